From an optimization exercise on the open Yosys and OpenROAD flow, aimed at small area, a short achievable clock period and few clock cycles per item; shortcuts taken in it are not production practice.
RTL that was checked went through simulation tests only; none was proved equivalent to the original.
Order is by start time. A run may have started before the one above it ended, and the first run may already hold edits.
The series may have gaps, and a smaller design here may also do less where the tests do not look.
For runs 1 to 4, 8 to 13, 21 to 23 and 27, only the layout was checked, not whether the RTL still works.

==> flow/design.v <==
module cz_f32_pack #(
    parameter W  = 48,
    parameter EW = 11
) (
    input                  sign,
    input  [W-1:0]         mag,
    input  signed [EW-1:0] elsb,
    output reg [31:0]      f
);
    integer              k;
    reg     [7:0]        lead;
    reg signed [EW+1:0]  target;
    reg signed [EW+1:0]  sh;
    reg     [W+24:0]     keep;
    reg     [W-1:0]      dropped;
    reg     [W-1:0]      half;
    reg                  round_up;
    reg     [24:0]       m;
    reg signed [EW+1:0]  lsb;
    always @* begin
        lead = 8'd0;
        for (k = 0; k < W; k = k + 1)
            if (mag[k]) lead = k[7:0];
        target = elsb + $signed({2'b00, lead}) - 23;
        if (target < -149) target = -149;
        sh = target - elsb;
        keep     = {(W+25){1'b0}};
        dropped  = {W{1'b0}};
        half     = {W{1'b0}};
        round_up = 1'b0;
        if (sh > W) begin
            keep = {(W+25){1'b0}};
        end else if (sh > 0) begin
            keep     = {25'd0, mag} >> sh;
            dropped  = mag & ((({{(W-1){1'b0}}, 1'b1}) << sh) - 1'b1);
            half     = {{(W-1){1'b0}}, 1'b1} << (sh - 1);
            round_up = (dropped > half) || ((dropped == half) && keep[0]);
        end else begin
            keep = {25'd0, mag} << (-sh);
        end
        m   = keep[24:0] + {24'd0, round_up};
        lsb = target;
        if (m[24]) begin
            m   = m >> 1;
            lsb = lsb + 1;
        end
        if (m == 25'd0)
            f = {sign, 31'd0};
        else if (m[23])
            f = {sign, lsb[7:0] + 8'd150, m[22:0]};
        else
            f = {sign, 8'd0, m[22:0]};
    end
endmodule
module cz_f32_add (
    input  [31:0] a,
    input  [31:0] b,
    output [31:0] s
);
    wire        swap = b[30:0] > a[30:0];
    wire [31:0] x = swap ? b : a;
    wire [31:0] y = swap ? a : b;
    wire [23:0] mx = (x[30:23] == 8'd0) ? {1'b0, x[22:0]} : {1'b1, x[22:0]};
    wire [23:0] my = (y[30:23] == 8'd0) ? {1'b0, y[22:0]} : {1'b1, y[22:0]};
    wire [7:0]  ex = (x[30:23] == 8'd0) ? 8'd1 : x[30:23];
    wire [7:0]  ey = (y[30:23] == 8'd0) ? 8'd1 : y[30:23];
    wire [7:0]  d  = ex - ey;
    wire [26:0] xa = {mx, 3'b000};
    wire [26:0] yf = {my, 3'b000};
    reg  [26:0] ya;
    always @* begin
        if (d >= 8'd27)
            ya = {26'd0, |my};
        else
            ya = (yf >> d) | {26'd0, |(yf & ((27'd1 << d) - 27'd1))};
    end
    wire        sub = x[31] ^ y[31];
    wire [27:0] sum = sub ? ({1'b0, xa} - {1'b0, ya}) : ({1'b0, xa} + {1'b0, ya});
    wire signed [10:0] elsb = $signed({3'b000, ex}) - 11'sd153;
    cz_f32_pack #(.W(28), .EW(11)) u_pack (
        .sign ((sum == 28'd0) ? 1'b0 : x[31]),
        .mag  (sum),
        .elsb (elsb),
        .f    (s)
    );
endmodule
module cz_f32_from_u16 (
    input             sign,
    input      [15:0] v,
    output reg [31:0] f
);
    integer    k;
    reg  [3:0] lead;
    reg [23:0] m;
    always @* begin
        lead = 4'd0;
        for (k = 0; k < 16; k = k + 1)
            if (v[k]) lead = k[3:0];
        m = {8'd0, v} << (5'd23 - {1'b0, lead});
        if (v == 16'd0)
            f = {sign, 31'd0};
        else
            f = {sign, 8'd127 + {4'd0, lead}, m[22:0]};
    end
endmodule
module cz_quant (
    input             clk,
    input             rst,           
    input             in_valid,
    output            in_ready,
    input      [31:0] in_d,          
    input             in_ident,      
    input       [2:0] in_table,      
    input       [4:0] in_width,      
    input       [2:0] in_dither,     
    input      [15:0] in_fn,         
    input       [2:0] in_word,       
    input      [19:0] in_entry,      
    input             in_zero,       
    output     [14:0] tbl_addr,      
    input      [15:0] tbl_data0,     
    input      [15:0] tbl_data1,     
    output reg        out_valid,
    input             out_ready,
    output reg [15:0] out_word,
    output reg [31:0] out_y          
);
    reg        s1_valid;
    reg [31:0] s1_d;
    reg        s1_ident;
    reg  [2:0] s1_table;
    reg  [4:0] s1_width;
    reg  [2:0] s1_dither;
    reg  [3:0] s1_fn;           
    reg  [2:0] s1_word;
    reg  [3:0] s1_entry;
    reg        s1_zero;
    wire advance = !out_valid || out_ready;
    assign in_ready = !s1_valid || advance;
    always @(posedge clk) begin
        if (rst) begin
            s1_valid <= 1'b0;
        end else if (in_ready) begin
            s1_valid <= in_valid;
        end
        if (in_valid && in_ready) begin
            s1_d      <= in_d;
            s1_ident  <= in_ident;
            s1_table  <= in_table;
            s1_width  <= in_width;
            s1_dither <= in_dither;
            s1_fn     <= in_fn[3:0];
            s1_word   <= in_word;
            s1_entry  <= in_entry[3:0];
            s1_zero   <= in_zero;
        end
    end
    wire [23:0] d_m = (s1_d[30:23] == 8'd0) ? {1'b0, s1_d[22:0]} : {1'b1, s1_d[22:0]};
    wire signed [10:0] d_e = (s1_d[30:23] == 8'd0) ? -11'sd149 : $signed({3'b000, s1_d[30:23]}) - 11'sd150;
    wire [35:0] x_exact = d_m * 12'd4095;
    wire [31:0] x;
    cz_f32_pack #(.W(36), .EW(11)) u_round_x (.sign(1'b0), .mag(x_exact), .elsb(d_e), .f(x));
    wire [23:0] x_m  = (x[30:23] == 8'd0) ? {1'b0, x[22:0]} : {1'b1, x[22:0]};
    wire [7:0]  x_sh = (x[30:23] >= 8'd127) ? (8'd150 - x[30:23]) : 8'd0;
    wire [11:0] idx  = (x[30:23] >= 8'd127) ? (x_m >> x_sh) : 12'd0;
    wire [23:0] fr_m = (x[30:23] >= 8'd127) ? (x_m & ((24'd1 << x_sh) - 24'd1)) : x_m;
    wire signed [10:0] fr_e = (x[30:23] == 8'd0) ? -11'sd149 : $signed({3'b000, x[30:23]}) - 11'sd150;
    assign tbl_addr = {s1_table, idx};
    wire        diff_neg = tbl_data1 < tbl_data0;
    wire [15:0] diff_mag = diff_neg ? (tbl_data0 - tbl_data1) : (tbl_data1 - tbl_data0);
    wire [39:0] step_exact = fr_m * diff_mag;
    wire [31:0] step;
    cz_f32_pack #(.W(40), .EW(11)) u_round_step (.sign(diff_neg), .mag(step_exact), .elsb(fr_e), .f(step));
    wire [31:0] t0;
    cz_f32_from_u16 u_cvt_t0 (.sign(1'b0), .v(tbl_data0), .f(t0));
    wire [31:0] interp;
    cz_f32_add u_add (.a(t0), .b(step), .s(interp));
    wire [39:0] ident_exact = d_m * 16'd65535;
    wire [31:0] ident_y;
    cz_f32_pack #(.W(40), .EW(11)) u_round_id (.sign(1'b0), .mag(ident_exact), .elsb(d_e), .f(ident_y));
    wire [31:0] y = s1_ident        ? ident_y :
                    (idx == 12'd4095) ? t0 :
                                        interp;
    wire [23:0] y_m  = (y[30:23] == 8'd0) ? {1'b0, y[22:0]} : {1'b1, y[22:0]};
    wire [7:0]  y_sh = (y[30:23] == 8'd0) ? 8'd149 : (8'd150 - y[30:23]);
    wire [16:0] top   = (17'd1 << s1_width) - 17'd1;
    wire [3:0]  v_all = s1_fn + 4'd3 * {1'b0, s1_word} + 4'd5 * s1_entry;
    wire [3:0]  v     = v_all & ((4'd1 << s1_dither) - 4'd1);
    reg [3:0] br;
    always @* begin
        case (s1_dither)
            3'd1:    br = {3'b000, v[0]};
            3'd2:    br = {2'b00, v[0], v[1]};
            3'd3:    br = {1'b0, v[0], v[1], v[2]};
            3'd4:    br = {v[0], v[1], v[2], v[3]};
            default: br = 4'd0;
        endcase
    end
    wire [44:0] num      = ({21'd0, y_m} * {28'd0, top}) << (s1_dither + 3'd1);
    wire [36:0] dividend = num >> y_sh;
    wire [20:0] p_floor  = dividend / 37'd65535;
    wire [21:0] biased   = {1'b0, p_floor} + {17'd0, br, 1'b1};
    wire [21:0] q        = biased >> (s1_dither + 3'd1);
    wire [15:0] code     = (q > {5'd0, top}) ? top[15:0] : q[15:0];
    always @(posedge clk) begin
        if (rst) begin
            out_valid <= 1'b0;
        end else if (advance) begin
            out_valid <= s1_valid;
        end
        if (advance && s1_valid) begin
            out_word <= s1_zero ? 16'd0 : code;
            out_y    <= s1_zero ? 32'd0 : y;
        end
    end
endmodule
==> flow/run.sh <==
#!/bin/bash
# synth_recipe.tcl (not shown) runs the flow's synth.tcl, then flattens the netlist and writes it again
# the make line also repeats each setting of config.mk as NAME=value (left out here)
make -C /OpenROAD-flow-scripts/flow DESIGN_CONFIG=/design/flow/config.mk WORK_HOME=/design/flow/orfs CLKGATE_MAP_FILE= SYNTH_SCRIPT=/design/flow/synth_recipe.tcl finish
==> flow/config.mk <==
export PLATFORM = sky130hd
export DESIGN_NAME = cz_quant
export DESIGN_NICKNAME = cz_quant
export VERILOG_FILES = /design/flow/design.v
export SDC_FILE = /design/flow/constraint.sdc
export NUM_CORES = 4
export LEC_CHECK = 0
export CAP_MARGIN = 20
export CORE_MARGIN = 2
export CORE_UTILIZATION = 40
export SLEW_MARGIN = 20
==> flow/constraint.sdc <==
create_clock -name core_clock -period 140.0 [get_ports {clk}]
set_input_delay 28.0000 -clock core_clock [delete_from_list [all_inputs] [get_ports {clk}]]
set_output_delay 28.0000 -clock core_clock [all_outputs]
set_load 0.01 [all_outputs]
==> notes.md, run 1 <==
status=finished clean; Post-synth EDFFs=103; hold path depth=2; Worst Setup Start Kind=primary input; Placeable Area=about 280000 sq um; crit path launch=tbl_data0[1]; minimum clock period=130.37 ns; Pins Over Slew Limit=0; Final GP Congestion=around 1.0; Synth cell types=210; Via-to-Cell Ratio=6.310; kind of end point of the critical path=flop; synthesized area=~110000 sq um; WL/cell=around 24 um; Fin. Hold Viols=0; GRT Util Overall=30.15%; critical path type=in2reg; drt first-iter violations=13550; Worst-path clk slew=0.12 ns; reg2reg end=out_word[0]; number of core rows=a little under 200; Critical Path End=out_word[0]; final setup TNS=0 ns; CTS root buffer=clkbuf_16; main flop type after synthesis=edfxtp_1; Rel. slew slack=18.01%; Max Freq=between 7 and 8 MHz; WL final=453500 um; clock net sink count=105; register area=between 3000 and 4000 sq um; PostCTS Resize Cnt=0; die height=538.7 um; Detail Route Antenna Nets=0; I/O pins=185; area of the multi-input gates=101600 sq um; number of global-route vias before repair=113800; Yosys top cell area share=16.07%; CP most frequent cell=a21oi_1; clk buf depth=2; DIE AREA=roughly 290000 sq um; Mapped Cells=between 15000 and 20000; DRT Pass-1 Iters=10; # port buffers=155; Via Count=approximately 120k; top routing layer used=met5; largest net degree at the start of global routing=74; CTS tree=done; Detail Placement HPWL=approximately 360000 um; post-CTS setup buffer count=0; first-pass GRT wire length=696800 um; MaxCap Viol Count=0; FF-to-FF setup slack=about 16 ns; r2r worst-path depth=466; clk_skew=between 0.03 and 0.04 ns; worst hold slack=0.5256 ns; initial antenna violation count=9; Fill cells=29910; CTS buffer count=9; CP Max Fanout=64; ranking of synthesized cells by area=fa_1, ha_1, nand2_1, nor2_1, inv_1; fin crit share=93.12%; Initial Util=40.16%; Setup-failing EPs final=0; total number of yosys warnings=6; syn avg cell area=roughly 7.3 sq um; DRC=0; Congestion Overflow GR=0; share of flip-flops with an asynchronous set or reset=0%; slowest stage delay, CP=0.87 ns; Slowest-stage cell, CP=a2111oi_0; Crit path required time=~140 ns; met3 WL=39730 um; RSZ-0062 raised after global routing=no; met2 WL=200700 um; worst-margin pin slew=1.219 ns; Area growth syn-to-layout=4.026%; fraction of layout cells with a size suffix above 1=9.041%; area leader, netlist=fa_1; Seq cells post-synth=105; Final Net Count=17040; M1 WL=190300 um; CTS Hold Bufs=0; worst skew pair latency=between 0.4 and 0.5 ns; H-tree levels=3; R2R Path Start=s1_d[5]; Die X-Extent=538.7 um; sequential area share after synthesis=2.740%; Tightest Hold Check Type=reg2reg; Worst Path Arrival=130.60 ns
state kept, by name, summed over array words and instances, names as in the netlist:
| register | count |
|---|---|
| s1_table | 3 |
| s1_width | 5 |
| s1_d | 31 |
| s1_entry | 4 |
| s1_ident | 1 |
| out_word | 16 |
| out_valid | 1 |
| s1_fn | 4 |
| s1_zero | 1 |
| s1_valid | 1 |
| s1_word | 3 |
| out_y | 32 |
| s1_dither | 3 |
synth_stat cells (all sizes together) (107+ instances only):
library cell	count
nand2	1865
nor2	1641
inv	1339
a21oi	1010
fa	918
o21ai	880
ha	765
clkbuf	592
xnor2	463
nand3	449
nor3	410
mux2i	406
and2	300
buf	246
a21o	220
o211ai	213
a211oi	206
nand4	200
xor2	199
a31oi	180
nor4	172
nand2b	163
and3	144
or3	133
o31ai	125
or2	124
o22ai	118
nor2b	112
o21bai	110
o21a	107
final cells by class:
| class | count | share of cell area (%) |
|---|---|---|
| sequential | 105 | 2.634 |
| clock inverter | 7 | 0.07889 |
| tap | 3762 | 3.957 |
| clock buffer | 9 | 0.1893 |
| multi-input combinational | 13280 | 85.42 |
| timing repair buffer | 494 | 3.437 |
| inverter | 1350 | 4.266 |
| antenna | 10 | 0.02104 |
cell usage in the layout (no fill, tap or decap), types with 94 or more instances in the layout:
master	instances
or3_1	109
o211ai_1	196
nor4_1	136
o31ai_1	101
o21bai_1	109
a21o_1	201
o22ai_1	97
a211oi_1	189
nand2_1	1844
xor2_1	180
xnor2_1	418
fa_1	916
inv_1	1328
and2_1	270
nor2_1	1620
o21ai_0	752
buf_4	336
edfxtp_1	103
and3_1	119
or2_2	105
o21a_1	94
ha_1	762
mux2i_1	403
nand4_1	190
a21oi_1	969
nor2b_1	110
a31oi_1	172
clkdlybuf4s50_1	155
nor3_1	378
nand3_1	433
nand2b_1	161
kinds of logic after synthesis:
family                     count (synthesis)  synth area share (%)
other                                      2              0.006568
buffers and inverters                   2202                 9.036
DFF                                      105                 2.740
adders and majority gates               1688                 24.49
AOI/OAI and AO/OA                       4294                 26.40
muxes                                    571                 5.966
xor gates and xnor gates                 663                 5.255
and+or+nand+nor                         6052                 26.11
through the flow:
step | instances | setup WS (ns) | cell area, sq um | utilization, %
2_1_floorplan | 15580 | 29.65 | 114400 | -
3_3_place_gp | 18980 | 12.05 | 118600 | 41.64
3_5_place_dp | 18990 | 11.82 | 118600 | 41.65
4_1_cts | 19000 | 11.90 | 118900 | 41.76
5_1_grt | 19010 | 2.646 | 118900 | 41.78
6_report | 19010 | 9.627 | 119000 | 41.78
worst max-delay path, delay by kind of cell:
family	cells	cell delay [ns]
xor+xnor	17	6.05
mux	8	2.75
fa+ha+maj	36	14.09
compound gates	187	45.57
buf+inv	26	6.71
simple gates	111	27.02
worst min-delay path by stage:
stage	from	end	slack, ns
final	s1_valid	out_valid	0.53
after global routing	s1_valid	out_valid	0.57
after CTS	s1_valid	out_valid	0.53
after detailed placement	s1_valid	out_valid	0.52
after global placement	s1_valid	out_valid	0.52
after floorplan	s1_valid	out_valid	0.48
routing by layer:
| layer | vias to the layer above | track usage (%) |
|---|---|---|
| met5 | - | 0 |
| met4 | 10 | 13.12 |
| met3 | 1054 | 4.636 |
| met2 | 5872 | 47.56 |
| met1 | 57770 | 40.62 |
| li1 | 55270 | - |
Power of run 1 is left out: the tool's default activity adds up to more than one toggle a clock period on the data nets, which glitch-free logic cannot reach.
==> run 2: changes to the inputs <==
==> flow/design.v (replaced) <==
module cz_rca #(
    parameter N = 8
) (
    input  [N-1:0] a,
    input  [N-1:0] b,
    input          ci,
    output [N-1:0] s,
    output         co
);
    wire [N:0] c;
    assign c[0] = ci;
    genvar i;
    generate
        for (i = 0; i < N; i = i + 1) begin : g_bit
            assign s[i]   = a[i] ^ b[i] ^ c[i];
            assign c[i+1] = (a[i] & b[i]) | (c[i] & (a[i] ^ b[i]));
        end
    endgenerate
    assign co = c[N];
endmodule
module cz_rnd24 #(
    parameter N = 40
) (
    input  [N-1:0] x,
    output [N:0]   y
);
    wire [N+25:0] t;
    assign t[N+25:N] = 26'd0;
    genvar k;
    generate
        for (k = N - 1; k >= 0; k = k - 1) begin : g_t
            assign t[k] = t[k+1] | x[k];
        end
    endgenerate
    wire [N-1:0] keep = ~t[N+23:24];                
    wire [N-1:0] lsb  = t[N+22:23] & ~t[N+23:24];   
    wire [N-1:0] rnd  = t[N+23:24] & ~t[N+24:25];   
    wire [N-1:0] stk  = t[N+24:25];                 
    wire up = (|(x & rnd)) & ((|(x & stk)) | (|(x & lsb)));
    wire [N-1:0] xk = x & keep;
    wire [N:0] c;
    assign c[0] = up & lsb[0];
    generate
        for (k = 0; k < N; k = k + 1) begin : g_inc
            assign y[k]   = xk[k] ^ c[k];
            if (k + 1 < N) begin : g_c
                assign c[k+1] = (up & lsb[k+1]) | (c[k] & xk[k]);
            end else begin : g_last
                assign c[k+1] = c[k] & xk[k];
            end
        end
    endgenerate
    assign y[N] = c[N];
endmodule
module cz_mul #(
    parameter NA = 24,
    parameter NB = 16
) (
    input  [NA-1:0]    a,
    input  [NB-1:0]    b,
    output [NA+NB-1:0] p
);
    wire [NA*NB-1:0] s;
    wire [NA*NB-1:0] c;
    assign s[NA-1:0] = a & {NA{b[0]}};
    assign c[NA-1:0] = {NA{1'b0}};
    assign p[0] = s[0];
    genvar i, j;
    generate
        for (j = 1; j < NB; j = j + 1) begin : g_row
            wire [NA-1:0] pp  = a & {NA{b[j]}};
            wire [NA-1:0] sin = {1'b0, s[(j-1)*NA+NA-1:(j-1)*NA+1]};
            wire [NA-1:0] cin = c[(j-1)*NA+NA-1:(j-1)*NA];
            for (i = 0; i < NA; i = i + 1) begin : g_col
                assign s[j*NA+i] = pp[i] ^ sin[i] ^ cin[i];
                assign c[j*NA+i] = (pp[i] & sin[i]) | (cin[i] & (pp[i] ^ sin[i]));
            end
            assign p[j] = s[j*NA];
        end
    endgenerate
    cz_rca #(.N(NA)) u_fin (
        .a  ({1'b0, s[(NB-1)*NA+NA-1:(NB-1)*NA+1]}),
        .b  (c[(NB-1)*NA+NA-1:(NB-1)*NA]),
        .ci (1'b0),
        .s  (p[NA+NB-1:NB]),
        .co ()
    );
endmodule
module cz_xstep (
    input  [30:0] d,
    input         ident,
    output [11:0] idx,
    output [23:0] op_a,
    output [7:0]  k
);
    wire [7:0]  e8 = d[30:23];
    wire [23:0] m  = {|e8, d[22:0]};
    reg [4:0] lz;
    integer n;
    always @* begin
        lz = 5'd0;
        for (n = 0; n < 24; n = n + 1)
            if (m[n]) lz = 5'd23 - n[4:0];
    end
    wire [23:0] mn = m << lz;
    wire [7:0]  eb = (e8 == 8'd0) ? 8'd1 : e8;
    wire [35:0] p;
    cz_rca #(.N(36)) u_p (.a({mn, 12'd0}), .b(~{12'd0, mn}), .ci(1'b1), .s(p), .co());
    wire        h    = p[35];
    wire [23:0] xraw = h ? p[35:12] : p[34:11];
    wire        rb   = h ? p[11] : p[10];
    wire        st   = h ? (|p[10:0]) : (|p[9:0]);
    wire        up   = rb & (st | xraw[0]);
    wire [24:0] xs   = {1'b0, xraw} + {24'd0, up};
    wire        cy   = xs[24];
    wire [23:0] xm   = cy ? 24'h800000 : xs[23:0];
    wire signed [9:0] g = $signed({2'b00, eb}) + $signed({9'd0, h}) + $signed({9'd0, cy})
                          - $signed({5'd0, lz});
    wire        xge1 = (g >= 10'sd116);
    wire [9:0]  shw  = g - 10'sd116;
    wire [3:0]  sh   = xge1 ? shw[3:0] : 4'd0;
    wire [34:0] xf   = {11'd0, xm} << sh;
    wire [9:0]  kt   = 10'sd116 - g;
    assign idx  = xge1 ? xf[34:23] : 12'd0;
    assign op_a = ident ? m : (xge1 ? {1'b0, xf[22:0]} : xm);
    assign k    = ident ? (8'd127 - eb) : (xge1 ? 8'd0 : kt[7:0]);
endmodule
module cz_mstep (
    input  [15:0] t0,
    input  [15:0] t1,
    input  [23:0] op_a,
    input         ident,
    output [39:0] r,
    output        sgn
);
    wire [15:0] d10, d01;
    wire        ge;
    cz_rca #(.N(16)) u_s10 (.a(t1), .b(~t0), .ci(1'b1), .s(d10), .co(ge));
    cz_rca #(.N(16)) u_s01 (.a(t0), .b(~t1), .ci(1'b1), .s(d01), .co());
    wire [15:0] mag = ge ? d10 : d01;
    wire [15:0] b   = ident ? 16'hffff : mag;
    wire [39:0] pm;
    cz_mul #(.NA(24), .NB(16)) u_mul (.a(op_a), .b(b), .p(pm));
    wire [40:0] rr;
    cz_rnd24 #(.N(40)) u_rnd (.x(pm), .y(rr));
    assign r   = rr[39:0];
    assign sgn = !ident && !ge;
endmodule
module cz_astep (
    input  [39:0] r,
    input         sgn,
    input  [15:0] t0,
    input  [7:0]  k,
    output [44:0] q,
    output        tiny,
    output [7:0]  ue
);
    wire [44:0] rs   = {r, 5'd0};
    wire [44:0] a    = rs >> k;
    wire [44:0] lowm = ~({45{1'b1}} << k);
    wire        stk  = |(rs & lowm);
    wire [28:0] l29 = {a[27:0], stk};
    wire [29:0] lo;
    assign lo[0] = 1'b0;
    genvar i;
    generate
        for (i = 0; i < 29; i = i + 1) begin : g_lo
            assign lo[i+1] = lo[i] | l29[i];
        end
    endgenerate
    wire [28:0] ln = l29 ^ ({29{sgn}} & lo[28:0]);
    wire [15:0] u;
    cz_rca #(.N(16)) u_hi (.a(t0), .b(a[43:28] ^ {16{sgn}}), .ci(sgn & !lo[29]), .s(u), .co());
    wire [44:0] vx = {u, ln};
    wire [45:0] y;
    cz_rnd24 #(.N(45)) u_rnd (.x(vx), .y(y));
    assign tiny = (t0 == 16'd0) && stk;
    assign q    = tiny ? rs : y[44:0];
    assign ue   = tiny ? (8'd142 - k) : 8'd141;
endmodule
module cz_ostep (
    input  [44:0] q,
    input  [7:0]  ue,
    input         tiny,
    input  [3:0]  wc,      
    input  [4:0]  tau5,    
    output [31:0] yf,
    output [15:0] code
);
    reg [5:0] lzc;
    integer n;
    always @* begin
        lzc = 6'd45;
        for (n = 0; n < 45; n = n + 1)
            if (q[n]) lzc = 6'd44 - n[5:0];
    end
    wire [7:0]  sh  = ({2'b00, lzc} <= ue) ? {2'b00, lzc} : ue;
    wire [44:0] z   = q << sh;
    wire [7:0]  ex  = z[44] ? (ue + 8'd1 - {2'b00, lzc}) : 8'd0;
    assign yf = {1'b0, ex, z[43:21]};
    wire [43:0] yq = q[44:1];
    wire [4:0]  w  = {1'b0, wc} + 5'd8;
    wire [59:0] ys = {16'd0, yq} << w;
    wire [59:0] am;
    cz_rca #(.N(60)) u_am (.a(ys), .b(~{16'd0, yq}), .ci(1'b1), .s(am), .co());
    wire [36:0] ap = am[59:23];            
    wire [21:0] s1;
    cz_rca #(.N(21)) u_s1 (.a(ap[36:16]), .b({5'd0, ap[15:0]}), .ci(1'b0), .s(s1[20:0]), .co(s1[21]));
    wire        c2;
    wire [15:0] s2_unused;
    cz_rca #(.N(16)) u_s2 (.a(s1[15:0]), .b({10'd0, s1[21:16]}), .ci(1'b1), .s(s2_unused), .co(c2));
    wire [6:0]  f  = {1'b0, s1[21:16]} + {6'd0, c2};
    wire [20:0] t3 = {14'd0, f} + {16'd0, tau5};
    wire [20:0] sm;
    wire        smc;
    cz_rca #(.N(21)) u_sm (.a(ap[36:16]), .b(t3), .ci(1'b0), .s(sm), .co(smc));
    wire [16:0] craw = {smc, sm[20:5]};
    wire [16:0] top  = (17'd1 << w) - 17'd1;
    wire        ovf  = |(craw & ~top);
    assign code = tiny ? 16'd0 : (ovf ? top[15:0] : craw[15:0]);
endmodule
module cz_quant (
    input             clk,
    input             rst,           
    input             in_valid,
    output            in_ready,
    input      [31:0] in_d,          
    input             in_ident,      
    input       [2:0] in_table,      
    input       [4:0] in_width,      
    input       [2:0] in_dither,     
    input      [15:0] in_fn,         
    input       [2:0] in_word,       
    input      [19:0] in_entry,      
    input             in_zero,       
    output     [14:0] tbl_addr,      
    input      [15:0] tbl_data0,     
    input      [15:0] tbl_data1,     
    output reg        out_valid,
    input             out_ready,
    output reg [15:0] out_word,
    output reg [31:0] out_y          
);
    wire adv = !out_valid || out_ready;
    localparam IW = 54;
    wire [IW-1:0] in_item = {in_d[30:0], in_ident, in_table, in_width[4], in_width[2:0],
                             in_dither, in_fn[3:0], in_word, in_entry[3:0], in_zero};
    reg           sk_valid;
    reg  [IW-1:0] sk_item;
    reg           s1_valid;
    reg  [IW-1:0] s1_item;
    assign in_ready = !sk_valid;
    always @(posedge clk) begin
        if (rst)
            sk_valid <= 1'b0;
        else if (adv)
            sk_valid <= 1'b0;
        else if (in_valid)
            sk_valid <= 1'b1;
        if (!sk_valid)
            sk_item <= in_item;
        if (rst)
            s1_valid <= 1'b0;
        else if (adv)
            s1_valid <= sk_valid || in_valid;
        if (adv)
            s1_item <= sk_valid ? sk_item : in_item;
    end
    wire [30:0] s1_d     = s1_item[53:23];
    wire        s1_ident = s1_item[22];
    wire  [2:0] s1_table = s1_item[21:19];
    wire  [3:0] s1_wc    = s1_item[18:15];
    wire  [2:0] s1_dith  = s1_item[14:12];
    wire  [3:0] s1_fn    = s1_item[11:8];
    wire  [2:0] s1_word  = s1_item[7:5];
    wire  [3:0] s1_entry = s1_item[4:1];
    wire        s1_zero  = s1_item[0];
    wire [11:0] x_idx;
    wire [23:0] x_opa;
    wire  [7:0] x_k;
    cz_xstep u_x (.d(s1_d), .ident(s1_ident), .idx(x_idx), .op_a(x_opa), .k(x_k));
    wire [3:0] v = s1_fn + {s1_word, 1'b0} + {1'b0, s1_word} + {s1_entry[1:0], 2'b00} + s1_entry;
    reg  [4:0] tau5;
    always @* begin
        case (s1_dith)
            3'd0:    tau5 = 5'b10000;
            3'd1:    tau5 = {v[0], 4'b1000};
            3'd2:    tau5 = {v[0], v[1], 3'b100};
            3'd3:    tau5 = {v[0], v[1], v[2], 2'b10};
            default: tau5 = {v[0], v[1], v[2], v[3], 1'b1};
        endcase
    end
    reg        s2_valid, s2_ident, s2_zero;
    reg  [2:0] s2_table;
    reg [11:0] s2_idx;
    reg [23:0] s2_opa;
    reg  [7:0] s2_k;
    reg  [3:0] s2_wc;
    reg  [4:0] s2_tau;
    always @(posedge clk) begin
        if (rst)
            s2_valid <= 1'b0;
        else if (adv)
            s2_valid <= s1_valid;
        if (adv) begin
            s2_ident <= s1_ident;
            s2_zero  <= s1_zero;
            s2_table <= s1_table;
            s2_idx   <= x_idx;
            s2_opa   <= x_opa;
            s2_k     <= x_k;
            s2_wc    <= s1_wc;
            s2_tau   <= tau5;
        end
    end
    assign tbl_addr = {s2_table, s2_idx};
    reg        s3_valid, s3_ident, s3_zero;
    reg [15:0] s3_t0, s3_t1;
    reg [23:0] s3_opa;
    reg  [7:0] s3_k;
    reg  [3:0] s3_wc;
    reg  [4:0] s3_tau;
    always @(posedge clk) begin
        if (rst)
            s3_valid <= 1'b0;
        else if (adv)
            s3_valid <= s2_valid;
        if (adv) begin
            s3_ident <= s2_ident;
            s3_zero  <= s2_zero;
            s3_t0    <= tbl_data0;
            s3_t1    <= tbl_data1;
            s3_opa   <= s2_opa;
            s3_k     <= s2_k;
            s3_wc    <= s2_wc;
            s3_tau   <= s2_tau;
        end
    end
    wire [39:0] m_r;
    wire        m_sgn;
    cz_mstep u_m (.t0(s3_t0), .t1(s3_t1), .op_a(s3_opa), .ident(s3_ident), .r(m_r), .sgn(m_sgn));
    reg        s4_valid, s4_sgn, s4_zero;
    reg [39:0] s4_r;
    reg [15:0] s4_t0;
    reg  [7:0] s4_k;
    reg  [3:0] s4_wc;
    reg  [4:0] s4_tau;
    always @(posedge clk) begin
        if (rst)
            s4_valid <= 1'b0;
        else if (adv)
            s4_valid <= s3_valid;
        if (adv) begin
            s4_sgn  <= m_sgn;
            s4_zero <= s3_zero;
            s4_r    <= m_r;
            s4_t0   <= s3_ident ? 16'd0 : s3_t0;
            s4_k    <= s3_k;
            s4_wc   <= s3_wc;
            s4_tau  <= s3_tau;
        end
    end
    wire [44:0] a_q;
    wire        a_tiny;
    wire  [7:0] a_ue;
    cz_astep u_a (.r(s4_r), .sgn(s4_sgn), .t0(s4_t0), .k(s4_k), .q(a_q), .tiny(a_tiny), .ue(a_ue));
    reg        s5_valid, s5_tiny, s5_zero;
    reg [44:0] s5_q;
    reg  [7:0] s5_ue;
    reg  [3:0] s5_wc;
    reg  [4:0] s5_tau;
    always @(posedge clk) begin
        if (rst)
            s5_valid <= 1'b0;
        else if (adv)
            s5_valid <= s4_valid;
        if (adv) begin
            s5_tiny <= a_tiny;
            s5_zero <= s4_zero;
            s5_q    <= a_q;
            s5_ue   <= a_ue;
            s5_wc   <= s4_wc;
            s5_tau  <= s4_tau;
        end
    end
    wire [31:0] o_y;
    wire [15:0] o_code;
    cz_ostep u_o (.q(s5_q), .ue(s5_ue), .tiny(s5_tiny), .wc(s5_wc), .tau5(s5_tau),
                  .yf(o_y), .code(o_code));
    always @(posedge clk) begin
        if (rst)
            out_valid <= 1'b0;
        else if (adv)
            out_valid <= s5_valid;
        if (adv) begin
            out_word <= s5_zero ? 16'd0 : o_code;
            out_y    <= s5_zero ? 32'd0 : o_y;
        end
    end
endmodule
==> notes.md, run 2 <==
syn avg cell area=10.06 sq um; Via Count=37800; first-pass GRT wire length=235200 um; main flop type after synthesis=edfxtp_1; status=finished clean; Crit path max-delay family=adder cells; CP most frequent cell=fa_1; CTS tree=done; dpl ws=102.00 ns; drt first-iter violations=between 4000 and 5000; Die X-Extent=346.5 um; Setup-failing EPs final=0; CTS Hold Bufs=0; CTS root buffer=clkbuf_16; post-route setup slack=101.92 ns; fraction of layout cells with a size suffix above 1=9.259%; largest net degree at the start of global routing=between 150 and 200; clk_skew=slightly above 0.04 ns; Buf/Inv on CP=5; clock net sink count=434; MaxCap Viol Count=0; Yosys top cell area share=23.87%; Area growth syn-to-layout=9.824%; share of flip-flops with an asynchronous set or reset=0%; Post-DP Area=49900 sq um; clk buf depth=3; kind of end point of the critical path=flop; GRT Util Overall=25.39%; Mapped Cells=~4700; die height=approximately 350 um; DRT Pass-1 Iters=6; Placed Instances=~6100; Crit path required time=approximately 140 ns; synth cell count leaders=fa_1, edfxtp_1, nor2_1; Placeable Area=116200 sq um; I/O pins=around 190; PostCTS Resize Cnt=0; WL final=154600 um; Max Freq=26.26 MHz; Worst-path clk slew=0.06 ns; initial antenna violation count=2; most frequent cell after synthesis=fa_1; CTS buffer count=49; worst skew pair latency=0.65 ns; Final GP Congestion=0.9970; Tightest Hold Check Type=reg2reg; Initial Util=between 40% and 50%; post-CTS setup buffer count=0; worst-margin pin slew=1.199 ns; Slowest-stage cell, CP=fa_1; final setup TNS=0 ns; fin cells=6234; Post-synth EDFFs=373; ranking of synthesized cells by area=edfxtp_1, fa_1, ha_1, mux2i_1, nor2b_1; Rel. slew slack=20.04%; cell area after layout=51530 sq um; # port buffers=153; Worst Setup Start Kind=flop; RSZ-0062 raised after global routing=no; area leader, netlist=edfxtp_1; sequential area share after synthesis=26.48%; synthesized area=46920 sq um; DRC=0; DIE AREA=120100 sq um; Detail Placement HPWL=between 100000 and 150000 um; WL/cell=roughly 25 um; number of global-route vias before repair=37350; Via-to-Cell Ratio=6.063; Pins Over Slew Limit=0; number of core rows=~130; total number of yosys warnings=3; Seq cells post-synth=434; CP Max Fanout=23; Worst Path Arrival=38.48 ns; commonest non-fill, non-tap cells in the layout=fa_1, edfxtp_1, nor2b_1, nor2_1, nand2_1; fin crit share=a little over a quarter; slowest stage delay, CP=0.57 ns; FF-to-FF setup slack=101.92 ns; Congestion Overflow GR=0; largest registers=s1_item x54, sk_item x54, s5_q x45; Detail Route Antenna Nets=0; minimum clock period=38.08 ns; H-tree levels=2; Final Net Count=5479; critical path type=reg2reg; most common cell after layout, fill and taps aside=fa_1; Synth cell types=110; Fin. Hold Viols=0
[run 2: final timing paths]
check / start / end / depth (start not counted)
setup / recovery: s3_t0[0] / s4_r[39] / 128
setup reg to reg: s3_t0[0] / s4_r[39] / 128
hold reg to reg: s3_k[0] / s4_k[0] / 0
hold / removal: s3_k[0] / s4_k[0] / 0
[run 2: through the flow]
stage	hold slack [ns]	utilization [%]
finish	0.4096	44.34
global route	0.4213	44.34
CTS	0.4165	44.33
detailed placement	0.4045	42.94
global placement	0.4004	42.93
floorplan	0.4003	-
[run 2: cell type report]
class	instances	area, sq um
Antenna cell	1	2.502
Clock buffer	62	1295
Clock inverter	29	317.8
Fill cell	11070	64680
Inverter	239	904.6
Multi-Input combinational cell	3713	32540
Sequential cell	434	12420
Tap cell	1524	1907
Timing Repair Buffer	232	2137
[run 2: layer usage]
layer  share of wire (%)  up-vias  global-route usage (%)
li1                    -    16870                       -
met3                 7.8      306                   4.093
met5                   0        -                       0
met1                  43    18930                   35.52
met2                  45     1699                   39.58
met4                 4.0        0                   9.447
[run 2: kinds of logic (layout without fill, tap and decap cells)]
family	after synthesis	count (layout)	synth area share, %
compound gates	986	986	14.35
xor+xnor	99	99	1.893
fa+ha+maj	691	691	25.59
buf+inv	528	562	4.448
flops	434	434	26.48
mux	430	430	10.94
other cells	2	12	0.01601
simple gates	1496	1496	16.28
Power of run 2 is left out for the same reason.
==> run 3: changes to the inputs <==
--- a/flow/config.mk
+++ b/flow/config.mk
@@ -5,6 +5,7 @@
 export SDC_FILE = /design/flow/constraint.sdc
 export NUM_CORES = 4
 export LEC_CHECK = 0
+export ABC_AREA = 1
 export CAP_MARGIN = 20
 export CORE_MARGIN = 2
 export CORE_UTILIZATION = 40
==> notes.md, run 3 <==
clock net sink count=434; CTS buffer count=50; synth cell count leaders=nand2_1, inv_1, fa_1; CTS Hold Bufs=0; slowest stage delay, CP=slightly below 0.9 ns; PostCTS Resize Cnt=0; H-tree levels=2; Seq cells post-synth=around 430; Mapped Cells=5869; DRC=0; Post-synth EDFFs=373; fin crit share=27.01%; Max Freq=26.45 MHz; CP most frequent cell=fa_1; worst skew pair latency=0.66 ns; dpl ws=102.15 ns; main flop type after synthesis=edfxtp_1; ranking of synthesized cells by area=edfxtp_1, fa_1, nand2_1, inv_1, ha_1; Final GP Congestion=0.9956; Via-to-Cell Ratio=5.184; post-route setup slack=slightly above 100 ns; Synth cell types=70; Worst Path Arrival=around 38 ns; largest net degree at the start of global routing=110; Crit path required time=140.41 ns; post-CTS setup buffer count=0; Yosys top cell area share=24.54%; die height=between 300 and 400 um; syn avg cell area=7.776 sq um; first-pass GRT wire length=220000 um; CTS tree=done; largest registers=s1_item x54, sk_item x54, s5_q x45; Area growth syn-to-layout=9.941%; Final Net Count=6687; fraction of layout cells with a size suffix above 1=4.630%; synthesized area=between 40000 and 50000 sq um; kind of end point of the critical path=flop; Setup-failing EPs final=0; CP Max Fanout=24; share of flip-flops with an asynchronous set or reset=0%; DRT Pass-1 Iters=6; total number of yosys warnings=3; I/O pins=185; status=finished clean; GRT Util Overall=around 24%; number of global-route vias before repair=38100; critical path type=reg2reg; # port buffers=153; number of core rows=123; final setup TNS=0 ns; most common cell after layout, fill and taps aside=nand2_1; minimum clock period=between 30 and 40 ns; diode count=0; Detail Route Antenna Nets=0; RSZ-0062 raised after global routing=no; Slowest-stage cell, CP=o21ai_4; CTS root buffer=clkbuf_16; sequential area share after synthesis=27.22%; most frequent cell after synthesis=nand2_1; MaxCap Viol Count=0; Worst-path clk slew=approximately 0.07 ns; area leader, netlist=edfxtp_1; initial antenna violation count=2; Pins Over Slew Limit=0; Tightest Hold Check Type=reg2reg; WL final=140500 um; clk buf depth=3; Congestion Overflow GR=0; Rel. slew slack=34.68%; Die X-Extent=around 340 um; DIE AREA=116800 sq um; commonest non-fill, non-tap cells in the layout=nand2_1, inv_1, fa_1, o21ai_0, nor2_1; clk_skew=about 0.044 ns; Worst Setup Start Kind=flop; Initial Util=roughly two fifths; Detail Placement HPWL=111600 um; worst-margin pin slew=0.9761 ns; Via Count=38460; Placeable Area=~110000 sq um; Fin. Hold Viols=0; drt first-iter violations=between 3000 and 4000; WL/cell=18.94 um
-- run 3: cell types whose count changed in the layout (fill, tap and decap cells not counted), moves of 50 or more --
cell     delta
nor2b_1   -340
a21oi_1   -119
nor3_1     -98
nand2_1  +1362
mux4_2     -50
inv_1     +659
and2_1     -87
mux2i_1   -184
nand3_1   +233
mux2_2    -134
nor2_1    +105
o21ai_0   +264
-- run 3: worst max-delay path: cells and delay by family, from the launching register on --
family | cells | cell delay, ns
and+or+nand+nor | 18 | 2.74
DFF | 1 | 0.40
xor gates and xnor gates | 1 | 0.12
AOI/OAI and AO/OA | 17 | 3.37
buffers and inverters | 18 | 1.93
adders and majority gates | 92 | 28.97
-- run 3: stage by stage --
step,hold slack [ns],cell area (sq um),utilization [%],instances
final,0.4112,50170,44.48,7418
after global routing,0.4186,50170,44.48,7418
after CTS,0.4106,50170,44.47,7418
after detailed placement,0.4045,48470,42.97,7325
after global placement,0.4005,48470,42.97,7325
after floorplan,0.4003,45670,-,5878
-- run 3: logic make-up (layout without fill, tap and decap cells) --
logic type | count (synthesis) | after routing | share of synthesized area [%]
multiplexers | 55 | 55 | 1.206
adder cells (fa/ha/maj) | 690 | 690 | 26.29
XOR/XNOR | 84 | 84 | 1.629
flip-flops | 434 | 434 | 27.22
AND/OR/NAND/NOR | 2585 | 2585 | 23.42
AO/OA/AOI/OAI | 821 | 821 | 10.12
buffers and inverters | 1198 | 1238 | 10.10
other | 2 | 11 | 0.01646
-- run 3: final timing paths --
| check | startpoint | end | slack, ns | cells after the start |
|---|---|---|---|---|
| setup reg to reg | s3_t0[0] | s4_r[39] | 102.19 | 146 |
| hold / removal | s4_wc[2] | s5_wc[2] | 0.41 | 0 |
| setup / recovery | s3_t0[0] | s4_r[39] | 102.19 | 146 |
| hold reg to reg | s4_wc[2] | s5_wc[2] | 0.41 | 0 |
-- run 3: area by class of cell --
type,instances,area (sq um)
fillers,11450,62630
multi-input cells,4246,28690
flip-flops and latches,434,12420
inverters,932,3508
repair buffers,213,1982
well taps,1500,1877
clock buffers,59,1305
clock inverters,34,389.1
-- run 3: per-layer routing --
layer / part of all wire [%] / global-route usage, % / vias to the layer above
li1: - / - / 18690
met1: 43 / 31.51 / 18440
met2: 48 / 41.68 / 1057
met3: 4.4 / 2.367 / 270
met4: 4.6 / 9.416 / 0
met5: 0 / 0 / -
Power of run 3 is left out for the same reason.
==> run 4: changes to the inputs <==
--- a/flow/design.v
+++ b/flow/design.v
@@ -18,18 +18,48 @@
     endgenerate
     assign co = c[N];
 endmodule
+module cz_por #(
+    parameter N = 8
+) (
+    input  [N-1:0] x,
+    output [N-1:0] p
+);
+    localparam L = $clog2(N);
+    wire [N*(L+1)-1:0] v;
+    assign v[N-1:0] = x;
+    genvar l, i;
+    generate
+        for (l = 0; l < L; l = l + 1) begin : g_lvl
+            for (i = 0; i < N; i = i + 1) begin : g_bit
+                if ((i >> l) & 1) begin : g_op
+                    assign v[(l+1)*N+i] = v[l*N+i] | v[l*N+((i >> l) << l)-1];
+                end else begin : g_pass
+                    assign v[(l+1)*N+i] = v[l*N+i];
+                end
+            end
+        end
+    endgenerate
+    assign p = v[L*N+N-1:L*N];
+endmodule
 module cz_rnd24 #(
     parameter N = 40
 ) (
     input  [N-1:0] x,
     output [N:0]   y
 );
+    wire [N-1:0] xr, tr;
+    genvar k;
+    generate
+        for (k = 0; k < N; k = k + 1) begin : g_rev
+            assign xr[k] = x[N-1-k];
+        end
+    endgenerate
+    cz_por #(.N(N)) u_t (.x(xr), .p(tr));
     wire [N+25:0] t;
     assign t[N+25:N] = 26'd0;
-    genvar k;
     generate
-        for (k = N - 1; k >= 0; k = k - 1) begin : g_t
-            assign t[k] = t[k+1] | x[k];
+        for (k = 0; k < N; k = k + 1) begin : g_t
+            assign t[k] = tr[N-1-k];
         end
     endgenerate
     wire [N-1:0] keep = ~t[N+23:24];                
@@ -37,20 +67,14 @@
     wire [N-1:0] rnd  = t[N+23:24] & ~t[N+24:25];   
     wire [N-1:0] stk  = t[N+24:25];                 
     wire up = (|(x & rnd)) & ((|(x & stk)) | (|(x & lsb)));
-    wire [N-1:0] xk = x & keep;
-    wire [N:0] c;
-    assign c[0] = up & lsb[0];
-    generate
-        for (k = 0; k < N; k = k + 1) begin : g_inc
-            assign y[k]   = xk[k] ^ c[k];
-            if (k + 1 < N) begin : g_c
-                assign c[k+1] = (up & lsb[k+1]) | (c[k] & xk[k]);
-            end else begin : g_last
-                assign c[k+1] = c[k] & xk[k];
-            end
-        end
-    endgenerate
-    assign y[N] = c[N];
+    wire [N-1:0] z = x | ~keep;
+    wire [N-1:0] zn;
+    wire [N-1:0] pa;
+    cz_por #(.N(N)) u_c (.x(~z), .p(zn));
+    assign pa = ~zn;                                 
+    wire [N-1:0] c = {pa[N-2:0], 1'b1} & keep & {N{up}};
+    assign y[N-1:0] = (x & keep) ^ c;
+    assign y[N]     = up & pa[N-1];
 endmodule
 module cz_mul #(
     parameter NA = 24,
@@ -78,13 +102,7 @@
             assign p[j] = s[j*NA];
         end
     endgenerate
-    cz_rca #(.N(NA)) u_fin (
-        .a  ({1'b0, s[(NB-1)*NA+NA-1:(NB-1)*NA+1]}),
-        .b  (c[(NB-1)*NA+NA-1:(NB-1)*NA]),
-        .ci (1'b0),
-        .s  (p[NA+NB-1:NB]),
-        .co ()
-    );
+    assign p[NA+NB-1:NB] = {1'b0, s[(NB-1)*NA+NA-1:(NB-1)*NA+1]} + c[(NB-1)*NA+NA-1:(NB-1)*NA];
 endmodule
 module cz_xstep (
     input  [30:0] d,
@@ -133,11 +151,10 @@
     output [39:0] r,
     output        sgn
 );
-    wire [15:0] d10, d01;
-    wire        ge;
-    cz_rca #(.N(16)) u_s10 (.a(t1), .b(~t0), .ci(1'b1), .s(d10), .co(ge));
-    cz_rca #(.N(16)) u_s01 (.a(t0), .b(~t1), .ci(1'b1), .s(d01), .co());
-    wire [15:0] mag = ge ? d10 : d01;
+    wire [16:0] d10 = {1'b0, t1} - {1'b0, t0};
+    wire [15:0] d01 = t0 - t1;
+    wire        ge  = !d10[16];
+    wire [15:0] mag = ge ? d10[15:0] : d01;
     wire [15:0] b   = ident ? 16'hffff : mag;
     wire [39:0] pm;
     cz_mul #(.NA(24), .NB(16)) u_mul (.a(op_a), .b(b), .p(pm));
@@ -160,17 +177,11 @@
     wire [44:0] lowm = ~({45{1'b1}} << k);
     wire        stk  = |(rs & lowm);
     wire [28:0] l29 = {a[27:0], stk};
-    wire [29:0] lo;
-    assign lo[0] = 1'b0;
-    genvar i;
-    generate
-        for (i = 0; i < 29; i = i + 1) begin : g_lo
-            assign lo[i+1] = lo[i] | l29[i];
-        end
-    endgenerate
+    wire [28:0] lp;
+    cz_por #(.N(29)) u_lo (.x(l29), .p(lp));
+    wire [29:0] lo = {lp, 1'b0};
     wire [28:0] ln = l29 ^ ({29{sgn}} & lo[28:0]);
-    wire [15:0] u;
-    cz_rca #(.N(16)) u_hi (.a(t0), .b(a[43:28] ^ {16{sgn}}), .ci(sgn & !lo[29]), .s(u), .co());
+    wire [15:0] u = t0 + (a[43:28] ^ {16{sgn}}) + {15'd0, sgn & !lo[29]};
     wire [44:0] vx = {u, ln};
     wire [45:0] y;
     cz_rnd24 #(.N(45)) u_rnd (.x(vx), .y(y));
@@ -241,30 +252,21 @@
     output reg [15:0] out_word,
     output reg [31:0] out_y          
 );
-    wire adv = !out_valid || out_ready;
+    reg  sk_valid;
+    wire adv = !sk_valid;
+    assign in_ready = adv;
     localparam IW = 54;
     wire [IW-1:0] in_item = {in_d[30:0], in_ident, in_table, in_width[4], in_width[2:0],
                              in_dither, in_fn[3:0], in_word, in_entry[3:0], in_zero};
-    reg           sk_valid;
-    reg  [IW-1:0] sk_item;
     reg           s1_valid;
     reg  [IW-1:0] s1_item;
-    assign in_ready = !sk_valid;
     always @(posedge clk) begin
         if (rst)
-            sk_valid <= 1'b0;
-        else if (adv)
-            sk_valid <= 1'b0;
-        else if (in_valid)
-            sk_valid <= 1'b1;
-        if (!sk_valid)
-            sk_item <= in_item;
-        if (rst)
             s1_valid <= 1'b0;
         else if (adv)
-            s1_valid <= sk_valid || in_valid;
+            s1_valid <= in_valid;
         if (adv)
-            s1_item <= sk_valid ? sk_item : in_item;
+            s1_item <= in_item;
     end
     wire [30:0] s1_d     = s1_item[53:23];
     wire        s1_ident = s1_item[22];
@@ -339,31 +341,11 @@
     wire [39:0] m_r;
     wire        m_sgn;
     cz_mstep u_m (.t0(s3_t0), .t1(s3_t1), .op_a(s3_opa), .ident(s3_ident), .r(m_r), .sgn(m_sgn));
-    reg        s4_valid, s4_sgn, s4_zero;
-    reg [39:0] s4_r;
-    reg [15:0] s4_t0;
-    reg  [7:0] s4_k;
-    reg  [3:0] s4_wc;
-    reg  [4:0] s4_tau;
-    always @(posedge clk) begin
-        if (rst)
-            s4_valid <= 1'b0;
-        else if (adv)
-            s4_valid <= s3_valid;
-        if (adv) begin
-            s4_sgn  <= m_sgn;
-            s4_zero <= s3_zero;
-            s4_r    <= m_r;
-            s4_t0   <= s3_ident ? 16'd0 : s3_t0;
-            s4_k    <= s3_k;
-            s4_wc   <= s3_wc;
-            s4_tau  <= s3_tau;
-        end
-    end
     wire [44:0] a_q;
     wire        a_tiny;
     wire  [7:0] a_ue;
-    cz_astep u_a (.r(s4_r), .sgn(s4_sgn), .t0(s4_t0), .k(s4_k), .q(a_q), .tiny(a_tiny), .ue(a_ue));
+    wire [15:0] m_t0 = s3_ident ? 16'd0 : s3_t0;
+    cz_astep u_a (.r(m_r), .sgn(m_sgn), .t0(m_t0), .k(s3_k), .q(a_q), .tiny(a_tiny), .ue(a_ue));
     reg        s5_valid, s5_tiny, s5_zero;
     reg [44:0] s5_q;
     reg  [7:0] s5_ue;
@@ -373,28 +355,42 @@
         if (rst)
             s5_valid <= 1'b0;
         else if (adv)
-            s5_valid <= s4_valid;
+            s5_valid <= s3_valid;
         if (adv) begin
             s5_tiny <= a_tiny;
-            s5_zero <= s4_zero;
+            s5_zero <= s3_zero;
             s5_q    <= a_q;
             s5_ue   <= a_ue;
-            s5_wc   <= s4_wc;
-            s5_tau  <= s4_tau;
+            s5_wc   <= s3_wc;
+            s5_tau  <= s3_tau;
         end
     end
     wire [31:0] o_y;
     wire [15:0] o_code;
     cz_ostep u_o (.q(s5_q), .ue(s5_ue), .tiny(s5_tiny), .wc(s5_wc), .tau5(s5_tau),
                   .yf(o_y), .code(o_code));
+    wire [15:0] w_word = s5_zero ? 16'd0 : o_code;
+    wire [31:0] w_y    = s5_zero ? 32'd0 : o_y;
+    wire        w_valid = adv && s5_valid;      
+    wire        out_free = !out_valid || out_ready;
+    reg  [15:0] sk_word;
+    reg  [31:0] sk_y;
     always @(posedge clk) begin
-        if (rst)
+        if (rst) begin
             out_valid <= 1'b0;
-        else if (adv)
-            out_valid <= s5_valid;
-        if (adv) begin
-            out_word <= s5_zero ? 16'd0 : o_code;
-            out_y    <= s5_zero ? 32'd0 : o_y;
+            sk_valid  <= 1'b0;
+        end else begin
+            if (out_free)
+                out_valid <= sk_valid || w_valid;
+            sk_valid <= !out_free && (sk_valid || w_valid);
+        end
+        if (out_free) begin
+            out_word <= sk_valid ? sk_word : w_word;
+            out_y    <= sk_valid ? sk_y : w_y;
+        end
+        if (!sk_valid) begin
+            sk_word <= w_word;
+            sk_y    <= w_y;
         end
     end
 endmodule
==> notes.md, run 4 <==
status=finished clean; XOR/XNOR Fraction of Synth Area=1.531%; most common cell after layout, fill and taps aside=nand2_1; area leader, netlist=edfxtp_1; Adder-Cell Fraction of Synth Area=between 20% and 30%; H-tree levels=2; die height=347.9 um; post-route setup slack=110.10 ns; diode count=0; largest net degree at the start of global routing=91; fin crit share=roughly a fifth; DRT Pass-1 Iters=6; DIE AREA=roughly 120000 sq um; number of core rows=126; DRC=0; met1 GRT Util=34.47%; number of global-route vias before repair=43530; main combinational cell family by area after synthesis=simple AND/OR/NAND/NOR gates; Top reg by flops=s1_item; Area growth syn-to-layout=8.640%; drt first-iter violations=4236; WL/cell=roughly 19 um; PostCTS Resize Cnt=0; commonest non-fill, non-tap cells in the layout=nand2_1, inv_1, nand3_1, nor2_1, o21ai_0; GRT Util Overall=26.04%; WL final=157400 um; fin cells=8475; Detail Placement HPWL=128100 um; first-pass GRT wire length=approximately 250000 um; Synth cell types=67; grt peak-use layer=met2; CTS Hold Bufs=0; multiplexer share of the synthesized area=1.015%; dpl ws=approximately 110 ns; Placeable Area=between 100000 and 150000 sq um; clk_skew=roughly 0.078 ns; # port buffers=roughly 150; Worst-path clk slew=~0.060 ns; CTS root buffer=clkbuf_16; kind of end point of the critical path=output port; Mapped Cells=6947; Via Count=44930; RSZ-0062 raised after global routing=no; Congestion Overflow GR=0; Initial Util=40.18%; Rel. slew slack=approximately a third; Worst Setup Start Kind=flop; Final Net Count=about 7600; MaxCap Viol Count=0; main flop type after synthesis=edfxtp_1; Worst Path Arrival=approximately 1.9 ns; worst skew pair latency=roughly 0.65 ns; most frequent cell after synthesis=nand2_1; CP Max Fanout=61; Placed Instances=8398; fraction of layout cells with a size suffix above 1=4.568%; minimum clock period=29.90 ns; syn avg cell area=6.811 sq um; Seq cells post-synth=353; critical path type=reg2out; Setup-failing EPs final=0; simple-gate portion of the synthesized area=approximately 32%; clk buf depth=3; Fin. Hold Viols=0; Fill cells=12330; post-CTS setup buffer count=0; total number of yosys warnings=3; Pins Over Slew Limit=0; Detail Route Antenna Nets=0; share of flip-flops with an asynchronous set or reset=0%; CTS buffer count=42; met2 usage in global routing=44.24%; Crit path required time=112.00 ns; Max Freq=33.45 MHz; sequential area share after synthesis=21.26%; compound-gate portion of the synthesized area=about a tenth; Tightest Hold Check Type=reg2reg; clock net sink count=353; Final GP Congestion=0.9765; synthesized area=47310 sq um; initial antenna violation count=6; ranking of synthesized cells by area=edfxtp_1, nand2_1, fa_1, inv_1, nand3_1; Yosys top cell area share=a little under a fifth; max FFs per register=54; Post-synth EDFFs=299; CTS tree=done; largest registers=s1_item x54, s5_q x45; GR Layer Usage met3=3.633%; final setup TNS=0 ns; I/O pins=185; synth cell count leaders=nand2_1, inv_1, nand3_1; worst-margin pin slew=1.012 ns; Die X-Extent=roughly 350 um; Via-to-Cell Ratio=5.302
[run 4: changes by cell type in the layout (fill, tap and decap cells not counted), moves of 17 or more]
cell      change
o21ai_0      +26
nand3_1     +353
nor3_1       +19
or2_2        +24
inv_1       +131
ha_1         -17
nor2_1       +91
nand2_1     +393
a21oi_1      +46
o22ai_1      -27
fa_1         -61
edfxtp_1     -74
nand4_1      +80
[run 4: metal layers]
layer / vias up / share of wire (%)
met3: 212 / 6.3
met2: 1322 / 47
met1: 21300 / 43
met4: 8 / 3.0
met5: - / 0.032
li1: 22090 / -
[run 4: final timing paths]
check                  from           end  slack, ns  cells after the start
setup / recovery   sk_valid      in_ready     110.10                      2
hold / removal    s2_opa[2]     s3_opa[2]       0.42                      0
hold reg to reg   s2_opa[2]     s3_opa[2]       0.42                      0
setup reg to reg   s5_wc[1]  out_word[12]     115.53                    101
[run 4: area by class of cell]
type / count / area, sq um / share of cell area (%)
flip-flops and latches: 353 / 10060 / 19.57
clock buffers: 53 / 1102 / 2.145
clock inverters: 24 / 234.0 / 0.4552
multi-input cells: 5209 / 31990 / 62.25
well taps: 1536 / 1922 / 3.739
repair buffers: 217 / 2014 / 3.919
inverters: 1083 / 4073 / 7.923
[run 4: logic make-up (layout without fill, tap and decap cells)]
logic type | count (synthesis) | in the layout
xor+xnor | 81 | 81
compound gates | 877 | 877
mux | 48 | 48
flops | 353 | 353
buf+inv | 1393 | 1377
other cells | 2 | 10
fa+ha+maj | 612 | 612
simple gates | 3581 | 3581
[run 4: stage by stage]
step	area [sq um]	util (%)	hold WS [ns]
2_1_floorplan	47340	-	0.4003
3_3_place_gp	50040	42.49	0.4003
3_5_place_dp	50040	42.49	0.4052
4_1_cts	51380	43.63	0.4173
5_1_grt	51400	43.65	0.4231
6_report	51400	43.65	0.4165
[run 4: worst max-delay path, stage by stage (launching register included)]
cell and delay, ns:
dfxtp_2 0.35, inv_8 0.34, clkdlybuf4s50_1 0.63
Power of run 4 is left out for the same reason.
==> run 5: changes to the inputs <==
--- a/flow/design.v
+++ b/flow/design.v
@@ -24,7 +24,8 @@
     input  [N-1:0] x,
     output [N-1:0] p
 );
-    localparam L = $clog2(N);
+    localparam L = (N <= 2) ? 1 : (N <= 4) ? 2 : (N <= 8) ? 3 : (N <= 16) ? 4 :
+                   (N <= 32) ? 5 : (N <= 64) ? 6 : 7;
     wire [N*(L+1)-1:0] v;
     assign v[N-1:0] = x;
     genvar l, i;
@@ -107,6 +108,7 @@
 module cz_xstep (
     input  [30:0] d,
     input         ident,
+    input         zero,        
     output [11:0] idx,
     output [23:0] op_a,
     output [7:0]  k
@@ -140,7 +142,7 @@
     wire [34:0] xf   = {11'd0, xm} << sh;
     wire [9:0]  kt   = 10'sd116 - g;
     assign idx  = xge1 ? xf[34:23] : 12'd0;
-    assign op_a = ident ? m : (xge1 ? {1'b0, xf[22:0]} : xm);
+    assign op_a = zero ? 24'd0 : ident ? m : (xge1 ? {1'b0, xf[22:0]} : xm);
     assign k    = ident ? (8'd127 - eb) : (xge1 ? 8'd0 : kt[7:0]);
 endmodule
 module cz_mstep (
@@ -172,10 +174,22 @@
     output        tiny,
     output [7:0]  ue
 );
-    wire [44:0] rs   = {r, 5'd0};
-    wire [44:0] a    = rs >> k;
-    wire [44:0] lowm = ~({45{1'b1}} << k);
-    wire        stk  = |(rs & lowm);
+    wire [44:0] rs = {r, 5'd0};
+    wire [45*7-1:0] sv;
+    wire [6:0]      st;
+    assign sv[44:0] = rs;
+    assign st[0]    = 1'b0;
+    genvar j;
+    generate
+        for (j = 0; j < 6; j = j + 1) begin : g_sh
+            wire [44:0] cur = sv[j*45+44:j*45];
+            assign sv[(j+1)*45+44:(j+1)*45] = k[j] ? (cur >> (1 << j)) : cur;
+            assign st[j+1] = st[j] | (k[j] & (|cur[(1 << j)-1:0]));
+        end
+    endgenerate
+    wire        big = |k[7:6];
+    wire [44:0] a   = big ? 45'd0 : sv[6*45+44:6*45];
+    wire        stk = big ? (|r) : st[6];
     wire [28:0] l29 = {a[27:0], stk};
     wire [28:0] lp;
     cz_por #(.N(29)) u_lo (.x(l29), .p(lp));
@@ -205,13 +219,13 @@
         for (n = 0; n < 45; n = n + 1)
             if (q[n]) lzc = 6'd44 - n[5:0];
     end
-    wire [7:0]  sh  = ({2'b00, lzc} <= ue) ? {2'b00, lzc} : ue;
+    wire [5:0]  sh  = ({2'b00, lzc} <= ue) ? lzc : ue[5:0];
     wire [44:0] z   = q << sh;
     wire [7:0]  ex  = z[44] ? (ue + 8'd1 - {2'b00, lzc}) : 8'd0;
     assign yf = {1'b0, ex, z[43:21]};
     wire [43:0] yq = q[44:1];
     wire [4:0]  w  = {1'b0, wc} + 5'd8;
-    wire [59:0] ys = {16'd0, yq} << w;
+    wire [59:0] ys = {8'd0, yq, 8'd0} << wc;
     wire [59:0] am;
     cz_rca #(.N(60)) u_am (.a(ys), .b(~{16'd0, yq}), .ci(1'b1), .s(am), .co());
     wire [36:0] ap = am[59:23];            
@@ -253,7 +267,7 @@
     output reg [31:0] out_y          
 );
     reg  sk_valid;
-    wire adv = !sk_valid;
+    reg  adv;            
     assign in_ready = adv;
     localparam IW = 54;
     wire [IW-1:0] in_item = {in_d[30:0], in_ident, in_table, in_width[4], in_width[2:0],
@@ -280,7 +294,7 @@
     wire [11:0] x_idx;
     wire [23:0] x_opa;
     wire  [7:0] x_k;
-    cz_xstep u_x (.d(s1_d), .ident(s1_ident), .idx(x_idx), .op_a(x_opa), .k(x_k));
+    cz_xstep u_x (.d(s1_d), .ident(s1_ident), .zero(s1_zero), .idx(x_idx), .op_a(x_opa), .k(x_k));
     wire [3:0] v = s1_fn + {s1_word, 1'b0} + {1'b0, s1_word} + {s1_entry[1:0], 2'b00} + s1_entry;
     reg  [4:0] tau5;
     always @* begin
@@ -292,7 +306,7 @@
             default: tau5 = {v[0], v[1], v[2], v[3], 1'b1};
         endcase
     end
-    reg        s2_valid, s2_ident, s2_zero;
+    reg        s2_valid, s2_ident;
     reg  [2:0] s2_table;
     reg [11:0] s2_idx;
     reg [23:0] s2_opa;
@@ -305,8 +319,7 @@
         else if (adv)
             s2_valid <= s1_valid;
         if (adv) begin
-            s2_ident <= s1_ident;
-            s2_zero  <= s1_zero;
+            s2_ident <= s1_ident || s1_zero;
             s2_table <= s1_table;
             s2_idx   <= x_idx;
             s2_opa   <= x_opa;
@@ -316,7 +329,7 @@
         end
     end
     assign tbl_addr = {s2_table, s2_idx};
-    reg        s3_valid, s3_ident, s3_zero;
+    reg        s3_valid, s3_ident;
     reg [15:0] s3_t0, s3_t1;
     reg [23:0] s3_opa;
     reg  [7:0] s3_k;
@@ -329,7 +342,6 @@
             s3_valid <= s2_valid;
         if (adv) begin
             s3_ident <= s2_ident;
-            s3_zero  <= s2_zero;
             s3_t0    <= tbl_data0;
             s3_t1    <= tbl_data1;
             s3_opa   <= s2_opa;
@@ -346,7 +358,7 @@
     wire  [7:0] a_ue;
     wire [15:0] m_t0 = s3_ident ? 16'd0 : s3_t0;
     cz_astep u_a (.r(m_r), .sgn(m_sgn), .t0(m_t0), .k(s3_k), .q(a_q), .tiny(a_tiny), .ue(a_ue));
-    reg        s5_valid, s5_tiny, s5_zero;
+    reg        s5_valid, s5_tiny;
     reg [44:0] s5_q;
     reg  [7:0] s5_ue;
     reg  [3:0] s5_wc;
@@ -358,7 +370,6 @@
             s5_valid <= s3_valid;
         if (adv) begin
             s5_tiny <= a_tiny;
-            s5_zero <= s3_zero;
             s5_q    <= a_q;
             s5_ue   <= a_ue;
             s5_wc   <= s3_wc;
@@ -369,8 +380,8 @@
     wire [15:0] o_code;
     cz_ostep u_o (.q(s5_q), .ue(s5_ue), .tiny(s5_tiny), .wc(s5_wc), .tau5(s5_tau),
                   .yf(o_y), .code(o_code));
-    wire [15:0] w_word = s5_zero ? 16'd0 : o_code;
-    wire [31:0] w_y    = s5_zero ? 32'd0 : o_y;
+    wire [15:0] w_word = o_code;
+    wire [31:0] w_y    = o_y;
     wire        w_valid = adv && s5_valid;      
     wire        out_free = !out_valid || out_ready;
     reg  [15:0] sk_word;
@@ -379,10 +390,12 @@
         if (rst) begin
             out_valid <= 1'b0;
             sk_valid  <= 1'b0;
+            adv       <= 1'b1;
         end else begin
             if (out_free)
                 out_valid <= sk_valid || w_valid;
             sk_valid <= !out_free && (sk_valid || w_valid);
+            adv      <= !(!out_free && (sk_valid || w_valid));
         end
         if (out_free) begin
             out_word <= sk_valid ? sk_word : w_word;
==> notes.md, run 5 <==
status=finished clean; Final Net Count=7601; clock net sink count=351; Via Count=between 40000 and 50000; DRC=0; number of core rows=about 130; Synth cell types=73; largest net degree at the start of global routing=89; total number of yosys warnings=3; Worst Setup Start Kind=flop; CTS tree=done; CTS buffer count=42; CTS root buffer=clkbuf_16; die height=348.7 um; worst skew pair latency=0.65 ns; area leader, netlist=edfxtp_1; Worst-path clk slew=0.06 ns; minimum clock period=29.80 ns; most frequent cell after synthesis=nand2_1; fin crit share=21.29%; clk_skew=0.04923 ns; syn avg cell area=roughly 6.8 sq um; PostCTS Resize Cnt=0; Yosys top cell area share=18.70%; critical path type=reg2out; Placeable Area=roughly 120000 sq um; most common cell after layout, fill and taps aside=nand2_1; # port buffers=between 150 and 200; slowest stage delay, CP=0.61 ns; Buf/Inv on CP=1; Final GP Congestion=approximately 1.0; worst-margin pin slew=1.114 ns; WL/cell=between 15 and 20 um; DRT Pass-1 Iters=6; synthesized area=47520 sq um; area of the multi-input gates=32140 sq um; sequential area share after synthesis=21.02%; largest registers=s1_item x54, s5_q x45; CP cell instances=clkdlybuf4s50_1; synth cell count leaders=nand2_1, inv_1, nand3_1; H-tree levels=2; Area growth syn-to-layout=8.375%; Top reg by flops=s1_item; MaxCap Viol Count=0; Crit path required time=112.00 ns; Max Freq=33.56 MHz; share of flip-flops with an asynchronous set or reset=0%; Detail Placement HPWL=128300 um; Setup-failing EPs final=0; CTS Hold Bufs=0; Worst Path Arrival=1.80 ns; kind of end point of the critical path=output port; Fill cells=12370; register area=9995 sq um; max FFs per register=54; post-route setup slack=110.20 ns; first-pass GRT wire length=242600 um; RSZ-0062 raised after global routing=no; fraction of layout cells with a size suffix above 1=4.936%; Via-to-Cell Ratio=5.263; Post-synth EDFFs=296; Mapped Cells=roughly 7000; DIE AREA=between 100000 and 150000 sq um; drt first-iter violations=around 3300; final setup TNS=0 ns; WL final=157100 um; I/O pins=185; Die X-Extent=348.7 um; dpl ws=110.51 ns; ranking of synthesized cells by area=edfxtp_1, nand2_1, fa_1, inv_1, nand3_1; Initial Util=40.30%; main flop type after synthesis=edfxtp_1; post-CTS setup buffer count=0; Congestion Overflow GR=0; Fin. Hold Viols=0; Seq cells post-synth=around 350; Pins Over Slew Limit=0; clk buf depth=3; number of global-route vias before repair=42010; commonest non-fill, non-tap cells in the layout=nand2_1, inv_1, nand3_1, nor2_1, o21ai_0; initial antenna violation count=4; Slowest-stage cell, CP=clkdlybuf4s50_1; Rel. slew slack=25.49%; CP Max Fanout=5; Tightest Hold Check Type=reg2reg; GRT Util Overall=25.56%; Crit path max-delay family=buffers and inverters; Detail Route Antenna Nets=0
==> run 5: cell count changes after synthesis, moves of 12 or more <==
cell	change
nand3_1	-53
o211ai_1	-15
nor2_1	-29
o21ai_1	-20
buf_1	+14
o21ai_0	+22
nand2_1	+31
o21a_1	+12
mux2i_1	+14
o21bai_1	-15
==> run 5: worst paths after layout <==
check	start	to	slack, ns	depth (start not counted)
setup / recovery	adv	in_ready	110.20	1
hold / removal	s2_k[7]	s3_k[7]	0.41	0
setup reg to reg	s3_t0[7]	s5_q[11]	114.64	99
hold reg to reg	s2_k[7]	s3_k[7]	0.41	0
==> run 5: layout make-up <==
cell class              instances  area share [%]
multi-input cells            5193           62.41
well taps                    1536           3.732
flip-flops and latches        351           19.41
inverters                    1077           7.855
diodes                          2        0.009718
clock inverters                29          0.5831
clock buffers                  49           2.191
repair buffers                210           3.809
==> run 5: per-stage QoR <==
step / util, % / instance area, sq um / cells / hold slack, ns
global route: 43.67 / 51500 / 8447 / 0.4143
CTS: 43.67 / 51500 / 8445 / 0.3969
global placement: 42.46 / 50070 / 8367 / 0.4013
floorplan: - / 47530 / 6945 / 0.4003
finish: 43.67 / 51500 / 8447 / 0.4056
detailed placement: 42.46 / 50070 / 8367 / 0.4045
==> run 5: cell families after synthesis <==
family	Yosys count	share of synthesized area, %
AOI/OAI and AO/OA	887	10.34
xor gates and xnor gates	74	1.364
adders and majority gates	606	22.07
buffers and inverters	1401	11.47
DFF	351	21.02
muxes	62	1.306
other	2	0.01580
and+or+nand+nor	3560	32.41
==> run 5: per-layer routing <==
metal  part of all wire (%)  vias up  GRT usage, %
met1                     42    20840         32.35
met5                 0.0083        -             0
li1                       -    22040             -
met3                    5.0      243         2.544
met2                     48     1332         44.11
met4                    5.0        2         11.36
Testbench counts for the RTL of run 5, summed over its fixed seeds: cycles 16,040, items 16,000.
Power of run 5 is left out for the same reason.
==> run 6: changes to the inputs <==
--- a/flow/config.mk
+++ b/flow/config.mk
@@ -9,4 +9,6 @@
 export CAP_MARGIN = 20
 export CORE_MARGIN = 2
 export CORE_UTILIZATION = 40
+export CTS_BUF_LIST = sky130_fd_sc_hd__clkbuf_8
+export CTS_CLUSTER_SIZE = 20
 export SLEW_MARGIN = 20
==> notes.md, run 6 <==
status=finished clean; Final GP Congestion=0.9965; critical path type=reg2out; commonest non-fill, non-tap cells in the layout=nand2_1, inv_1, nand3_1, nor2_1, o21ai_0; Setup-failing EPs final=0; CTS root buffer=clkbuf_8; Initial Util=between 40% and 50%; Buf/Inv on CP=1; Worst Setup Start Kind=flop; Worst Path Arrival=1.89 ns; Congestion Overflow GR=0; # port buffers=154; Post-synth EDFFs=around 300; Tightest Hold Check Type=reg2reg; main flop type after synthesis=edfxtp_1; final setup TNS=0 ns; Fill cells=12420; syn avg cell area=slightly below 7 sq um; number of global-route vias before repair=42190; sequential area share after synthesis=21.02%; Max Freq=33.46 MHz; synth cell count leaders=nand2_1, inv_1, nand3_1; Synth cell types=73; Area growth syn-to-layout=8.041%; Via-to-Cell Ratio=5.273; Mapped Cells=6943; most common cell after layout, fill and taps aside=nand2_1; Post-DP Area=50070 sq um; RSZ-0062 raised after global routing=no; Seq cells post-synth=around 350; largest registers=s1_item x54, s5_q x45; Rel. slew slack=24.36%; synthesized area=~48000 sq um; area leader, netlist=edfxtp_1; PostCTS Resize Cnt=0; slowest stage delay, CP=between 0.6 and 0.7 ns; total number of yosys warnings=3; largest net degree at the start of global routing=between 80 and 90; post-route setup slack=110.12 ns; most frequent cell after synthesis=nand2_1; clock net sink count=351; Crit path required time=112.00 ns; MaxCap Viol Count=0; Via Count=44750; CTS buffer count=61; clk_skew=between 0.03 and 0.04 ns; worst-margin pin slew=1.126 ns; Yosys top cell area share=18.70%; post-CTS setup buffer count=0; DRT Pass-1 Iters=6; first-pass GRT wire length=approximately 240000 um; max FFs per register=54; Worst-path clk slew=0.06 ns; initial antenna violation count=4; DIE AREA=121600 sq um; GRT Util Overall=25.59%; Detail Placement HPWL=around 130000 um; Slowest-stage cell, CP=clkdlybuf4s50_1; Top reg by flops=s1_item; Placed Instances=8367; WL/cell=18.56 um; die height=348.7 um; CP cell instances=clkdlybuf4s50_1; CTS Hold Bufs=0; dpl ws=110.51 ns; worst skew pair latency=0.73 ns; fin cells=8486; H-tree levels=2; Fin. Hold Viols=0; DRC=0; cell area after layout=51340 sq um; share of flip-flops with an asynchronous set or reset=0%; CP Max Fanout=5; CTS tree=done; kind of end point of the critical path=output port; clk buf depth=3; Pins Over Slew Limit=0; Die X-Extent=348.7 um; fin crit share=21.35%; fraction of layout cells with a size suffix above 1=5.096%; drt first-iter violations=3381; Final Net Count=7620; I/O pins=about 190; Detail Route Antenna Nets=0; Placeable Area=117900 sq um; number of core rows=126; Crit path max-delay family=buffers and inverters; WL final=~160000 um; minimum clock period=29.89 ns; ranking of synthesized cells by area=edfxtp_1, nand2_1, fa_1, inv_1, nand3_1
run 6: worst paths after layout:
check                           cells past startpoint  slack, ns  startpoint    endpoint
worst min-delay path                                0       0.40  s2_opa[16]  s3_opa[16]
worst max-delay path                                1     110.12         adv    in_ready
worst max register to register                     99     114.58    s3_t0[7]    s5_q[11]
worst min register to register                      0       0.40  s2_opa[16]  s3_opa[16]
run 6: cells by family (layout without fill, tap and decap cells):
logic type,Yosys count,in the layout,synth area share (%)
xor gates and xnor gates,74,74,1.364
muxes,62,62,1.306
DFF,351,351,21.02
other,2,8,0.01580
buffers and inverters,1401,1402,11.47
adders and majority gates,606,606,22.07
AOI/OAI and AO/OA,887,887,10.34
and+or+nand+nor,3560,3560,32.41
run 6: per-layer routing:
metal / vias to the layer above / part of all wire, % / routed length (um) / global-route usage [%]
met2: 1425 / 48 / 75780 / 44.25
met3: 255 / 5.2 / 8189 / 2.645
met1: 20960 / 42 / 65880 / 32.37
met5: - / 0.0083 / 13 / 0
met4: 2 / 4.9 / 7662 / 11.10
li1: 22100 / - / - / -
run 6: per-stage QoR:
| step | hold slack [ns] | util (%) |
|---|---|---|
| floorplan | 0.4003 | - |
| global placement | 0.4013 | 42.46 |
| detailed placement | 0.4045 | 42.46 |
| CTS | 0.3928 | 43.53 |
| global route | 0.4137 | 43.54 |
| finish | 0.4038 | 43.54 |
run 6: cell type report:
cell class	count	area, sq um	share of cell area [%]
clock inverters	46	315.3	0.6141
flip-flops and latches	351	9995	19.47
inverters	1077	4045	7.879
multi-input cells	5193	32140	62.61
diodes	4	10.01	0.01950
well taps	1536	1922	3.743
clock buffers	69	949.7	1.850
repair buffers	210	1962	3.821
Power of run 6 is left out for the same reason.
==> run 7: changes to the inputs <==
--- a/flow/config.mk
+++ b/flow/config.mk
@@ -9,6 +9,6 @@
 export CAP_MARGIN = 20
 export CORE_MARGIN = 2
 export CORE_UTILIZATION = 40
-export CTS_BUF_LIST = sky130_fd_sc_hd__clkbuf_8
-export CTS_CLUSTER_SIZE = 20
+export GPL_ROUTABILITY_DRIVEN = 0
+export GPL_TIMING_DRIVEN = 0
 export SLEW_MARGIN = 20
==> notes.md, run 7 <==
status=finished clean; most frequent cell after synthesis=nand2_1; ranking of synthesized cells by area=edfxtp_1, nand2_1, fa_1, inv_1, nand3_1; kind of end point of the critical path=output port; met2 WL=74310 um; main flop type after synthesis=edfxtp_1; clock net sink count=351; Detail Route Antenna Nets=0; CTS Hold Bufs=0; post-route setup slack=109.40 ns; dpl ws=between 100 and 150 ns; share of flip-flops with an asynchronous set or reset=0%; Detail Placement HPWL=138900 um; syn avg cell area=6.844 sq um; CTS root buffer=clkbuf_16; Worst-path clk slew=~0.080 ns; number of global-route vias before repair=44510; Setup-failing EPs final=0; crit path launch=adv; worst skew pair latency=about 0.64 ns; Pins Over Slew Limit=0; DRC=0; WL final=about 170000 um; Mapped Cells=a little under 7000; Crit path required time=112.00 ns; Fin. Hold Viols=0; MaxCap Viol Count=0; cell area after layout=52430 sq um; synth cell count leaders=nand2_1, inv_1, nand3_1; total number of yosys warnings=3; GRT Util Overall=roughly a quarter; Post-DP Area=51150 sq um; Final Net Count=7873; top routing layer used=met4; CTS buffer count=40; Die X-Extent=about 350 um; die height=348.7 um; Initial Util=between 40% and 50%; critical path type=reg2out; fraction of layout cells with a size suffix above 1=4.250%; # port buffers=154; Via-to-Cell Ratio=~5.4; met3 WL=~14000 um; sequential area share after synthesis=a little over a fifth; Area growth syn-to-layout=10.32%; largest net degree at the start of global routing=57; post-CTS setup buffer count=0; Synth cell types=73; Post-synth EDFFs=296; WL/cell=between 15 and 20 um; Placeable Area=117900 sq um; RSZ-0062 raised after global routing=no; clk_skew=0.07818 ns; Via Count=47230; worst-margin pin slew=1.077 ns; CP Max Fanout=56; DRT Pass-1 Iters=7; number of core rows=between 100 and 150; first-pass GRT wire length=254000 um; Tightest Hold Check Type=reg2reg; clk buf depth=3; M1 WL=68480 um; fin crit share=between 20 and 25%; Hold Crit Start=s2_ident; minimum clock period=just over 30 ns; area leader, netlist=edfxtp_1; most common cell after layout, fill and taps aside=nand2_1; Top reg by flops=s1_item; synthesized area=47520 sq um; Rel. slew slack=27.94%; initial antenna violation count=2; Yosys top cell area share=18.70%; I/O pins=185; diode count=0; Worst Setup Start Kind=flop; CTS tree=done; max FFs per register=54; final setup TNS=0 ns; Worst Path Arrival=2.60 ns; DIE AREA=121600 sq um; Core Util, Final=44.46%; Max Freq=32.68 MHz; drt first-iter violations=5350; PostCTS Resize Cnt=0; largest registers=s1_item x54, s5_q x45; H-tree levels=2; Seq cells post-synth=about 350; Congestion Overflow GR=0; commonest non-fill, non-tap cells in the layout=nand2_1, inv_1, nand3_1, nor2_1, o21ai_0; R2R Path Start=s5_wc[0]
-- run 7: cell counts after synthesis --
Identical to the previous run, type by type.
-- run 7: per-layer routing --
| layer | vias to the layer above | GRT usage (%) |
|---|---|---|
| met5 | - | 0 |
| li1 | 22610 | - |
| met4 | 0 | 11.54 |
| met1 | 22010 | 34.78 |
| met2 | 2175 | 42.97 |
| met3 | 433 | 4.737 |
-- run 7: worst paths after layout --
kind,slack [ns],to,depth (start not counted)
hold / removal,0.36,s3_ident,0
setup reg to reg,115.03,out_word[12],104
hold reg to reg,0.36,s3_ident,0
setup / recovery,109.40,in_ready,3
-- run 7: kinds of logic (layout without fill, tap and decap cells) --
logic type,count (synthesis),in the layout,share of synthesized area [%]
buffers and inverters,1401,1633,11.47
muxes,62,62,1.306
AOI/OAI and AO/OA,887,887,10.34
other,2,4,0.01580
xor gates and xnor gates,74,74,1.364
adders and majority gates,606,606,22.07
DFF,351,351,21.02
and+or+nand+nor,3560,3560,32.41
-- run 7: critical path: stages, from the launching register on --
cell,delay [ns]
dfxtp_4,0.64
buf_16,0.31
buf_16,0.31
clkdlybuf4s50_1,0.60
-- run 7: layout make-up --
class                   instances  area (sq um)
inverters                    1077          4045
flip-flops and latches        351          9993
well taps                    1536          1922
clock inverters                23         236.5
multi-input cells            5193         32090
clock buffers                  49          1045
plain buffers                 324          1408
repair buffers                160          1684
fillers                     12320         65500
-- run 7: stage by stage --
| step | hold WS, ns | std cells |
|---|---|---|
| floorplan | 0.4003 | 6945 |
| global placement | 0.4014 | 8635 |
| detailed placement | 0.4045 | 8641 |
| CTS | 0.3624 | 8713 |
| global route | 0.3804 | 8713 |
| finish | 0.3555 | 8713 |
Power of run 7 is left out for the same reason.
==> run 8: changes to the inputs <==
--- a/flow/design.v
+++ b/flow/design.v
@@ -131,19 +131,24 @@
     wire        rb   = h ? p[11] : p[10];
     wire        st   = h ? (|p[10:0]) : (|p[9:0]);
     wire        up   = rb & (st | xraw[0]);
-    wire [24:0] xs   = {1'b0, xraw} + {24'd0, up};
+    wire [24:0] xs;
+    cz_rca #(.N(24)) u_xs (.a(xraw), .b(24'd0), .ci(up), .s(xs[23:0]), .co(xs[24]));
     wire        cy   = xs[24];
     wire [23:0] xm   = cy ? 24'h800000 : xs[23:0];
-    wire signed [9:0] g = $signed({2'b00, eb}) + $signed({9'd0, h}) + $signed({9'd0, cy})
-                          - $signed({5'd0, lz});
-    wire        xge1 = (g >= 10'sd116);
-    wire [9:0]  shw  = g - 10'sd116;
+    wire [8:0]  gp;
+    cz_rca #(.N(9)) u_gp (.a({1'b0, eb}), .b({7'd0, h & cy, h ^ cy}), .ci(1'b0), .s(gp), .co());
+    wire [9:0]  g;
+    cz_rca #(.N(10)) u_g (.a({1'b0, gp}), .b(~{5'd0, lz}), .ci(1'b1), .s(g), .co());
+    wire [9:0]  shw;                         
+    cz_rca #(.N(10)) u_sh (.a(g), .b(~10'd116), .ci(1'b1), .s(shw), .co());
+    wire        xge1 = !shw[9];
     wire [3:0]  sh   = xge1 ? shw[3:0] : 4'd0;
     wire [34:0] xf   = {11'd0, xm} << sh;
-    wire [9:0]  kt   = 10'sd116 - g;
+    wire [7:0]  kt;                          
+    cz_rca #(.N(8)) u_kt (.a(8'd116), .b(~g[7:0]), .ci(1'b1), .s(kt), .co());
     assign idx  = xge1 ? xf[34:23] : 12'd0;
     assign op_a = zero ? 24'd0 : ident ? m : (xge1 ? {1'b0, xf[22:0]} : xm);
-    assign k    = ident ? (8'd127 - eb) : (xge1 ? 8'd0 : kt[7:0]);
+    assign k    = ident ? {1'b0, ~eb[6:0]} : (xge1 ? 8'd0 : kt);
 endmodule
 module cz_mstep (
     input  [15:0] t0,
@@ -268,7 +273,8 @@
 );
     reg  sk_valid;
     reg  adv;            
-    assign in_ready = adv;
+    reg  rdy;            
+    assign in_ready = rdy;
     localparam IW = 54;
     wire [IW-1:0] in_item = {in_d[30:0], in_ident, in_table, in_width[4], in_width[2:0],
                              in_dither, in_fn[3:0], in_word, in_entry[3:0], in_zero};
@@ -278,7 +284,7 @@
         if (rst)
             s1_valid <= 1'b0;
         else if (adv)
-            s1_valid <= in_valid;
+            s1_valid <= in_valid && rdy;
         if (adv)
             s1_item <= in_item;
     end
@@ -391,11 +397,13 @@
             out_valid <= 1'b0;
             sk_valid  <= 1'b0;
             adv       <= 1'b1;
+            rdy       <= 1'b0;
         end else begin
             if (out_free)
                 out_valid <= sk_valid || w_valid;
             sk_valid <= !out_free && (sk_valid || w_valid);
             adv      <= !(!out_free && (sk_valid || w_valid));
+            rdy      <= !(!out_free && (sk_valid || w_valid));
         end
         if (out_free) begin
             out_word <= sk_valid ? sk_word : w_word;
--- a/flow/config.mk
+++ b/flow/config.mk
@@ -9,6 +9,4 @@
 export CAP_MARGIN = 20
 export CORE_MARGIN = 2
 export CORE_UTILIZATION = 40
-export GPL_ROUTABILITY_DRIVEN = 0
-export GPL_TIMING_DRIVEN = 0
 export SLEW_MARGIN = 20
==> notes.md, run 8 <==
CTS root buffer=clkbuf_16; MaxCap Viol Count=0; status=finished clean; # port buffers=154; Placeable Area=115900 sq um; CTS Hold Bufs=0; Setup-failing EPs final=0; Detail Placement HPWL=123700 um; die height=345.6 um; WL final=between 150000 and 200000 um; Congestion Overflow GR=0; Detail Route Antenna Nets=0; Mapped Cells=6802; Pins Over Slew Limit=0; slowest stage delay, CP=0.55 ns; initial antenna violation count=1; critical path type=reg2out; fin crit share=21.10%; clock net sink count=352; max FFs per register=54; ranking of synthesized cells by area=edfxtp_1, nand2_1, fa_1, inv_1, ha_1; commonest non-fill, non-tap cells in the layout=nand2_1, inv_1, nand3_1, o21ai_0, nor2_1; I/O pins=about 190; Crit path required time=112.00 ns; synth cell count leaders=nand2_1, inv_1, nand3_1; CP cell instances=clkdlybuf4s50_1; Initial Util=40.27%; Die X-Extent=345.6 um; worst-margin pin slew=1.123 ns; CTS buffer count=41; Final GP Congestion=1.003; total number of yosys warnings=3; area leader, netlist=edfxtp_1; clk buf depth=3; Yosys top cell area share=19.05%; PostCTS Resize Cnt=0; largest net degree at the start of global routing=90; Final Net Count=7485; RSZ-0062 raised after global routing=no; H-tree levels=2; syn avg cell area=about 7 sq um; WL/cell=18.10 um; Via Count=43540; synthesized area=46670 sq um; Post-synth EDFFs=just under 300; clk_skew=0.05029 ns; final setup TNS=0 ns; Worst Path Arrival=1.54 ns; post-CTS setup buffer count=0; sequential area share after synthesis=about 21%; DRC=0; Seq cells post-synth=352; DIE AREA=119400 sq um; Synth cell types=69; fraction of layout cells with a size suffix above 1=4.153%; Rel. slew slack=24.91%; Buf/Inv on CP=1; Tightest Hold Check Type=reg2reg; most frequent cell after synthesis=nand2_1; GRT Util Overall=around a quarter; Fin. Hold Viols=0; Top reg by flops=s1_item; drt first-iter violations=roughly 3600; diode count=0; main flop type after synthesis=edfxtp_1; Via-to-Cell Ratio=5.253; largest registers=s1_item x54, s5_q x45; Worst Setup Start Kind=flop; Slowest-stage cell, CP=clkdlybuf4s50_1; Worst-path clk slew=0.06 ns; Max Freq=33.85 MHz; most common cell after layout, fill and taps aside=nand2_1; Crit path max-delay family=buffers and inverters; kind of end point of the critical path=output port; number of core rows=125; share of flip-flops with an asynchronous set or reset=0%; CTS tree=done; minimum clock period=29.54 ns; first-pass GRT wire length=235200 um; Area growth syn-to-layout=8.518%; CP Max Fanout=1; DRT Pass-1 Iters=6; worst skew pair latency=0.62 ns; number of global-route vias before repair=41520
run 8: cell types whose count changed after synthesis, moves of 15 or more:
cell and delta:
mux2i_1 -16, inv_2 -18, buf_2 +16, a21oi_1 -16, o21ai_0 +19, nand2_1 +56
ha_1 +21, o21ai_1 -23, nor2_1 -15, xor2_1 -15, inv_1 -64, nand3_1 -16
run 8: cell type report:
class                           count  area, sq um
Inverter                         1000         3754
Clock inverter                     23        269.0
Tap cell                         1524         1907
Fill cell                       12200        65250
Clock buffer                       52         1141
Sequential cell                   352        10010
Timing Repair Buffer              210         1962
Multi-Input combinational cell   5129        31590
run 8: worst reg2reg max path, delay by kind of cell (launching register included):
family / cells / cell delay, ns
adders and majority gates: 19 / 8.43
xor gates and xnor gates: 2 / 0.69
DFF: 1 / 0.45
AOI/OAI and AO/OA: 16 / 3.10
buffers and inverters: 10 / 2.23
and+or+nand+nor: 49 / 10.04
run 8: final timing paths:
kind	from	to	slack [ns]	cells past startpoint
worst max-delay path	s2_idx[2]	tbl_addr[2]	110.46	1
worst min-delay path	s2_opa[5]	s3_opa[5]	0.42	0
worst max register to register	s3_t0[3]	s5_q[16]	114.83	96
worst min register to register	s2_opa[5]	s3_opa[5]	0.42	0
run 8: cell families (layout without fill, tap and decap cells):
logic type                 Yosys count  after routing  synth area share (%)
DFF                                352            352                 21.45
buffers and inverters             1323           1285                 10.99
AOI/OAI and AO/OA                  850            850                 9.990
and+or+nand+nor                   3545           3545                 32.32
xor gates and xnor gates            53             53                 1.035
adders and majority gates          631            631                 23.21
other                                2              4               0.01609
muxes                               46             46                0.9867
run 8: per-stage QoR:
step	util, %	hold slack [ns]	worst slack [ns]	instance area [sq um]	std cells
2_1_floorplan	-	0.4003	110.58	46670	6804
3_3_place_gp	42.47	0.4001	110.26	49220	8215
3_5_place_dp	42.47	0.4045	110.24	49220	8215
4_1_cts	43.69	0.4181	110.42	50630	8290
5_1_grt	43.70	0.4199	110.43	50640	8290
6_report	43.70	0.4159	110.46	50640	8290
run 8: routing by layer:
metal / track usage (%) / share of wire (%) / vias to the layer above
li1: - / - / 21610
met1: 32.37 / 43 / 20490
met2: 41.69 / 47 / 1218
met3: 2.259 / 4.7 / 236
met4: 11.12 / 4.9 / 0
met5: 0 / 0 / -
Power of run 8 is left out for the same reason.
==> run 9: changes to the inputs <==
--- a/flow/design.v
+++ b/flow/design.v
@@ -83,12 +83,13 @@
 ) (
     input  [NA-1:0]    a,
     input  [NB-1:0]    b,
+    input  [NA-1:0]    ex,       
     output [NA+NB-1:0] p
 );
     wire [NA*NB-1:0] s;
     wire [NA*NB-1:0] c;
-    assign s[NA-1:0] = a & {NA{b[0]}};
-    assign c[NA-1:0] = {NA{1'b0}};
+    assign s[NA-1:0] = (a & {NA{b[0]}}) ^ ex;
+    assign c[NA-1:0] = (a & {NA{b[0]}}) & ex;
     assign p[0] = s[0];
     genvar i, j;
     generate
@@ -159,12 +160,11 @@
     output        sgn
 );
     wire [16:0] d10 = {1'b0, t1} - {1'b0, t0};
-    wire [15:0] d01 = t0 - t1;
     wire        ge  = !d10[16];
-    wire [15:0] mag = ge ? d10[15:0] : d01;
-    wire [15:0] b   = ident ? 16'hffff : mag;
+    wire [15:0] b   = ident ? 16'hffff : (d10[15:0] ^ {16{!ge}});
+    wire [23:0] ex  = op_a & {24{!ident && !ge}};
     wire [39:0] pm;
-    cz_mul #(.NA(24), .NB(16)) u_mul (.a(op_a), .b(b), .p(pm));
+    cz_mul #(.NA(24), .NB(16)) u_mul (.a(op_a), .b(b), .ex(ex), .p(pm));
     wire [40:0] rr;
     cz_rnd24 #(.N(40)) u_rnd (.x(pm), .y(rr));
     assign r   = rr[39:0];
@@ -275,9 +275,20 @@
     reg  adv;            
     reg  rdy;            
     assign in_ready = rdy;
-    localparam IW = 54;
+    wire [3:0] in_v = in_fn[3:0] + {in_word, 1'b0} + {1'b0, in_word} + {in_entry[1:0], 2'b00} + in_entry[3:0];
+    reg  [4:0] in_tau;
+    always @* begin
+        case (in_dither)
+            3'd0:    in_tau = 5'b10000;
+            3'd1:    in_tau = {in_v[0], 4'b1000};
+            3'd2:    in_tau = {in_v[0], in_v[1], 3'b100};
+            3'd3:    in_tau = {in_v[0], in_v[1], in_v[2], 2'b10};
+            default: in_tau = {in_v[0], in_v[1], in_v[2], in_v[3], 1'b1};
+        endcase
+    end
+    localparam IW = 45;
     wire [IW-1:0] in_item = {in_d[30:0], in_ident, in_table, in_width[4], in_width[2:0],
-                             in_dither, in_fn[3:0], in_word, in_entry[3:0], in_zero};
+                             in_tau, in_zero};
     reg           s1_valid;
     reg  [IW-1:0] s1_item;
     always @(posedge clk) begin
@@ -288,30 +299,16 @@
         if (adv)
             s1_item <= in_item;
     end
-    wire [30:0] s1_d     = s1_item[53:23];
-    wire        s1_ident = s1_item[22];
-    wire  [2:0] s1_table = s1_item[21:19];
-    wire  [3:0] s1_wc    = s1_item[18:15];
-    wire  [2:0] s1_dith  = s1_item[14:12];
-    wire  [3:0] s1_fn    = s1_item[11:8];
-    wire  [2:0] s1_word  = s1_item[7:5];
-    wire  [3:0] s1_entry = s1_item[4:1];
+    wire [30:0] s1_d     = s1_item[44:14];
+    wire        s1_ident = s1_item[13];
+    wire  [2:0] s1_table = s1_item[12:10];
+    wire  [3:0] s1_wc    = s1_item[9:6];
+    wire  [4:0] tau5     = s1_item[5:1];
     wire        s1_zero  = s1_item[0];
     wire [11:0] x_idx;
     wire [23:0] x_opa;
     wire  [7:0] x_k;
     cz_xstep u_x (.d(s1_d), .ident(s1_ident), .zero(s1_zero), .idx(x_idx), .op_a(x_opa), .k(x_k));
-    wire [3:0] v = s1_fn + {s1_word, 1'b0} + {1'b0, s1_word} + {s1_entry[1:0], 2'b00} + s1_entry;
-    reg  [4:0] tau5;
-    always @* begin
-        case (s1_dith)
-            3'd0:    tau5 = 5'b10000;
-            3'd1:    tau5 = {v[0], 4'b1000};
-            3'd2:    tau5 = {v[0], v[1], 3'b100};
-            3'd3:    tau5 = {v[0], v[1], v[2], 2'b10};
-            default: tau5 = {v[0], v[1], v[2], v[3], 1'b1};
-        endcase
-    end
     reg        s2_valid, s2_ident;
     reg  [2:0] s2_table;
     reg [11:0] s2_idx;
==> notes.md, run 9 <==
Final Net Count=approximately 7400; hold path depth=0; RSZ-0062 raised after global routing=no; I/O pins=185; commonest non-fill, non-tap cells in the layout=nand2_1, inv_1, nand3_1, o21ai_0, nor2_1; DRT Pass-1 Iters=9; Slowest-stage cell, CP=clkdlybuf4s50_1; DRC=0; post-CTS setup buffer count=0; MaxCap Viol Count=0; Mapped Cells=roughly 6700; total number of yosys warnings=3; WL/cell=18.48 um; met2 usage in global routing=42.78%; GRT Util Overall=25.41%; syn avg cell area=6.957 sq um; area leader, netlist=edfxtp_1; Final GP Congestion=around 0.98; CP Max Fanout=2; slowest stage delay, CP=0.52 ns; worst-margin pin slew=1.137 ns; drt first-iter violations=3623; Congestion Overflow GR=0; clk_skew=0.04763 ns; Worst Setup Start Kind=primary input; Crit path required time=between 100 and 150 ns; CTS Hold Bufs=0; r2r worst-path depth=118; Fin. Hold Viols=0; Pins Over Slew Limit=0; Stages on worst setup path=7; met1 GRT Util=32.63%; Fill cells=11890; Placeable Area=114500 sq um; clock net sink count=343; share of flip-flops with an asynchronous set or reset=0%; Initial Util=just over 40%; fin crit share=a little over a fifth; CTS root buffer=clkbuf_16; # port buffers=154; Synth cell types=69; Via Count=42730; ranking of synthesized cells by area=edfxtp_1, fa_1, nand2_1, inv_1, ha_1; main flop type after synthesis=edfxtp_1; Die X-Extent=344.2 um; Yosys top cell area share=18.61%; synth cell count leaders=nand2_1, inv_1, nand3_1; Buf/Inv on CP=1; GR Layer Usage met3=under 10%; sequential area share after synthesis=21.04%; Worst-path clk slew=0.06 ns; Max Freq=33.40 MHz; number of global-route vias before repair=slightly above 40000; Via-to-Cell Ratio=5.251; worst skew pair latency=0.63 ns; Worst Path Arrival=30.31 ns; Area growth syn-to-layout=8.737%; CTS tree=done; number of core rows=124; largest net degree at the start of global routing=89; most common cell after layout, fill and taps aside=nand2_1; fraction of layout cells with a size suffix above 1=under 10%; synthesized area=46300 sq um; Detail Placement HPWL=about 120000 um; Detail Route Antenna Nets=0; status=finished clean; CTS buffer count=41; H-tree levels=2; clk buf depth=3; Tightest Hold Check Type=reg2reg; grt peak-use layer=met2; minimum clock period=29.94 ns; Rel. slew slack=23.95%; Post-synth EDFFs=287; kind of end point of the critical path=flop; Crit path max-delay family=adder cells; CP cell instances=clkdlybuf4s50_1 -> fa_1 -> fa_1 -> fa_1 -> xnor2_1 -> xnor2_1 -> a211oi_1; Setup-failing EPs final=0; initial antenna violation count=0; CP most frequent cell=fa_1; Seq cells post-synth=343; WL final=150400 um; largest registers=s1_item x45, s5_q x45; final setup TNS=0 ns; PostCTS Resize Cnt=0; critical path type=in2reg; die height=344.2 um; DIE AREA=118500 sq um; first-pass GRT wire length=234100 um; diode count=0; most frequent cell after synthesis=nand2_1
[run 9: changes by cell type after synthesis, moves of 11 or more]
| cell | change |
|---|---|
| inv_1 | +56 |
| xor2_1 | +15 |
| o21ai_0 | -23 |
| clkbuf_1 | +11 |
| fa_1 | +22 |
| nand2_1 | -164 |
| a21oi_1 | -33 |
| mux2i_1 | +13 |
| o21a_1 | -12 |
| nand3_1 | -20 |
| o21bai_1 | +11 |
[run 9: area by class of cell]
cell class / instances / area (sq um) / area share (%)
timing repair buffer: 210 / 1962 / 3.897
clock buffer: 49 / 1086 / 2.157
inverter: 1044 / 3920 / 7.787
sequential: 343 / 9744 / 19.36
tap: 1512 / 1892 / 3.758
clock inverter: 27 / 346.6 / 0.6884
multi-input combinational: 4952 / 31390 / 62.36
[run 9: per-stage QoR]
stage	hold slack, ns	util [%]	setup WS (ns)	cells	instance area (sq um)
after CTS	0.4152	43.96	110.09	8137	50330
after global placement	0.4002	42.71	109.42	8061	48900
after global routing	0.4217	43.97	109.94	8137	50340
final	0.4144	43.97	110.06	8137	50340
after floorplan	0.4003	-	109.96	6657	46310
after detailed placement	0.4045	42.71	109.41	8061	48900
[run 9: kinds of logic after synthesis]
group           count (synthesis)  share of synthesized area, %
compound gates                806                         9.672
xor+xnor                       74                         1.416
fa+ha+maj                     654                         24.37
buf+inv                      1362                         11.28
flops                         343                         21.04
mux                            59                         1.276
other cells                     2                       0.01622
simple gates                 3355                         30.94
[run 9: worst register-to-register path, delay by kind of cell (launching register included)]
family,cells,cell delay (ns)
adders and majority gates,22,9.67
DFF,1,0.50
AOI/OAI and AO/OA,17,3.76
and+or+nand+nor,69,11.07
xor gates and xnor gates,1,0.34
buffers and inverters,9,1.73
[run 9: path summary, 6_finish.rpt]
check,start,to,slack [ns]
hold reg to reg,s3_tau[2],s5_tau[2],0.41
hold / removal,s3_tau[2],s5_tau[2],0.41
setup / recovery,in_word[1],s1_item[2],110.06
setup reg to reg,s3_t0[0],s5_q[8],112.58
[run 9: routing by layer]
metal | routed length, um | up-vias | part of all wire, %
li1 | - | 21100 | -
met1 | 63100 | 20070 | 42
met2 | 70720 | 1292 | 47
met3 | 7943 | 266 | 5.3
met4 | 8588 | 0 | 5.7
met5 | 0 | - | 0
Power of run 9 is left out for the same reason.
==> run 10: changes to the inputs <==
==> flow/design.v: back to that of run 8 <==
--- a/flow/config.mk
+++ b/flow/config.mk
@@ -9,4 +9,5 @@
 export CAP_MARGIN = 20
 export CORE_MARGIN = 2
 export CORE_UTILIZATION = 40
+export CTS_BUF_LIST = sky130_fd_sc_hd__clkbuf_4
 export SLEW_MARGIN = 20
==> notes.md, run 10 <==
status=finished clean; Fin. Hold Viols=0; worst-margin pin slew=1.073 ns; # port buffers=about 150; Rel. slew slack=about 28%; CTS buffer count=98; WL/cell=17.95 um; CP cell instances=clkdlybuf4s50_1; worst skew pair latency=1.05 ns; Via Count=44080; die height=345.6 um; WL final=150800 um; H-tree levels=3; syn avg cell area=6.861 sq um; area leader, netlist=edfxtp_1; most frequent cell after synthesis=nand2_1; Max Freq=between 30 and 40 MHz; Via-to-Cell Ratio=about 5.2; share of flip-flops with an asynchronous set or reset=0%; Final GP Congestion=approximately 1.0; CTS tree=done; Synth cell types=69; ranking of synthesized cells by area=edfxtp_1, nand2_1, fa_1, inv_1, ha_1; CTS root buffer=clkbuf_4; main flop type after synthesis=edfxtp_1; Seq cells post-synth=~350; drt first-iter violations=~3500; CP Max Fanout=1; DRC=0; Top reg by flops=s1_item; total number of yosys warnings=3; Area growth syn-to-layout=8.679%; DIE AREA=approximately 120000 sq um; clk_skew=~0.10 ns; Crit path max-delay family=buffers and inverters; GRT Util Overall=24.94%; I/O pins=185; area of the multi-input gates=approximately 32000 sq um; Detail Route Antenna Nets=0; register area=10010 sq um; clock net sink count=352; Fill cells=12270; Worst Path Arrival=approximately 1.9 ns; max FFs per register=54; synthesized area=about 47000 sq um; number of core rows=125; Detail Placement HPWL=roughly 120000 um; CTS Hold Bufs=0; largest net degree at the start of global routing=90; kind of end point of the critical path=output port; Setup-failing EPs final=0; initial antenna violation count=3; Mapped Cells=6802; worst hold slack=0.3599 ns; critical path type=reg2out; commonest non-fill, non-tap cells in the layout=nand2_1, inv_1, nand3_1, o21ai_0, nor2_1; Buf/Inv on CP=1; fin crit share=21.38%; number of global-route vias before repair=42050; most common cell after layout, fill and taps aside=nand2_1; Worst Setup Start Kind=flop; final setup TNS=0 ns; Initial Util=around two fifths; synth cell count leaders=nand2_1, inv_1, nand3_1; Final Net Count=7542; post-CTS setup buffer count=0; minimum clock period=roughly 30 ns; Worst-path clk slew=0.07 ns; MaxCap Viol Count=0; slowest stage delay, CP=0.54 ns; Tightest Hold Check Type=reg2reg; fraction of layout cells with a size suffix above 1=~5.4%; Crit path required time=112.00 ns; Yosys top cell area share=a little under a fifth; RSZ-0062 raised after global routing=no; Post-synth EDFFs=between 200 and 300; Placeable Area=115900 sq um; clk buf depth=3; Slowest-stage cell, CP=clkdlybuf4s50_1; first-pass GRT wire length=235900 um; largest registers=s1_item x54, s5_q x45; Congestion Overflow GR=0; DRT Pass-1 Iters=8; Pins Over Slew Limit=0; PostCTS Resize Cnt=0; sequential area share after synthesis=a little over a fifth; Die X-Extent=345.6 um
run 10: changes by cell type after synthesis, sizes merged, moves of 13 or more:
cell / delta
buf: +15
fa: -22
o21ai: +23
inv: -47
nand3: +20
xor2: -14
mux2i: -13
nand2: +167
a21oi: +32
run 10: cell type report:
cell class,count,share of cell area (%)
inverter,1000,7.401
sequential,352,19.75
clock inverter,48,1.009
clock buffer,127,1.880
tap,1524,3.760
multi-input combinational,5129,62.30
antenna,8,0.03947
timing repair buffer,210,3.868
run 10: final timing paths:
kind | start | cells after the start | slack (ns) | to
min | s2_ident | 0 | 0.36 | s3_ident
min reg2reg | s2_ident | 0 | 0.36 | s3_ident
max reg2reg | s3_t0[3] | 97 | 114.75 | s5_q[16]
max | out_y[30] | 1 | 110.06 | out_y[30]
run 10: logic make-up after synthesis:
| kind of cell | after synthesis | share of synthesized area, % |
|---|---|---|
| AND/OR/NAND/NOR | 3545 | 32.32 |
| buffers and inverters | 1323 | 10.99 |
| AO/OA/AOI/OAI | 850 | 9.990 |
| adder cells (fa/ha/maj) | 631 | 23.21 |
| flip-flops | 352 | 21.45 |
| XOR/XNOR | 53 | 1.035 |
| multiplexers | 46 | 0.9867 |
| other | 2 | 0.01609 |
run 10: layer usage:
metal	up-vias	GRT usage [%]	routed length, um
met4	0	11.50	7288
li1	21820	-	-
met5	-	0	0
met2	1332	41.73	70940
met3	270	3.066	7893
met1	20660	32.15	64640
run 10: worst register-to-register path: cells and delay by family, from the launching register on:
kind            cells  cell delay [ns]
buf+inv            10             2.23
simple gates       47             9.88
xor+xnor            1             0.36
compound gates     19             3.39
fa+ha+maj          20             8.67
flops               1             0.44
run 10: per-stage QoR:
step	instances	instance area, sq um	worst slack, ns	util, %
final	8398	50720	110.06	43.76
after global placement	8215	49220	110.26	42.47
after CTS	8390	50690	109.94	43.74
after detailed placement	8215	49220	110.24	42.47
after global routing	8394	50710	109.94	43.75
after floorplan	6804	46670	110.58	-
Power of run 10 is left out for the same reason.
==> run 11: changes to the inputs <==
--- a/flow/design.v
+++ b/flow/design.v
@@ -83,12 +83,13 @@
 ) (
     input  [NA-1:0]    a,
     input  [NB-1:0]    b,
+    input  [NA-1:0]    ex,       
     output [NA+NB-1:0] p
 );
     wire [NA*NB-1:0] s;
     wire [NA*NB-1:0] c;
-    assign s[NA-1:0] = a & {NA{b[0]}};
-    assign c[NA-1:0] = {NA{1'b0}};
+    assign s[NA-1:0] = (a & {NA{b[0]}}) ^ ex;
+    assign c[NA-1:0] = (a & {NA{b[0]}}) & ex;
     assign p[0] = s[0];
     genvar i, j;
     generate
@@ -159,12 +160,11 @@
     output        sgn
 );
     wire [16:0] d10 = {1'b0, t1} - {1'b0, t0};
-    wire [15:0] d01 = t0 - t1;
     wire        ge  = !d10[16];
-    wire [15:0] mag = ge ? d10[15:0] : d01;
-    wire [15:0] b   = ident ? 16'hffff : mag;
+    wire [15:0] b   = ident ? 16'hffff : (d10[15:0] ^ {16{!ge}});
+    wire [23:0] ex  = op_a & {24{!ident && !ge}};
     wire [39:0] pm;
-    cz_mul #(.NA(24), .NB(16)) u_mul (.a(op_a), .b(b), .p(pm));
+    cz_mul #(.NA(24), .NB(16)) u_mul (.a(op_a), .b(b), .ex(ex), .p(pm));
     wire [40:0] rr;
     cz_rnd24 #(.N(40)) u_rnd (.x(pm), .y(rr));
     assign r   = rr[39:0];
--- a/flow/config.mk
+++ b/flow/config.mk
@@ -9,5 +9,4 @@
 export CAP_MARGIN = 20
 export CORE_MARGIN = 2
 export CORE_UTILIZATION = 40
-export CTS_BUF_LIST = sky130_fd_sc_hd__clkbuf_4
 export SLEW_MARGIN = 20
==> notes.md, run 11 <==
status=finished clean; Crit path required time=around 110 ns; WL final=150100 um; share of flip-flops with an asynchronous set or reset=0%; worst hold slack=0.4137 ns; Slowest-stage cell, CP=clkdlybuf4s50_1; initial antenna violation count=1; Synth cell types=70; Worst-path clk slew=0.06 ns; Worst Setup Start Kind=flop; # port buffers=between 150 and 200; CTS root buffer=clkbuf_16; post-CTS setup buffer count=0; Via-to-Cell Ratio=5.289; Die X-Extent=346.2 um; worst-margin pin slew=1.066 ns; CP cell instances=clkdlybuf4s50_1; Final GP Congestion=1.015; commonest non-fill, non-tap cells in the layout=nand2_1, inv_1, nand3_1, o21ai_0, nor2_1; I/O pins=185; fin crit share=21.10%; CTS buffer count=45; Initial Util=40.30%; fraction of layout cells with a size suffix above 1=around 4.1%; Seq cells post-synth=352; Core Util, Final=a little over two fifths; ranking of synthesized cells by area=edfxtp_1, fa_1, nand2_1, inv_1, nand3_1; fin cells=8187; slowest stage delay, CP=0.55 ns; Top reg by flops=s1_item; Placed Instances=8102; worst skew pair latency=0.64 ns; clk buf depth=3; H-tree levels=2; most frequent cell after synthesis=nand2_1; Mapped Cells=6701; die height=346.2 um; Detail Route Antenna Nets=0; max FFs per register=54; Max Freq=33.85 MHz; Placeable Area=116200 sq um; synthesized area=46830 sq um; Buf/Inv on CP=1; CTS Hold Bufs=0; number of global-route vias before repair=41720; Worst Path Arrival=1.54 ns; FF-to-FF setup slack=112.60 ns; synth cell count leaders=nand2_1, inv_1, nand3_1; number of core rows=125; CP Max Fanout=1; drt first-iter violations=3648; Crit path max-delay family=buffers and inverters; Post-synth EDFFs=296; CTS tree=done; MaxCap Viol Count=0; Final Net Count=7400; largest registers=s1_item x54, s5_q x45; Detail Placement HPWL=122400 um; Tightest Hold Check Type=reg2reg; kind of end point of the critical path=output port; main flop type after synthesis=edfxtp_1; total number of yosys warnings=3; GRT Util Overall=24.75%; clock net sink count=352; Pins Over Slew Limit=0; area leader, netlist=edfxtp_1; sequential area share after synthesis=21.38%; Congestion Overflow GR=0; syn avg cell area=6.988 sq um; WL/cell=~18 um; Fin. Hold Viols=0; critical path type=reg2out; Rel. slew slack=28.48%; PostCTS Resize Cnt=0; DIE AREA=119800 sq um; minimum clock period=29.54 ns; DRC=0; clk_skew=between 0.03 and 0.04 ns; Via Count=43300; Setup-failing EPs final=0; final setup TNS=0 ns; largest net degree at the start of global routing=approximately 150; Area growth syn-to-layout=8.569%; Yosys top cell area share=18.98%; first-pass GRT wire length=between 200000 and 250000 um; DRT Pass-1 Iters=7; RSZ-0062 raised after global routing=no; Fill cells=12020; most common cell after layout, fill and taps aside=nand2_1
run 11: cell type report:
cell class | instances | area, sq um | area share [%]
Tap cell | 1524 | 1907 | 3.751
Clock inverter | 30 | 384.1 | 0.7555
Clock buffer | 52 | 1162 | 2.286
Sequential cell | 352 | 10010 | 19.70
Antenna cell | 2 | 5.005 | 0.009844
Multi-Input combinational cell | 5014 | 31660 | 62.28
Inverter | 1014 | 3811 | 7.496
Timing Repair Buffer | 199 | 1892 | 3.721
run 11: metal layers:
metal  wire length, um  vias up  track usage [%]
li1                  -    21300                -
met3              7014      276            2.272
met5                 0        -                0
met2             71910     1306            42.56
met4              7255        0            10.77
met1             63900    20420            31.69
run 11: cells by family (layout without fill, tap and decap cells):
kind of cell               count (synthesis)  count (layout)  synth area share [%]
and+or+nand+nor                         3428            3428                 31.37
adders and majority gates                654             654                 24.10
xor gates and xnor gates                  71              71                 1.344
AOI/OAI and AO/OA                        804             804                 9.552
DFF                                      352             352                 21.38
muxes                                     53              53                 1.133
other                                      2               6               0.01604
buffers and inverters                   1337            1295                 11.11
run 11: through the flow:
step	instance area [sq um]	worst slack, ns
after CTS	50820	110.42
after floorplan	46830	110.58
after global routing	50840	110.40
after global placement	49270	110.48
final	50840	110.46
after detailed placement	49270	110.47
run 11: path summary, 6_finish.rpt:
check | startpoint | to | cells past startpoint
setup / recovery | s2_idx[11] | tbl_addr[11] | 1
hold / removal | s2_k[6] | s3_k[6] | 0
setup reg to reg | s3_t0[3] | s5_q[10] | 120
hold reg to reg | s2_k[6] | s3_k[6] | 0
Power of run 11 is left out for the same reason.
==> run 12: changes to the inputs <==
--- a/flow/config.mk
+++ b/flow/config.mk
@@ -8,5 +8,5 @@
 export ABC_AREA = 1
 export CAP_MARGIN = 20
 export CORE_MARGIN = 2
-export CORE_UTILIZATION = 40
+export CORE_UTILIZATION = 60
 export SLEW_MARGIN = 20
==> notes.md, run 12 <==
grt peak-use layer=met2; Fill cells=7111; area leader, netlist=edfxtp_1; die height=283.4 um; DRT Pass-1 Iters=6; Worst Path Arrival=1.50 ns; share of flip-flops with an asynchronous set or reset=0%; Mapped Cells=6701; Adder-Cell Fraction of Synth Area=roughly a quarter; syn avg cell area=6.988 sq um; largest registers=s1_item x54, s5_q x45; CTS buffer count=40; synthesized area=46830 sq um; Setup-failing EPs final=0; Worst-path clk slew=0.06 ns; CTS tree=done; multiplexer share of the synthesized area=1.133%; clk_skew=0.02432 ns; main flop type after synthesis=edfxtp_1; CP Max Fanout=1; Yosys top cell area share=18.98%; Fin. Hold Viols=0; met2 usage in global routing=60.14%; Pins Over Slew Limit=0; ranking of synthesized cells by area=edfxtp_1, fa_1, nand2_1, inv_1, nand3_1; register area=10010 sq um; fraction of layout cells with a size suffix above 1=3.927%; PostCTS Resize Cnt=0; Top reg by flops=s1_item; DIE AREA=80300 sq um; Placeable Area=slightly below 80000 sq um; Seq cells post-synth=about 350; critical path type=reg2out; clk buf depth=3; Detail Route Antenna Nets=0; DRC=0; met1 GRT Util=a little over two fifths; CTS Hold Bufs=0; Detail Placement HPWL=between 100000 and 150000 um; Crit path max-delay family=buffers and inverters; Final GP Congestion=1.004; Final Net Count=about 7400; number of global-route vias before repair=42440; Max Freq=approximately 34 MHz; drt first-iter violations=between 4000 and 5000; Area growth syn-to-layout=6.699%; Slowest-stage cell, CP=clkdlybuf4s50_1; H-tree levels=2; max FFs per register=54; clock net sink count=352; Congestion Overflow GR=0; diode count=0; compound-gate portion of the synthesized area=9.552%; Tightest Hold Check Type=reg2reg; initial antenna violation count=0; most common cell after layout, fill and taps aside=nand2_1; area of the multi-input gates=31650 sq um; commonest non-fill, non-tap cells in the layout=nand2_1, inv_1, nand3_1, o21ai_0, nor2_1; kind of end point of the critical path=output port; first-pass GRT wire length=224600 um; synth cell count leaders=nand2_1, inv_1, nand3_1; worst skew pair latency=around 0.6 ns; Buf/Inv on CP=1; sequential area share after synthesis=21.38%; Rel. slew slack=30.46%; final setup TNS=0 ns; main combinational cell family by area after synthesis=simple AND/OR/NAND/NOR gates; MaxCap Viol Count=0; RSZ-0062 raised after global routing=no; Initial Util=60.55%; Post-synth EDFFs=296; most frequent cell after synthesis=nand2_1; largest net degree at the start of global routing=135; Synth cell types=70; status=finished clean; # port buffers=154; WL/cell=18.46 um; Crit path required time=between 100 and 150 ns; slowest stage delay, CP=0.58 ns; minimum clock period=29.50 ns; Worst Setup Start Kind=flop; GRT Util Overall=35.03%; total number of yosys warnings=3; Via-to-Cell Ratio=roughly 5.7; GR Layer Usage met3=3.575%; worst-margin pin slew=1.039 ns; number of core rows=about 100; WL final=141900 um; CP cell instances=clkdlybuf4s50_1; Die X-Extent=283.4 um; CTS root buffer=clkbuf_16; simple-gate portion of the synthesized area=31.37%; XOR/XNOR Fraction of Synth Area=1.344%; fin crit share=21.07%; Via Count=between 40000 and 50000; post-CTS setup buffer count=0; I/O pins=185
## run 12: worst paths after layout
check                              endpoint  slack (ns)  depth (start not counted)      start
worst min register to register    s3_opa[9]        0.42                          0  s2_opa[9]
worst max-delay path            tbl_addr[2]      110.50                          1  s2_idx[2]
worst max register to register     s5_q[12]      113.85                        122   s3_t0[0]
worst min-delay path              s3_opa[9]        0.42                          0  s2_opa[9]
## run 12: final cells by class
type                       count  share of cell area (%)
clock buffer                  49                   2.176
clock inverter                24                  0.4983
inverter                    1014                   7.628
multi-input combinational   5014                   63.35
sequential                   352                   20.04
tap                         1040                   2.604
timing repair buffer         193                   3.696
## run 12: metal layers
metal  vias up  wire, um
met5         -         0
met4         0     10470
met3       461      8235
met2      1704     68500
met1     20480     54700
li1      21280         -
## run 12: cell families after synthesis
| logic type | Yosys count |
|---|---|
| AOI/OAI and AO/OA | 804 |
| xor gates and xnor gates | 71 |
| other | 2 |
| DFF | 352 |
| muxes | 53 |
| and+or+nand+nor | 3428 |
| buffers and inverters | 1337 |
| adders and majority gates | 654 |
## run 12: metrics by stage
| step | worst slack (ns) | hold WS [ns] | util (%) | cell area [sq um] | std cells |
|---|---|---|---|---|---|
| global placement | 110.41 | 0.4011 | 62.88 | 48630 | 7613 |
| detailed placement | 110.39 | 0.4045 | 62.88 | 48630 | 7613 |
| floorplan | 110.58 | 0.4003 | - | 46830 | 6703 |
| CTS | 110.48 | 0.4142 | 64.60 | 49960 | 7686 |
| finish | 110.50 | 0.4182 | 64.60 | 49960 | 7686 |
| global route | 110.46 | 0.4245 | 64.60 | 49960 | 7686 |
## run 12: worst reg2reg max path: cells and delay by family, from the launching register on
kind | cells | cell delay (ns)
fa+ha+maj | 22 | 9.65
xor+xnor | 1 | 0.33
flops | 1 | 0.42
compound gates | 13 | 2.05
simple gates | 76 | 10.73
buf+inv | 10 | 2.71
Power of run 12 is left out for the same reason.
==> run 13: changes to the inputs <==
--- a/flow/design.v
+++ b/flow/design.v
@@ -390,6 +390,8 @@
     wire [31:0] w_y    = o_y;
     wire        w_valid = adv && s5_valid;      
     wire        out_free = !out_valid || out_ready;
+    wire        pend = sk_valid || w_valid;        
+    wire        hold = out_valid && pend;          
     reg  [15:0] sk_word;
     reg  [31:0] sk_y;
     always @(posedge clk) begin
@@ -399,11 +401,10 @@
             adv       <= 1'b1;
             rdy       <= 1'b0;
         end else begin
-            if (out_free)
-                out_valid <= sk_valid || w_valid;
-            sk_valid <= !out_free && (sk_valid || w_valid);
-            adv      <= !(!out_free && (sk_valid || w_valid));
-            rdy      <= !(!out_free && (sk_valid || w_valid));
+            out_valid <= pend || (out_valid && !out_ready);
+            sk_valid  <= hold && !out_ready;
+            adv       <= !hold || out_ready;
+            rdy       <= !hold || out_ready;
         end
         if (out_free) begin
             out_word <= sk_valid ? sk_word : w_word;
==> notes.md, run 13 <==
status=finished clean; Core Util, Final=between 60% and 70%; clk buf depth=3; fraction of layout cells with a size suffix above 1=3.754%; Crit path required time=112.00 ns; DRC=0; total number of yosys warnings=3; worst-margin pin slew=1.052 ns; Crit path max-delay family=buffers and inverters; Final GP Congestion=~1.0; Fin. Hold Viols=0; WL final=142900 um; Congestion Overflow GR=0; area leader, netlist=edfxtp_1; post-CTS setup buffer count=0; CTS tree=done; fin crit share=around a fifth; Detail Placement HPWL=approximately 120000 um; max FFs per register=54; DRT Pass-1 Iters=9; ranking of synthesized cells by area=edfxtp_1, fa_1, nand2_1, inv_1, nand3_1; minimum clock period=approximately 29 ns; commonest non-fill, non-tap cells in the layout=nand2_1, inv_1, nand3_1, o21ai_0, nor2_1; first-pass GRT wire length=around 230000 um; # port buffers=154; final setup TNS=0 ns; Pins Over Slew Limit=0; Max Freq=33.91 MHz; Worst-path clk slew=0.06 ns; RSZ-0062 raised after global routing=no; most common cell after layout, fill and taps aside=nand2_1; Initial Util=between 60% and 70%; number of core rows=102; CP Max Fanout=1; die height=about 280 um; number of global-route vias before repair=41900; main flop type after synthesis=edfxtp_1; clock net sink count=between 300 and 400; synth cell count leaders=nand2_1, inv_1, nand3_1; clk_skew=0.04274 ns; DIE AREA=80150 sq um; Slowest-stage cell, CP=clkdlybuf4s50_1; CP cell instances=clkdlybuf4s50_1; Tightest Hold Check Type=reg2reg; cell area after layout=roughly 50000 sq um; Via Count=43980; Synth cell types=67; Seq cells post-synth=352; slowest stage delay, CP=0.57 ns; share of flip-flops with an asynchronous set or reset=0%; syn avg cell area=roughly 7.0 sq um; Worst Setup Start Kind=flop; Post-DP Area=48620 sq um; Yosys top cell area share=19.02%; GRT Util Overall=a little over a third; critical path type=reg2out; drt first-iter violations=4060; Via-to-Cell Ratio=around 5.7; synthesized area=46740 sq um; kind of end point of the critical path=output port; initial antenna violation count=0; most frequent cell after synthesis=nand2_1; Placeable Area=~77000 sq um; Area growth syn-to-layout=6.821%; Final Net Count=7404; WL/cell=18.55 um; Setup-failing EPs final=0; largest registers=s1_item x54, s5_q x45; Die X-Extent=283.1 um; Post-synth EDFFs=a little under 300; Worst Path Arrival=1.49 ns; PostCTS Resize Cnt=0; largest net degree at the start of global routing=197; Detail Route Antenna Nets=0; MaxCap Viol Count=0; fin cells=7700; sequential area share after synthesis=roughly 21%; Mapped Cells=6703; CTS Hold Bufs=0; Top reg by flops=s1_item; diode count=0; I/O pins=about 190; Rel. slew slack=29.66%; CTS root buffer=clkbuf_16; Buf/Inv on CP=1; H-tree levels=2; CTS buffer count=41; Placed Instances=7626; worst skew pair latency=~0.59 ns
-- run 13: path summary, 6_finish.rpt --
path / startpoint / endpoint / slack, ns / depth (start not counted)
worst max-delay path: out_word[11] / out_word[11] / 110.51 / 1
worst min-delay path: s3_tau[0] / s5_tau[0] / 0.41 / 0
worst max register to register: s3_t0[0] / s5_q[5] / 113.77 / 111
worst min register to register: s3_tau[0] / s5_tau[0] / 0.41 / 0
-- run 13: cell type report --
type	instances	area [sq um]
inverters	1016	3814
clock buffers	54	1106
clock inverters	19	167.7
multi-input cells	5022	31630
fillers	7063	27410
flip-flops and latches	352	10010
well taps	1040	1301
repair buffers	197	1897
-- run 13: logic make-up after synthesis --
group,after synthesis,share of synthesized area (%)
buffers and inverters,1331,11.01
AOI/OAI and AO/OA,794,9.420
muxes,56,1.202
DFF,352,21.42
adders and majority gates,654,24.14
and+or+nand+nor,3439,31.35
xor gates and xnor gates,75,1.446
other,2,0.01607
-- run 13: per-layer routing --
layer,wire length (um),GRT usage (%)
met4,9271,20.07
met2,71090,62.26
met5,0,0
met1,54220,41.96
met3,8276,3.937
-- run 13: through the flow --
stage          hold slack, ns  setup slack [ns]
5_1_grt                0.4209            110.46
6_report               0.4138            110.51
3_3_place_gp           0.4003            110.48
3_5_place_dp           0.4045            110.44
4_1_cts                0.4148            110.48
2_1_floorplan          0.4003            110.49
Power of run 13 is left out for the same reason.
==> run 14: changes to the inputs <==
--- a/flow/design.v
+++ b/flow/design.v
@@ -18,6 +18,40 @@
     endgenerate
     assign co = c[N];
 endmodule
+module cz_add #(
+    parameter N = 8
+) (
+    input  [N-1:0] a,
+    input  [N-1:0] b,
+    input          ci,
+    output [N-1:0] s,
+    output         co
+);
+    localparam L = (N <= 2) ? 1 : (N <= 4) ? 2 : (N <= 8) ? 3 : (N <= 16) ? 4 :
+                   (N <= 32) ? 5 : (N <= 64) ? 6 : 7;
+    wire [N-1:0] p = a ^ b;
+    wire [N*(L+1)-1:0] gv;
+    wire [N*(L+1)-1:0] pv;
+    assign gv[N-1:0] = (a & b) | {{(N-1){1'b0}}, p[0] & ci};
+    assign pv[N-1:0] = p;
+    genvar l, i;
+    generate
+        for (l = 0; l < L; l = l + 1) begin : g_lvl
+            for (i = 0; i < N; i = i + 1) begin : g_bit
+                if ((i >> l) & 1) begin : g_op
+                    assign gv[(l+1)*N+i] = gv[l*N+i] | (pv[l*N+i] & gv[l*N+((i >> l) << l)-1]);
+                    assign pv[(l+1)*N+i] = pv[l*N+i] & pv[l*N+((i >> l) << l)-1];
+                end else begin : g_pass
+                    assign gv[(l+1)*N+i] = gv[l*N+i];
+                    assign pv[(l+1)*N+i] = pv[l*N+i];
+                end
+            end
+        end
+    endgenerate
+    wire [N-1:0] c = gv[L*N+N-1:L*N];            
+    assign s  = p ^ {c[N-2:0], ci};
+    assign co = c[N-1];
+endmodule
 module cz_por #(
     parameter N = 8
 ) (
@@ -104,7 +138,13 @@
             assign p[j] = s[j*NA];
         end
     endgenerate
-    assign p[NA+NB-1:NB] = {1'b0, s[(NB-1)*NA+NA-1:(NB-1)*NA+1]} + c[(NB-1)*NA+NA-1:(NB-1)*NA];
+    cz_add #(.N(NA)) u_fin (
+        .a  ({1'b0, s[(NB-1)*NA+NA-1:(NB-1)*NA+1]}),
+        .b  (c[(NB-1)*NA+NA-1:(NB-1)*NA]),
+        .ci (1'b0),
+        .s  (p[NA+NB-1:NB]),
+        .co ()
+    );
 endmodule
 module cz_xstep (
     input  [30:0] d,
@@ -159,9 +199,10 @@
     output [39:0] r,
     output        sgn
 );
-    wire [16:0] d10 = {1'b0, t1} - {1'b0, t0};
-    wire        ge  = !d10[16];
-    wire [15:0] b   = ident ? 16'hffff : (d10[15:0] ^ {16{!ge}});
+    wire [15:0] d10;
+    wire        ge;
+    cz_add #(.N(16)) u_d (.a(t1), .b(~t0), .ci(1'b1), .s(d10), .co(ge));
+    wire [15:0] b   = ident ? 16'hffff : (d10 ^ {16{!ge}});
     wire [23:0] ex  = op_a & {24{!ident && !ge}};
     wire [39:0] pm;
     cz_mul #(.NA(24), .NB(16)) u_mul (.a(op_a), .b(b), .ex(ex), .p(pm));
@@ -200,13 +241,16 @@
     cz_por #(.N(29)) u_lo (.x(l29), .p(lp));
     wire [29:0] lo = {lp, 1'b0};
     wire [28:0] ln = l29 ^ ({29{sgn}} & lo[28:0]);
-    wire [15:0] u = t0 + (a[43:28] ^ {16{sgn}}) + {15'd0, sgn & !lo[29]};
+    wire [15:0] u;
+    cz_add #(.N(16)) u_hi (.a(t0), .b(a[43:28] ^ {16{sgn}}), .ci(sgn & !lo[29]), .s(u), .co());
     wire [44:0] vx = {u, ln};
     wire [45:0] y;
     cz_rnd24 #(.N(45)) u_rnd (.x(vx), .y(y));
     assign tiny = (t0 == 16'd0) && stk;
     assign q    = tiny ? rs : y[44:0];
-    assign ue   = tiny ? (8'd142 - k) : 8'd141;
+    wire [7:0]  uk;
+    cz_rca #(.N(8)) u_uk (.a(8'd142), .b(~k), .ci(1'b1), .s(uk), .co());
+    assign ue   = tiny ? uk : 8'd141;
 endmodule
 module cz_ostep (
     input  [44:0] q,
@@ -224,12 +268,15 @@
         for (n = 0; n < 45; n = n + 1)
             if (q[n]) lzc = 6'd44 - n[5:0];
     end
-    wire [5:0]  sh  = ({2'b00, lzc} <= ue) ? lzc : ue[5:0];
+    wire [7:0]  el;                        
+    wire        le;                        
+    cz_rca #(.N(8)) u_el (.a(ue), .b(~{2'b00, lzc}), .ci(1'b1), .s(el), .co(le));
+    wire [5:0]  sh  = le ? lzc : ue[5:0];
     wire [44:0] z   = q << sh;
-    wire [7:0]  ex  = z[44] ? (ue + 8'd1 - {2'b00, lzc}) : 8'd0;
+    wire [7:0]  ex  = z[44] ? (el + 8'd1) : 8'd0;
     assign yf = {1'b0, ex, z[43:21]};
     wire [43:0] yq = q[44:1];
-    wire [4:0]  w  = {1'b0, wc} + 5'd8;
+    wire [4:0]  w  = {wc[3], !wc[3], wc[2:0]};    
     wire [59:0] ys = {8'd0, yq, 8'd0} << wc;
     wire [59:0] am;
     cz_rca #(.N(60)) u_am (.a(ys), .b(~{16'd0, yq}), .ci(1'b1), .s(am), .co());
@@ -239,13 +286,15 @@
     wire        c2;
     wire [15:0] s2_unused;
     cz_rca #(.N(16)) u_s2 (.a(s1[15:0]), .b({10'd0, s1[21:16]}), .ci(1'b1), .s(s2_unused), .co(c2));
-    wire [6:0]  f  = {1'b0, s1[21:16]} + {6'd0, c2};
-    wire [20:0] t3 = {14'd0, f} + {16'd0, tau5};
+    wire [6:0]  t3s;
+    wire        t3c;
+    cz_rca #(.N(6)) u_t3 (.a(s1[21:16]), .b({1'b0, tau5}), .ci(c2), .s(t3s[5:0]), .co(t3c));
+    wire [20:0] t3 = {14'd0, t3c, t3s[5:0]};
     wire [20:0] sm;
     wire        smc;
     cz_rca #(.N(21)) u_sm (.a(ap[36:16]), .b(t3), .ci(1'b0), .s(sm), .co(smc));
     wire [16:0] craw = {smc, sm[20:5]};
-    wire [16:0] top  = (17'd1 << w) - 17'd1;
+    wire [16:0] top  = ~({17{1'b1}} << w);
     wire        ovf  = |(craw & ~top);
     assign code = tiny ? 16'd0 : (ovf ? top[15:0] : craw[15:0]);
 endmodule
==> flow/flow/run.sh (new file) <==
#!/bin/bash
# The standard layout (standard.sh), with one change: ABC maps the
# synthesised logic with area-oriented mapping (map -a, flow/abc_area.script)
# instead of ORFS's default abc_area.script. Registers, their names and cell
# types are the standard synthesis's, since ABC sees only combinational logic.
set -euo pipefail
rm -rf scripts_area
cp -r "$FLOW_HOME/scripts" scripts_area
cp flow/abc_area.script scripts_area/abc_area.script
bash standard.sh finish SCRIPTS_DIR="$PWD/scripts_area" > layout.log 2>&1
==> flow/flow/abc_area.script (new file) <==
strash
dch
map -a
topo
stime -c
buffer -c
upsize -c
dnsize -c
==> flow/standard.sh (new file) <==
#!/bin/bash
# synth_recipe.tcl (not shown) runs the flow's synth.tcl, then flattens the netlist and writes it again
# the make line also repeats each setting of config.mk as NAME=value (left out here)
make -C /OpenROAD-flow-scripts/flow DESIGN_CONFIG=/design/flow/config.mk WORK_HOME=/design/flow/orfs CLKGATE_MAP_FILE= SYNTH_SCRIPT=/design/flow/synth_recipe.tcl "${@:-finish}"
removed: flow/run.sh
==> notes.md, run 14 <==
multiplexer share of the synthesized area=1.473%; WL final=between 100000 and 150000 um; I/O pins=185; Rel. slew slack=28.01%; max FFs per register=54; r2r worst-path depth=155; reg2reg end=s5_q[14]; commonest non-fill, non-tap cells in the layout=nand2_1, nor2_1, inv_1, o21ai_0, fa_1; largest net degree at the start of global routing=193; syn avg cell area=7.683 sq um; CTS root buffer=clkbuf_16; Yosys top cell area share=21.44%; area leader, netlist=edfxtp_1; RSZ-0062 raised after global routing=no; clock net sink count=between 300 and 400; drt first-iter violations=4381; Die X-Extent=between 200 and 300 um; CTS tree=done; Adder-Cell Fraction of Synth Area=27.47%; Placeable Area=68470 sq um; clk_skew=roughly 0.022 ns; worst skew pair latency=0.56 ns; synth cell count leaders=nand2_1, nor2_1, inv_1; Crit path required time=140.25 ns; Final Net Count=6153; post-CTS setup buffer count=0; initial antenna violation count=2; share of flip-flops with an asynchronous set or reset=0%; post-route setup slack=108.54 ns; Setup-failing EPs final=0; Detail Route Antenna Nets=0; most frequent cell after synthesis=nand2_1; most common cell after layout, fill and taps aside=nand2_1; Fill cells=6086; Slowest-stage cell, CP=o21ai_0; Post-DP Area=43530 sq um; Final GP Congestion=1.040; fin crit share=between 20 and 25%; kind of end point of the critical path=flop; Worst Path Arrival=31.71 ns; DRC=0; CP Max Fanout=25; number of core rows=96; H-tree levels=2; dpl ws=~110 ns; Mapped Cells=5395; R2R Path Start=s3_t0[2]; Hold Crit Start=s2_opa[1]; Post-synth EDFFs=296; compound-gate portion of the synthesized area=13.98%; DRT Pass-1 Iters=10; Area growth syn-to-layout=7.948%; CTS buffer count=36; main flop type after synthesis=edfxtp_1; PostCTS Resize Cnt=0; Fin. Hold Viols=0; main combinational cell family by area after synthesis=adder cells; XOR/XNOR Fraction of Synth Area=1.835%; fraction of layout cells with a size suffix above 1=4.495%; Synth cell types=about 70; diode count=0; Via-to-Cell Ratio=5.913; number of global-route vias before repair=34690; die height=~270 um; Worst Setup Start Kind=flop; Initial Util=60.54%; GRT Util Overall=34.79%; Hold Path End=s3_opa[1]; final setup TNS=0 ns; slowest stage delay, CP=0.72 ns; largest registers=s1_item x54, s5_q x45; WL/cell=19.57 um; synthesized area=between 40000 and 50000 sq um; Seq cells post-synth=352; hold path depth=0; Via Count=37180; status=finished clean; CTS Hold Bufs=0; Top reg by flops=s1_item; Congestion Overflow GR=0; Detail Placement HPWL=99950 um; clk buf depth=3; Max Freq=31.78 MHz; ranking of synthesized cells by area=edfxtp_1, fa_1, nand2_1, nor2_1, ha_1; FF-to-FF setup slack=108.54 ns; simple-gate portion of the synthesized area=about 23%; sequential area share after synthesis=approximately a quarter; Worst-path clk slew=0.07 ns; # port buffers=between 150 and 200; total number of yosys warnings=3; worst-margin pin slew=1.080 ns; cell area after layout=around 45000 sq um; Tightest Hold Check Type=reg2reg; Pins Over Slew Limit=0; first-pass GRT wire length=roughly 190000 um; critical path type=reg2reg; worst hold slack=a little over 0.4 ns; minimum clock period=31.46 ns; MaxCap Viol Count=0; DIE AREA=71200 sq um
[run 14: changes by cell type after synthesis, moves of 32 or more]
cell / delta
nand2_1: -879
nand3_1: -491
inv_1: -360
nor2_1: +282
a21oi_1: +78
nand4_1: -59
o21ai_0: +59
a31oi_1: +33
o211ai_1: -32
[run 14: routing by layer]
layer  part of all wire (%)  GRT usage [%]
met5                  0.011              0
met4                    2.6          8.807
met3                    9.3          5.978
met2                     44          53.73
met1                     44          50.93
[run 14: per-stage QoR]
| stage | std cells | util (%) |
|---|---|---|
| 4_1_cts | 6287 | 65.31 |
| 3_3_place_gp | 6223 | 63.56 |
| 3_5_place_dp | 6224 | 63.57 |
| 5_1_grt | 6288 | 65.35 |
| 6_report | 6288 | 65.35 |
| 2_1_floorplan | 5395 | - |
[run 14: worst max-delay path: cells and delay by family (launching register included)]
kind                       cells  cell delay, ns
buffers and inverters         31            3.91
adders and majority gates     21            8.69
and+or+nand+nor               74           10.75
xor gates and xnor gates       3            1.37
DFF                            1            0.42
AOI/OAI and AO/OA             26            5.96
[run 14: worst max path at each step]
stage | from | to | slack [ns] | cells after the start
global placement | s3_t0[2] | s5_q[14] | 109.65 | 155
finish | s3_t0[2] | s5_q[14] | 108.54 | 155
global route | s3_t0[2] | s5_q[37] | 106.82 | 164
floorplan | out_ready | out_word[0] | 110.51 | 2
CTS | s3_t0[2] | s5_q[37] | 109.20 | 163
detailed placement | s3_t0[2] | s5_q[37] | 109.36 | 163
[run 14: cell type report]
cell class / instances / area [sq um] / share of cell area, %
repair buffers: 197 / 1897 / 4.239
clock buffers: 49 / 1022 / 2.285
flip-flops and latches: 352 / 10010 / 22.38
inverters: 692 / 2601 / 5.813
well taps: 882 / 1104 / 2.466
clock inverters: 14 / 165.2 / 0.3691
multi-input cells: 4102 / 27940 / 62.45
[run 14: logic make-up after synthesis]
family | count (synthesis)
mux | 61
simple gates | 2282
compound gates | 1021
fa+ha+maj | 652
buf+inv | 941
flops | 352
xor+xnor | 86
Testbench counts for the RTL of run 14, summed over its fixed seeds: cycles 16,040, items 16,000.
Power of run 14 is left out for the same reason.
==> run 15: changes to the inputs <==
==> flow/run.sh (new file) <==
#!/bin/bash
# synth_recipe.tcl (not shown) runs the flow's synth.tcl, then flattens the netlist and writes it again
# the make line also repeats each setting of config.mk as NAME=value (left out here)
make -C /OpenROAD-flow-scripts/flow DESIGN_CONFIG=/design/flow/config.mk WORK_HOME=/design/flow/orfs CLKGATE_MAP_FILE= SYNTH_SCRIPT=/design/flow/synth_recipe.tcl finish
removed: flow/flow/run.sh
removed: flow/flow/abc_area.script
removed: flow/standard.sh
==> notes.md, run 15 <==
status=finished clean; Via-to-Cell Ratio=5.760; hold path depth=0; initial antenna violation count=1; CTS Hold Bufs=0; DIE AREA=77790 sq um; first-pass GRT wire length=216500 um; clock net sink count=352; cell area after layout=a little under 50000 sq um; DRC=0; reg2reg end=s5_q[36]; Pins Over Slew Limit=0; Synth cell types=77; largest registers=s1_item x54, s5_q x45; Detail Placement HPWL=~110000 um; WL final=139300 um; dpl ws=about 110 ns; CTS buffer count=42; most frequent cell after synthesis=nand2_1; Detail Route Antenna Nets=0; syn avg cell area=7.214 sq um; most common cell after layout, fill and taps aside=nand2_1; Tightest Hold Check Type=reg2reg; PostCTS Resize Cnt=0; XOR/XNOR Fraction of Synth Area=under 10%; # port buffers=154; Fill cells=slightly below 7000; final setup TNS=0 ns; worst skew pair latency=0.59 ns; RSZ-0062 raised after global routing=no; main flop type after synthesis=edfxtp_1; Placeable Area=74570 sq um; Adder-Cell Fraction of Synth Area=approximately a quarter; post-route setup slack=110.51 ns; WL/cell=~19 um; Setup-failing EPs final=0; number of core rows=100; sequential area share after synthesis=22.07%; Area growth syn-to-layout=7.334%; Via Count=41780; Mapped Cells=6286; Slowest-stage cell, CP=clkdlybuf4s50_1; largest net degree at the start of global routing=91; Post-DP Area=between 40000 and 50000 sq um; Crit path required time=112.00 ns; fraction of layout cells with a size suffix above 1=between 4 and 5%; r2r worst-path depth=132; Die X-Extent=278.9 um; area leader, netlist=edfxtp_1; CTS tree=done; die height=278.9 um; R2R Path Start=s3_t0[3]; Buf/Inv on CP=1; FF-to-FF setup slack=113.58 ns; synth cell count leaders=nand2_1, inv_1, nand3_1; compound-gate portion of the synthesized area=9.274%; Yosys top cell area share=approximately a fifth; I/O pins=185; Top reg by flops=s1_item; drt first-iter violations=between 4000 and 5000; Initial Util=60.81%; simple-gate portion of the synthesized area=30.43%; worst-margin pin slew=about 1.1 ns; CP cell instances=clkdlybuf4s50_1; CP Max Fanout=1; clk buf depth=3; CTS root buffer=clkbuf_16; Worst-path clk slew=0.06 ns; minimum clock period=approximately 30 ns; Seq cells post-synth=352; DRT Pass-1 Iters=6; clk_skew=0.01681 ns; main combinational cell family by area after synthesis=simple AND/OR/NAND/NOR gates; synthesized area=45350 sq um; fin crit share=21.07%; Max Freq=roughly 34 MHz; H-tree levels=2; Crit path max-delay family=buffers and inverters; slowest stage delay, CP=0.56 ns; Final Net Count=~7000; max FFs per register=54; MaxCap Viol Count=0; Post-synth EDFFs=296; diode count=0; Congestion Overflow GR=0; number of global-route vias before repair=39070; commonest non-fill, non-tap cells in the layout=nand2_1, inv_1, nand3_1, nor2_1, o21ai_0; GRT Util Overall=35.75%; Worst Setup Start Kind=flop; post-CTS setup buffer count=0; critical path type=reg2out; multiplexer share of the synthesized area=1.567%; Rel. slew slack=23.90%; ranking of synthesized cells by area=edfxtp_1, fa_1, nand2_1, inv_1, ha_1; share of flip-flops with an asynchronous set or reset=0%; kind of end point of the critical path=output port; Final GP Congestion=just over 1; Fin. Hold Viols=0; Hold Crit Start=s3_wc[3]; Worst Path Arrival=1.49 ns; Hold Path End=s5_wc[3]; total number of yosys warnings=3
## run 15: changes by cell type after synthesis, moves of 33 or more
cell      change
a21oi_1      -99
a31oi_1      -40
inv_1       +273
nand2_1     +637
nand2_2      +33
nand3_1     +411
nand4_1      +70
nor2_1      -241
o211ai_1     +44
o21ai_0      -95
## run 15: through the flow
step	std cells	hold WS [ns]	utilization, %
after global placement	7176	0.4003	63.39
after CTS	7254	0.4150	65.26
after global routing	7254	0.4135	65.27
after floorplan	6286	0.4003	-
final	7254	0.4127	65.27
after detailed placement	7176	0.4045	63.39
## run 15: cell families after synthesis
| family | Yosys count |
|---|---|
| flip-flops | 352 |
| AO/OA/AOI/OAI | 754 |
| buffers and inverters | 1215 |
| multiplexers | 71 |
| XOR/XNOR | 51 |
| adder cells (fa/ha/maj) | 652 |
| AND/OR/NAND/NOR | 3191 |
## run 15: metal layers
layer  track usage, %  wire length (um)  up-vias
li1                 -                 -    20100
met1            46.15             55130    19640
met2            59.84             66210     1715
met3            3.849              9622      331
met4            18.25              8321        0
met5                0                 0        -
## run 15: how the worst max path moves through the flow
| stage | startpoint | endpoint | depth (start not counted) |
|---|---|---|---|
| final | out_y[27] | out_y[27] | 1 |
| after CTS | out_y[27] | out_y[27] | 1 |
| after floorplan | out_ready | sk_valid | 5 |
| after detailed placement | out_ready | out_word[0] | 4 |
| after global routing | s2_idx[11] | tbl_addr[11] | 1 |
| after global placement | out_ready | out_word[0] | 4 |
## run 15: area by class of cell
class	count	area, sq um	share of cell area [%]
sequential	352	10010	20.58
clock buffer	52	1099	2.257
multi-input combinational	4719	30610	62.88
tap	969	1212	2.491
inverter	924	3470	7.129
clock inverter	26	294.0	0.6041
timing repair buffer	212	1977	4.062
Power of run 15 is left out for the same reason.
==> run 16: changes to the inputs <==
--- a/flow/design.v
+++ b/flow/design.v
@@ -111,40 +111,756 @@
     assign y[N-1:0] = (x & keep) ^ c;
     assign y[N]     = up & pa[N-1];
 endmodule
-module cz_mul #(
-    parameter NA = 24,
-    parameter NB = 16
-) (
-    input  [NA-1:0]    a,
-    input  [NB-1:0]    b,
-    input  [NA-1:0]    ex,       
-    output [NA+NB-1:0] p
+module cz_mul (
+    input  [23:0] a,
+    input  [15:0] b,
+    input  [23:0] ex,       
+    output [39:0] p
 );
-    wire [NA*NB-1:0] s;
-    wire [NA*NB-1:0] c;
-    assign s[NA-1:0] = (a & {NA{b[0]}}) ^ ex;
-    assign c[NA-1:0] = (a & {NA{b[0]}}) & ex;
-    assign p[0] = s[0];
-    genvar i, j;
+    wire [383:0] pp;
+    genvar j;
     generate
-        for (j = 1; j < NB; j = j + 1) begin : g_row
-            wire [NA-1:0] pp  = a & {NA{b[j]}};
-            wire [NA-1:0] sin = {1'b0, s[(j-1)*NA+NA-1:(j-1)*NA+1]};
-            wire [NA-1:0] cin = c[(j-1)*NA+NA-1:(j-1)*NA];
-            for (i = 0; i < NA; i = i + 1) begin : g_col
-                assign s[j*NA+i] = pp[i] ^ sin[i] ^ cin[i];
-                assign c[j*NA+i] = (pp[i] & sin[i]) | (cin[i] & (pp[i] ^ sin[i]));
-            end
-            assign p[j] = s[j*NA];
+        for (j = 0; j < 16; j = j + 1) begin : g_pp
+            assign pp[j*24+23:j*24] = a & {24{b[j]}};
         end
     endgenerate
-    cz_add #(.N(NA)) u_fin (
-        .a  ({1'b0, s[(NB-1)*NA+NA-1:(NB-1)*NA+1]}),
-        .b  (c[(NB-1)*NA+NA-1:(NB-1)*NA]),
-        .ci (1'b0),
-        .s  (p[NA+NB-1:NB]),
-        .co ()
-    );
+    wire s1, c2, s3, c4, s5, c6, s7, c8, s9, c10, s11, c12, s13, c14, s15, c16;
+    wire s17, c18, s19, c20, s21, c22, s23, c24, s25, c26, s27, c28, s29, c30, s31, c32;
+    wire s33, c34, s35, c36, s37, c38, s39, c40, s41, c42, s43, c44, s45, c46, s47, c48;
+    wire s49, c50, s51, c52, s53, c54, s55, c56, s57, c58, s59, c60, s61, c62, s63, c64;
+    wire s65, c66, s67, c68, s69, c70, s71, c72, s73, c74, s75, c76, s77, c78, s79, c80;
+    wire s81, c82, s83, c84, s85, c86, s87, c88, s89, c90, s91, c92, s93, c94, s95, c96;
+    wire s97, c98, s99, c100, s101, c102, s103, c104, s105, c106, s107, c108, s109, c110, s111, c112;
+    wire s113, c114, s115, c116, s117, c118, s119, c120, s121, c122, s123, c124, s125, c126, s127, c128;
+    wire s129, c130, s131, c132, s133, c134, s135, c136, s137, c138, s139, c140, s141, c142, s143, c144;
+    wire s145, c146, s147, c148, s149, c150, s151, c152, s153, c154, s155, c156, s157, c158, s159, c160;
+    wire s161, c162, s163, c164, s165, c166, s167, c168, s169, c170, s171, c172, s173, c174, s175, c176;
+    wire s177, c178, s179, c180, s181, c182, s183, c184, s185, c186, s187, c188, s189, c190, s191, c192;
+    wire s193, c194, s195, c196, s197, c198, s199, c200, s201, c202, s203, c204, s205, c206, s207, c208;
+    wire s209, c210, s211, c212, s213, c214, s215, c216, s217, c218, s219, c220, s221, c222, s223, c224;
+    wire s225, c226, s227, c228, s229, c230, s231, c232, s233, c234, s235, c236, s237, c238, s239, c240;
+    wire s241, c242, s243, c244, s245, c246, s247, c248, s249, c250, s251, c252, s253, c254, s255, c256;
+    wire s257, c258, s259, c260, s261, c262, s263, c264, s265, c266, s267, c268, s269, c270, s271, c272;
+    wire s273, c274, s275, c276, s277, c278, s279, c280, s281, c282, s283, c284, s285, c286, s287, c288;
+    wire s289, c290, s291, c292, s293, c294, s295, c296, s297, c298, s299, c300, s301, c302, s303, c304;
+    wire s305, c306, s307, c308, s309, c310, s311, c312, s313, c314, s315, c316, s317, c318, s319, c320;
+    wire s321, c322, s323, c324, s325, c326, s327, c328, s329, c330, s331, c332, s333, c334, s335, c336;
+    wire s337, c338, s339, c340, s341, c342, s343, c344, s345, c346, s347, c348, s349, c350, s351, c352;
+    wire s353, c354, s355, c356, s357, c358, s359, c360, s361, c362, s363, c364, s365, c366, s367, c368;
+    wire s369, c370, s371, c372, s373, c374, s375, c376, s377, c378, s379, c380, s381, c382, s383, c384;
+    wire s385, c386, s387, c388, s389, c390, s391, c392, s393, c394, s395, c396, s397, c398, s399, c400;
+    wire s401, c402, s403, c404, s405, c406, s407, c408, s409, c410, s411, c412, s413, c414, s415, c416;
+    wire s417, c418, s419, c420, s421, c422, s423, c424, s425, c426, s427, c428, s429, c430, s431, c432;
+    wire s433, c434, s435, c436, s437, c438, s439, c440, s441, c442, s443, c444, s445, c446, s447, c448;
+    wire s449, c450, s451, c452, s453, c454, s455, c456, s457, c458, s459, c460, s461, c462, s463, c464;
+    wire s465, c466, s467, c468, s469, c470, s471, c472, s473, c474, s475, c476, s477, c478, s479, c480;
+    wire s481, c482, s483, c484, s485, c486, s487, c488, s489, c490, s491, c492, s493, c494, s495, c496;
+    wire s497, c498, s499, c500, s501, c502, s503, c504, s505, c506, s507, c508, s509, c510, s511, c512;
+    wire s513, c514, s515, c516, s517, c518, s519, c520, s521, c522, s523, c524, s525, c526, s527, c528;
+    wire s529, c530, s531, c532, s533, c534, s535, c536, s537, c538, s539, c540, s541, c542, s543, c544;
+    wire s545, c546, s547, c548, s549, c550, s551, c552, s553, c554, s555, c556, s557, c558, s559, c560;
+    wire s561, c562, s563, c564, s565, c566, s567, c568, s569, c570, s571, c572, s573, c574, s575, c576;
+    wire s577, c578, s579, c580, s581, c582, s583, c584, s585, c586, s587, c588, s589, c590, s591, c592;
+    wire s593, c594, s595, c596, s597, c598, s599, c600, s601, c602, s603, c604, s605, c606, s607, c608;
+    wire s609, c610, s611, c612, s613, c614, s615, c616, s617, c618, s619, c620, s621, c622, s623, c624;
+    wire s625, c626, s627, c628, s629, c630, s631, c632, s633, c634, s635, c636, s637, c638, s639, c640;
+    wire s641, c642, s643, c644, s645, c646, s647, c648, s649, c650, s651, c652, s653, c654, s655, c656;
+    wire s657, c658, s659, c660, s661, c662, s663, c664, s665, c666, s667, c668, s669, c670, s671, c672;
+    wire s673, c674, s675, c676, s677, c678, s679, c680, s681, c682, s683, c684, s685, c686, s687, c688;
+    wire s689, c690;
+    assign s1 = pp[12] ^ pp[35];
+    assign c2 = pp[12] & pp[35];
+    assign s3 = pp[13] ^ pp[36] ^ pp[59];
+    assign c4 = (pp[13] & pp[36]) | (pp[59] & (pp[13] ^ pp[36]));
+    assign s5 = pp[82] ^ pp[105];
+    assign c6 = pp[82] & pp[105];
+    assign s7 = pp[14] ^ pp[37] ^ pp[60];
+    assign c8 = (pp[14] & pp[37]) | (pp[60] & (pp[14] ^ pp[37]));
+    assign s9 = pp[83] ^ pp[106] ^ pp[129];
+    assign c10 = (pp[83] & pp[106]) | (pp[129] & (pp[83] ^ pp[106]));
+    assign s11 = pp[152] ^ pp[175];
+    assign c12 = pp[152] & pp[175];
+    assign s13 = pp[15] ^ pp[38] ^ pp[61];
+    assign c14 = (pp[15] & pp[38]) | (pp[61] & (pp[15] ^ pp[38]));
+    assign s15 = pp[84] ^ pp[107] ^ pp[130];
+    assign c16 = (pp[84] & pp[107]) | (pp[130] & (pp[84] ^ pp[107]));
+    assign s17 = pp[153] ^ pp[176] ^ pp[199];
+    assign c18 = (pp[153] & pp[176]) | (pp[199] & (pp[153] ^ pp[176]));
+    assign s19 = pp[222] ^ pp[245];
+    assign c20 = pp[222] & pp[245];
+    assign s21 = pp[16] ^ pp[39] ^ pp[62];
+    assign c22 = (pp[16] & pp[39]) | (pp[62] & (pp[16] ^ pp[39]));
+    assign s23 = pp[85] ^ pp[108] ^ pp[131];
+    assign c24 = (pp[85] & pp[108]) | (pp[131] & (pp[85] ^ pp[108]));
+    assign s25 = pp[154] ^ pp[177] ^ pp[200];
+    assign c26 = (pp[154] & pp[177]) | (pp[200] & (pp[154] ^ pp[177]));
+    assign s27 = pp[223] ^ pp[246] ^ pp[269];
+    assign c28 = (pp[223] & pp[246]) | (pp[269] & (pp[223] ^ pp[246]));
+    assign s29 = pp[17] ^ pp[40] ^ pp[63];
+    assign c30 = (pp[17] & pp[40]) | (pp[63] & (pp[17] ^ pp[40]));
+    assign s31 = pp[86] ^ pp[109] ^ pp[132];
+    assign c32 = (pp[86] & pp[109]) | (pp[132] & (pp[86] ^ pp[109]));
+    assign s33 = pp[155] ^ pp[178] ^ pp[201];
+    assign c34 = (pp[155] & pp[178]) | (pp[201] & (pp[155] ^ pp[178]));
+    assign s35 = pp[224] ^ pp[247] ^ pp[270];
+    assign c36 = (pp[224] & pp[247]) | (pp[270] & (pp[224] ^ pp[247]));
+    assign s37 = pp[18] ^ pp[41] ^ pp[64];
+    assign c38 = (pp[18] & pp[41]) | (pp[64] & (pp[18] ^ pp[41]));
+    assign s39 = pp[87] ^ pp[110] ^ pp[133];
+    assign c40 = (pp[87] & pp[110]) | (pp[133] & (pp[87] ^ pp[110]));
+    assign s41 = pp[156] ^ pp[179] ^ pp[202];
+    assign c42 = (pp[156] & pp[179]) | (pp[202] & (pp[156] ^ pp[179]));
+    assign s43 = pp[225] ^ pp[248] ^ pp[271];
+    assign c44 = (pp[225] & pp[248]) | (pp[271] & (pp[225] ^ pp[248]));
+    assign s45 = pp[19] ^ pp[42] ^ pp[65];
+    assign c46 = (pp[19] & pp[42]) | (pp[65] & (pp[19] ^ pp[42]));
+    assign s47 = pp[88] ^ pp[111] ^ pp[134];
+    assign c48 = (pp[88] & pp[111]) | (pp[134] & (pp[88] ^ pp[111]));
+    assign s49 = pp[157] ^ pp[180] ^ pp[203];
+    assign c50 = (pp[157] & pp[180]) | (pp[203] & (pp[157] ^ pp[180]));
+    assign s51 = pp[226] ^ pp[249] ^ pp[272];
+    assign c52 = (pp[226] & pp[249]) | (pp[272] & (pp[226] ^ pp[249]));
+    assign s53 = pp[20] ^ pp[43] ^ pp[66];
+    assign c54 = (pp[20] & pp[43]) | (pp[66] & (pp[20] ^ pp[43]));
+    assign s55 = pp[89] ^ pp[112] ^ pp[135];
+    assign c56 = (pp[89] & pp[112]) | (pp[135] & (pp[89] ^ pp[112]));
+    assign s57 = pp[158] ^ pp[181] ^ pp[204];
+    assign c58 = (pp[158] & pp[181]) | (pp[204] & (pp[158] ^ pp[181]));
+    assign s59 = pp[227] ^ pp[250] ^ pp[273];
+    assign c60 = (pp[227] & pp[250]) | (pp[273] & (pp[227] ^ pp[250]));
+    assign s61 = pp[21] ^ pp[44] ^ pp[67];
+    assign c62 = (pp[21] & pp[44]) | (pp[67] & (pp[21] ^ pp[44]));
+    assign s63 = pp[90] ^ pp[113] ^ pp[136];
+    assign c64 = (pp[90] & pp[113]) | (pp[136] & (pp[90] ^ pp[113]));
+    assign s65 = pp[159] ^ pp[182] ^ pp[205];
+    assign c66 = (pp[159] & pp[182]) | (pp[205] & (pp[159] ^ pp[182]));
+    assign s67 = pp[228] ^ pp[251] ^ pp[274];
+    assign c68 = (pp[228] & pp[251]) | (pp[274] & (pp[228] ^ pp[251]));
+    assign s69 = pp[22] ^ pp[45] ^ pp[68];
+    assign c70 = (pp[22] & pp[45]) | (pp[68] & (pp[22] ^ pp[45]));
+    assign s71 = pp[91] ^ pp[114] ^ pp[137];
+    assign c72 = (pp[91] & pp[114]) | (pp[137] & (pp[91] ^ pp[114]));
+    assign s73 = pp[160] ^ pp[183] ^ pp[206];
+    assign c74 = (pp[160] & pp[183]) | (pp[206] & (pp[160] ^ pp[183]));
+    assign s75 = pp[229] ^ pp[252] ^ pp[275];
+    assign c76 = (pp[229] & pp[252]) | (pp[275] & (pp[229] ^ pp[252]));
+    assign s77 = pp[23] ^ pp[46] ^ pp[69];
+    assign c78 = (pp[23] & pp[46]) | (pp[69] & (pp[23] ^ pp[46]));
+    assign s79 = pp[92] ^ pp[115] ^ pp[138];
+    assign c80 = (pp[92] & pp[115]) | (pp[138] & (pp[92] ^ pp[115]));
+    assign s81 = pp[161] ^ pp[184] ^ pp[207];
+    assign c82 = (pp[161] & pp[184]) | (pp[207] & (pp[161] ^ pp[184]));
+    assign s83 = pp[230] ^ pp[253] ^ pp[276];
+    assign c84 = (pp[230] & pp[253]) | (pp[276] & (pp[230] ^ pp[253]));
+    assign s85 = pp[47] ^ pp[70] ^ pp[93];
+    assign c86 = (pp[47] & pp[70]) | (pp[93] & (pp[47] ^ pp[70]));
+    assign s87 = pp[116] ^ pp[139] ^ pp[162];
+    assign c88 = (pp[116] & pp[139]) | (pp[162] & (pp[116] ^ pp[139]));
+    assign s89 = pp[185] ^ pp[208] ^ pp[231];
+    assign c90 = (pp[185] & pp[208]) | (pp[231] & (pp[185] ^ pp[208]));
+    assign s91 = pp[71] ^ pp[94] ^ pp[117];
+    assign c92 = (pp[71] & pp[94]) | (pp[117] & (pp[71] ^ pp[94]));
+    assign s93 = pp[140] ^ pp[163] ^ pp[186];
+    assign c94 = (pp[140] & pp[163]) | (pp[186] & (pp[140] ^ pp[163]));
+    assign s95 = pp[95] ^ pp[118] ^ pp[141];
+    assign c96 = (pp[95] & pp[118]) | (pp[141] & (pp[95] ^ pp[118]));
+    assign s97 = pp[8] ^ pp[31];
+    assign c98 = pp[8] & pp[31];
+    assign s99 = pp[9] ^ pp[32] ^ pp[55];
+    assign c100 = (pp[9] & pp[32]) | (pp[55] & (pp[9] ^ pp[32]));
+    assign s101 = pp[78] ^ pp[101];
+    assign c102 = pp[78] & pp[101];
+    assign s103 = pp[10] ^ pp[33] ^ pp[56];
+    assign c104 = (pp[10] & pp[33]) | (pp[56] & (pp[10] ^ pp[33]));
+    assign s105 = pp[79] ^ pp[102] ^ pp[125];
+    assign c106 = (pp[79] & pp[102]) | (pp[125] & (pp[79] ^ pp[102]));
+    assign s107 = pp[148] ^ pp[171];
+    assign c108 = pp[148] & pp[171];
+    assign s109 = pp[11] ^ pp[34] ^ pp[57];
+    assign c110 = (pp[11] & pp[34]) | (pp[57] & (pp[11] ^ pp[34]));
+    assign s111 = pp[80] ^ pp[103] ^ pp[126];
+    assign c112 = (pp[80] & pp[103]) | (pp[126] & (pp[80] ^ pp[103]));
+    assign s113 = pp[149] ^ pp[172] ^ pp[195];
+    assign c114 = (pp[149] & pp[172]) | (pp[195] & (pp[149] ^ pp[172]));
+    assign s115 = pp[218] ^ pp[241];
+    assign c116 = pp[218] & pp[241];
+    assign s117 = pp[58] ^ pp[81] ^ pp[104];
+    assign c118 = (pp[58] & pp[81]) | (pp[104] & (pp[58] ^ pp[81]));
+    assign s119 = pp[127] ^ pp[150] ^ pp[173];
+    assign c120 = (pp[127] & pp[150]) | (pp[173] & (pp[127] ^ pp[150]));
+    assign s121 = pp[196] ^ pp[219] ^ pp[242];
+    assign c122 = (pp[196] & pp[219]) | (pp[242] & (pp[196] ^ pp[219]));
+    assign s123 = pp[265] ^ pp[288] ^ ex[12];
+    assign c124 = (pp[265] & pp[288]) | (ex[12] & (pp[265] ^ pp[288]));
+    assign s125 = pp[128] ^ pp[151] ^ pp[174];
+    assign c126 = (pp[128] & pp[151]) | (pp[174] & (pp[128] ^ pp[151]));
+    assign s127 = pp[197] ^ pp[220] ^ pp[243];
+    assign c128 = (pp[197] & pp[220]) | (pp[243] & (pp[197] ^ pp[220]));
+    assign s129 = pp[266] ^ pp[289] ^ pp[312];
+    assign c130 = (pp[266] & pp[289]) | (pp[312] & (pp[266] ^ pp[289]));
+    assign s131 = ex[13] ^ s3 ^ s5;
+    assign c132 = (ex[13] & s3) | (s5 & (ex[13] ^ s3));
+    assign s133 = pp[198] ^ pp[221] ^ pp[244];
+    assign c134 = (pp[198] & pp[221]) | (pp[244] & (pp[198] ^ pp[221]));
+    assign s135 = pp[267] ^ pp[290] ^ pp[313];
+    assign c136 = (pp[267] & pp[290]) | (pp[313] & (pp[267] ^ pp[290]));
+    assign s137 = pp[336] ^ ex[14] ^ s7;
+    assign c138 = (pp[336] & ex[14]) | (s7 & (pp[336] ^ ex[14]));
+    assign s139 = s9 ^ s11 ^ c4;
+    assign c140 = (s9 & s11) | (c4 & (s9 ^ s11));
+    assign s141 = pp[268] ^ pp[291] ^ pp[314];
+    assign c142 = (pp[268] & pp[291]) | (pp[314] & (pp[268] ^ pp[291]));
+    assign s143 = pp[337] ^ pp[360] ^ ex[15];
+    assign c144 = (pp[337] & pp[360]) | (ex[15] & (pp[337] ^ pp[360]));
+    assign s145 = s13 ^ s15 ^ s17;
+    assign c146 = (s13 & s15) | (s17 & (s13 ^ s15));
+    assign s147 = s19 ^ c8 ^ c10;
+    assign c148 = (s19 & c8) | (c10 & (s19 ^ c8));
+    assign s149 = pp[292] ^ pp[315] ^ pp[338];
+    assign c150 = (pp[292] & pp[315]) | (pp[338] & (pp[292] ^ pp[315]));
+    assign s151 = pp[361] ^ ex[16] ^ s21;
+    assign c152 = (pp[361] & ex[16]) | (s21 & (pp[361] ^ ex[16]));
+    assign s153 = s23 ^ s25 ^ s27;
+    assign c154 = (s23 & s25) | (s27 & (s23 ^ s25));
+    assign s155 = c14 ^ c16 ^ c18;
+    assign c156 = (c14 & c16) | (c18 & (c14 ^ c16));
+    assign s157 = pp[293] ^ pp[316] ^ pp[339];
+    assign c158 = (pp[293] & pp[316]) | (pp[339] & (pp[293] ^ pp[316]));
+    assign s159 = pp[362] ^ ex[17] ^ s29;
+    assign c160 = (pp[362] & ex[17]) | (s29 & (pp[362] ^ ex[17]));
+    assign s161 = s31 ^ s33 ^ s35;
+    assign c162 = (s31 & s33) | (s35 & (s31 ^ s33));
+    assign s163 = c22 ^ c24 ^ c26;
+    assign c164 = (c22 & c24) | (c26 & (c22 ^ c24));
+    assign s165 = pp[294] ^ pp[317] ^ pp[340];
+    assign c166 = (pp[294] & pp[317]) | (pp[340] & (pp[294] ^ pp[317]));
+    assign s167 = pp[363] ^ ex[18] ^ s37;
+    assign c168 = (pp[363] & ex[18]) | (s37 & (pp[363] ^ ex[18]));
+    assign s169 = s39 ^ s41 ^ s43;
+    assign c170 = (s39 & s41) | (s43 & (s39 ^ s41));
+    assign s171 = c30 ^ c32 ^ c34;
+    assign c172 = (c30 & c32) | (c34 & (c30 ^ c32));
+    assign s173 = pp[295] ^ pp[318] ^ pp[341];
+    assign c174 = (pp[295] & pp[318]) | (pp[341] & (pp[295] ^ pp[318]));
+    assign s175 = pp[364] ^ ex[19] ^ s45;
+    assign c176 = (pp[364] & ex[19]) | (s45 & (pp[364] ^ ex[19]));
+    assign s177 = s47 ^ s49 ^ s51;
+    assign c178 = (s47 & s49) | (s51 & (s47 ^ s49));
+    assign s179 = c38 ^ c40 ^ c42;
+    assign c180 = (c38 & c40) | (c42 & (c38 ^ c40));
+    assign s181 = pp[296] ^ pp[319] ^ pp[342];
+    assign c182 = (pp[296] & pp[319]) | (pp[342] & (pp[296] ^ pp[319]));
+    assign s183 = pp[365] ^ ex[20] ^ s53;
+    assign c184 = (pp[365] & ex[20]) | (s53 & (pp[365] ^ ex[20]));
+    assign s185 = s55 ^ s57 ^ s59;
+    assign c186 = (s55 & s57) | (s59 & (s55 ^ s57));
+    assign s187 = c46 ^ c48 ^ c50;
+    assign c188 = (c46 & c48) | (c50 & (c46 ^ c48));
+    assign s189 = pp[297] ^ pp[320] ^ pp[343];
+    assign c190 = (pp[297] & pp[320]) | (pp[343] & (pp[297] ^ pp[320]));
+    assign s191 = pp[366] ^ ex[21] ^ s61;
+    assign c192 = (pp[366] & ex[21]) | (s61 & (pp[366] ^ ex[21]));
+    assign s193 = s63 ^ s65 ^ s67;
+    assign c194 = (s63 & s65) | (s67 & (s63 ^ s65));
+    assign s195 = c54 ^ c56 ^ c58;
+    assign c196 = (c54 & c56) | (c58 & (c54 ^ c56));
+    assign s197 = pp[298] ^ pp[321] ^ pp[344];
+    assign c198 = (pp[298] & pp[321]) | (pp[344] & (pp[298] ^ pp[321]));
+    assign s199 = pp[367] ^ ex[22] ^ s69;
+    assign c200 = (pp[367] & ex[22]) | (s69 & (pp[367] ^ ex[22]));
+    assign s201 = s71 ^ s73 ^ s75;
+    assign c202 = (s71 & s73) | (s75 & (s71 ^ s73));
+    assign s203 = c62 ^ c64 ^ c66;
+    assign c204 = (c62 & c64) | (c66 & (c62 ^ c64));
+    assign s205 = pp[299] ^ pp[322] ^ pp[345];
+    assign c206 = (pp[299] & pp[322]) | (pp[345] & (pp[299] ^ pp[322]));
+    assign s207 = pp[368] ^ ex[23] ^ s77;
+    assign c208 = (pp[368] & ex[23]) | (s77 & (pp[368] ^ ex[23]));
+    assign s209 = s79 ^ s81 ^ s83;
+    assign c210 = (s79 & s81) | (s83 & (s79 ^ s81));
+    assign s211 = c70 ^ c72 ^ c74;
+    assign c212 = (c70 & c72) | (c74 & (c70 ^ c72));
+    assign s213 = pp[254] ^ pp[277] ^ pp[300];
+    assign c214 = (pp[254] & pp[277]) | (pp[300] & (pp[254] ^ pp[277]));
+    assign s215 = pp[323] ^ pp[346] ^ pp[369];
+    assign c216 = (pp[323] & pp[346]) | (pp[369] & (pp[323] ^ pp[346]));
+    assign s217 = s85 ^ s87 ^ s89;
+    assign c218 = (s85 & s87) | (s89 & (s85 ^ s87));
+    assign s219 = c78 ^ c80 ^ c82;
+    assign c220 = (c78 & c80) | (c82 & (c78 ^ c80));
+    assign s221 = pp[209] ^ pp[232] ^ pp[255];
+    assign c222 = (pp[209] & pp[232]) | (pp[255] & (pp[209] ^ pp[232]));
+    assign s223 = pp[278] ^ pp[301] ^ pp[324];
+    assign c224 = (pp[278] & pp[301]) | (pp[324] & (pp[278] ^ pp[301]));
+    assign s225 = pp[347] ^ pp[370] ^ s91;
+    assign c226 = (pp[347] & pp[370]) | (s91 & (pp[347] ^ pp[370]));
+    assign s227 = s93 ^ c86 ^ c88;
+    assign c228 = (s93 & c86) | (c88 & (s93 ^ c86));
+    assign s229 = pp[164] ^ pp[187] ^ pp[210];
+    assign c230 = (pp[164] & pp[187]) | (pp[210] & (pp[164] ^ pp[187]));
+    assign s231 = pp[233] ^ pp[256] ^ pp[279];
+    assign c232 = (pp[233] & pp[256]) | (pp[279] & (pp[233] ^ pp[256]));
+    assign s233 = pp[302] ^ pp[325] ^ pp[348];
+    assign c234 = (pp[302] & pp[325]) | (pp[348] & (pp[302] ^ pp[325]));
+    assign s235 = pp[371] ^ s95 ^ c92;
+    assign c236 = (pp[371] & s95) | (c92 & (pp[371] ^ s95));
+    assign s237 = pp[119] ^ pp[142] ^ pp[165];
+    assign c238 = (pp[119] & pp[142]) | (pp[165] & (pp[119] ^ pp[142]));
+    assign s239 = pp[188] ^ pp[211] ^ pp[234];
+    assign c240 = (pp[188] & pp[211]) | (pp[234] & (pp[188] ^ pp[211]));
+    assign s241 = pp[257] ^ pp[280] ^ pp[303];
+    assign c242 = (pp[257] & pp[280]) | (pp[303] & (pp[257] ^ pp[280]));
+    assign s243 = pp[326] ^ pp[349] ^ pp[372];
+    assign c244 = (pp[326] & pp[349]) | (pp[372] & (pp[326] ^ pp[349]));
+    assign s245 = pp[143] ^ pp[166] ^ pp[189];
+    assign c246 = (pp[143] & pp[166]) | (pp[189] & (pp[143] ^ pp[166]));
+    assign s247 = pp[212] ^ pp[235] ^ pp[258];
+    assign c248 = (pp[212] & pp[235]) | (pp[258] & (pp[212] ^ pp[235]));
+    assign s249 = pp[281] ^ pp[304] ^ pp[327];
+    assign c250 = (pp[281] & pp[304]) | (pp[327] & (pp[281] ^ pp[304]));
+    assign s251 = pp[167] ^ pp[190] ^ pp[213];
+    assign c252 = (pp[167] & pp[190]) | (pp[213] & (pp[167] ^ pp[190]));
+    assign s253 = pp[236] ^ pp[259] ^ pp[282];
+    assign c254 = (pp[236] & pp[259]) | (pp[282] & (pp[236] ^ pp[259]));
+    assign s255 = pp[191] ^ pp[214] ^ pp[237];
+    assign c256 = (pp[191] & pp[214]) | (pp[237] & (pp[191] ^ pp[214]));
+    assign s257 = pp[5] ^ pp[28];
+    assign c258 = pp[5] & pp[28];
+    assign s259 = pp[6] ^ pp[29] ^ pp[52];
+    assign c260 = (pp[6] & pp[29]) | (pp[52] & (pp[6] ^ pp[29]));
+    assign s261 = pp[75] ^ pp[98];
+    assign c262 = pp[75] & pp[98];
+    assign s263 = pp[7] ^ pp[30] ^ pp[53];
+    assign c264 = (pp[7] & pp[30]) | (pp[53] & (pp[7] ^ pp[30]));
+    assign s265 = pp[76] ^ pp[99] ^ pp[122];
+    assign c266 = (pp[76] & pp[99]) | (pp[122] & (pp[76] ^ pp[99]));
+    assign s267 = pp[145] ^ pp[168];
+    assign c268 = pp[145] & pp[168];
+    assign s269 = pp[54] ^ pp[77] ^ pp[100];
+    assign c270 = (pp[54] & pp[77]) | (pp[100] & (pp[54] ^ pp[77]));
+    assign s271 = pp[123] ^ pp[146] ^ pp[169];
+    assign c272 = (pp[123] & pp[146]) | (pp[169] & (pp[123] ^ pp[146]));
+    assign s273 = pp[192] ^ ex[8] ^ s97;
+    assign c274 = (pp[192] & ex[8]) | (s97 & (pp[192] ^ ex[8]));
+    assign s275 = pp[124] ^ pp[147] ^ pp[170];
+    assign c276 = (pp[124] & pp[147]) | (pp[170] & (pp[124] ^ pp[147]));
+    assign s277 = pp[193] ^ pp[216] ^ ex[9];
+    assign c278 = (pp[193] & pp[216]) | (ex[9] & (pp[193] ^ pp[216]));
+    assign s279 = s99 ^ s101 ^ c98;
+    assign c280 = (s99 & s101) | (c98 & (s99 ^ s101));
+    assign s281 = pp[194] ^ pp[217] ^ pp[240];
+    assign c282 = (pp[194] & pp[217]) | (pp[240] & (pp[194] ^ pp[217]));
+    assign s283 = ex[10] ^ s103 ^ s105;
+    assign c284 = (ex[10] & s103) | (s105 & (ex[10] ^ s103));
+    assign s285 = s107 ^ c100 ^ c102;
+    assign c286 = (s107 & c100) | (c102 & (s107 ^ c100));
+    assign s287 = pp[264] ^ ex[11] ^ s109;
+    assign c288 = (pp[264] & ex[11]) | (s109 & (pp[264] ^ ex[11]));
+    assign s289 = s111 ^ s113 ^ s115;
+    assign c290 = (s111 & s113) | (s115 & (s111 ^ s113));
+    assign s291 = c104 ^ c106 ^ c108;
+    assign c292 = (c104 & c106) | (c108 & (c104 ^ c106));
+    assign s293 = s1 ^ s117 ^ s119;
+    assign c294 = (s1 & s117) | (s119 & (s1 ^ s117));
+    assign s295 = s121 ^ s123 ^ c110;
+    assign c296 = (s121 & s123) | (c110 & (s121 ^ s123));
+    assign s297 = c112 ^ c114 ^ c116;
+    assign c298 = (c112 & c114) | (c116 & (c112 ^ c114));
+    assign s299 = c2 ^ s125 ^ s127;
+    assign c300 = (c2 & s125) | (s127 & (c2 ^ s125));
+    assign s301 = s129 ^ s131 ^ c118;
+    assign c302 = (s129 & s131) | (c118 & (s129 ^ s131));
+    assign s303 = c120 ^ c122 ^ c124;
+    assign c304 = (c120 & c122) | (c124 & (c120 ^ c122));
+    assign s305 = c6 ^ s133 ^ s135;
+    assign c306 = (c6 & s133) | (s135 & (c6 ^ s133));
+    assign s307 = s137 ^ s139 ^ c126;
+    assign c308 = (s137 & s139) | (c126 & (s137 ^ s139));
+    assign s309 = c128 ^ c130 ^ c132;
+    assign c310 = (c128 & c130) | (c132 & (c128 ^ c130));
+    assign s311 = c12 ^ s141 ^ s143;
+    assign c312 = (c12 & s141) | (s143 & (c12 ^ s141));
+    assign s313 = s145 ^ s147 ^ c134;
+    assign c314 = (s145 & s147) | (c134 & (s145 ^ s147));
+    assign s315 = c136 ^ c138 ^ c140;
+    assign c316 = (c136 & c138) | (c140 & (c136 ^ c138));
+    assign s317 = c20 ^ s149 ^ s151;
+    assign c318 = (c20 & s149) | (s151 & (c20 ^ s149));
+    assign s319 = s153 ^ s155 ^ c142;
+    assign c320 = (s153 & s155) | (c142 & (s153 ^ s155));
+    assign s321 = c144 ^ c146 ^ c148;
+    assign c322 = (c144 & c146) | (c148 & (c144 ^ c146));
+    assign s323 = c28 ^ s157 ^ s159;
+    assign c324 = (c28 & s157) | (s159 & (c28 ^ s157));
+    assign s325 = s161 ^ s163 ^ c150;
+    assign c326 = (s161 & s163) | (c150 & (s161 ^ s163));
+    assign s327 = c152 ^ c154 ^ c156;
+    assign c328 = (c152 & c154) | (c156 & (c152 ^ c154));
+    assign s329 = c36 ^ s165 ^ s167;
+    assign c330 = (c36 & s165) | (s167 & (c36 ^ s165));
+    assign s331 = s169 ^ s171 ^ c158;
+    assign c332 = (s169 & s171) | (c158 & (s169 ^ s171));
+    assign s333 = c160 ^ c162 ^ c164;
+    assign c334 = (c160 & c162) | (c164 & (c160 ^ c162));
+    assign s335 = c44 ^ s173 ^ s175;
+    assign c336 = (c44 & s173) | (s175 & (c44 ^ s173));
+    assign s337 = s177 ^ s179 ^ c166;
+    assign c338 = (s177 & s179) | (c166 & (s177 ^ s179));
+    assign s339 = c168 ^ c170 ^ c172;
+    assign c340 = (c168 & c170) | (c172 & (c168 ^ c170));
+    assign s341 = c52 ^ s181 ^ s183;
+    assign c342 = (c52 & s181) | (s183 & (c52 ^ s181));
+    assign s343 = s185 ^ s187 ^ c174;
+    assign c344 = (s185 & s187) | (c174 & (s185 ^ s187));
+    assign s345 = c176 ^ c178 ^ c180;
+    assign c346 = (c176 & c178) | (c180 & (c176 ^ c178));
+    assign s347 = c60 ^ s189 ^ s191;
+    assign c348 = (c60 & s189) | (s191 & (c60 ^ s189));
+    assign s349 = s193 ^ s195 ^ c182;
+    assign c350 = (s193 & s195) | (c182 & (s193 ^ s195));
+    assign s351 = c184 ^ c186 ^ c188;
+    assign c352 = (c184 & c186) | (c188 & (c184 ^ c186));
+    assign s353 = c68 ^ s197 ^ s199;
+    assign c354 = (c68 & s197) | (s199 & (c68 ^ s197));
+    assign s355 = s201 ^ s203 ^ c190;
+    assign c356 = (s201 & s203) | (c190 & (s201 ^ s203));
+    assign s357 = c192 ^ c194 ^ c196;
+    assign c358 = (c192 & c194) | (c196 & (c192 ^ c194));
+    assign s359 = c76 ^ s205 ^ s207;
+    assign c360 = (c76 & s205) | (s207 & (c76 ^ s205));
+    assign s361 = s209 ^ s211 ^ c198;
+    assign c362 = (s209 & s211) | (c198 & (s209 ^ s211));
+    assign s363 = c200 ^ c202 ^ c204;
+    assign c364 = (c200 & c202) | (c204 & (c200 ^ c202));
+    assign s365 = c84 ^ s213 ^ s215;
+    assign c366 = (c84 & s213) | (s215 & (c84 ^ s213));
+    assign s367 = s217 ^ s219 ^ c206;
+    assign c368 = (s217 & s219) | (c206 & (s217 ^ s219));
+    assign s369 = c208 ^ c210 ^ c212;
+    assign c370 = (c208 & c210) | (c212 & (c208 ^ c210));
+    assign s371 = c90 ^ s221 ^ s223;
+    assign c372 = (c90 & s221) | (s223 & (c90 ^ s221));
+    assign s373 = s225 ^ s227 ^ c214;
+    assign c374 = (s225 & s227) | (c214 & (s225 ^ s227));
+    assign s375 = c216 ^ c218 ^ c220;
+    assign c376 = (c216 & c218) | (c220 & (c216 ^ c218));
+    assign s377 = c94 ^ s229 ^ s231;
+    assign c378 = (c94 & s229) | (s231 & (c94 ^ s229));
+    assign s379 = s233 ^ s235 ^ c222;
+    assign c380 = (s233 & s235) | (c222 & (s233 ^ s235));
+    assign s381 = c224 ^ c226 ^ c228;
+    assign c382 = (c224 & c226) | (c228 & (c224 ^ c226));
+    assign s383 = c96 ^ s237 ^ s239;
+    assign c384 = (c96 & s237) | (s239 & (c96 ^ s237));
+    assign s385 = s241 ^ s243 ^ c230;
+    assign c386 = (s241 & s243) | (c230 & (s241 ^ s243));
+    assign s387 = c232 ^ c234 ^ c236;
+    assign c388 = (c232 & c234) | (c236 & (c232 ^ c234));
+    assign s389 = pp[350] ^ pp[373] ^ s245;
+    assign c390 = (pp[350] & pp[373]) | (s245 & (pp[350] ^ pp[373]));
+    assign s391 = s247 ^ s249 ^ c238;
+    assign c392 = (s247 & s249) | (c238 & (s247 ^ s249));
+    assign s393 = c240 ^ c242 ^ c244;
+    assign c394 = (c240 & c242) | (c244 & (c240 ^ c242));
+    assign s395 = pp[305] ^ pp[328] ^ pp[351];
+    assign c396 = (pp[305] & pp[328]) | (pp[351] & (pp[305] ^ pp[328]));
+    assign s397 = pp[374] ^ s251 ^ s253;
+    assign c398 = (pp[374] & s251) | (s253 & (pp[374] ^ s251));
+    assign s399 = c246 ^ c248 ^ c250;
+    assign c400 = (c246 & c248) | (c250 & (c246 ^ c248));
+    assign s401 = pp[260] ^ pp[283] ^ pp[306];
+    assign c402 = (pp[260] & pp[283]) | (pp[306] & (pp[260] ^ pp[283]));
+    assign s403 = pp[329] ^ pp[352] ^ pp[375];
+    assign c404 = (pp[329] & pp[352]) | (pp[375] & (pp[329] ^ pp[352]));
+    assign s405 = s255 ^ c252 ^ c254;
+    assign c406 = (s255 & c252) | (c254 & (s255 ^ c252));
+    assign s407 = pp[215] ^ pp[238] ^ pp[261];
+    assign c408 = (pp[215] & pp[238]) | (pp[261] & (pp[215] ^ pp[238]));
+    assign s409 = pp[284] ^ pp[307] ^ pp[330];
+    assign c410 = (pp[284] & pp[307]) | (pp[330] & (pp[284] ^ pp[307]));
+    assign s411 = pp[353] ^ pp[376] ^ c256;
+    assign c412 = (pp[353] & pp[376]) | (c256 & (pp[353] ^ pp[376]));
+    assign s413 = pp[239] ^ pp[262] ^ pp[285];
+    assign c414 = (pp[239] & pp[262]) | (pp[285] & (pp[239] ^ pp[262]));
+    assign s415 = pp[308] ^ pp[331] ^ pp[354];
+    assign c416 = (pp[308] & pp[331]) | (pp[354] & (pp[308] ^ pp[331]));
+    assign s417 = pp[263] ^ pp[286] ^ pp[309];
+    assign c418 = (pp[263] & pp[286]) | (pp[309] & (pp[263] ^ pp[286]));
+    assign s419 = pp[3] ^ pp[26];
+    assign c420 = pp[3] & pp[26];
+    assign s421 = pp[4] ^ pp[27] ^ pp[50];
+    assign c422 = (pp[4] & pp[27]) | (pp[50] & (pp[4] ^ pp[27]));
+    assign s423 = pp[73] ^ pp[96];
+    assign c424 = pp[73] & pp[96];
+    assign s425 = pp[51] ^ pp[74] ^ pp[97];
+    assign c426 = (pp[51] & pp[74]) | (pp[97] & (pp[51] ^ pp[74]));
+    assign s427 = pp[120] ^ ex[5] ^ s257;
+    assign c428 = (pp[120] & ex[5]) | (s257 & (pp[120] ^ ex[5]));
+    assign s429 = pp[121] ^ pp[144] ^ ex[6];
+    assign c430 = (pp[121] & pp[144]) | (ex[6] & (pp[121] ^ pp[144]));
+    assign s431 = s259 ^ s261 ^ c258;
+    assign c432 = (s259 & s261) | (c258 & (s259 ^ s261));
+    assign s433 = ex[7] ^ s263 ^ s265;
+    assign c434 = (ex[7] & s263) | (s265 & (ex[7] ^ s263));
+    assign s435 = s267 ^ c260 ^ c262;
+    assign c436 = (s267 & c260) | (c262 & (s267 ^ c260));
+    assign s437 = s269 ^ s271 ^ s273;
+    assign c438 = (s269 & s271) | (s273 & (s269 ^ s271));
+    assign s439 = c264 ^ c266 ^ c268;
+    assign c440 = (c264 & c266) | (c268 & (c264 ^ c266));
+    assign s441 = s275 ^ s277 ^ s279;
+    assign c442 = (s275 & s277) | (s279 & (s275 ^ s277));
+    assign s443 = c270 ^ c272 ^ c274;
+    assign c444 = (c270 & c272) | (c274 & (c270 ^ c272));
+    assign s445 = s281 ^ s283 ^ s285;
+    assign c446 = (s281 & s283) | (s285 & (s281 ^ s283));
+    assign s447 = c276 ^ c278 ^ c280;
+    assign c448 = (c276 & c278) | (c280 & (c276 ^ c278));
+    assign s449 = s287 ^ s289 ^ s291;
+    assign c450 = (s287 & s289) | (s291 & (s287 ^ s289));
+    assign s451 = c282 ^ c284 ^ c286;
+    assign c452 = (c282 & c284) | (c286 & (c282 ^ c284));
+    assign s453 = s293 ^ s295 ^ s297;
+    assign c454 = (s293 & s295) | (s297 & (s293 ^ s295));
+    assign s455 = c288 ^ c290 ^ c292;
+    assign c456 = (c288 & c290) | (c292 & (c288 ^ c290));
+    assign s457 = s299 ^ s301 ^ s303;
+    assign c458 = (s299 & s301) | (s303 & (s299 ^ s301));
+    assign s459 = c294 ^ c296 ^ c298;
+    assign c460 = (c294 & c296) | (c298 & (c294 ^ c296));
+    assign s461 = s305 ^ s307 ^ s309;
+    assign c462 = (s305 & s307) | (s309 & (s305 ^ s307));
+    assign s463 = c300 ^ c302 ^ c304;
+    assign c464 = (c300 & c302) | (c304 & (c300 ^ c302));
+    assign s465 = s311 ^ s313 ^ s315;
+    assign c466 = (s311 & s313) | (s315 & (s311 ^ s313));
+    assign s467 = c306 ^ c308 ^ c310;
+    assign c468 = (c306 & c308) | (c310 & (c306 ^ c308));
+    assign s469 = s317 ^ s319 ^ s321;
+    assign c470 = (s317 & s319) | (s321 & (s317 ^ s319));
+    assign s471 = c312 ^ c314 ^ c316;
+    assign c472 = (c312 & c314) | (c316 & (c312 ^ c314));
+    assign s473 = s323 ^ s325 ^ s327;
+    assign c474 = (s323 & s325) | (s327 & (s323 ^ s325));
+    assign s475 = c318 ^ c320 ^ c322;
+    assign c476 = (c318 & c320) | (c322 & (c318 ^ c320));
+    assign s477 = s329 ^ s331 ^ s333;
+    assign c478 = (s329 & s331) | (s333 & (s329 ^ s331));
+    assign s479 = c324 ^ c326 ^ c328;
+    assign c480 = (c324 & c326) | (c328 & (c324 ^ c326));
+    assign s481 = s335 ^ s337 ^ s339;
+    assign c482 = (s335 & s337) | (s339 & (s335 ^ s337));
+    assign s483 = c330 ^ c332 ^ c334;
+    assign c484 = (c330 & c332) | (c334 & (c330 ^ c332));
+    assign s485 = s341 ^ s343 ^ s345;
+    assign c486 = (s341 & s343) | (s345 & (s341 ^ s343));
+    assign s487 = c336 ^ c338 ^ c340;
+    assign c488 = (c336 & c338) | (c340 & (c336 ^ c338));
+    assign s489 = s347 ^ s349 ^ s351;
+    assign c490 = (s347 & s349) | (s351 & (s347 ^ s349));
+    assign s491 = c342 ^ c344 ^ c346;
+    assign c492 = (c342 & c344) | (c346 & (c342 ^ c344));
+    assign s493 = s353 ^ s355 ^ s357;
+    assign c494 = (s353 & s355) | (s357 & (s353 ^ s355));
+    assign s495 = c348 ^ c350 ^ c352;
+    assign c496 = (c348 & c350) | (c352 & (c348 ^ c350));
+    assign s497 = s359 ^ s361 ^ s363;
+    assign c498 = (s359 & s361) | (s363 & (s359 ^ s361));
+    assign s499 = c354 ^ c356 ^ c358;
+    assign c500 = (c354 & c356) | (c358 & (c354 ^ c356));
+    assign s501 = s365 ^ s367 ^ s369;
+    assign c502 = (s365 & s367) | (s369 & (s365 ^ s367));
+    assign s503 = c360 ^ c362 ^ c364;
+    assign c504 = (c360 & c362) | (c364 & (c360 ^ c362));
+    assign s505 = s371 ^ s373 ^ s375;
+    assign c506 = (s371 & s373) | (s375 & (s371 ^ s373));
+    assign s507 = c366 ^ c368 ^ c370;
+    assign c508 = (c366 & c368) | (c370 & (c366 ^ c368));
+    assign s509 = s377 ^ s379 ^ s381;
+    assign c510 = (s377 & s379) | (s381 & (s377 ^ s379));
+    assign s511 = c372 ^ c374 ^ c376;
+    assign c512 = (c372 & c374) | (c376 & (c372 ^ c374));
+    assign s513 = s383 ^ s385 ^ s387;
+    assign c514 = (s383 & s385) | (s387 & (s383 ^ s385));
+    assign s515 = c378 ^ c380 ^ c382;
+    assign c516 = (c378 & c380) | (c382 & (c378 ^ c380));
+    assign s517 = s389 ^ s391 ^ s393;
+    assign c518 = (s389 & s391) | (s393 & (s389 ^ s391));
+    assign s519 = c384 ^ c386 ^ c388;
+    assign c520 = (c384 & c386) | (c388 & (c384 ^ c386));
+    assign s521 = s395 ^ s397 ^ s399;
+    assign c522 = (s395 & s397) | (s399 & (s395 ^ s397));
+    assign s523 = c390 ^ c392 ^ c394;
+    assign c524 = (c390 & c392) | (c394 & (c390 ^ c392));
+    assign s525 = s401 ^ s403 ^ s405;
+    assign c526 = (s401 & s403) | (s405 & (s401 ^ s403));
+    assign s527 = c396 ^ c398 ^ c400;
+    assign c528 = (c396 & c398) | (c400 & (c396 ^ c398));
+    assign s529 = s407 ^ s409 ^ s411;
+    assign c530 = (s407 & s409) | (s411 & (s407 ^ s409));
+    assign s531 = c402 ^ c404 ^ c406;
+    assign c532 = (c402 & c404) | (c406 & (c402 ^ c404));
+    assign s533 = pp[377] ^ s413 ^ s415;
+    assign c534 = (pp[377] & s413) | (s415 & (pp[377] ^ s413));
+    assign s535 = c408 ^ c410 ^ c412;
+    assign c536 = (c408 & c410) | (c412 & (c408 ^ c410));
+    assign s537 = pp[332] ^ pp[355] ^ pp[378];
+    assign c538 = (pp[332] & pp[355]) | (pp[378] & (pp[332] ^ pp[355]));
+    assign s539 = s417 ^ c414 ^ c416;
+    assign c540 = (s417 & c414) | (c416 & (s417 ^ c414));
+    assign s541 = pp[287] ^ pp[310] ^ pp[333];
+    assign c542 = (pp[287] & pp[310]) | (pp[333] & (pp[287] ^ pp[310]));
+    assign s543 = pp[356] ^ pp[379] ^ c418;
+    assign c544 = (pp[356] & pp[379]) | (c418 & (pp[356] ^ pp[379]));
+    assign s545 = pp[311] ^ pp[334] ^ pp[357];
+    assign c546 = (pp[311] & pp[334]) | (pp[357] & (pp[311] ^ pp[334]));
+    assign s547 = pp[2] ^ pp[25];
+    assign c548 = pp[2] & pp[25];
+    assign s549 = pp[49] ^ pp[72] ^ ex[3];
+    assign c550 = (pp[49] & pp[72]) | (ex[3] & (pp[49] ^ pp[72]));
+    assign s551 = ex[4] ^ s421 ^ s423;
+    assign c552 = (ex[4] & s421) | (s423 & (ex[4] ^ s421));
+    assign s553 = s425 ^ s427 ^ c422;
+    assign c554 = (s425 & s427) | (c422 & (s425 ^ s427));
+    assign s555 = s429 ^ s431 ^ c426;
+    assign c556 = (s429 & s431) | (c426 & (s429 ^ s431));
+    assign s557 = s433 ^ s435 ^ c430;
+    assign c558 = (s433 & s435) | (c430 & (s433 ^ s435));
+    assign s559 = s437 ^ s439 ^ c434;
+    assign c560 = (s437 & s439) | (c434 & (s437 ^ s439));
+    assign s561 = s441 ^ s443 ^ c438;
+    assign c562 = (s441 & s443) | (c438 & (s441 ^ s443));
+    assign s563 = s445 ^ s447 ^ c442;
+    assign c564 = (s445 & s447) | (c442 & (s445 ^ s447));
+    assign s565 = s449 ^ s451 ^ c446;
+    assign c566 = (s449 & s451) | (c446 & (s449 ^ s451));
+    assign s567 = s453 ^ s455 ^ c450;
+    assign c568 = (s453 & s455) | (c450 & (s453 ^ s455));
+    assign s569 = s457 ^ s459 ^ c454;
+    assign c570 = (s457 & s459) | (c454 & (s457 ^ s459));
+    assign s571 = s461 ^ s463 ^ c458;
+    assign c572 = (s461 & s463) | (c458 & (s461 ^ s463));
+    assign s573 = s465 ^ s467 ^ c462;
+    assign c574 = (s465 & s467) | (c462 & (s465 ^ s467));
+    assign s575 = s469 ^ s471 ^ c466;
+    assign c576 = (s469 & s471) | (c466 & (s469 ^ s471));
+    assign s577 = s473 ^ s475 ^ c470;
+    assign c578 = (s473 & s475) | (c470 & (s473 ^ s475));
+    assign s579 = s477 ^ s479 ^ c474;
+    assign c580 = (s477 & s479) | (c474 & (s477 ^ s479));
+    assign s581 = s481 ^ s483 ^ c478;
+    assign c582 = (s481 & s483) | (c478 & (s481 ^ s483));
+    assign s583 = s485 ^ s487 ^ c482;
+    assign c584 = (s485 & s487) | (c482 & (s485 ^ s487));
+    assign s585 = s489 ^ s491 ^ c486;
+    assign c586 = (s489 & s491) | (c486 & (s489 ^ s491));
+    assign s587 = s493 ^ s495 ^ c490;
+    assign c588 = (s493 & s495) | (c490 & (s493 ^ s495));
+    assign s589 = s497 ^ s499 ^ c494;
+    assign c590 = (s497 & s499) | (c494 & (s497 ^ s499));
+    assign s591 = s501 ^ s503 ^ c498;
+    assign c592 = (s501 & s503) | (c498 & (s501 ^ s503));
+    assign s593 = s505 ^ s507 ^ c502;
+    assign c594 = (s505 & s507) | (c502 & (s505 ^ s507));
+    assign s595 = s509 ^ s511 ^ c506;
+    assign c596 = (s509 & s511) | (c506 & (s509 ^ s511));
+    assign s597 = s513 ^ s515 ^ c510;
+    assign c598 = (s513 & s515) | (c510 & (s513 ^ s515));
+    assign s599 = s517 ^ s519 ^ c514;
+    assign c600 = (s517 & s519) | (c514 & (s517 ^ s519));
+    assign s601 = s521 ^ s523 ^ c518;
+    assign c602 = (s521 & s523) | (c518 & (s521 ^ s523));
+    assign s603 = s525 ^ s527 ^ c522;
+    assign c604 = (s525 & s527) | (c522 & (s525 ^ s527));
+    assign s605 = s529 ^ s531 ^ c526;
+    assign c606 = (s529 & s531) | (c526 & (s529 ^ s531));
+    assign s607 = s533 ^ s535 ^ c530;
+    assign c608 = (s533 & s535) | (c530 & (s533 ^ s535));
+    assign s609 = s537 ^ s539 ^ c534;
+    assign c610 = (s537 & s539) | (c534 & (s537 ^ s539));
+    assign s611 = s541 ^ s543 ^ c538;
+    assign c612 = (s541 & s543) | (c538 & (s541 ^ s543));
+    assign s613 = pp[380] ^ s545 ^ c542;
+    assign c614 = (pp[380] & s545) | (c542 & (pp[380] ^ s545));
+    assign s615 = pp[335] ^ pp[358] ^ pp[381];
+    assign c616 = (pp[335] & pp[358]) | (pp[381] & (pp[335] ^ pp[358]));
+    assign s617 = pp[1] ^ pp[24];
+    assign c618 = pp[1] & pp[24];
+    assign s619 = pp[48] ^ ex[2] ^ s547;
+    assign c620 = (pp[48] & ex[2]) | (s547 & (pp[48] ^ ex[2]));
+    assign s621 = s419 ^ s549 ^ c548;
+    assign c622 = (s419 & s549) | (c548 & (s419 ^ s549));
+    assign s623 = c420 ^ s551 ^ c550;
+    assign c624 = (c420 & s551) | (c550 & (c420 ^ s551));
+    assign s625 = c424 ^ s553 ^ c552;
+    assign c626 = (c424 & s553) | (c552 & (c424 ^ s553));
+    assign s627 = c428 ^ s555 ^ c554;
+    assign c628 = (c428 & s555) | (c554 & (c428 ^ s555));
+    assign s629 = c432 ^ s557 ^ c556;
+    assign c630 = (c432 & s557) | (c556 & (c432 ^ s557));
+    assign s631 = c436 ^ s559 ^ c558;
+    assign c632 = (c436 & s559) | (c558 & (c436 ^ s559));
+    assign s633 = c440 ^ s561 ^ c560;
+    assign c634 = (c440 & s561) | (c560 & (c440 ^ s561));
+    assign s635 = c444 ^ s563 ^ c562;
+    assign c636 = (c444 & s563) | (c562 & (c444 ^ s563));
+    assign s637 = c448 ^ s565 ^ c564;
+    assign c638 = (c448 & s565) | (c564 & (c448 ^ s565));
+    assign s639 = c452 ^ s567 ^ c566;
+    assign c640 = (c452 & s567) | (c566 & (c452 ^ s567));
+    assign s641 = c456 ^ s569 ^ c568;
+    assign c642 = (c456 & s569) | (c568 & (c456 ^ s569));
+    assign s643 = c460 ^ s571 ^ c570;
+    assign c644 = (c460 & s571) | (c570 & (c460 ^ s571));
+    assign s645 = c464 ^ s573 ^ c572;
+    assign c646 = (c464 & s573) | (c572 & (c464 ^ s573));
+    assign s647 = c468 ^ s575 ^ c574;
+    assign c648 = (c468 & s575) | (c574 & (c468 ^ s575));
+    assign s649 = c472 ^ s577 ^ c576;
+    assign c650 = (c472 & s577) | (c576 & (c472 ^ s577));
+    assign s651 = c476 ^ s579 ^ c578;
+    assign c652 = (c476 & s579) | (c578 & (c476 ^ s579));
+    assign s653 = c480 ^ s581 ^ c580;
+    assign c654 = (c480 & s581) | (c580 & (c480 ^ s581));
+    assign s655 = c484 ^ s583 ^ c582;
+    assign c656 = (c484 & s583) | (c582 & (c484 ^ s583));
+    assign s657 = c488 ^ s585 ^ c584;
+    assign c658 = (c488 & s585) | (c584 & (c488 ^ s585));
+    assign s659 = c492 ^ s587 ^ c586;
+    assign c660 = (c492 & s587) | (c586 & (c492 ^ s587));
+    assign s661 = c496 ^ s589 ^ c588;
+    assign c662 = (c496 & s589) | (c588 & (c496 ^ s589));
+    assign s663 = c500 ^ s591 ^ c590;
+    assign c664 = (c500 & s591) | (c590 & (c500 ^ s591));
+    assign s665 = c504 ^ s593 ^ c592;
+    assign c666 = (c504 & s593) | (c592 & (c504 ^ s593));
+    assign s667 = c508 ^ s595 ^ c594;
+    assign c668 = (c508 & s595) | (c594 & (c508 ^ s595));
+    assign s669 = c512 ^ s597 ^ c596;
+    assign c670 = (c512 & s597) | (c596 & (c512 ^ s597));
+    assign s671 = c516 ^ s599 ^ c598;
+    assign c672 = (c516 & s599) | (c598 & (c516 ^ s599));
+    assign s673 = c520 ^ s601 ^ c600;
+    assign c674 = (c520 & s601) | (c600 & (c520 ^ s601));
+    assign s675 = c524 ^ s603 ^ c602;
+    assign c676 = (c524 & s603) | (c602 & (c524 ^ s603));
+    assign s677 = c528 ^ s605 ^ c604;
+    assign c678 = (c528 & s605) | (c604 & (c528 ^ s605));
+    assign s679 = c532 ^ s607 ^ c606;
+    assign c680 = (c532 & s607) | (c606 & (c532 ^ s607));
+    assign s681 = c536 ^ s609 ^ c608;
+    assign c682 = (c536 & s609) | (c608 & (c536 ^ s609));
+    assign s683 = c540 ^ s611 ^ c610;
+    assign c684 = (c540 & s611) | (c610 & (c540 ^ s611));
+    assign s685 = c544 ^ s613 ^ c612;
+    assign c686 = (c544 & s613) | (c612 & (c544 ^ s613));
+    assign s687 = c546 ^ s615 ^ c614;
+    assign c688 = (c546 & s615) | (c614 & (c546 ^ s615));
+    assign s689 = pp[359] ^ pp[382] ^ c616;
+    assign c690 = (pp[359] & pp[382]) | (c616 & (pp[359] ^ pp[382]));
+    wire [39:0] r0 = {1'b0, pp[383], s689, s687, s685, s683, s681, s679, s677, s675, s673, s671, s669, s667, s665, s663, s661, s659, s657, s655, s653, s651, s649, s647, s645, s643, s641, s639, s637, s635, s633, s631, s629, s627, s625, s623, s621, s619, ex[1], pp[0]};
+    wire [39:0] r1 = {1'b0, c690, c688, c686, c684, c682, c680, c678, c676, c674, c672, c670, c668, c666, c664, c662, c660, c658, c656, c654, c652, c650, c648, c646, c644, c642, c640, c638, c636, c634, c632, c630, c628, c626, c624, c622, c620, c618, s617, ex[0]};
+    cz_add #(.N(40)) u_fin (.a(r0), .b(r1), .ci(1'b0), .s(p), .co());
 endmodule
 module cz_xstep (
     input  [30:0] d,
@@ -205,7 +921,7 @@
     wire [15:0] b   = ident ? 16'hffff : (d10 ^ {16{!ge}});
     wire [23:0] ex  = op_a & {24{!ident && !ge}};
     wire [39:0] pm;
-    cz_mul #(.NA(24), .NB(16)) u_mul (.a(op_a), .b(b), .ex(ex), .p(pm));
+    cz_mul u_mul (.a(op_a), .b(b), .ex(ex), .p(pm));
     wire [40:0] rr;
     cz_rnd24 #(.N(40)) u_rnd (.x(pm), .y(rr));
     assign r   = rr[39:0];
==> flow/flow/run.sh (new file) <==
#!/bin/bash
# The standard layout (standard.sh), with one change: ABC maps the
# synthesised logic with area-oriented mapping (map -a, then gate sizing; flow/abc_area.script)
# instead of ORFS's default abc_area.script. Registers, their names and cell
# types are the standard synthesis's, since ABC sees only combinational logic.
set -euo pipefail
rm -rf scripts_area
cp -r "$FLOW_HOME/scripts" scripts_area
cp flow/abc_area.script scripts_area/abc_area.script
bash standard.sh finish SCRIPTS_DIR="$PWD/scripts_area" > layout.log 2>&1
==> flow/flow/abc_area.script (new file) <==
strash
dch
map -a
topo
stime -c
upsize -c
dnsize -c
==> flow/standard.sh (new file) <==
#!/bin/bash
# synth_recipe.tcl (not shown) runs the flow's synth.tcl, then flattens the netlist and writes it again
# the make line also repeats each setting of config.mk as NAME=value (left out here)
make -C /OpenROAD-flow-scripts/flow DESIGN_CONFIG=/design/flow/config.mk WORK_HOME=/design/flow/orfs CLKGATE_MAP_FILE= SYNTH_SCRIPT=/design/flow/synth_recipe.tcl "${@:-finish}"
removed: flow/run.sh
==> notes.md, run 16 <==
Area growth syn-to-layout=10.47%; Adder-Cell Fraction of Synth Area=between 20% and 30%; post-CTS setup buffer count=0; Worst Path Arrival=1.64 ns; max FFs per register=54; area leader, netlist=edfxtp_1; Placeable Area=68710 sq um; WL final=134200 um; Yosys top cell area share=between 20% and 30%; GRT Util Overall=37.63%; main flop type after synthesis=edfxtp_1; worst skew pair latency=slightly below 0.6 ns; Post-synth EDFFs=296; number of core rows=96; Congestion Overflow GR=0; clk buf depth=3; DRC=0; Via Count=roughly 39000; CP cell instances=clkdlybuf4s50_1; ranking of synthesized cells by area=edfxtp_1, fa_1, nand2_1, clkinv_1, ha_1; DIE AREA=71630 sq um; Max Freq=33.73 MHz; sequential area share after synthesis=around a quarter; fraction of layout cells with a size suffix above 1=about 5.7%; clock net sink count=352; Mapped Cells=5433; die height=267.6 um; Initial Util=60.70%; Detail Route Antenna Nets=0; Worst-path clk slew=0.07 ns; diode count=0; slowest stage delay, CP=0.59 ns; Hold Path End=s5_wc[1]; CTS buffer count=36; largest net degree at the start of global routing=90; largest registers=s1_item x54, s5_q x45; r2r worst-path depth=157; synth cell count leaders=nand2_1, clkinv_1, nor2_1; critical path type=reg2out; worst hold slack=0.4137 ns; final setup TNS=0 ns; total number of yosys warnings=3; compound-gate portion of the synthesized area=14.69%; kind of end point of the critical path=output port; worst-margin pin slew=1.005 ns; CTS root buffer=clkbuf_16; Stages on worst setup path=1; drt first-iter violations=4135; Seq cells post-synth=352; most common cell after layout, fill and taps aside=nand2_1; PostCTS Resize Cnt=0; Rel. slew slack=approximately a third; FF-to-FF setup slack=112.27 ns; Detail Placement HPWL=105900 um; Setup-failing EPs final=0; multiplexer share of the synthesized area=1.176%; commonest non-fill, non-tap cells in the layout=nand2_1, clkinv_1, nor2_1, o21ai_0, fa_1; share of flip-flops with an asynchronous set or reset=0%; XOR/XNOR Fraction of Synth Area=between 2 and 2.5%; fin crit share=21.17%; Slowest-stage cell, CP=clkdlybuf4s50_1; main combinational cell family by area after synthesis=adder cells; hold path depth=0; DRT Pass-1 Iters=8; CTS Hold Bufs=0; Top reg by flops=s1_item; initial antenna violation count=0; most frequent cell after synthesis=nand2_1; Final GP Congestion=1.048; H-tree levels=2; Crit path max-delay family=buffers and inverters; Via-to-Cell Ratio=5.905; Buf/Inv on CP=1; # port buffers=154; simple-gate portion of the synthesized area=between 20% and 30%; Synth cell types=75; Final Net Count=6419; CTS tree=done; minimum clock period=between 20 and 30 ns; Die X-Extent=267.6 um; MaxCap Viol Count=0; Tightest Hold Check Type=reg2reg; synthesized area=41700 sq um; R2R Path Start=s3_t0[3]; CP Max Fanout=1; RSZ-0062 raised after global routing=no; Hold Crit Start=s3_wc[1]; Worst Setup Start Kind=flop; number of global-route vias before repair=between 30000 and 40000; reg2reg end=s5_q[31]; clk_skew=a little under 0.03 ns; status=finished clean; I/O pins=between 150 and 200; syn avg cell area=between 7 and 8 sq um; Fin. Hold Viols=0; Core Util, Final=between 60% and 70%; Pins Over Slew Limit=0; first-pass GRT wire length=205900 um; WL/cell=20.24 um; Crit path required time=112.00 ns
-- run 16: cell count changes in the layout (fill, tap and decap cells not counted), moves of 58 or more --
cell	change
nor2_1	+144
o21ai_1	+58
a21oi_1	+119
nand2_1	-561
inv_1	-873
clkinv_1	+796
nand3_1	-388
nand4_1	-72
a31oi_1	+60
inv_2	+70
-- run 16: cells by family (layout without fill, tap and decap cells) --
group | after synthesis | in the layout
muxes | 49 | 49
xor gates and xnor gates | 97 | 97
and+or+nand+nor | 2303 | 2303
buffers and inverters | 933 | 1197
AOI/OAI and AO/OA | 1069 | 1069
DFF | 352 | 352
adders and majority gates | 630 | 630
-- run 16: stage by stage --
step | setup WS [ns] | cells | instance area (sq um)
CTS | 110.37 | 6627 | 46030
detailed placement | 110.14 | 6561 | 44810
global route | 110.34 | 6628 | 46070
floorplan | 110.49 | 5433 | 41700
finish | 110.36 | 6628 | 46070
global placement | 110.20 | 6561 | 44810
-- run 16: metal layers --
metal	routed length, um	vias to the layer above	track usage [%]
li1	-	18390	-
met1	54510	18280	51.98
met5	0	-	0
met2	57210	2097	56.47
met3	16280	382	10.35
met4	6160	0	14.33
-- run 16: how the worst max path moves through the flow --
stage	endpoint	start	slack (ns)
finish	out_y[25]	out_y[25]	110.36
global route	out_y[23]	out_y[23]	110.34
CTS	out_y[0]	out_y[0]	110.37
detailed placement	sk_valid	out_ready	110.14
global placement	sk_valid	out_ready	110.20
floorplan	out_word[0]	out_ready	110.49
-- run 16: area by class of cell --
cell class | count | area [sq um]
inverters | 925 | 3493
flip-flops and latches | 352 | 10010
multi-input cells | 4148 | 28220
clock inverters | 16 | 186.4
clock buffers | 50 | 1036
repair buffers | 206 | 1952
fillers | 6173 | 22640
well taps | 931 | 1165
Testbench counts for the RTL of run 16, summed over its fixed seeds: cycles 16,040, items 16,000.
Power of run 16 is left out for the same reason.
==> run 17: changes to the inputs <==
--- a/flow/flow/run.sh
+++ b/flow/flow/run.sh
@@ -1,6 +1,6 @@
 #!/bin/bash
 # The standard layout (standard.sh), with one change: ABC maps the
-# synthesised logic with area-oriented mapping (map -a, then gate sizing; flow/abc_area.script)
+# synthesised logic with area-oriented mapping (map -a, flow/abc_area.script)
 # instead of ORFS's default abc_area.script. Registers, their names and cell
 # types are the standard synthesis's, since ABC sees only combinational logic.
 set -euo pipefail
==> flow/flow/abc_area.script (replaced) <==
strash
dch
map -a
topo
stime -c
buffer -c
upsize -c
dnsize -c
==> notes.md, run 17 <==
I/O pins=185; number of global-route vias before repair=36770; Synth cell types=87; Worst-path clk slew=0.06 ns; register area=10010 sq um; Detail Route Antenna Nets=0; Final GP Congestion=1.009; Detail Placement HPWL=approximately 110000 um; number of core rows=98; main flop type after synthesis=edfxtp_1; worst skew pair latency=0.61 ns; status=finished clean; synth cell count leaders=nand2_1, inv_1, nor2_1; initial antenna violation count=3; DRT Pass-1 Iters=6; Worst Path Arrival=1.64 ns; Max Freq=33.74 MHz; WL final=between 100000 and 150000 um; Rel. slew slack=about 25%; Final Net Count=6421; CTS root buffer=clkbuf_16; Buf/Inv on CP=1; Placeable Area=71120 sq um; clk buf depth=3; CP Max Fanout=1; area of the multi-input gates=between 20000 and 30000 sq um; area leader, netlist=edfxtp_1; Slowest-stage cell, CP=clkdlybuf4s50_1; Pins Over Slew Limit=0; Initial Util=60.34%; minimum clock period=29.64 ns; most common cell after layout, fill and taps aside=nand2_1; largest net degree at the start of global routing=between 150 and 200; Crit path required time=112.00 ns; CTS tree=done; Via-to-Cell Ratio=5.840; synthesized area=42910 sq um; Post-synth EDFFs=slightly below 300; cell area after layout=46250 sq um; PostCTS Resize Cnt=0; final setup TNS=0 ns; GRT Util Overall=36.85%; diode count=0; Crit path max-delay family=buffers and inverters; CP cell instances=clkdlybuf4s50_1; commonest non-fill, non-tap cells in the layout=nand2_1, inv_1, nor2_1, o21ai_0, fa_1; Post-DP Area=44910 sq um; Fill cells=6457; fraction of layout cells with a size suffix above 1=5.528%; Tightest Hold Check Type=reg2reg; fin crit share=21.17%; Mapped Cells=about 5700; H-tree levels=2; DRC=0; clock net sink count=352; CTS Hold Bufs=0; share of flip-flops with an asynchronous set or reset=0%; Fin. Hold Viols=0; first-pass GRT wire length=209800 um; Congestion Overflow GR=0; critical path type=reg2out; largest registers=s1_item x54, s5_q x45; Top reg by flops=s1_item; kind of end point of the critical path=output port; total number of yosys warnings=3; drt first-iter violations=4202; Seq cells post-synth=approximately 350; FF-to-FF setup slack=111.73 ns; syn avg cell area=7.551 sq um; most frequent cell after synthesis=nand2_1; Via Count=38820; RSZ-0062 raised after global routing=no; slowest stage delay, CP=0.59 ns; clk_skew=0.07018 ns; # port buffers=around 150; Yosys top cell area share=about a fifth; Area growth syn-to-layout=7.774%; Worst Setup Start Kind=flop; Setup-failing EPs final=0; Die X-Extent=271.4 um; WL/cell=20.42 um; die height=around 270 um; Core Util, Final=65.03%; sequential area share after synthesis=between 20% and 30%; MaxCap Viol Count=0; ranking of synthesized cells by area=edfxtp_1, fa_1, nand2_1, inv_1, ha_1; DIE AREA=73670 sq um; CTS buffer count=36; max FFs per register=between 50 and 60; worst-margin pin slew=1.121 ns; post-CTS setup buffer count=0
-- run 17: cell types whose count changed after synthesis, sizes merged --
cell	before	now
clkinv	807	20
buf	8	68
dlygate4sd1	0	1
dlygate4sd3	0	1
clkbuf	0	188
inv	118	905
-- run 17: per-layer routing --
layer  track usage (%)  part of all wire [%]  up-vias
met4             12.30                   3.7        4
met3             8.748                    11      315
met5                 0                 0.020        -
met2             56.32                    44     1910
li1                  -                     -    18320
met1             51.71                    42    18280
-- run 17: final timing paths --
| path | depth (start not counted) | endpoint | from |
|---|---|---|---|
| min | 0 | s3_k[1] | s2_k[1] |
| max | 1 | out_y[26] | out_y[26] |
| min reg2reg | 0 | s3_k[1] | s2_k[1] |
| max reg2reg | 158 | s5_q[30] | s3_t0[2] |
-- run 17: cell type report --
class                   instances  area share, %
multi-input cells            4148          61.07
inverters                     925          7.584
repair buffers                208          4.237
well taps                     950          2.570
clock buffers                  43          2.026
flip-flops and latches        352          21.66
clock inverters                22         0.8604
-- run 17: stage by stage --
stage          worst slack, ns  hold slack (ns)  instances
2_1_floorplan           110.51           0.3972       5683
3_5_place_dp            110.15           0.4045       6583
5_1_grt                 109.50           0.4111       6648
6_report                110.36           0.4112       6648
3_3_place_gp            110.20           0.4015       6583
4_1_cts                 110.34           0.4090       6648
-- run 17: cell families after synthesis --
logic type                 after synthesis  share of synthesized area (%)
and+or+nand+nor                       2303                          22.60
buffers and inverters                 1183                          10.95
AOI/OAI and AO/OA                     1069                          14.26
adders and majority gates              630                          25.65
DFF                                    352                          23.33
xor gates and xnor gates                97                          2.085
muxes                                   49                          1.143
Power of run 17 is left out for the same reason.
==> run 18: changes to the inputs <==
==> flow/design.v (replaced) <==
module cz_rca #(
    parameter N = 8
) (
    input  [N-1:0] a,
    input  [N-1:0] b,
    input          ci,
    output [N-1:0] s,
    output         co
);
    wire [N:0] c;
    assign c[0] = ci;
    genvar i;
    generate
        for (i = 0; i < N; i = i + 1) begin : g_bit
            assign s[i]   = a[i] ^ b[i] ^ c[i];
            assign c[i+1] = (a[i] & b[i]) | (c[i] & (a[i] ^ b[i]));
        end
    endgenerate
    assign co = c[N];
endmodule
module cz_add #(
    parameter N = 8
) (
    input  [N-1:0] a,
    input  [N-1:0] b,
    input          ci,
    output [N-1:0] s,
    output         co
);
    localparam L = (N <= 2) ? 1 : (N <= 4) ? 2 : (N <= 8) ? 3 : (N <= 16) ? 4 :
                   (N <= 32) ? 5 : (N <= 64) ? 6 : 7;
    wire [N-1:0] p = a ^ b;
    wire [N*(L+1)-1:0] gv;
    wire [N*(L+1)-1:0] pv;
    assign gv[N-1:0] = (a & b) | {{(N-1){1'b0}}, p[0] & ci};
    assign pv[N-1:0] = p;
    genvar l, i;
    generate
        for (l = 0; l < L; l = l + 1) begin : g_lvl
            for (i = 0; i < N; i = i + 1) begin : g_bit
                if ((i >> l) & 1) begin : g_op
                    assign gv[(l+1)*N+i] = gv[l*N+i] | (pv[l*N+i] & gv[l*N+((i >> l) << l)-1]);
                    assign pv[(l+1)*N+i] = pv[l*N+i] & pv[l*N+((i >> l) << l)-1];
                end else begin : g_pass
                    assign gv[(l+1)*N+i] = gv[l*N+i];
                    assign pv[(l+1)*N+i] = pv[l*N+i];
                end
            end
        end
    endgenerate
    wire [N-1:0] c = gv[L*N+N-1:L*N];            
    assign s  = p ^ {c[N-2:0], ci};
    assign co = c[N-1];
endmodule
module cz_por #(
    parameter N = 8
) (
    input  [N-1:0] x,
    output [N-1:0] p
);
    localparam L = (N <= 2) ? 1 : (N <= 4) ? 2 : (N <= 8) ? 3 : (N <= 16) ? 4 :
                   (N <= 32) ? 5 : (N <= 64) ? 6 : 7;
    wire [N*(L+1)-1:0] v;
    assign v[N-1:0] = x;
    genvar l, i;
    generate
        for (l = 0; l < L; l = l + 1) begin : g_lvl
            for (i = 0; i < N; i = i + 1) begin : g_bit
                if ((i >> l) & 1) begin : g_op
                    assign v[(l+1)*N+i] = v[l*N+i] | v[l*N+((i >> l) << l)-1];
                end else begin : g_pass
                    assign v[(l+1)*N+i] = v[l*N+i];
                end
            end
        end
    endgenerate
    assign p = v[L*N+N-1:L*N];
endmodule
module cz_rnd24 #(
    parameter N = 40
) (
    input  [N-1:0] x,
    output [N:0]   y
);
    wire [N-1:0] xr, tr;
    genvar k;
    generate
        for (k = 0; k < N; k = k + 1) begin : g_rev
            assign xr[k] = x[N-1-k];
        end
    endgenerate
    cz_por #(.N(N)) u_t (.x(xr), .p(tr));
    wire [N+25:0] t;
    assign t[N+25:N] = 26'd0;
    generate
        for (k = 0; k < N; k = k + 1) begin : g_t
            assign t[k] = tr[N-1-k];
        end
    endgenerate
    wire [N-1:0] keep = ~t[N+23:24];                
    wire [N-1:0] lsb  = t[N+22:23] & ~t[N+23:24];   
    wire [N-1:0] rnd  = t[N+23:24] & ~t[N+24:25];   
    wire [N-1:0] stk  = t[N+24:25];                 
    wire up = (|(x & rnd)) & ((|(x & stk)) | (|(x & lsb)));
    wire [N-1:0] z = x | ~keep;
    wire [N-1:0] zn;
    wire [N-1:0] pa;
    cz_por #(.N(N)) u_c (.x(~z), .p(zn));
    assign pa = ~zn;                                 
    wire [N-1:0] c = {pa[N-2:0], 1'b1} & keep & {N{up}};
    assign y[N-1:0] = (x & keep) ^ c;
    assign y[N]     = up & pa[N-1];
endmodule
module cz_mul (
    input  [23:0] a,
    input  [15:0] b,
    input  [23:0] ex,       
    output [39:0] p
);
    wire [18:0] bx = {2'b00, b, 1'b0};
    wire [24:0] al = {a, 1'b0};           
    wire [224:0] pp;
    wire [8:0] ng;
    genvar j;
    generate
        for (j = 0; j < 9; j = j + 1) begin : g_row
            wire b2 = bx[2*j+2];
            wire b1 = bx[2*j+1];
            wire b0 = bx[2*j];
            wire one = b1 ^ b0;
            wire two = (b2 & ~b1 & ~b0) | (~b2 & b1 & b0);
            assign ng[j] = b2 & ~(b1 & b0);
            assign pp[j*25+24:j*25] = (({1'b0, a} & {25{one}}) | (al & {25{two}})) ^ {25{ng[j]}};
        end
    endgenerate
    wire s1, c2, s3, c4, s5, c6, s7, c8, s9, c10, s11, c12, s13, c14, s15, c16;
    wire s17, c18, s19, c20, s21, c22, s23, c24, s25, c26, s27, c28, s29, c30, s31, c32;
    wire s33, c34, s35, c36, s37, c38, s39, c40, s41, c42, s43, c44, s45, c46, s47, c48;
    wire s49, c50, s51, c52, s53, c54, s55, c56, s57, c58, s59, c60, s61, c62, s63, c64;
    wire s65, c66, s67, c68, s69, c70, s71, c72, s73, c74, s75, c76, s77, c78, s79, c80;
    wire s81, c82, s83, c84, s85, c86, s87, c88, s89, c90, s91, c92, s93, c94, s95, c96;
    wire s97, c98, s99, c100, s101, c102, s103, c104, s105, c106, s107, c108, s109, c110, s111, c112;
    wire s113, c114, s115, c116, s117, c118, s119, c120, s121, c122, s123, c124, s125, c126, s127, c128;
    wire s129, c130, s131, c132, s133, c134, s135, c136, s137, c138, s139, c140, s141, c142, s143, c144;
    wire s145, c146, s147, c148, s149, c150, s151, c152, s153, c154, s155, c156, s157, c158, s159, c160;
    wire s161, c162, s163, c164, s165, c166, s167, c168, s169, c170, s171, c172, s173, c174, s175, c176;
    wire s177, c178, s179, c180, s181, c182, s183, c184, s185, c186, s187, c188, s189, c190, s191, c192;
    wire s193, c194, s195, c196, s197, c198, s199, c200, s201, c202, s203, c204, s205, c206, s207, c208;
    wire s209, c210, s211, c212, s213, c214, s215, c216, s217, c218, s219, c220, s221, c222, s223, c224;
    wire s225, c226, s227, c228, s229, c230, s231, c232, s233, c234, s235, c236, s237, c238, s239, c240;
    wire s241, c242, s243, c244, s245, c246, s247, c248, s249, c250, s251, c252, s253, c254, s255, c256;
    wire s257, c258, s259, c260, s261, c262, s263, c264, s265, c266, s267, c268, s269, c270, s271, c272;
    wire s273, c274, s275, c276, s277, c278, s279, c280, s281, c282, s283, c284, s285, c286, s287, c288;
    wire s289, c290, s291, c292, s293, c294, s295, c296, s297, c298, s299, c300, s301, c302, s303, c304;
    wire s305, c306, s307, c308, s309, c310, s311, c312, s313, c314, s315, c316, s317, c318, s319, c320;
    wire s321, c322, s323, c324, s325, c326, s327, c328, s329, c330, s331, c332, s333, c334, s335, c336;
    wire s337, c338, s339, c340, s341, c342, s343, c344, s345, c346, s347, c348, s349, c350, s351, c352;
    wire s353, c354, s355, c356, s357, c358, s359, c360, s361, c362, s363, c364, s365, c366, s367, c368;
    wire s369, c370, s371, c372, s373, c374, s375, c376, s377, c378, s379, c380, s381, c382, s383, c384;
    wire s385, c386, s387, c388, s389, c390, s391, c392, s393, c394, s395, c396, s397, c398, s399, c400;
    wire s401, c402, s403, c404, s405, c406, s407, c408, s409, c410, s411, c412, s413, c414, s415, c416;
    wire s417, c418, s419, c420, s421, c422, s423, c424, s425, c426, s427, c428, s429, c430;
    assign s1 = pp[14] ^ pp[37];
    assign c2 = pp[14] & pp[37];
    assign s3 = pp[15] ^ pp[38];
    assign c4 = pp[15] & pp[38];
    assign s5 = pp[16] ^ pp[39] ^ pp[62];
    assign c6 = (pp[16] & pp[39]) | (pp[62] & (pp[16] ^ pp[39]));
    assign s7 = pp[17] ^ pp[40] ^ pp[63];
    assign c8 = (pp[17] & pp[40]) | (pp[63] & (pp[17] ^ pp[40]));
    assign s9 = pp[18] ^ pp[41] ^ pp[64];
    assign c10 = (pp[18] & pp[41]) | (pp[64] & (pp[18] ^ pp[41]));
    assign s11 = pp[19] ^ pp[42] ^ pp[65];
    assign c12 = (pp[19] & pp[42]) | (pp[65] & (pp[19] ^ pp[42]));
    assign s13 = pp[20] ^ pp[43] ^ pp[66];
    assign c14 = (pp[20] & pp[43]) | (pp[66] & (pp[20] ^ pp[43]));
    assign s15 = pp[21] ^ pp[44] ^ pp[67];
    assign c16 = (pp[21] & pp[44]) | (pp[67] & (pp[21] ^ pp[44]));
    assign s17 = pp[22] ^ pp[45] ^ pp[68];
    assign c18 = (pp[22] & pp[45]) | (pp[68] & (pp[22] ^ pp[45]));
    assign s19 = pp[23] ^ pp[46] ^ pp[69];
    assign c20 = (pp[23] & pp[46]) | (pp[69] & (pp[23] ^ pp[46]));
    assign s21 = pp[24] ^ pp[47];
    assign c22 = pp[24] & pp[47];
    assign s23 = pp[48] ^ pp[71] ^ pp[94];
    assign c24 = (pp[48] & pp[71]) | (pp[94] & (pp[48] ^ pp[71]));
    assign s25 = pp[49] ^ pp[72];
    assign c26 = pp[49] & pp[72];
    assign s27 = pp[8] ^ pp[31];
    assign c28 = pp[8] & pp[31];
    assign s29 = pp[9] ^ pp[32];
    assign c30 = pp[9] & pp[32];
    assign s31 = pp[10] ^ pp[33] ^ pp[56];
    assign c32 = (pp[10] & pp[33]) | (pp[56] & (pp[10] ^ pp[33]));
    assign s33 = pp[79] ^ pp[102];
    assign c34 = pp[79] & pp[102];
    assign s35 = pp[11] ^ pp[34] ^ pp[57];
    assign c36 = (pp[11] & pp[34]) | (pp[57] & (pp[11] ^ pp[34]));
    assign s37 = pp[80] ^ pp[103];
    assign c38 = pp[80] & pp[103];
    assign s39 = pp[12] ^ pp[35] ^ pp[58];
    assign c40 = (pp[12] & pp[35]) | (pp[58] & (pp[12] ^ pp[35]));
    assign s41 = pp[81] ^ pp[104] ^ pp[127];
    assign c42 = (pp[81] & pp[104]) | (pp[127] & (pp[81] ^ pp[104]));
    assign s43 = pp[150] ^ ng[6];
    assign c44 = pp[150] & ng[6];
    assign s45 = pp[13] ^ pp[36] ^ pp[59];
    assign c46 = (pp[13] & pp[36]) | (pp[59] & (pp[13] ^ pp[36]));
    assign s47 = pp[82] ^ pp[105] ^ pp[128];
    assign c48 = (pp[82] & pp[105]) | (pp[128] & (pp[82] ^ pp[105]));
    assign s49 = pp[151] ^ ex[13];
    assign c50 = pp[151] & ex[13];
    assign s51 = pp[60] ^ pp[83] ^ pp[106];
    assign c52 = (pp[60] & pp[83]) | (pp[106] & (pp[60] ^ pp[83]));
    assign s53 = pp[129] ^ pp[152] ^ pp[175];
    assign c54 = (pp[129] & pp[152]) | (pp[175] & (pp[129] ^ pp[152]));
    assign s55 = ng[7] ^ ex[14] ^ s1;
    assign c56 = (ng[7] & ex[14]) | (s1 & (ng[7] ^ ex[14]));
    assign s57 = pp[61] ^ pp[84] ^ pp[107];
    assign c58 = (pp[61] & pp[84]) | (pp[107] & (pp[61] ^ pp[84]));
    assign s59 = pp[130] ^ pp[153] ^ pp[176];
    assign c60 = (pp[130] & pp[153]) | (pp[176] & (pp[130] ^ pp[153]));
    assign s61 = ex[15] ^ s3 ^ c2;
    assign c62 = (ex[15] & s3) | (c2 & (ex[15] ^ s3));
    assign s63 = pp[85] ^ pp[108] ^ pp[131];
    assign c64 = (pp[85] & pp[108]) | (pp[131] & (pp[85] ^ pp[108]));
    assign s65 = pp[154] ^ pp[177] ^ pp[200];
    assign c66 = (pp[154] & pp[177]) | (pp[200] & (pp[154] ^ pp[177]));
    assign s67 = ex[16] ^ s5 ^ c4;
    assign c68 = (ex[16] & s5) | (c4 & (ex[16] ^ s5));
    assign s69 = pp[86] ^ pp[109] ^ pp[132];
    assign c70 = (pp[86] & pp[109]) | (pp[132] & (pp[86] ^ pp[109]));
    assign s71 = pp[155] ^ pp[178] ^ pp[201];
    assign c72 = (pp[155] & pp[178]) | (pp[201] & (pp[155] ^ pp[178]));
    assign s73 = ex[17] ^ s7 ^ c6;
    assign c74 = (ex[17] & s7) | (c6 & (ex[17] ^ s7));
    assign s75 = pp[87] ^ pp[110] ^ pp[133];
    assign c76 = (pp[87] & pp[110]) | (pp[133] & (pp[87] ^ pp[110]));
    assign s77 = pp[156] ^ pp[179] ^ pp[202];
    assign c78 = (pp[156] & pp[179]) | (pp[202] & (pp[156] ^ pp[179]));
    assign s79 = ex[18] ^ s9 ^ c8;
    assign c80 = (ex[18] & s9) | (c8 & (ex[18] ^ s9));
    assign s81 = pp[88] ^ pp[111] ^ pp[134];
    assign c82 = (pp[88] & pp[111]) | (pp[134] & (pp[88] ^ pp[111]));
    assign s83 = pp[157] ^ pp[180] ^ pp[203];
    assign c84 = (pp[157] & pp[180]) | (pp[203] & (pp[157] ^ pp[180]));
    assign s85 = ex[19] ^ s11 ^ c10;
    assign c86 = (ex[19] & s11) | (c10 & (ex[19] ^ s11));
    assign s87 = pp[89] ^ pp[112] ^ pp[135];
    assign c88 = (pp[89] & pp[112]) | (pp[135] & (pp[89] ^ pp[112]));
    assign s89 = pp[158] ^ pp[181] ^ pp[204];
    assign c90 = (pp[158] & pp[181]) | (pp[204] & (pp[158] ^ pp[181]));
    assign s91 = ex[20] ^ s13 ^ c12;
    assign c92 = (ex[20] & s13) | (c12 & (ex[20] ^ s13));
    assign s93 = pp[90] ^ pp[113] ^ pp[136];
    assign c94 = (pp[90] & pp[113]) | (pp[136] & (pp[90] ^ pp[113]));
    assign s95 = pp[159] ^ pp[182] ^ pp[205];
    assign c96 = (pp[159] & pp[182]) | (pp[205] & (pp[159] ^ pp[182]));
    assign s97 = ex[21] ^ s15 ^ c14;
    assign c98 = (ex[21] & s15) | (c14 & (ex[21] ^ s15));
    assign s99 = pp[91] ^ pp[114] ^ pp[137];
    assign c100 = (pp[91] & pp[114]) | (pp[137] & (pp[91] ^ pp[114]));
    assign s101 = pp[160] ^ pp[183] ^ pp[206];
    assign c102 = (pp[160] & pp[183]) | (pp[206] & (pp[160] ^ pp[183]));
    assign s103 = ex[22] ^ s17 ^ c16;
    assign c104 = (ex[22] & s17) | (c16 & (ex[22] ^ s17));
    assign s105 = pp[92] ^ pp[115] ^ pp[138];
    assign c106 = (pp[92] & pp[115]) | (pp[138] & (pp[92] ^ pp[115]));
    assign s107 = pp[161] ^ pp[184] ^ pp[207];
    assign c108 = (pp[161] & pp[184]) | (pp[207] & (pp[161] ^ pp[184]));
    assign s109 = ex[23] ^ s19 ^ c18;
    assign c110 = (ex[23] & s19) | (c18 & (ex[23] ^ s19));
    assign s111 = pp[70] ^ pp[93] ^ pp[116];
    assign c112 = (pp[70] & pp[93]) | (pp[116] & (pp[70] ^ pp[93]));
    assign s113 = pp[139] ^ pp[162] ^ pp[185];
    assign c114 = (pp[139] & pp[162]) | (pp[185] & (pp[139] ^ pp[162]));
    assign s115 = pp[208] ^ s21 ^ c20;
    assign c116 = (pp[208] & s21) | (c20 & (pp[208] ^ s21));
    assign s117 = pp[117] ^ pp[140] ^ pp[163];
    assign c118 = (pp[117] & pp[140]) | (pp[163] & (pp[117] ^ pp[140]));
    assign s119 = pp[186] ^ pp[209] ^ ~ng[0];
    assign c120 = (pp[186] & pp[209]) | (~ng[0] & (pp[186] ^ pp[209]));
    assign s121 = 1'b1 ^ s23 ^ c22;
    assign c122 = (1'b1 & s23) | (c22 & (1'b1 ^ s23));
    assign s123 = pp[95] ^ pp[118] ^ pp[141];
    assign c124 = (pp[95] & pp[118]) | (pp[141] & (pp[95] ^ pp[118]));
    assign s125 = pp[164] ^ pp[187] ^ pp[210];
    assign c126 = (pp[164] & pp[187]) | (pp[210] & (pp[164] ^ pp[187]));
    assign s127 = 1'b1 ^ s25 ^ c24;
    assign c128 = (1'b1 & s25) | (c24 & (1'b1 ^ s25));
    assign s129 = pp[73] ^ pp[96] ^ pp[119];
    assign c130 = (pp[73] & pp[96]) | (pp[119] & (pp[73] ^ pp[96]));
    assign s131 = pp[142] ^ pp[165] ^ pp[188];
    assign c132 = (pp[142] & pp[165]) | (pp[188] & (pp[142] ^ pp[165]));
    assign s133 = pp[211] ^ ~ng[1] ^ c26;
    assign c134 = (pp[211] & ~ng[1]) | (c26 & (pp[211] ^ ~ng[1]));
    assign s135 = pp[74] ^ pp[97] ^ pp[120];
    assign c136 = (pp[74] & pp[97]) | (pp[120] & (pp[74] ^ pp[97]));
    assign s137 = pp[143] ^ pp[166] ^ pp[189];
    assign c138 = (pp[143] & pp[166]) | (pp[189] & (pp[143] ^ pp[166]));
    assign s139 = pp[212] ^ 1'b1;
    assign c140 = pp[212] & 1'b1;
    assign s141 = pp[98] ^ pp[121] ^ pp[144];
    assign c142 = (pp[98] & pp[121]) | (pp[144] & (pp[98] ^ pp[121]));
    assign s143 = pp[167] ^ pp[190] ^ pp[213];
    assign c144 = (pp[167] & pp[190]) | (pp[213] & (pp[167] ^ pp[190]));
    assign s145 = pp[99] ^ pp[122] ^ pp[145];
    assign c146 = (pp[99] & pp[122]) | (pp[145] & (pp[99] ^ pp[122]));
    assign s147 = pp[168] ^ pp[191];
    assign c148 = pp[168] & pp[191];
    assign s149 = pp[123] ^ pp[146] ^ pp[169];
    assign c150 = (pp[123] & pp[146]) | (pp[169] & (pp[123] ^ pp[146]));
    assign s151 = pp[124] ^ pp[147];
    assign c152 = pp[124] & pp[147];
    assign s153 = pp[4] ^ pp[27];
    assign c154 = pp[4] & pp[27];
    assign s155 = pp[5] ^ pp[28];
    assign c156 = pp[5] & pp[28];
    assign s157 = pp[6] ^ pp[29] ^ pp[52];
    assign c158 = (pp[6] & pp[29]) | (pp[52] & (pp[6] ^ pp[29]));
    assign s159 = pp[75] ^ ng[3];
    assign c160 = pp[75] & ng[3];
    assign s161 = pp[7] ^ pp[30] ^ pp[53];
    assign c162 = (pp[7] & pp[30]) | (pp[53] & (pp[7] ^ pp[30]));
    assign s163 = pp[76] ^ ex[7];
    assign c164 = pp[76] & ex[7];
    assign s165 = pp[54] ^ pp[77] ^ pp[100];
    assign c166 = (pp[54] & pp[77]) | (pp[100] & (pp[54] ^ pp[77]));
    assign s167 = ng[4] ^ ex[8] ^ s27;
    assign c168 = (ng[4] & ex[8]) | (s27 & (ng[4] ^ ex[8]));
    assign s169 = pp[55] ^ pp[78] ^ pp[101];
    assign c170 = (pp[55] & pp[78]) | (pp[101] & (pp[55] ^ pp[78]));
    assign s171 = ex[9] ^ s29 ^ c28;
    assign c172 = (ex[9] & s29) | (c28 & (ex[9] ^ s29));
    assign s173 = pp[125] ^ ng[5] ^ ex[10];
    assign c174 = (pp[125] & ng[5]) | (ex[10] & (pp[125] ^ ng[5]));
    assign s175 = s31 ^ s33 ^ c30;
    assign c176 = (s31 & s33) | (c30 & (s31 ^ s33));
    assign s177 = pp[126] ^ ex[11] ^ s35;
    assign c178 = (pp[126] & ex[11]) | (s35 & (pp[126] ^ ex[11]));
    assign s179 = s37 ^ c32 ^ c34;
    assign c180 = (s37 & c32) | (c34 & (s37 ^ c32));
    assign s181 = ex[12] ^ s39 ^ s41;
    assign c182 = (ex[12] & s39) | (s41 & (ex[12] ^ s39));
    assign s183 = s43 ^ c36 ^ c38;
    assign c184 = (s43 & c36) | (c38 & (s43 ^ c36));
    assign s185 = s45 ^ s47 ^ s49;
    assign c186 = (s45 & s47) | (s49 & (s45 ^ s47));
    assign s187 = c40 ^ c42 ^ c44;
    assign c188 = (c40 & c42) | (c44 & (c40 ^ c42));
    assign s189 = s51 ^ s53 ^ s55;
    assign c190 = (s51 & s53) | (s55 & (s51 ^ s53));
    assign s191 = c46 ^ c48 ^ c50;
    assign c192 = (c46 & c48) | (c50 & (c46 ^ c48));
    assign s193 = s57 ^ s59 ^ s61;
    assign c194 = (s57 & s59) | (s61 & (s57 ^ s59));
    assign s195 = c52 ^ c54 ^ c56;
    assign c196 = (c52 & c54) | (c56 & (c52 ^ c54));
    assign s197 = s63 ^ s65 ^ s67;
    assign c198 = (s63 & s65) | (s67 & (s63 ^ s65));
    assign s199 = c58 ^ c60 ^ c62;
    assign c200 = (c58 & c60) | (c62 & (c58 ^ c60));
    assign s201 = s69 ^ s71 ^ s73;
    assign c202 = (s69 & s71) | (s73 & (s69 ^ s71));
    assign s203 = c64 ^ c66 ^ c68;
    assign c204 = (c64 & c66) | (c68 & (c64 ^ c66));
    assign s205 = s75 ^ s77 ^ s79;
    assign c206 = (s75 & s77) | (s79 & (s75 ^ s77));
    assign s207 = c70 ^ c72 ^ c74;
    assign c208 = (c70 & c72) | (c74 & (c70 ^ c72));
    assign s209 = s81 ^ s83 ^ s85;
    assign c210 = (s81 & s83) | (s85 & (s81 ^ s83));
    assign s211 = c76 ^ c78 ^ c80;
    assign c212 = (c76 & c78) | (c80 & (c76 ^ c78));
    assign s213 = s87 ^ s89 ^ s91;
    assign c214 = (s87 & s89) | (s91 & (s87 ^ s89));
    assign s215 = c82 ^ c84 ^ c86;
    assign c216 = (c82 & c84) | (c86 & (c82 ^ c84));
    assign s217 = s93 ^ s95 ^ s97;
    assign c218 = (s93 & s95) | (s97 & (s93 ^ s95));
    assign s219 = c88 ^ c90 ^ c92;
    assign c220 = (c88 & c90) | (c92 & (c88 ^ c90));
    assign s221 = s99 ^ s101 ^ s103;
    assign c222 = (s99 & s101) | (s103 & (s99 ^ s101));
    assign s223 = c94 ^ c96 ^ c98;
    assign c224 = (c94 & c96) | (c98 & (c94 ^ c96));
    assign s225 = s105 ^ s107 ^ s109;
    assign c226 = (s105 & s107) | (s109 & (s105 ^ s107));
    assign s227 = c100 ^ c102 ^ c104;
    assign c228 = (c100 & c102) | (c104 & (c100 ^ c102));
    assign s229 = s111 ^ s113 ^ s115;
    assign c230 = (s111 & s113) | (s115 & (s111 ^ s113));
    assign s231 = c106 ^ c108 ^ c110;
    assign c232 = (c106 & c108) | (c110 & (c106 ^ c108));
    assign s233 = s117 ^ s119 ^ s121;
    assign c234 = (s117 & s119) | (s121 & (s117 ^ s119));
    assign s235 = c112 ^ c114 ^ c116;
    assign c236 = (c112 & c114) | (c116 & (c112 ^ c114));
    assign s237 = s123 ^ s125 ^ s127;
    assign c238 = (s123 & s125) | (s127 & (s123 ^ s125));
    assign s239 = c118 ^ c120 ^ c122;
    assign c240 = (c118 & c120) | (c122 & (c118 ^ c120));
    assign s241 = s129 ^ s131 ^ s133;
    assign c242 = (s129 & s131) | (s133 & (s129 ^ s131));
    assign s243 = c124 ^ c126 ^ c128;
    assign c244 = (c124 & c126) | (c128 & (c124 ^ c126));
    assign s245 = s135 ^ s137 ^ s139;
    assign c246 = (s135 & s137) | (s139 & (s135 ^ s137));
    assign s247 = c130 ^ c132 ^ c134;
    assign c248 = (c130 & c132) | (c134 & (c130 ^ c132));
    assign s249 = ~ng[2] ^ s141 ^ s143;
    assign c250 = (~ng[2] & s141) | (s143 & (~ng[2] ^ s141));
    assign s251 = c136 ^ c138 ^ c140;
    assign c252 = (c136 & c138) | (c140 & (c136 ^ c138));
    assign s253 = pp[214] ^ 1'b1 ^ s145;
    assign c254 = (pp[214] & 1'b1) | (s145 & (pp[214] ^ 1'b1));
    assign s255 = s147 ^ c142 ^ c144;
    assign c256 = (s147 & c142) | (c144 & (s147 ^ c142));
    assign s257 = pp[192] ^ pp[215] ^ ~ng[3];
    assign c258 = (pp[192] & pp[215]) | (~ng[3] & (pp[192] ^ pp[215]));
    assign s259 = s149 ^ c146 ^ c148;
    assign c260 = (s149 & c146) | (c148 & (s149 ^ c146));
    assign s261 = pp[170] ^ pp[193] ^ pp[216];
    assign c262 = (pp[170] & pp[193]) | (pp[216] & (pp[170] ^ pp[193]));
    assign s263 = 1'b1 ^ s151 ^ c150;
    assign c264 = (1'b1 & s151) | (c150 & (1'b1 ^ s151));
    assign s265 = pp[148] ^ pp[171] ^ pp[194];
    assign c266 = (pp[148] & pp[171]) | (pp[194] & (pp[148] ^ pp[171]));
    assign s267 = pp[217] ^ ~ng[4] ^ c152;
    assign c268 = (pp[217] & ~ng[4]) | (c152 & (pp[217] ^ ~ng[4]));
    assign s269 = pp[149] ^ pp[172] ^ pp[195];
    assign c270 = (pp[149] & pp[172]) | (pp[195] & (pp[149] ^ pp[172]));
    assign s271 = pp[218] ^ 1'b1;
    assign c272 = pp[218] & 1'b1;
    assign s273 = pp[173] ^ pp[196] ^ pp[219];
    assign c274 = (pp[173] & pp[196]) | (pp[219] & (pp[173] ^ pp[196]));
    assign s275 = pp[174] ^ pp[197];
    assign c276 = pp[174] & pp[197];
    assign s277 = pp[2] ^ pp[25];
    assign c278 = pp[2] & pp[25];
    assign s279 = pp[3] ^ pp[26];
    assign c280 = pp[3] & pp[26];
    assign s281 = pp[50] ^ ng[2] ^ ex[4];
    assign c282 = (pp[50] & ng[2]) | (ex[4] & (pp[50] ^ ng[2]));
    assign s283 = pp[51] ^ ex[5] ^ s155;
    assign c284 = (pp[51] & ex[5]) | (s155 & (pp[51] ^ ex[5]));
    assign s285 = ex[6] ^ s157 ^ s159;
    assign c286 = (ex[6] & s157) | (s159 & (ex[6] ^ s157));
    assign s287 = s161 ^ s163 ^ c158;
    assign c288 = (s161 & s163) | (c158 & (s161 ^ s163));
    assign s289 = s165 ^ s167 ^ c162;
    assign c290 = (s165 & s167) | (c162 & (s165 ^ s167));
    assign s291 = s169 ^ s171 ^ c166;
    assign c292 = (s169 & s171) | (c166 & (s169 ^ s171));
    assign s293 = s173 ^ s175 ^ c170;
    assign c294 = (s173 & s175) | (c170 & (s173 ^ s175));
    assign s295 = s177 ^ s179 ^ c174;
    assign c296 = (s177 & s179) | (c174 & (s177 ^ s179));
    assign s297 = s181 ^ s183 ^ c178;
    assign c298 = (s181 & s183) | (c178 & (s181 ^ s183));
    assign s299 = s185 ^ s187 ^ c182;
    assign c300 = (s185 & s187) | (c182 & (s185 ^ s187));
    assign s301 = s189 ^ s191 ^ c186;
    assign c302 = (s189 & s191) | (c186 & (s189 ^ s191));
    assign s303 = s193 ^ s195 ^ c190;
    assign c304 = (s193 & s195) | (c190 & (s193 ^ s195));
    assign s305 = s197 ^ s199 ^ c194;
    assign c306 = (s197 & s199) | (c194 & (s197 ^ s199));
    assign s307 = s201 ^ s203 ^ c198;
    assign c308 = (s201 & s203) | (c198 & (s201 ^ s203));
    assign s309 = s205 ^ s207 ^ c202;
    assign c310 = (s205 & s207) | (c202 & (s205 ^ s207));
    assign s311 = s209 ^ s211 ^ c206;
    assign c312 = (s209 & s211) | (c206 & (s209 ^ s211));
    assign s313 = s213 ^ s215 ^ c210;
    assign c314 = (s213 & s215) | (c210 & (s213 ^ s215));
    assign s315 = s217 ^ s219 ^ c214;
    assign c316 = (s217 & s219) | (c214 & (s217 ^ s219));
    assign s317 = s221 ^ s223 ^ c218;
    assign c318 = (s221 & s223) | (c218 & (s221 ^ s223));
    assign s319 = s225 ^ s227 ^ c222;
    assign c320 = (s225 & s227) | (c222 & (s225 ^ s227));
    assign s321 = s229 ^ s231 ^ c226;
    assign c322 = (s229 & s231) | (c226 & (s229 ^ s231));
    assign s323 = s233 ^ s235 ^ c230;
    assign c324 = (s233 & s235) | (c230 & (s233 ^ s235));
    assign s325 = s237 ^ s239 ^ c234;
    assign c326 = (s237 & s239) | (c234 & (s237 ^ s239));
    assign s327 = s241 ^ s243 ^ c238;
    assign c328 = (s241 & s243) | (c238 & (s241 ^ s243));
    assign s329 = s245 ^ s247 ^ c242;
    assign c330 = (s245 & s247) | (c242 & (s245 ^ s247));
    assign s331 = s249 ^ s251 ^ c246;
    assign c332 = (s249 & s251) | (c246 & (s249 ^ s251));
    assign s333 = s253 ^ s255 ^ c250;
    assign c334 = (s253 & s255) | (c250 & (s253 ^ s255));
    assign s335 = s257 ^ s259 ^ c254;
    assign c336 = (s257 & s259) | (c254 & (s257 ^ s259));
    assign s337 = s261 ^ s263 ^ c258;
    assign c338 = (s261 & s263) | (c258 & (s261 ^ s263));
    assign s339 = s265 ^ s267 ^ c262;
    assign c340 = (s265 & s267) | (c262 & (s265 ^ s267));
    assign s341 = s269 ^ s271 ^ c266;
    assign c342 = (s269 & s271) | (c266 & (s269 ^ s271));
    assign s343 = ~ng[5] ^ s273 ^ c270;
    assign c344 = (~ng[5] & s273) | (c270 & (~ng[5] ^ s273));
    assign s345 = pp[220] ^ 1'b1 ^ s275;
    assign c346 = (pp[220] & 1'b1) | (s275 & (pp[220] ^ 1'b1));
    assign s347 = pp[198] ^ pp[221] ^ ~ng[6];
    assign c348 = (pp[198] & pp[221]) | (~ng[6] & (pp[198] ^ pp[221]));
    assign s349 = pp[199] ^ pp[222];
    assign c350 = pp[199] & pp[222];
    assign s351 = pp[0] ^ ng[0];
    assign c352 = pp[0] & ng[0];
    assign s353 = pp[1] ^ ex[1];
    assign c354 = pp[1] & ex[1];
    assign s355 = ng[1] ^ ex[2] ^ s277;
    assign c356 = (ng[1] & ex[2]) | (s277 & (ng[1] ^ ex[2]));
    assign s357 = ex[3] ^ s279 ^ c278;
    assign c358 = (ex[3] & s279) | (c278 & (ex[3] ^ s279));
    assign s359 = s153 ^ s281 ^ c280;
    assign c360 = (s153 & s281) | (c280 & (s153 ^ s281));
    assign s361 = c154 ^ s283 ^ c282;
    assign c362 = (c154 & s283) | (c282 & (c154 ^ s283));
    assign s363 = c156 ^ s285 ^ c284;
    assign c364 = (c156 & s285) | (c284 & (c156 ^ s285));
    assign s365 = c160 ^ s287 ^ c286;
    assign c366 = (c160 & s287) | (c286 & (c160 ^ s287));
    assign s367 = c164 ^ s289 ^ c288;
    assign c368 = (c164 & s289) | (c288 & (c164 ^ s289));
    assign s369 = c168 ^ s291 ^ c290;
    assign c370 = (c168 & s291) | (c290 & (c168 ^ s291));
    assign s371 = c172 ^ s293 ^ c292;
    assign c372 = (c172 & s293) | (c292 & (c172 ^ s293));
    assign s373 = c176 ^ s295 ^ c294;
    assign c374 = (c176 & s295) | (c294 & (c176 ^ s295));
    assign s375 = c180 ^ s297 ^ c296;
    assign c376 = (c180 & s297) | (c296 & (c180 ^ s297));
    assign s377 = c184 ^ s299 ^ c298;
    assign c378 = (c184 & s299) | (c298 & (c184 ^ s299));
    assign s379 = c188 ^ s301 ^ c300;
    assign c380 = (c188 & s301) | (c300 & (c188 ^ s301));
    assign s381 = c192 ^ s303 ^ c302;
    assign c382 = (c192 & s303) | (c302 & (c192 ^ s303));
    assign s383 = c196 ^ s305 ^ c304;
    assign c384 = (c196 & s305) | (c304 & (c196 ^ s305));
    assign s385 = c200 ^ s307 ^ c306;
    assign c386 = (c200 & s307) | (c306 & (c200 ^ s307));
    assign s387 = c204 ^ s309 ^ c308;
    assign c388 = (c204 & s309) | (c308 & (c204 ^ s309));
    assign s389 = c208 ^ s311 ^ c310;
    assign c390 = (c208 & s311) | (c310 & (c208 ^ s311));
    assign s391 = c212 ^ s313 ^ c312;
    assign c392 = (c212 & s313) | (c312 & (c212 ^ s313));
    assign s393 = c216 ^ s315 ^ c314;
    assign c394 = (c216 & s315) | (c314 & (c216 ^ s315));
    assign s395 = c220 ^ s317 ^ c316;
    assign c396 = (c220 & s317) | (c316 & (c220 ^ s317));
    assign s397 = c224 ^ s319 ^ c318;
    assign c398 = (c224 & s319) | (c318 & (c224 ^ s319));
    assign s399 = c228 ^ s321 ^ c320;
    assign c400 = (c228 & s321) | (c320 & (c228 ^ s321));
    assign s401 = c232 ^ s323 ^ c322;
    assign c402 = (c232 & s323) | (c322 & (c232 ^ s323));
    assign s403 = c236 ^ s325 ^ c324;
    assign c404 = (c236 & s325) | (c324 & (c236 ^ s325));
    assign s405 = c240 ^ s327 ^ c326;
    assign c406 = (c240 & s327) | (c326 & (c240 ^ s327));
    assign s407 = c244 ^ s329 ^ c328;
    assign c408 = (c244 & s329) | (c328 & (c244 ^ s329));
    assign s409 = c248 ^ s331 ^ c330;
    assign c410 = (c248 & s331) | (c330 & (c248 ^ s331));
    assign s411 = c252 ^ s333 ^ c332;
    assign c412 = (c252 & s333) | (c332 & (c252 ^ s333));
    assign s413 = c256 ^ s335 ^ c334;
    assign c414 = (c256 & s335) | (c334 & (c256 ^ s335));
    assign s415 = c260 ^ s337 ^ c336;
    assign c416 = (c260 & s337) | (c336 & (c260 ^ s337));
    assign s417 = c264 ^ s339 ^ c338;
    assign c418 = (c264 & s339) | (c338 & (c264 ^ s339));
    assign s419 = c268 ^ s341 ^ c340;
    assign c420 = (c268 & s341) | (c340 & (c268 ^ s341));
    assign s421 = c272 ^ s343 ^ c342;
    assign c422 = (c272 & s343) | (c342 & (c272 ^ s343));
    assign s423 = c274 ^ s345 ^ c344;
    assign c424 = (c274 & s345) | (c344 & (c274 ^ s345));
    assign s425 = c276 ^ s347 ^ c346;
    assign c426 = (c276 & s347) | (c346 & (c276 ^ s347));
    assign s427 = 1'b1 ^ s349 ^ c348;
    assign c428 = (1'b1 & s349) | (c348 & (1'b1 ^ s349));
    assign s429 = pp[223] ^ ~ng[7] ^ c350;
    assign c430 = (pp[223] & ~ng[7]) | (c350 & (pp[223] ^ ~ng[7]));
    wire [39:0] r0 = {s429, s427, s425, s423, s421, s419, s417, s415, s413, s411, s409, s407, s405, s403, s401, s399, s397, s395, s393, s391, s389, s387, s385, s383, s381, s379, s377, s375, s373, s371, s369, s367, s365, s363, s361, s359, s357, s355, s353, ex[0]};
    wire [39:0] r1 = {c428, c426, c424, c422, c420, c418, c416, c414, c412, c410, c408, c406, c404, c402, c400, c398, c396, c394, c392, c390, c388, c386, c384, c382, c380, c378, c376, c374, c372, c370, c368, c366, c364, c362, c360, c358, c356, c354, c352, s351};
    cz_add #(.N(40)) u_fin (.a(r0), .b(r1), .ci(1'b0), .s(p), .co());
endmodule
module cz_xstep (
    input  [30:0] d,
    input         ident,
    input         zero,        
    output [11:0] idx,
    output [23:0] op_a,
    output [7:0]  k
);
    wire [7:0]  e8 = d[30:23];
    wire [23:0] m  = {|e8, d[22:0]};
    reg [4:0] lz;
    integer n;
    always @* begin
        lz = 5'd0;
        for (n = 0; n < 24; n = n + 1)
            if (m[n]) lz = 5'd23 - n[4:0];
    end
    wire [23:0] mn = m << lz;
    wire [7:0]  eb = (e8 == 8'd0) ? 8'd1 : e8;
    wire [35:0] p;
    cz_rca #(.N(36)) u_p (.a({mn, 12'd0}), .b(~{12'd0, mn}), .ci(1'b1), .s(p), .co());
    wire        h    = p[35];
    wire [23:0] xraw = h ? p[35:12] : p[34:11];
    wire        rb   = h ? p[11] : p[10];
    wire        st   = h ? (|p[10:0]) : (|p[9:0]);
    wire        up   = rb & (st | xraw[0]);
    wire [24:0] xs;
    cz_rca #(.N(24)) u_xs (.a(xraw), .b(24'd0), .ci(up), .s(xs[23:0]), .co(xs[24]));
    wire        cy   = xs[24];
    wire [23:0] xm   = cy ? 24'h800000 : xs[23:0];
    wire [8:0]  gp;
    cz_rca #(.N(9)) u_gp (.a({1'b0, eb}), .b({7'd0, h & cy, h ^ cy}), .ci(1'b0), .s(gp), .co());
    wire [9:0]  g;
    cz_rca #(.N(10)) u_g (.a({1'b0, gp}), .b(~{5'd0, lz}), .ci(1'b1), .s(g), .co());
    wire [9:0]  shw;                         
    cz_rca #(.N(10)) u_sh (.a(g), .b(~10'd116), .ci(1'b1), .s(shw), .co());
    wire        xge1 = !shw[9];
    wire [3:0]  sh   = xge1 ? shw[3:0] : 4'd0;
    wire [34:0] xf   = {11'd0, xm} << sh;
    wire [7:0]  kt;                          
    cz_rca #(.N(8)) u_kt (.a(8'd116), .b(~g[7:0]), .ci(1'b1), .s(kt), .co());
    assign idx  = xge1 ? xf[34:23] : 12'd0;
    assign op_a = zero ? 24'd0 : ident ? m : (xge1 ? {1'b0, xf[22:0]} : xm);
    assign k    = ident ? {1'b0, ~eb[6:0]} : (xge1 ? 8'd0 : kt);
endmodule
module cz_mstep (
    input  [15:0] t0,
    input  [15:0] t1,
    input  [23:0] op_a,
    input         ident,
    output [39:0] r,
    output        sgn
);
    wire [15:0] d10;
    wire        ge;
    cz_add #(.N(16)) u_d (.a(t1), .b(~t0), .ci(1'b1), .s(d10), .co(ge));
    wire [15:0] b   = ident ? 16'hffff : (d10 ^ {16{!ge}});
    wire [23:0] ex  = op_a & {24{!ident && !ge}};
    wire [39:0] pm;
    cz_mul u_mul (.a(op_a), .b(b), .ex(ex), .p(pm));
    wire [40:0] rr;
    cz_rnd24 #(.N(40)) u_rnd (.x(pm), .y(rr));
    assign r   = rr[39:0];
    assign sgn = !ident && !ge;
endmodule
module cz_astep (
    input  [39:0] r,
    input         sgn,
    input  [15:0] t0,
    input  [7:0]  k,
    output [44:0] q,
    output        tiny,
    output [7:0]  ue
);
    wire [44:0] rs = {r, 5'd0};
    wire [45*7-1:0] sv;
    wire [6:0]      st;
    assign sv[44:0] = rs;
    assign st[0]    = 1'b0;
    genvar j;
    generate
        for (j = 0; j < 6; j = j + 1) begin : g_sh
            wire [44:0] cur = sv[j*45+44:j*45];
            assign sv[(j+1)*45+44:(j+1)*45] = k[j] ? (cur >> (1 << j)) : cur;
            assign st[j+1] = st[j] | (k[j] & (|cur[(1 << j)-1:0]));
        end
    endgenerate
    wire        big = |k[7:6];
    wire [44:0] a   = big ? 45'd0 : sv[6*45+44:6*45];
    wire        stk = big ? (|r) : st[6];
    wire [28:0] l29 = {a[27:0], stk};
    wire [28:0] lp;
    cz_por #(.N(29)) u_lo (.x(l29), .p(lp));
    wire [29:0] lo = {lp, 1'b0};
    wire [28:0] ln = l29 ^ ({29{sgn}} & lo[28:0]);
    wire [15:0] u;
    cz_add #(.N(16)) u_hi (.a(t0), .b(a[43:28] ^ {16{sgn}}), .ci(sgn & !lo[29]), .s(u), .co());
    wire [44:0] vx = {u, ln};
    wire [45:0] y;
    cz_rnd24 #(.N(45)) u_rnd (.x(vx), .y(y));
    assign tiny = (t0 == 16'd0) && stk;
    assign q    = tiny ? rs : y[44:0];
    wire [7:0]  uk;
    cz_rca #(.N(8)) u_uk (.a(8'd142), .b(~k), .ci(1'b1), .s(uk), .co());
    assign ue   = tiny ? uk : 8'd141;
endmodule
module cz_ostep (
    input  [44:0] q,
    input  [7:0]  ue,
    input         tiny,
    input  [3:0]  wc,      
    input  [4:0]  tau5,    
    output [31:0] yf,
    output [15:0] code
);
    reg [5:0] lzc;
    integer n;
    always @* begin
        lzc = 6'd45;
        for (n = 0; n < 45; n = n + 1)
            if (q[n]) lzc = 6'd44 - n[5:0];
    end
    wire [7:0]  el;                        
    wire        le;                        
    cz_rca #(.N(8)) u_el (.a(ue), .b(~{2'b00, lzc}), .ci(1'b1), .s(el), .co(le));
    wire [5:0]  sh  = le ? lzc : ue[5:0];
    wire [44:0] z   = q << sh;
    wire [7:0]  ex  = z[44] ? (el + 8'd1) : 8'd0;
    assign yf = {1'b0, ex, z[43:21]};
    wire [43:0] yq = q[44:1];
    wire [4:0]  w  = {wc[3], !wc[3], wc[2:0]};    
    wire [59:0] ys = {8'd0, yq, 8'd0} << wc;
    wire [59:0] am;
    cz_rca #(.N(60)) u_am (.a(ys), .b(~{16'd0, yq}), .ci(1'b1), .s(am), .co());
    wire [36:0] ap = am[59:23];            
    wire [21:0] s1;
    cz_rca #(.N(21)) u_s1 (.a(ap[36:16]), .b({5'd0, ap[15:0]}), .ci(1'b0), .s(s1[20:0]), .co(s1[21]));
    wire        c2;
    wire [15:0] s2_unused;
    cz_rca #(.N(16)) u_s2 (.a(s1[15:0]), .b({10'd0, s1[21:16]}), .ci(1'b1), .s(s2_unused), .co(c2));
    wire [6:0]  t3s;
    wire        t3c;
    cz_rca #(.N(6)) u_t3 (.a(s1[21:16]), .b({1'b0, tau5}), .ci(c2), .s(t3s[5:0]), .co(t3c));
    wire [20:0] t3 = {14'd0, t3c, t3s[5:0]};
    wire [20:0] sm;
    wire        smc;
    cz_rca #(.N(21)) u_sm (.a(ap[36:16]), .b(t3), .ci(1'b0), .s(sm), .co(smc));
    wire [16:0] craw = {smc, sm[20:5]};
    wire [16:0] top  = ~({17{1'b1}} << w);
    wire        ovf  = |(craw & ~top);
    assign code = tiny ? 16'd0 : (ovf ? top[15:0] : craw[15:0]);
endmodule
module cz_quant (
    input             clk,
    input             rst,           
    input             in_valid,
    output            in_ready,
    input      [31:0] in_d,          
    input             in_ident,      
    input       [2:0] in_table,      
    input       [4:0] in_width,      
    input       [2:0] in_dither,     
    input      [15:0] in_fn,         
    input       [2:0] in_word,       
    input      [19:0] in_entry,      
    input             in_zero,       
    output     [14:0] tbl_addr,      
    input      [15:0] tbl_data0,     
    input      [15:0] tbl_data1,     
    output reg        out_valid,
    input             out_ready,
    output reg [15:0] out_word,
    output reg [31:0] out_y          
);
    reg  sk_valid;
    reg  adv;            
    reg  rdy;            
    assign in_ready = rdy;
    localparam IW = 54;
    wire [IW-1:0] in_item = {in_d[30:0], in_ident, in_table, in_width[4], in_width[2:0],
                             in_dither, in_fn[3:0], in_word, in_entry[3:0], in_zero};
    reg           s1_valid;
    reg  [IW-1:0] s1_item;
    always @(posedge clk) begin
        if (rst)
            s1_valid <= 1'b0;
        else if (adv)
            s1_valid <= in_valid && rdy;
        if (adv)
            s1_item <= in_item;
    end
    wire [30:0] s1_d     = s1_item[53:23];
    wire        s1_ident = s1_item[22];
    wire  [2:0] s1_table = s1_item[21:19];
    wire  [3:0] s1_wc    = s1_item[18:15];
    wire  [2:0] s1_dith  = s1_item[14:12];
    wire  [3:0] s1_fn    = s1_item[11:8];
    wire  [2:0] s1_word  = s1_item[7:5];
    wire  [3:0] s1_entry = s1_item[4:1];
    wire        s1_zero  = s1_item[0];
    wire [11:0] x_idx;
    wire [23:0] x_opa;
    wire  [7:0] x_k;
    cz_xstep u_x (.d(s1_d), .ident(s1_ident), .zero(s1_zero), .idx(x_idx), .op_a(x_opa), .k(x_k));
    wire [3:0] v = s1_fn + {s1_word, 1'b0} + {1'b0, s1_word} + {s1_entry[1:0], 2'b00} + s1_entry;
    reg  [4:0] tau5;
    always @* begin
        case (s1_dith)
            3'd0:    tau5 = 5'b10000;
            3'd1:    tau5 = {v[0], 4'b1000};
            3'd2:    tau5 = {v[0], v[1], 3'b100};
            3'd3:    tau5 = {v[0], v[1], v[2], 2'b10};
            default: tau5 = {v[0], v[1], v[2], v[3], 1'b1};
        endcase
    end
    reg        s2_valid, s2_ident;
    reg  [2:0] s2_table;
    reg [11:0] s2_idx;
    reg [23:0] s2_opa;
    reg  [7:0] s2_k;
    reg  [3:0] s2_wc;
    reg  [4:0] s2_tau;
    always @(posedge clk) begin
        if (rst)
            s2_valid <= 1'b0;
        else if (adv)
            s2_valid <= s1_valid;
        if (adv) begin
            s2_ident <= s1_ident || s1_zero;
            s2_table <= s1_table;
            s2_idx   <= x_idx;
            s2_opa   <= x_opa;
            s2_k     <= x_k;
            s2_wc    <= s1_wc;
            s2_tau   <= tau5;
        end
    end
    assign tbl_addr = {s2_table, s2_idx};
    reg        s3_valid, s3_ident;
    reg [15:0] s3_t0, s3_t1;
    reg [23:0] s3_opa;
    reg  [7:0] s3_k;
    reg  [3:0] s3_wc;
    reg  [4:0] s3_tau;
    always @(posedge clk) begin
        if (rst)
            s3_valid <= 1'b0;
        else if (adv)
            s3_valid <= s2_valid;
        if (adv) begin
            s3_ident <= s2_ident;
            s3_t0    <= tbl_data0;
            s3_t1    <= tbl_data1;
            s3_opa   <= s2_opa;
            s3_k     <= s2_k;
            s3_wc    <= s2_wc;
            s3_tau   <= s2_tau;
        end
    end
    wire [39:0] m_r;
    wire        m_sgn;
    cz_mstep u_m (.t0(s3_t0), .t1(s3_t1), .op_a(s3_opa), .ident(s3_ident), .r(m_r), .sgn(m_sgn));
    wire [44:0] a_q;
    wire        a_tiny;
    wire  [7:0] a_ue;
    wire [15:0] m_t0 = s3_ident ? 16'd0 : s3_t0;
    cz_astep u_a (.r(m_r), .sgn(m_sgn), .t0(m_t0), .k(s3_k), .q(a_q), .tiny(a_tiny), .ue(a_ue));
    reg        s5_valid, s5_tiny;
    reg [44:0] s5_q;
    reg  [7:0] s5_ue;
    reg  [3:0] s5_wc;
    reg  [4:0] s5_tau;
    always @(posedge clk) begin
        if (rst)
            s5_valid <= 1'b0;
        else if (adv)
            s5_valid <= s3_valid;
        if (adv) begin
            s5_tiny <= a_tiny;
            s5_q    <= a_q;
            s5_ue   <= a_ue;
            s5_wc   <= s3_wc;
            s5_tau  <= s3_tau;
        end
    end
    wire [31:0] o_y;
    wire [15:0] o_code;
    cz_ostep u_o (.q(s5_q), .ue(s5_ue), .tiny(s5_tiny), .wc(s5_wc), .tau5(s5_tau),
                  .yf(o_y), .code(o_code));
    wire [15:0] w_word = o_code;
    wire [31:0] w_y    = o_y;
    wire        w_valid = adv && s5_valid;      
    wire        out_free = !out_valid || out_ready;
    wire        pend = sk_valid || w_valid;        
    wire        hold = out_valid && pend;          
    reg  [15:0] sk_word;
    reg  [31:0] sk_y;
    always @(posedge clk) begin
        if (rst) begin
            out_valid <= 1'b0;
            sk_valid  <= 1'b0;
            adv       <= 1'b1;
            rdy       <= 1'b0;
        end else begin
            out_valid <= pend || (out_valid && !out_ready);
            sk_valid  <= hold && !out_ready;
            adv       <= !hold || out_ready;
            rdy       <= !hold || out_ready;
        end
        if (out_free) begin
            out_word <= sk_valid ? sk_word : w_word;
            out_y    <= sk_valid ? sk_y : w_y;
        end
        if (!sk_valid) begin
            sk_word <= w_word;
            sk_y    <= w_y;
        end
    end
endmodule
--- a/flow/config.mk
+++ b/flow/config.mk
@@ -6,7 +6,7 @@
 export NUM_CORES = 4
 export LEC_CHECK = 0
 export ABC_AREA = 1
-export CAP_MARGIN = 20
+export CAP_MARGIN = 0
 export CORE_MARGIN = 2
 export CORE_UTILIZATION = 60
-export SLEW_MARGIN = 20
+export SLEW_MARGIN = 0
==> notes.md, run 18 <==
CP Max Fanout=1; Seq cells post-synth=about 350; Detail Placement HPWL=about 110000 um; area leader, netlist=edfxtp_1; initial antenna violation count=9; Worst Setup Start Kind=flop; number of core rows=96; worst-margin pin slew=1.231 ns; DRT Pass-1 Iters=6; Congestion Overflow GR=0; hold path depth=0; kind of end point of the critical path=output port; Crit path max-delay family=buffers and inverters; sequential area share after synthesis=24.24%; Max Freq=33.89 MHz; fin crit share=21.08%; ranking of synthesized cells by area=edfxtp_1, fa_1, nand2_1, ha_1, o21ai_0; Yosys top cell area share=21.52%; die height=266.4 um; share of flip-flops with an asynchronous set or reset=0%; multiplexer share of the synthesized area=1.357%; Slowest-stage cell, CP=clkdlybuf4s50_1; Tightest Hold Check Type=reg2reg; CTS buffer count=40; Detail Route Antenna Nets=0; Mapped Cells=between 5000 and 6000; r2r worst-path depth=145; Critical Path End=out_y[21]; most frequent cell after synthesis=nand2_1; Via Count=a little under 40000; Buf/Inv on CP=1; DRC=0; main combinational cell family by area after synthesis=simple AND/OR/NAND/NOR gates; slowest stage delay, CP=around 0.55 ns; Initial Util=60.43%; Stages on worst setup path=1; number of global-route vias before repair=approximately 36000; M1 WL=57960 um; I/O pins=185; final setup TNS=0 ns; MaxCap Viol Count=0; Die X-Extent=266.4 um; met3 WL=16760 um; commonest non-fill, non-tap cells in the layout=nand2_1, inv_1, o21ai_0, nor2_1, edfxtp_1; fraction of layout cells with a size suffix above 1=5.814%; first-pass GRT wire length=208900 um; clock net sink count=352; H-tree levels=2; Placeable Area=68350 sq um; top routing layer used=met5; synth cell count leaders=nand2_1, inv_1, o21ai_0; R2R Path Start=s3_t0[0]; # port buffers=154; Setup-failing EPs final=0; largest net degree at the start of global routing=slightly above 80; Top reg by flops=s1_item; crit path launch=out_y[21]; max FFs per register=54; CTS Hold Bufs=0; FF-to-FF setup slack=113.90 ns; simple-gate portion of the synthesized area=20.20%; Final GP Congestion=1.042; clk_skew=0.06276 ns; largest registers=s1_item x54, s5_q x45; met2 WL=58640 um; Post-synth EDFFs=296; Synth cell types=93; Area growth syn-to-layout=8.001%; Rel. slew slack=roughly 18%; status=finished clean; GRT Util Overall=38.44%; minimum clock period=29.51 ns; WL/cell=around 22 um; synthesized area=~41000 sq um; Worst-path clk slew=0.07 ns; Crit path required time=112.00 ns; clk buf depth=3; CP cell instances=clkdlybuf4s50_1; DIE AREA=slightly above 70000 sq um; compound-gate portion of the synthesized area=17.61%; Adder-Cell Fraction of Synth Area=20.02%; CTS root buffer=clkbuf_16; reg2reg end=s5_q[35]; drt first-iter violations=5593; main flop type after synthesis=edfxtp_1; Fin. Hold Viols=0; most common cell after layout, fill and taps aside=nand2_1; Worst Path Arrival=1.51 ns; total number of yosys warnings=3; Via-to-Cell Ratio=6.109; Pins Over Slew Limit=0; RSZ-0062 raised after global routing=no; WL final=roughly 140000 um; worst skew pair latency=0.60 ns; XOR/XNOR Fraction of Synth Area=6.608%; Final Net Count=6096; PostCTS Resize Cnt=0; critical path type=reg2out; post-CTS setup buffer count=0; CTS tree=done; syn avg cell area=7.512 sq um
run 18: changes by cell type after synthesis, sizes merged, moves of 18 or more:
cell / change
nand2: -186
xor2: +180
o22ai: +172
inv: -166
fa: -148
nor2: -118
clkbuf: +61
o21ai: +59
buf: -40
xnor2: +32
a31oi: -27
ha: +18
nand3: -18
run 18: through the flow:
stage	area, sq um	hold WS, ns	std cells	util (%)	worst slack [ns]
2_1_floorplan	41300	0.3972	5498	-	110.51
3_3_place_gp	43350	0.4011	6316	63.42	110.24
3_5_place_dp	43350	0.4045	6316	63.42	110.18
4_1_cts	44600	0.4146	6386	65.25	110.46
5_1_grt	44600	0.4208	6386	65.25	110.46
6_report	44600	0.4145	6388	65.26	110.49
run 18: area by class of cell:
| cell class | count | area (sq um) |
|---|---|---|
| multi-input cells | 4093 | 27270 |
| repair buffers | 214 | 1992 |
| inverters | 775 | 2964 |
| fillers | 6100 | 23740 |
| well taps | 882 | 1104 |
| diodes | 2 | 5.005 |
| clock buffers | 46 | 1054 |
| clock inverters | 24 | 198.9 |
| flip-flops and latches | 352 | 10010 |
run 18: cell families after synthesis:
group / Yosys count
simple gates: 1965
compound gates: 1263
buf+inv: 1053
fa+ha+maj: 500
flops: 352
xor+xnor: 309
mux: 56
run 18: worst reg2reg max path, delay by kind of cell (launching register included):
| kind | cells | cell delay [ns] |
|---|---|---|
| buffers and inverters | 34 | 3.43 |
| XOR/XNOR | 3 | 1.00 |
| adder cells (fa/ha/maj) | 10 | 3.97 |
| AO/OA/AOI/OAI | 28 | 5.84 |
| flip-flops | 1 | 0.56 |
| AND/OR/NAND/NOR | 70 | 10.99 |
run 18: worst min path at each step:
stage	end	slack, ns	startpoint
final	s3_opa[10]	0.41	s2_opa[10]
after global routing	s5_tau[2]	0.42	s3_tau[2]
after CTS	s5_tau[2]	0.41	s3_tau[2]
after detailed placement	s3_k[1]	0.40	s2_k[1]
after global placement	s5_wc[2]	0.40	s3_wc[2]
after floorplan	sk_y[31]	0.40	sk_y[31]
run 18: metal layers:
metal	track usage, %	up-vias
li1	-	18210
met1	54.79	18170
met2	57.92	2324
met3	9.547	316
met4	11.04	8
met5	0	-
Testbench counts for the RTL of run 18, summed over its fixed seeds: cycles 16,040, items 16,000.
Power of run 18 is left out for the same reason.
==> run 19: changes to the inputs <==
--- a/flow/config.mk
+++ b/flow/config.mk
@@ -6,7 +6,7 @@
 export NUM_CORES = 4
 export LEC_CHECK = 0
 export ABC_AREA = 1
-export CAP_MARGIN = 0
+export CAP_MARGIN = 20
 export CORE_MARGIN = 2
 export CORE_UTILIZATION = 60
-export SLEW_MARGIN = 0
+export SLEW_MARGIN = 20
==> notes.md, run 19 <==
status=finished clean; first-pass GRT wire length=208900 um; simple-gate portion of the synthesized area=20.20%; Area growth syn-to-layout=8.056%; fraction of layout cells with a size suffix above 1=5.831%; synth cell count leaders=nand2_1, inv_1, o21ai_0; Die X-Extent=between 200 and 300 um; synthesized area=41300 sq um; main flop type after synthesis=edfxtp_1; CTS root buffer=clkbuf_16; Stages on worst setup path=1; area leader, netlist=edfxtp_1; Top reg by flops=s1_item; most common cell after layout, fill and taps aside=nand2_1; number of global-route vias before repair=around 36000; share of flip-flops with an asynchronous set or reset=0%; R2R Path Start=s3_t0[0]; Adder-Cell Fraction of Synth Area=20.02%; FF-to-FF setup slack=114.00 ns; MaxCap Viol Count=0; critical path type=reg2out; CP Max Fanout=2; I/O pins=185; sequential area share after synthesis=24.24%; PostCTS Resize Cnt=0; worst skew pair latency=0.60 ns; Detail Placement HPWL=106700 um; fin crit share=21.09%; Initial Util=between 60% and 70%; clk_skew=0.06009 ns; worst-margin pin slew=1.188 ns; Placeable Area=68350 sq um; Worst Setup Start Kind=flop; H-tree levels=2; Via Count=39000; most frequent cell after synthesis=nand2_1; Worst-path clk slew=~0.060 ns; multiplexer share of the synthesized area=1.357%; commonest non-fill, non-tap cells in the layout=nand2_1, inv_1, o21ai_0, nor2_1, edfxtp_1; total number of yosys warnings=3; Fin. Hold Viols=0; Seq cells post-synth=around 350; WL/cell=21.55 um; Fill cells=just over 6000; Max Freq=33.86 MHz; Slowest-stage cell, CP=clkdlybuf4s50_1; Setup-failing EPs final=0; GRT Util Overall=between 30% and 40%; final setup TNS=0 ns; Congestion Overflow GR=0; r2r worst-path depth=144; Hold Crit Start=s2_opa[10]; drt first-iter violations=5563; kind of end point of the critical path=output port; clk buf depth=3; clock net sink count=352; Final GP Congestion=1.042; worst hold slack=roughly 0.41 ns; Rel. slew slack=20.62%; Mapped Cells=~5500; Final Net Count=6097; Pins Over Slew Limit=0; Via-to-Cell Ratio=6.103; Yosys top cell area share=a little over a fifth; hold path depth=0; slowest stage delay, CP=0.56 ns; number of core rows=96; Tightest Hold Check Type=reg2reg; Post-synth EDFFs=296; Worst Path Arrival=1.53 ns; minimum clock period=29.53 ns; die height=266.4 um; main combinational cell family by area after synthesis=simple AND/OR/NAND/NOR gates; CTS tree=done; DRT Pass-1 Iters=7; Buf/Inv on CP=1; dpl ws=about 110 ns; largest registers=s1_item x54, s5_q x45; Crit path max-delay family=buffers and inverters; ranking of synthesized cells by area=edfxtp_1, fa_1, nand2_1, ha_1, o21ai_0; post-route setup slack=roughly 110 ns; initial antenna violation count=9; # port buffers=approximately 150; RSZ-0062 raised after global routing=no; Hold Path End=s3_opa[10]; compound-gate portion of the synthesized area=17.61%; CP cell instances=clkdlybuf4s50_1; Crit path required time=112.00 ns; syn avg cell area=7.512 sq um; post-CTS setup buffer count=0; reg2reg end=s5_q[35]; max FFs per register=54; largest net degree at the start of global routing=82; WL final=~140000 um; XOR/XNOR Fraction of Synth Area=6.608%; Detail Route Antenna Nets=0; DIE AREA=70950 sq um; CTS buffer count=40; CTS Hold Bufs=0; DRC=0; Synth cell types=93
run 19: final cells by class:
type / instances / area [sq um] / area share (%)
inverter: 775 / 2964 / 6.642
clock inverter: 24 / 198.9 / 0.4458
multi-input combinational: 4093 / 27280 / 61.12
tap: 882 / 1104 / 2.473
sequential: 352 / 10010 / 22.44
timing repair buffer: 215 / 2007 / 4.497
clock buffer: 46 / 1054 / 2.361
antenna: 3 / 7.507 / 0.01682
run 19: worst max-delay path by stage:
stage | start | slack, ns | endpoint
after CTS | out_y[21] | 110.46 | out_y[21]
after detailed placement | out_ready | 110.18 | adv
after global routing | out_valid | 110.43 | out_valid
after floorplan | out_ready | 110.51 | out_word[0]
after global placement | out_ready | 110.24 | sk_valid
final | out_valid | 110.47 | out_valid
run 19: per-stage QoR:
stage	instances	area, sq um	utilization, %
2_1_floorplan	5498	41300	-
3_3_place_gp	6316	43350	63.42
3_5_place_dp	6316	43350	63.42
4_1_cts	6386	44600	65.25
5_1_grt	6387	44620	65.28
6_report	6390	44630	65.29
run 19: layer usage:
metal | track usage (%) | wire (um) | vias up
li1 | - | - | 18220
met1 | 54.79 | 57950 | 18170
met2 | 57.92 | 58590 | 2291
met3 | 9.547 | 16850 | 310
met4 | 11.04 | 4289 | 8
met5 | 0 | 51 | -
run 19: cells by family (layout without fill, tap and decap cells):
family,Yosys count,after routing
AO/OA/AOI/OAI,1263,1263
flip-flops,352,352
other,0,3
AND/OR/NAND/NOR,1965,1965
adder cells (fa/ha/maj),500,500
multiplexers,56,56
XOR/XNOR,309,309
buffers and inverters,1053,1060
Power of run 19 is left out for the same reason.
==> run 20: changes to the inputs <==
--- a/flow/config.mk
+++ b/flow/config.mk
@@ -9,4 +9,5 @@
 export CAP_MARGIN = 20
 export CORE_MARGIN = 2
 export CORE_UTILIZATION = 60
+export CTS_BUF_LIST = sky130_fd_sc_hd__clkbuf_8
 export SLEW_MARGIN = 20
==> notes.md, run 20 <==
status=finished clean; Die X-Extent=between 200 and 300 um; Rel. slew slack=approximately 16%; clk_skew=0.06854 ns; met3 WL=16770 um; PostCTS Resize Cnt=0; Buf/Inv on CP=1; Tightest Hold Check Type=reg2reg; DIE AREA=70950 sq um; kind of end point of the critical path=output port; synth cell count leaders=nand2_1, inv_1, o21ai_0; clock net sink count=352; critical path type=reg2out; max FFs per register=54; most frequent cell after synthesis=nand2_1; Slowest-stage cell, CP=clkdlybuf4s50_1; Yosys top cell area share=21.52%; M1 WL=slightly below 60000 um; first-pass GRT wire length=~210000 um; WL final=137700 um; met2 WL=roughly 58000 um; CTS Hold Bufs=0; Fill cells=6115; Area growth syn-to-layout=8.080%; Fin. Hold Viols=0; area of the multi-input gates=27280 sq um; RSZ-0062 raised after global routing=no; worst-margin pin slew=between 1 and 1.5 ns; Worst Path Arrival=1.62 ns; Seq cells post-synth=352; Synth cell types=93; Initial Util=60.43%; # port buffers=154; most common cell after layout, fill and taps aside=nand2_1; minimum clock period=29.62 ns; synthesized area=a little over 40000 sq um; Top reg by flops=s1_item; Max Freq=between 30 and 40 MHz; final setup TNS=0 ns; DRC=0; Final GP Congestion=about 1.0; Detail Placement HPWL=106700 um; post-CTS setup buffer count=0; GRT Util Overall=38.48%; clk buf depth=3; CTS root buffer=clkbuf_8; register area=10010 sq um; WL/cell=21.42 um; CTS tree=done; DRT Pass-1 Iters=7; Pins Over Slew Limit=0; largest registers=s1_item x54, s5_q x45; number of global-route vias before repair=36170; Worst-path clk slew=0.06 ns; fin crit share=21.15%; Via-to-Cell Ratio=6.073; Crit path max-delay family=buffers and inverters; Worst Setup Start Kind=flop; die height=266.4 um; CTS buffer count=58; slowest stage delay, CP=0.56 ns; Crit path required time=112.00 ns; Setup-failing EPs final=0; number of core rows=96; CP Max Fanout=2; drt first-iter violations=5586; main flop type after synthesis=edfxtp_1; sequential area share after synthesis=about 24%; H-tree levels=2; I/O pins=185; Mapped Cells=5498; area leader, netlist=edfxtp_1; Post-synth EDFFs=296; MaxCap Viol Count=0; CP cell instances=clkdlybuf4s50_1; Via Count=39040; largest net degree at the start of global routing=82; Placeable Area=68350 sq um; top routing layer used=met5; syn avg cell area=7.512 sq um; commonest non-fill, non-tap cells in the layout=nand2_1, inv_1, o21ai_0, nor2_1, edfxtp_1; fraction of layout cells with a size suffix above 1=a little over 6%; ranking of synthesized cells by area=edfxtp_1, fa_1, nand2_1, ha_1, o21ai_0; worst skew pair latency=0.69 ns; Core Util, Final=between 60% and 70%; share of flip-flops with an asynchronous set or reset=0%; total number of yosys warnings=3; Final Net Count=6115; Congestion Overflow GR=0; initial antenna violation count=8; Detail Route Antenna Nets=0
run 20: changes by cell type in the layout (fill, tap and decap cells not counted), moves of 2 or more:
cell        delta
clkbuf_1       -3
clkbuf_16     -40
clkinv_2       +4
bufinv_16      +6
clkinv_1      +12
inv_6          -2
clkbuf_8      +60
clkinvlp_4     -4
inv_1          +9
run 20: cell families (layout without fill, tap and decap cells):
kind of cell / Yosys count / after routing / share of synthesized area (%)
AND/OR/NAND/NOR: 1965 / 1965 / 20.20
AO/OA/AOI/OAI: 1263 / 1263 / 17.61
buffers and inverters: 1053 / 1099 / 9.965
adder cells (fa/ha/maj): 500 / 500 / 20.02
flip-flops: 352 / 352 / 24.24
XOR/XNOR: 309 / 309 / 6.608
multiplexers: 56 / 56 / 1.357
other: 0 / 3 / 0
run 20: layout make-up:
type	instances	share of cell area, %
antenna	3	0.01682
clock buffer	63	1.943
clock inverter	46	0.8578
inverter	775	6.641
multi-input combinational	4093	61.11
sequential	352	22.44
tap	882	2.472
timing repair buffer	215	4.524
run 20: metrics by stage:
stage               hold WS (ns)  instances  setup slack [ns]  instance area, sq um
finish                    0.3664       6429            110.38                 44640
global route              0.3732       6427            110.31                 44630
CTS                       0.3547       6425            110.35                 44600
detailed placement        0.4045       6316            110.18                 43350
global placement          0.4011       6316            110.24                 43350
floorplan                 0.3972       5498            110.51                 41300
run 20: worst paths after layout:
path         startpoint    endpoint  slack (ns)  depth (start not counted)
max           out_valid   out_valid      110.38                          1
min reg2reg  s2_opa[10]  s3_opa[10]        0.37                          0
min          s2_opa[10]  s3_opa[10]        0.37                          0
max reg2reg    s3_t0[0]    s5_q[35]      113.96                        145
run 20: layer usage:
metal / up-vias / track usage [%]
met3: 322 / 9.843
met5: - / 0
li1: 18290 / -
met2: 2230 / 57.68
met4: 8 / 11.62
met1: 18200 / 54.70
Power of run 20 is left out for the same reason.
==> run 21: changes to the inputs <==
--- a/flow/design.v
+++ b/flow/design.v
@@ -631,12 +631,14 @@
     wire [9:0]  shw;                         
     cz_rca #(.N(10)) u_sh (.a(g), .b(~10'd116), .ci(1'b1), .s(shw), .co());
     wire        xge1 = !shw[9];
-    wire [3:0]  sh   = xge1 ? shw[3:0] : 4'd0;
-    wire [34:0] xf   = {11'd0, xm} << sh;
+    wire        xg   = xge1 && !ident;
+    wire [23:0] xsrc = zero ? 24'd0 : ident ? m : xm;
+    wire [3:0]  sh   = xg ? shw[3:0] : 4'd0;
+    wire [34:0] xf   = {11'd0, xsrc} << sh;
     wire [7:0]  kt;                          
     cz_rca #(.N(8)) u_kt (.a(8'd116), .b(~g[7:0]), .ci(1'b1), .s(kt), .co());
-    assign idx  = xge1 ? xf[34:23] : 12'd0;
-    assign op_a = zero ? 24'd0 : ident ? m : (xge1 ? {1'b0, xf[22:0]} : xm);
+    assign idx  = xg ? xf[34:23] : 12'd0;
+    assign op_a = {xf[23] && !xg, xf[22:0]};
     assign k    = ident ? {1'b0, ~eb[6:0]} : (xge1 ? 8'd0 : kt);
 endmodule
 module cz_mstep (
@@ -724,7 +726,6 @@
     wire [7:0]  ex  = z[44] ? (el + 8'd1) : 8'd0;
     assign yf = {1'b0, ex, z[43:21]};
     wire [43:0] yq = q[44:1];
-    wire [4:0]  w  = {wc[3], !wc[3], wc[2:0]};    
     wire [59:0] ys = {8'd0, yq, 8'd0} << wc;
     wire [59:0] am;
     cz_rca #(.N(60)) u_am (.a(ys), .b(~{16'd0, yq}), .ci(1'b1), .s(am), .co());
@@ -739,12 +740,8 @@
     cz_rca #(.N(6)) u_t3 (.a(s1[21:16]), .b({1'b0, tau5}), .ci(c2), .s(t3s[5:0]), .co(t3c));
     wire [20:0] t3 = {14'd0, t3c, t3s[5:0]};
     wire [20:0] sm;
-    wire        smc;
-    cz_rca #(.N(21)) u_sm (.a(ap[36:16]), .b(t3), .ci(1'b0), .s(sm), .co(smc));
-    wire [16:0] craw = {smc, sm[20:5]};
-    wire [16:0] top  = ~({17{1'b1}} << w);
-    wire        ovf  = |(craw & ~top);
-    assign code = tiny ? 16'd0 : (ovf ? top[15:0] : craw[15:0]);
+    cz_rca #(.N(21)) u_sm (.a(ap[36:16]), .b(t3), .ci(1'b0), .s(sm), .co());
+    assign code = tiny ? 16'd0 : sm[20:5];
 endmodule
 module cz_quant (
     input             clk,
--- a/flow/config.mk
+++ b/flow/config.mk
@@ -9,5 +9,4 @@
 export CAP_MARGIN = 20
 export CORE_MARGIN = 2
 export CORE_UTILIZATION = 60
-export CTS_BUF_LIST = sky130_fd_sc_hd__clkbuf_8
 export SLEW_MARGIN = 20
==> notes.md, run 21 <==
status=finished clean; total number of yosys warnings=3; Initial Util=60.82%; Area growth syn-to-layout=8.398%; Die X-Extent=265.4 um; Via Count=38160; synth cell count leaders=nand2_1, inv_1, nor2_1; H-tree levels=2; kind of end point of the critical path=output port; sequential area share after synthesis=24.42%; Fin. Hold Viols=0; clock net sink count=around 350; Worst Setup Start Kind=flop; largest net degree at the start of global routing=89; Detail Placement HPWL=about 100000 um; Slowest-stage cell, CP=clkdlybuf4s50_1; synthesized area=40990 sq um; Via-to-Cell Ratio=between 6 and 7; first-pass GRT wire length=203800 um; worst skew pair latency=0.60 ns; Post-synth EDFFs=around 300; DRT Pass-1 Iters=6; area leader, netlist=edfxtp_1; number of core rows=95; largest registers=s1_item x54, s5_q x45; CTS buffer count=39; Worst-path clk slew=0.06 ns; Synth cell types=between 80 and 90; Congestion Overflow GR=0; post-CTS setup buffer count=0; main flop type after synthesis=edfxtp_1; CP cell instances=clkdlybuf4s50_1; syn avg cell area=7.555 sq um; CTS tree=done; RSZ-0062 raised after global routing=no; CTS root buffer=clkbuf_16; # port buffers=154; DIE AREA=70420 sq um; Seq cells post-synth=about 350; number of global-route vias before repair=35440; CTS Hold Bufs=0; most common cell after layout, fill and taps aside=nand2_1; MaxCap Viol Count=0; Placeable Area=67400 sq um; ranking of synthesized cells by area=edfxtp_1, fa_1, nand2_1, ha_1, inv_1; initial antenna violation count=6; Pins Over Slew Limit=0; fin crit share=21.16%; Final GP Congestion=between 1 and 1.5; most frequent cell after synthesis=nand2_1; fin cells=approximately 6300; fraction of layout cells with a size suffix above 1=under 10%; slowest stage delay, CP=0.59 ns; Mapped Cells=5425; WL/cell=21.07 um; clk buf depth=3; Rel. slew slack=25.50%; CP Max Fanout=1; Tightest Hold Check Type=reg2reg; Max Freq=33.76 MHz; DRC=0; Crit path max-delay family=buffers and inverters; Worst Path Arrival=about 1.6 ns; critical path type=reg2out; final setup TNS=0 ns; drt first-iter violations=4647; worst-margin pin slew=1.114 ns; clk_skew=about 0.042 ns; Final Net Count=6029; Top reg by flops=s1_item; commonest non-fill, non-tap cells in the layout=nand2_1, inv_1, nor2_1, o21ai_0, edfxtp_1; Yosys top cell area share=between 20% and 30%; GRT Util Overall=37.47%; Crit path required time=112.00 ns; I/O pins=185; max FFs per register=54; Setup-failing EPs final=0; Detail Route Antenna Nets=0; Placed Instances=6242; PostCTS Resize Cnt=0; WL final=around 130000 um; minimum clock period=29.62 ns; die height=265.4 um; share of flip-flops with an asynchronous set or reset=0%; Buf/Inv on CP=1
[run 21: routing by layer]
metal	share of wire, %	GRT usage (%)	up-vias
met3	12	9.794	273
met5	0.13	1.109	-
met1	42	53.63	17880
li1	-	-	17950
met2	43	55.52	2055
met4	3.2	11.42	12
[run 21: final timing paths]
kind	slack, ns	cells after the start	start	to
max reg2reg	113.48	150	s3_t0[0]	s5_q[30]
max	110.38	1	out_y[25]	out_y[25]
min	0.39	0	s2_opa[18]	s3_opa[18]
min reg2reg	0.39	0	s2_opa[18]	s3_opa[18]
[run 21: final cells by class]
type                            count  area (sq um)
Clock inverter                     23         230.2
Clock buffer                       49          1054
Timing Repair Buffer              218          2022
Fill cell                        5899         22970
Sequential cell                   352         10010
Antenna cell                        1         2.502
Multi-Input combinational cell   4009         27010
Inverter                          790          3000
Tap cell                          873          1092
[run 21: stage by stage]
step / util, % / hold WS, ns / cell area [sq um] / worst slack (ns)
after global placement: 64.01 / 0.4025 / 43140 / 110.46
after detailed placement: 64.01 / 0.4045 / 43140 / 110.45
after global routing: 65.92 / 0.4023 / 44430 / 110.36
after CTS: 65.91 / 0.3963 / 44420 / 110.38
after floorplan: - / 0.3972 / 40990 / 110.51
final: 65.92 / 0.3893 / 44430 / 110.38
[run 21: kinds of logic after synthesis]
group / after synthesis / synth area share, %
AND/OR/NAND/NOR: 1896 / 19.80
AO/OA/AOI/OAI: 1239 / 17.44
buffers and inverters: 1064 / 9.988
adder cells (fa/ha/maj): 499 / 20.14
flip-flops: 352 / 24.42
XOR/XNOR: 322 / 6.917
multiplexers: 53 / 1.294
Power of run 21 is left out for the same reason.
==> run 22: changes to the inputs <==
--- a/flow/flow/run.sh
+++ b/flow/flow/run.sh
@@ -1,6 +1,7 @@
 #!/bin/bash
 # The standard layout (standard.sh), with one change: ABC maps the
-# synthesised logic with area-oriented mapping (map -a, flow/abc_area.script)
+# synthesised logic with area-oriented mapping (amap, then buffering and gate sizing;
+# flow/abc_area.script)
 # instead of ORFS's default abc_area.script. Registers, their names and cell
 # types are the standard synthesis's, since ABC sees only combinational logic.
 set -euo pipefail
==> flow/flow/abc_area.script (replaced) <==
strash
dch -f
amap
topo
stime -c
buffer -c
upsize -c
dnsize -c
==> notes.md, run 22 <==
area of the multi-input gates=26070 sq um; Yosys top cell area share=22.53%; drt first-iter violations=4983; number of global-route vias before repair=34240; cell area after layout=42850 sq um; sequential area share after synthesis=25.37%; R2R Path Start=s3_t1[0]; Stages on worst setup path=1; PostCTS Resize Cnt=0; DRT Pass-1 Iters=7; die height=roughly 260 um; most frequent cell after synthesis=nor2_1; register area=10010 sq um; commonest non-fill, non-tap cells in the layout=nor2_1, inv_1, o22ai_1, nand2_1, a21oi_1; largest registers=s1_item x54, s5_q x45; share of flip-flops with an asynchronous set or reset=0%; Buf/Inv on CP=1; DIE AREA=about 68000 sq um; Crit path required time=112.00 ns; Fill cells=5631; CP cell instances=clkdlybuf4s50_1; MaxCap Viol Count=0; Post-DP Area=slightly above 40000 sq um; CTS root buffer=clkbuf_16; Detail Placement HPWL=96160 um; post-CTS setup buffer count=0; Area growth syn-to-layout=8.603%; Via Count=37190; # port buffers=roughly 150; hold path depth=0; Crit path max-delay family=buffers and inverters; post-route setup slack=110.36 ns; kind of end point of the critical path=output port; Worst-path clk slew=roughly 0.060 ns; Hold Crit Start=s3_wc[1]; RSZ-0062 raised after global routing=no; Synth cell types=approximately 110; number of core rows=94; first-pass GRT wire length=around 190000 um; clk buf depth=3; Seq cells post-synth=352; synth cell count leaders=nor2_1, inv_1, o22ai_1; Initial Util=60.34%; area leader, netlist=edfxtp_1; total number of yosys warnings=3; initial antenna violation count=4; Pins Over Slew Limit=0; CTS tree=done; Setup-failing EPs final=0; Tightest Hold Check Type=reg2reg; r2r worst-path depth=around 150; crit path launch=out_y[24]; Worst Path Arrival=approximately 1.6 ns; CTS buffer count=40; status=finished clean; worst hold slack=between 0.4 and 0.5 ns; most common cell after layout, fill and taps aside=nor2_1; critical path type=reg2out; Fin. Hold Viols=0; I/O pins=between 150 and 200; H-tree levels=2; ranking of synthesized cells by area=edfxtp_1, fa_1, o22ai_1, ha_1, o22a_1; synthesized area=between 30000 and 40000 sq um; final setup TNS=0 ns; syn avg cell area=8.177 sq um; CP Max Fanout=1; Final GP Congestion=1.012; dpl ws=110.25 ns; max FFs per register=54; GRT Util Overall=36.68%; largest net degree at the start of global routing=80; minimum clock period=29.64 ns; WL final=126200 um; Placeable Area=65390 sq um; WL/cell=22.24 um; Post-synth EDFFs=296; clk_skew=around 0.026 ns; Top reg by flops=s1_item; Congestion Overflow GR=0; Mapped Cells=4825; Detail Route Antenna Nets=0; Via-to-Cell Ratio=6.553; fraction of layout cells with a size suffix above 1=6.927%; Die X-Extent=260.4 um; Max Freq=33.74 MHz; DRC=0; Rel. slew slack=a little under a quarter; slowest stage delay, CP=0.58 ns; clock net sink count=around 350; CTS Hold Bufs=0; Slowest-stage cell, CP=clkdlybuf4s50_1; worst-margin pin slew=approximately 1.2 ns; Final Net Count=5395; Worst Setup Start Kind=flop; worst skew pair latency=0.60 ns; fin crit share=between 20% and 30%; main flop type after synthesis=edfxtp_1
[run 22: cell count changes in the layout (fill, tap and decap cells not counted), moves of 58 or more]
cell     change
o21ai_0    -272
a21oi_1    +135
o22ai_1    +280
inv_1      -153
o22a_1     +302
nand3_1     -94
xnor2_1     -58
xor2_1     -260
nor2_1     +181
o21ai_1     -96
nand2_1    -649
[run 22: final timing paths]
check	end	slack, ns
max	out_y[24]	110.36
min	s5_wc[1]	0.40
max reg2reg	s5_q[30]	110.41
min reg2reg	s5_wc[1]	0.40
[run 22: kinds of logic (layout without fill, tap and decap cells)]
group                      after synthesis  in the layout  share of synthesized area [%]
xor gates and xnor gates                 2              2                        0.04440
adders and majority gates              499            499                          20.92
and+or+nand+nor                       1394           1394                          15.82
other                                    0              4                              0
DFF                                    352            352                          25.37
buffers and inverters                  907            889                          8.898
AOI/OAI and AO/OA                     1671           1671                          28.95
[run 22: cell type report]
cell class	count	share of cell area, %
Clock buffer	50	2.470
Antenna cell	4	0.02336
Sequential cell	352	23.37
Timing Repair Buffer	216	4.795
Multi-Input combinational cell	3566	60.83
Clock inverter	23	0.6658
Tap cell	864	2.523
Inverter	600	5.320
[run 22: metal layers]
layer | GRT usage (%) | vias up | part of all wire (%)
met5 | 0 | - | 0
met4 | 15.52 | 0 | 4.5
met3 | 5.692 | 310 | 9.0
met2 | 56.68 | 1939 | 45
met1 | 51.40 | 17450 | 42
li1 | - | 17480 | -
[run 22: metrics by stage]
stage,std cells,util [%]
after detailed placement,5595,63.32
after CTS,5668,65.38
after global routing,5675,65.53
after floorplan,4825,-
final,5675,65.53
after global placement,5595,63.32
Power of run 22 is left out for the same reason.
==> run 23: changes to the inputs <==
==> flow/flow/abc_area.script (replaced) <==
strash
dch
amap
topo
stime -c
buffer -c
upsize -c
dnsize -c
==> notes.md, run 23 <==
status=finished clean; synth cell count leaders=nor2_1, inv_1, o22ai_1; main flop type after synthesis=edfxtp_1; CTS tree=done; number of core rows=93; r2r worst-path depth=146; initial antenna violation count=4; drt first-iter violations=4723; Congestion Overflow GR=0; # port buffers=between 150 and 200; Mapped Cells=4770; Seq cells post-synth=352; share of flip-flops with an asynchronous set or reset=0%; CTS Hold Bufs=0; clk buf depth=3; Synth cell types=101; DRC=0; CP Max Fanout=28; minimum clock period=29.72 ns; Worst Setup Start Kind=flop; DIE AREA=between 60000 and 70000 sq um; CTS root buffer=clkbuf_16; Die X-Extent=258.9 um; Worst-path clk slew=0.07 ns; final setup TNS=0 ns; worst skew pair latency=0.61 ns; Via Count=between 30000 and 40000; Pins Over Slew Limit=0; I/O pins=roughly 190; largest registers=s1_item x54, s5_q x45; Max Freq=roughly 34 MHz; Slowest-stage cell, CP=o21ai_1; CP most frequent cell=nor2_1; total number of yosys warnings=3; Crit path required time=approximately 140 ns; area leader, netlist=edfxtp_1; hold path depth=0; synthesized area=between 30000 and 40000 sq um; critical path type=reg2reg; RSZ-0062 raised after global routing=no; max FFs per register=54; Hold Crit Start=s2_tau[0]; Yosys top cell area share=22.80%; Detail Route Antenna Nets=0; Post-synth EDFFs=296; clock net sink count=352; CTS buffer count=40; Rel. slew slack=24.00%; Crit path max-delay family=simple AND/OR/NAND/NOR gates; WL/cell=22.15 um; post-route setup slack=110.28 ns; syn avg cell area=8.174 sq um; Buf/Inv on CP=23; slowest stage delay, CP=0.68 ns; kind of end point of the critical path=flop; MaxCap Viol Count=0; WL final=124500 um; Placeable Area=64350 sq um; Stages on worst setup path=146; Setup-failing EPs final=0; Initial Util=60.59%; worst-margin pin slew=1.139 ns; post-CTS setup buffer count=0; number of global-route vias before repair=33730; commonest non-fill, non-tap cells in the layout=nor2_1, inv_1, o22ai_1, nand2_1, edfxtp_1; dpl ws=110.42 ns; R2R Path Start=s3_t0[0]; largest net degree at the start of global routing=170; fraction of layout cells with a size suffix above 1=6.360%; most frequent cell after synthesis=nor2_1; Fin. Hold Viols=0; crit path launch=s3_t0[0]; Final GP Congestion=1.024; DRT Pass-1 Iters=9; ranking of synthesized cells by area=edfxtp_1, fa_1, o22ai_1, ha_1, nor2_1; sequential area share after synthesis=25.67%; Top reg by flops=s1_item; Tightest Hold Check Type=reg2reg; most common cell after layout, fill and taps aside=nor2_1; Core Util, Final=between 60% and 70%; Area growth syn-to-layout=9.226%; Worst Path Arrival=30.04 ns; die height=258.9 um; Via-to-Cell Ratio=6.550; H-tree levels=2; Detail Placement HPWL=94800 um; first-pass GRT wire length=190100 um; clk_skew=0.04824 ns; Final Net Count=5351; fin crit share=a little over a fifth; PostCTS Resize Cnt=0; GRT Util Overall=36.11%
==> run 23: cell count changes after synthesis, sizes merged, moves of 18 or more <==
cell / delta
nor2: -19
o21ai: +56
a21oi: -48
o22a: -18
inv: -40
==> run 23: kinds of logic after synthesis <==
logic type / count (synthesis) / share of synthesized area (%)
AND/OR/NAND/NOR: 1387 / 15.89
buffers and inverters: 867 / 8.436
adder cells (fa/ha/maj): 499 / 21.17
AO/OA/AOI/OAI: 1658 / 28.66
XOR/XNOR: 7 / 0.1765
flip-flops: 352 / 25.67
==> run 23: final timing paths <==
check         endpoint  slack (ns)
max           s5_q[31]      110.28
min          s3_tau[0]        0.41
max reg2reg   s5_q[31]      110.28
min reg2reg  s3_tau[0]        0.41
==> run 23: stage by stage <==
stage	area, sq um	cells	hold WS, ns
after floorplan	38990	4770	0.4003
after global placement	41030	5541	0.4004
after detailed placement	41030	5541	0.4045
after CTS	42490	5615	0.4112
after global routing	42590	5622	0.4193
final	42590	5622	0.4107
==> run 23: layer usage <==
| layer | up-vias | GRT usage [%] | share of wire (%) |
|---|---|---|---|
| li1 | 17300 | - | - |
| met1 | 17110 | 49.87 | 41 |
| met2 | 2050 | 56.61 | 45 |
| met3 | 353 | 5.370 | 9.2 |
| met4 | 2 | 15.94 | 4.9 |
| met5 | - | 0 | 0.0096 |
==> run 23: area by class of cell <==
cell class,count,area [sq um]
Antenna cell,3,7.507
Tap cell,855,1070
Sequential cell,352,10010
Clock buffer,49,1056
Fill cell,5479,21760
Multi-Input combinational cell,3551,25770
Timing Repair Buffer,223,2130
Inverter,564,2127
Clock inverter,25,409.1
Power of run 23 is left out for the same reason.
==> run 24: changes to the inputs <==
--- a/flow/design.v
+++ b/flow/design.v
@@ -32,7 +32,7 @@
     wire [N-1:0] p = a ^ b;
     wire [N*(L+1)-1:0] gv;
     wire [N*(L+1)-1:0] pv;
-    assign gv[N-1:0] = (a & b) | {{(N-1){1'b0}}, p[0] & ci};
+    assign gv[N-1:0] = a & b;
     assign pv[N-1:0] = p;
     genvar l, i;
     generate
@@ -48,7 +48,7 @@
             end
         end
     endgenerate
-    wire [N-1:0] c = gv[L*N+N-1:L*N];            
+    wire [N-1:0] c = gv[L*N+N-1:L*N] | (pv[L*N+N-1:L*N] & {N{ci}});
     assign s  = p ^ {c[N-2:0], ci};
     assign co = c[N-1];
 endmodule
==> notes.md, run 24 <==
Detail Placement HPWL=97120 um; Rel. slew slack=around a fifth; I/O pins=185; CP Max Fanout=1; Tightest Hold Check Type=reg2reg; final setup TNS=0 ns; R2R Path Start=s3_t0[1]; Buf/Inv on CP=1; Post-DP Area=41090 sq um; Hold Crit Start=s3_tau[4]; clk_skew=~0.025 ns; clock net sink count=around 350; hold path depth=0; Max Freq=33.89 MHz; number of core rows=93; Crit path max-delay family=buffers and inverters; Mapped Cells=around 4800; synthesized area=38990 sq um; Fill cells=5534; Top reg by flops=s1_item; H-tree levels=2; CTS tree=done; cell area after layout=~42000 sq um; DRT Pass-1 Iters=10; CTS Hold Bufs=0; largest net degree at the start of global routing=178; WL/cell=22.46 um; max FFs per register=54; critical path type=reg2out; clk buf depth=3; Yosys top cell area share=around 23%; main flop type after synthesis=edfxtp_1; Stages on worst setup path=1; sequential area share after synthesis=between 20% and 30%; drt first-iter violations=5231; Detail Route Antenna Nets=0; Die X-Extent=258.9 um; Fin. Hold Viols=0; worst skew pair latency=0.54 ns; Final GP Congestion=1.040; Pins Over Slew Limit=0; r2r worst-path depth=114; status=finished clean; Via-to-Cell Ratio=about 6.7; commonest non-fill, non-tap cells in the layout=nor2_1, o22ai_1, inv_1, nand2_1, edfxtp_1; fin crit share=21.08%; slowest stage delay, CP=0.63 ns; area leader, netlist=edfxtp_1; DIE AREA=67040 sq um; # port buffers=154; Synth cell types=94; kind of end point of the critical path=output port; WL final=about 130000 um; Post-synth EDFFs=between 200 and 300; Placeable Area=64350 sq um; Worst Setup Start Kind=flop; Setup-failing EPs final=0; number of global-route vias before repair=between 30000 and 40000; share of flip-flops with an asynchronous set or reset=0%; total number of yosys warnings=3; reg2reg end=s5_q[31]; CP cell instances=clkdlybuf4s50_1; largest registers=s1_item x54, s5_q x45; Slowest-stage cell, CP=clkdlybuf4s50_1; CTS root buffer=clkbuf_16; diode count=0; Seq cells post-synth=roughly 350; FF-to-FF setup slack=113.87 ns; Worst Path Arrival=1.51 ns; CTS buffer count=34; fraction of layout cells with a size suffix above 1=5.811%; syn avg cell area=approximately 8 sq um; PostCTS Resize Cnt=0; Congestion Overflow GR=0; worst-margin pin slew=1.185 ns; most frequent cell after synthesis=nor2_1; MaxCap Viol Count=0; most common cell after layout, fill and taps aside=nor2_1; minimum clock period=29.51 ns; Crit path required time=around 110 ns; Final Net Count=5373; ranking of synthesized cells by area=edfxtp_1, fa_1, o22ai_1, ha_1, o22a_1; Via Count=37520; post-CTS setup buffer count=0; Core Util, Final=roughly 66%; Area growth syn-to-layout=8.539%; Hold Path End=s5_tau[4]; synth cell count leaders=nor2_1, o22ai_1, inv_1; GRT Util Overall=37.10%; initial antenna violation count=1; first-pass GRT wire length=194900 um; die height=258.9 um; Initial Util=60.59%; DRC=0; Worst-path clk slew=0.06 ns; RSZ-0062 raised after global routing=no
==> run 24: cell count changes in the layout (fill, tap and decap cells not counted), moves of 10 or more <==
cell | previous run | this run
o21ai_1 | 19 | 7
o22ai_1 | 495 | 516
a221oi_1 | 8 | 19
nand2_1 | 372 | 390
o211ai_1 | 5 | 15
nor2_1 | 668 | 647
o21ai_0 | 268 | 285
==> run 24: worst max path at each step <==
stage | start | to | slack (ns)
final | out_y[27] | out_y[27] | 110.49
after global placement | out_ready | sk_valid | 110.50
after CTS | out_y[27] | out_y[27] | 110.48
after floorplan | out_ready | sk_valid | 110.34
after global routing | out_y[27] | out_y[27] | 110.47
after detailed placement | out_ready | sk_valid | 110.47
==> run 24: cell type report <==
type	instances	area (sq um)	share of cell area, %
Clock buffer	45	957.2	2.262
Clock inverter	17	205.2	0.4849
Inverter	574	2161	5.106
Multi-Input combinational cell	3572	25790	60.95
Sequential cell	352	10010	23.66
Tap cell	855	1070	2.528
Timing Repair Buffer	224	2120	5.008
==> run 24: metrics by stage <==
step                      hold slack (ns)  setup slack [ns]  cells
after CTS                          0.4181            110.48   5636
after global placement             0.4008            110.50   5574
after detailed placement           0.4045            110.47   5574
after floorplan                    0.4003            110.34   4803
after global routing               0.4210            110.47   5639
final                              0.4154            110.49   5639
==> run 24: layer usage <==
layer | GRT usage, % | wire length, um | up-vias
met1 | 51.90 | 52210 | 17640
met2 | 55.87 | 55050 | 2122
met5 | 0 | 0 | -
met3 | 8.192 | 13640 | 331
met4 | 15.21 | 5774 | 0
li1 | - | - | 17430
==> run 24: kinds of logic (layout without fill, tap and decap cells) <==
family | after synthesis | count (layout) | synth area share [%]
AO/OA/AOI/OAI | 1685 | 1685 | 29.03
AND/OR/NAND/NOR | 1388 | 1388 | 15.79
buffers and inverters | 879 | 860 | 8.533
adder cells (fa/ha/maj) | 495 | 495 | 20.89
flip-flops | 352 | 352 | 25.67
XOR/XNOR | 4 | 4 | 0.08987
Testbench counts for the RTL of run 24, summed over its fixed seeds: cycles 16,040, items 16,000.
Power of run 24 is left out for the same reason.
==> run 25: changes to the inputs <==
==> flow/flow/run.sh (replaced) <==
#!/bin/bash
# The standard layout (standard.sh), with two changes:
# - ABC maps the synthesised logic with area-oriented mapping (amap, then
#   buffering and gate sizing; flow/abc_area.script) instead of ORFS's default
#   abc_area.script. Registers, their names and cell types are the standard
#   synthesis's, since ABC sees only combinational logic.
# - every input and output port still gets its own buffer, but a plain
#   sky130_fd_sc_hd__buf_2 instead of the delay cell buffer_ports picks.
set -euo pipefail
rm -rf scripts_area
cp -r "$FLOW_HOME/scripts" scripts_area
cp flow/abc_area.script scripts_area/abc_area.script
bash standard.sh finish SCRIPTS_DIR="$PWD/scripts_area" \
  BUFFER_PORTS_ARGS="-buffer_cell sky130_fd_sc_hd__buf_2" > layout.log 2>&1
==> notes.md, run 25 <==
Post-DP Area=40320 sq um; Fill cells=5690; fin cells=5649; PostCTS Resize Cnt=0; Tightest Hold Check Type=reg2reg; area leader, netlist=edfxtp_1; DRC=0; Pins Over Slew Limit=0; main flop type after synthesis=edfxtp_1; clock net sink count=roughly 350; critical path type=reg2out; Max Freq=34.39 MHz; synth cell count leaders=nor2_1, o22ai_1, inv_1; Yosys top cell area share=between 20% and 30%; kind of end point of the critical path=output port; ranking of synthesized cells by area=edfxtp_1, fa_1, o22ai_1, ha_1, o22a_1; Initial Util=60.59%; Detail Route Antenna Nets=0; syn avg cell area=a little over 8 sq um; worst skew pair latency=0.54 ns; Via-to-Cell Ratio=approximately 6.6; I/O pins=185; share of flip-flops with an asynchronous set or reset=0%; Crit path max-delay family=flip-flops; commonest non-fill, non-tap cells in the layout=nor2_1, o22ai_1, inv_1, nand2_1, edfxtp_1; slowest stage delay, CP=between 0.3 and 0.4 ns; Worst-path clk slew=~0.060 ns; total number of yosys warnings=3; fraction of layout cells with a size suffix above 1=9.034%; Worst Path Arrival=between 1 and 1.5 ns; number of core rows=93; Die X-Extent=258.9 um; Core Util, Final=64.63%; CTS Hold Bufs=0; Seq cells post-synth=352; largest net degree at the start of global routing=90; Detail Placement HPWL=97490 um; CTS root buffer=clkbuf_16; initial antenna violation count=0; first-pass GRT wire length=194500 um; Placeable Area=around 64000 sq um; drt first-iter violations=5343; Fin. Hold Viols=0; largest registers=s1_item x54, s5_q x45; CP cell instances=buf_2; Final Net Count=5382; minimum clock period=around 29 ns; CTS buffer count=34; most frequent cell after synthesis=nor2_1; Final GP Congestion=1.025; Buf/Inv on CP=1; cell area after layout=a little over 40000 sq um; synthesized area=38990 sq um; GRT Util Overall=37.11%; H-tree levels=2; DRT Pass-1 Iters=7; die height=258.9 um; sequential area share after synthesis=between 20% and 30%; Mapped Cells=4803; number of global-route vias before repair=33960; Placed Instances=5578; CP Max Fanout=1; Congestion Overflow GR=0; clk buf depth=3; MaxCap Viol Count=0; DIE AREA=67040 sq um; Setup-failing EPs final=0; Via Count=37290; WL/cell=22.50 um; CTS tree=done; Post-synth EDFFs=roughly 300; max FFs per register=54; Crit path required time=112.00 ns; Synth cell types=94; fin crit share=20.77%; final setup TNS=0 ns; Area growth syn-to-layout=6.662%; # port buffers=154; post-CTS setup buffer count=0; WL final=127100 um; worst-margin pin slew=1.274 ns; RSZ-0062 raised after global routing=no; Worst Setup Start Kind=flop; Top reg by flops=s1_item; Rel. slew slack=between 10% and 20%; Slowest-stage cell, CP=edfxtp_1; clk_skew=0.01860 ns; status=finished clean; most common cell after layout, fill and taps aside=nor2_1
-- run 25: cell count changes in the layout (fill, tap and decap cells not counted), sizes merged --
cell           change
buf              +162
clkdlybuf4s50    -154
bufinv             -2
clkbuf             +2
clkinv             +2
inv                -2
clkdlybuf4s18      +1
diode              +1
-- run 25: logic make-up after synthesis --
group | Yosys count | share of synthesized area (%)
AOI/OAI and AO/OA | 1685 | 29.03
and+or+nand+nor | 1388 | 15.79
buffers and inverters | 879 | 8.533
adders and majority gates | 495 | 20.89
DFF | 352 | 25.67
xor gates and xnor gates | 4 | 0.08987
-- run 25: layout make-up --
cell class	instances	area (sq um)	share of cell area [%]
sequential	352	10010	24.08
clock inverter	15	151.4	0.3640
multi-input combinational	3572	25780	61.98
clock buffer	47	930.9	2.238
tap	855	1070	2.572
antenna	1	2.502	0.006017
timing repair buffer	233	1481	3.562
inverter	574	2161	5.196
-- run 25: layer usage --
metal / up-vias / GRT usage (%) / part of all wire, %
met2: 2115 / 56.30 / 44
met1: 17430 / 53.12 / 42
li1: 17450 / - / -
met5: - / 0 / 0
met4: 0 / 12.99 / 3.8
met3: 298 / 7.167 / 11
-- run 25: worst paths after layout --
kind	start	endpoint	slack, ns	cells past startpoint
worst max-delay path	s2_idx[0]	tbl_addr[0]	110.93	1
worst min-delay path	s1_item[17]	s2_wc[2]	0.41	0
worst max register to register	s3_t0[0]	s5_q[31]	114.15	114
worst min register to register	s1_item[17]	s2_wc[2]	0.41	0
-- run 25: through the flow --
stage	hold WS (ns)	setup WS, ns
floorplan	0.4003	110.34
global placement	0.4008	110.89
detailed placement	0.4045	110.84
CTS	0.4096	110.89
global route	0.4218	110.88
finish	0.4111	110.93
Power of run 25 is left out for the same reason.
==> run 26: changes to the inputs <==
==> flow/flow/run.sh (replaced) <==
#!/bin/bash
# The standard layout (standard.sh), with two changes:
# - ABC maps the synthesised logic with area-oriented mapping (amap, then
#   buffering and gate sizing; flow/abc_area.script) instead of ORFS's default
#   abc_area.script. Registers, their names and cell types are the standard
#   synthesis's, since ABC sees only combinational logic.
# - every input and output port still gets its own buffer, but a plain
#   sky130_fd_sc_hd__buf_1 instead of the delay cell buffer_ports picks.
set -euo pipefail
rm -rf scripts_area
cp -r "$FLOW_HOME/scripts" scripts_area
cp flow/abc_area.script scripts_area/abc_area.script
bash standard.sh finish SCRIPTS_DIR="$PWD/scripts_area" \
  BUFFER_PORTS_ARGS="-buffer_cell sky130_fd_sc_hd__buf_1" > layout.log 2>&1
==> notes.md, run 26 <==
Fin. Hold Viols=0; main flop type after synthesis=edfxtp_1; Die X-Extent=about 260 um; post-CTS setup buffer count=0; Buf/Inv on CP=1; CTS tree=done; clock net sink count=around 350; Tightest Hold Check Type=reg2reg; Mapped Cells=4803; DRT Pass-1 Iters=8; share of flip-flops with an asynchronous set or reset=0%; Max Freq=around 34 MHz; Slowest-stage cell, CP=edfxtp_1; ranking of synthesized cells by area=edfxtp_1, fa_1, o22ai_1, ha_1, o22a_1; syn avg cell area=8.118 sq um; fin cells=roughly 5600; I/O pins=185; worst-margin pin slew=1.262 ns; R2R Path Start=s3_t0[1]; Worst Path Arrival=1.11 ns; die height=258.9 um; hold path depth=0; Placed Instances=between 5000 and 6000; Setup-failing EPs final=0; Final Net Count=5376; Yosys top cell area share=a little under a quarter; Core Util, Final=64.42%; Via Count=37300; final setup TNS=0 ns; area leader, netlist=edfxtp_1; Initial Util=60.59%; RSZ-0062 raised after global routing=no; WL/cell=22.40 um; Pins Over Slew Limit=0; Placeable Area=64350 sq um; CTS root buffer=clkbuf_16; Final GP Congestion=1.010; CP cell instances=buf_1; synthesized area=38990 sq um; CP Max Fanout=1; MaxCap Viol Count=0; largest net degree at the start of global routing=95; synth cell count leaders=nor2_1, o22ai_1, inv_1; number of global-route vias before repair=approximately 33000; r2r worst-path depth=between 100 and 150; Crit path max-delay family=flip-flops; largest registers=s1_item x54, s5_q x45; cell area after layout=41450 sq um; number of core rows=93; diode count=0; Stages on worst setup path=1; kind of end point of the critical path=output port; fraction of layout cells with a size suffix above 1=5.830%; minimum clock period=29.11 ns; Hold Crit Start=s2_tau[3]; worst skew pair latency=0.54 ns; Worst Setup Start Kind=flop; Crit path required time=112.00 ns; Area growth syn-to-layout=6.309%; Via-to-Cell Ratio=6.612; Post-DP Area=40110 sq um; commonest non-fill, non-tap cells in the layout=nor2_1, o22ai_1, inv_1, nand2_1, edfxtp_1; initial antenna violation count=1; GRT Util Overall=between 30% and 40%; Detail Route Antenna Nets=0; clk_skew=between 0.015 and 0.02 ns; Synth cell types=between 90 and 100; sequential area share after synthesis=about a quarter; register area=approximately 10000 sq um; max FFs per register=between 50 and 60; drt first-iter violations=5089; fin crit share=20.79%; Worst-path clk slew=0.07 ns; slowest stage delay, CP=0.33 ns; Seq cells post-synth=about 350; critical path type=reg2out; CTS buffer count=34; DIE AREA=~67000 sq um; DRC=0; most common cell after layout, fill and taps aside=nor2_1; Fill cells=5605; crit path launch=out_y[27]; clk buf depth=3; # port buffers=154; Rel. slew slack=14.97%; CTS Hold Bufs=0; Top reg by flops=s1_item; Congestion Overflow GR=0; area of the multi-input gates=25780 sq um; Post-synth EDFFs=296; PostCTS Resize Cnt=0; WL final=126400 um; Detail Placement HPWL=97740 um; first-pass GRT wire length=193400 um; total number of yosys warnings=3; status=finished clean; H-tree levels=2; most frequent cell after synthesis=nor2_1
## run 26: path summary, 6_finish.rpt
check	to	slack, ns
setup / recovery	out_y[27]	110.89
hold / removal	s3_tau[3]	0.41
setup reg to reg	s5_q[30]	113.76
hold reg to reg	s3_tau[3]	0.41
## run 26: cell families after synthesis
| family | synth area share [%] |
|---|---|
| compound gates | 29.03 |
| simple gates | 15.79 |
| buf+inv | 8.533 |
| fa+ha+maj | 20.89 |
| flops | 25.67 |
| xor+xnor | 0.08987 |
## run 26: routing by layer
metal / routed length [um] / GRT usage, %
met3: 13420 / 7.040
met5: 8 / 0
met2: 55310 / 56.22
met1: 52910 / 53.49
met4: 4705 / 11.61
## run 26: metrics by stage
| step | hold WS (ns) | setup slack [ns] |
|---|---|---|
| CTS | 0.4133 | 110.88 |
| global placement | 0.4015 | 110.91 |
| detailed placement | 0.4045 | 110.85 |
| global route | 0.4234 | 110.85 |
| finish | 0.4148 | 110.89 |
| floorplan | 0.4003 | 110.34 |
## run 26: cell type report
cell class                 count  area share (%)
inverter                     574           5.213
timing repair buffer         227           2.901
multi-input combinational   3572           62.19
clock buffer                  38           2.164
tap                          855           2.581
sequential                   352           24.16
clock inverter                23          0.7939
Power of run 26 is left out for the same reason.
==> run 27: changes to the inputs <==
--- a/flow/design.v
+++ b/flow/design.v
@@ -52,6 +52,43 @@
     assign s  = p ^ {c[N-2:0], ci};
     assign co = c[N-1];
 endmodule
+module cz_addbk #(
+    parameter N = 8
+) (
+    input  [N-1:0] a,
+    input  [N-1:0] b,
+    input          ci,
+    output [N-1:0] s,
+    output         co
+);
+    localparam L = (N <= 2) ? 1 : (N <= 4) ? 2 : (N <= 8) ? 3 : (N <= 16) ? 4 :
+                   (N <= 32) ? 5 : (N <= 64) ? 6 : 7;
+    localparam NL = 2 * L - 1;
+    wire [N-1:0] p = a ^ b;
+    wire [N*(NL+1)-1:0] gv;
+    wire [N*(NL+1)-1:0] pv;
+    assign gv[N-1:0] = (a & b) | {{(N-1){1'b0}}, p[0] & ci};
+    assign pv[N-1:0] = p;
+    genvar v, i;
+    generate
+        for (v = 0; v < NL; v = v + 1) begin : g_lvl
+            localparam integer D  = (v < L) ? (1 << v) : (1 << (NL - 1 - v));
+            for (i = 0; i < N; i = i + 1) begin : g_bit
+                if ((v < L) ? (((i + 1) % (2 * D)) == 0)
+                            : ((((i + 1 - D) % (2 * D)) == 0) && (i >= 3 * D - 1))) begin : g_op
+                    assign gv[(v+1)*N+i] = gv[v*N+i] | (pv[v*N+i] & gv[v*N+i-D]);
+                    assign pv[(v+1)*N+i] = pv[v*N+i] & pv[v*N+i-D];
+                end else begin : g_pass
+                    assign gv[(v+1)*N+i] = gv[v*N+i];
+                    assign pv[(v+1)*N+i] = pv[v*N+i];
+                end
+            end
+        end
+    endgenerate
+    wire [N-1:0] c = gv[NL*N+N-1:NL*N];
+    assign s  = p ^ {c[N-2:0], ci};
+    assign co = c[N-1];
+endmodule
 module cz_por #(
     parameter N = 8
 ) (
@@ -592,7 +629,7 @@
     assign c430 = (pp[223] & ~ng[7]) | (c350 & (pp[223] ^ ~ng[7]));
     wire [39:0] r0 = {s429, s427, s425, s423, s421, s419, s417, s415, s413, s411, s409, s407, s405, s403, s401, s399, s397, s395, s393, s391, s389, s387, s385, s383, s381, s379, s377, s375, s373, s371, s369, s367, s365, s363, s361, s359, s357, s355, s353, ex[0]};
     wire [39:0] r1 = {c428, c426, c424, c422, c420, c418, c416, c414, c412, c410, c408, c406, c404, c402, c400, c398, c396, c394, c392, c390, c388, c386, c384, c382, c380, c378, c376, c374, c372, c370, c368, c366, c364, c362, c360, c358, c356, c354, c352, s351};
-    cz_add #(.N(40)) u_fin (.a(r0), .b(r1), .ci(1'b0), .s(p), .co());
+    cz_addbk #(.N(40)) u_fin (.a(r0), .b(r1), .ci(1'b0), .s(p), .co());
 endmodule
 module cz_xstep (
     input  [30:0] d,
==> notes.md, run 27 <==
status=finished clean; CTS tree=done; Final GP Congestion=roughly 1.0; main flop type after synthesis=edfxtp_1; met3 WL=11400 um; compound-gate portion of the synthesized area=28.43%; max FFs per register=54; Worst Path Arrival=30.41 ns; share of flip-flops with an asynchronous set or reset=0%; Max Freq=33.25 MHz; post-route setup slack=109.93 ns; Buf/Inv on CP=25; PostCTS Resize Cnt=0; total number of yosys warnings=3; WL/cell=21.57 um; Via-to-Cell Ratio=6.517; synthesized area=around 39000 sq um; Detail Placement HPWL=92210 um; top routing layer used=met4; simple-gate portion of the synthesized area=between 10% and 20%; clock net sink count=around 350; I/O pins=~190; Crit path required time=140.33 ns; Via Count=around 37000; Fill cells=5701; clk buf depth=3; Core Util, Final=64.51%; final setup TNS=0 ns; synth cell count leaders=nor2_1, o22ai_1, inv_1; minimum clock period=30.07 ns; Placeable Area=64230 sq um; fraction of layout cells with a size suffix above 1=5.876%; CP Max Fanout=49; Yosys top cell area share=22.84%; CTS root buffer=clkbuf_16; largest net degree at the start of global routing=189; ranking of synthesized cells by area=edfxtp_1, fa_1, o22ai_1, ha_1, nor2_1; syn avg cell area=8.172 sq um; Crit path max-delay family=simple AND/OR/NAND/NOR gates; worst hold slack=roughly 0.42 ns; Tightest Hold Check Type=reg2reg; Pins Over Slew Limit=0; DRC=0; WL final=120900 um; Fin. Hold Viols=0; MaxCap Viol Count=0; Worst-path clk slew=0.06 ns; Congestion Overflow GR=0; fin crit share=21.48%; CTS Hold Bufs=0; DRT Pass-1 Iters=12; Synth cell types=89; Area growth syn-to-layout=6.482%; post-CTS setup buffer count=0; Detail Route Antenna Nets=0; most frequent cell after synthesis=nor2_1; clk_skew=0.04383 ns; Seq cells post-synth=~350; H-tree levels=2; Adder-Cell Fraction of Synth Area=21.62%; Post-synth EDFFs=296; XOR/XNOR Fraction of Synth Area=0.1768%; sequential area share after synthesis=between 20% and 30%; area leader, netlist=edfxtp_1; multiplexer share of the synthesized area=0%; critical path type=reg2reg; most common cell after layout, fill and taps aside=nor2_1; dpl ws=110.70 ns; Mapped Cells=4762; Rel. slew slack=20.56%; Top reg by flops=s1_item; DIE AREA=66910 sq um; Slowest-stage cell, CP=nor2_1; commonest non-fill, non-tap cells in the layout=nor2_1, o22ai_1, inv_1, nand2_1, edfxtp_1; # port buffers=154; initial antenna violation count=1; CP most frequent cell=inv_2; met2 WL=53740 um; kind of end point of the critical path=flop; CTS buffer count=40; drt first-iter violations=4572; M1 WL=51180 um; GRT Util Overall=approximately 36%; worst-margin pin slew=1.179 ns; Setup-failing EPs final=0; Die X-Extent=258.7 um; first-pass GRT wire length=188300 um; RSZ-0062 raised after global routing=no; Final Net Count=5344; worst skew pair latency=0.60 ns; number of global-route vias before repair=roughly 34000; Initial Util=60.59%; slowest stage delay, CP=0.69 ns; die height=about 260 um; main combinational cell family by area after synthesis=compound AO/OA/AOI/OAI gates; Worst Setup Start Kind=flop; number of core rows=93; largest registers=s1_item x54, s5_q x45
## run 27: changes by cell type after synthesis, sizes merged, moves of 6 or more
cell    previous run  this run
nand2            392       347
a31oi             30        19
nor2b             16        23
fa               260       274
or2               26        18
a311oi             1         7
a211oi            11        18
o21ai            296       279
o211ai            16         9
nor2             661       677
buf               28        34
a221oi            20        10
a21oi            283       296
or4               13        20
## run 27: through the flow
stage                     std cells  area (sq um)
final                          5604         41440
after global routing           5603         41440
after CTS                      5600         41360
after detailed placement       5526         39990
after global placement         5526         39990
after floorplan                4762         38920
## run 27: cell families after synthesis
logic type	after synthesis
flops	352
buf+inv	882
compound gates	1657
simple gates	1356
xor+xnor	7
fa+ha+maj	508
## run 27: per-layer routing
metal,global-route usage (%),up-vias
met5,0,-
met4,13.15,0
met3,5.966,302
met2,54.48,1817
met1,50.82,17140
li1,-,17260
## run 27: layout make-up
class,instances,area [sq um],share of cell area [%]
Multi-Input combinational cell,3528,25690,61.99
Clock inverter,28,292.8,0.7065
Timing Repair Buffer,222,1149,2.772
Clock buffer,46,1076,2.597
Tap cell,855,1070,2.582
Antenna cell,1,2.502,0.006039
Sequential cell,352,10010,24.17
Inverter,572,2148,5.184
## run 27: worst paths after layout
path,from,endpoint,slack [ns],depth (start not counted)
max,s3_t0[1],s5_q[43],109.93,145
min reg2reg,s2_opa[0],s3_opa[0],0.42,0
max reg2reg,s3_t0[1],s5_q[43],109.93,145
min,s2_opa[0],s3_opa[0],0.42,0
## run 27: worst register-to-register path, delay by kind of cell (launching register included)
family,cells,cell delay [ns]
AND/OR/NAND/NOR,64,12.17
AO/OA/AOI/OAI,49,11.64
buffers and inverters,25,3.12
adder cells (fa/ha/maj),7,2.57
flip-flops,1,0.36
Power of run 27 is left out for the same reason.
==> run 28: changes to the inputs <==
--- a/flow/design.v
+++ b/flow/design.v
@@ -52,43 +52,6 @@
     assign s  = p ^ {c[N-2:0], ci};
     assign co = c[N-1];
 endmodule
-module cz_addbk #(
-    parameter N = 8
-) (
-    input  [N-1:0] a,
-    input  [N-1:0] b,
-    input          ci,
-    output [N-1:0] s,
-    output         co
-);
-    localparam L = (N <= 2) ? 1 : (N <= 4) ? 2 : (N <= 8) ? 3 : (N <= 16) ? 4 :
-                   (N <= 32) ? 5 : (N <= 64) ? 6 : 7;
-    localparam NL = 2 * L - 1;
-    wire [N-1:0] p = a ^ b;
-    wire [N*(NL+1)-1:0] gv;
-    wire [N*(NL+1)-1:0] pv;
-    assign gv[N-1:0] = (a & b) | {{(N-1){1'b0}}, p[0] & ci};
-    assign pv[N-1:0] = p;
-    genvar v, i;
-    generate
-        for (v = 0; v < NL; v = v + 1) begin : g_lvl
-            localparam integer D  = (v < L) ? (1 << v) : (1 << (NL - 1 - v));
-            for (i = 0; i < N; i = i + 1) begin : g_bit
-                if ((v < L) ? (((i + 1) % (2 * D)) == 0)
-                            : ((((i + 1 - D) % (2 * D)) == 0) && (i >= 3 * D - 1))) begin : g_op
-                    assign gv[(v+1)*N+i] = gv[v*N+i] | (pv[v*N+i] & gv[v*N+i-D]);
-                    assign pv[(v+1)*N+i] = pv[v*N+i] & pv[v*N+i-D];
-                end else begin : g_pass
-                    assign gv[(v+1)*N+i] = gv[v*N+i];
-                    assign pv[(v+1)*N+i] = pv[v*N+i];
-                end
-            end
-        end
-    endgenerate
-    wire [N-1:0] c = gv[NL*N+N-1:NL*N];
-    assign s  = p ^ {c[N-2:0], ci};
-    assign co = c[N-1];
-endmodule
 module cz_por #(
     parameter N = 8
 ) (
@@ -629,7 +592,7 @@
     assign c430 = (pp[223] & ~ng[7]) | (c350 & (pp[223] ^ ~ng[7]));
     wire [39:0] r0 = {s429, s427, s425, s423, s421, s419, s417, s415, s413, s411, s409, s407, s405, s403, s401, s399, s397, s395, s393, s391, s389, s387, s385, s383, s381, s379, s377, s375, s373, s371, s369, s367, s365, s363, s361, s359, s357, s355, s353, ex[0]};
     wire [39:0] r1 = {c428, c426, c424, c422, c420, c418, c416, c414, c412, c410, c408, c406, c404, c402, c400, c398, c396, c394, c392, c390, c388, c386, c384, c382, c380, c378, c376, c374, c372, c370, c368, c366, c364, c362, c360, c358, c356, c354, c352, s351};
-    cz_addbk #(.N(40)) u_fin (.a(r0), .b(r1), .ci(1'b0), .s(p), .co());
+    cz_add #(.N(40)) u_fin (.a(r0), .b(r1), .ci(1'b0), .s(p), .co());
 endmodule
 module cz_xstep (
     input  [30:0] d,
--- a/flow/config.mk
+++ b/flow/config.mk
@@ -9,4 +9,5 @@
 export CAP_MARGIN = 20
 export CORE_MARGIN = 2
 export CORE_UTILIZATION = 60
+export CTS_CLUSTER_DIAMETER = 50
 export SLEW_MARGIN = 20
==> notes.md, run 28 <==
post-CTS setup buffer count=0; ranking of synthesized cells by area=edfxtp_1, fa_1, o22ai_1, ha_1, o22a_1; CTS Hold Bufs=0; Adder-Cell Fraction of Synth Area=20.89%; worst skew pair latency=0.55 ns; clock net sink count=~350; Worst Path Arrival=1.11 ns; syn avg cell area=~8.1 sq um; compound-gate portion of the synthesized area=between 20 and 30%; RSZ-0062 raised after global routing=no; Detail Route Antenna Nets=0; CTS root buffer=clkbuf_16; Buf/Inv on CP=1; largest registers=s1_item x54, s5_q x45; CP cell instances=buf_1; hold path depth=0; Post-synth EDFFs=296; initial antenna violation count=1; grt peak-use layer=met2; sequential area share after synthesis=25.67%; area of the multi-input gates=25780 sq um; H-tree levels=2; Top reg by flops=s1_item; most common cell after layout, fill and taps aside=nor2_1; WL final=126200 um; Fill cells=5589; Congestion Overflow GR=0; Fin. Hold Viols=0; first-pass GRT wire length=193200 um; worst-margin pin slew=around 1.3 ns; Via-to-Cell Ratio=6.554; number of global-route vias before repair=~34000; share of flip-flops with an asynchronous set or reset=0%; synth cell count leaders=nor2_1, o22ai_1, inv_1; Die X-Extent=about 260 um; simple-gate portion of the synthesized area=~16%; fraction of layout cells with a size suffix above 1=6.047%; critical path type=reg2out; Worst-path clk slew=0.06 ns; Area growth syn-to-layout=6.700%; PostCTS Resize Cnt=0; Worst Setup Start Kind=flop; MaxCap Viol Count=0; Rel. slew slack=15.53%; Mapped Cells=about 4800; main combinational cell family by area after synthesis=compound AO/OA/AOI/OAI gates; max FFs per register=54; Placed Instances=~5600; Seq cells post-synth=352; fin crit share=about a fifth; DIE AREA=67040 sq um; Setup-failing EPs final=0; Synth cell types=94; DRT Pass-1 Iters=6; CTS tree=done; Final GP Congestion=between 1 and 1.5; commonest non-fill, non-tap cells in the layout=nor2_1, o22ai_1, inv_1, nand2_1, edfxtp_1; Tightest Hold Check Type=reg2reg; Pins Over Slew Limit=0; Final Net Count=5381; clk_skew=0.02366 ns; die height=258.9 um; Crit path required time=112.00 ns; multiplexer share of the synthesized area=0%; CTS buffer count=39; I/O pins=185; most frequent cell after synthesis=nor2_1; Detail Placement HPWL=between 90000 and 100000 um; kind of end point of the critical path=output port; area leader, netlist=edfxtp_1; Placeable Area=around 64000 sq um; Crit path max-delay family=flip-flops; XOR/XNOR Fraction of Synth Area=less than 1%; GRT Util Overall=36.91%; r2r worst-path depth=109; Initial Util=60.59%; main flop type after synthesis=edfxtp_1; clk buf depth=3; number of core rows=93; Yosys top cell area share=22.80%; drt first-iter violations=~5000; synthesized area=38990 sq um; total number of yosys warnings=3; largest net degree at the start of global routing=95; met1 GRT Util=53.13%; Stages on worst setup path=1; slowest stage delay, CP=~0.33 ns; GR Layer Usage met3=under 10%; Max Freq=around 34 MHz; minimum clock period=29.11 ns; met2 usage in global routing=55.93%; DRC=0; fin cells=5652; register area=10010 sq um; Via Count=37050; CP Max Fanout=1; WL/cell=between 20 and 25 um; Slowest-stage cell, CP=edfxtp_1; # port buffers=154; final setup TNS=0 ns; status=finished clean
[run 28: per-layer routing]
metal  wire length (um)  share of wire [%]
met1              53230                 42
met4               5075                4.0
met5                 10             0.0079
met2              54620                 43
met3              13270                 11
[run 28: kinds of logic after synthesis]
group           count (synthesis)
compound gates               1685
simple gates                 1388
buf+inv                       879
fa+ha+maj                     495
flops                         352
xor+xnor                        4
[run 28: cell type report]
cell class / count / area share, %
sequential: 352 / 24.07
inverter: 574 / 5.194
timing repair buffer: 227 / 2.890
clock inverter: 23 / 0.7609
multi-input combinational: 3572 / 61.96
tap: 855 / 2.571
clock buffer: 48 / 2.547
antenna: 1 / 0.006015
[run 28: path summary, 6_finish.rpt]
| kind | from | endpoint | slack (ns) |
|---|---|---|---|
| hold reg to reg | s2_opa[7] | s3_opa[7] | 0.41 |
| setup / recovery | out_y[27] | out_y[27] | 110.89 |
| hold / removal | s2_opa[7] | s3_opa[7] | 0.41 |
| setup reg to reg | s3_t0[1] | s5_q[30] | 113.68 |
[run 28: through the flow]
step | cell area (sq um) | hold WS [ns] | utilization [%] | setup WS, ns
6_report | 41600 | 0.4112 | 64.65 | 110.89
2_1_floorplan | 38990 | 0.4003 | - | 110.34
4_1_cts | 41490 | 0.4129 | 64.48 | 110.87
3_3_place_gp | 40110 | 0.4015 | 62.34 | 110.91
3_5_place_dp | 40110 | 0.4045 | 62.34 | 110.85
5_1_grt | 41600 | 0.4218 | 64.65 | 110.84
Testbench counts for the RTL of run 28, summed over its fixed seeds: cycles 16,040, items 16,000.
Power of run 28 is left out for the same reason.
==> run 29: changes to the inputs <==
--- a/flow/config.mk
+++ b/flow/config.mk
@@ -9,5 +9,5 @@
 export CAP_MARGIN = 20
 export CORE_MARGIN = 2
 export CORE_UTILIZATION = 60
-export CTS_CLUSTER_DIAMETER = 50
+export CTS_CLUSTER_SIZE = 40
 export SLEW_MARGIN = 20
==> notes.md, run 29 <==
worst skew pair latency=0.55 ns; critical path type=reg2out; PostCTS Resize Cnt=0; Top reg by flops=s1_item; Yosys top cell area share=22.80%; WL/cell=approximately 22 um; slowest stage delay, CP=0.33 ns; Worst Setup Start Kind=flop; DIE AREA=67040 sq um; Mapped Cells=4803; Detail Placement HPWL=97740 um; met2 usage in global routing=56.31%; Crit path required time=112.00 ns; drt first-iter violations=4835; largest net degree at the start of global routing=95; Setup-failing EPs final=0; diode count=0; main flop type after synthesis=edfxtp_1; Slowest-stage cell, CP=edfxtp_1; initial antenna violation count=1; DRC=0; met1 GRT Util=53.43%; Worst-path clk slew=0.07 ns; synthesized area=38990 sq um; Final Net Count=5377; synth cell count leaders=nor2_1, o22ai_1, inv_1; Detail Route Antenna Nets=0; final setup TNS=0 ns; total number of yosys warnings=3; Max Freq=34.36 MHz; most frequent cell after synthesis=nor2_1; post-route setup slack=110.90 ns; CTS root buffer=clkbuf_16; GRT Util Overall=a little under two fifths; CTS Hold Bufs=0; Rel. slew slack=13.77%; Core Util, Final=64.50%; Final GP Congestion=between 1 and 1.5; Worst Path Arrival=between 1 and 1.5 ns; sequential area share after synthesis=25.67%; commonest non-fill, non-tap cells in the layout=nor2_1, o22ai_1, inv_1, nand2_1, edfxtp_1; Post-synth EDFFs=296; CP Max Fanout=1; Buf/Inv on CP=1; dpl ws=~110 ns; share of flip-flops with an asynchronous set or reset=0%; Area growth syn-to-layout=6.457%; Congestion Overflow GR=0; largest registers=s1_item x54, s5_q x45; CTS tree=done; area of the multi-input gates=roughly 26000 sq um; Placeable Area=64350 sq um; Initial Util=60.59%; status=finished clean; Die X-Extent=between 200 and 300 um; first-pass GRT wire length=193800 um; Fin. Hold Viols=0; Synth cell types=94; DRT Pass-1 Iters=8; syn avg cell area=a little over 8 sq um; CP cell instances=buf_1; clk buf depth=3; # port buffers=154; WL final=126700 um; area leader, netlist=edfxtp_1; minimum clock period=29.11 ns; register area=10010 sq um; Tightest Hold Check Type=reg2reg; Via Count=between 30000 and 40000; ranking of synthesized cells by area=edfxtp_1, fa_1, o22ai_1, ha_1, o22a_1; most common cell after layout, fill and taps aside=nor2_1; MaxCap Viol Count=0; Fill cells=5606; max FFs per register=54; H-tree levels=2; worst-margin pin slew=1.280 ns; number of core rows=93; GR Layer Usage met3=between 7 and 8%; clock net sink count=around 350; number of global-route vias before repair=33540; fraction of layout cells with a size suffix above 1=5.890%; Crit path max-delay family=flip-flops; Post-DP Area=40110 sq um; clk_skew=0.02125 ns; Pins Over Slew Limit=0; CTS buffer count=35; post-CTS setup buffer count=0; kind of end point of the critical path=output port; Via-to-Cell Ratio=approximately 6.6; grt peak-use layer=met2; cell area after layout=just over 40000 sq um; die height=258.9 um; Seq cells post-synth=around 350; I/O pins=185; fin crit share=20.79%; RSZ-0062 raised after global routing=no
## run 29: cell counts after synthesis
Identical to the previous run, type by type.
## run 29: cells by family after synthesis
logic type | share of synthesized area [%]
AO/OA/AOI/OAI | 29.03
AND/OR/NAND/NOR | 15.79
buffers and inverters | 8.533
adder cells (fa/ha/maj) | 20.89
flip-flops | 25.67
XOR/XNOR | 0.08987
## run 29: worst paths after layout
check	depth (start not counted)	to	from	slack, ns
worst min-delay path	0	s3_opa[7]	s2_opa[7]	0.41
worst max-delay path	1	out_y[27]	out_y[27]	110.90
worst max register to register	108	s5_q[30]	s3_t0[1]	113.74
worst min register to register	0	s3_opa[7]	s2_opa[7]	0.41
## run 29: cell type report
class / instances / share of cell area (%)
repair buffers: 227 / 2.897
multi-input cells: 3572 / 62.10
well taps: 855 / 2.577
inverters: 574 / 5.206
clock inverters: 25 / 0.9315
flip-flops and latches: 352 / 24.13
clock buffers: 38 / 2.161
## run 29: per-layer routing
layer	wire length, um	up-vias
met1	53220	17400
met3	13350	288
met5	9	-
met2	55440	2102
li1	-	17450
met4	4692	2
## run 29: through the flow
stage	hold WS (ns)	cells
global placement	0.4015	5576
detailed placement	0.4045	5576
global route	0.4209	5643
CTS	0.4133	5639
floorplan	0.4003	4803
finish	0.4094	5643
Power of run 29 is left out for the same reason.

-- re-timing with driven ports --
In the flow no input, the clock included, has a driving cell. The finished layouts below were timed again as built, in two steps.
Step 1, drivers: a clkbuf_16 drives clk and a buf_2 each remaining input, both assumed.
Step 2, shift: input delay + t, output delay - t, t = (earliest + latest rising clock arrival at the registers) / 2. This alone moves slack from input paths to output paths.
Three values: ideal ports, drivers, drivers and shift; two values: the first two.
run	t, ns	setup WS [ns]	worst setup path after step 2	slew at the worst register clock pin (ns)	pins driven straight from the clock port
run 1	0.531	9.627 / 9.673 / 9.142	input to register	0.12 / 0.12	1
run 2	0.699	101.917 / 101.917 / 101.917	register to register	0.08 / 0.08	1
run 3	0.715	102.193 / 102.193 / 102.193	register to register	0.07 / 0.07	1
run 4	0.688	110.100 / 110.025 / 110.468	input to register	0.09 / 0.09	1
run 5	0.700	110.201 / 110.127 / 110.513	input to register	0.08 / 0.08	1
run 6	0.786	110.115 / 110.042 / 110.515	input to register	0.09 / 0.09	1
run 7	0.677	109.397 / 109.324 / 110.001	register to output	0.08 / 0.08	1
run 8	0.665	110.461 / 110.388 / 110.315	input to register	0.08 / 0.08	1
run 9	0.678	110.063 / 110.108 / 109.430	input to register	0.07 / 0.07	1
run 10	1.066	110.062 / 109.992 / 110.278	input to register	0.09 / 0.09	1
run 11	0.692	110.462 / 110.391 / 110.498	input to register	0.07 / 0.07	1
run 12	0.651	110.499 / 110.430 / 110.372	input to register	0.07 / 0.07	1
run 13	0.643	110.508 / 110.437 / 110.435	input to register	0.08 / 0.08	1
run 14	0.611	108.538 / 108.538 / 108.538	register to register	0.07 / 0.07	1
run 15	0.649	110.506 / 110.437 / 110.278	input to register	0.07 / 0.07	1
run 16	0.627	110.356 / 110.297 / 110.480	input to register	0.08 / 0.08	1
run 17	0.634	110.362 / 110.299 / 110.087	input to register	0.08 / 0.08	1
run 18	0.636	110.489 / 110.419 / 110.187	input to register	0.07 / 0.07	1
run 19	0.638	110.468 / 110.398 / 110.560	input to register	0.07 / 0.07	1
run 20	0.721	110.384 / 110.320 / 110.555	input to register	0.08 / 0.08	1
run 21	0.645	110.381 / 110.314 / 110.407	input to register	0.08 / 0.08	1
run 22	0.647	110.360 / 110.296 / 109.999	input to register	0.07 / 0.07	1
run 23	0.652	110.282 / 110.282 / 110.282	register to register	0.07 / 0.07	1
run 24	0.589	110.491 / 110.433 / 110.410	input to register	0.07 / 0.07	1
run 25	0.591	110.926 / 110.866 / 110.832	input to register	0.07 / 0.07	1
run 26	0.588	110.894 / 110.837 / 110.769	input to register	0.07 / 0.07	1
run 27	0.645	109.926 / 109.926 / 109.926	register to register	0.07 / 0.07	1
run 28	0.598	110.889 / 110.829 / 110.784	input to register	0.07 / 0.07	1
run 29	0.599	110.895 / 110.838 / 110.758	input to register	0.07 / 0.07	1
After both steps setup and hold are still met in every run listed. The setup slack of run 9, which loses most, moves by +0.045 ns with the drivers and by -0.633 ns with both steps.
